This design comes from an exercise in tuning for small area and a short achievable clock period on the open sky130 flow, not from production work. Where RTL was checked, it was by simulation tests only, not by an equivalence proof against the original. The runs stand in the order in which they began. Some may have run side by side, so a run need not build on the results above it, and the first need not be the original design. Not every run is shown, and edits may drop behaviour that the tests do not exercise. The RTL of runs 15, 16, 18, 30, 38 and 40 was laid out without a check of its function. No driver is modelled on the clock port, so clocking that relies on it looks cheaper here than on a real chip.

===== flow/run.sh =====
#!/bin/bash
# synth_recipe.tcl (not shown) runs the flow's synth.tcl, then flattens the netlist and writes it again
# the make line also repeats each setting of config.mk as NAME=value (left out here)
make -C /OpenROAD-flow-scripts/flow DESIGN_CONFIG=/design/flow/config.mk WORK_HOME=/design/flow/orfs CLKGATE_MAP_FILE= SYNTH_SCRIPT=/design/flow/synth_recipe.tcl finish

===== flow/constraint.sdc =====
create_clock -name core_clock -period 13.5 [get_ports {clk}]
set_input_delay 2.7000 -clock core_clock [delete_from_list [all_inputs] [get_ports {clk}]]
set_output_delay 2.7000 -clock core_clock [all_outputs]
set_load 0.01 [all_outputs]

===== flow/design.v =====
module trk_lane_rx (
    input  wire        clk,
    input  wire        rst,           
    input  wire        blk_valid,
    input  wire [1:0]  blk_sh,        
    input  wire [63:0] blk_pl,        
    input  wire [2:0]  cfg_lane,
    input  wire [1:0]  cfg_step,
    output reg         locked,
    output reg         dat_valid,
    output reg  [7:0]  dat_idx,
    output reg  [63:0] dat_pl,
    output reg         hdr_valid,
    output reg         hdr_ok,
    output reg  [47:0] hdr_fcnt,
    output reg  [15:0] hdr_claim,
    output reg  [3:0]  hdr_ql,
    output reg  [1:0]  hdr_step,
    output reg  [2:0]  hdr_state,
    output reg  [7:0]  hdr_msg,
    output reg         crc_valid,
    output reg         crc_ok
);
    localparam [1:0] SH_DATA = 2'b10;   
    localparam [1:0] SH_HDR  = 2'b01;   
    function [7:0] crc8_56;
        input [7:0]  c;
        input [55:0] d;
        integer i;
        reg fb;
        begin
            crc8_56 = c;
            for (i = 0; i < 56; i = i + 1) begin
                fb = crc8_56[7] ^ d[i];
                crc8_56 = {crc8_56[6:0], 1'b0} ^ (fb ? 8'h2F : 8'h00);
            end
        end
    endfunction
    function [7:0] crc8_64;
        input [7:0]  c;
        input [63:0] d;
        integer i;
        reg fb;
        begin
            crc8_64 = c;
            for (i = 0; i < 64; i = i + 1) begin
                fb = crc8_64[7] ^ d[i];
                crc8_64 = {crc8_64[6:0], 1'b0} ^ (fb ? 8'h2F : 8'h00);
            end
        end
    endfunction
    function [15:0] crc16_64;
        input [15:0] c;
        input [63:0] d;
        integer i;
        reg fb;
        begin
            crc16_64 = c;
            for (i = 0; i < 64; i = i + 1) begin
                fb = crc16_64[15] ^ d[i];
                crc16_64 = {crc16_64[14:0], 1'b0} ^ (fb ? 16'h1021 : 16'h0000);
            end
        end
    endfunction
    reg  [57:0]  hist;
    wire [121:0] sbits = {blk_pl, hist};
    reg  [63:0]  desc;
    integer k;
    always @* begin
        for (k = 0; k < 64; k = k + 1)
            desc[k] = sbits[58 + k] ^ sbits[19 + k] ^ sbits[k];
    end
    always @(posedge clk) begin
        if (rst)
            hist <= 58'd0;
        else if (blk_valid)
            hist <= blk_pl[63:6];
    end
    reg  [7:0]  pos;           
    reg         prev_hdr_sh;   
    reg  [9:0]  win_cnt;       
    reg  [5:0]  err_cnt;       
    reg         bad_prev;      
    reg         have_prev;     
    reg  [15:0] crc_run;       
    reg  [15:0] crc_last;      
    reg  [63:0] b0;            
    reg         b0_sh_ok;
    wire        is_hdr_sh  = (blk_sh == SH_HDR);
    wire        exp_hdr    = (pos == 8'd0) || (pos == 8'd1);
    wire        sh_err     = exp_hdr ? (blk_sh != SH_HDR) : (blk_sh != SH_DATA);
    wire [5:0]  err_next   = err_cnt + {5'd0, sh_err};
    wire        too_many   = (err_next >= 6'd32);
    wire [7:0]  hcrc_calc  = crc8_64(crc8_56(8'hFF, b0[55:0]), desc);
    wire        hdr_good   = b0_sh_ok && is_hdr_sh
                          && (b0[7:0] == 8'hB8) && (desc[7:0] == 8'h47)
                          && (hcrc_calc == b0[63:56])
                          && (desc[30:28] == cfg_lane)
                          && (desc[33:32] == cfg_step);
    wire        hdr_lost   = !hdr_good && bad_prev;
    wire [15:0] crc_upd    = crc16_64(crc_run, desc);
    always @(posedge clk) begin
        if (rst) begin
            locked      <= 1'b0;
            pos         <= 8'd0;
            prev_hdr_sh <= 1'b0;
            win_cnt     <= 10'd0;
            err_cnt     <= 6'd0;
            bad_prev    <= 1'b0;
            have_prev   <= 1'b0;
            crc_run     <= 16'hFFFF;
            crc_last    <= 16'd0;
            b0          <= 64'd0;
            b0_sh_ok    <= 1'b0;
            dat_valid   <= 1'b0;
            dat_idx     <= 8'd0;
            dat_pl      <= 64'd0;
            hdr_valid   <= 1'b0;
            hdr_ok      <= 1'b0;
            hdr_fcnt    <= 48'd0;
            hdr_claim   <= 16'd0;
            hdr_ql      <= 4'd0;
            hdr_step    <= 2'd0;
            hdr_state   <= 3'd0;
            hdr_msg     <= 8'd0;
            crc_valid   <= 1'b0;
            crc_ok      <= 1'b0;
        end else begin
            dat_valid <= 1'b0;
            hdr_valid <= 1'b0;
            crc_valid <= 1'b0;
            if (blk_valid) begin
                prev_hdr_sh <= is_hdr_sh;
                if (!locked) begin
                    if (is_hdr_sh && prev_hdr_sh) begin
                        locked    <= 1'b1;
                        pos       <= 8'd2;
                        win_cnt   <= 10'd0;
                        err_cnt   <= 6'd0;
                        bad_prev  <= 1'b0;
                        have_prev <= 1'b0;
                        crc_run   <= 16'hFFFF;
                    end
                end else begin
                    pos <= pos + 8'd1;
                    if (pos == 8'd0) begin
                        b0       <= desc;
                        b0_sh_ok <= is_hdr_sh;
                    end else if (pos == 8'd1) begin
                        hdr_valid <= 1'b1;
                        hdr_ok    <= hdr_good;
                        hdr_fcnt  <= b0[55:8];
                        hdr_claim <= desc[23:8];
                        hdr_ql    <= desc[27:24];
                        hdr_step  <= desc[33:32];
                        hdr_state <= desc[36:34];
                        hdr_msg   <= desc[47:40];
                        bad_prev  <= !hdr_good;
                        crc_run   <= 16'hFFFF;
                        if (hdr_good && have_prev) begin
                            crc_valid <= 1'b1;
                            crc_ok    <= (desc[63:48] == crc_last);
                        end
                    end else begin
                        dat_valid <= 1'b1;
                        dat_idx   <= pos;
                        dat_pl    <= desc;
                        crc_run   <= crc_upd;
                        if (pos == 8'd255) begin
                            crc_last  <= crc_upd;
                            have_prev <= 1'b1;
                        end
                    end
                    if (too_many || (pos == 8'd1 && hdr_lost)) begin
                        locked <= 1'b0;
                    end else if (win_cnt == 10'd1023) begin
                        win_cnt <= 10'd0;
                        err_cnt <= 6'd0;
                    end else begin
                        win_cnt <= win_cnt + 10'd1;
                        err_cnt <= err_next;
                    end
                end
            end
        end
    end
endmodule

===== flow/config.mk =====
export PLATFORM = sky130hd
export DESIGN_NAME = trk_lane_rx
export DESIGN_NICKNAME = trk_lane_rx
export VERILOG_FILES = /design/flow/design.v
export SDC_FILE = /design/flow/constraint.sdc
export NUM_CORES = 4
export LEC_CHECK = 0
export CAP_MARGIN = 20
export CORE_MARGIN = 2
export CORE_UTILIZATION = 40
export SLEW_MARGIN = 20

==> results of run 1 <==
[layout make-up]
class / count / area (sq um)
antenna: 1 / 2.50
tap: 748 / 936
fill: 5183 / 28000
clock inverter: 12 / 175
multi-input combinational: 1876 / 15100
inverter: 9 / 33.8
clock buffer: 59 / 1170
timing repair buffer: 291 / 2780
sequential: 341 / 6830
[tightest hold or removal path, cell delays in order, from the launching register on]
cell	delay [ns]
dfxtp_1	0.31
nand2_1	0.05
a21oi_1	0.05
[per-stage QoR]
step | instance area, sq um | hold WS, ns | setup slack, ns
after floorplan | 22200 | 0.434 | 2.74
after global placement | 25700 | 0.445 | 1.35
after detailed placement | 25700 | 0.447 | 1.15
after CTS | 27000 | 0.456 | 1.69
after global routing | 27000 | 0.478 | 1.13
final | 27000 | 0.456 | 1.68
[registers in the layout, summed over array words and instances (netlist names), 2 cells and up]
signal	cells
pos	8
err_cnt	6
hdr_state	3
dat_pl	64
win_cnt	10
crc_last	16
hist	58
hdr_claim	16
crc_run	16
b0	64
hdr_step	2
hdr_ql	4
dat_idx	8
hdr_msg	8
hdr_fcnt	48
[cell families (layout without fill, tap and decap cells)]
family | count (synthesis) | count (layout)
AO/OA/AOI/OAI | 302 | 302
flip-flops | 341 | 341
multiplexers | 74 | 74
buffers and inverters | 121 | 371
XOR/XNOR | 837 | 837
other | 0 | 1
adder cells (fa/ha/maj) | 7 | 7
AND/OR/NAND/NOR | 656 | 656
[worst min-delay path by stage]
stage / startpoint / to / slack [ns] / cells after the start
floorplan: err_cnt[4] / err_cnt[4] / 0.43 / 1
global placement: win_cnt[9] / win_cnt[9] / 0.45 / 1
detailed placement: hdr_fcnt[26] / hdr_fcnt[26] / 0.45 / 2
CTS: dat_idx[6] / dat_idx[6] / 0.46 / 2
global route: hdr_fcnt[5] / hdr_fcnt[5] / 0.48 / 2
finish: dat_idx[6] / dat_idx[6] / 0.46 / 2
[metal layers]
metal  global-route usage (%)  up-vias  share of wire [%]
met4                     7.05        2                2.8
li1                         -     8078                  -
met2                     41.6      445                 48
met3                     3.43       95                4.9
met5                        0        -              0.016
met1                     32.2     7990                 45
[cells in the final DEF (no fill, tap or decap), drive strengths merged, types with 3 or more instances in the layout]
master,synthesis,final
a21oi,245,245
a22o,3,3
a22oi,3,3
and2,3,3
and3,10,10
buf,9,61
bufinv,0,3
clkbuf,103,59
clkdlybuf4s50,0,230
clkinv,0,5
clkinvlp,0,3
dfxtp,341,341
ha,7,7
inv,9,10
mux2,3,3
mux2i,71,71
nand2,152,152
nand2b,4,4
nand3,18,18
nand4,6,6
nor2,439,439
nor2b,6,6
nor3,3,3
o211ai,23,23
o21ai,16,16
or2,3,3
or3,3,3
xnor2,468,468
xnor3,127,127
xor2,210,210
xor3,32,32
==> flow_summary.toml, run 1 <==
[grt]
number_of_antenna_violations_at_the_first_check_in_global_routing = 1
track_usage_pct = 24.4
grt_overflow = 0
largest_net_degree_at_the_start_of_global_routing = 185
vias_in_the_first_global_route = 16700
first_pass_grt_wire_length_um = 105000

[critical_path]
rrSetupSlack_ns = 1.68
cp_slowest_cell = "xnor3_1"
cp_num_buf_inv = 1
worstSetupPathDepth = 30
critical_path.startpoint = "b0[0]"
worst_ep_required_time_ns = 13.99
worst-path-max-fanout = 12
critPathMaxStageDelay_ns = 0.58
cp-start-kind = "register"
r2r_cells = 30
worst-setup-path-type = "reg -> reg"
critical-path-top-delay-family = "XOR/XNOR gates"
r2r_path_end = "win_cnt[9]"
critical_path_arrival_ns = 12.31
crit-reg2reg-launch = "b0[0]"
critPathCapture = "win_cnt[9]"
setup.worst_path.end_class = "register"
critical-path-top-cell-by-count = "xnor3_1"

[clocking]
clkSinkCount = 341
ctsHtreeMaxLevel = 2
ctsHoldBuffers = 0
cts_repair_resize_count = 0
clockBufferDepth = 3
tritoncts.num_buffers = 40
clk-insertion-delay-late_ns = 0.57
cts_post_setup_buffers_inserted = 0
cts_tree = "done"
cts_root_buf = "clkbuf_16"
clkSlewWorstSetupHoldPaths_ns = 0.06

[drt]
avgRoutedWirePerCell_um = 20.8
detail_route.vias_per_cell = 4.98
routed-via-count = 16600
post-route-drc-count = 0
post_detailed_route_count_of_antenna_violating_nets = 0
first_pass_iters = 5
routed_wire_length_um = 69500
drtIter0Drc = 975

[floorplan]
core_area_sq_mm = 0.0550
die_outline_area_sq_mm = 0.0574
die-width_um = 240
die_height_um = 240
placement_rows = 86
effective_utilization_at_floorplan_pct = 40.4
design.portCount = 233

[yosys]
postSynth.asyncResetShare_pct = 0
synth_seq_area_share_pct = 30.7
yosys.area_share.adder_pct = 0.394
netlist.top_cell.by_area = "dfxtp_1"
number_of_flops_mapped_to_enable_cells_by_yosys = 0
dominant_combinational_cell_family_by_area_after_synthesis = "XOR/XNOR gates"
netlist_top_cells_count = "449 x xnor2_1, 439 x nor2_1, 341 x dfxtp_1, 245 x a21oi_1, 207 x xor2_1"
yosys-mux-area-fraction_pct = 3.35
synth_top_cell_area_share_pct = 30.7
syn-instance-count = 2338
synth_seq_cells = 341
synth_area_per_cell_sq_um = 9.50
syn_nets = 2419
synth_simple_gate_area_share_pct = 11.8
post_synth_main_area_contributors = "dfxtp_1 31%, xnor2_1 18%, xnor3_1 12%"
primary_ff_master_synth = "dfxtp_1"
synth_xor_area_share_pct = 44.1
synth-compound-area-share_pct = 7.46
yosys.cell_count.top_type = "xnor2_1"
post_synthesis_cell_type_count = 54
post_synth_instance_area_sq_mm = 0.0222
yosys_warnings = 1

[timing]
period_minus_slack_ns = 11.82
timing_max_transition_violations_final = 0
max_freq_mhz = 84.6
finalSetupViolCount = 0
layout_worst_path_cycle_share_pct = 87.6
max-slew-margin-rel_pct = 22.7
setup_total_negative_slack_ns = 0
max_slew.worst_pin.slew_ns = 1.16
setup_repair_after_global_routing_missed_its_margin = "no"
hold_viol = 0
finalClockSkew_ns = 0.0315

[final_layout]
nNetsFinal = 2640
layout.cells.non_filler = 3337
area_growth_pct = 21.7
final_core_utilization_pct = 49.1
drive_above_1_share_pct = 7.50

[placed_design]
numPlacedInstances = 3265
routabilityCongestion = 0.874
place_hpwl_um = 52600
port-buffer-count = 232

[outcome]
run_status = "complete, no violations"

[run]
cap_violations = 0

[hold_path]
hold_class = "reg -> reg"
Power of run 1 is left out: the tool's default activity adds up to more than one toggle a clock period on the data nets, which glitch-free logic cannot reach.
==> run 2: changes to the inputs <==
==> flow/design.v (replaced) <==
module trk_lane_rx (
    input  wire        clk,
    input  wire        rst,
    input  wire        blk_valid,
    input  wire [1:0]  blk_sh,
    input  wire [63:0] blk_pl,
    input  wire [2:0]  cfg_lane,
    input  wire [1:0]  cfg_step,
    output reg         locked,
    output reg         dat_valid,
    output wire [7:0]  dat_idx,
    output wire [63:0] dat_pl,
    output reg         hdr_valid,
    output reg         hdr_ok,
    output reg  [47:0] hdr_fcnt,
    output reg  [15:0] hdr_claim,
    output reg  [3:0]  hdr_ql,
    output reg  [1:0]  hdr_step,
    output reg  [2:0]  hdr_state,
    output reg  [7:0]  hdr_msg,
    output reg         crc_valid,
    output reg         crc_ok
);
    function [7:0] crc8_56;
        input [7:0]  c;
        input [55:0] d;
        integer i;
        reg fb;
        begin
            crc8_56 = c;
            for (i = 0; i < 56; i = i + 1) begin
                fb = crc8_56[7] ^ d[i];
                crc8_56 = {crc8_56[6:0], 1'b0} ^ (fb ? 8'h2F : 8'h00);
            end
        end
    endfunction
    function [7:0] crc8_64;
        input [7:0]  c;
        input [63:0] d;
        integer i;
        reg fb;
        begin
            crc8_64 = c;
            for (i = 0; i < 64; i = i + 1) begin
                fb = crc8_64[7] ^ d[i];
                crc8_64 = {crc8_64[6:0], 1'b0} ^ (fb ? 8'h2F : 8'h00);
            end
        end
    endfunction
    function [15:0] crc16_64;
        input [15:0] c;
        input [63:0] d;
        integer i;
        reg fb;
        begin
            crc16_64 = c;
            for (i = 0; i < 64; i = i + 1) begin
                fb = crc16_64[15] ^ d[i];
                crc16_64 = {crc16_64[14:0], 1'b0} ^ (fb ? 16'h1021 : 16'h0000);
            end
        end
    endfunction
    reg  [57:0] hist;
    wire [121:0] sbits = {blk_pl, hist};
    reg  [63:0] desc;
    integer k;
    always @* for (k = 0; k < 64; k = k + 1) desc[k] = sbits[58 + k] ^ sbits[19 + k] ^ sbits[k];
    reg        lk, prev_hdr, bad_prev, have_prev;
    reg  [7:0] cnt;
    reg  [1:0] win;
    reg  [4:0] err;
    reg [63:0] dreg;
    reg        t1_b0, t1_b1, t1_sh;
    reg [15:0] c16;
    reg [7:0]  c8, hcrc;
    reg        ok0;
    assign dat_pl  = dreg;
    assign dat_idx = cnt;
    wire [7:0] hcrc_calc = crc8_64(c8, dreg);
    wire hdr_good = ok0 && t1_sh && (dreg[7:0] == 8'h47) && (hcrc_calc == hcrc)
                 && (dreg[30:28] == cfg_lane) && (dreg[33:32] == cfg_step);
    wire hdr_lost = t1_b1 && !hdr_good && bad_prev;
    wire lk_eff   = lk && !hdr_lost;
    wire is_hdr  = (blk_sh == 2'b01);
    wire nb0     = (cnt == 8'd255);
    wire nb1     = (cnt == 8'd0);
    wire sh_err  = (nb0 || nb1) ? !is_hdr : (blk_sh != 2'b10);
    wire too_many = sh_err && (err == 5'd31);
    wire take    = blk_valid && lk_eff;
    wire do_lock = blk_valid && !lk_eff && is_hdr && prev_hdr;
    always @(posedge clk) begin
        if (blk_valid) hist <= blk_pl[63:6];
        dreg <= desc;
        t1_sh <= is_hdr;
        hdr_claim <= dreg[23:8];
        hdr_ql    <= dreg[27:24];
        hdr_step  <= dreg[33:32];
        hdr_state <= dreg[36:34];
        hdr_msg   <= dreg[47:40];
        crc_ok    <= (dreg[63:48] == c16);
        hdr_ok    <= hdr_good;
        if (t1_b0) begin
            c8   <= crc8_56(8'hFF, dreg[55:0]);
            hcrc <= dreg[63:56];
            ok0  <= t1_sh && (dreg[7:0] == 8'hB8);
            hdr_fcnt <= dreg[55:8];
        end
        if (dat_valid)
            c16 <= crc16_64((cnt == 8'd2) ? 16'hFFFF : c16, dreg);
        if (do_lock) begin
            cnt <= 8'd1; win <= 2'd0; err <= 5'd0;
            bad_prev <= 1'b0; have_prev <= 1'b0;
        end else begin
            if (t1_b1) bad_prev <= !hdr_good;
            if (take) begin
                cnt <= cnt + 8'd1;
                if (nb1) win <= win + 2'd1;
                err <= (nb1 && win == 2'd3) ? 5'd0 : err + {4'd0, sh_err};
                if (cnt == 8'd254) have_prev <= 1'b1;
            end
        end
        if (rst) begin
            lk <= 1'b0; prev_hdr <= 1'b0; locked <= 1'b0;
            dat_valid <= 1'b0; t1_b0 <= 1'b0; t1_b1 <= 1'b0;
            hdr_valid <= 1'b0; crc_valid <= 1'b0;
        end else begin
            if (blk_valid) prev_hdr <= is_hdr;
            lk <= do_lock || (lk_eff && !(blk_valid && too_many));
            locked <= lk_eff;
            dat_valid <= take && !nb0 && !nb1;
            t1_b0 <= take && nb0;
            t1_b1 <= take && nb1;
            hdr_valid <= t1_b1;
            crc_valid <= t1_b1 && hdr_good && have_prev;
        end
    end
endmodule
==> run 2 against run 1 <==
Flip-flop and latch count is 77 lower. Die area is 26% lower. Synthesized area is 26% lower. Synthesized cell count is 47% lower. First-iteration DRC count is 38% lower. Sequential share of layout area is 7.6 points higher. Clock skew is 0.014 ns lower. Critical path depth is 14 lower. Highest routed layer unchanged.
==> flow_summary.toml, run 2 <==
[critical_path]
setup.worst_path.end_class = "register"
cp-start-kind = "register"
worst_ep_required_time_ns = 13.97
worst-setup-path-type = "reg -> reg"
worst-path-max-fanout = 18
critical_path_arrival_ns = 8.05

[clocking]
clk-insertion-delay-late_ns = 0.59
cts_tree = "done"
cts_post_setup_buffers_inserted = 0
cts_root_buf = "clkbuf_16"
tritoncts.num_buffers = 30
clockBufferDepth = 3
clkSlewWorstSetupHoldPaths_ns = 0.06
ctsHtreeMaxLevel = 1
ctsHoldBuffers = 0
cts_repair_resize_count = 0
clkSinkCount = 264

[drt]
first_pass_iters = 5
routed-via-count = 9718
detail_route.vias_per_cell = 4.73
avgRoutedWirePerCell_um = 23.2
routed_wire_length_um = 47600
post_detailed_route_count_of_antenna_violating_nets = 0
post-route-drc-count = 0
drtIter0Drc = 608

[placed_design]
port-buffer-count = 232
place_hpwl_um = 36700
routabilityCongestion = 0.833
placement.setup.worst_slack_ns = 5.98

[yosys]
primary_ff_master_synth = "edfxtp_1"
postSynth.asyncResetShare_pct = 0
syn_nets = 1329
yosys.cell_count.top_type = "xnor2_1"
netlist.top_cell.by_area = "xnor2_1"
synth_top_cell_area_share_pct = 29.8
post_synth_instance_area_sq_mm = 0.0164
yosys_warnings = 1
number_of_flops_mapped_to_enable_cells_by_yosys = 139
synth_seq_cells = 264
netlist_top_cells_count = "557 x xnor2_1, 139 x edfxtp_1, 125 x dfxtp_1, 123 x xor2_1, 73 x xnor3_1"
post_synthesis_cell_type_count = 54
synth_area_per_cell_sq_um = 13.1
syn-instance-count = 1247
post_synth_main_area_contributors = "xnor2_1 30%, edfxtp_1 26%, dfxtp_1 15%"
synth_seq_area_share_pct = 40.8

[outcome]
run_status = "complete, no violations"

[final_layout]
biggestRegsByFlops = "dreg: 64 flops, hist: 58 flops, hdr_fcnt: 48 flops"
most_frequent_cells_in_the_layout = "557 x xnor2_1, 231 x clkdlybuf4s50_1, 139 x edfxtp_1, 124 x dfxtp_1, 123 x xor2_1"
nNetsFinal = 1579
top_register = "dreg"
final_core_utilization_pct = 50.1
largest_register_ff_count = 64
drive_above_1_share_pct = 6.71
antenna-diode-count = 0
area_growth_pct = 24.3
leading_cell_type_in_the_layout_fill_and_taps_excluded = "xnor2_1"

[grt]
number_of_antenna_violations_at_the_first_check_in_global_routing = 1
vias_in_the_first_global_route = 10100
track_usage_pct = 22.5
grt_overflow = 0
first_pass_grt_wire_length_um = 68200
largest_net_degree_at_the_start_of_global_routing = 66

[floorplan]
core_area_sq_mm = 0.0406
die-width_um = 206
placement_rows = 74
die_outline_area_sq_mm = 0.0425
die_height_um = 206
effective_utilization_at_floorplan_pct = 40.3
design.portCount = 233

[timing]
finalClockSkew_ns = 0.0178
setup_total_negative_slack_ns = 0
finalSetupViolCount = 0
period_minus_slack_ns = 7.58
setup_repair_after_global_routing_missed_its_margin = "no"
hold_viol = 0
max-slew-margin-rel_pct = 31.9
fin_ws_ns = 5.92
timing_max_transition_violations_final = 0
hold_slack_ns = 0.474
max_slew.worst_pin.slew_ns = 1.02
max_freq_mhz = 132
layout_worst_path_cycle_share_pct = 56.1

[run]
cap_violations = 0

[hold_path]
hold_class = "reg -> reg"
[run 2: metal layers]
layer / GRT usage, % / part of all wire, %
met4: 5.13 / 1.9
met5: 0 / 0.027
met3: 3.64 / 5.2
met1: 30.6 / 45
met2: 37.8 / 48
[run 2: critical path: stages (launching register included)]
cell and delay, ns:
dfxtp_1 0.63, xnor3_1 0.64, xnor3_2 0.51, xnor3_1 0.39
xnor2_1 0.55, xnor3_2 0.51, xor3_1 0.47, xnor3_2 0.52
xor2_2 0.24, xnor3_1 0.46, xnor3_2 0.43, xor3_1 0.38
mux2i_2 0.25, a2111oi_4 0.11, o21ai_2 0.41, and4_1 0.73
o21ba_1 0.23
[run 2: final cells by class]
type                    count  area [sq um]
inverters                  10          37.5
fillers                  3601         20200
multi-input cells         936          9470
clock buffers              42           836
clock inverters            14           151
well taps                 532           666
repair buffers            255          2490
flip-flops and latches    264          6680
[run 2: path summary, 6_finish.rpt]
check,start,end,slack [ns],depth (start not counted)
setup / recovery,dreg[1],cnt[4],5.92,16
hold reg to reg,have_prev,have_prev,0.47,2
hold / removal,have_prev,have_prev,0.47,2
setup reg to reg,dreg[1],cnt[4],5.92,16
[run 2: stage by stage]
step / cells / area (sq um)
4_1_cts: 2053 / 20300
3_3_place_gp: 1997 / 19300
3_5_place_dp: 1997 / 19300
2_1_floorplan: 1247 / 16400
5_1_grt: 2053 / 20300
6_report: 2053 / 20300
[run 2: cells by family (layout without fill, tap and decap cells)]
family                   after synthesis  after routing  share of synthesized area [%]
AND/OR/NAND/NOR                       91             91                           3.01
flip-flops                           264            264                           40.8
AO/OA/AOI/OAI                         36             36                           1.60
multiplexers                           3              3                          0.207
buffers and inverters                 47            321                           1.29
XOR/XNOR                             798            798                           52.5
adder cells (fa/ha/maj)                8              8                          0.612
Power of run 2 is left out for the same reason.
==> run 3: changes to the inputs <==
--- a/flow/design.v
+++ b/flow/design.v
@@ -21,45 +21,6 @@
     output reg         crc_valid,
     output reg         crc_ok
 );
-    function [7:0] crc8_56;
-        input [7:0]  c;
-        input [55:0] d;
-        integer i;
-        reg fb;
-        begin
-            crc8_56 = c;
-            for (i = 0; i < 56; i = i + 1) begin
-                fb = crc8_56[7] ^ d[i];
-                crc8_56 = {crc8_56[6:0], 1'b0} ^ (fb ? 8'h2F : 8'h00);
-            end
-        end
-    endfunction
-    function [7:0] crc8_64;
-        input [7:0]  c;
-        input [63:0] d;
-        integer i;
-        reg fb;
-        begin
-            crc8_64 = c;
-            for (i = 0; i < 64; i = i + 1) begin
-                fb = crc8_64[7] ^ d[i];
-                crc8_64 = {crc8_64[6:0], 1'b0} ^ (fb ? 8'h2F : 8'h00);
-            end
-        end
-    endfunction
-    function [15:0] crc16_64;
-        input [15:0] c;
-        input [63:0] d;
-        integer i;
-        reg fb;
-        begin
-            crc16_64 = c;
-            for (i = 0; i < 64; i = i + 1) begin
-                fb = crc16_64[15] ^ d[i];
-                crc16_64 = {crc16_64[14:0], 1'b0} ^ (fb ? 16'h1021 : 16'h0000);
-            end
-        end
-    endfunction
     reg  [57:0] hist;
     wire [121:0] sbits = {blk_pl, hist};
     reg  [63:0] desc;
@@ -72,12 +33,424 @@
     reg [63:0] dreg;
     reg        t1_b0, t1_b1, t1_sh;
     reg [15:0] c16;
-    reg [7:0]  c8, hcrc;
+    reg [7:0]  z8;
     reg        ok0;
+    wire [63:0] v8 = {dreg[63:56] & {8{~t1_b0}}, dreg[55:0]};
+    wire [7:0]  f8;
+    wire q_64 = v8[20] ^ v8[21];
+    wire q_65 = v8[5] ^ v8[54];
+    wire q_66 = v8[33] ^ v8[42];
+    wire q_67 = v8[28] ^ v8[55];
+    wire q_68 = v8[17] ^ q_65;
+    wire q_69 = v8[62] ^ q_64;
+    wire q_70 = v8[56] ^ q_66;
+    wire q_71 = v8[1] ^ v8[53];
+    wire q_72 = v8[26] ^ v8[40];
+    wire q_73 = v8[16] ^ q_69;
+    wire q_74 = v8[34] ^ v8[61];
+    wire q_75 = v8[19] ^ v8[60];
+    wire q_76 = v8[10] ^ v8[27];
+    wire q_77 = v8[31] ^ q_68;
+    wire q_78 = v8[29] ^ v8[57];
+    wire q_79 = v8[36] ^ v8[63];
+    wire q_80 = v8[58] ^ q_75;
+    wire q_81 = v8[41] ^ q_70;
+    wire q_82 = v8[30] ^ v8[39];
+    wire q_83 = v8[2] ^ q_79;
+    wire q_84 = v8[59] ^ q_74;
+    wire q_85 = q_67 ^ q_81;
+    wire q_86 = v8[15] ^ v8[35];
+    wire q_87 = v8[11] ^ q_73;
+    wire q_88 = v8[12] ^ q_77;
+    wire q_89 = v8[24] ^ q_83;
+    wire q_90 = v8[14] ^ v8[52];
+    wire q_91 = v8[7] ^ q_86;
+    wire q_92 = v8[22] ^ q_84;
+    wire q_93 = v8[50] ^ q_87;
+    wire q_94 = v8[13] ^ q_85;
+    wire q_95 = q_72 ^ q_88;
+    wire q_96 = v8[49] ^ q_71;
+    wire q_97 = v8[18] ^ q_76;
+    wire q_98 = v8[51] ^ q_82;
+    wire q_99 = v8[43] ^ q_78;
+    wire q_100 = v8[4] ^ q_80;
+    wire q_101 = v8[9] ^ v8[45];
+    wire q_102 = v8[37] ^ v8[47];
+    wire q_103 = v8[46] ^ q_96;
+    wire q_104 = v8[23] ^ q_100;
+    wire q_105 = v8[25] ^ q_98;
+    wire q_106 = v8[44] ^ q_91;
+    wire q_107 = v8[0] ^ v8[3];
+    wire q_108 = v8[6] ^ q_92;
+    wire q_109 = v8[32] ^ q_94;
+    wire q_110 = v8[8] ^ v8[28];
+    wire q_111 = v8[38] ^ q_95;
+    wire q_112 = v8[14] ^ q_93;
+    wire q_113 = v8[48] ^ q_90;
+    wire q_114 = q_97 ^ q_109;
+    wire q_115 = q_105 ^ q_113;
+    wire q_116 = q_89 ^ q_102;
+    wire q_117 = q_99 ^ q_106;
+    wire q_118 = q_111 ^ q_115;
+    wire q_119 = v8[0] ^ v8[9];
+    wire q_120 = v8[21] ^ v8[53];
+    wire q_121 = q_119 ^ q_120;
+    wire q_122 = q_83 ^ q_121;
+    wire q_123 = q_100 ^ q_122;
+    wire q_124 = q_123 ^ q_114;
+    wire q_125 = q_118 ^ q_124;
+    wire q_126 = v8[1] ^ v8[5];
+    wire q_127 = v8[10] ^ v8[35];
+    wire q_128 = v8[48] ^ v8[59];
+    wire q_129 = q_78 ^ q_107;
+    wire q_130 = q_110 ^ q_126;
+    wire q_131 = q_127 ^ q_128;
+    wire q_132 = q_70 ^ q_80;
+    wire q_133 = q_129 ^ q_130;
+    wire q_134 = q_131 ^ q_132;
+    wire q_135 = q_133 ^ q_116;
+    wire q_136 = q_134 ^ q_135;
+    wire q_137 = q_112 ^ q_136;
+    wire q_138 = v8[23] ^ v8[47];
+    wire q_139 = v8[57] ^ v8[60];
+    wire q_140 = v8[63] ^ q_66;
+    wire q_141 = q_138 ^ q_139;
+    wire q_142 = q_69 ^ q_84;
+    wire q_143 = q_91 ^ q_140;
+    wire q_144 = q_141 ^ q_103;
+    wire q_145 = q_142 ^ q_143;
+    wire q_146 = q_144 ^ q_145;
+    wire q_147 = q_146 ^ q_118;
+    wire q_148 = v8[29] ^ v8[42];
+    wire q_149 = v8[46] ^ q_67;
+    wire q_150 = q_101 ^ q_148;
+    wire q_151 = q_97 ^ q_149;
+    wire q_152 = q_150 ^ q_151;
+    wire q_153 = q_108 ^ q_116;
+    wire q_154 = q_152 ^ q_93;
+    wire q_155 = q_95 ^ q_153;
+    wire q_156 = q_154 ^ q_155;
+    wire q_157 = v8[25] ^ v8[26];
+    wire q_158 = v8[33] ^ v8[36];
+    wire q_159 = v8[41] ^ v8[44];
+    wire q_160 = v8[61] ^ q_76;
+    wire q_161 = q_82 ^ q_86;
+    wire q_162 = q_101 ^ q_110;
+    wire q_163 = q_157 ^ q_158;
+    wire q_164 = q_159 ^ q_68;
+    wire q_165 = q_160 ^ q_161;
+    wire q_166 = q_162 ^ q_163;
+    wire q_167 = q_103 ^ q_164;
+    wire q_168 = q_165 ^ q_166;
+    wire q_169 = q_87 ^ q_104;
+    wire q_170 = q_167 ^ q_168;
+    wire q_171 = q_169 ^ q_170;
+    wire q_172 = v8[3] ^ v8[8];
+    wire q_173 = v8[16] ^ v8[45];
+    wire q_174 = v8[58] ^ q_64;
+    wire q_175 = q_172 ^ q_173;
+    wire q_176 = q_98 ^ q_174;
+    wire q_177 = q_175 ^ q_89;
+    wire q_178 = q_92 ^ q_176;
+    wire q_179 = q_88 ^ q_117;
+    wire q_180 = q_177 ^ q_178;
+    wire q_181 = q_94 ^ q_179;
+    wire q_182 = q_180 ^ q_181;
+    wire q_183 = v8[2] ^ v8[6];
+    wire q_184 = v8[12] ^ v8[27];
+    wire q_185 = v8[30] ^ v8[32];
+    wire q_186 = v8[34] ^ v8[38];
+    wire q_187 = v8[40] ^ v8[54];
+    wire q_188 = q_71 ^ q_183;
+    wire q_189 = q_184 ^ q_185;
+    wire q_190 = q_186 ^ q_187;
+    wire q_191 = q_188 ^ q_189;
+    wire q_192 = q_190 ^ q_191;
+    wire q_193 = q_85 ^ q_104;
+    wire q_194 = q_117 ^ q_192;
+    wire q_195 = q_193 ^ q_194;
+    wire q_196 = q_112 ^ q_195;
+    wire q_197 = v8[11] ^ v8[15];
+    wire q_198 = v8[19] ^ v8[20];
+    wire q_199 = v8[31] ^ v8[37];
+    wire q_200 = v8[39] ^ q_65;
+    wire q_201 = q_72 ^ q_90;
+    wire q_202 = q_107 ^ q_197;
+    wire q_203 = q_198 ^ q_199;
+    wire q_204 = q_96 ^ q_99;
+    wire q_205 = q_200 ^ q_201;
+    wire q_206 = q_202 ^ q_203;
+    wire q_207 = q_204 ^ q_205;
+    wire q_208 = q_206 ^ q_108;
+    wire q_209 = q_207 ^ q_208;
+    wire q_210 = q_209 ^ q_114;
+    assign f8[0] = q_125;
+    assign f8[1] = q_137;
+    assign f8[2] = q_147;
+    assign f8[3] = q_156;
+    assign f8[4] = q_171;
+    assign f8[5] = q_182;
+    assign f8[6] = q_196;
+    assign f8[7] = q_210;
+    wire [7:0]  a56;
+    wire m_8 = f8[4] ^ f8[5];
+    wire m_9 = f8[0] ^ f8[1];
+    wire m_10 = f8[2] ^ f8[3];
+    wire m_11 = f8[6] ^ m_8;
+    wire m_12 = f8[0] ^ f8[7];
+    wire m_13 = f8[3] ^ m_9;
+    wire m_14 = f8[1] ^ f8[5];
+    wire m_15 = f8[6] ^ m_10;
+    wire m_16 = m_14 ^ m_15;
+    wire m_17 = f8[1] ^ f8[7];
+    wire m_18 = m_8 ^ m_17;
+    wire m_19 = f8[3] ^ m_11;
+    wire m_20 = m_12 ^ m_11;
+    wire m_21 = m_10 ^ m_12;
+    wire m_22 = f8[4] ^ m_13;
+    wire m_23 = f8[2] ^ m_8;
+    wire m_24 = m_9 ^ m_23;
+    assign a56[0] = m_16;
+    assign a56[1] = m_18;
+    assign a56[2] = m_13;
+    assign a56[3] = m_19;
+    assign a56[4] = m_20;
+    assign a56[5] = m_21;
+    assign a56[6] = m_22;
+    assign a56[7] = m_24;
+    wire [63:0] v16;
+    wire [15:0] f16;
+    genvar gi;
+    generate for (gi = 0; gi < 16; gi = gi + 1) begin : g_inj
+        assign v16[gi] = dreg[gi] ^ (c16[15 - gi] | (cnt == 8'd2));
+    end endgenerate
+    assign v16[63:16] = dreg[63:16];
+    wire p_64 = v16[9] ^ v16[32];
+    wire p_65 = v16[11] ^ v16[34];
+    wire p_66 = v16[10] ^ v16[33];
+    wire p_67 = v16[8] ^ v16[37];
+    wire p_68 = v16[38] ^ p_64;
+    wire p_69 = v16[39] ^ p_66;
+    wire p_70 = v16[6] ^ v16[35];
+    wire p_71 = v16[3] ^ v16[41];
+    wire p_72 = v16[2] ^ v16[40];
+    wire p_73 = v16[46] ^ v16[54];
+    wire p_74 = v16[0] ^ v16[45];
+    wire p_75 = v16[7] ^ v16[36];
+    wire p_76 = v16[1] ^ p_69;
+    wire p_77 = v16[12] ^ v16[52];
+    wire p_78 = v16[5] ^ v16[49];
+    wire p_79 = p_65 ^ p_72;
+    wire p_80 = v16[42] ^ v16[50];
+    wire p_81 = v16[4] ^ v16[48];
+    wire p_82 = v16[31] ^ p_67;
+    wire p_83 = v16[43] ^ v16[51];
+    wire p_84 = v16[47] ^ v16[55];
+    wire p_85 = p_70 ^ p_71;
+    wire p_86 = v16[53] ^ v16[57];
+    wire p_87 = v16[15] ^ v16[44];
+    wire p_88 = v16[13] ^ v16[14];
+    wire p_89 = p_68 ^ p_78;
+    wire p_90 = v16[26] ^ p_85;
+    wire p_91 = v16[30] ^ p_75;
+    wire p_92 = v16[58] ^ p_73;
+    wire p_93 = v16[59] ^ p_84;
+    wire p_94 = v16[56] ^ p_77;
+    wire p_95 = v16[17] ^ p_76;
+    wire p_96 = v16[18] ^ p_79;
+    wire p_97 = v16[16] ^ p_74;
+    wire p_98 = v16[22] ^ p_82;
+    wire p_99 = v16[19] ^ p_81;
+    wire p_100 = v16[9] ^ p_80;
+    wire p_101 = v16[5] ^ p_83;
+    wire p_102 = v16[13] ^ v16[29];
+    wire p_103 = v16[20] ^ p_83;
+    wire p_104 = p_86 ^ p_88;
+    wire p_105 = v16[21] ^ v16[28];
+    wire p_106 = p_101 ^ p_105;
+    wire p_107 = v16[60] ^ p_94;
+    wire p_108 = v16[25] ^ p_96;
+    wire p_109 = v16[24] ^ p_95;
+    wire p_110 = v16[14] ^ p_87;
+    wire p_111 = v16[4] ^ v16[27];
+    wire p_112 = v16[8] ^ p_107;
+    wire p_113 = v16[10] ^ v16[62];
+    wire p_114 = v16[1] ^ v16[15];
+    wire p_115 = v16[23] ^ p_91;
+    wire p_116 = v16[12] ^ p_93;
+    wire p_117 = v16[23] ^ p_68;
+    wire p_118 = v16[27] ^ p_81;
+    wire p_119 = v16[38] ^ p_92;
+    wire p_120 = v16[24] ^ p_100;
+    wire p_121 = v16[21] ^ p_115;
+    wire p_122 = v16[53] ^ p_97;
+    wire p_123 = v16[11] ^ p_77;
+    wire p_124 = v16[6] ^ p_122;
+    wire p_125 = p_75 ^ p_103;
+    wire p_126 = p_74 ^ p_90;
+    wire p_127 = p_111 ^ p_113;
+    wire p_128 = p_79 ^ p_98;
+    wire p_129 = p_106 ^ p_110;
+    wire p_130 = v16[61] ^ p_104;
+    wire p_131 = p_108 ^ p_112;
+    wire p_132 = v16[3] ^ p_109;
+    wire p_133 = v16[7] ^ p_73;
+    wire p_134 = p_89 ^ p_131;
+    wire p_135 = p_65 ^ p_80;
+    wire p_136 = p_76 ^ p_121;
+    wire p_137 = v16[0] ^ p_84;
+    wire p_138 = v16[39] ^ v16[63];
+    wire p_139 = v16[20] ^ p_89;
+    wire p_140 = p_123 ^ p_129;
+    wire p_141 = p_99 ^ p_126;
+    wire p_142 = p_87 ^ p_98;
+    wire p_143 = v16[2] ^ p_117;
+    wire p_144 = p_99 ^ p_116;
+    wire p_145 = v16[0] ^ v16[35];
+    wire p_146 = v16[41] ^ v16[55];
+    wire p_147 = v16[59] ^ v16[63];
+    wire p_148 = p_145 ^ p_146;
+    wire p_149 = p_147 ^ p_82;
+    wire p_150 = p_91 ^ p_148;
+    wire p_151 = p_149 ^ p_150;
+    wire p_152 = p_151 ^ p_140;
+    wire p_153 = v16[29] ^ v16[40];
+    wire p_154 = v16[54] ^ v16[58];
+    wire p_155 = p_70 ^ p_88;
+    wire p_156 = p_153 ^ p_154;
+    wire p_157 = p_91 ^ p_103;
+    wire p_158 = p_127 ^ p_135;
+    wire p_159 = p_155 ^ p_156;
+    wire p_160 = p_157 ^ p_158;
+    wire p_161 = p_159 ^ p_160;
+    wire p_162 = v16[12] ^ v16[19];
+    wire p_163 = v16[28] ^ v16[34];
+    wire p_164 = v16[61] ^ p_78;
+    wire p_165 = p_86 ^ p_102;
+    wire p_166 = p_162 ^ p_163;
+    wire p_167 = p_69 ^ p_100;
+    wire p_168 = p_164 ^ p_165;
+    wire p_169 = p_166 ^ p_90;
+    wire p_170 = p_167 ^ p_168;
+    wire p_171 = p_169 ^ p_170;
+    wire p_172 = v16[28] ^ v16[33];
+    wire p_173 = v16[41] ^ p_172;
+    wire p_174 = p_118 ^ p_173;
+    wire p_175 = p_174 ^ p_134;
+    wire p_176 = v16[7] ^ v16[11];
+    wire p_177 = v16[26] ^ v16[32];
+    wire p_178 = v16[40] ^ v16[51];
+    wire p_179 = p_176 ^ p_177;
+    wire p_180 = p_178 ^ p_82;
+    wire p_181 = p_93 ^ p_118;
+    wire p_182 = p_179 ^ p_180;
+    wire p_183 = p_181 ^ p_182;
+    wire p_184 = p_183 ^ p_132;
+    wire p_185 = v16[10] ^ v16[16];
+    wire p_186 = v16[25] ^ v16[50];
+    wire p_187 = p_67 ^ p_138;
+    wire p_188 = p_185 ^ p_186;
+    wire p_189 = p_92 ^ p_93;
+    wire p_190 = p_187 ^ p_188;
+    wire p_191 = p_90 ^ p_189;
+    wire p_192 = p_190 ^ p_143;
+    wire p_193 = p_191 ^ p_140;
+    wire p_194 = p_192 ^ p_193;
+    wire p_195 = v16[25] ^ v16[45];
+    wire p_196 = p_78 ^ p_114;
+    wire p_197 = p_195 ^ p_104;
+    wire p_198 = p_127 ^ p_196;
+    wire p_199 = p_119 ^ p_120;
+    wire p_200 = p_125 ^ p_197;
+    wire p_201 = p_198 ^ p_128;
+    wire p_202 = p_199 ^ p_200;
+    wire p_203 = p_201 ^ p_202;
+    wire p_204 = v16[44] ^ v16[49];
+    wire p_205 = p_67 ^ p_204;
+    wire p_206 = p_94 ^ p_205;
+    wire p_207 = p_120 ^ p_130;
+    wire p_208 = p_206 ^ p_207;
+    wire p_209 = p_136 ^ p_141;
+    wire p_210 = p_208 ^ p_209;
+    wire p_211 = v16[22] ^ v16[23];
+    wire p_212 = v16[44] ^ v16[48];
+    wire p_213 = p_102 ^ p_211;
+    wire p_214 = p_212 ^ p_85;
+    wire p_215 = p_137 ^ p_213;
+    wire p_216 = p_125 ^ p_214;
+    wire p_217 = p_215 ^ p_216;
+    wire p_218 = p_217 ^ p_134;
+    wire p_219 = p_70 ^ p_80;
+    wire p_220 = p_133 ^ p_219;
+    wire p_221 = p_106 ^ p_220;
+    wire p_222 = p_128 ^ p_144;
+    wire p_223 = p_221 ^ p_109;
+    wire p_224 = p_222 ^ p_223;
+    wire p_225 = v16[18] ^ v16[47];
+    wire p_226 = p_71 ^ p_111;
+    wire p_227 = p_225 ^ p_92;
+    wire p_228 = p_135 ^ p_226;
+    wire p_229 = p_227 ^ p_228;
+    wire p_230 = p_124 ^ p_139;
+    wire p_231 = p_229 ^ p_136;
+    wire p_232 = p_230 ^ p_231;
+    wire p_233 = v16[17] ^ v16[29];
+    wire p_234 = v16[46] ^ v16[52];
+    wire p_235 = p_66 ^ p_72;
+    wire p_236 = p_86 ^ p_233;
+    wire p_237 = p_234 ^ p_235;
+    wire p_238 = p_236 ^ p_237;
+    wire p_239 = p_139 ^ p_142;
+    wire p_240 = p_238 ^ p_141;
+    wire p_241 = p_239 ^ p_240;
+    wire p_242 = v16[35] ^ v16[56];
+    wire p_243 = p_64 ^ p_71;
+    wire p_244 = p_114 ^ p_138;
+    wire p_245 = p_242 ^ p_97;
+    wire p_246 = p_243 ^ p_244;
+    wire p_247 = p_245 ^ p_246;
+    wire p_248 = p_108 ^ p_144;
+    wire p_249 = p_247 ^ p_248;
+    wire p_250 = v16[8] ^ v16[31];
+    wire p_251 = v16[62] ^ p_250;
+    wire p_252 = p_110 ^ p_137;
+    wire p_253 = p_251 ^ p_96;
+    wire p_254 = p_119 ^ p_252;
+    wire p_255 = p_253 ^ p_254;
+    wire p_256 = p_255 ^ p_132;
+    wire p_257 = v16[30] ^ v16[37];
+    wire p_258 = v16[43] ^ p_257;
+    wire p_259 = p_97 ^ p_133;
+    wire p_260 = p_258 ^ p_130;
+    wire p_261 = p_259 ^ p_95;
+    wire p_262 = p_143 ^ p_260;
+    wire p_263 = p_261 ^ p_262;
+    wire p_264 = v16[1] ^ v16[36];
+    wire p_265 = v16[42] ^ p_102;
+    wire p_266 = p_264 ^ p_68;
+    wire p_267 = p_265 ^ p_107;
+    wire p_268 = p_266 ^ p_124;
+    wire p_269 = p_142 ^ p_267;
+    wire p_270 = p_268 ^ p_269;
+    assign f16[0] = p_152;
+    assign f16[1] = p_161;
+    assign f16[2] = p_171;
+    assign f16[3] = p_175;
+    assign f16[4] = p_184;
+    assign f16[5] = p_194;
+    assign f16[6] = p_203;
+    assign f16[7] = p_210;
+    assign f16[8] = p_218;
+    assign f16[9] = p_224;
+    assign f16[10] = p_232;
+    assign f16[11] = p_241;
+    assign f16[12] = p_249;
+    assign f16[13] = p_256;
+    assign f16[14] = p_263;
+    assign f16[15] = p_270;
     assign dat_pl  = dreg;
     assign dat_idx = cnt;
-    wire [7:0] hcrc_calc = crc8_64(c8, dreg);
-    wire hdr_good = ok0 && t1_sh && (dreg[7:0] == 8'h47) && (hcrc_calc == hcrc)
+    wire hdr_good = ok0 && t1_sh && (dreg[7:0] == 8'h47) && (f8 == z8)
                  && (dreg[30:28] == cfg_lane) && (dreg[33:32] == cfg_step);
     wire hdr_lost = t1_b1 && !hdr_good && bad_prev;
     wire lk_eff   = lk && !hdr_lost;
@@ -100,13 +473,12 @@
         crc_ok    <= (dreg[63:48] == c16);
         hdr_ok    <= hdr_good;
         if (t1_b0) begin
-            c8   <= crc8_56(8'hFF, dreg[55:0]);
-            hcrc <= dreg[63:56];
+            z8   <= a56 ^ dreg[63:56] ^ 8'hFA;
             ok0  <= t1_sh && (dreg[7:0] == 8'hB8);
             hdr_fcnt <= dreg[55:8];
         end
         if (dat_valid)
-            c16 <= crc16_64((cnt == 8'd2) ? 16'hFFFF : c16, dreg);
+            c16 <= f16;
         if (do_lock) begin
             cnt <= 8'd1; win <= 2'd0; err <= 5'd0;
             bad_prev <= 1'b0; have_prev <= 1'b0;
==> run 3 against run 2 <==
Still clean. Die area down 21%. Non-clock buffer count decreased by 11. Via count shrank 19%. Critical path depth fell by 7. Register-to-register slack better by 3.1 ns. Utilization up 2.0 points. Sequential share of layout area rose by 6.3 points. Synthesized cell count fell by 21%. First-iteration DRC count fell by 2.8%. Critical path type is now in -> reg.
==> flow_summary.toml, run 3 <==
[outcome]
run_status = "complete, no violations"

[drt]
routed-via-count = 7904
first_pass_iters = 4
post_detailed_route_count_of_antenna_violating_nets = 0
detail_route.vias_per_cell = 4.78
drtIter0Drc = 591
avgRoutedWirePerCell_um = 23.8
post-route-drc-count = 0
routed_wire_length_um = 39300

[final_layout]
top_register = "dreg"
drive_above_1_share_pct = 6.17
n_fill_cell = 2777
area_growth_pct = 28.5
final-seq-area_sq_mm = 0.00644
nNetsFinal = 1306
multi_input_comb_area_sq_mm = 0.00613
largest_register_ff_count = 64
biggestRegsByFlops = "dreg: 64 flops, hist: 58 flops, hdr_fcnt: 48 flops"
most_frequent_cells_in_the_layout = "428 x xnor2_1, 231 x clkdlybuf4s50_1, 131 x edfxtp_1, 124 x dfxtp_1, 86 x xor2_1"
leading_cell_type_in_the_layout_fill_and_taps_excluded = "xnor2_1"

[clocking]
clkSlewWorstSetupHoldPaths_ns = 0.06
clk-insertion-delay-late_ns = 0.55
clockBufferDepth = 3
ctsHoldBuffers = 0
cts_repair_resize_count = 0
cts_root_buf = "clkbuf_16"
tritoncts.num_buffers = 28
ctsHtreeMaxLevel = 1
cts_post_setup_buffers_inserted = 0
clkSinkCount = 256
cts_tree = "done"

[yosys]
syn-instance-count = 988
synth_area_per_cell_sq_um = 13.0
synth_seq_area_share_pct = 50.3
synth_seq_cells = 256
synth_top_cell_area_share_pct = 30.7
netlist_top_cells_count = "428 x xnor2_1, 131 x edfxtp_1, 125 x dfxtp_1, 86 x xor2_1, 41 x nor2_1"
post_synthesis_cell_type_count = 51
number_of_flops_mapped_to_enable_cells_by_yosys = 131
primary_ff_master_synth = "edfxtp_1"
netlist.top_cell.by_area = "edfxtp_1"
post_synth_main_area_contributors = "edfxtp_1 31%, xnor2_1 29%, dfxtp_1 20%"
syn_nets = 1068
postSynth.asyncResetShare_pct = 0
yosys_warnings = 1
post_synth_instance_area_sq_mm = 0.0128
yosys.cell_count.top_type = "xnor2_1"

[grt]
track_usage_pct = 23.9
largest_net_degree_at_the_start_of_global_routing = 59
grt_overflow = 0
first_pass_grt_wire_length_um = 57500
vias_in_the_first_global_route = 8365
number_of_antenna_violations_at_the_first_check_in_global_routing = 2

[timing]
max-slew-margin-rel_pct = 48.1
setup_repair_after_global_routing_missed_its_margin = "no"
max_freq_mhz = 210
setup_total_negative_slack_ns = 0
max_slew.worst_pin.slew_ns = 0.776
finalClockSkew_ns = 0.0132
timing_max_transition_violations_final = 0
hold_viol = 0
period_minus_slack_ns = 4.76
finalSetupViolCount = 0
layout_worst_path_cycle_share_pct = 35.2

[floorplan]
effective_utilization_at_floorplan_pct = 40.6
placement_rows = 65
core_area_sq_mm = 0.0316
die_height_um = 183
die-width_um = 183
die_outline_area_sq_mm = 0.0334
design.portCount = 233

[critical_path]
worst-path-max-fanout = 10
setup.worst_path.end_class = "register"
critical_path_arrival_ns = 5.19
worst-setup-path-type = "in -> reg"
worst_ep_required_time_ns = 13.93
cp-start-kind = "primary input"

[placed_design]
place_hpwl_um = 30400
port-buffer-count = 232
routabilityCongestion = 0.903

[run]
cap_violations = 0

[hold_path]
hold_class = "reg -> reg"
run 3: cell count changes after synthesis, sizes merged, moves of 6 or more:
cell    delta
nor2      +27
nand2      -8
xor3      -21
xnor2    -138
nand3      +7
edfxtp     -8
a21oi     -12
xor2      -42
xnor3     -50
or4        -6
run 3: layer usage:
metal	routed length [um]	part of all wire [%]	up-vias	global-route usage, %
li1	-	-	3723	-
met1	17900	46	3910	32.8
met2	18500	47	228	39.8
met3	2170	5.5	41	4.13
met4	680	1.7	2	4.96
met5	13	0.033	-	0
run 3: path summary, 6_finish.rpt:
path | slack (ns) | startpoint | endpoint | cells after the start
max | 8.74 | cfg_step[0] | err[3] | 9
min | 0.48 | have_prev | have_prev | 2
max reg2reg | 9.00 | t1_b0 | err[3] | 11
min reg2reg | 0.48 | have_prev | have_prev | 2
run 3: area by class of cell:
cell class                      instances  area share [%]
Clock inverter                          3           0.205
Sequential cell                       256            39.2
Clock buffer                           49            5.48
Tap cell                              402            3.06
Multi-Input combinational cell        688            37.2
Antenna cell                            2          0.0304
Timing Repair Buffer                  244            14.6
Inverter                                8           0.183
run 3: cells by family (layout without fill, tap and decap cells):
group                      count (synthesis)  count (layout)  share of synthesized area, %
DFF                                      256             256                          50.3
other                                      0               2                             0
muxes                                      6               6                         0.479
buffers and inverters                     44             304                          1.85
adders and majority gates                  6               6                         0.587
xor gates and xnor gates                 547             547                          41.1
AOI/OAI and AO/OA                         15              15                         0.988
and+or+nand+nor                          114             114                          4.72
run 3: per-stage QoR:
| step | util, % | std cells | hold slack [ns] | area (sq um) | worst slack (ns) |
|---|---|---|---|---|---|
| after floorplan | - | 988 | 0.401 | 12800 | 8.65 |
| after global placement | 49.1 | 1598 | 0.462 | 15500 | 8.24 |
| after detailed placement | 49.1 | 1598 | 0.473 | 15500 | 8.20 |
| after CTS | 52.1 | 1650 | 0.488 | 16400 | 8.75 |
| after global routing | 52.1 | 1650 | 0.510 | 16400 | 8.61 |
| final | 52.1 | 1652 | 0.481 | 16400 | 8.74 |
run 3: worst max-delay path, cell delays in order:
cell	delay [ns]
clkdlybuf4s50_1	0.41
xor2_1	0.14
nor4_1	0.30
nand3_1	0.24
nor4_4	0.35
a41oi_4	0.26
or2_1	0.42
a32o_1	0.25
o2bb2ai_1	0.11
Power of run 3 is not shown: the default activity estimate is doubtful for this run.
==> run 4: changes to the inputs <==
==> flow/flow/run.sh (new file) <==
#!/bin/bash
# Layout: the standard ORFS flow, with timing repair aimed at a tighter setup margin
# than the clock period needs (so the achieved period shrinks), repairing only the worst paths.
set -euo pipefail
bash standard.sh SETUP_SLACK_MARGIN=9.5 TNS_END_PERCENT=0 finish > standard_flow.log 2>&1
==> flow/standard.sh (new file) <==
#!/bin/bash
# synth_recipe.tcl (not shown) runs the flow's synth.tcl, then flattens the netlist and writes it again
# the make line also repeats each setting of config.mk as NAME=value (left out here)
make -C /OpenROAD-flow-scripts/flow DESIGN_CONFIG=/design/flow/config.mk WORK_HOME=/design/flow/orfs CLKGATE_MAP_FILE= SYNTH_SCRIPT=/design/flow/synth_recipe.tcl "${@:-finish}"
removed: flow/run.sh
==> run 4 against run 3 <==
Cell count up 2.2%. Clock-buffer cell count decreased by 17. Flip-flop and latch count unchanged. Synthesized cell count unchanged. Clock skew shrank 0.00055 ns. Highest routed layer unchanged. Critical path type is now reg -> out. Utilization up 1.9 points. Maximum frequency increased by 12%.
==> flow_summary.toml, run 4 <==
[yosys]
synth_top_cell_area_share_pct = 30.7
syn_nets = 1068
netlist_top_cells_count = "428 x xnor2_1, 131 x edfxtp_1, 125 x dfxtp_1, 86 x xor2_1, 41 x nor2_1"
post_synth_main_area_contributors = "edfxtp_1 31%, xnor2_1 29%, dfxtp_1 20%"
dominant_combinational_cell_family_by_area_after_synthesis = "XOR/XNOR gates"
synth_area_per_cell_sq_um = 13.0
synth-compound-area-share_pct = 0.987
netlist.top_cell.by_area = "edfxtp_1"
synth_xor_area_share_pct = 41.1
postSynth.asyncResetShare_pct = 0
synth_seq_area_share_pct = 50.3
yosys.area_share.adder_pct = 0.587
synth_seq_cells = 256
yosys_warnings = 1
syn-instance-count = 988
number_of_flops_mapped_to_enable_cells_by_yosys = 131
post_synth_instance_area_sq_mm = 0.0128
primary_ff_master_synth = "edfxtp_1"
post_synthesis_cell_type_count = 51
yosys-mux-area-fraction_pct = 0.479
yosys.cell_count.top_type = "xnor2_1"
synth_simple_gate_area_share_pct = 4.72

[drt]
avgRoutedWirePerCell_um = 24.1
routed_wire_length_um = 40600
detail_route.vias_per_cell = 4.86
routed-via-count = 8197
drtIter0Drc = 643
post-route-drc-count = 0
post_detailed_route_count_of_antenna_violating_nets = 0
first_pass_iters = 5

[outcome]
run_status = "complete, no violations"

[timing]
setup_total_negative_slack_ns = 0
max_slew.worst_pin.slew_ns = 0.886
hold_viol = 0
finalClockSkew_ns = 0.0127
period_minus_slack_ns = 4.25
layout_worst_path_cycle_share_pct = 31.5
max_freq_mhz = 235
setup_repair_after_global_routing_missed_its_margin = "yes"
timing_max_transition_violations_final = 0
finalSetupViolCount = 0
max-slew-margin-rel_pct = 40.9

[clocking]
tritoncts.num_buffers = 29
clkSinkCount = 256
clkSlewWorstSetupHoldPaths_ns = 0.06
cts_root_buf = "clkbuf_16"
cts_tree = "done"
ctsHtreeMaxLevel = 1
clk-insertion-delay-late_ns = 0.57
clockBufferDepth = 3

[critical_path]
critical-path-top-delay-family = "buffers and inverters"
critPathMaxStageDelay_ns = 0.57
worst_ep_required_time_ns = 10.80
critical_path_arrival_ns = 1.55
worst-path-max-fanout = 6
cp_slowest_cell = "clkdlybuf4s50_1"
cp_cell_sequence = "clkdlybuf4s50_1"
cp-start-kind = "register"
critical_path.startpoint = "dreg[0]"
worst-setup-path-type = "reg -> out"
crit-reg2reg-launch = "t1_b0"
setup.worst_path.end_class = "output port"
cp_num_buf_inv = 1
rrSetupSlack_ns = 9.44

[hold_path]
hold_start = "dreg[15]"
hold_class = "reg -> reg"

[floorplan]
core_area_sq_mm = 0.0316
design.portCount = 233
die_outline_area_sq_mm = 0.0334
effective_utilization_at_floorplan_pct = 40.6
die_height_um = 183
placement_rows = 65
die-width_um = 183

[grt]
grt_overflow = 0
number_of_antenna_violations_at_the_first_check_in_global_routing = 3
track_usage_pct = 24.3
largest_net_degree_at_the_start_of_global_routing = 66
vias_in_the_first_global_route = 8429
first_pass_grt_wire_length_um = 58100

[final_layout]
final_core_utilization_pct = 54.0
biggestRegsByFlops = "dreg: 64 flops, hist: 58 flops, hdr_fcnt: 48 flops"
leading_cell_type_in_the_layout_fill_and_taps_excluded = "xnor2_1"
top_register = "dreg"
final-seq-area_sq_mm = 0.00663
area_growth_pct = 33.2
nNetsFinal = 1343
largest_register_ff_count = 64
n_fill_cell = 2728
multi_input_comb_area_sq_mm = 0.00624
antenna-diode-count = 0
drive_above_1_share_pct = 14.9
most_frequent_cells_in_the_layout = "427 x xnor2_1, 194 x clkdlybuf4s50_1, 131 x edfxtp_1, 85 x xor2_1, 67 x dfxtp_1"

[placed_design]
routabilityCongestion = 0.868
port-buffer-count = 232
place_hpwl_um = 29800

[run]
cap_violations = 0
-- run 4: cell count changes in the layout (fill, tap and decap cells not counted), moves of 8 or more --
cell	before	now
buf_4	12	36
buf_6	0	8
clkbuf_1	11	1
clkdlybuf4s50_1	231	194
clkinv_1	0	9
dfxtp_1	124	67
dfxtp_2	0	8
dfxtp_4	1	50
dlygate4sd2_1	0	32
-- run 4: layout make-up --
type                    count  share of cell area, %
clock buffers              32                   4.51
flip-flops and latches    256                   38.9
clock inverters            22                   1.02
multi-input cells         689                   36.6
inverters                   8                  0.176
well taps                 402                   2.95
repair buffers            279                   15.8
-- run 4: through the flow --
step	hold WS, ns	instances	setup WS (ns)	cell area (sq um)
after floorplan	0.401	988	9.07	12800
after global placement	0.470	1601	8.28	15500
after detailed placement	0.475	1601	8.25	15500
after CTS	0.432	1687	9.23	16900
after global routing	0.432	1688	9.14	17000
final	0.430	1688	9.25	17000
-- run 4: cell families after synthesis --
group                    count (synthesis)
AND/OR/NAND/NOR                        114
multiplexers                             6
buffers and inverters                   44
flip-flops                             256
AO/OA/AOI/OAI                           15
XOR/XNOR                               547
adder cells (fa/ha/maj)                  6
-- run 4: worst paths after layout --
path                                     end  cells after the start
worst max-delay path               dat_pl[0]                      1
worst min-delay path            hdr_claim[7]                      0
worst max register to register        cnt[6]                     13
worst min register to register  hdr_claim[7]                      0
-- run 4: timing repair --
item                       CTS  global route
pin swaps                    7             8
hold buffers                 0             0
setup buffers               31             1
gates resized for setup    166            20
setup endpoints to repair  182           181
gates cloned                 1             0
-- run 4: metal layers --
metal  vias to the layer above  GRT usage (%)  share of wire, %
met5                         -              0             0.032
met4                         2           7.20               3.0
met3                        68           6.08               7.8
met2                       334           39.3                47
met1                      3993           32.4                43
li1                       3800              -                 -
Power of run 4 is not shown: the default activity estimate is doubtful for this run.
==> run 5: changes to the inputs <==
==> flow/flow/run.sh (replaced) <==
#!/bin/bash
# Layout: the standard ORFS flow (standard.sh) with extra make settings from flow/params.sh:
# a smaller port-buffer cell, and timing repair aimed at a tighter setup margin.
set -euo pipefail
source flow/params.sh
bash standard.sh "${ARGS[@]}" finish > standard_flow.log 2>&1
==> flow/flow/params.sh (new file) <==
ARGS=("BUFFER_PORTS_ARGS=-buffer_cell sky130_fd_sc_hd__buf_2" SETUP_SLACK_MARGIN=9.5 TNS_END_PERCENT=0)
==> run 5 against run 4 <==
Clock-buffer cell count is 9 higher. Setup slack worse by 0.054 ns. Global-route usage is 2.0 points lower. Synthesized area stayed put. Worst hold slack better by 0.040 ns. Cell area is 9.3% lower. Via count is 3.4% lower. Register-to-register slack worse by 0.07 ns.
==> flow_summary.toml, run 5 <==
[clocking]
clk-insertion-delay-late_ns = 0.56
clockBufferDepth = 3
ctsHtreeMaxLevel = 1
cts_tree = "done"
clkSinkCount = 256
tritoncts.num_buffers = 27
clkSlewWorstSetupHoldPaths_ns = 0.06
cts_root_buf = "clkbuf_16"
ctsHoldBuffers = 0

[final_layout]
top_register = "dreg"
area_growth_pct = 20.8
multi_input_comb_area_sq_mm = 0.00622
biggestRegsByFlops = "dreg: 64 flops, hist: 58 flops, hdr_fcnt: 48 flops"
drive_above_1_share_pct = 26.4
n_fill_cell = 2887
leading_cell_type_in_the_layout_fill_and_taps_excluded = "xnor2_1"
most_frequent_cells_in_the_layout = "428 x xnor2_1, 230 x buf_2, 131 x edfxtp_1, 120 x dfxtp_1, 84 x xor2_1"
final-seq-area_sq_mm = 0.00644
nNetsFinal = 1304
largest_register_ff_count = 64

[drt]
drtIter0Drc = 553
detail_route.vias_per_cell = 4.80
routed_wire_length_um = 37700
avgRoutedWirePerCell_um = 22.9
routed-via-count = 7915
post-route-drc-count = 0
post_detailed_route_count_of_antenna_violating_nets = 0
first_pass_iters = 4

[yosys]
syn_nets = 1068
synth_seq_cells = 256
syn-instance-count = 988
synth_area_per_cell_sq_um = 13.0
synth_top_cell_area_share_pct = 30.7
number_of_flops_mapped_to_enable_cells_by_yosys = 131
primary_ff_master_synth = "edfxtp_1"
yosys_warnings = 1
netlist.top_cell.by_area = "edfxtp_1"
yosys.cell_count.top_type = "xnor2_1"
post_synthesis_cell_type_count = 51
netlist_top_cells_count = "428 x xnor2_1, 131 x edfxtp_1, 125 x dfxtp_1, 86 x xor2_1, 41 x nor2_1"
post_synth_instance_area_sq_mm = 0.0128
post_synth_main_area_contributors = "edfxtp_1 31%, xnor2_1 29%, dfxtp_1 20%"
postSynth.asyncResetShare_pct = 0
synth_seq_area_share_pct = 50.3

[floorplan]
die-width_um = 183
die_height_um = 183
effective_utilization_at_floorplan_pct = 40.6
design.portCount = 233
die_outline_area_sq_mm = 0.0334
placement_rows = 65
core_area_sq_mm = 0.0316

[timing]
max_slew.worst_pin.slew_ns = 0.857
period_minus_slack_ns = 4.31
setup_total_negative_slack_ns = 0
fin_ws_ns = 9.19
finalClockSkew_ns = 0.0208
max-slew-margin-rel_pct = 42.9
timing_max_transition_violations_final = 0
setup_repair_after_global_routing_missed_its_margin = "yes"
finalSetupViolCount = 0
max_freq_mhz = 232
hold_viol = 0
layout_worst_path_cycle_share_pct = 31.9

[critical_path]
critical_path_arrival_ns = 1.61
cp-start-kind = "register"
critPathMaxStageDelay_ns = 0.79
r2r_cells = 11
worst-path-max-fanout = 8
cp_slowest_cell = "dfxtp_1"
worst_ep_required_time_ns = 10.80
worstSetupPathDepth = 1
critical-path-top-delay-family = "flip-flops"
cp_cell_sequence = "buf_2"
setup.worst_path.end_class = "output port"
cp_num_buf_inv = 1
worst-setup-path-type = "reg -> out"

[outcome]
run_status = "complete, no violations"

[placed_design]
placement.setup.worst_slack_ns = 8.56
routabilityCongestion = 0.875
port-buffer-count = 232
place_hpwl_um = 28400

[grt]
number_of_antenna_violations_at_the_first_check_in_global_routing = 1
grt_overflow = 0
vias_in_the_first_global_route = 8005
track_usage_pct = 22.3
first_pass_grt_wire_length_um = 53700
largest_net_degree_at_the_start_of_global_routing = 66

[hold_path]
hold_class = "reg -> reg"
worstHoldPathCells = 2

[run]
cap_violations = 0
==> run 5: cell types whose count changed in the layout (fill, tap and decap cells not counted), sizes merged, moves of 8 or more <==
cell / delta
clkbuf: +8
clkinv: -12
dlygate4sd2: -32
buf: +191
clkdlybuf4s50: -194
==> run 5: path summary, 6_finish.rpt <==
check,start,end,slack [ns]
min,have_prev,have_prev,0.47
max reg2reg,t1_b0,err[2],9.37
min reg2reg,have_prev,have_prev,0.47
max,dreg[29],dat_pl[29],9.19
==> run 5: layout make-up <==
type | count | share of cell area (%)
Antenna cell | 1 | 0.0162
Tap cell | 402 | 3.25
Clock inverter | 9 | 0.615
Clock buffer | 41 | 5.78
Multi-Input combinational cell | 690 | 40.3
Sequential cell | 256 | 41.7
Timing Repair Buffer | 241 | 8.18
Inverter | 8 | 0.194
==> run 5: repair_timing <==
| action | CTS | global route |
|---|---|---|
| setup buffers | 0 | 5 |
| pin swaps | 1 | 7 |
| cloned | 0 | 2 |
| resized for setup | 6 | 19 |
| endpoints found under the setup margin | 85 | 85 |
==> run 5: per-layer routing <==
| metal | vias to the layer above | track usage, % | part of all wire (%) |
|---|---|---|---|
| met4 | 0 | 5.15 | 2.0 |
| met1 | 3871 | 30.3 | 44 |
| met2 | 288 | 37.5 | 48 |
| met3 | 52 | 3.65 | 6.5 |
| li1 | 3704 | - | - |
| met5 | - | 0 | 0 |
==> run 5: cells by family (layout without fill, tap and decap cells) <==
family | after synthesis | after routing | share of synthesized area (%)
other | 0 | 1 | 0
AND/OR/NAND/NOR | 114 | 115 | 4.72
flip-flops | 256 | 256 | 50.3
multiplexers | 6 | 6 | 0.479
AO/OA/AOI/OAI | 15 | 16 | 0.988
buffers and inverters | 44 | 299 | 1.85
XOR/XNOR | 547 | 547 | 41.1
adder cells (fa/ha/maj) | 6 | 6 | 0.587
==> run 5: stage by stage <==
step | instances | area [sq um] | util, % | hold slack (ns)
3_3_place_gp | 1590 | 14300 | 45.3 | 0.456
3_5_place_dp | 1590 | 14300 | 45.3 | 0.453
5_1_grt | 1647 | 15500 | 49.0 | 0.470
4_1_cts | 1640 | 15300 | 48.5 | 0.460
6_report | 1648 | 15500 | 49.0 | 0.470
2_1_floorplan | 988 | 12800 | - | 0.401
Power of run 5 is not shown: the default activity estimate is doubtful for this run.
==> run 6: changes to the inputs <==
==> flow/flow/params.sh (replaced) <==
ARGS=("BUFFER_PORTS_ARGS=-buffer_cell sky130_fd_sc_hd__buf_2" SETUP_SLACK_MARGIN=9.5 TNS_END_PERCENT=100)
==> run 6 against run 5 <==
Maximum frequency increased by 2.9%. First-iteration DRC count down 6.1%. Wire length rose by 0.88%. Cell area increased by 1.5%. Critical path type is now in -> reg. Flip-flop and latch count stayed put. Clock skew increased by 0.0067 ns.
==> flow_summary.toml, run 6 <==
[timing]
max-slew-margin-rel_pct = 50.3
max_freq_mhz = 239
layout_worst_path_cycle_share_pct = 31.0
timing_max_transition_violations_final = 0
setup_repair_after_global_routing_missed_its_margin = "yes"
fin_ws_ns = 9.32
hold_slack_ns = 0.404
hold_viol = 0
setup_total_negative_slack_ns = 0
max_slew.worst_pin.slew_ns = 0.740
finalSetupViolCount = 0
period_minus_slack_ns = 4.18
finalClockSkew_ns = 0.0276

[drt]
first_pass_iters = 5
routed-via-count = 7956
post-route-drc-count = 0
detail_route.vias_per_cell = 4.81
post_detailed_route_count_of_antenna_violating_nets = 0
drtIter0Drc = 519
avgRoutedWirePerCell_um = 23.0
routed_wire_length_um = 38100

[run]
cap_violations = 0

[clocking]
clkSlewWorstSetupHoldPaths_ns = 0.06
cts_root_buf = "clkbuf_16"
clk-insertion-delay-late_ns = 0.57
clkSinkCount = 256
cts_tree = "done"
ctsHtreeMaxLevel = 1
clockBufferDepth = 3
tritoncts.num_buffers = 27
ctsHoldBuffers = 0

[final_layout]
nNetsFinal = 1307
biggestRegsByFlops = "dreg: 64 flops, hist: 58 flops, hdr_fcnt: 48 flops"
area_growth_pct = 22.6
top_register = "dreg"
leading_cell_type_in_the_layout_fill_and_taps_excluded = "xnor2_1"
largest_register_ff_count = 64
drive_above_1_share_pct = 31.7
most_frequent_cells_in_the_layout = "428 x xnor2_1, 230 x buf_2, 131 x edfxtp_1, 85 x xor2_1, 62 x dfxtp_1"

[critical_path]
crit-reg2reg-launch = "t1_b0"
cp-start-kind = "primary input"
worst_ep_required_time_ns = 13.94
critical-path-top-delay-family = "simple AND/OR/NAND/NOR gates"
r2r_cells = 10
cp_num_buf_inv = 2
rrSetupSlack_ns = 9.55
r2r_path_end = "err[3]"
critPathMaxStageDelay_ns = 0.35
critical_path_arrival_ns = 4.63
worst-path-max-fanout = 5
setup.worst_path.end_class = "register"
cp_slowest_cell = "or2_4"
cp_cell_sequence = "buf_6, xor2_2, nor4_2, nand3_2, nor4_4, buf_4, a41oi_4, or2_4, a32o_1, o2bb2ai_1"
worst-setup-path-type = "in -> reg"

[yosys]
netlist.top_cell.by_area = "edfxtp_1"
syn_nets = 1068
synth_area_per_cell_sq_um = 13.0
synth_xor_area_share_pct = 41.1
post_synth_main_area_contributors = "edfxtp_1 31%, xnor2_1 29%, dfxtp_1 20%"
dominant_combinational_cell_family_by_area_after_synthesis = "XOR/XNOR gates"
yosys.cell_count.top_type = "xnor2_1"
synth_top_cell_area_share_pct = 30.7
post_synthesis_cell_type_count = 51
syn-instance-count = 988
synth_seq_cells = 256
netlist_top_cells_count = "428 x xnor2_1, 131 x edfxtp_1, 125 x dfxtp_1, 86 x xor2_1, 41 x nor2_1"
yosys_warnings = 1
primary_ff_master_synth = "edfxtp_1"
post_synth_instance_area_sq_mm = 0.0128
synth_simple_gate_area_share_pct = 4.72
postSynth.asyncResetShare_pct = 0
yosys-mux-area-fraction_pct = 0.479
synth_seq_area_share_pct = 50.3
yosys.area_share.adder_pct = 0.587
synth-compound-area-share_pct = 0.987
number_of_flops_mapped_to_enable_cells_by_yosys = 131

[floorplan]
die_height_um = 183
placement_rows = 65
effective_utilization_at_floorplan_pct = 40.6
die_outline_area_sq_mm = 0.0334
die-width_um = 183
core_area_sq_mm = 0.0316
design.portCount = 233

[hold_path]
hold_class = "reg -> reg"
hold_start = "dreg[20]"
holdPathEnd = "hdr_claim[12]"
worstHoldPathCells = 0

[placed_design]
routabilityCongestion = 0.903
place_hpwl_um = 28500
port-buffer-count = 232
placement.setup.worst_slack_ns = 8.56

[grt]
number_of_antenna_violations_at_the_first_check_in_global_routing = 2
first_pass_grt_wire_length_um = 54900
vias_in_the_first_global_route = 8283
grt_overflow = 0
track_usage_pct = 22.8
largest_net_degree_at_the_start_of_global_routing = 66

[outcome]
run_status = "complete, no violations"
[run 6: cell type report]
| cell class | instances | area (sq um) |
|---|---|---|
| antenna | 3 | 7.51 |
| clock buffer | 45 | 876 |
| clock inverter | 5 | 43.8 |
| fill | 2845 | 15900 |
| inverter | 8 | 30.0 |
| multi-input combinational | 690 | 6310 |
| sequential | 256 | 6600 |
| tap | 402 | 503 |
| timing repair buffer | 244 | 1320 |
[run 6: cells by family (layout without fill, tap and decap cells)]
family,Yosys count,in the layout
buffers and inverters,44,302
flip-flops,256,256
XOR/XNOR,547,547
multiplexers,6,6
AND/OR/NAND/NOR,114,115
other,0,3
AO/OA/AOI/OAI,15,16
adder cells (fa/ha/maj),6,6
[run 6: worst max path at each step]
stage / cells past startpoint / endpoint / slack, ns / start
floorplan: 9 / err[3] / 9.07 / cfg_step[0]
CTS: 10 / err[2] / 9.25 / cfg_step[0]
global placement: 9 / err[3] / 8.61 / cfg_step[0]
detailed placement: 9 / err[3] / 8.56 / cfg_step[0]
finish: 10 / err[3] / 9.32 / cfg_step[0]
global route: 11 / cnt[7] / 9.22 / cfg_step[0]
[run 6: routing by layer]
metal  vias to the layer above  track usage [%]  routed length, um
met4                         0             5.95                850
met1                      3883             30.4              16600
met5                         -                0                  0
met2                       281             38.1              18100
li1                       3735                -                  -
met3                        57             4.41               2570
[run 6: metrics by stage]
step | std cells | utilization (%) | area [sq um]
2_1_floorplan | 988 | - | 12800
6_report | 1653 | 49.7 | 15700
3_3_place_gp | 1590 | 45.3 | 14300
5_1_grt | 1650 | 49.7 | 15700
4_1_cts | 1650 | 49.3 | 15500
3_5_place_dp | 1590 | 45.3 | 14300
[run 6: repair_timing]
item / 4_1_cts / 5_1_grt
setup buffers: 8 / 0
gates cloned: 2 / 0
resized for setup: 104 / 31
setup endpoints to repair: 85 / 34
pin swaps: 10 / 4
Power of run 6 is not shown: the default activity estimate is doubtful for this run.
==> run 7: changes to the inputs <==
==> flow/design.v (replaced) <==
module trk_lane_rx (
    input  wire        clk,
    input  wire        rst,           
    input  wire        blk_valid,
    input  wire [1:0]  blk_sh,        
    input  wire [63:0] blk_pl,        
    input  wire [2:0]  cfg_lane,
    input  wire [1:0]  cfg_step,
    output reg         locked,
    output reg         dat_valid,
    output wire [7:0]  dat_idx,
    output wire [63:0] dat_pl,
    output reg         hdr_valid,
    output reg         hdr_ok,
    output reg  [47:0] hdr_fcnt,
    output reg  [15:0] hdr_claim,
    output reg  [3:0]  hdr_ql,
    output reg  [1:0]  hdr_step,
    output reg  [2:0]  hdr_state,
    output reg  [7:0]  hdr_msg,
    output reg         crc_valid,
    output reg         crc_ok
);
    reg  [57:0]  hist;
    wire [121:0] sbits = {blk_pl, hist};
    reg  [63:0]  desc;
    integer k;
    always @* for (k = 0; k < 64; k = k + 1) desc[k] = sbits[58 + k] ^ sbits[19 + k] ^ sbits[k];
    reg        lk;          
    reg        prev_hdr;    
    reg        bad_prev;    
    reg        have_prev;   
    reg  [7:0] cnt;         
    reg  [1:0] win;         
    reg  [4:0] err;         
    reg [63:0] dreg;        
    reg        t1_b0;       
    reg        t1_b1;       
    reg        t1_sh;       
    reg        t1_ls;       
    reg        ok0;         
    reg [7:0]  z8;          
    reg [15:0] c16;         
    assign dat_pl  = dreg;
    assign dat_idx = cnt;
    wire [63:0] v8 = dreg;
    wire [7:0]  f8;
    wire q_64 = v8[20] ^ v8[28];
    wire q_65 = v8[5] ^ v8[21];
    wire q_66 = v8[33] ^ v8[42];
    wire q_67 = v8[11] ^ q_64;
    wire q_68 = v8[39] ^ v8[54];
    wire q_69 = v8[14] ^ q_66;
    wire q_70 = v8[63] ^ q_65;
    wire q_71 = v8[35] ^ v8[57];
    wire q_72 = v8[19] ^ v8[41];
    wire q_73 = v8[12] ^ v8[17];
    wire q_74 = v8[2] ^ v8[29];
    wire q_75 = v8[36] ^ v8[58];
    wire q_76 = v8[15] ^ v8[53];
    wire q_77 = v8[31] ^ q_70;
    wire q_78 = v8[1] ^ q_76;
    wire q_79 = v8[40] ^ v8[55];
    wire q_80 = v8[27] ^ q_79;
    wire q_81 = q_73 ^ q_77;
    wire q_82 = v8[16] ^ q_74;
    wire q_83 = v8[26] ^ q_68;
    wire q_84 = v8[34] ^ v8[59];
    wire q_85 = v8[10] ^ q_67;
    wire q_86 = v8[60] ^ q_69;
    wire q_87 = v8[61] ^ q_84;
    wire q_88 = v8[4] ^ v8[30];
    wire q_89 = v8[48] ^ q_86;
    wire q_90 = q_72 ^ q_88;
    wire q_91 = v8[49] ^ q_83;
    wire q_92 = q_71 ^ q_82;
    wire q_93 = v8[37] ^ q_85;
    wire q_94 = v8[22] ^ q_87;
    wire q_95 = v8[32] ^ v8[56];
    wire q_96 = v8[6] ^ q_80;
    wire q_97 = v8[23] ^ v8[62];
    wire q_98 = v8[8] ^ q_75;
    wire q_99 = q_78 ^ q_97;
    wire q_100 = v8[51] ^ q_81;
    wire q_101 = v8[24] ^ v8[50];
    wire q_102 = v8[18] ^ q_95;
    wire q_103 = v8[38] ^ q_90;
    wire q_104 = q_94 ^ q_96;
    wire q_105 = v8[0] ^ v8[3];
    wire q_106 = v8[7] ^ q_92;
    wire q_107 = v8[25] ^ q_99;
    wire q_108 = v8[47] ^ q_93;
    wire q_109 = v8[43] ^ v8[44];
    wire q_110 = v8[46] ^ q_91;
    wire q_111 = v8[13] ^ v8[52];
    wire q_112 = v8[30] ^ q_100;
    wire q_113 = q_106 ^ q_109;
    wire q_114 = v8[56] ^ q_98;
    wire q_115 = v8[62] ^ q_108;
    wire q_116 = v8[9] ^ v8[45];
    wire q_117 = q_101 ^ q_115;
    wire q_118 = q_107 ^ q_110;
    wire q_119 = q_102 ^ q_111;
    wire q_120 = v8[0] ^ v8[2];
    wire q_121 = v8[9] ^ v8[10];
    wire q_122 = v8[25] ^ v8[28];
    wire q_123 = v8[53] ^ q_75;
    wire q_124 = q_120 ^ q_121;
    wire q_125 = q_122 ^ q_80;
    wire q_126 = q_83 ^ q_123;
    wire q_127 = q_124 ^ q_103;
    wire q_128 = q_119 ^ q_125;
    wire q_129 = q_126 ^ q_89;
    wire q_130 = q_127 ^ q_128;
    wire q_131 = q_100 ^ q_129;
    wire q_132 = q_130 ^ q_131;
    wire q_133 = v8[1] ^ v8[19];
    wire q_134 = v8[59] ^ q_105;
    wire q_135 = q_133 ^ q_70;
    wire q_136 = q_134 ^ q_92;
    wire q_137 = q_114 ^ q_135;
    wire q_138 = q_89 ^ q_136;
    wire q_139 = q_137 ^ q_138;
    wire q_140 = q_139 ^ q_117;
    wire q_141 = v8[7] ^ v8[20];
    wire q_142 = v8[38] ^ v8[40];
    wire q_143 = v8[47] ^ v8[52];
    wire q_144 = q_71 ^ q_141;
    wire q_145 = q_142 ^ q_143;
    wire q_146 = q_87 ^ q_144;
    wire q_147 = q_145 ^ q_146;
    wire q_148 = q_89 ^ q_147;
    wire q_149 = q_118 ^ q_148;
    wire q_150 = q_112 ^ q_149;
    wire q_151 = v8[18] ^ v8[26];
    wire q_152 = v8[36] ^ v8[42];
    wire q_153 = v8[46] ^ v8[54];
    wire q_154 = q_116 ^ q_151;
    wire q_155 = q_152 ^ q_153;
    wire q_156 = q_82 ^ q_154;
    wire q_157 = q_155 ^ q_156;
    wire q_158 = q_81 ^ q_104;
    wire q_159 = q_157 ^ q_158;
    wire q_160 = q_159 ^ q_117;
    wire q_161 = v8[16] ^ v8[17];
    wire q_162 = v8[27] ^ v8[33];
    wire q_163 = v8[35] ^ v8[44];
    wire q_164 = v8[60] ^ v8[61];
    wire q_165 = q_65 ^ q_116;
    wire q_166 = q_161 ^ q_162;
    wire q_167 = q_163 ^ q_164;
    wire q_168 = q_90 ^ q_98;
    wire q_169 = q_165 ^ q_166;
    wire q_170 = q_167 ^ q_85;
    wire q_171 = q_168 ^ q_169;
    wire q_172 = q_170 ^ q_171;
    wire q_173 = q_118 ^ q_172;
    wire q_174 = v8[3] ^ v8[13];
    wire q_175 = v8[15] ^ v8[24];
    wire q_176 = v8[41] ^ v8[45];
    wire q_177 = v8[55] ^ q_64;
    wire q_178 = q_66 ^ q_68;
    wire q_179 = q_174 ^ q_175;
    wire q_180 = q_176 ^ q_177;
    wire q_181 = q_178 ^ q_179;
    wire q_182 = q_94 ^ q_114;
    wire q_183 = q_180 ^ q_181;
    wire q_184 = q_182 ^ q_183;
    wire q_185 = q_113 ^ q_184;
    wire q_186 = q_112 ^ q_185;
    wire q_187 = v8[12] ^ v8[21];
    wire q_188 = v8[34] ^ v8[50];
    wire q_189 = v8[54] ^ v8[58];
    wire q_190 = q_95 ^ q_187;
    wire q_191 = q_188 ^ q_189;
    wire q_192 = q_67 ^ q_190;
    wire q_193 = q_191 ^ q_86;
    wire q_194 = q_96 ^ q_99;
    wire q_195 = q_103 ^ q_192;
    wire q_196 = q_193 ^ q_194;
    wire q_197 = q_195 ^ q_113;
    wire q_198 = q_196 ^ q_197;
    wire q_199 = v8[5] ^ v8[29];
    wire q_200 = v8[31] ^ v8[43];
    wire q_201 = v8[57] ^ q_72;
    wire q_202 = q_105 ^ q_199;
    wire q_203 = q_200 ^ q_69;
    wire q_204 = q_78 ^ q_201;
    wire q_205 = q_202 ^ q_91;
    wire q_206 = q_119 ^ q_203;
    wire q_207 = q_204 ^ q_93;
    wire q_208 = q_104 ^ q_205;
    wire q_209 = q_206 ^ q_207;
    wire q_210 = q_208 ^ q_209;
    assign f8[0] = q_132;
    assign f8[1] = q_140;
    assign f8[2] = q_150;
    assign f8[3] = q_160;
    assign f8[4] = q_173;
    assign f8[5] = q_186;
    assign f8[6] = q_198;
    assign f8[7] = q_210;
    wire [7:0]  zin;
    wire z_16 = f8[3] ^ dreg[58];
    wire z_17 = f8[5] ^ dreg[61];
    wire z_18 = f8[0] ^ dreg[57];
    wire z_19 = f8[4] ^ z_17;
    wire z_20 = f8[1] ^ z_18;
    wire z_21 = dreg[63] ^ z_16;
    wire z_22 = dreg[59] ^ z_19;
    wire z_23 = dreg[62] ^ z_22;
    wire z_24 = f8[6] ^ z_16;
    wire z_25 = z_20 ^ z_21;
    wire z_26 = f8[1] ^ f8[2];
    wire z_27 = dreg[60] ^ z_17;
    wire z_28 = z_26 ^ z_24;
    wire z_29 = z_27 ^ z_28;
    wire z_30 = f8[1] ^ f8[7];
    wire z_31 = dreg[56] ^ dreg[58];
    wire z_32 = z_30 ^ z_31;
    wire z_33 = z_32 ^ z_22;
    wire z_34 = dreg[61] ^ z_25;
    wire z_35 = z_24 ^ z_23;
    wire z_36 = f8[6] ^ f8[7];
    wire z_37 = z_18 ^ z_36;
    wire z_38 = z_19 ^ z_37;
    wire z_39 = f8[0] ^ f8[2];
    wire z_40 = f8[7] ^ dreg[59];
    wire z_41 = z_39 ^ z_40;
    wire z_42 = z_21 ^ z_41;
    wire z_43 = f8[4] ^ dreg[60];
    wire z_44 = z_43 ^ z_25;
    wire z_45 = f8[2] ^ dreg[56];
    wire z_46 = dreg[63] ^ z_45;
    wire z_47 = z_20 ^ z_46;
    wire z_48 = z_47 ^ z_23;
    assign zin[0] = z_29;
    assign zin[1] = ~z_33;
    assign zin[2] = z_34;
    assign zin[3] = ~z_35;
    assign zin[4] = ~z_38;
    assign zin[5] = ~z_42;
    assign zin[6] = ~z_44;
    assign zin[7] = ~z_48;
    wire [63:0] v16;
    wire [15:0] f16;
    genvar gi;
    generate for (gi = 0; gi < 16; gi = gi + 1) begin : g_inj
        assign v16[gi] = dreg[gi] ^ (c16[15 - gi] | (cnt == 8'd2));
    end endgenerate
    assign v16[63:16] = dreg[63:16];
    wire p_64 = v16[10] ^ v16[33];
    wire p_65 = v16[9] ^ v16[41];
    wire p_66 = v16[11] ^ v16[34];
    wire p_67 = v16[8] ^ v16[37];
    wire p_68 = v16[1] ^ v16[39];
    wire p_69 = v16[2] ^ v16[38];
    wire p_70 = v16[4] ^ v16[40];
    wire p_71 = v16[12] ^ v16[35];
    wire p_72 = v16[3] ^ p_65;
    wire p_73 = v16[46] ^ v16[54];
    wire p_74 = v16[43] ^ v16[51];
    wire p_75 = v16[5] ^ v16[6];
    wire p_76 = v16[0] ^ v16[44];
    wire p_77 = v16[7] ^ v16[36];
    wire p_78 = v16[42] ^ v16[50];
    wire p_79 = v16[47] ^ v16[55];
    wire p_80 = v16[45] ^ v16[53];
    wire p_81 = p_64 ^ p_68;
    wire p_82 = v16[31] ^ p_67;
    wire p_83 = v16[18] ^ p_66;
    wire p_84 = v16[16] ^ v16[32];
    wire p_85 = v16[52] ^ p_76;
    wire p_86 = v16[49] ^ p_72;
    wire p_87 = v16[48] ^ p_70;
    wire p_88 = v16[28] ^ p_71;
    wire p_89 = v16[20] ^ p_77;
    wire p_90 = v16[15] ^ p_82;
    wire p_91 = v16[59] ^ p_79;
    wire p_92 = v16[25] ^ p_69;
    wire p_93 = v16[13] ^ v16[57];
    wire p_94 = p_75 ^ p_86;
    wire p_95 = v16[14] ^ p_73;
    wire p_96 = v16[24] ^ p_81;
    wire p_97 = v16[27] ^ p_78;
    wire p_98 = v16[23] ^ v16[30];
    wire p_99 = v16[19] ^ p_87;
    wire p_100 = p_66 ^ p_74;
    wire p_101 = v16[58] ^ p_89;
    wire p_102 = v16[9] ^ p_80;
    wire p_103 = v16[29] ^ p_85;
    wire p_104 = v16[56] ^ p_71;
    wire p_105 = v16[0] ^ p_84;
    wire p_106 = v16[22] ^ p_103;
    wire p_107 = v16[8] ^ p_83;
    wire p_108 = v16[21] ^ p_88;
    wire p_109 = p_97 ^ p_101;
    wire p_110 = v16[61] ^ p_93;
    wire p_111 = v16[17] ^ p_96;
    wire p_112 = v16[26] ^ p_64;
    wire p_113 = v16[15] ^ p_72;
    wire p_114 = p_90 ^ p_102;
    wire p_115 = p_74 ^ p_92;
    wire p_116 = v16[48] ^ p_104;
    wire p_117 = p_94 ^ p_112;
    wire p_118 = p_91 ^ p_111;
    wire p_119 = v16[10] ^ p_109;
    wire p_120 = p_91 ^ p_113;
    wire p_121 = v16[56] ^ v16[60];
    wire p_122 = v16[6] ^ v16[14];
    wire p_123 = p_81 ^ p_105;
    wire p_124 = p_98 ^ p_123;
    wire p_125 = v16[21] ^ p_80;
    wire p_126 = p_79 ^ p_107;
    wire p_127 = p_100 ^ p_119;
    wire p_128 = v16[12] ^ p_121;
    wire p_129 = v16[5] ^ p_92;
    wire p_130 = p_78 ^ p_110;
    wire p_131 = v16[62] ^ p_127;
    wire p_132 = v16[40] ^ p_126;
    wire p_133 = v16[7] ^ p_118;
    wire p_134 = v16[17] ^ p_69;
    wire p_135 = v16[11] ^ v16[63];
    wire p_136 = v16[32] ^ p_106;
    wire p_137 = v16[26] ^ p_67;
    wire p_138 = v16[1] ^ p_114;
    wire p_139 = v16[4] ^ p_125;
    wire p_140 = p_77 ^ p_85;
    wire p_141 = v16[27] ^ p_87;
    wire p_142 = v16[49] ^ p_129;
    wire p_143 = p_108 ^ p_135;
    wire p_144 = v16[19] ^ p_130;
    wire p_145 = v16[58] ^ p_95;
    wire p_146 = p_70 ^ p_131;
    wire p_147 = v16[32] ^ p_141;
    wire p_148 = p_82 ^ p_133;
    wire p_149 = v16[2] ^ p_99;
    wire p_150 = v16[23] ^ p_115;
    wire p_151 = v16[5] ^ v16[14];
    wire p_152 = v16[30] ^ v16[41];
    wire p_153 = v16[55] ^ v16[59];
    wire p_154 = p_74 ^ p_151;
    wire p_155 = p_152 ^ p_153;
    wire p_156 = p_154 ^ p_155;
    wire p_157 = p_90 ^ p_140;
    wire p_158 = p_156 ^ p_143;
    wire p_159 = p_157 ^ p_158;
    wire p_160 = v16[13] ^ v16[29];
    wire p_161 = v16[30] ^ v16[35];
    wire p_162 = v16[54] ^ p_122;
    wire p_163 = p_160 ^ p_161;
    wire p_164 = p_162 ^ p_163;
    wire p_165 = p_164 ^ p_146;
    wire p_166 = v16[29] ^ v16[34];
    wire p_167 = v16[39] ^ v16[53];
    wire p_168 = p_166 ^ p_167;
    wire p_169 = p_88 ^ p_168;
    wire p_170 = p_169 ^ p_144;
    wire p_171 = p_117 ^ p_170;
    wire p_172 = v16[28] ^ v16[33];
    wire p_173 = v16[52] ^ p_65;
    wire p_174 = p_172 ^ p_128;
    wire p_175 = p_173 ^ p_107;
    wire p_176 = p_174 ^ p_142;
    wire p_177 = p_147 ^ p_175;
    wire p_178 = p_176 ^ p_177;
    wire p_179 = v16[3] ^ v16[11];
    wire p_180 = v16[26] ^ v16[51];
    wire p_181 = p_179 ^ p_180;
    wire p_182 = p_181 ^ p_147;
    wire p_183 = p_182 ^ p_148;
    wire p_184 = v16[10] ^ v16[39];
    wire p_185 = v16[44] ^ v16[50];
    wire p_186 = v16[52] ^ p_75;
    wire p_187 = p_84 ^ p_184;
    wire p_188 = p_185 ^ p_137;
    wire p_189 = p_186 ^ p_187;
    wire p_190 = p_145 ^ p_188;
    wire p_191 = p_189 ^ p_120;
    wire p_192 = p_143 ^ p_150;
    wire p_193 = p_190 ^ p_191;
    wire p_194 = p_192 ^ p_193;
    wire p_195 = v16[22] ^ v16[24];
    wire p_196 = p_93 ^ p_195;
    wire p_197 = p_95 ^ p_196;
    wire p_198 = p_197 ^ p_142;
    wire p_199 = p_138 ^ p_198;
    wire p_200 = p_199 ^ p_146;
    wire p_201 = p_98 ^ p_122;
    wire p_202 = p_137 ^ p_201;
    wire p_203 = p_86 ^ p_96;
    wire p_204 = p_116 ^ p_139;
    wire p_205 = p_140 ^ p_202;
    wire p_206 = p_144 ^ p_203;
    wire p_207 = p_204 ^ p_205;
    wire p_208 = p_206 ^ p_207;
    wire p_209 = v16[13] ^ v16[60];
    wire p_210 = p_209 ^ p_89;
    wire p_211 = p_116 ^ p_210;
    wire p_212 = p_94 ^ p_150;
    wire p_213 = p_211 ^ p_132;
    wire p_214 = p_136 ^ p_212;
    wire p_215 = p_213 ^ p_214;
    wire p_216 = v16[22] ^ p_73;
    wire p_217 = p_75 ^ p_78;
    wire p_218 = p_100 ^ p_216;
    wire p_219 = p_217 ^ p_108;
    wire p_220 = p_218 ^ p_149;
    wire p_221 = p_219 ^ p_220;
    wire p_222 = p_221 ^ p_148;
    wire p_223 = v16[38] ^ v16[47];
    wire p_224 = p_73 ^ p_223;
    wire p_225 = p_83 ^ p_224;
    wire p_226 = p_139 ^ p_225;
    wire p_227 = p_94 ^ p_109;
    wire p_228 = p_124 ^ p_226;
    wire p_229 = p_227 ^ p_228;
    wire p_230 = v16[20] ^ v16[35];
    wire p_231 = v16[46] ^ v16[57];
    wire p_232 = p_80 ^ p_230;
    wire p_233 = p_231 ^ p_134;
    wire p_234 = p_232 ^ p_90;
    wire p_235 = p_99 ^ p_233;
    wire p_236 = p_234 ^ p_235;
    wire p_237 = p_117 ^ p_136;
    wire p_238 = p_236 ^ p_237;
    wire p_239 = v16[25] ^ v16[45];
    wire p_240 = v16[63] ^ p_68;
    wire p_241 = p_239 ^ p_83;
    wire p_242 = p_104 ^ p_105;
    wire p_243 = p_240 ^ p_241;
    wire p_244 = p_242 ^ p_120;
    wire p_245 = p_149 ^ p_243;
    wire p_246 = p_244 ^ p_245;
    wire p_247 = v16[3] ^ v16[15];
    wire p_248 = v16[31] ^ v16[62];
    wire p_249 = p_69 ^ p_76;
    wire p_250 = p_247 ^ p_248;
    wire p_251 = p_249 ^ p_250;
    wire p_252 = p_145 ^ p_251;
    wire p_253 = p_111 ^ p_252;
    wire p_254 = p_132 ^ p_253;
    wire p_255 = v16[7] ^ v16[37];
    wire p_256 = v16[43] ^ p_255;
    wire p_257 = p_95 ^ p_102;
    wire p_258 = p_110 ^ p_134;
    wire p_259 = p_256 ^ p_257;
    wire p_260 = p_258 ^ p_124;
    wire p_261 = p_259 ^ p_260;
    wire p_262 = v16[6] ^ v16[13];
    wire p_263 = v16[36] ^ v16[38];
    wire p_264 = v16[42] ^ p_84;
    wire p_265 = p_262 ^ p_263;
    wire p_266 = p_128 ^ p_264;
    wire p_267 = p_265 ^ p_266;
    wire p_268 = p_106 ^ p_267;
    wire p_269 = p_138 ^ p_268;
    assign f16[0] = p_159;
    assign f16[1] = p_165;
    assign f16[2] = p_171;
    assign f16[3] = p_178;
    assign f16[4] = p_183;
    assign f16[5] = p_194;
    assign f16[6] = p_200;
    assign f16[7] = p_208;
    assign f16[8] = p_215;
    assign f16[9] = p_222;
    assign f16[10] = p_229;
    assign f16[11] = p_238;
    assign f16[12] = p_246;
    assign f16[13] = p_254;
    assign f16[14] = p_261;
    assign f16[15] = p_269;
    wire hdr_good = ok0 && t1_sh && t1_ls && (dreg[7:0] == 8'h47) && (f8 == z8);
    wire hdr_lost = t1_b1 && bad_prev && !hdr_good;
    wire is_hdr  = (blk_sh == 2'b01);
    wire nb0     = (cnt == 8'd255);     
    wire nb1     = (cnt == 8'd0);       
    wire sh_err  = (nb0 || nb1) ? !is_hdr : (blk_sh != 2'b10);
    wire too_many = sh_err && (err == 5'd31);
    wire lock_now = blk_valid && is_hdr && prev_hdr;
    reg        n_lk, h_lk;
    reg  [7:0] n_cnt, h_cnt;
    reg  [1:0] n_win, h_win;
    reg  [4:0] n_err, h_err;
    reg        n_bad, h_bad, n_have, h_have;
    reg        n_dv, n_b0, n_b1;
    always @* begin
        n_lk = lk; n_cnt = cnt; n_win = win; n_err = err;
        n_bad = t1_b1 ? !hdr_good : bad_prev;
        n_have = have_prev;
        n_dv = 1'b0; n_b0 = 1'b0; n_b1 = 1'b0;
        if (lk) begin
            if (blk_valid) begin
                n_cnt = cnt + 8'd1;
                if (nb1) n_win = win + 2'd1;
                n_err = (nb1 && win == 2'd3) ? 5'd0 : err + {4'd0, sh_err};
                if (cnt == 8'd254) n_have = 1'b1;
                if (too_many) n_lk = 1'b0;
                n_dv = !nb0 && !nb1;
                n_b0 = nb0;
                n_b1 = nb1;
            end
        end else if (lock_now) begin
            n_lk = 1'b1; n_cnt = 8'd1; n_win = 2'd0; n_err = 5'd0;
            n_bad = 1'b0; n_have = 1'b0;
        end
        h_lk = lock_now; h_cnt = 8'd1; h_win = 2'd0; h_err = 5'd0;
        h_bad = 1'b0; h_have = 1'b0;
    end
    always @(posedge clk) begin
        if (blk_valid) hist <= blk_pl[63:6];
        dreg   <= desc;
        t1_sh  <= is_hdr;
        t1_ls  <= (desc[30:28] == cfg_lane) && (desc[33:32] == cfg_step);
        hdr_claim <= dreg[23:8];
        hdr_ql    <= dreg[27:24];
        hdr_step  <= dreg[33:32];
        hdr_state <= dreg[36:34];
        hdr_msg   <= dreg[47:40];
        hdr_ok    <= hdr_good;
        crc_ok    <= (dreg[63:48] == c16);
        if (t1_b0) begin
            z8  <= zin;
            ok0 <= t1_sh && (dreg[7:0] == 8'hB8);
            hdr_fcnt <= dreg[55:8];
        end
        if (dat_valid) c16 <= f16;
        if (hdr_lost) begin
            cnt <= h_cnt; win <= h_win; err <= h_err;
            bad_prev <= h_bad; have_prev <= h_have;
        end else begin
            cnt <= n_cnt; win <= n_win; err <= n_err;
            bad_prev <= n_bad; have_prev <= n_have;
        end
        if (rst) begin
            lk <= 1'b0; prev_hdr <= 1'b0; locked <= 1'b0;
            dat_valid <= 1'b0; t1_b0 <= 1'b0; t1_b1 <= 1'b0;
            hdr_valid <= 1'b0; crc_valid <= 1'b0;
        end else begin
            if (blk_valid) prev_hdr <= is_hdr;
            lk        <= hdr_lost ? h_lk : n_lk;
            locked    <= lk && !hdr_lost;
            dat_valid <= !hdr_lost && n_dv;
            t1_b0     <= !hdr_lost && n_b0;
            t1_b1     <= !hdr_lost && n_b1;
            hdr_valid <= t1_b1;
            crc_valid <= t1_b1 && hdr_good && have_prev;
        end
    end
endmodule
==> run 7 against run 6 <==
Worst hold slack improved by 0.044 ns. Utilization decreased by 0.82 points. Clock-buffer cell count decreased by 2. Still clean. Largest cell class unchanged. Sequential share of layout area increased by 0.75 points. Highest routed layer is now met5. Flip-flop and latch count increased by 1. Clock skew decreased by 0.015 ns. Cell count decreased by 0.97%. Synthesized cell count decreased by 1.0%. Critical path type is now reg -> out. Die area decreased by 0.80%.
==> flow_summary.toml, run 7 <==
[timing]
hold_viol = 0
max_slew.worst_pin.slew_ns = 0.846
setup_repair_after_global_routing_missed_its_margin = "yes"
max_freq_mhz = 252
hold_slack_ns = 0.449
layout_worst_path_cycle_share_pct = 29.4
setup_total_negative_slack_ns = 0
period_minus_slack_ns = 3.97
finalSetupViolCount = 0
max-slew-margin-rel_pct = 43.6
timing_max_transition_violations_final = 0
finalClockSkew_ns = 0.0121

[clocking]
clockBufferDepth = 3
tritoncts.num_buffers = 28
cts_root_buf = "clkbuf_16"
clkSlewWorstSetupHoldPaths_ns = 0.06
cts_tree = "done"
ctsHoldBuffers = 0
ctsHtreeMaxLevel = 1
clkSinkCount = 257
clk-insertion-delay-late_ns = 0.55

[critical_path]
worst-setup-path-type = "reg -> out"
cp_cell_sequence = "buf_2"
worstSetupPathDepth = 1
cp-start-kind = "register"
setup.worst_path.end_class = "output port"
critical-path-top-delay-family = "flip-flops"
critPathCapture = "dat_pl[2]"
rrSetupSlack_ns = 9.61
crit-reg2reg-launch = "dreg[5]"
cp_slowest_cell = "dfxtp_1"
critical_path_arrival_ns = 1.27
worst_ep_required_time_ns = 10.80
critPathMaxStageDelay_ns = 0.47
worst-path-max-fanout = 6
r2r_path_end = "lk"
cp_num_buf_inv = 1
critical_path.startpoint = "dreg[2]"
r2r_cells = 9

[final_layout]
drive_above_1_share_pct = 28.6
leading_cell_type_in_the_layout_fill_and_taps_excluded = "xnor2_1"
most_frequent_cells_in_the_layout = "416 x xnor2_1, 232 x buf_2, 131 x edfxtp_1, 82 x xor2_1, 65 x dfxtp_1"
antenna-diode-count = 0
top_register = "dreg"
nNetsFinal = 1293
biggestRegsByFlops = "dreg: 64 flops, hist: 58 flops, hdr_fcnt: 48 flops"
area_growth_pct = 20.9
largest_register_ff_count = 64

[grt]
grt_busiest_layer = "met2"
track_usage_pct = 22.1
number_of_antenna_violations_at_the_first_check_in_global_routing = 2
gr-usage-met1_pct = 27.9
largest_net_degree_at_the_start_of_global_routing = 38
grt_overflow = 0
global_route.usage.met2_pct = 39.1
met3_usage_pct = 4.53
first_pass_grt_wire_length_um = 53500
vias_in_the_first_global_route = 8103

[drt]
avgRoutedWirePerCell_um = 22.5
first_pass_iters = 4
post-route-drc-count = 0
detail_route.vias_per_cell = 4.82
routed-via-count = 7892
post_detailed_route_count_of_antenna_violating_nets = 0
routed_wire_length_um = 36800
drtIter0Drc = 445

[yosys]
netlist.top_cell.by_area = "edfxtp_1"
post_synth_instance_area_sq_mm = 0.0127
primary_ff_master_synth = "edfxtp_1"
synth_seq_cells = 257
synth_seq_area_share_pct = 50.9
syn_nets = 1058
netlist_top_cells_count = "417 x xnor2_1, 131 x edfxtp_1, 126 x dfxtp_1, 83 x xor2_1, 41 x nor2_1"
synth_top_cell_area_share_pct = 31.0
post_synth_main_area_contributors = "edfxtp_1 31%, xnor2_1 29%, dfxtp_1 20%"
yosys.cell_count.top_type = "xnor2_1"
yosys_warnings = 1
post_synthesis_cell_type_count = 42
synth_area_per_cell_sq_um = 13.0
postSynth.asyncResetShare_pct = 0
syn-instance-count = 978
number_of_flops_mapped_to_enable_cells_by_yosys = 131

[placed_design]
port-buffer-count = 232
place_hpwl_um = 28500
routabilityCongestion = 0.854

[floorplan]
die-width_um = 182
die_outline_area_sq_mm = 0.0332
core_area_sq_mm = 0.0314
die_height_um = 182
effective_utilization_at_floorplan_pct = 40.4
placement_rows = 65
design.portCount = 233

[outcome]
run_status = "complete, no violations"

[hold_path]
hold_class = "reg -> reg"

[run]
cap_violations = 0
[run 7: cell types whose count changed after synthesis, sizes merged, moves of 4 or more]
cell,delta
buf,-4
xnor2,-11
inv,-5
a21oi,+4
a311oi,+5
and2,+4
[run 7: per-stage QoR]
| step | setup WS, ns | cell area (sq um) | std cells | util (%) |
|---|---|---|---|---|
| after floorplan | 9.55 | 12700 | 978 | - |
| after global placement | 9.10 | 14300 | 1584 | 45.4 |
| after detailed placement | 9.02 | 14300 | 1584 | 45.4 |
| after CTS | 9.43 | 15300 | 1637 | 48.8 |
| after global routing | 9.50 | 15300 | 1637 | 48.9 |
| final | 9.53 | 15300 | 1637 | 48.9 |
[run 7: how the worst min path moves through the flow]
stage,depth (start not counted),startpoint,slack (ns),end
2_1_floorplan,0,dreg[35],0.40,hdr_state[1]
3_3_place_gp,2,win[1],0.44,win[1]
3_5_place_dp,2,win[1],0.46,win[1]
4_1_cts,0,dreg[46],0.45,hdr_msg[6]
5_1_grt,0,dreg[46],0.45,hdr_msg[6]
6_report,0,dreg[46],0.45,hdr_msg[6]
[run 7: what timing repair did]
| action | in CTS | in global routing |
|---|---|---|
| endpoints found under the setup margin | 75 | 17 |
| setup buffers | 1 | 0 |
| resized for setup | 74 | 10 |
[run 7: routing by layer]
metal	wire (um)	vias to the layer above	share of wire [%]
li1	-	3714	-
met2	18500	244	50
met4	651	4	1.8
met3	2190	46	6.0
met1	15500	3884	42
met5	21	-	0.057
[run 7: area by class of cell]
| type | count | area (sq um) |
|---|---|---|
| Clock inverter | 9 | 67.6 |
| Sequential cell | 257 | 6570 |
| Clock buffer | 43 | 861 |
| Inverter | 3 | 11.3 |
| Fill cell | 2856 | 16000 |
| Tap cell | 402 | 503 |
| Multi-Input combinational cell | 684 | 6110 |
| Timing Repair Buffer | 239 | 1220 |
[run 7: cells by family after synthesis]
logic type | count (synthesis) | synth area share, %
flip-flops | 257 | 50.9
AND/OR/NAND/NOR | 108 | 4.26
multiplexers | 3 | 0.237
XOR/XNOR | 537 | 41.1
adder cells (fa/ha/maj) | 6 | 0.591
buffers and inverters | 37 | 1.22
AO/OA/AOI/OAI | 30 | 1.70
Power of run 7 is not shown: the default activity estimate is doubtful for this run.
==> run 8: changes to the inputs <==
--- a/flow/design.v
+++ b/flow/design.v
@@ -38,6 +38,7 @@
     reg        t1_b1;       
     reg        t1_sh;       
     reg        t1_ls;       
+    reg        t1_se;       
     reg        ok0;         
     reg [7:0]  z8;          
     reg [15:0] c16;         
@@ -473,45 +474,20 @@
     assign f16[15] = p_269;
     wire hdr_good = ok0 && t1_sh && t1_ls && (dreg[7:0] == 8'h47) && (f8 == z8);
     wire hdr_lost = t1_b1 && bad_prev && !hdr_good;
-    wire is_hdr  = (blk_sh == 2'b01);
-    wire nb0     = (cnt == 8'd255);     
-    wire nb1     = (cnt == 8'd0);       
-    wire sh_err  = (nb0 || nb1) ? !is_hdr : (blk_sh != 2'b10);
-    wire too_many = sh_err && (err == 5'd31);
-    wire lock_now = blk_valid && is_hdr && prev_hdr;
-    reg        n_lk, h_lk;
-    reg  [7:0] n_cnt, h_cnt;
-    reg  [1:0] n_win, h_win;
-    reg  [4:0] n_err, h_err;
-    reg        n_bad, h_bad, n_have, h_have;
-    reg        n_dv, n_b0, n_b1;
-    always @* begin
-        n_lk = lk; n_cnt = cnt; n_win = win; n_err = err;
-        n_bad = t1_b1 ? !hdr_good : bad_prev;
-        n_have = have_prev;
-        n_dv = 1'b0; n_b0 = 1'b0; n_b1 = 1'b0;
-        if (lk) begin
-            if (blk_valid) begin
-                n_cnt = cnt + 8'd1;
-                if (nb1) n_win = win + 2'd1;
-                n_err = (nb1 && win == 2'd3) ? 5'd0 : err + {4'd0, sh_err};
-                if (cnt == 8'd254) n_have = 1'b1;
-                if (too_many) n_lk = 1'b0;
-                n_dv = !nb0 && !nb1;
-                n_b0 = nb0;
-                n_b1 = nb1;
-            end
-        end else if (lock_now) begin
-            n_lk = 1'b1; n_cnt = 8'd1; n_win = 2'd0; n_err = 5'd0;
-            n_bad = 1'b0; n_have = 1'b0;
-        end
-        h_lk = lock_now; h_cnt = 8'd1; h_win = 2'd0; h_err = 5'd0;
-        h_bad = 1'b0; h_have = 1'b0;
-    end
+    wire t1_take  = dat_valid || t1_b0 || t1_b1;
+    wire se_lost  = t1_take && t1_se && (err == 5'd31);
+    wire lk_eff   = lk && !hdr_lost && !se_lost;
+    wire is_hdr   = (blk_sh == 2'b01);
+    wire is_dat   = (blk_sh == 2'b10);
+    wire nb0      = (cnt == 8'd255);     
+    wire nb1      = (cnt == 8'd0);       
+    wire take     = blk_valid && lk_eff;
+    wire lock_now = blk_valid && !lk_eff && is_hdr && prev_hdr;
     always @(posedge clk) begin
         if (blk_valid) hist <= blk_pl[63:6];
         dreg   <= desc;
         t1_sh  <= is_hdr;
+        t1_se  <= (nb0 || nb1) ? !is_hdr : !is_dat;
         t1_ls  <= (desc[30:28] == cfg_lane) && (desc[33:32] == cfg_step);
         hdr_claim <= dreg[23:8];
         hdr_ql    <= dreg[27:24];
@@ -526,12 +502,17 @@
             hdr_fcnt <= dreg[55:8];
         end
         if (dat_valid) c16 <= f16;
-        if (hdr_lost) begin
-            cnt <= h_cnt; win <= h_win; err <= h_err;
-            bad_prev <= h_bad; have_prev <= h_have;
+        if (lock_now) cnt <= 8'd1;
+        else if (take) cnt <= cnt + 8'd1;
+        if (lock_now) begin
+            win <= 2'd0; err <= 5'd0; bad_prev <= 1'b0; have_prev <= 1'b0;
         end else begin
-            cnt <= n_cnt; win <= n_win; err <= n_err;
-            bad_prev <= n_bad; have_prev <= n_have;
+            if (t1_take) begin
+                if (t1_b1) win <= win + 2'd1;
+                err <= (t1_b1 && win == 2'd3) ? 5'd0 : err + {4'd0, t1_se};
+            end
+            if (t1_b1) bad_prev <= !hdr_good;
+            if (take && cnt == 8'd254) have_prev <= 1'b1;
         end
         if (rst) begin
             lk <= 1'b0; prev_hdr <= 1'b0; locked <= 1'b0;
@@ -539,11 +520,11 @@
             hdr_valid <= 1'b0; crc_valid <= 1'b0;
         end else begin
             if (blk_valid) prev_hdr <= is_hdr;
-            lk        <= hdr_lost ? h_lk : n_lk;
-            locked    <= lk && !hdr_lost;
-            dat_valid <= !hdr_lost && n_dv;
-            t1_b0     <= !hdr_lost && n_b0;
-            t1_b1     <= !hdr_lost && n_b1;
+            lk        <= lk_eff || lock_now;
+            locked    <= lk_eff;
+            dat_valid <= take && !nb0 && !nb1;
+            t1_b0     <= take && nb0;
+            t1_b1     <= take && nb1;
             hdr_valid <= t1_b1;
             crc_valid <= t1_b1 && hdr_good && have_prev;
         end
==> run 8 against run 7 <==
Still clean. Clock skew increased by 0.014 ns. Sequential share of layout area increased by 0.19 points. Maximum frequency decreased by 0.63%. Non-clock buffer count decreased by 2. Clock-buffer cell count decreased by 4. Die area increased by 0.37%. Via count decreased by 1.3%. Register-to-register slack improved by 0.22 ns. Setup slack got worse by 0.025 ns. Critical path depth unchanged. First-iteration DRC count increased by 26%. Flip-flop and latch count increased by 1. Largest cell class unchanged. Highest routed layer is now met4.
==> flow_summary.toml, run 8 <==
[outcome]
run_status = "complete, no violations"

[critical_path]
critical_path.startpoint = "dreg[4]"
critPathCapture = "dat_pl[4]"
critical_path_arrival_ns = 1.29
cp-start-kind = "register"
worst-path-max-fanout = 5
setup.worst_path.end_class = "output port"
r2r_cells = 11
critPathMaxStageDelay_ns = 0.51
cp_num_buf_inv = 1
cp_cell_sequence = "buf_2"
worst-setup-path-type = "reg -> out"
cp_slowest_cell = "dfxtp_1"
r2r_path_end = "cnt[5]"
worst_ep_required_time_ns = 10.80
crit-reg2reg-launch = "dreg[57]"
worstSetupPathDepth = 1
critical-path-top-delay-family = "flip-flops"
rrSetupSlack_ns = 9.83

[drt]
avgRoutedWirePerCell_um = 22.7
routed_wire_length_um = 37100
routed-via-count = 7787
post-route-drc-count = 0
detail_route.vias_per_cell = 4.77
drtIter0Drc = 562
first_pass_iters = 5
post_detailed_route_count_of_antenna_violating_nets = 0

[yosys]
postSynth.asyncResetShare_pct = 0
post_synth_main_area_contributors = "edfxtp_1 31%, xnor2_1 29%, dfxtp_1 20%"
yosys.cell_count.top_type = "xnor2_1"
post_synth_instance_area_sq_mm = 0.0127
yosys_warnings = 1
number_of_flops_mapped_to_enable_cells_by_yosys = 131
netlist_top_cells_count = "426 x xnor2_1, 131 x edfxtp_1, 127 x dfxtp_1, 79 x xor2_1, 32 x nor2_1"
synth_seq_area_share_pct = 50.8
synth_seq_cells = 258
post_synthesis_cell_type_count = 42
synth_area_per_cell_sq_um = 13.1
primary_ff_master_synth = "edfxtp_1"
syn_nets = 1053
syn-instance-count = 973
synth_top_cell_area_share_pct = 30.9
netlist.top_cell.by_area = "edfxtp_1"

[grt]
number_of_antenna_violations_at_the_first_check_in_global_routing = 2
first_pass_grt_wire_length_um = 53100
track_usage_pct = 22.1
vias_in_the_first_global_route = 8057
grt_overflow = 0
largest_net_degree_at_the_start_of_global_routing = 60

[timing]
period_minus_slack_ns = 3.99
max_freq_mhz = 251
finalClockSkew_ns = 0.0265
finalSetupViolCount = 0
setup_total_negative_slack_ns = 0
fin_ws_ns = 9.51
setup_repair_after_global_routing_missed_its_margin = "no"
hold_viol = 0
max_slew.worst_pin.slew_ns = 0.895
layout_worst_path_cycle_share_pct = 29.6
timing_max_transition_violations_final = 0
max-slew-margin-rel_pct = 40.4

[clocking]
cts_root_buf = "clkbuf_16"
clkSinkCount = 258
cts_tree = "done"
clk-insertion-delay-late_ns = 0.56
tritoncts.num_buffers = 28
clockBufferDepth = 3
ctsHtreeMaxLevel = 1
ctsHoldBuffers = 0
clkSlewWorstSetupHoldPaths_ns = 0.06

[placed_design]
place_hpwl_um = 28800
port-buffer-count = 232
placement.setup.worst_slack_ns = 9.36
routabilityCongestion = 0.876

[final_layout]
nNetsFinal = 1286
area_growth_pct = 20.2
biggestRegsByFlops = "dreg: 64 flops, hist: 58 flops, hdr_fcnt: 48 flops"
most_frequent_cells_in_the_layout = "426 x xnor2_1, 232 x buf_2, 131 x edfxtp_1, 78 x xor2_1, 65 x dfxtp_1"
drive_above_1_share_pct = 29.3
largest_register_ff_count = 64
leading_cell_type_in_the_layout_fill_and_taps_excluded = "xnor2_1"
top_register = "dreg"

[floorplan]
die-width_um = 182
effective_utilization_at_floorplan_pct = 40.5
die_height_um = 182
core_area_sq_mm = 0.0315
design.portCount = 233
placement_rows = 65
die_outline_area_sq_mm = 0.0333

[hold_path]
hold_class = "reg -> reg"
worstHoldPathCells = 0

[run]
cap_violations = 0
-- run 8: area by class of cell --
cell class / count / area [sq um]
clock inverter: 13 / 129
sequential: 258 / 6590
antenna: 1 / 2.50
multi-input combinational: 676 / 6090
tap: 402 / 503
fill: 2766 / 16200
timing repair buffer: 237 / 1210
inverter: 5 / 18.8
clock buffer: 39 / 782
-- run 8: per-layer routing --
metal / wire length (um) / vias to the layer above / GRT usage, %
met4: 1060 / 0 / 7.19
met3: 2520 / 64 / 4.27
li1: - / 3665 / -
met5: 0 / - / 0
met1: 15700 / 3765 / 28.7
met2: 17800 / 293 / 37.1
-- run 8: per-stage QoR --
stage | utilization (%) | cells | hold slack [ns] | cell area, sq um
after floorplan | - | 973 | 0.399 | 12700
after global placement | 45.4 | 1578 | 0.438 | 14300
after detailed placement | 45.4 | 1578 | 0.434 | 14300
after CTS | 48.6 | 1630 | 0.438 | 15300
after global routing | 48.7 | 1631 | 0.450 | 15300
final | 48.7 | 1631 | 0.432 | 15300
-- run 8: timing repair --
action / in CTS / in global routing
resized for setup: 68 / 10
setup buffers: 0 / 0
setup endpoints to repair: 62 / 9
-- run 8: worst min path at each step --
| stage | startpoint | endpoint | slack [ns] |
|---|---|---|---|
| after global placement | have_prev | have_prev | 0.44 |
| after CTS | dreg[25] | hdr_ql[1] | 0.44 |
| after global routing | dreg[25] | hdr_ql[1] | 0.45 |
| after detailed placement | have_prev | have_prev | 0.43 |
| final | dreg[25] | hdr_ql[1] | 0.43 |
| after floorplan | dreg[20] | hdr_claim[12] | 0.40 |
-- run 8: logic make-up (layout without fill, tap and decap cells) --
| family | count (synthesis) | count (layout) | synth area share, % |
|---|---|---|---|
| xor+xnor | 546 | 546 | 41.7 |
| flops | 258 | 258 | 50.8 |
| simple gates | 95 | 95 | 3.86 |
| buf+inv | 39 | 294 | 1.45 |
| compound gates | 25 | 25 | 1.27 |
| fa+ha+maj | 6 | 6 | 0.589 |
| mux | 4 | 4 | 0.314 |
| other cells | 0 | 1 | 0 |
Power of run 8 is not shown: the default activity estimate is doubtful for this run.
==> run 9: changes to the inputs <==
==> flow/flow/params.sh (replaced) <==
ARGS=("BUFFER_PORTS_ARGS=-buffer_cell sky130_fd_sc_hd__buf_2" SETUP_SLACK_MARGIN=10 TNS_END_PERCENT=100)
==> run 9 against run 8 <==
Register-to-register slack improved by 0.27 ns. Synthesized area did not move. Clock-buffer cell count fell by 1. Setup slack improved by 0.16 ns. Utilization rose by 6.4 points. Clock skew fell by 0.015 ns. Critical endpoint is now dat_valid.
==> flow_summary.toml, run 9 <==
[critical_path]
cp_cell_sequence = "buf_12, buf_6"
cp-start-kind = "register"
r2r_path_end = "cnt[6]"
critPathMaxStageDelay_ns = 0.33
r2r_cells = 13
setup.worst_path.end_class = "output port"
critical_path.startpoint = "dat_valid"
critical_path_arrival_ns = 1.13
crit-reg2reg-launch = "dreg[63]"
critPathCapture = "dat_valid"
worst_ep_required_time_ns = 10.80
worst-setup-path-type = "reg -> out"
worst-path-max-fanout = 2
rrSetupSlack_ns = 10.10
cp_num_buf_inv = 2
critical-path-top-delay-family = "flip-flops"
worstSetupPathDepth = 2
cp_slowest_cell = "dfxtp_2"

[final_layout]
area_growth_pct = 35.9
multi_input_comb_area_sq_mm = 0.00646
antenna-diode-count = 0
nNetsFinal = 1390
fin_area_sq_mm = 0.0173
final-seq-area_sq_mm = 0.00675
most_frequent_cells_in_the_layout = "403 x xnor2_1, 143 x buf_2, 131 x edfxtp_1, 100 x buf_4, 89 x buf_6"
drive_above_1_share_pct = 40.0
leading_cell_type_in_the_layout_fill_and_taps_excluded = "xnor2_1"
largest_register_ff_count = 64
biggestRegsByFlops = "dreg: 64 flops, hist: 58 flops, hdr_fcnt: 48 flops"
top_register = "dreg"
n_fill_cell = 2595

[drt]
routed_wire_length_um = 39800
post_detailed_route_count_of_antenna_violating_nets = 0
first_pass_iters = 5
detail_route.vias_per_cell = 4.80
avgRoutedWirePerCell_um = 23.0
routed-via-count = 8312
post-route-drc-count = 0
drtIter0Drc = 578

[clocking]
clk-insertion-delay-late_ns = 0.56
tritoncts.num_buffers = 27
cts_tree = "done"
clkSlewWorstSetupHoldPaths_ns = 0.06
ctsHoldBuffers = 0
cts_root_buf = "clkbuf_16"
clockBufferDepth = 3
ctsHtreeMaxLevel = 1
clkSinkCount = 258

[timing]
period_minus_slack_ns = 3.83
setup_repair_after_global_routing_missed_its_margin = "yes"
max_freq_mhz = 261
finalSetupViolCount = 0
hold_viol = 0
layout_worst_path_cycle_share_pct = 28.4
max-slew-margin-rel_pct = 39.7
setup_total_negative_slack_ns = 0
timing_max_transition_violations_final = 0
finalClockSkew_ns = 0.0119
max_slew.worst_pin.slew_ns = 0.895

[grt]
vias_in_the_first_global_route = 8516
grt_overflow = 0
track_usage_pct = 23.6
first_pass_grt_wire_length_um = 56500
largest_net_degree_at_the_start_of_global_routing = 60
number_of_antenna_violations_at_the_first_check_in_global_routing = 0

[floorplan]
die_height_um = 182
design.portCount = 233
die_outline_area_sq_mm = 0.0333
placement_rows = 65
die-width_um = 182
effective_utilization_at_floorplan_pct = 40.5
core_area_sq_mm = 0.0315

[placed_design]
routabilityCongestion = 0.902
port-buffer-count = 232
place_hpwl_um = 27700
dpl_cell_area_sq_mm = 0.0143

[yosys]
post_synth_main_area_contributors = "edfxtp_1 31%, xnor2_1 29%, dfxtp_1 20%"
synth_seq_cells = 258
yosys_warnings = 1
netlist_top_cells_count = "426 x xnor2_1, 131 x edfxtp_1, 127 x dfxtp_1, 79 x xor2_1, 32 x nor2_1"
synth_top_cell_area_share_pct = 30.9
primary_ff_master_synth = "edfxtp_1"
number_of_flops_mapped_to_enable_cells_by_yosys = 131
syn-instance-count = 973
netlist.top_cell.by_area = "edfxtp_1"
post_synth_instance_area_sq_mm = 0.0127
postSynth.asyncResetShare_pct = 0
syn_nets = 1053
yosys.cell_count.top_type = "xnor2_1"
synth_area_per_cell_sq_um = 13.1
post_synthesis_cell_type_count = 42
synth_seq_area_share_pct = 50.8

[hold_path]
worstHoldPathCells = 0
hold_class = "reg -> reg"

[outcome]
run_status = "complete, no violations"

[run]
cap_violations = 0
[run 9: cell counts after synthesis]
No cell type changed its count.
[run 9: worst min path at each step]
| stage | startpoint | endpoint | slack (ns) |
|---|---|---|---|
| floorplan | dreg[20] | hdr_claim[12] | 0.40 |
| global placement | have_prev | have_prev | 0.43 |
| detailed placement | have_prev | have_prev | 0.44 |
| CTS | dreg[46] | hdr_msg[6] | 0.41 |
| global route | dreg[46] | hdr_msg[6] | 0.40 |
| finish | dreg[46] | hdr_msg[6] | 0.39 |
[run 9: what timing repair did]
action | in CTS | in global routing
setup endpoints to repair | 221 | 191
pin swaps | 0 | 9
setup buffers | 84 | 15
hold endpoints to repair | 0 | 0
resized for setup | 249 | 68
cloned | 0 | 6
[run 9: through the flow]
step | hold WS [ns] | cells | utilization (%) | setup WS, ns
global route | 0.397 | 1733 | 55.0 | 9.65
floorplan | 0.399 | 973 | - | 9.96
global placement | 0.432 | 1578 | 45.4 | 8.63
CTS | 0.413 | 1712 | 53.2 | 9.65
finish | 0.388 | 1733 | 55.0 | 9.67
detailed placement | 0.439 | 1578 | 45.4 | 8.64
[run 9: final cells by class]
class | instances | area share (%)
clock buffers | 38 | 4.57
well taps | 402 | 2.90
inverters | 5 | 0.108
multi-input cells | 680 | 37.3
flip-flops and latches | 258 | 39.0
clock inverters | 12 | 1.04
repair buffers | 338 | 15.1
[run 9: kinds of logic after synthesis]
family / after synthesis / synth area share [%]
compound gates: 25 / 1.27
xor+xnor: 546 / 41.7
fa+ha+maj: 6 / 0.589
buf+inv: 39 / 1.45
flops: 258 / 50.8
mux: 4 / 0.314
simple gates: 95 / 3.86
[run 9: routing by layer]
layer / wire, um / part of all wire (%) / GRT usage [%]
met5: 0 / 0 / 0
met3: 2720 / 6.8 / 4.91
met1: 16900 / 42 / 30.8
met4: 1190 / 3.0 / 7.00
met2: 19000 / 48 / 39.4
Power of run 9 is not shown: the default activity estimate is doubtful for this run.
==> run 10: changes to the inputs <==
==> flow/flow/params.sh (replaced) <==
ARGS=("BUFFER_PORTS_ARGS=-buffer_cell sky130_fd_sc_hd__buf_2" SETUP_SLACK_MARGIN=10.5 TNS_END_PERCENT=100)
==> run 10 against run 9 <==
Cell area rose by 13%. Non-clock buffer count rose by 38. Still clean. First-iteration DRC count rose by 12%. Flip-flop and latch count did not move.
==> flow_summary.toml, run 10 <==
[outcome]
run_status = "complete, no violations"

[timing]
max_slew.worst_pin.slew_ns = 1.02
finalClockSkew_ns = 0.0200
max_freq_mhz = 262
layout_worst_path_cycle_share_pct = 28.2
finalSetupViolCount = 0
period_minus_slack_ns = 3.81
hold_viol = 0
timing_max_transition_violations_final = 0
setup_repair_after_global_routing_missed_its_margin = "yes"
max-slew-margin-rel_pct = 31.4
setup_total_negative_slack_ns = 0

[drt]
avgRoutedWirePerCell_um = 24.3
detail_route.vias_per_cell = 4.90
post_detailed_route_count_of_antenna_violating_nets = 0
drtIter0Drc = 647
post-route-drc-count = 0
routed-via-count = 8691
first_pass_iters = 7
routed_wire_length_um = 43100

[floorplan]
die_outline_area_sq_mm = 0.0333
die-width_um = 182
die_height_um = 182
placement_rows = 65
effective_utilization_at_floorplan_pct = 40.5
design.portCount = 233
core_area_sq_mm = 0.0315

[final_layout]
area_growth_pct = 53.9
n_fill_cell = 2389
biggestRegsByFlops = "dreg: 64 flops, hist: 58 flops, hdr_fcnt: 48 flops"
drive_above_1_share_pct = 53.4
top_register = "dreg"
most_frequent_cells_in_the_layout = "304 x xnor2_1, 131 x edfxtp_1, 129 x buf_6, 125 x buf_4, 116 x buf_2"
nNetsFinal = 1429
leading_cell_type_in_the_layout_fill_and_taps_excluded = "xnor2_1"
largest_register_ff_count = 64

[critical_path]
cp-start-kind = "register"
cp_cell_sequence = "buf_6"
setup.worst_path.end_class = "output port"
worst_ep_required_time_ns = 10.80
cp_slowest_cell = "dfxtp_4"
cp_num_buf_inv = 1
worst-setup-path-type = "reg -> out"
critical_path_arrival_ns = 1.11
critPathMaxStageDelay_ns = 0.42
critical-path-top-delay-family = "flip-flops"
worst-path-max-fanout = 2

[placed_design]
port-buffer-count = 232
place_hpwl_um = 28100
routabilityCongestion = 0.858

[yosys]
primary_ff_master_synth = "edfxtp_1"
post_synth_main_area_contributors = "edfxtp_1 31%, xnor2_1 29%, dfxtp_1 20%"
synth_top_cell_area_share_pct = 30.9
netlist_top_cells_count = "426 x xnor2_1, 131 x edfxtp_1, 127 x dfxtp_1, 79 x xor2_1, 32 x nor2_1"
postSynth.asyncResetShare_pct = 0
netlist.top_cell.by_area = "edfxtp_1"
post_synth_instance_area_sq_mm = 0.0127
yosys_warnings = 1
synth_seq_cells = 258
yosys.cell_count.top_type = "xnor2_1"
number_of_flops_mapped_to_enable_cells_by_yosys = 131
syn-instance-count = 973
post_synthesis_cell_type_count = 42
syn_nets = 1053
synth_seq_area_share_pct = 50.8
synth_area_per_cell_sq_um = 13.1

[hold_path]
hold_class = "reg -> reg"

[clocking]
cts_tree = "done"
clkSinkCount = 258
ctsHoldBuffers = 0
clockBufferDepth = 3
ctsHtreeMaxLevel = 1
tritoncts.num_buffers = 29
clk-insertion-delay-late_ns = 0.58
cts_root_buf = "clkbuf_16"
clkSlewWorstSetupHoldPaths_ns = 0.06

[run]
cap_violations = 0

[grt]
grt_busiest_layer = "met2"
track_usage_pct = 25.5
gr-usage-met1_pct = 33.0
number_of_antenna_violations_at_the_first_check_in_global_routing = 2
global_route.usage.met2_pct = 43.4
largest_net_degree_at_the_start_of_global_routing = 60
met3_usage_pct = 5.11
vias_in_the_first_global_route = 8985
grt_overflow = 0
first_pass_grt_wire_length_um = 60200
## run 10: cell counts after synthesis
No cell type changed its count.
## run 10: worst paths after layout
path	start	to	slack, ns	cells after the start
setup reg to reg	dreg[20]	cnt[7]	10.11	12
hold / removal	have_prev	have_prev	0.46	2
setup / recovery	dreg[31]	dat_pl[31]	9.69	1
hold reg to reg	have_prev	have_prev	0.46	2
## run 10: area by class of cell
type                       instances  area [sq um]  share of cell area [%]
multi-input combinational        679          8240                    42.0
clock buffer                      41           823                    4.20
sequential                       258          6800                    34.7
timing repair buffer             376          3120                    15.9
tap                              402           503                    2.56
antenna                            1          2.50                  0.0128
clock inverter                    13           106                   0.542
inverter                           5          18.8                  0.0957
## run 10: through the flow
stage                     instance area (sq um)  std cells  hold WS, ns  setup WS [ns]  util, %
after global routing                      19600       1774        0.481           9.65     62.3
after floorplan                           14200        973        0.375           9.96        -
final                                     19600       1775        0.459           9.69     62.3
after global placement                    15700       1575        0.415           9.00     49.9
after CTS                                 19000       1751        0.445           9.66     60.4
after detailed placement                  15700       1575        0.415           8.97     49.9
## run 10: repair_timing
item,in CTS,in global routing
pin swaps,30,54
setup buffers,117,23
hold endpoints to repair,0,0
endpoints found under the setup margin,266,207
resized for setup,243,74
gates cloned,5,0
## run 10: cells by family after synthesis
group           Yosys count  share of synthesized area, %
simple gates             95                          3.86
flops                   258                          50.8
xor+xnor                546                          41.7
fa+ha+maj                 6                         0.589
mux                       4                         0.314
buf+inv                  39                          1.45
compound gates           25                          1.27
## run 10: per-layer routing
metal  up-vias  routed length (um)
met3        84                3060
met1      4281               17500
met5         -                   0
met2       374               21200
li1       3952                   -
met4         0                1330
Power of run 10 is not shown: the default activity estimate is doubtful for this run.
==> run 11: changes to the inputs <==
==> flow/flow/params.sh (replaced) <==
ARGS=("BUFFER_PORTS_ARGS=-buffer_cell sky130_fd_sc_hd__buf_2" SETUP_SLACK_MARGIN=9.7 TNS_END_PERCENT=0 CTS_CLUSTER_SIZE=25 CTS_CLUSTER_DIAMETER=100)
==> run 11 against run 10 <==
Still clean on timing, DRC and antenna. Global-route usage fell by 3.4 points. Maximum frequency fell by 1.6%. Non-clock buffer count fell by 134. Synthesized area did not move. Die area did not move. Register-to-register slack got worse by 0.29 ns. Clock-buffer cell count fell by 19. Worst hold slack got worse by 0.0076 ns. Cell area fell by 24%. Wire length fell by 14%.
==> flow_summary.toml, run 11 <==
[outcome]
run_status = "complete, no violations"

[grt]
track_usage_pct = 22.1
global_route.usage.met2_pct = 37.1
grt_overflow = 0
first_pass_grt_wire_length_um = 53000
gr-usage-met1_pct = 28.7
largest_net_degree_at_the_start_of_global_routing = 60
vias_in_the_first_global_route = 7974
grt_busiest_layer = "met2"
number_of_antenna_violations_at_the_first_check_in_global_routing = 1
met3_usage_pct = 4.39

[floorplan]
die_outline_area_sq_mm = 0.0333
die-width_um = 182
placement_rows = 65
design.portCount = 233
die_height_um = 182
effective_utilization_at_floorplan_pct = 40.5
core_area_sq_mm = 0.0315

[final_layout]
nNetsFinal = 1277
biggestRegsByFlops = "dreg: 64 flops, hist: 58 flops, hdr_fcnt: 48 flops"
area_growth_pct = 17.5
top_register = "dreg"
leading_cell_type_in_the_layout_fill_and_taps_excluded = "xnor2_1"
largest_register_ff_count = 64
drive_above_1_share_pct = 28.5
most_frequent_cells_in_the_layout = "425 x xnor2_1, 232 x buf_2, 131 x edfxtp_1, 78 x xor2_1, 62 x dfxtp_1"
n_fill_cell = 2829

[timing]
finalSetupViolCount = 0
max_freq_mhz = 258
period_minus_slack_ns = 3.87
timing_max_transition_violations_final = 0
setup_total_negative_slack_ns = 0
finalClockSkew_ns = 0.0195
setup_repair_after_global_routing_missed_its_margin = "yes"
layout_worst_path_cycle_share_pct = 28.7
max-slew-margin-rel_pct = 38.0
hold_viol = 0
hold_slack_ns = 0.451
max_slew.worst_pin.slew_ns = 0.930

[placed_design]
routabilityCongestion = 0.885
place_hpwl_um = 28600
port-buffer-count = 232

[yosys]
synth_area_per_cell_sq_um = 13.1
netlist.top_cell.by_area = "edfxtp_1"
yosys_warnings = 1
post_synth_main_area_contributors = "edfxtp_1 31%, xnor2_1 29%, dfxtp_1 20%"
netlist_top_cells_count = "426 x xnor2_1, 131 x edfxtp_1, 127 x dfxtp_1, 79 x xor2_1, 32 x nor2_1"
primary_ff_master_synth = "edfxtp_1"
post_synthesis_cell_type_count = 42
synth_seq_area_share_pct = 50.8
synth_seq_cells = 258
post_synth_instance_area_sq_mm = 0.0127
synth_top_cell_area_share_pct = 30.9
yosys.cell_count.top_type = "xnor2_1"
postSynth.asyncResetShare_pct = 0
syn_nets = 1053
number_of_flops_mapped_to_enable_cells_by_yosys = 131
syn-instance-count = 973

[critical_path]
cp_slowest_cell = "dfxtp_2"
critical-path-top-delay-family = "flip-flops"
worst-path-max-fanout = 7
worst-setup-path-type = "reg -> out"
setup.worst_path.end_class = "output port"
cp_num_buf_inv = 1
critPathMaxStageDelay_ns = 0.48
worst_ep_required_time_ns = 10.80
critical_path_arrival_ns = 1.17
cp_cell_sequence = "buf_2"
cp-start-kind = "register"

[drt]
post-route-drc-count = 0
post_detailed_route_count_of_antenna_violating_nets = 0
drtIter0Drc = 495
detail_route.vias_per_cell = 4.82
first_pass_iters = 5
routed-via-count = 7753
routed_wire_length_um = 37200
avgRoutedWirePerCell_um = 23.1

[clocking]
ctsHoldBuffers = 0
clkSinkCount = 258
cts_root_buf = "clkbuf_16"
clockBufferDepth = 3
cts_tree = "done"
tritoncts.num_buffers = 14
ctsHtreeMaxLevel = 1
clkSlewWorstSetupHoldPaths_ns = 0.10
clk-insertion-delay-late_ns = 0.50

[hold_path]
hold_class = "reg -> reg"

[run]
cap_violations = 0
## run 11: cell counts after synthesis
No cell type changed its count.
## run 11: logic make-up (layout without fill, tap and decap cells)
family | after synthesis | in the layout | synth area share [%]
DFF | 258 | 258 | 50.8
muxes | 4 | 4 | 0.314
and+or+nand+nor | 95 | 95 | 3.86
AOI/OAI and AO/OA | 25 | 25 | 1.27
xor gates and xnor gates | 546 | 546 | 41.7
adders and majority gates | 6 | 6 | 0.589
other | 0 | 1 | 0
buffers and inverters | 39 | 271 | 1.45
## run 11: final timing paths
check / endpoint / startpoint / slack [ns] / depth (start not counted)
worst max-delay path: dat_pl[61] / dreg[61] / 9.63 / 1
worst min-delay path: hdr_ql[3] / dreg[27] / 0.45 / 0
worst min register to register: hdr_ql[3] / dreg[27] / 0.45 / 0
worst max register to register: cnt[5] / dreg[57] / 9.82 / 11
## run 11: final cells by class
type                            count  area [sq um]  area share [%]
Multi-Input combinational cell    676          6100            40.7
Tap cell                          402           503            3.36
Antenna cell                        1          2.50          0.0167
Inverter                            5          18.8           0.125
Clock inverter                      2          22.5           0.150
Timing Repair Buffer              242          1260            8.45
Sequential cell                   258          6660            44.5
Clock buffer                       22           402            2.68
## run 11: what timing repair did
action | CTS | global route
resized for setup | 92 | 19
setup buffers | 2 | 4
setup endpoints to repair | 81 | 92
cloned | 0 | 0
## run 11: stage by stage
step,util [%],area [sq um],std cells,setup WS (ns)
after floorplan,-,12700,973,9.71
after global placement,45.4,14300,1577,9.38
after detailed placement,45.4,14300,1577,9.39
after CTS,47.2,14900,1603,9.59
after global routing,47.6,15000,1607,9.60
final,47.6,15000,1608,9.63
## run 11: metal layers
layer / part of all wire (%) / vias up
li1: - / 3639
met1: 43 / 3823
met2: 48 / 242
met3: 6.2 / 49
met4: 3.2 / 0
met5: 0 / -
Power of run 11 is not shown: the default activity estimate is doubtful for this run.
==> run 12: changes to the inputs <==
==> flow/flow/params.sh (replaced) <==
ARGS=("BUFFER_PORTS_ARGS=-buffer_cell sky130_fd_sc_hd__buf_2" SETUP_SLACK_MARGIN=9.7 TNS_END_PERCENT=100 CTS_CLUSTER_SIZE=25 CTS_CLUSTER_DIAMETER=100)
==> run 12 against run 11 <==
Clock skew is essentially flat. Die area is the same. Critical path depth is the same. Sequential share of layout area shrank 1.4 points. Cell area grew 4.4%. Flip-flop and latch count is the same. Wire length grew 4.1%. Via count grew 4.0%. Worst hold slack lost 0.045 ns. Still clean on timing, DRC and antenna. Maximum frequency grew 2.1%. Critical path type unchanged. Highest routed layer unchanged. Setup slack gained 0.078 ns. Cell count grew 4.2%.
==> flow_summary.toml, run 12 <==
[outcome]
run_status = "complete, no violations"

[final_layout]
drive_above_1_share_pct = 33.5
leading_cell_type_in_the_layout_fill_and_taps_excluded = "xnor2_1"
fin_area_sq_mm = 0.0156
antenna-diode-count = 0
nNetsFinal = 1346
biggestRegsByFlops = "dreg: 64 flops, hist: 58 flops, hdr_fcnt: 48 flops"
top_register = "dreg"
area_growth_pct = 22.6
largest_register_ff_count = 64
most_frequent_cells_in_the_layout = "421 x xnor2_1, 228 x buf_2, 131 x edfxtp_1, 78 x buf_4, 76 x xor2_1"

[drt]
post-route-drc-count = 0
detail_route.vias_per_cell = 4.81
routed_wire_length_um = 38700
routed-via-count = 8066
avgRoutedWirePerCell_um = 23.1
post_detailed_route_count_of_antenna_violating_nets = 0
first_pass_iters = 5
drtIter0Drc = 495

[critical_path]
cp_num_buf_inv = 1
worst-setup-path-type = "reg -> out"
crit-reg2reg-launch = "dreg[61]"
worst_ep_required_time_ns = 10.80
critical_path_arrival_ns = 1.10
rrSetupSlack_ns = 9.90
r2r_cells = 11
setup.worst_path.end_class = "output port"
worst-path-max-fanout = 1
cp_slowest_cell = "edfxtp_1"
cp_cell_sequence = "buf_2"
critical-path-top-delay-family = "flip-flops"
cp-start-kind = "register"
critPathMaxStageDelay_ns = 0.44
r2r_path_end = "cnt[5]"
worstSetupPathDepth = 1

[clocking]
cts_tree = "done"
clk-insertion-delay-late_ns = 0.51
tritoncts.num_buffers = 14
ctsHtreeMaxLevel = 1
clockBufferDepth = 3
clkSinkCount = 258
cts_root_buf = "clkbuf_16"
clkSlewWorstSetupHoldPaths_ns = 0.10
ctsHoldBuffers = 0

[grt]
grt_overflow = 0
grt_busiest_layer = "met2"
vias_in_the_first_global_route = 8274
first_pass_grt_wire_length_um = 54800
largest_net_degree_at_the_start_of_global_routing = 60
gr-usage-met1_pct = 29.5
global_route.usage.met2_pct = 38.2
number_of_antenna_violations_at_the_first_check_in_global_routing = 1
track_usage_pct = 23.0
met3_usage_pct = 4.97

[placed_design]
routabilityCongestion = 0.885
port-buffer-count = 232
place_hpwl_um = 28600
dpl_cell_area_sq_mm = 0.0143

[floorplan]
placement_rows = 65
core_area_sq_mm = 0.0315
die_outline_area_sq_mm = 0.0333
effective_utilization_at_floorplan_pct = 40.5
design.portCount = 233
die-width_um = 182
die_height_um = 182

[yosys]
synth_seq_cells = 258
netlist.top_cell.by_area = "edfxtp_1"
post_synth_main_area_contributors = "edfxtp_1 31%, xnor2_1 29%, dfxtp_1 20%"
post_synth_instance_area_sq_mm = 0.0127
yosys.cell_count.top_type = "xnor2_1"
synth_top_cell_area_share_pct = 30.9
post_synthesis_cell_type_count = 42
postSynth.asyncResetShare_pct = 0
syn-instance-count = 973
number_of_flops_mapped_to_enable_cells_by_yosys = 131
synth_seq_area_share_pct = 50.8
yosys_warnings = 1
netlist_top_cells_count = "426 x xnor2_1, 131 x edfxtp_1, 127 x dfxtp_1, 79 x xor2_1, 32 x nor2_1"
syn_nets = 1053
synth_area_per_cell_sq_um = 13.1
primary_ff_master_synth = "edfxtp_1"

[timing]
finalSetupViolCount = 0
max-slew-margin-rel_pct = 37.5
timing_max_transition_violations_final = 0
hold_viol = 0
setup_repair_after_global_routing_missed_its_margin = "yes"
max_slew.worst_pin.slew_ns = 0.938
layout_worst_path_cycle_share_pct = 28.1
finalClockSkew_ns = 0.0193
setup_total_negative_slack_ns = 0
period_minus_slack_ns = 3.80
max_freq_mhz = 263

[run]
cap_violations = 0

[hold_path]
hold_class = "reg -> reg"
holdPathEnd = "hdr_claim[5]"
worstHoldPathCells = 0
hold_start = "dreg[13]"
run 12: kinds of logic (layout without fill, tap and decap cells):
family | count (synthesis) | in the layout | share of synthesized area (%)
and+or+nand+nor | 95 | 95 | 3.86
buffers and inverters | 39 | 340 | 1.45
AOI/OAI and AO/OA | 25 | 25 | 1.27
xor gates and xnor gates | 546 | 546 | 41.7
DFF | 258 | 258 | 50.8
adders and majority gates | 6 | 6 | 0.589
muxes | 4 | 4 | 0.314
run 12: final cells by class:
cell class / instances / area [sq um]
inverter: 5 / 18.8
fill: 2800 / 15800
clock buffer: 22 / 402
multi-input combinational: 676 / 6150
sequential: 258 / 6730
tap: 402 / 503
clock inverter: 2 / 22.5
timing repair buffer: 311 / 1800
run 12: worst max path at each step:
| stage | slack [ns] | startpoint | end |
|---|---|---|---|
| final | 9.70 | hdr_fcnt[40] | hdr_fcnt[40] |
| after CTS | 9.68 | hdr_fcnt[40] | hdr_fcnt[40] |
| after floorplan | 9.71 | blk_sh[0] | cnt[5] |
| after global placement | 9.38 | blk_valid | cnt[5] |
| after global routing | 9.67 | hdr_fcnt[40] | hdr_fcnt[40] |
| after detailed placement | 9.39 | blk_valid | cnt[5] |
run 12: layer usage:
layer,part of all wire [%],vias to the layer above
met1,42,3935
met2,47,291
met3,7.2,69
li1,-,3771
met5,0,-
met4,4.1,0
run 12: repair_timing:
action                                 CTS  global route
resized for setup                      141            14
setup endpoints to repair               81            33
pin swaps                                0             1
endpoints found under the hold margin    0             0
setup buffers                           51            24
run 12: per-stage QoR:
stage	hold slack [ns]	std cells	util [%]	worst slack [ns]
3_5_place_dp	0.451	1577	45.4	9.39
5_1_grt	0.406	1676	49.6	9.67
3_3_place_gp	0.434	1577	45.4	9.38
2_1_floorplan	0.399	973	-	9.71
4_1_cts	0.445	1652	48.8	9.68
6_report	0.406	1676	49.6	9.70
Power of run 12 is not shown: the default activity estimate is doubtful for this run.
==> run 13: changes to the inputs <==
==> flow/flow/run.sh (replaced) <==
#!/bin/bash
# Layout: the standard ORFS flow (standard.sh) with extra make settings from flow/params.sh:
# a smaller port-buffer cell, timing repair aimed at a tighter setup margin, smaller clock-tree
# clusters, and a two-level clock tree (flow/cts_post.tcl).
set -euo pipefail
source flow/params.sh
bash standard.sh "${ARGS[@]}" "POST_CTS_TCL=$PWD/flow/cts_post.tcl" finish > standard_flow.log 2>&1
==> flow/flow/cts_post.tcl (new file) <==
# After CTS: take out the H-tree's branch level, so that the leaf clock
# buffers are driven straight from the root buffer (two buffers from the
# clock port to every flip-flop, all alike).
set block [ord::get_db_block]
set root [$block findInst clkbuf_0_clk]
if {$root != "NULL"} {
  set rootnet [[$root findITerm X] getNet]
  foreach inst [$block getInsts] {
    if {![string match "clkbuf_1_*" [$inst getName]]} { continue }
    set a [$inst findITerm A]
    if {[$a getNet] != $rootnet} { continue }
    set onet [[$inst findITerm X] getNet]
    foreach it [$onet getITerms] {
      if {[$it getInst] == $inst} { continue }
      $it disconnect
      $it connect $rootnet
    }
    puts "cts_post: removed [$inst getName]"
    odb::dbInst_destroy $inst
    odb::dbNet_destroy $onet
  }
  estimate_parasitics -placement
  report_clock_latency
}
==> flow/flow/params.sh (replaced) <==
ARGS=("BUFFER_PORTS_ARGS=-buffer_cell sky130_fd_sc_hd__buf_2" SETUP_SLACK_MARGIN=9.7 TNS_END_PERCENT=0 CTS_CLUSTER_SIZE=25 CTS_CLUSTER_DIAMETER=100)
==> run 13 against run 12 <==
Die area did not move. Synthesized cell count did not move. Wire length fell by 4.4%. Setup slack got worse by 0.058 ns. Register-to-register slack got worse by 0.08 ns. Maximum frequency fell by 1.5%. Sequential share of layout area rose by 1.5 points. Flip-flop and latch count did not move. First-iteration DRC count fell by 6.3%. Cell area fell by 4.7%.
==> flow_summary.toml, run 13 <==
[yosys]
yosys.cell_count.top_type = "xnor2_1"
number_of_flops_mapped_to_enable_cells_by_yosys = 131
netlist.top_cell.by_area = "edfxtp_1"
synth_top_cell_area_share_pct = 30.9
syn-instance-count = 973
syn_nets = 1053
post_synth_main_area_contributors = "edfxtp_1 31%, xnor2_1 29%, dfxtp_1 20%"
post_synthesis_cell_type_count = 42
yosys_warnings = 1
synth_seq_cells = 258
post_synth_instance_area_sq_mm = 0.0127
postSynth.asyncResetShare_pct = 0
synth_area_per_cell_sq_um = 13.1
primary_ff_master_synth = "edfxtp_1"
netlist_top_cells_count = "426 x xnor2_1, 131 x edfxtp_1, 127 x dfxtp_1, 79 x xor2_1, 32 x nor2_1"
synth_seq_area_share_pct = 50.8

[clocking]
cts_tree = "done"
clkSlewWorstSetupHoldPaths_ns = 0.10
clk-insertion-delay-late_ns = 0.45
clkSinkCount = 258

[placed_design]
place_hpwl_um = 28600
port-buffer-count = 232
numPlacedInstances = 1577
routabilityCongestion = 0.885

[timing]
timing_max_transition_violations_final = 0
setup_total_negative_slack_ns = 0
setup_repair_after_global_routing_missed_its_margin = "yes"
layout_worst_path_cycle_share_pct = 28.5
max_freq_mhz = 260
period_minus_slack_ns = 3.85
finalSetupViolCount = 0
max-slew-margin-rel_pct = 37.7
max_slew.worst_pin.slew_ns = 0.935
finalClockSkew_ns = 0.0140
hold_viol = 0

[outcome]
run_status = "complete, no violations"

[critical_path]
worst-setup-path-type = "reg -> out"
setup.worst_path.end_class = "output port"
worst_ep_required_time_ns = 10.80
cp_num_buf_inv = 1
cp_cell_sequence = "buf_2"
critPathMaxStageDelay_ns = 0.51
critical_path_arrival_ns = 1.15
critical-path-top-delay-family = "flip-flops"
rrSetupSlack_ns = 9.82
r2r_path_end = "cnt[5]"
worst-path-max-fanout = 6
r2r_cells = 10
crit-reg2reg-launch = "dreg[53]"
cp-start-kind = "register"
cp_slowest_cell = "dfxtp_2"

[final_layout]
biggestRegsByFlops = "dreg: 64 flops, hist: 58 flops, hdr_fcnt: 48 flops"
top_register = "dreg"
most_frequent_cells_in_the_layout = "425 x xnor2_1, 232 x buf_2, 131 x edfxtp_1, 77 x xor2_1, 63 x dfxtp_1"
antenna-diode-count = 0
leading_cell_type_in_the_layout_fill_and_taps_excluded = "xnor2_1"
n_fill_cell = 2831
layout.cells.non_filler = 1606
drive_above_1_share_pct = 28.5
nNetsFinal = 1276
largest_register_ff_count = 64
area_growth_pct = 16.9

[grt]
vias_in_the_first_global_route = 7960
first_pass_grt_wire_length_um = 52900
grt_overflow = 0
number_of_antenna_violations_at_the_first_check_in_global_routing = 1
track_usage_pct = 22.7
largest_net_degree_at_the_start_of_global_routing = 60

[drt]
routed-via-count = 7701
detail_route.vias_per_cell = 4.80
first_pass_iters = 4
post-route-drc-count = 0
routed_wire_length_um = 37000
drtIter0Drc = 464
avgRoutedWirePerCell_um = 23.0
post_detailed_route_count_of_antenna_violating_nets = 0

[floorplan]
core_area_sq_mm = 0.0315
design.portCount = 233
die_outline_area_sq_mm = 0.0333
die_height_um = 182
effective_utilization_at_floorplan_pct = 40.5
placement_rows = 65
die-width_um = 182

[hold_path]
worstHoldPathCells = 0
holdPathEnd = "hdr_ql[3]"
hold_start = "dreg[27]"
hold_class = "reg -> reg"

[run]
cap_violations = 0
-- run 13: logic make-up (layout without fill, tap and decap cells) --
family | Yosys count | in the layout | share of synthesized area (%)
xor gates and xnor gates | 546 | 546 | 41.7
DFF | 258 | 258 | 50.8
and+or+nand+nor | 95 | 95 | 3.86
buffers and inverters | 39 | 270 | 1.45
AOI/OAI and AO/OA | 25 | 25 | 1.27
adders and majority gates | 6 | 6 | 0.589
muxes | 4 | 4 | 0.314
-- run 13: worst max path at each step --
stage	from	end	slack [ns]	cells past startpoint
after detailed placement	blk_valid	cnt[5]	9.39	6
after floorplan	blk_sh[0]	cnt[5]	9.71	6
final	dreg[15]	dat_pl[15]	9.65	1
after global routing	dreg[53]	cnt[7]	9.60	10
after global placement	blk_valid	cnt[5]	9.38	6
-- run 13: per-stage QoR --
stage	util, %	area [sq um]	setup WS [ns]	hold slack (ns)
final	47.3	14900	9.65	0.453
after global routing	47.3	14900	9.60	0.460
after detailed placement	45.4	14300	9.39	0.451
after global placement	45.4	14300	9.38	0.434
after floorplan	-	12700	9.71	0.399
-- run 13: per-layer routing --
metal  vias to the layer above  routed length (um)  global-route usage [%]  part of all wire, %
met4                         0                1290                    8.90                  3.5
li1                       3640                   -                       -                    -
met1                      3778               15800                    28.7                   43
met5                         -                   0                       0                    0
met3                        53                2210                    5.95                  6.0
met2                       230               17600                    37.0                   48
-- run 13: area by class of cell --
class                           count  area, sq um  share of cell area, %
Multi-Input combinational cell    676         6100                   41.0
Sequential cell                   258         6630                   44.5
Clock buffer                       20          352                   2.36
Clock inverter                      2         22.5                  0.151
Tap cell                          402          503                   3.38
Timing Repair Buffer              243         1260                   8.46
Inverter                            5         18.8                  0.126
Power of run 13 is not shown: the default activity estimate is doubtful for this run.
==> run 14: changes to the inputs <==
==> flow/flow/run.sh (replaced) <==
#!/bin/bash
# Layout: the standard ORFS flow (standard.sh) with extra make settings from flow/params.sh:
# a smaller port-buffer cell, timing repair aimed at a tighter setup margin, smaller clock-tree
# clusters, and a two-level clock tree (flow/cts_post.tcl), and a buffer between each output flip-flop and its other loads (flow/resize_pre.tcl).
set -euo pipefail
source flow/params.sh
bash standard.sh "${ARGS[@]}" "POST_CTS_TCL=$PWD/flow/cts_post.tcl" "PRE_RESIZE_TCL=$PWD/flow/resize_pre.tcl" finish > standard_flow.log 2>&1
==> flow/flow/resize_pre.tcl (new file) <==
# Before repair_design: where a flip-flop drives an output port's buffer and
# also other logic, give the other logic a buffer of its own, so the output
# path sees a lightly loaded flip-flop.
set block [ord::get_db_block]
set bufm [[ord::get_db] findMaster sky130_fd_sc_hd__buf_1]
set n 0
foreach bt [$block getBTerms] {
  if {[$bt getIoType] != "OUTPUT"} { continue }
  set pnet [$bt getNet]
  # the port buffer driving the port
  set pbuf ""
  foreach it [$pnet getITerms] { if {[$it isOutputSignal]} { set pbuf [$it getInst] } }
  if {$pbuf == ""} { continue }
  set a [$pbuf findITerm A]
  if {$a == "NULL"} { continue }
  set m [$a getNet]
  set drv ""
  set others {}
  foreach it [$m getITerms] {
    if {[$it isOutputSignal]} { set drv $it } elseif {[$it getInst] != $pbuf} { lappend others $it }
  }
  if {$drv == "" || [llength $others] == 0 || [llength [$m getBTerms]] > 0} { continue }
  set dinst [$drv getInst]
  if {![[$dinst getMaster] isSequential]} { continue }
  set nm "osplit_$n"
  set m2 [odb::dbNet_create $block "${nm}_net"]
  set b [odb::dbInst_create $block $bufm $nm]
  foreach it $others { $it disconnect; $it connect $m2 }
  [$b findITerm A] connect $m
  [$b findITerm X] connect $m2
  set loc [$dinst getLocation]
  $b setLocation [lindex $loc 0] [lindex $loc 1]
  $b setPlacementStatus PLACED
  incr n
}
puts "resize_pre: split $n flip-flop outputs"
==> run 14 against run 13 <==
Clock skew is essentially flat. Wire length grew 4.2%. Sequential share of layout area shrank 1.6 points. Still clean on timing, DRC and antenna. Global-route usage grew 1.0 points.
==> flow_summary.toml, run 14 <==
[outcome]
run_status = "complete, no violations"

[yosys]
synth_top_cell_area_share_pct = 30.9
post_synth_instance_area_sq_mm = 0.0127
netlist.top_cell.by_area = "edfxtp_1"
post_synthesis_cell_type_count = 42
syn-instance-count = 973
syn_nets = 1053
netlist_top_cells_count = "426 x xnor2_1, 131 x edfxtp_1, 127 x dfxtp_1, 79 x xor2_1, 32 x nor2_1"
number_of_flops_mapped_to_enable_cells_by_yosys = 131
postSynth.asyncResetShare_pct = 0
yosys_warnings = 1
post_synth_main_area_contributors = "edfxtp_1 31%, xnor2_1 29%, dfxtp_1 20%"
primary_ff_master_synth = "edfxtp_1"
synth_area_per_cell_sq_um = 13.1
synth_seq_cells = 258
synth_seq_area_share_pct = 50.8
yosys.cell_count.top_type = "xnor2_1"

[floorplan]
effective_utilization_at_floorplan_pct = 40.5
die-width_um = 182
placement_rows = 65
die_outline_area_sq_mm = 0.0333
die_height_um = 182
core_area_sq_mm = 0.0315
design.portCount = 233

[final_layout]
nNetsFinal = 1342
area_growth_pct = 18.5
drive_above_1_share_pct = 25.8
most_frequent_cells_in_the_layout = "419 x xnor2_1, 243 x buf_2, 131 x edfxtp_1, 125 x dfxtp_1, 76 x xor2_1"
antenna-diode-count = 0
biggestRegsByFlops = "dreg: 64 flops, hist: 58 flops, hdr_fcnt: 48 flops"
top_register = "dreg"
largest_register_ff_count = 64
leading_cell_type_in_the_layout_fill_and_taps_excluded = "xnor2_1"

[critical_path]
critPathMaxStageDelay_ns = 0.45
worst_ep_required_time_ns = 10.80
critical_path.startpoint = "dreg[37]"
r2r_path_end = "cnt[5]"
cp_cell_sequence = "buf_2"
r2r_cells = 11
rrSetupSlack_ns = 9.78
worst-path-max-fanout = 2
setup.worst_path.end_class = "output port"
worst-setup-path-type = "reg -> out"
crit-reg2reg-launch = "dreg[58]"
critical_path_arrival_ns = 1.08
critical-path-top-delay-family = "flip-flops"
cp-start-kind = "register"
cp_slowest_cell = "dfxtp_1"
cp_num_buf_inv = 1

[timing]
hold_viol = 0
period_minus_slack_ns = 3.78
layout_worst_path_cycle_share_pct = 28.0
finalClockSkew_ns = 0.0144
timing_max_transition_violations_final = 0
max_freq_mhz = 264
finalSetupViolCount = 0
setup_total_negative_slack_ns = 0
max_slew.worst_pin.slew_ns = 0.945
setup_repair_after_global_routing_missed_its_margin = "yes"
max-slew-margin-rel_pct = 37.0

[drt]
routed-via-count = 7948
routed_wire_length_um = 38500
first_pass_iters = 5
drtIter0Drc = 499
detail_route.vias_per_cell = 4.75
post-route-drc-count = 0
post_detailed_route_count_of_antenna_violating_nets = 0
avgRoutedWirePerCell_um = 23.0

[hold_path]
hold_class = "reg -> reg"
holdPathEnd = "have_prev"
worstHoldPathCells = 2
hold_start = "have_prev"

[placed_design]
port-buffer-count = 232
place_hpwl_um = 30800
routabilityCongestion = 0.885

[clocking]
clk-insertion-delay-late_ns = 0.46
cts_tree = "done"
clkSlewWorstSetupHoldPaths_ns = 0.11
clkSinkCount = 258

[run]
cap_violations = 0

[grt]
first_pass_grt_wire_length_um = 55500
grt_overflow = 0
largest_net_degree_at_the_start_of_global_routing = 60
number_of_antenna_violations_at_the_first_check_in_global_routing = 0
track_usage_pct = 23.7
vias_in_the_first_global_route = 8277
[run 14: cell counts after synthesis]
Identical to the previous run, type by type.
[run 14: cell families after synthesis]
logic type               count (synthesis)  share of synthesized area, %
AO/OA/AOI/OAI                           25                          1.27
XOR/XNOR                               546                          41.7
adder cells (fa/ha/maj)                  6                         0.589
buffers and inverters                   39                          1.45
flip-flops                             258                          50.8
multiplexers                             4                         0.314
AND/OR/NAND/NOR                         95                          3.86
[run 14: layout make-up, clock buffers not listed]
class,count,area [sq um]
Tap cell,402,503
Clock inverter,2,22.5
Sequential cell,258,6480
Multi-Input combinational cell,676,6160
Inverter,5,18.8
Fill cell,2849,16400
Timing Repair Buffer,238,1220
Buffer,71,332
[run 14: worst max path at each step]
| stage | to | slack (ns) | cells past startpoint |
|---|---|---|---|
| floorplan | cnt[5] | 9.71 | 6 |
| global placement | cnt[5] | 9.38 | 6 |
| detailed placement | cnt[7] | 9.38 | 6 |
| global route | cnt[7] | 9.64 | 11 |
| finish | dat_pl[37] | 9.72 | 1 |
[run 14: per-stage QoR]
| step | setup slack, ns | util (%) | cell area (sq um) | hold WS, ns | cells |
|---|---|---|---|---|---|
| 5_1_grt | 9.64 | 48.0 | 15100 | 0.485 | 1672 |
| 3_3_place_gp | 9.38 | 45.4 | 14300 | 0.434 | 1577 |
| 2_1_floorplan | 9.71 | - | 12700 | 0.399 | 973 |
| 6_report | 9.72 | 48.0 | 15100 | 0.462 | 1672 |
| 3_5_place_dp | 9.38 | 46.2 | 14500 | 0.447 | 1648 |
[run 14: per-layer routing]
layer / vias to the layer above / share of wire (%) / GRT usage, %
met3: 42 / 6.4 / 6.92
met1: 3914 / 43 / 29.8
met5: - / 0 / 0
met4: 0 / 2.3 / 8.00
met2: 234 / 49 / 39.1
li1: 3758 / - / -
Power of run 14 is not shown: the default activity estimate is doubtful for this run.
==> run 15: changes to the inputs <==
--- a/flow/design.v
+++ b/flow/design.v
@@ -31,6 +31,7 @@
     reg        bad_prev;    
     reg        have_prev;   
     reg  [7:0] cnt;         
+    reg        rl;          
     reg  [1:0] win;         
     reg  [4:0] err;         
     reg [63:0] dreg;        
@@ -479,10 +480,12 @@
     wire lk_eff   = lk && !hdr_lost && !se_lost;
     wire is_hdr   = (blk_sh == 2'b01);
     wire is_dat   = (blk_sh == 2'b10);
-    wire nb0      = (cnt == 8'd255);     
-    wire nb1      = (cnt == 8'd0);       
+    wire nb0      = !rl && (cnt == 8'd255);     
+    wire nb1      = !rl && (cnt == 8'd0);       
     wire take     = blk_valid && lk_eff;
-    wire lock_now = blk_valid && !lk_eff && is_hdr && prev_hdr;
+    wire hp       = is_hdr && prev_hdr;
+    wire lock_now = blk_valid && !lk_eff && hp;
+    wire [7:0] cnt_inc = rl ? 8'd2 : cnt + 8'd1;
     always @(posedge clk) begin
         if (blk_valid) hist <= blk_pl[63:6];
         dreg   <= desc;
@@ -502,8 +505,8 @@
             hdr_fcnt <= dreg[55:8];
         end
         if (dat_valid) c16 <= f16;
-        if (lock_now) cnt <= 8'd1;
-        else if (take) cnt <= cnt + 8'd1;
+        if (blk_valid) cnt <= (!lk && hp) ? 8'd1 : cnt_inc;
+        else if (rl) cnt <= 8'd1;
         if (lock_now) begin
             win <= 2'd0; err <= 5'd0; bad_prev <= 1'b0; have_prev <= 1'b0;
         end else begin
@@ -512,15 +515,16 @@
                 err <= (t1_b1 && win == 2'd3) ? 5'd0 : err + {4'd0, t1_se};
             end
             if (t1_b1) bad_prev <= !hdr_good;
-            if (take && cnt == 8'd254) have_prev <= 1'b1;
+            if (dat_valid && cnt == 8'd255) have_prev <= 1'b1;
         end
         if (rst) begin
-            lk <= 1'b0; prev_hdr <= 1'b0; locked <= 1'b0;
+            lk <= 1'b0; prev_hdr <= 1'b0; locked <= 1'b0; rl <= 1'b0;
             dat_valid <= 1'b0; t1_b0 <= 1'b0; t1_b1 <= 1'b0;
             hdr_valid <= 1'b0; crc_valid <= 1'b0;
         end else begin
             if (blk_valid) prev_hdr <= is_hdr;
             lk        <= lk_eff || lock_now;
+            rl        <= lk && !lk_eff && lock_now;
             locked    <= lk_eff;
             dat_valid <= take && !nb0 && !nb1;
             t1_b0     <= take && nb0;
==> flow/flow/cts_post.tcl (replaced) <==
# After CTS: take out the H-tree's branch level and drive the leaf clock
# buffers from two root buffers on the clock port, each placed at the middle
# of its half of the leaves. Every flip-flop stays two like buffers from the
# clock port.
set block [ord::get_db_block]
set root [$block findInst clkbuf_0_clk]
if {$root != "NULL"} {
  set rootnet [[$root findITerm X] getNet]
  set clknet [[$root findITerm A] getNet]
  foreach inst [$block getInsts] {
    if {![string match "clkbuf_1_*" [$inst getName]]} { continue }
    if {[[$inst findITerm A] getNet] != $rootnet} { continue }
    set onet [[$inst findITerm X] getNet]
    foreach it [$onet getITerms] {
      if {[$it getInst] == $inst} { continue }
      $it disconnect
      $it connect $rootnet
    }
    puts "cts_post: removed [$inst getName]"
    odb::dbInst_destroy $inst
    odb::dbNet_destroy $onet
  }
  set leaves {}
  foreach it [$rootnet getITerms] { if {[$it getInst] != $root} { lappend leaves $it } }
  proc cmp_x {a b} { return [expr {[lindex [[$a getInst] getLocation] 0] - [lindex [[$b getInst] getLocation] 0]}] }
  set sorted [lsort -command cmp_x $leaves]
  set half [expr {[llength $sorted] / 2}]
  set root2 [odb::dbInst_create $block [$root getMaster] clkbuf_0b_clk]
  set net2 [odb::dbNet_create $block clknet_0b_clk]
  $net2 setSigType CLOCK
  [$root2 findITerm A] connect $clknet
  [$root2 findITerm X] connect $net2
  foreach it [lrange $sorted $half end] { $it disconnect; $it connect $net2 }
  foreach r [list $root $root2] n [list $rootnet $net2] {
    set sx 0; set sy 0; set k 0
    foreach it [$n getITerms] {
      if {[$it getInst] == $r} { continue }
      set l [[$it getInst] getLocation]
      incr sx [lindex $l 0]; incr sy [lindex $l 1]; incr k
    }
    $r setLocation [expr {$sx / $k}] [expr {$sy / $k}]
    $r setPlacementStatus PLACED
    puts "cts_post: [$r getName] drives $k leaves"
  }
  detailed_placement
  check_placement -verbose
  estimate_parasitics -placement
  report_clock_latency
}
==> run 15 against run 14 <==
Wire length rose by 0.83%. Clock skew is 0.014 ns higher. Maximum frequency shrank 1.7%. Sequential share of layout area rose by 0.27 points. Global-route usage decreased by 0.38 points. Critical endpoint is now cnt[2]. Worst hold slack gained 0.029 ns. Flip-flop and latch count is 1 higher. Die area rose by 1.5%. Highest routed layer unchanged. First-iteration DRC count fell by 1.8%. Cell count rose by 1.6%. Cell area up 0.99%. Via count grew 2.2%.
==> flow_summary.toml, run 15 <==
[drt]
detail_route.vias_per_cell = 4.78
post-route-drc-count = 0
first_pass_iters = 5
post_detailed_route_count_of_antenna_violating_nets = 0
routed_wire_length_um = 38800
routed-via-count = 8120
drtIter0Drc = 490
avgRoutedWirePerCell_um = 22.8

[critical_path]
critPathMaxStageDelay_ns = 0.41
critical-path-top-delay-family = "simple AND/OR/NAND/NOR gates"
cp_cell_sequence = "buf_2, buf_8, o21ai_0, or2_2, nor2_1"
cp-start-kind = "primary input"
worst-setup-path-type = "in -> reg"
r2r_path_end = "rl"
rrSetupSlack_ns = 9.72
cp_num_buf_inv = 2
critical_path_arrival_ns = 4.06
crit-reg2reg-launch = "dreg[5]"
worst-path-max-fanout = 64
setup.worst_path.end_class = "register"
r2r_cells = 10
worst_ep_required_time_ns = 13.71
cp_slowest_cell = "or2_2"

[floorplan]
placement_rows = 65
die-width_um = 184
die_outline_area_sq_mm = 0.0338
design.portCount = 233
core_area_sq_mm = 0.0317
die_height_um = 184
effective_utilization_at_floorplan_pct = 40.8

[grt]
largest_net_degree_at_the_start_of_global_routing = 65
track_usage_pct = 23.3
number_of_antenna_violations_at_the_first_check_in_global_routing = 4
first_pass_grt_wire_length_um = 55800
grt_overflow = 0
vias_in_the_first_global_route = 8297

[yosys]
synth_area_per_cell_sq_um = 12.9
yosys.area_share.adder_pct = 0.580
netlist.top_cell.by_area = "edfxtp_1"
dominant_combinational_cell_family_by_area_after_synthesis = "XOR/XNOR gates"
postSynth.asyncResetShare_pct = 0
syn_nets = 1083
yosys.cell_count.top_type = "xnor2_1"
synth-compound-area-share_pct = 1.05
synth_seq_area_share_pct = 50.8
primary_ff_master_synth = "edfxtp_1"
number_of_flops_mapped_to_enable_cells_by_yosys = 139
yosys_warnings = 1
netlist_top_cells_count = "449 x xnor2_1, 139 x edfxtp_1, 120 x dfxtp_1, 81 x xor2_1, 45 x nor2_1"
synth_seq_cells = 259
synth_top_cell_area_share_pct = 32.3
synth_xor_area_share_pct = 41.6
post_synthesis_cell_type_count = 49
synth_simple_gate_area_share_pct = 4.19
post_synth_instance_area_sq_mm = 0.0129
yosys-mux-area-fraction_pct = 0.0774
syn-instance-count = 1003
post_synth_main_area_contributors = "edfxtp_1 32%, xnor2_1 30%, dfxtp_1 19%"

[clocking]
clk-insertion-delay-late_ns = 0.38
cts_tree = "done"
clkSinkCount = 259
clkSlewWorstSetupHoldPaths_ns = 0.10

[timing]
setup_total_negative_slack_ns = 0
timing_max_transition_violations_final = 0
hold_slack_ns = 0.491
max_slew.worst_pin.slew_ns = 0.912
period_minus_slack_ns = 3.85
max-slew-margin-rel_pct = 39.2
finalClockSkew_ns = 0.0288
layout_worst_path_cycle_share_pct = 28.5
finalSetupViolCount = 0
hold_viol = 0
max_freq_mhz = 260
setup_repair_after_global_routing_missed_its_margin = "yes"

[final_layout]
n_fill_cell = 2929
leading_cell_type_in_the_layout_fill_and_taps_excluded = "xnor2_1"
multi_input_comb_area_sq_mm = 0.00615
largest_register_ff_count = 64
nNetsFinal = 1367
fin_area_sq_mm = 0.0152
most_frequent_cells_in_the_layout = "448 x xnor2_1, 238 x buf_2, 139 x edfxtp_1, 114 x dfxtp_1, 81 x xor2_1"
drive_above_1_share_pct = 23.3
top_register = "dreg"
biggestRegsByFlops = "dreg: 64 flops, hist: 58 flops, hdr_fcnt: 48 flops"
area_growth_pct = 17.8
final-seq-area_sq_mm = 0.00659

[hold_path]
worstHoldPathCells = 1
holdPathEnd = "crc_valid"
hold_start = "have_prev"
hold_class = "reg -> reg"

[placed_design]
routabilityCongestion = 0.875
dpl_cell_area_sq_mm = 0.0147
port-buffer-count = 232
place_hpwl_um = 30700

[run]
cap_violations = 0

[outcome]
run_status = "complete, no violations"
## run 15: changes by cell type in the layout (fill, tap and decap cells not counted), moves of 5 or more
cell	before	now
nand3_1	13	8
buf_1	26	54
dfxtp_1	125	114
xor2_2	7	1
buf_2	243	238
xor2_1	76	81
xnor2_1	419	448
edfxtp_1	131	139
nor2_1	32	45
clkbuf_2	32	10
xnor3_1	29	20
and3_1	3	8
## run 15: per-layer routing
layer	vias up	share of wire (%)	global-route usage, %
li1	3832	-	-
met1	3955	43	30.3
met2	285	48	38.8
met3	48	6.4	4.66
met4	0	3.0	8.10
met5	-	0	0
## run 15: logic make-up after synthesis
logic type	count (synthesis)
xor gates and xnor gates	564
muxes	1
adders and majority gates	6
buffers and inverters	48
AOI/OAI and AO/OA	21
DFF	259
and+or+nand+nor	104
## run 15: worst max path at each step
| stage | from | to | slack (ns) | cells past startpoint |
|---|---|---|---|---|
| global route | dreg[35] | t1_b0 | 9.52 | 10 |
| global placement | blk_valid | err[3] | 9.03 | 7 |
| floorplan | blk_sh[0] | cnt[2] | 9.72 | 6 |
| detailed placement | blk_valid | cnt[6] | 8.95 | 5 |
| finish | blk_valid | cnt[2] | 9.65 | 5 |
## run 15: stage by stage
stage | std cells | util, % | worst slack, ns
after floorplan | 1003 | - | 9.72
after global placement | 1602 | 45.6 | 9.03
after detailed placement | 1672 | 46.4 | 8.95
after global routing | 1699 | 48.1 | 9.52
final | 1699 | 48.1 | 9.65
## run 15: area by class of cell, clock buffers not listed
type | instances | area share (%)
sequential | 259 | 43.2
multi-input combinational | 696 | 40.4
timing repair buffer | 242 | 8.45
tap | 402 | 3.30
buffer | 71 | 2.02
clock inverter | 2 | 0.213
inverter | 5 | 0.123
antenna | 2 | 0.0328
Power of run 15 is not shown: the default activity estimate is doubtful for this run.
==> run 16: changes to the inputs <==
==> flow/flow/cts_post.tcl (replaced) <==
# After CTS: take out the H-tree's branch level, so that the leaf clock
# buffers are driven straight from the root buffer (two buffers from the
# clock port to every flip-flop, all alike).
set block [ord::get_db_block]
set root [$block findInst clkbuf_0_clk]
if {$root != "NULL"} {
  set rootnet [[$root findITerm X] getNet]
  foreach inst [$block getInsts] {
    if {![string match "clkbuf_1_*" [$inst getName]]} { continue }
    set a [$inst findITerm A]
    if {[$a getNet] != $rootnet} { continue }
    set onet [[$inst findITerm X] getNet]
    foreach it [$onet getITerms] {
      if {[$it getInst] == $inst} { continue }
      $it disconnect
      $it connect $rootnet
    }
    puts "cts_post: removed [$inst getName]"
    odb::dbInst_destroy $inst
    odb::dbNet_destroy $onet
  }
  estimate_parasitics -placement
  report_clock_latency
}
==> run 16 against run 15 <==
First-iteration DRC count increased by 9.0%. Clock skew shrank 0.015 ns. Flip-flop and latch count unchanged. Utilization grew 0.22 points. Sequential share of layout area fell by 0.20 points. Worst hold slack gained 0.0012 ns. Global-route usage rose by 0.33 points. Critical path type is now reg -> out.
==> flow_summary.toml, run 16 <==
[floorplan]
die_outline_area_sq_mm = 0.0338
placement_rows = 65
design.portCount = 233
effective_utilization_at_floorplan_pct = 40.8
die_height_um = 184
die-width_um = 184
core_area_sq_mm = 0.0317

[yosys]
post_synth_main_area_contributors = "edfxtp_1 32%, xnor2_1 30%, dfxtp_1 19%"
netlist.top_cell.by_area = "edfxtp_1"
number_of_flops_mapped_to_enable_cells_by_yosys = 139
postSynth.asyncResetShare_pct = 0
synth_top_cell_area_share_pct = 32.3
syn_nets = 1083
synth_seq_cells = 259
post_synthesis_cell_type_count = 49
primary_ff_master_synth = "edfxtp_1"
post_synth_instance_area_sq_mm = 0.0129
netlist_top_cells_count = "449 x xnor2_1, 139 x edfxtp_1, 120 x dfxtp_1, 81 x xor2_1, 45 x nor2_1"
synth_seq_area_share_pct = 50.8
syn-instance-count = 1003
yosys.cell_count.top_type = "xnor2_1"
yosys_warnings = 1
synth_area_per_cell_sq_um = 12.9

[clocking]
clkSlewWorstSetupHoldPaths_ns = 0.10
cts_tree = "done"
clkSinkCount = 259
clk-insertion-delay-late_ns = 0.47

[placed_design]
routabilityCongestion = 0.875
port-buffer-count = 232
placement.setup.worst_slack_ns = 8.95
place_hpwl_um = 30700

[critical_path]
critical-path-top-delay-family = "flip-flops"
crit-reg2reg-launch = "dreg[61]"
worst-setup-path-type = "reg -> out"
cp_slowest_cell = "dfxtp_1"
r2r_cells = 10
cp-start-kind = "register"
worst-path-max-fanout = 7
rrSetupSlack_ns = 9.81
cp_cell_sequence = "buf_6, buf_2"
cp_num_buf_inv = 2
worstSetupPathDepth = 2
critical_path.startpoint = "dreg[32]"
critPathMaxStageDelay_ns = 0.34
setup.worst_path.end_class = "output port"
r2r_path_end = "rl"
worst_ep_required_time_ns = 10.80
critical_path_arrival_ns = 1.12

[drt]
routed-via-count = 8155
routed_wire_length_um = 38900
post-route-drc-count = 0
drtIter0Drc = 534
post_detailed_route_count_of_antenna_violating_nets = 0
first_pass_iters = 5
avgRoutedWirePerCell_um = 22.9
detail_route.vias_per_cell = 4.79

[hold_path]
worstHoldPathCells = 1
hold_start = "have_prev"
hold_class = "reg -> reg"
holdPathEnd = "crc_valid"

[timing]
finalSetupViolCount = 0
setup_total_negative_slack_ns = 0
setup_repair_after_global_routing_missed_its_margin = "yes"
max_slew.worst_pin.slew_ns = 0.917
finalClockSkew_ns = 0.0137
fin_ws_ns = 9.68
max_freq_mhz = 262
timing_max_transition_violations_final = 0
hold_slack_ns = 0.492
period_minus_slack_ns = 3.82
max-slew-margin-rel_pct = 38.9
hold_viol = 0
layout_worst_path_cycle_share_pct = 28.3

[run]
cap_violations = 0

[final_layout]
nNetsFinal = 1370
most_frequent_cells_in_the_layout = "445 x xnor2_1, 237 x buf_2, 139 x edfxtp_1, 114 x dfxtp_1, 78 x xor2_1"
largest_register_ff_count = 64
leading_cell_type_in_the_layout_fill_and_taps_excluded = "xnor2_1"
top_register = "dreg"
biggestRegsByFlops = "dreg: 64 flops, hist: 58 flops, hdr_fcnt: 48 flops"
drive_above_1_share_pct = 24.8
area_growth_pct = 18.4

[grt]
grt_overflow = 0
track_usage_pct = 23.6
largest_net_degree_at_the_start_of_global_routing = 65
number_of_antenna_violations_at_the_first_check_in_global_routing = 4
first_pass_grt_wire_length_um = 55700
vias_in_the_first_global_route = 8278

[outcome]
run_status = "complete, no violations"
run 16: worst max path at each step:
stage | endpoint | slack, ns
finish | dat_pl[32] | 9.68
global route | dat_pl[32] | 9.64
detailed placement | cnt[6] | 8.95
global placement | err[3] | 9.03
floorplan | cnt[2] | 9.72
run 16: through the flow:
| stage | cells | cell area, sq um | utilization, % |
|---|---|---|---|
| after global routing | 1702 | 15300 | 48.3 |
| final | 1702 | 15300 | 48.3 |
| after detailed placement | 1672 | 14700 | 46.4 |
| after floorplan | 1003 | 12900 | - |
| after global placement | 1602 | 14500 | 45.6 |
run 16: cells by family (layout without fill, tap and decap cells):
| family | after synthesis | in the layout | share of synthesized area [%] |
|---|---|---|---|
| other cells | 0 | 2 | 0 |
| xor+xnor | 564 | 564 | 41.6 |
| fa+ha+maj | 6 | 6 | 0.580 |
| buf+inv | 48 | 343 | 1.71 |
| flops | 259 | 259 | 50.8 |
| mux | 1 | 1 | 0.0774 |
| compound gates | 21 | 21 | 1.05 |
| simple gates | 104 | 104 | 4.19 |
run 16: layout make-up, clock buffers not listed:
cell class / count / area (sq um)
flip-flops and latches: 259 / 6590
multi-input cells: 696 / 6200
plain buffers: 70 / 297
repair buffers: 246 / 1330
clock inverters: 2 / 32.5
well taps: 402 / 503
inverters: 5 / 18.8
fillers: 2917 / 16400
diodes: 2 / 5.00
run 16: per-layer routing:
layer / wire length, um / track usage, % / vias up / part of all wire (%)
met5: 0 / 0 / - / 0
met4: 876 / 7.10 / 0 / 2.3
met3: 2670 / 6.02 / 46 / 6.9
met2: 18700 / 39.3 / 286 / 48
met1: 16600 / 30.4 / 3988 / 43
li1: - / - / 3835 / -
Power of run 16 is not shown: the default activity estimate is doubtful for this run.
==> run 17: changes to the inputs <==
--- a/flow/design.v
+++ b/flow/design.v
@@ -31,7 +31,6 @@
     reg        bad_prev;    
     reg        have_prev;   
     reg  [7:0] cnt;         
-    reg        rl;          
     reg  [1:0] win;         
     reg  [4:0] err;         
     reg [63:0] dreg;        
@@ -480,12 +479,10 @@
     wire lk_eff   = lk && !hdr_lost && !se_lost;
     wire is_hdr   = (blk_sh == 2'b01);
     wire is_dat   = (blk_sh == 2'b10);
-    wire nb0      = !rl && (cnt == 8'd255);     
-    wire nb1      = !rl && (cnt == 8'd0);       
+    wire nb0      = (cnt == 8'd255);     
+    wire nb1      = (cnt == 8'd0);       
     wire take     = blk_valid && lk_eff;
-    wire hp       = is_hdr && prev_hdr;
-    wire lock_now = blk_valid && !lk_eff && hp;
-    wire [7:0] cnt_inc = rl ? 8'd2 : cnt + 8'd1;
+    wire lock_now = blk_valid && !lk_eff && is_hdr && prev_hdr;
     always @(posedge clk) begin
         if (blk_valid) hist <= blk_pl[63:6];
         dreg   <= desc;
@@ -505,8 +502,8 @@
             hdr_fcnt <= dreg[55:8];
         end
         if (dat_valid) c16 <= f16;
-        if (blk_valid) cnt <= (!lk && hp) ? 8'd1 : cnt_inc;
-        else if (rl) cnt <= 8'd1;
+        if (lock_now) cnt <= 8'd1;
+        else if (take) cnt <= cnt + 8'd1;
         if (lock_now) begin
             win <= 2'd0; err <= 5'd0; bad_prev <= 1'b0; have_prev <= 1'b0;
         end else begin
@@ -515,16 +512,15 @@
                 err <= (t1_b1 && win == 2'd3) ? 5'd0 : err + {4'd0, t1_se};
             end
             if (t1_b1) bad_prev <= !hdr_good;
-            if (dat_valid && cnt == 8'd255) have_prev <= 1'b1;
+            if (take && cnt == 8'd254) have_prev <= 1'b1;
         end
         if (rst) begin
-            lk <= 1'b0; prev_hdr <= 1'b0; locked <= 1'b0; rl <= 1'b0;
+            lk <= 1'b0; prev_hdr <= 1'b0; locked <= 1'b0;
             dat_valid <= 1'b0; t1_b0 <= 1'b0; t1_b1 <= 1'b0;
             hdr_valid <= 1'b0; crc_valid <= 1'b0;
         end else begin
             if (blk_valid) prev_hdr <= is_hdr;
             lk        <= lk_eff || lock_now;
-            rl        <= lk && !lk_eff && lock_now;
             locked    <= lk_eff;
             dat_valid <= take && !nb0 && !nb1;
             t1_b0     <= take && nb0;
==> flow/flow/cts_post.tcl (replaced) <==
# After CTS: take out the H-tree's branch level and drive the leaf clock
# buffers from two root buffers on the clock port, each placed at the middle
# of its half of the leaves. Every flip-flop stays two like buffers from the
# clock port.
set block [ord::get_db_block]
set root [$block findInst clkbuf_0_clk]
if {$root != "NULL"} {
  set rootnet [[$root findITerm X] getNet]
  set clknet [[$root findITerm A] getNet]
  foreach inst [$block getInsts] {
    if {![string match "clkbuf_1_*" [$inst getName]]} { continue }
    if {[[$inst findITerm A] getNet] != $rootnet} { continue }
    set onet [[$inst findITerm X] getNet]
    foreach it [$onet getITerms] {
      if {[$it getInst] == $inst} { continue }
      $it disconnect
      $it connect $rootnet
    }
    puts "cts_post: removed [$inst getName]"
    odb::dbInst_destroy $inst
    odb::dbNet_destroy $onet
  }
  set leaves {}
  foreach it [$rootnet getITerms] { if {[$it getInst] != $root} { lappend leaves $it } }
  proc cmp_x {a b} { return [expr {[lindex [[$a getInst] getLocation] 0] - [lindex [[$b getInst] getLocation] 0]}] }
  set sorted [lsort -command cmp_x $leaves]
  set half [expr {[llength $sorted] / 2}]
  set root2 [odb::dbInst_create $block [$root getMaster] clkbuf_0b_clk]
  set net2 [odb::dbNet_create $block clknet_0b_clk]
  $net2 setSigType CLOCK
  [$root2 findITerm A] connect $clknet
  [$root2 findITerm X] connect $net2
  foreach it [lrange $sorted $half end] { $it disconnect; $it connect $net2 }
  foreach r [list $root $root2] n [list $rootnet $net2] {
    set sx 0; set sy 0; set k 0
    foreach it [$n getITerms] {
      if {[$it getInst] == $r} { continue }
      set l [[$it getInst] getLocation]
      incr sx [lindex $l 0]; incr sy [lindex $l 1]; incr k
    }
    $r setLocation [expr {$sx / $k}] [expr {$sy / $k}]
    $r setPlacementStatus PLACED
    puts "cts_post: [$r getName] drives $k leaves"
  }
  detailed_placement
  check_placement -verbose
  estimate_parasitics -placement
  report_clock_latency
}
==> run 17 against run 16 <==
Still clean. Sequential share of layout area is 0.16 points lower. Cell count is 1.7% lower. Clock skew is 0.020 ns higher. Synthesized cell count is 3.0% lower. Critical path depth is 4 higher. Register-to-register slack hardly changed. Cell area is 1.2% lower. Utilization is 0.23 points lower. Wire length is 0.68% lower. Synthesized area is 1.5% lower. Via count is 2.3% lower. Highest routed layer unchanged.
==> flow_summary.toml, run 17 <==
[drt]
routed_wire_length_um = 38700
post-route-drc-count = 0
first_pass_iters = 4
detail_route.vias_per_cell = 4.76
avgRoutedWirePerCell_um = 23.1
drtIter0Drc = 536
routed-via-count = 7971
post_detailed_route_count_of_antenna_violating_nets = 0

[yosys]
post_synthesis_cell_type_count = 42
syn_nets = 1053
yosys.cell_count.top_type = "xnor2_1"
postSynth.asyncResetShare_pct = 0
synth_top_cell_area_share_pct = 30.9
synth_area_per_cell_sq_um = 13.1
post_synth_instance_area_sq_mm = 0.0127
syn-instance-count = 973
primary_ff_master_synth = "edfxtp_1"
synth_seq_cells = 258
post_synth_main_area_contributors = "edfxtp_1 31%, xnor2_1 29%, dfxtp_1 20%"
netlist.top_cell.by_area = "edfxtp_1"
yosys_warnings = 1
number_of_flops_mapped_to_enable_cells_by_yosys = 131
synth_seq_area_share_pct = 50.8
netlist_top_cells_count = "426 x xnor2_1, 131 x edfxtp_1, 127 x dfxtp_1, 79 x xor2_1, 32 x nor2_1"

[timing]
setup_total_negative_slack_ns = 0
layout_worst_path_cycle_share_pct = 27.5
finalClockSkew_ns = 0.0342
hold_viol = 0
max_freq_mhz = 270
finalSetupViolCount = 0
max-slew-margin-rel_pct = 36.5
max_slew.worst_pin.slew_ns = 0.952
timing_max_transition_violations_final = 0
period_minus_slack_ns = 3.71
setup_repair_after_global_routing_missed_its_margin = "yes"

[final_layout]
top_register = "dreg"
biggestRegsByFlops = "dreg: 64 flops, hist: 58 flops, hdr_fcnt: 48 flops"
largest_register_ff_count = 64
drive_above_1_share_pct = 25.9
nNetsFinal = 1343
multi_input_comb_area_sq_mm = 0.00617
area_growth_pct = 18.7
antenna-diode-count = 0
leading_cell_type_in_the_layout_fill_and_taps_excluded = "xnor2_1"
n_fill_cell = 2845
most_frequent_cells_in_the_layout = "418 x xnor2_1, 243 x buf_2, 131 x edfxtp_1, 126 x dfxtp_1, 76 x xor2_1"
final-seq-area_sq_mm = 0.00648

[floorplan]
placement_rows = 65
die_height_um = 182
die_outline_area_sq_mm = 0.0333
design.portCount = 233
core_area_sq_mm = 0.0315
effective_utilization_at_floorplan_pct = 40.5
die-width_um = 182

[critical_path]
cp_num_buf_inv = 2
critical_path_arrival_ns = 4.03
worst-path-max-fanout = 18
cp_cell_sequence = "buf_2, inv_1, nor2_1, o21ai_4, or4_1, a21oi_1"
cp_slowest_cell = "or4_1"
critPathMaxStageDelay_ns = 0.49
setup.worst_path.end_class = "register"
worst-setup-path-type = "in -> reg"
critical-path-top-delay-family = "simple AND/OR/NAND/NOR gates"
worst_ep_required_time_ns = 13.82
cp-start-kind = "primary input"

[clocking]
cts_tree = "done"
clkSinkCount = 258
clk-insertion-delay-late_ns = 0.38
clkSlewWorstSetupHoldPaths_ns = 0.11

[placed_design]
routabilityCongestion = 0.885
place_hpwl_um = 30800
port-buffer-count = 232

[grt]
number_of_antenna_violations_at_the_first_check_in_global_routing = 0
gr-usage-met1_pct = 29.7
largest_net_degree_at_the_start_of_global_routing = 60
met3_usage_pct = 5.53
grt_overflow = 0
track_usage_pct = 23.4
vias_in_the_first_global_route = 8294
global_route.usage.met2_pct = 39.1
grt_busiest_layer = "met2"
first_pass_grt_wire_length_um = 55600

[hold_path]
hold_class = "reg -> reg"

[run]
cap_violations = 0

[outcome]
run_status = "complete, no violations"
-- run 17: cell types whose count changed in the layout (fill, tap and decap cells not counted), sizes merged, moves of 4 or more --
cell / change
nand3: +5
edfxtp: -8
buf: -19
a211oi: +4
nor2: -13
and3: -4
clkbuf: +13
dfxtp: +7
xnor2: -26
xnor3: +9
or3: +4
-- run 17: layer usage --
metal | routed length, um | up-vias
met5 | 0 | -
met4 | 986 | 0
met2 | 18700 | 235
met3 | 2440 | 45
li1 | - | 3763
met1 | 16500 | 3928
-- run 17: final timing paths --
path | depth (start not counted) | start | slack [ns] | end
worst min-delay path | 2 | have_prev | 0.46 | have_prev
worst min register to register | 2 | have_prev | 0.46 | have_prev
worst max register to register | 11 | dreg[58] | 9.80 | cnt[5]
worst max-delay path | 6 | blk_valid | 9.79 | cnt[5]
-- run 17: tightest hold or removal path, stage by stage, from the launching register on --
cell and delay, ns:
dfxtp_1 0.33, inv_1 0.05, a21oi_1 0.05
-- run 17: final cells by class, clock buffers not listed --
class	instances	share of cell area (%)
clock inverters	2	0.149
plain buffers	72	2.36
multi-input cells	676	40.8
repair buffers	238	8.08
inverters	5	0.124
flip-flops and latches	258	42.8
well taps	402	3.33
-- run 17: per-stage QoR --
step                      instance area (sq um)  hold WS [ns]  cells  worst slack (ns)  utilization, %
after detailed placement                  14500         0.447   1648              9.38            46.2
final                                     15100         0.462   1673              9.79            48.1
after floorplan                           12700         0.399    973              9.71               -
after global routing                      15100         0.485   1673              9.66            48.1
after global placement                    14300         0.434   1577              9.38            45.4
-- run 17: cells by family after synthesis --
kind of cell	after synthesis	synth area share, %
flops	258	50.8
compound gates	25	1.27
buf+inv	39	1.45
fa+ha+maj	6	0.589
simple gates	95	3.86
xor+xnor	546	41.7
mux	4	0.314
Power of run 17 is not shown: the default activity estimate is doubtful for this run.
==> run 18: changes to the inputs <==
--- a/flow/design.v
+++ b/flow/design.v
@@ -482,7 +482,8 @@
     wire nb0      = (cnt == 8'd255);     
     wire nb1      = (cnt == 8'd0);       
     wire take     = blk_valid && lk_eff;
-    wire lock_now = blk_valid && !lk_eff && is_hdr && prev_hdr;
+    wire hp       = is_hdr && prev_hdr;
+    wire lock_now = blk_valid && !lk_eff && hp;
     always @(posedge clk) begin
         if (blk_valid) hist <= blk_pl[63:6];
         dreg   <= desc;
@@ -502,8 +503,7 @@
             hdr_fcnt <= dreg[55:8];
         end
         if (dat_valid) c16 <= f16;
-        if (lock_now) cnt <= 8'd1;
-        else if (take) cnt <= cnt + 8'd1;
+        if (blk_valid) cnt <= (!lk_eff && hp) ? 8'd1 : cnt + 8'd1;
         if (lock_now) begin
             win <= 2'd0; err <= 5'd0; bad_prev <= 1'b0; have_prev <= 1'b0;
         end else begin
==> run 18 against run 17 <==
Critical endpoint is now dat_valid. Flip-flop and latch count did not move. Register-to-register slack got worse by 0.14 ns. Setup slack got worse by 0.14 ns.
==> flow_summary.toml, run 18 <==
[floorplan]
die-width_um = 183
design.portCount = 233
core_area_sq_mm = 0.0316
die_height_um = 183
die_outline_area_sq_mm = 0.0336
placement_rows = 65
effective_utilization_at_floorplan_pct = 40.6

[drt]
avgRoutedWirePerCell_um = 22.9
post_detailed_route_count_of_antenna_violating_nets = 0
drtIter0Drc = 603
first_pass_iters = 5
post-route-drc-count = 0
routed-via-count = 8088
detail_route.vias_per_cell = 4.81
routed_wire_length_um = 38600

[timing]
max-slew-margin-rel_pct = 36.1
period_minus_slack_ns = 3.84
timing_max_transition_violations_final = 0
max_slew.worst_pin.slew_ns = 0.958
max_freq_mhz = 260
finalSetupViolCount = 0
layout_worst_path_cycle_share_pct = 28.5
hold_viol = 0
setup_total_negative_slack_ns = 0
setup_repair_after_global_routing_missed_its_margin = "yes"
finalClockSkew_ns = 0.0590

[critical_path]
worst-setup-path-type = "reg -> out"
critical_path_arrival_ns = 1.14
critPathMaxStageDelay_ns = 0.33
critical-path-top-delay-family = "buffers and inverters"
cp_cell_sequence = "buf_6, buf_2"
cp_num_buf_inv = 2
cp_slowest_cell = "dfxtp_1"
worst_ep_required_time_ns = 10.80
worst-path-max-fanout = 20
cp-start-kind = "register"
setup.worst_path.end_class = "output port"

[grt]
largest_net_degree_at_the_start_of_global_routing = 61
first_pass_grt_wire_length_um = 54800
vias_in_the_first_global_route = 8224
track_usage_pct = 22.9
grt_overflow = 0
number_of_antenna_violations_at_the_first_check_in_global_routing = 1

[final_layout]
n_fill_cell = 2889
nNetsFinal = 1350
multi_input_comb_area_sq_mm = 0.00620
most_frequent_cells_in_the_layout = "431 x xnor2_1, 256 x buf_2, 139 x edfxtp_1, 118 x dfxtp_1, 81 x xor2_1"
area_growth_pct = 18.7
top_register = "dreg"
drive_above_1_share_pct = 25.9
biggestRegsByFlops = "dreg: 64 flops, hist: 58 flops, hdr_fcnt: 48 flops"
largest_register_ff_count = 64
leading_cell_type_in_the_layout_fill_and_taps_excluded = "xnor2_1"
final-seq-area_sq_mm = 0.00656

[yosys]
synth_area_per_cell_sq_um = 13.1
syn_nets = 1064
yosys_warnings = 1
yosys.area_share.adder_pct = 0.584
netlist.top_cell.by_area = "edfxtp_1"
yosys-mux-area-fraction_pct = 0.312
postSynth.asyncResetShare_pct = 0
post_synthesis_cell_type_count = 41
synth-compound-area-share_pct = 1.13
synth_simple_gate_area_share_pct = 3.73
syn-instance-count = 984
post_synth_instance_area_sq_mm = 0.0129
primary_ff_master_synth = "edfxtp_1"
synth_seq_cells = 258
number_of_flops_mapped_to_enable_cells_by_yosys = 139
post_synth_main_area_contributors = "edfxtp_1 32%, xnor2_1 30%, dfxtp_1 19%"
synth_top_cell_area_share_pct = 32.5
netlist_top_cells_count = "436 x xnor2_1, 139 x edfxtp_1, 119 x dfxtp_1, 85 x xor2_1, 47 x nor2_1"
dominant_combinational_cell_family_by_area_after_synthesis = "XOR/XNOR gates"
yosys.cell_count.top_type = "xnor2_1"
synth_xor_area_share_pct = 41.8
synth_seq_area_share_pct = 51.0

[run]
cap_violations = 0

[placed_design]
place_hpwl_um = 31000
port-buffer-count = 232
routabilityCongestion = 0.880

[clocking]
cts_tree = "done"
clkSinkCount = 258
clk-insertion-delay-late_ns = 0.39
clkSlewWorstSetupHoldPaths_ns = 0.10

[outcome]
run_status = "complete, no violations"

[hold_path]
hold_class = "reg -> reg"
-- run 18: changes by cell type after synthesis, sizes merged, moves of 4 or more --
cell | previous run | this run
nor2 | 32 | 47
xnor2 | 430 | 440
dfxtp | 127 | 119
edfxtp | 131 | 139
clkbuf | 16 | 22
nor3 | 10 | 4
a21oi | 11 | 7
or3 | 5 | 1
xor2 | 83 | 87
-- run 18: final timing paths --
path                  start         to  slack (ns)  depth (start not counted)
setup reg to reg   dreg[50]     cnt[0]        9.66                         11
setup / recovery  dat_valid  dat_valid        9.66                          2
hold / removal    have_prev  have_prev        0.47                          2
hold reg to reg   have_prev  have_prev        0.47                          2
-- run 18: cells by family after synthesis --
family                     Yosys count
muxes                                4
DFF                                258
and+or+nand+nor                     97
adders and majority gates            6
xor gates and xnor gates           558
AOI/OAI and AO/OA                   18
buffers and inverters               43
-- run 18: through the flow --
step           hold slack [ns]  util, %  cell area [sq um]  setup slack (ns)  std cells
6_report                 0.472     48.2              15300              9.66       1682
5_1_grt                  0.499     48.2              15300              9.54       1681
3_5_place_dp             0.449     46.3              14600              9.12       1654
3_3_place_gp             0.436     45.4              14400              9.25       1583
2_1_floorplan            0.399        -              12900              9.96        984
-- run 18: area by class of cell, clock buffers not listed --
type,instances,share of cell area [%]
plain buffers,72,2.38
inverters,5,0.123
clock inverters,5,0.385
flip-flops and latches,258,43.0
well taps,402,3.30
multi-input cells,683,40.7
repair buffers,237,7.88
diodes,1,0.0164
-- run 18: per-layer routing --
layer | routed length (um) | track usage (%)
met1 | 16800 | 30.9
met2 | 18400 | 38.2
met3 | 2580 | 4.25
met4 | 793 | 5.86
met5 | 0 | 0
-- run 18: worst reg2reg max path, delay by kind of cell, from the launching register on --
kind,cells,cell delay [ns]
compound gates,2,0.60
simple gates,3,0.63
xor+xnor,5,1.58
flops,1,0.34
buf+inv,1,0.43
Power of run 18 is not shown: the default activity estimate is doubtful for this run.
==> run 19: changes to the inputs <==
--- a/flow/design.v
+++ b/flow/design.v
@@ -482,8 +482,7 @@
     wire nb0      = (cnt == 8'd255);     
     wire nb1      = (cnt == 8'd0);       
     wire take     = blk_valid && lk_eff;
-    wire hp       = is_hdr && prev_hdr;
-    wire lock_now = blk_valid && !lk_eff && hp;
+    wire lock_now = blk_valid && !lk_eff && is_hdr && prev_hdr;
     always @(posedge clk) begin
         if (blk_valid) hist <= blk_pl[63:6];
         dreg   <= desc;
@@ -503,7 +502,8 @@
             hdr_fcnt <= dreg[55:8];
         end
         if (dat_valid) c16 <= f16;
-        if (blk_valid) cnt <= (!lk_eff && hp) ? 8'd1 : cnt + 8'd1;
+        if (lock_now) cnt <= 8'd1;
+        else if (take) cnt <= cnt + 8'd1;
         if (lock_now) begin
             win <= 2'd0; err <= 5'd0; bad_prev <= 1'b0; have_prev <= 1'b0;
         end else begin
==> flow/flow/run.sh (replaced) <==
#!/bin/bash
# Layout: the standard ORFS flow (standard.sh) with extra make settings from flow/params.sh:
# a smaller port-buffer cell, timing repair aimed at a tighter setup margin, smaller clock-tree
# clusters, and a two-level clock tree (flow/cts_post.tcl), and the smallest buffer on input ports (flow/resize_pre.tcl).
set -euo pipefail
source flow/params.sh
bash standard.sh "${ARGS[@]}" "POST_CTS_TCL=$PWD/flow/cts_post.tcl" "PRE_RESIZE_TCL=$PWD/flow/resize_pre.tcl" finish > standard_flow.log 2>&1
==> flow/flow/resize_pre.tcl (replaced) <==
# Before repair_design: input ports get the smallest buffer; repair_design
# and repair_timing size them up where needed.
set block [ord::get_db_block]
set buf1 [[ord::get_db] findMaster sky130_fd_sc_hd__buf_1]
set n 0
foreach bt [$block getBTerms] {
  if {[$bt getIoType] != "INPUT"} { continue }
  set net [$bt getNet]
  if {$net == "NULL"} { continue }
  foreach it [$net getITerms] {
    set inst [$it getInst]
    if {[[$inst getMaster] getName] == "sky130_fd_sc_hd__buf_2" && [string match "input*" [$inst getName]]} {
      $inst swapMaster $buf1
      incr n
    }
  }
}
puts "resize_pre: $n input buffers set to buf_1"
==> run 19 against run 18 <==
Global-route usage fell by 0.53 points. Via count fell by 4.9%. Synthesized cell count fell by 1.1%. Critical path type unchanged.
==> flow_summary.toml, run 19 <==
[outcome]
run_status = "complete, no violations"

[yosys]
synth_seq_area_share_pct = 50.8
number_of_flops_mapped_to_enable_cells_by_yosys = 131
primary_ff_master_synth = "edfxtp_1"
post_synth_main_area_contributors = "edfxtp_1 31%, xnor2_1 29%, dfxtp_1 20%"
netlist.top_cell.by_area = "edfxtp_1"
yosys.cell_count.top_type = "xnor2_1"
synth_top_cell_area_share_pct = 30.9
netlist_top_cells_count = "426 x xnor2_1, 131 x edfxtp_1, 127 x dfxtp_1, 79 x xor2_1, 32 x nor2_1"
postSynth.asyncResetShare_pct = 0
post_synthesis_cell_type_count = 42
yosys_warnings = 1
syn_nets = 1053
synth_area_per_cell_sq_um = 13.1
post_synth_instance_area_sq_mm = 0.0127
synth_seq_cells = 258
syn-instance-count = 973

[critical_path]
cp_slowest_cell = "dfxtp_2"
critical-path-top-delay-family = "flip-flops"
cp_cell_sequence = "buf_2"
cp_num_buf_inv = 1
worst-path-max-fanout = 6
critical_path_arrival_ns = 1.09
cp-start-kind = "register"
worst-setup-path-type = "reg -> out"
setup.worst_path.end_class = "output port"
critPathMaxStageDelay_ns = 0.52
worst_ep_required_time_ns = 10.80

[clocking]
clkSlewWorstSetupHoldPaths_ns = 0.10
clk-insertion-delay-late_ns = 0.37
cts_tree = "done"
clkSinkCount = 258

[final_layout]
fin_area_sq_mm = 0.0147
top_register = "dreg"
nNetsFinal = 1272
leading_cell_type_in_the_layout_fill_and_taps_excluded = "xnor2_1"
multi_input_comb_area_sq_mm = 0.00609
final-seq-area_sq_mm = 0.00661
most_frequent_cells_in_the_layout = "426 x xnor2_1, 159 x buf_2, 131 x edfxtp_1, 78 x xor2_1, 72 x buf_1"
antenna-diode-count = 0
biggestRegsByFlops = "dreg: 64 flops, hist: 58 flops, hdr_fcnt: 48 flops"
drive_above_1_share_pct = 22.1
largest_register_ff_count = 64
area_growth_pct = 15.7
n_fill_cell = 2871

[placed_design]
dpl_cell_area_sq_mm = 0.0142
placement.setup.worst_slack_ns = 9.10
port-buffer-count = 232
routabilityCongestion = 0.885
place_hpwl_um = 28600

[drt]
drtIter0Drc = 448
first_pass_iters = 7
routed_wire_length_um = 37000
post-route-drc-count = 0
detail_route.vias_per_cell = 4.80
routed-via-count = 7689
avgRoutedWirePerCell_um = 23.1
post_detailed_route_count_of_antenna_violating_nets = 0

[floorplan]
die_outline_area_sq_mm = 0.0333
design.portCount = 233
die_height_um = 182
die-width_um = 182
effective_utilization_at_floorplan_pct = 40.5
core_area_sq_mm = 0.0315
placement_rows = 65

[timing]
timing_max_transition_violations_final = 0
layout_worst_path_cycle_share_pct = 28.1
hold_viol = 0
max_slew.worst_pin.slew_ns = 0.932
setup_total_negative_slack_ns = 0
max-slew-margin-rel_pct = 37.8
finalClockSkew_ns = 0.0220
setup_repair_after_global_routing_missed_its_margin = "yes"
period_minus_slack_ns = 3.79
fin_ws_ns = 9.71
max_freq_mhz = 264
finalSetupViolCount = 0

[grt]
number_of_antenna_violations_at_the_first_check_in_global_routing = 0
vias_in_the_first_global_route = 7961
track_usage_pct = 22.4
first_pass_grt_wire_length_um = 53300
grt_overflow = 0
largest_net_degree_at_the_start_of_global_routing = 60

[hold_path]
hold_class = "reg -> reg"

[run]
cap_violations = 0
run 19: changes by cell type in the layout (fill, tap and decap cells not counted), moves of 17 or more:
cell,previous run,this run
dfxtp_4,1,21
clkbuf_2,18,1
dfxtp_1,118,63
buf_1,25,72
dfxtp_2,0,43
buf_2,256,159
run 19: final cells by class, clock buffers not listed:
class	instances	share of cell area, %
plain buffers	1	0.170
well taps	402	3.41
inverters	5	0.127
repair buffers	238	7.66
multi-input cells	676	41.3
flip-flops and latches	258	44.8
clock inverters	2	0.119
run 19: metrics by stage:
stage	cells	util, %	hold slack, ns
2_1_floorplan	973	-	0.399
3_3_place_gp	1577	45.4	0.434
3_5_place_dp	1577	45.1	0.459
5_1_grt	1602	46.8	0.440
6_report	1602	46.8	0.439
run 19: logic make-up (layout without fill, tap and decap cells):
| logic type | after synthesis | count (layout) | synth area share, % |
|---|---|---|---|
| flops | 258 | 258 | 50.8 |
| xor+xnor | 546 | 546 | 41.7 |
| fa+ha+maj | 6 | 6 | 0.589 |
| mux | 4 | 4 | 0.314 |
| simple gates | 95 | 95 | 3.86 |
| compound gates | 25 | 25 | 1.27 |
| buf+inv | 39 | 266 | 1.45 |
run 19: worst paths after layout:
path                               start           to  slack, ns  cells past startpoint
worst min-delay path            dreg[32]  hdr_step[0]       0.44                      0
worst max register to register  dreg[53]       cnt[5]       9.74                     10
worst min register to register  dreg[32]  hdr_step[0]       0.44                      0
worst max-delay path            dreg[15]   dat_pl[15]       9.71                      1
run 19: routing by layer:
metal	GRT usage [%]	vias up	share of wire [%]
li1	-	3623	-
met1	29.0	3748	43
met2	37.5	262	48
met3	4.07	56	6.0
met4	8.58	0	3.4
met5	0	-	0
Power of run 19 is not shown: the default activity estimate is doubtful for this run.
==> run 20: changes to the inputs <==
==> flow/flow/run.sh (replaced) <==
#!/bin/bash
# Layout: the standard ORFS flow (standard.sh) with extra make settings from flow/params.sh:
# a smaller port-buffer cell, timing repair aimed at a tighter setup margin, smaller clock-tree
# clusters, and a two-level clock tree (flow/cts_post.tcl).
set -euo pipefail
source flow/params.sh
bash standard.sh "${ARGS[@]}" "POST_CTS_TCL=$PWD/flow/cts_post.tcl" finish > standard_flow.log 2>&1
==> flow/flow/params.sh (replaced) <==
ARGS=("BUFFER_PORTS_ARGS=-buffer_cell sky130_fd_sc_hd__buf_2" SETUP_SLACK_MARGIN=9.85 TNS_END_PERCENT=0 CTS_CLUSTER_SIZE=25 CTS_CLUSTER_DIAMETER=100)
removed: flow/flow/resize_pre.tcl
==> run 20 against run 19 <==
Still clean on timing, DRC and antenna. Cell count is 3.0% higher. Global-route usage up 0.77 points. Via count increased by 3.3%. Wire length grew 3.7%. First-iteration DRC count grew 19%. Utilization up 2.2 points. Synthesized cell count unchanged. Clock skew increased by 0.035 ns. Critical path depth unchanged. Setup slack better by 0.093 ns. Worst hold slack worse by 0.027 ns. Largest cell class unchanged. Highest routed layer unchanged.
==> flow_summary.toml, run 20 <==
[outcome]
run_status = "complete, no violations"

[critical_path]
cp-start-kind = "register"
setup.worst_path.end_class = "output port"
cp_slowest_cell = "dfxtp_1"
worst-path-max-fanout = 6
worst_ep_required_time_ns = 10.80
critPathMaxStageDelay_ns = 0.44
critical_path_arrival_ns = 0.99
cp_cell_sequence = "buf_2"
cp_num_buf_inv = 1
critical-path-top-delay-family = "flip-flops"
worst-setup-path-type = "reg -> out"

[timing]
setup_total_negative_slack_ns = 0
layout_worst_path_cycle_share_pct = 27.4
period_minus_slack_ns = 3.69
finalClockSkew_ns = 0.0571
max_freq_mhz = 271
timing_max_transition_violations_final = 0
setup_repair_after_global_routing_missed_its_margin = "yes"
max-slew-margin-rel_pct = 39.5
finalSetupViolCount = 0
hold_viol = 0
max_slew.worst_pin.slew_ns = 0.907

[floorplan]
die-width_um = 182
die_height_um = 182
core_area_sq_mm = 0.0315
placement_rows = 65
effective_utilization_at_floorplan_pct = 40.5
die_outline_area_sq_mm = 0.0333
design.portCount = 233

[drt]
detail_route.vias_per_cell = 4.82
routed_wire_length_um = 38400
post_detailed_route_count_of_antenna_violating_nets = 0
avgRoutedWirePerCell_um = 23.3
drtIter0Drc = 535
post-route-drc-count = 0
routed-via-count = 7946
first_pass_iters = 7

[grt]
first_pass_grt_wire_length_um = 55100
grt_overflow = 0
number_of_antenna_violations_at_the_first_check_in_global_routing = 0
vias_in_the_first_global_route = 8189
largest_net_degree_at_the_start_of_global_routing = 60
track_usage_pct = 23.2

[placed_design]
place_hpwl_um = 29000
routabilityCongestion = 0.927
port-buffer-count = 232

[final_layout]
drive_above_1_share_pct = 32.0
nNetsFinal = 1320
antenna-diode-count = 0
area_growth_pct = 21.1
leading_cell_type_in_the_layout_fill_and_taps_excluded = "xnor2_1"
biggestRegsByFlops = "dreg: 64 flops, hist: 58 flops, hdr_fcnt: 48 flops"
largest_register_ff_count = 64
top_register = "dreg"
most_frequent_cells_in_the_layout = "423 x xnor2_1, 228 x buf_2, 131 x edfxtp_1, 78 x xor2_1, 62 x dfxtp_4"

[yosys]
syn-instance-count = 973
netlist_top_cells_count = "426 x xnor2_1, 131 x edfxtp_1, 127 x dfxtp_1, 79 x xor2_1, 32 x nor2_1"
primary_ff_master_synth = "edfxtp_1"
number_of_flops_mapped_to_enable_cells_by_yosys = 131
synth_seq_area_share_pct = 50.8
synth_area_per_cell_sq_um = 13.1
yosys_warnings = 1
post_synth_main_area_contributors = "edfxtp_1 31%, xnor2_1 29%, dfxtp_1 20%"
postSynth.asyncResetShare_pct = 0
synth_top_cell_area_share_pct = 30.9
post_synth_instance_area_sq_mm = 0.0127
syn_nets = 1053
yosys.cell_count.top_type = "xnor2_1"
post_synthesis_cell_type_count = 42
synth_seq_cells = 258
netlist.top_cell.by_area = "edfxtp_1"

[clocking]
cts_tree = "done"
clk-insertion-delay-late_ns = 0.40
clkSlewWorstSetupHoldPaths_ns = 0.09
clkSinkCount = 258

[run]
cap_violations = 0

[hold_path]
hold_class = "reg -> reg"
run 20: area by class of cell, clock buffers not listed:
type	instances	area [sq um]
Clock inverter	6	86.3
Inverter	5	18.8
Multi-Input combinational cell	676	6120
Tap cell	402	503
Timing Repair Buffer	285	1610
Fill cell	2788	16000
Sequential cell	258	6720
Buffer	1	25.0
run 20: logic make-up after synthesis:
group | after synthesis | share of synthesized area [%]
xor+xnor | 546 | 41.7
simple gates | 95 | 3.86
buf+inv | 39 | 1.45
fa+ha+maj | 6 | 0.589
flops | 258 | 50.8
mux | 4 | 0.314
compound gates | 25 | 1.27
run 20: worst paths after layout:
| check | to | cells after the start | startpoint | slack (ns) |
|---|---|---|---|---|
| worst min-delay path | hdr_ql[3] | 0 | dreg[27] | 0.41 |
| worst min register to register | hdr_ql[3] | 0 | dreg[27] | 0.41 |
| worst max register to register | cnt[7] | 11 | dreg[57] | 9.98 |
| worst max-delay path | dat_idx[7] | 1 | cnt[7] | 9.81 |
run 20: layer usage:
layer	track usage (%)	up-vias	share of wire, %
li1	-	3729	-
met1	31.0	3912	43
met2	39.5	272	49
met3	3.89	33	6.4
met4	5.32	0	1.7
met5	0	-	0
run 20: per-stage QoR:
stage / hold slack [ns] / area (sq um) / std cells / setup slack (ns) / util (%)
6_report: 0.412 / 15400 / 1650 / 9.81 / 49.0
5_1_grt: 0.413 / 15400 / 1650 / 9.78 / 49.0
3_5_place_dp: 0.444 / 14300 / 1579 / 9.44 / 45.4
3_3_place_gp: 0.435 / 14300 / 1579 / 9.44 / 45.4
2_1_floorplan: 0.399 / 12700 / 973 / 9.86 / -
Power of run 20 is not shown: the default activity estimate is doubtful for this run.
==> run 21: changes to the inputs <==
==> flow/flow/params.sh (replaced) <==
ARGS=("BUFFER_PORTS_ARGS=-buffer_cell sky130_fd_sc_hd__buf_2" SETUP_SLACK_MARGIN=9.7 TNS_END_PERCENT=0 CTS_CLUSTER_SIZE=25 CTS_CLUSTER_DIAMETER=100)
==> run 21 against run 20 <==
Sequential share of layout area is 0.87 points higher. Die area stayed put. Critical path depth stayed put. Clock skew is 0.021 ns lower. Global-route usage is 0.84 points lower. Synthesized cell count stayed put. Wire length is 3.6% lower.
==> flow_summary.toml, run 21 <==
[outcome]
run_status = "complete, no violations"

[critical_path]
crit-reg2reg-launch = "dreg[53]"
worst_ep_required_time_ns = 10.80
cp_slowest_cell = "dfxtp_2"
worstSetupPathDepth = 1
setup.worst_path.end_class = "output port"
r2r_path_end = "cnt[5]"
rrSetupSlack_ns = 9.89
r2r_cells = 10
critical-path-top-delay-family = "flip-flops"
critical_path_arrival_ns = 1.07
worst-setup-path-type = "reg -> out"
worst-path-max-fanout = 6
cp_cell_sequence = "buf_2"
critPathMaxStageDelay_ns = 0.51
critical_path.startpoint = "dreg[15]"
cp-start-kind = "register"
critPathCapture = "dat_pl[15]"
cp_num_buf_inv = 1

[final_layout]
drive_above_1_share_pct = 28.5
largest_register_ff_count = 64
top_register = "dreg"
multi_input_comb_area_sq_mm = 0.00613
most_frequent_cells_in_the_layout = "424 x xnor2_1, 231 x buf_2, 131 x edfxtp_1, 76 x xor2_1, 63 x dfxtp_1"
nNetsFinal = 1273
final-seq-area_sq_mm = 0.00662
layout.cells.non_filler = 1604
n_fill_cell = 2833
biggestRegsByFlops = "dreg: 64 flops, hist: 58 flops, hdr_fcnt: 48 flops"
area_growth_pct = 17.0
leading_cell_type_in_the_layout_fill_and_taps_excluded = "xnor2_1"

[timing]
max_slew.worst_pin.slew_ns = 0.943
setup_repair_after_global_routing_missed_its_margin = "yes"
finalClockSkew_ns = 0.0362
finalSetupViolCount = 0
layout_worst_path_cycle_share_pct = 28.0
hold_viol = 0
setup_total_negative_slack_ns = 0
timing_max_transition_violations_final = 0
fin_ws_ns = 9.73
max_freq_mhz = 265
max-slew-margin-rel_pct = 37.1
period_minus_slack_ns = 3.77

[drt]
post_detailed_route_count_of_antenna_violating_nets = 0
drtIter0Drc = 517
post-route-drc-count = 0
avgRoutedWirePerCell_um = 23.1
routed_wire_length_um = 37000
first_pass_iters = 5
detail_route.vias_per_cell = 4.83
routed-via-count = 7748

[yosys]
synth_seq_area_share_pct = 50.8
netlist.top_cell.by_area = "edfxtp_1"
synth_seq_cells = 258
syn_nets = 1053
netlist_top_cells_count = "426 x xnor2_1, 131 x edfxtp_1, 127 x dfxtp_1, 79 x xor2_1, 32 x nor2_1"
synth_top_cell_area_share_pct = 30.9
synth_area_per_cell_sq_um = 13.1
primary_ff_master_synth = "edfxtp_1"
postSynth.asyncResetShare_pct = 0
syn-instance-count = 973
post_synth_instance_area_sq_mm = 0.0127
yosys_warnings = 1
post_synthesis_cell_type_count = 42
number_of_flops_mapped_to_enable_cells_by_yosys = 131
post_synth_main_area_contributors = "edfxtp_1 31%, xnor2_1 29%, dfxtp_1 20%"
yosys.cell_count.top_type = "xnor2_1"

[floorplan]
effective_utilization_at_floorplan_pct = 40.5
die_outline_area_sq_mm = 0.0333
core_area_sq_mm = 0.0315
placement_rows = 65
die_height_um = 182
design.portCount = 233
die-width_um = 182

[clocking]
clk-insertion-delay-late_ns = 0.37
cts_tree = "done"
clkSinkCount = 258
clkSlewWorstSetupHoldPaths_ns = 0.09

[grt]
vias_in_the_first_global_route = 7947
global_route.usage.met2_pct = 37.5
first_pass_grt_wire_length_um = 53000
grt_overflow = 0
number_of_antenna_violations_at_the_first_check_in_global_routing = 1
track_usage_pct = 22.4
gr-usage-met1_pct = 28.8
grt_busiest_layer = "met2"
met3_usage_pct = 4.37
largest_net_degree_at_the_start_of_global_routing = 60

[placed_design]
place_hpwl_um = 28600
placement.setup.worst_slack_ns = 9.39
port-buffer-count = 232
routabilityCongestion = 0.885
numPlacedInstances = 1577

[run]
cap_violations = 0

[hold_path]
hold_class = "reg -> reg"
run 21: cell counts after synthesis:
No cell type changed its count.
run 21: how the worst min path moves through the flow:
stage	from	to	slack, ns	cells after the start
final	dreg[32]	hdr_step[0]	0.44	0
after global placement	have_prev	have_prev	0.43	2
after floorplan	dreg[20]	hdr_claim[12]	0.40	0
after detailed placement	have_prev	have_prev	0.45	2
after global routing	dreg[32]	hdr_step[0]	0.44	0
run 21: area by class of cell, clock buffers not listed:
cell class              count  share of cell area (%)
flip-flops and latches    258                    44.4
repair buffers            239                    8.27
inverters                   5                   0.126
well taps                 402                    3.37
plain buffers               1                   0.168
clock inverters             2                   0.151
diodes                      1                  0.0168
multi-input cells         676                    41.1
run 21: kinds of logic after synthesis:
group	count (synthesis)	share of synthesized area (%)
compound gates	25	1.27
fa+ha+maj	6	0.589
xor+xnor	546	41.7
flops	258	50.8
mux	4	0.314
simple gates	95	3.86
buf+inv	39	1.45
run 21: metrics by stage:
stage / utilization, % / hold slack (ns) / area [sq um]
floorplan: - / 0.399 / 12700
global placement: 45.4 / 0.434 / 14300
detailed placement: 45.4 / 0.451 / 14300
global route: 47.3 / 0.445 / 14900
finish: 47.4 / 0.441 / 14900
run 21: layer usage:
metal | wire (um) | vias to the layer above
met5 | 0 | -
met4 | 1170 | 0
met3 | 2210 | 53
met2 | 17900 | 253
met1 | 15800 | 3810
li1 | - | 3632
Power of run 21 is not shown: the default activity estimate is doubtful for this run.
==> run 22: changes to the inputs <==
==> flow/flow/params.sh (replaced) <==
ARGS=("BUFFER_PORTS_ARGS=-buffer_cell sky130_fd_sc_hd__buf_1" SETUP_SLACK_MARGIN=9.7 TNS_END_PERCENT=0 CTS_CLUSTER_SIZE=25 CTS_CLUSTER_DIAMETER=100)
==> run 22 against run 21 <==
Still clean. Worst hold slack got worse by 0.0083 ns. Sequential share of layout area increased by 0.81 points. Maximum frequency decreased by 3.1%. First-iteration DRC count decreased by 9.7%. Largest cell class unchanged.
==> flow_summary.toml, run 22 <==
[yosys]
syn-instance-count = 973
post_synth_instance_area_sq_mm = 0.0127
yosys.cell_count.top_type = "xnor2_1"
post_synth_main_area_contributors = "edfxtp_1 31%, xnor2_1 29%, dfxtp_1 20%"
number_of_flops_mapped_to_enable_cells_by_yosys = 131
netlist_top_cells_count = "426 x xnor2_1, 131 x edfxtp_1, 127 x dfxtp_1, 79 x xor2_1, 32 x nor2_1"
synth_area_per_cell_sq_um = 13.1
post_synthesis_cell_type_count = 42
postSynth.asyncResetShare_pct = 0
primary_ff_master_synth = "edfxtp_1"
synth_seq_area_share_pct = 50.8
netlist.top_cell.by_area = "edfxtp_1"
synth_top_cell_area_share_pct = 30.9
yosys_warnings = 1
synth_seq_cells = 258
syn_nets = 1053

[final_layout]
most_frequent_cells_in_the_layout = "426 x xnor2_1, 229 x buf_1, 131 x edfxtp_1, 78 x xor2_1, 65 x dfxtp_1"
top_register = "dreg"
final-seq-area_sq_mm = 0.00659
nNetsFinal = 1271
largest_register_ff_count = 64
antenna-diode-count = 0
leading_cell_type_in_the_layout_fill_and_taps_excluded = "xnor2_1"
drive_above_1_share_pct = 8.76
multi_input_comb_area_sq_mm = 0.00610
n_fill_cell = 2891
area_growth_pct = 14.3
biggestRegsByFlops = "dreg: 64 flops, hist: 58 flops, hdr_fcnt: 48 flops"

[critical_path]
worst-setup-path-type = "in -> reg"
critical_path.startpoint = "blk_valid"
critical_path_arrival_ns = 4.10
r2r_cells = 10
cp-start-kind = "primary input"
worst_ep_required_time_ns = 13.71
rrSetupSlack_ns = 9.78
r2r_path_end = "cnt[5]"
worst-path-max-fanout = 31
setup.worst_path.end_class = "register"
crit-reg2reg-launch = "dreg[26]"

[placed_design]
routabilityCongestion = 0.881
port-buffer-count = 232
place_hpwl_um = 27800
placement.setup.worst_slack_ns = 8.69

[grt]
track_usage_pct = 21.9
largest_net_degree_at_the_start_of_global_routing = 60
first_pass_grt_wire_length_um = 52100
number_of_antenna_violations_at_the_first_check_in_global_routing = 2
grt_overflow = 0
vias_in_the_first_global_route = 7865

[drt]
routed-via-count = 7618
drtIter0Drc = 467
first_pass_iters = 5
routed_wire_length_um = 36000
post-route-drc-count = 0
detail_route.vias_per_cell = 4.76
post_detailed_route_count_of_antenna_violating_nets = 0
avgRoutedWirePerCell_um = 22.5

[run]
cap_violations = 0

[hold_path]
worstHoldPathCells = 0
hold_class = "reg -> reg"
holdPathEnd = "hdr_step[0]"
hold_start = "dreg[32]"

[timing]
max-slew-margin-rel_pct = 38.6
max_slew.worst_pin.slew_ns = 0.922
setup_total_negative_slack_ns = 0
period_minus_slack_ns = 3.89
timing_max_transition_violations_final = 0
fin_ws_ns = 9.61
setup_repair_after_global_routing_missed_its_margin = "yes"
layout_worst_path_cycle_share_pct = 28.8
hold_slack_ns = 0.432
finalClockSkew_ns = 0.0317
hold_viol = 0
finalSetupViolCount = 0
max_freq_mhz = 257

[floorplan]
core_area_sq_mm = 0.0315
placement_rows = 65
die-width_um = 182
die_height_um = 182
design.portCount = 233
die_outline_area_sq_mm = 0.0333
effective_utilization_at_floorplan_pct = 40.5

[outcome]
run_status = "complete, no violations"

[clocking]
cts_tree = "done"
clkSinkCount = 258
clkSlewWorstSetupHoldPaths_ns = 0.10
clk-insertion-delay-late_ns = 0.37
## run 22: critical path, stage by stage
cell and delay, ns:
buf_6 0.30, buf_6 0.36, nand3_1 0.15, o21ba_2 0.48, a211oi_1 0.09
## run 22: cell families (layout without fill, tap and decap cells)
kind of cell,after synthesis,count (layout),synth area share [%]
adder cells (fa/ha/maj),6,6,0.589
AND/OR/NAND/NOR,95,95,3.86
AO/OA/AOI/OAI,25,25,1.27
flip-flops,258,258,50.8
buffers and inverters,39,265,1.45
multiplexers,4,4,0.314
XOR/XNOR,546,546,41.7
## run 22: metal layers
metal	up-vias	track usage, %	wire, um
met1	3713	28.9	15800
met5	-	0	0
met3	44	3.97	2030
met4	0	6.71	967
met2	238	36.5	17200
li1	3623	-	-
## run 22: how the worst max path moves through the flow
stage               slack, ns  cells past startpoint        to
global placement         8.73                      5    err[3]
floorplan                9.71                      6    cnt[5]
global route             9.48                     10    cnt[7]
detailed placement       8.69                      5  bad_prev
finish                   9.61                      5  bad_prev
## run 22: stage by stage
step	utilization, %	cells	area [sq um]
floorplan	-	973	12700
detailed placement	44.4	1577	14000
global route	46.3	1601	14600
global placement	44.4	1577	14000
finish	46.3	1601	14600
## run 22: area by class of cell, clock buffers not listed
cell class	count	share of cell area [%]
Multi-Input combinational cell	676	41.9
Sequential cell	258	45.2
Clock inverter	2	0.137
Tap cell	402	3.45
Inverter	5	0.129
Buffer	1	0.172
Timing Repair Buffer	237	6.44
Power of run 22 is not shown: the default activity estimate is doubtful for this run.
==> run 23: changes to the inputs <==
==> flow/flow/cts_post.tcl (replaced) <==
# After CTS: take out the H-tree's branch level and drive the leaf clock
# buffers from four root buffers on the clock port, one per quarter of the
# leaves, each placed at the middle of its leaves. Every flip-flop stays two
# like buffers from the clock port.
set block [ord::get_db_block]
set root [$block findInst clkbuf_0_clk]
if {$root != "NULL"} {
  set rootnet [[$root findITerm X] getNet]
  set clknet [[$root findITerm A] getNet]
  foreach inst [$block getInsts] {
    if {![string match "clkbuf_1_*" [$inst getName]]} { continue }
    if {[[$inst findITerm A] getNet] != $rootnet} { continue }
    set onet [[$inst findITerm X] getNet]
    foreach it [$onet getITerms] {
      if {[$it getInst] == $inst} { continue }
      $it disconnect
      $it connect $rootnet
    }
    puts "cts_post: removed [$inst getName]"
    odb::dbInst_destroy $inst
    odb::dbNet_destroy $onet
  }
  set leaves {}
  foreach it [$rootnet getITerms] { if {[$it getInst] != $root} { lappend leaves $it } }
  proc cmp_x {a b} { return [expr {[lindex [[$a getInst] getLocation] 0] - [lindex [[$b getInst] getLocation] 0]}] }
  proc cmp_y {a b} { return [expr {[lindex [[$a getInst] getLocation] 1] - [lindex [[$b getInst] getLocation] 1]}] }
  set sx [lsort -command cmp_x $leaves]
  set h [expr {[llength $sx] / 2}]
  set groups {}
  foreach part [list [lrange $sx 0 [expr {$h - 1}]] [lrange $sx $h end]] {
    set sy [lsort -command cmp_y $part]
    set q [expr {[llength $sy] / 2}]
    lappend groups [lrange $sy 0 [expr {$q - 1}]] [lrange $sy $q end]
  }
  set i 0
  foreach g $groups {
    if {[llength $g] == 0} { continue }
    if {$i == 0} {
      set r $root; set n $rootnet
    } else {
      set r [odb::dbInst_create $block [$root getMaster] "clkbuf_0_${i}_clk"]
      set n [odb::dbNet_create $block "clknet_0_${i}_clk"]
      $n setSigType CLOCK
      [$r findITerm A] connect $clknet
      [$r findITerm X] connect $n
    }
    set sxx 0; set syy 0; set k 0
    foreach it $g {
      if {$i != 0} { $it disconnect; $it connect $n }
      set l [[$it getInst] getLocation]
      incr sxx [lindex $l 0]; incr syy [lindex $l 1]; incr k
    }
    $r setLocation [expr {$sxx / $k}] [expr {$syy / $k}]
    $r setPlacementStatus PLACED
    puts "cts_post: [$r getName] drives $k leaves"
    incr i
  }
  detailed_placement
  check_placement -verbose
  estimate_parasitics -placement
  report_clock_latency
}
==> flow/flow/params.sh (replaced) <==
ARGS=("BUFFER_PORTS_ARGS=-buffer_cell sky130_fd_sc_hd__buf_2" SETUP_SLACK_MARGIN=9.7 TNS_END_PERCENT=0 CTS_CLUSTER_SIZE=25 CTS_CLUSTER_DIAMETER=100)
==> run 23 against run 22 <==
Via count grew 2.0%. Utilization grew 1.2 points. Synthesized area is the same.
==> flow_summary.toml, run 23 <==
[floorplan]
die_height_um = 182
die-width_um = 182
effective_utilization_at_floorplan_pct = 40.5
design.portCount = 233
core_area_sq_mm = 0.0315
placement_rows = 65
die_outline_area_sq_mm = 0.0333

[final_layout]
area_growth_pct = 17.2
fin_area_sq_mm = 0.0149
top_register = "dreg"
most_frequent_cells_in_the_layout = "425 x xnor2_1, 231 x buf_2, 131 x edfxtp_1, 78 x xor2_1, 63 x dfxtp_1"
drive_above_1_share_pct = 28.4
antenna-diode-count = 0
biggestRegsByFlops = "dreg: 64 flops, hist: 58 flops, hdr_fcnt: 48 flops"
nNetsFinal = 1274
leading_cell_type_in_the_layout_fill_and_taps_excluded = "xnor2_1"
largest_register_ff_count = 64

[grt]
largest_net_degree_at_the_start_of_global_routing = 60
vias_in_the_first_global_route = 7994
first_pass_grt_wire_length_um = 53100
grt_overflow = 0
track_usage_pct = 22.4
number_of_antenna_violations_at_the_first_check_in_global_routing = 1

[clocking]
clkSlewWorstSetupHoldPaths_ns = 0.09
clk-insertion-delay-late_ns = 0.32
clkSinkCount = 258
cts_tree = "done"

[timing]
fin_ws_ns = 9.79
layout_worst_path_cycle_share_pct = 27.5
period_minus_slack_ns = 3.71
timing_max_transition_violations_final = 0
setup_repair_after_global_routing_missed_its_margin = "yes"
max_freq_mhz = 269
hold_viol = 0
finalClockSkew_ns = 0.0215
finalSetupViolCount = 0
setup_total_negative_slack_ns = 0
max_slew.worst_pin.slew_ns = 0.919
max-slew-margin-rel_pct = 38.7

[drt]
routed-via-count = 7774
detailroute.wirelength.met2_um = 17600
detail_route.wirelength.met1_um = 15700
avgRoutedWirePerCell_um = 23.1
post-route-drc-count = 0
met3_length_um = 2390
post_detailed_route_count_of_antenna_violating_nets = 0
drtIter0Drc = 469
detail_route.vias_per_cell = 4.85
first_pass_iters = 5
top_layer = "met4"
routed_wire_length_um = 37000

[placed_design]
port-buffer-count = 232
place_hpwl_um = 28600
routabilityCongestion = 0.885
dpl_cell_area_sq_mm = 0.0143
placement.setup.worst_slack_ns = 9.39

[hold_path]
hold_class = "reg -> reg"

[critical_path]
worstSetupPathDepth = 1
cp_cell_sequence = "buf_2"
critical-path-top-delay-family = "flip-flops"
worst-setup-path-type = "reg -> out"
r2r_cells = 10
critical_path.startpoint = "dreg[45]"
critPathMaxStageDelay_ns = 0.52
critPathCapture = "dat_pl[45]"
critical_path_arrival_ns = 1.01
worst_ep_required_time_ns = 10.80
crit-reg2reg-launch = "dreg[53]"
rrSetupSlack_ns = 9.90
cp_num_buf_inv = 1
setup.worst_path.end_class = "output port"
worst-path-max-fanout = 6
cp-start-kind = "register"
cp_slowest_cell = "dfxtp_2"
r2r_path_end = "cnt[5]"

[yosys]
netlist.top_cell.by_area = "edfxtp_1"
synth_seq_area_share_pct = 50.8
yosys.cell_count.top_type = "xnor2_1"
synth_top_cell_area_share_pct = 30.9
post_synthesis_cell_type_count = 42
post_synth_instance_area_sq_mm = 0.0127
yosys_warnings = 1
synth_seq_cells = 258
post_synth_main_area_contributors = "edfxtp_1 31%, xnor2_1 29%, dfxtp_1 20%"
syn_nets = 1053
postSynth.asyncResetShare_pct = 0
synth_area_per_cell_sq_um = 13.1
number_of_flops_mapped_to_enable_cells_by_yosys = 131
syn-instance-count = 973
primary_ff_master_synth = "edfxtp_1"
netlist_top_cells_count = "426 x xnor2_1, 131 x edfxtp_1, 127 x dfxtp_1, 79 x xor2_1, 32 x nor2_1"

[outcome]
run_status = "complete, no violations"

[run]
cap_violations = 0
[run 23: metrics by stage]
step	util, %	hold WS (ns)	cells
3_3_place_gp	45.4	0.434	1577
3_5_place_dp	45.4	0.451	1577
2_1_floorplan	-	0.399	973
6_report	47.4	0.453	1604
5_1_grt	47.4	0.454	1604
[run 23: logic make-up (layout without fill, tap and decap cells)]
kind of cell	after synthesis	after routing	synth area share, %
adders and majority gates	6	6	0.589
muxes	4	4	0.314
and+or+nand+nor	95	95	3.86
buffers and inverters	39	268	1.45
AOI/OAI and AO/OA	25	25	1.27
DFF	258	258	50.8
xor gates and xnor gates	546	546	41.7
[run 23: layer usage]
metal	global-route usage (%)	vias up
met2	37.1	265
met4	8.42	0
met5	0	-
met1	28.8	3819
met3	4.77	57
li1	-	3633
[run 23: how the worst min path moves through the flow]
stage,slack [ns],end,from,cells past startpoint
5_1_grt,0.45,hdr_step[0],dreg[32],0
3_3_place_gp,0.43,have_prev,have_prev,2
3_5_place_dp,0.45,have_prev,have_prev,2
2_1_floorplan,0.40,hdr_claim[12],dreg[20],0
6_report,0.45,hdr_claim[1],dreg[9],0
[run 23: area by class of cell, clock buffers not listed]
class                   instances  area, sq um
plain buffers                   3         75.1
clock inverters                 2         22.5
fillers                      2833        16500
inverters                       5         18.8
multi-input cells             676         6110
flip-flops and latches        258         6620
well taps                     402          503
repair buffers                238         1220
Power of run 23 is not shown: the default activity estimate is doubtful for this run.
==> run 24: changes to the inputs <==
==> flow/flow/run.sh (replaced) <==
#!/bin/bash
# Layout: the standard ORFS flow (standard.sh) with extra make settings from flow/params.sh:
# a smaller port-buffer cell, timing repair aimed at a tighter setup margin, smaller clock-tree
# clusters, and a two-level clock tree with four root buffers (flow/cts_post.tcl).
set -euo pipefail
source flow/params.sh
bash standard.sh "${ARGS[@]}" "POST_CTS_TCL=$PWD/flow/cts_post.tcl" finish > standard_flow.log 2>&1
==> run 24 against run 23 <==
Cell area did not move. Global-route usage did not move. Maximum frequency did not move. Sequential share of layout area did not move. Synthesized area did not move. Setup slack did not move. Highest routed layer unchanged. Wire length did not move. Flip-flop and latch count did not move.
==> flow_summary.toml, run 24 <==
[run]
cap_violations = 0

[final_layout]
n_fill_cell = 2833
top_register = "dreg"
final-seq-area_sq_mm = 0.00662
most_frequent_cells_in_the_layout = "425 x xnor2_1, 231 x buf_2, 131 x edfxtp_1, 78 x xor2_1, 63 x dfxtp_1"
drive_above_1_share_pct = 28.4
nNetsFinal = 1274
antenna-diode-count = 0
final_core_utilization_pct = 47.4
leading_cell_type_in_the_layout_fill_and_taps_excluded = "xnor2_1"
largest_register_ff_count = 64
area_growth_pct = 17.2
multi_input_comb_area_sq_mm = 0.00611
biggestRegsByFlops = "dreg: 64 flops, hist: 58 flops, hdr_fcnt: 48 flops"

[critical_path]
crit-reg2reg-launch = "dreg[53]"
worst_ep_required_time_ns = 10.80
worst-setup-path-type = "reg -> out"
worst-path-max-fanout = 6
setup.worst_path.end_class = "output port"
cp_num_buf_inv = 1
critical_path.startpoint = "dreg[45]"
critical-path-top-delay-family = "flip-flops"
critical_path_arrival_ns = 1.01
cp_cell_sequence = "buf_2"
cp-start-kind = "register"
cp_slowest_cell = "dfxtp_2"
critPathMaxStageDelay_ns = 0.52

[yosys]
yosys_warnings = 1
netlist.top_cell.by_area = "edfxtp_1"
post_synth_main_area_contributors = "edfxtp_1 31%, xnor2_1 29%, dfxtp_1 20%"
synth_seq_cells = 258
number_of_flops_mapped_to_enable_cells_by_yosys = 131
syn_nets = 1053
post_synthesis_cell_type_count = 42
netlist_top_cells_count = "426 x xnor2_1, 131 x edfxtp_1, 127 x dfxtp_1, 79 x xor2_1, 32 x nor2_1"
synth_seq_area_share_pct = 50.8
postSynth.asyncResetShare_pct = 0
primary_ff_master_synth = "edfxtp_1"
synth_top_cell_area_share_pct = 30.9
syn-instance-count = 973
post_synth_instance_area_sq_mm = 0.0127
yosys.cell_count.top_type = "xnor2_1"
synth_area_per_cell_sq_um = 13.1

[outcome]
run_status = "complete, no violations"

[hold_path]
hold_class = "reg -> reg"
hold_start = "dreg[9]"

[clocking]
clkSlewWorstSetupHoldPaths_ns = 0.09
cts_tree = "done"
clk-insertion-delay-late_ns = 0.32
clkSinkCount = 258

[timing]
max_slew.worst_pin.slew_ns = 0.919
max-slew-margin-rel_pct = 38.7
setup_total_negative_slack_ns = 0
finalClockSkew_ns = 0.0215
fin_ws_ns = 9.79
timing_max_transition_violations_final = 0
period_minus_slack_ns = 3.71
layout_worst_path_cycle_share_pct = 27.5
setup_repair_after_global_routing_missed_its_margin = "yes"
hold_viol = 0
max_freq_mhz = 269
finalSetupViolCount = 0

[grt]
first_pass_grt_wire_length_um = 53100
vias_in_the_first_global_route = 7994
largest_net_degree_at_the_start_of_global_routing = 60
grt_overflow = 0
track_usage_pct = 22.4
number_of_antenna_violations_at_the_first_check_in_global_routing = 1

[placed_design]
placement.setup.worst_slack_ns = 9.39
place_hpwl_um = 28600
port-buffer-count = 232
routabilityCongestion = 0.885

[floorplan]
die_outline_area_sq_mm = 0.0333
placement_rows = 65
die_height_um = 182
design.portCount = 233
die-width_um = 182
effective_utilization_at_floorplan_pct = 40.5
core_area_sq_mm = 0.0315

[drt]
post_detailed_route_count_of_antenna_violating_nets = 0
drtIter0Drc = 469
detail_route.vias_per_cell = 4.85
routed-via-count = 7774
routed_wire_length_um = 37000
first_pass_iters = 5
avgRoutedWirePerCell_um = 23.1
post-route-drc-count = 0
[run 24: cell counts after synthesis]
No cell type changed its count.
[run 24: metrics by stage]
step / std cells / hold slack (ns) / instance area (sq um)
final: 1604 / 0.453 / 14900
after global routing: 1604 / 0.454 / 14900
after detailed placement: 1577 / 0.451 / 14300
after global placement: 1577 / 0.434 / 14300
after floorplan: 973 / 0.399 / 12700
[run 24: path summary, 6_finish.rpt]
check	endpoint	slack, ns	depth (start not counted)
setup / recovery	dat_pl[45]	9.79	1
hold / removal	hdr_claim[1]	0.45	0
setup reg to reg	cnt[5]	9.90	10
hold reg to reg	hdr_claim[1]	0.45	0
[run 24: area by class of cell, clock buffers not listed]
class | count | share of cell area [%]
sequential | 258 | 44.3
inverter | 5 | 0.126
timing repair buffer | 238 | 8.20
buffer | 3 | 0.503
tap | 402 | 3.37
clock inverter | 2 | 0.151
multi-input combinational | 676 | 40.9
[run 24: layer usage]
metal,GRT usage (%),wire (um)
met4,8.42,1330
met5,0,0
met1,28.8,15700
met3,4.77,2390
met2,37.1,17600
[run 24: cells by family after synthesis]
family | Yosys count | share of synthesized area [%]
XOR/XNOR | 546 | 41.7
buffers and inverters | 39 | 1.45
adder cells (fa/ha/maj) | 6 | 0.589
multiplexers | 4 | 0.314
AO/OA/AOI/OAI | 25 | 1.27
flip-flops | 258 | 50.8
AND/OR/NAND/NOR | 95 | 3.86
Power of run 24 is not shown: the default activity estimate is doubtful for this run.
==> run 25: changes to the inputs <==
==> flow/flow/run.sh (replaced) <==
#!/bin/bash
# Layout: the standard ORFS flow (standard.sh) with extra make settings from flow/params.sh:
# a smaller port-buffer cell, timing repair aimed at a tighter setup margin, smaller clock-tree
# clusters, and a two-level clock tree (flow/cts_post.tcl).
set -euo pipefail
source flow/params.sh
bash standard.sh "${ARGS[@]}" "POST_CTS_TCL=$PWD/flow/cts_post.tcl" finish > standard_flow.log 2>&1
==> flow/flow/params.sh (replaced) <==
ARGS=("BUFFER_PORTS_ARGS=-buffer_cell sky130_fd_sc_hd__buf_2" SETUP_SLACK_MARGIN=9.7 TNS_END_PERCENT=0 CTS_CLUSTER_SIZE=25 CTS_CLUSTER_DIAMETER=100 SLEW_MARGIN=70)
==> run 25 against run 24 <==
Still clean. Worst hold slack worse by 0.0020 ns. Cell count up 0.31%. Global-route usage is 0.12 points higher. Sequential share of layout area is 1.2 points lower. Synthesized cell count is the same.
==> flow_summary.toml, run 25 <==
[outcome]
run_status = "complete, no violations"

[critical_path]
critical-path-top-delay-family = "flip-flops"
critical_path.startpoint = "dreg[6]"
r2r_path_end = "cnt[5]"
critPathCapture = "dat_pl[6]"
cp_slowest_cell = "dfxtp_2"
worst-path-max-fanout = 6
critical_path_arrival_ns = 1.05
worstSetupPathDepth = 1
setup.worst_path.end_class = "output port"
worst-setup-path-type = "reg -> out"
crit-reg2reg-launch = "dreg[53]"
cp_cell_sequence = "buf_2"
critPathMaxStageDelay_ns = 0.54
r2r_cells = 11
cp_num_buf_inv = 1
cp-start-kind = "register"
rrSetupSlack_ns = 9.84
worst_ep_required_time_ns = 10.80

[drt]
first_pass_iters = 5
routed-via-count = 7744
post_detailed_route_count_of_antenna_violating_nets = 0
detail_route.vias_per_cell = 4.81
avgRoutedWirePerCell_um = 23.1
post-route-drc-count = 0
routed_wire_length_um = 37100
drtIter0Drc = 589

[final_layout]
biggestRegsByFlops = "dreg: 64 flops, hist: 58 flops, hdr_fcnt: 48 flops"
area_growth_pct = 20.6
leading_cell_type_in_the_layout_fill_and_taps_excluded = "xnor2_1"
multi_input_comb_area_sq_mm = 0.00642
drive_above_1_share_pct = 31.6
final-seq-area_sq_mm = 0.00663
layout.cells.non_filler = 1609
most_frequent_cells_in_the_layout = "398 x xnor2_1, 231 x buf_2, 131 x edfxtp_1, 71 x xor2_1, 62 x dfxtp_1"
n_fill_cell = 2760
fin_area_sq_mm = 0.0154
nNetsFinal = 1279
top_register = "dreg"
largest_register_ff_count = 64
antenna-diode-count = 0

[yosys]
yosys_warnings = 1
syn-instance-count = 973
post_synth_instance_area_sq_mm = 0.0127
synth_area_per_cell_sq_um = 13.1
synth-compound-area-share_pct = 1.27
synth_simple_gate_area_share_pct = 3.86
synth_seq_cells = 258
netlist_top_cells_count = "426 x xnor2_1, 131 x edfxtp_1, 127 x dfxtp_1, 79 x xor2_1, 32 x nor2_1"
synth_xor_area_share_pct = 41.7
syn_nets = 1053
netlist.top_cell.by_area = "edfxtp_1"
post_synthesis_cell_type_count = 42
dominant_combinational_cell_family_by_area_after_synthesis = "XOR/XNOR gates"
yosys-mux-area-fraction_pct = 0.314
synth_seq_area_share_pct = 50.8
synth_top_cell_area_share_pct = 30.9
number_of_flops_mapped_to_enable_cells_by_yosys = 131
yosys.area_share.adder_pct = 0.589
yosys.cell_count.top_type = "xnor2_1"
post_synth_main_area_contributors = "edfxtp_1 31%, xnor2_1 29%, dfxtp_1 20%"
postSynth.asyncResetShare_pct = 0
primary_ff_master_synth = "edfxtp_1"

[clocking]
clkSlewWorstSetupHoldPaths_ns = 0.09
clk-insertion-delay-late_ns = 0.32
clkSinkCount = 258
cts_tree = "done"

[grt]
grt_overflow = 0
track_usage_pct = 22.5
first_pass_grt_wire_length_um = 53100
vias_in_the_first_global_route = 8016
largest_net_degree_at_the_start_of_global_routing = 57
number_of_antenna_violations_at_the_first_check_in_global_routing = 1

[run]
cap_violations = 0

[timing]
max-slew-margin-rel_pct = 67.4
setup_total_negative_slack_ns = 0
setup_repair_after_global_routing_missed_its_margin = "yes"
layout_worst_path_cycle_share_pct = 27.8
finalClockSkew_ns = 0.0203
hold_viol = 0
hold_slack_ns = 0.451
timing_max_transition_violations_final = 0
max_slew.worst_pin.slew_ns = 0.484
max_freq_mhz = 267
finalSetupViolCount = 0
period_minus_slack_ns = 3.75

[floorplan]
effective_utilization_at_floorplan_pct = 40.5
die-width_um = 182
die_outline_area_sq_mm = 0.0333
design.portCount = 233
core_area_sq_mm = 0.0315
placement_rows = 65
die_height_um = 182

[placed_design]
numPlacedInstances = 1580
dpl_cell_area_sq_mm = 0.0146
place_hpwl_um = 29000
routabilityCongestion = 0.885
port-buffer-count = 232

[hold_path]
hold_class = "reg -> reg"
run 25: cell counts after synthesis:
Identical to the previous run, type by type.
run 25: how the worst min path moves through the flow:
stage	from	to	slack, ns	depth (start not counted)
finish	dreg[25]	hdr_ql[1]	0.45	0
detailed placement	have_prev	have_prev	0.45	2
floorplan	dreg[20]	hdr_claim[12]	0.40	0
global placement	have_prev	have_prev	0.43	2
global route	dreg[25]	hdr_ql[1]	0.46	0
run 25: layer usage:
layer	up-vias	wire, um	global-route usage, %
met5	-	0	0
met4	0	1080	6.52
met3	50	2450	4.71
met2	262	18000	38.0
met1	3787	15600	29.1
li1	3645	-	-
run 25: area by class of cell, clock buffers not listed:
type                       instances  share of cell area (%)
timing repair buffer             243                    8.76
clock inverter                     2                   0.155
sequential                       258                    43.1
inverter                           5                   0.122
multi-input combinational        676                    41.8
buffer                             3                   0.489
tap                              402                    3.27
run 25: cell families (layout without fill, tap and decap cells):
family,count (synthesis),count (layout)
XOR/XNOR,546,546
flip-flops,258,258
AND/OR/NAND/NOR,95,95
buffers and inverters,39,273
AO/OA/AOI/OAI,25,25
adder cells (fa/ha/maj),6,6
multiplexers,4,4
run 25: metrics by stage:
step	util [%]	setup slack, ns
2_1_floorplan	-	9.71
3_3_place_gp	45.4	9.38
3_5_place_dp	46.5	9.39
5_1_grt	48.8	9.70
6_report	48.8	9.75
Power of run 25 is not shown: the default activity estimate is doubtful for this run.
==> run 26: changes to the inputs <==
==> flow/flow/params.sh (replaced) <==
ARGS=("BUFFER_PORTS_ARGS=-buffer_cell sky130_fd_sc_hd__buf_2" SETUP_SLACK_MARGIN=9.7 TNS_END_PERCENT=0 CTS_CLUSTER_SIZE=25 CTS_CLUSTER_DIAMETER=100 SLEW_MARGIN=50)
==> run 26 against run 25 <==
Die area unchanged. Cell count decreased by 0.19%. Flip-flop and latch count unchanged. Global-route usage about the same. Synthesized area unchanged. Critical path type unchanged. Still clean. Largest cell class unchanged. Cell area decreased by 2.3%. Utilization decreased by 1.1 points. Synthesized cell count unchanged.
==> flow_summary.toml, run 26 <==
[final_layout]
biggestRegsByFlops = "dreg: 64 flops, hist: 58 flops, hdr_fcnt: 48 flops"
drive_above_1_share_pct = 28.8
nNetsFinal = 1276
area_growth_pct = 17.8
n_fill_cell = 2818
top_register = "dreg"
leading_cell_type_in_the_layout_fill_and_taps_excluded = "xnor2_1"
most_frequent_cells_in_the_layout = "423 x xnor2_1, 231 x buf_2, 131 x edfxtp_1, 76 x xor2_1, 63 x dfxtp_1"
largest_register_ff_count = 64
antenna-diode-count = 0

[placed_design]
port-buffer-count = 232
routabilityCongestion = 0.885
place_hpwl_um = 28900

[critical_path]
critPathMaxStageDelay_ns = 0.52
cp_cell_sequence = "buf_2"
worst-setup-path-type = "reg -> out"
rrSetupSlack_ns = 9.91
r2r_path_end = "cnt[7]"
critical_path_arrival_ns = 1.02
cp_num_buf_inv = 1
setup.worst_path.end_class = "output port"
critical_path.startpoint = "dreg[45]"
critPathCapture = "dat_pl[45]"
r2r_cells = 10
worst_ep_required_time_ns = 10.80
worstSetupPathDepth = 1
cp-start-kind = "register"
worst-path-max-fanout = 6
cp_slowest_cell = "dfxtp_2"
crit-reg2reg-launch = "dreg[61]"
critical-path-top-delay-family = "flip-flops"

[timing]
setup_total_negative_slack_ns = 0
period_minus_slack_ns = 3.72
max_slew.worst_pin.slew_ns = 0.634
finalSetupViolCount = 0
hold_viol = 0
timing_max_transition_violations_final = 0
setup_repair_after_global_routing_missed_its_margin = "yes"
max-slew-margin-rel_pct = 57.4
finalClockSkew_ns = 0.0208
layout_worst_path_cycle_share_pct = 27.5
max_freq_mhz = 269

[yosys]
synth_seq_area_share_pct = 50.8
synth_area_per_cell_sq_um = 13.1
number_of_flops_mapped_to_enable_cells_by_yosys = 131
yosys_warnings = 1
postSynth.asyncResetShare_pct = 0
syn_nets = 1053
post_synth_instance_area_sq_mm = 0.0127
yosys.area_share.adder_pct = 0.589
netlist.top_cell.by_area = "edfxtp_1"
dominant_combinational_cell_family_by_area_after_synthesis = "XOR/XNOR gates"
synth_simple_gate_area_share_pct = 3.86
yosys-mux-area-fraction_pct = 0.314
synth_top_cell_area_share_pct = 30.9
post_synth_main_area_contributors = "edfxtp_1 31%, xnor2_1 29%, dfxtp_1 20%"
synth-compound-area-share_pct = 1.27
post_synthesis_cell_type_count = 42
netlist_top_cells_count = "426 x xnor2_1, 131 x edfxtp_1, 127 x dfxtp_1, 79 x xor2_1, 32 x nor2_1"
synth_xor_area_share_pct = 41.7
yosys.cell_count.top_type = "xnor2_1"
syn-instance-count = 973
primary_ff_master_synth = "edfxtp_1"
synth_seq_cells = 258

[outcome]
run_status = "complete, no violations"

[floorplan]
core_area_sq_mm = 0.0315
die_height_um = 182
effective_utilization_at_floorplan_pct = 40.5
die-width_um = 182
die_outline_area_sq_mm = 0.0333
design.portCount = 233
placement_rows = 65

[drt]
first_pass_iters = 4
detail_route.vias_per_cell = 4.81
routed_wire_length_um = 37200
post-route-drc-count = 0
drtIter0Drc = 419
routed-via-count = 7731
avgRoutedWirePerCell_um = 23.2
post_detailed_route_count_of_antenna_violating_nets = 0

[clocking]
clk-insertion-delay-late_ns = 0.32
cts_tree = "done"
clkSlewWorstSetupHoldPaths_ns = 0.10
clkSinkCount = 258

[run]
cap_violations = 0

[grt]
number_of_antenna_violations_at_the_first_check_in_global_routing = 1
vias_in_the_first_global_route = 7989
largest_net_degree_at_the_start_of_global_routing = 57
track_usage_pct = 22.5
first_pass_grt_wire_length_um = 53500
grt_overflow = 0

[hold_path]
hold_class = "reg -> reg"
## run 26: how the worst min path moves through the flow
stage               startpoint       endpoint  slack, ns  depth (start not counted)
detailed placement   have_prev      have_prev       0.46                          2
global placement     have_prev      have_prev       0.43                          2
finish                dreg[17]   hdr_claim[9]       0.46                          0
floorplan             dreg[20]  hdr_claim[12]       0.40                          0
global route          dreg[13]   hdr_claim[5]       0.47                          0
## run 26: area by class of cell, clock buffers not listed
type | count | area, sq um | share of cell area, %
Sequential cell | 258 | 6620 | 44.1
Multi-Input combinational cell | 676 | 6140 | 40.9
Timing Repair Buffer | 240 | 1270 | 8.45
Tap cell | 402 | 503 | 3.35
Buffer | 3 | 75.1 | 0.500
Clock inverter | 2 | 25.0 | 0.167
Inverter | 5 | 18.8 | 0.125
## run 26: kinds of logic (layout without fill, tap and decap cells)
family | count (synthesis) | after routing
xor+xnor | 546 | 546
simple gates | 95 | 95
compound gates | 25 | 25
buf+inv | 39 | 270
flops | 258 | 258
fa+ha+maj | 6 | 6
mux | 4 | 4
## run 26: per-stage QoR
stage	std cells	area, sq um	util [%]	setup slack (ns)	hold WS (ns)
finish	1606	15000	47.7	9.78	0.459
detailed placement	1579	14300	45.5	9.38	0.458
global placement	1577	14300	45.4	9.38	0.434
global route	1606	15000	47.7	9.67	0.471
floorplan	973	12700	-	9.71	0.399
## run 26: per-layer routing
metal / global-route usage, % / share of wire, % / up-vias
met2: 36.7 / 47 / 246
li1: - / - / 3636
met3: 4.81 / 6.1 / 60
met1: 29.4 / 43 / 3789
met4: 8.71 / 3.9 / 0
met5: 0 / 0 / -
Power of run 26 is not shown: the default activity estimate is doubtful for this run.
==> run 27: changes to the inputs <==
==> flow/flow/params.sh (replaced) <==
ARGS=("BUFFER_PORTS_ARGS=-buffer_cell sky130_fd_sc_hd__buf_2" SETUP_SLACK_MARGIN=9.7 TNS_END_PERCENT=0 CTS_CLUSTER_SIZE=25 CTS_CLUSTER_DIAMETER=100 CORE_UTILIZATION=60 PLACE_DENSITY=0.7)
==> run 27 against run 26 <==
Critical path depth rose by 6. Cell count shrank 7.2%. Sequential share of layout area up 0.078 points. Via count is 2.4% higher. Utilization grew 23 points. Maximum frequency is 1.1% lower. Clock skew increased by 0.018 ns. Die area down 33%. Register-to-register slack got worse by 0.10 ns. Synthesized area unchanged. Global-route usage up 8.3 points.
==> flow_summary.toml, run 27 <==
[outcome]
run_status = "complete, no violations"

[grt]
largest_net_degree_at_the_start_of_global_routing = 62
number_of_antenna_violations_at_the_first_check_in_global_routing = 2
first_pass_grt_wire_length_um = 48700
grt_overflow = 0
track_usage_pct = 30.8
vias_in_the_first_global_route = 7855

[timing]
fin_ws_ns = 9.74
timing_max_transition_violations_final = 0
finalClockSkew_ns = 0.0383
period_minus_slack_ns = 3.76
setup_repair_after_global_routing_missed_its_margin = "yes"
max-slew-margin-rel_pct = 32.4
finalSetupViolCount = 0
max_slew.worst_pin.slew_ns = 1.01
setup_total_negative_slack_ns = 0
max_freq_mhz = 266
layout_worst_path_cycle_share_pct = 27.8
hold_viol = 0

[final_layout]
top_register = "dreg"
fin_area_sq_mm = 0.0149
drive_above_1_share_pct = 28.8
biggestRegsByFlops = "dreg: 64 flops, hist: 58 flops, hdr_fcnt: 48 flops"
leading_cell_type_in_the_layout_fill_and_taps_excluded = "xnor2_1"
area_growth_pct = 16.8
final_core_utilization_pct = 71.0
n_fill_cell = 1553
nNetsFinal = 1287
most_frequent_cells_in_the_layout = "425 x xnor2_1, 230 x buf_2, 131 x edfxtp_1, 78 x xor2_1, 67 x dfxtp_1"
largest_register_ff_count = 64

[yosys]
netlist.top_cell.by_area = "edfxtp_1"
netlist_top_cells_count = "426 x xnor2_1, 131 x edfxtp_1, 127 x dfxtp_1, 79 x xor2_1, 32 x nor2_1"
synth_seq_area_share_pct = 50.8
post_synth_instance_area_sq_mm = 0.0127
post_synth_main_area_contributors = "edfxtp_1 31%, xnor2_1 29%, dfxtp_1 20%"
synth_seq_cells = 258
postSynth.asyncResetShare_pct = 0
synth_area_per_cell_sq_um = 13.1
post_synthesis_cell_type_count = 42
syn_nets = 1053
yosys.cell_count.top_type = "xnor2_1"
synth_top_cell_area_share_pct = 30.9
yosys_warnings = 1
number_of_flops_mapped_to_enable_cells_by_yosys = 131
primary_ff_master_synth = "edfxtp_1"
syn-instance-count = 973

[clocking]
clk-insertion-delay-late_ns = 0.33
cts_tree = "done"
clkSlewWorstSetupHoldPaths_ns = 0.10
clkSinkCount = 258

[floorplan]
die-width_um = 150
design.portCount = 233
die_outline_area_sq_mm = 0.0224
placement_rows = 53
core_area_sq_mm = 0.0210
die_height_um = 150
effective_utilization_at_floorplan_pct = 60.8

[critical_path]
cp-start-kind = "primary input"
worst_ep_required_time_ns = 13.74
critical_path_arrival_ns = 4.00
worst-setup-path-type = "in -> reg"
setup.worst_path.end_class = "register"
rrSetupSlack_ns = 9.81
worst-path-max-fanout = 10

[drt]
avgRoutedWirePerCell_um = 23.1
post-route-drc-count = 0
routed_wire_length_um = 34500
post_detailed_route_count_of_antenna_violating_nets = 0
drtIter0Drc = 558
first_pass_iters = 5
routed-via-count = 7916
detail_route.vias_per_cell = 5.31

[placed_design]
placement.setup.worst_slack_ns = 8.88
place_hpwl_um = 26300
dpl_cell_area_sq_mm = 0.0141
port-buffer-count = 232
routabilityCongestion = 0.928

[hold_path]
hold_class = "reg -> reg"

[run]
cap_violations = 0
==> run 27: path summary, 6_finish.rpt <==
kind              startpoint            to  depth (start not counted)
setup / recovery   blk_valid        cnt[7]                          7
hold / removal      dreg[17]  hdr_claim[9]                          0
hold reg to reg     dreg[17]  hdr_claim[9]                          0
setup reg to reg    dreg[21]        cnt[7]                         10
==> run 27: layer usage <==
metal | vias up | routed length, um | GRT usage [%]
met5 | - | 0 | 0
met4 | 0 | 1210 | 12.3
met3 | 67 | 2590 | 7.01
met2 | 351 | 16800 | 51.0
met1 | 3846 | 13900 | 39.6
li1 | 3652 | - | -
==> run 27: worst max-delay path, stage by stage <==
cell and delay (ns):
clkbuf_4 0.20, buf_16 0.15, inv_1 0.06, nor2_4 0.13, o21ai_4 0.11, or4_1 0.50
a21oi_1 0.15
==> run 27: logic make-up after synthesis <==
group	count (synthesis)	synth area share (%)
and+or+nand+nor	95	3.86
DFF	258	50.8
buffers and inverters	39	1.45
AOI/OAI and AO/OA	25	1.27
xor gates and xnor gates	546	41.7
adders and majority gates	6	0.589
muxes	4	0.314
==> run 27: cell type report, clock buffers not listed <==
class	instances	area, sq um	share of cell area [%]
flip-flops and latches	258	6580	44.2
multi-input cells	677	6120	41.1
repair buffers	250	1380	9.25
well taps	275	344	2.31
plain buffers	3	75.1	0.504
clock inverters	3	41.3	0.277
inverters	5	18.8	0.126
diodes	1	2.50	0.0168
==> run 27: per-stage QoR <==
step,hold WS [ns],cells
final,0.436,1491
after global routing,0.438,1490
after detailed placement,0.436,1452
after global placement,0.431,1452
after floorplan,0.399,973
Power of run 27 is not shown: the default activity estimate is doubtful for this run.
==> run 28: changes to the inputs <==
==> flow/flow/params.sh (replaced) <==
ARGS=("BUFFER_PORTS_ARGS=-buffer_cell sky130_fd_sc_hd__buf_2" SETUP_SLACK_MARGIN=9.7 TNS_END_PERCENT=0 CTS_CLUSTER_SIZE=25 CTS_CLUSTER_DIAMETER=100 CORE_UTILIZATION=70 PLACE_DENSITY=0.8)
==> run 28 against run 27 <==
Setup slack worse by 0.10 ns. Cell area down 0.27%. Sequential share of layout area up 0.19 points. Synthesized area unchanged. Flip-flop and latch count unchanged. Critical path type unchanged. Largest cell class unchanged. Highest routed layer unchanged.
==> flow_summary.toml, run 28 <==
[outcome]
run_status = "complete, no violations"

[timing]
period_minus_slack_ns = 3.86
layout_worst_path_cycle_share_pct = 28.6
finalClockSkew_ns = 0.0490
setup_repair_after_global_routing_missed_its_margin = "no"
timing_max_transition_violations_final = 0
max_slew.worst_pin.slew_ns = 0.843
max_freq_mhz = 259
hold_viol = 0
setup_total_negative_slack_ns = 0
max-slew-margin-rel_pct = 43.8
finalSetupViolCount = 0

[yosys]
post_synth_main_area_contributors = "edfxtp_1 31%, xnor2_1 29%, dfxtp_1 20%"
syn-instance-count = 973
synth_seq_area_share_pct = 50.8
synth_seq_cells = 258
netlist.top_cell.by_area = "edfxtp_1"
synth_top_cell_area_share_pct = 30.9
primary_ff_master_synth = "edfxtp_1"
synth_area_per_cell_sq_um = 13.1
syn_nets = 1053
yosys.cell_count.top_type = "xnor2_1"
post_synthesis_cell_type_count = 42
postSynth.asyncResetShare_pct = 0
yosys_warnings = 1
number_of_flops_mapped_to_enable_cells_by_yosys = 131
netlist_top_cells_count = "426 x xnor2_1, 131 x edfxtp_1, 127 x dfxtp_1, 79 x xor2_1, 32 x nor2_1"
post_synth_instance_area_sq_mm = 0.0127

[floorplan]
effective_utilization_at_floorplan_pct = 71.2
core_area_sq_mm = 0.0179
design.portCount = 233
placement_rows = 49
die_height_um = 139
die_outline_area_sq_mm = 0.0193
die-width_um = 139

[final_layout]
biggestRegsByFlops = "dreg: 64 flops, hist: 58 flops, hdr_fcnt: 48 flops"
leading_cell_type_in_the_layout_fill_and_taps_excluded = "xnor2_1"
final-seq-area_sq_mm = 0.00659
n_fill_cell = 986
most_frequent_cells_in_the_layout = "424 x xnor2_1, 231 x buf_2, 131 x edfxtp_1, 78 x xor2_1, 65 x dfxtp_1"
area_growth_pct = 16.5
drive_above_1_share_pct = 29.2
top_register = "dreg"
antenna-diode-count = 0
largest_register_ff_count = 64
multi_input_comb_area_sq_mm = 0.00613
nNetsFinal = 1289

[clocking]
cts_tree = "done"
clkSinkCount = 258
clkSlewWorstSetupHoldPaths_ns = 0.10
clk-insertion-delay-late_ns = 0.34

[grt]
largest_net_degree_at_the_start_of_global_routing = 62
global_route.usage.met2_pct = 61.7
grt_busiest_layer = "met2"
met3_usage_pct = 7.32
gr-usage-met1_pct = 45.4
vias_in_the_first_global_route = 8398
track_usage_pct = 36.6
number_of_antenna_violations_at_the_first_check_in_global_routing = 0
grt_overflow = 0
first_pass_grt_wire_length_um = 51500

[drt]
drtIter0Drc = 677
routed_wire_length_um = 37100
detail_route.vias_per_cell = 5.82
post_detailed_route_count_of_antenna_violating_nets = 0
first_pass_iters = 5
avgRoutedWirePerCell_um = 25.7
post-route-drc-count = 0
routed-via-count = 8412

[critical_path]
critical_path_arrival_ns = 4.08
cp-start-kind = "primary input"
worst-setup-path-type = "in -> reg"
setup.worst_path.end_class = "register"
worst_ep_required_time_ns = 13.72
worst-path-max-fanout = 12

[hold_path]
hold_class = "reg -> reg"

[placed_design]
routabilityCongestion = 0.972
place_hpwl_um = 26300
port-buffer-count = 232

[run]
cap_violations = 0
==> run 28: area by class of cell, clock buffers not listed <==
cell class / count / area share, %
plain buffers: 3 / 0.506
clock inverters: 3 / 0.244
inverters: 5 / 0.126
multi-input cells: 677 / 41.3
flip-flops and latches: 258 / 44.4
well taps: 229 / 1.93
repair buffers: 252 / 9.31
==> run 28: per-stage QoR <==
step           utilization [%]  setup slack [ns]  instance area (sq um)  hold slack (ns)  cells
2_1_floorplan                -              9.71                  12700            0.399    973
3_3_place_gp              78.6              8.92                  14100            0.429   1406
3_5_place_dp              78.6              8.86                  14100            0.432   1406
5_1_grt                   82.9              9.58                  14800            0.436   1446
6_report                  82.9              9.64                  14800            0.432   1446
==> run 28: kinds of logic after synthesis <==
| family | synth area share (%) |
|---|---|
| muxes | 0.314 |
| DFF | 50.8 |
| buffers and inverters | 1.45 |
| AOI/OAI and AO/OA | 1.27 |
| and+or+nand+nor | 3.86 |
| adders and majority gates | 0.589 |
| xor gates and xnor gates | 41.7 |
==> run 28: final timing paths <==
kind / from / cells after the start / slack (ns) / endpoint
setup reg to reg: dreg[57] / 11 / 9.75 / cnt[7]
hold / removal: dreg[43] / 0 / 0.43 / hdr_msg[3]
hold reg to reg: dreg[43] / 0 / 0.43 / hdr_msg[3]
setup / recovery: blk_valid / 7 / 9.64 / cnt[7]
==> run 28: critical path, stage by stage <==
cell,delay [ns]
buf_4,0.17
buf_16,0.16
inv_1,0.08
nor2_4,0.13
o21ai_4,0.11
or4_1,0.50
a21oi_1,0.22
==> run 28: routing by layer <==
layer,share of wire [%],vias up
met5,0,-
met4,5.1,0
met3,9.2,114
met2,50,535
met1,36,4099
li1,-,3664
Power of run 28 is not shown: the default activity estimate is doubtful for this run.
==> run 29: changes to the inputs <==
==> flow/flow/params.sh (replaced) <==
ARGS=("BUFFER_PORTS_ARGS=-buffer_cell sky130_fd_sc_hd__buf_2" SETUP_SLACK_MARGIN=9.7 TNS_END_PERCENT=0 CTS_CLUSTER_SIZE=30 CTS_CLUSTER_DIAMETER=120)
==> run 29 against run 28 <==
Utilization decreased by 36 points. Cell count increased by 11%. Die area increased by 73%. Synthesized cell count unchanged. Global-route usage decreased by 14 points. Via count decreased by 8.7%. Wire length decreased by 1.1%. Flip-flop and latch count unchanged. Highest routed layer unchanged. Sequential share of layout area increased by 0.14 points. Still clean. Critical path depth decreased by 6.
==> flow_summary.toml, run 29 <==
[outcome]
run_status = "complete, no violations"

[final_layout]
nNetsFinal = 1271
top_register = "dreg"
n_fill_cell = 2846
biggestRegsByFlops = "dreg: 64 flops, hist: 58 flops, hdr_fcnt: 48 flops"
most_frequent_cells_in_the_layout = "424 x xnor2_1, 231 x buf_2, 131 x edfxtp_1, 77 x xor2_1, 62 x dfxtp_1"
drive_above_1_share_pct = 28.5
leading_cell_type_in_the_layout_fill_and_taps_excluded = "xnor2_1"
final-seq-area_sq_mm = 0.00662
multi_input_comb_area_sq_mm = 0.00612
largest_register_ff_count = 64
area_growth_pct = 16.7

[yosys]
number_of_flops_mapped_to_enable_cells_by_yosys = 131
primary_ff_master_synth = "edfxtp_1"
post_synthesis_cell_type_count = 42
netlist_top_cells_count = "426 x xnor2_1, 131 x edfxtp_1, 127 x dfxtp_1, 79 x xor2_1, 32 x nor2_1"
synth_top_cell_area_share_pct = 30.9
netlist.top_cell.by_area = "edfxtp_1"
syn_nets = 1053
syn-instance-count = 973
yosys.cell_count.top_type = "xnor2_1"
synth_seq_cells = 258
yosys_warnings = 1
synth_seq_area_share_pct = 50.8
post_synth_instance_area_sq_mm = 0.0127
postSynth.asyncResetShare_pct = 0
synth_area_per_cell_sq_um = 13.1
post_synth_main_area_contributors = "edfxtp_1 31%, xnor2_1 29%, dfxtp_1 20%"

[timing]
finalSetupViolCount = 0
setup_total_negative_slack_ns = 0
layout_worst_path_cycle_share_pct = 27.6
max_slew.worst_pin.slew_ns = 0.910
timing_max_transition_violations_final = 0
max_freq_mhz = 268
period_minus_slack_ns = 3.73
hold_viol = 0
finalClockSkew_ns = 0.0298
max-slew-margin-rel_pct = 39.3
setup_repair_after_global_routing_missed_its_margin = "yes"
hold_slack_ns = 0.448

[hold_path]
holdPathEnd = "hdr_step[0]"
hold_start = "dreg[32]"
hold_class = "reg -> reg"
worstHoldPathCells = 0

[drt]
detail_route.vias_per_cell = 4.80
avgRoutedWirePerCell_um = 22.9
routed_wire_length_um = 36700
drtIter0Drc = 451
first_pass_iters = 5
post_detailed_route_count_of_antenna_violating_nets = 0
routed-via-count = 7678
post-route-drc-count = 0

[floorplan]
die-width_um = 182
die_height_um = 182
effective_utilization_at_floorplan_pct = 40.5
placement_rows = 65
die_outline_area_sq_mm = 0.0333
design.portCount = 233
core_area_sq_mm = 0.0315

[critical_path]
worst-setup-path-type = "reg -> out"
crit-reg2reg-launch = "dreg[57]"
worst-path-max-fanout = 6
cp-start-kind = "register"
r2r_path_end = "cnt[7]"
cp_num_buf_inv = 1
cp_cell_sequence = "buf_2"
critical-path-top-delay-family = "flip-flops"
critical_path_arrival_ns = 1.03
rrSetupSlack_ns = 9.89
r2r_cells = 11
critPathMaxStageDelay_ns = 0.52
cp_slowest_cell = "dfxtp_2"
setup.worst_path.end_class = "output port"
worst_ep_required_time_ns = 10.80

[clocking]
cts_tree = "done"
clk-insertion-delay-late_ns = 0.33
clkSlewWorstSetupHoldPaths_ns = 0.11
clkSinkCount = 258

[grt]
vias_in_the_first_global_route = 7995
first_pass_grt_wire_length_um = 52900
grt_overflow = 0
number_of_antenna_violations_at_the_first_check_in_global_routing = 1
track_usage_pct = 22.3
largest_net_degree_at_the_start_of_global_routing = 60

[run]
cap_violations = 0

[placed_design]
place_hpwl_um = 28600
port-buffer-count = 232
routabilityCongestion = 0.885
==> run 29: cell counts after synthesis <==
No cell type changed its count.
==> run 29: layout make-up, clock buffers not listed <==
| class | count | area share [%] |
|---|---|---|
| inverters | 5 | 0.126 |
| plain buffers | 3 | 0.505 |
| repair buffers | 237 | 8.19 |
| clock inverters | 2 | 0.109 |
| well taps | 402 | 3.38 |
| multi-input cells | 676 | 41.2 |
| diodes | 1 | 0.0168 |
| flip-flops and latches | 258 | 44.5 |
==> run 29: kinds of logic after synthesis <==
kind of cell             share of synthesized area, %
AO/OA/AOI/OAI                                    1.27
XOR/XNOR                                         41.7
adder cells (fa/ha/maj)                         0.589
buffers and inverters                            1.45
flip-flops                                       50.8
multiplexers                                    0.314
AND/OR/NAND/NOR                                  3.86
==> run 29: per-stage QoR <==
step	utilization [%]	area, sq um	std cells	worst slack (ns)
after floorplan	-	12700	973	9.71
after global placement	45.4	14300	1577	9.38
after detailed placement	45.4	14300	1577	9.39
after global routing	47.2	14900	1599	9.69
final	47.2	14900	1600	9.77
==> run 29: worst max path at each step <==
stage | from | endpoint | slack [ns] | depth (start not counted)
finish | dreg[51] | dat_pl[51] | 9.77 | 1
detailed placement | blk_valid | cnt[5] | 9.39 | 6
global route | dreg[53] | cnt[7] | 9.69 | 10
global placement | blk_valid | cnt[5] | 9.38 | 6
floorplan | blk_sh[0] | cnt[5] | 9.71 | 6
==> run 29: routing by layer <==
layer  track usage, %  vias to the layer above  share of wire, %
met2             37.1                      238                48
li1                 -                     3624                 -
met4             8.23                        0               3.4
met5                0                        -                 0
met1             28.6                     3764                43
met3             4.75                       52               5.9
Power of run 29 is not shown: the default activity estimate is doubtful for this run.
==> run 30: changes to the inputs <==
--- a/flow/design.v
+++ b/flow/design.v
@@ -36,7 +36,6 @@
     reg [63:0] dreg;        
     reg        t1_b0;       
     reg        t1_b1;       
-    reg        t1_sh;       
     reg        t1_ls;       
     reg        t1_se;       
     reg        ok0;         
@@ -472,7 +471,7 @@
     assign f16[13] = p_254;
     assign f16[14] = p_261;
     assign f16[15] = p_269;
-    wire hdr_good = ok0 && t1_sh && t1_ls && (dreg[7:0] == 8'h47) && (f8 == z8);
+    wire hdr_good = ok0 && !t1_se && t1_ls && (dreg[7:0] == 8'h47) && (f8 == z8);
     wire hdr_lost = t1_b1 && bad_prev && !hdr_good;
     wire t1_take  = dat_valid || t1_b0 || t1_b1;
     wire se_lost  = t1_take && t1_se && (err == 5'd31);
@@ -486,7 +485,6 @@
     always @(posedge clk) begin
         if (blk_valid) hist <= blk_pl[63:6];
         dreg   <= desc;
-        t1_sh  <= is_hdr;
         t1_se  <= (nb0 || nb1) ? !is_hdr : !is_dat;
         t1_ls  <= (desc[30:28] == cfg_lane) && (desc[33:32] == cfg_step);
         hdr_claim <= dreg[23:8];
@@ -498,7 +496,7 @@
         crc_ok    <= (dreg[63:48] == c16);
         if (t1_b0) begin
             z8  <= zin;
-            ok0 <= t1_sh && (dreg[7:0] == 8'hB8);
+            ok0 <= !t1_se && (dreg[7:0] == 8'hB8);
             hdr_fcnt <= dreg[55:8];
         end
         if (dat_valid) c16 <= f16;
==> flow/flow/params.sh (replaced) <==
ARGS=("BUFFER_PORTS_ARGS=-buffer_cell sky130_fd_sc_hd__buf_2" SETUP_SLACK_MARGIN=9.7 TNS_END_PERCENT=0 CTS_CLUSTER_SIZE=25 CTS_CLUSTER_DIAMETER=100)
==> run 30 against run 29 <==
Cell count increased by 1.2%. Synthesized cell count up 2.7%. Register-to-register slack lost 0.15 ns. Critical path depth rose by 8. Worst hold slack better by 0.0041 ns. Via count increased by 1.7%. Largest cell class unchanged. Maximum frequency is 0.93% lower. Wire length increased by 3.9%. Utilization grew 0.38 points. First-iteration DRC count increased by 12%. Cell area increased by 1.6%.
==> flow_summary.toml, run 30 <==
[timing]
period_minus_slack_ns = 3.76
max-slew-margin-rel_pct = 32.3
timing_max_transition_violations_final = 0
layout_worst_path_cycle_share_pct = 27.9
setup_repair_after_global_routing_missed_its_margin = "yes"
finalSetupViolCount = 0
max_freq_mhz = 266
finalClockSkew_ns = 0.0245
max_slew.worst_pin.slew_ns = 1.01
setup_total_negative_slack_ns = 0
hold_viol = 0

[yosys]
postSynth.asyncResetShare_pct = 0
yosys-mux-area-fraction_pct = 0.154
synth_xor_area_share_pct = 41.5
post_synth_instance_area_sq_mm = 0.0130
post_synth_main_area_contributors = "edfxtp_1 30%, xnor2_1 29%, dfxtp_1 19%"
yosys.area_share.adder_pct = 0.578
synth_seq_area_share_pct = 49.7
post_synthesis_cell_type_count = 51
syn_nets = 1079
syn-instance-count = 999
yosys_warnings = 1
synth_seq_cells = 257
synth-compound-area-share_pct = 1.67
yosys.cell_count.top_type = "xnor2_1"
primary_ff_master_synth = "edfxtp_1"
synth_area_per_cell_sq_um = 13.0
dominant_combinational_cell_family_by_area_after_synthesis = "XOR/XNOR gates"
number_of_flops_mapped_to_enable_cells_by_yosys = 131
synth_simple_gate_area_share_pct = 4.28
synth_top_cell_area_share_pct = 30.3
netlist_top_cells_count = "437 x xnor2_1, 131 x edfxtp_1, 126 x dfxtp_1, 73 x xor2_1, 32 x nor2_1"
netlist.top_cell.by_area = "edfxtp_1"

[critical_path]
cp_num_buf_inv = 0
critical-path-top-delay-family = "XOR/XNOR gates"
worstSetupPathDepth = 9
cp-start-kind = "register"
r2r_cells = 9
worst_ep_required_time_ns = 13.73
worst-path-max-fanout = 14
critPathMaxStageDelay_ns = 0.55
critical_path.startpoint = "dreg[55]"
setup.worst_path.end_class = "register"
cp_cell_sequence = "xor2_1, xnor2_1, xnor3_1, xor3_1, or3_4, a2111oi_4, a21boi_2, or4_1, a21oi_1"
critical_path_arrival_ns = 3.99
cp_slowest_cell = "or4_1"
worst-setup-path-type = "reg -> reg"
crit-reg2reg-launch = "dreg[55]"

[final_layout]
largest_register_ff_count = 64
most_frequent_cells_in_the_layout = "437 x xnor2_1, 232 x buf_2, 131 x edfxtp_1, 73 x xor2_1, 63 x dfxtp_1"
antenna-diode-count = 0
final_core_utilization_pct = 47.6
drive_above_1_share_pct = 28.7
biggestRegsByFlops = "dreg: 64 flops, hist: 58 flops, hdr_fcnt: 48 flops"
leading_cell_type_in_the_layout_fill_and_taps_excluded = "xnor2_1"
nNetsFinal = 1290
top_register = "dreg"
n_fill_cell = 2930
area_growth_pct = 16.4

[grt]
largest_net_degree_at_the_start_of_global_routing = 59
first_pass_grt_wire_length_um = 54700
track_usage_pct = 22.9
number_of_antenna_violations_at_the_first_check_in_global_routing = 2
vias_in_the_first_global_route = 8137
grt_overflow = 0

[clocking]
clkSinkCount = 257
clk-insertion-delay-late_ns = 0.32
cts_tree = "done"
clkSlewWorstSetupHoldPaths_ns = 0.09

[drt]
detail_route.vias_per_cell = 4.82
post_detailed_route_count_of_antenna_violating_nets = 0
routed_wire_length_um = 38100
met3_length_um = 2810
detail_route.wirelength.met1_um = 16300
first_pass_iters = 5
post-route-drc-count = 0
top_layer = "met5"
avgRoutedWirePerCell_um = 23.6
routed-via-count = 7808
detailroute.wirelength.met2_um = 18200
drtIter0Drc = 504

[floorplan]
effective_utilization_at_floorplan_pct = 40.9
die_height_um = 184
die-width_um = 184
core_area_sq_mm = 0.0317
die_outline_area_sq_mm = 0.0339
placement_rows = 65
design.portCount = 233

[hold_path]
hold_start = "dreg[42]"
hold_class = "reg -> reg"
worstHoldPathCells = 0

[placed_design]
routabilityCongestion = 0.929
port-buffer-count = 232
place_hpwl_um = 29500

[run]
cap_violations = 0

[outcome]
run_status = "complete, no violations"
==> run 30: cell count changes after synthesis, moves of 3 or more <==
cell      delta
a211oi_1     -4
buf_2        -6
buf_6        +7
clkbuf_1    +10
nor3_1       +3
or3_1        -4
xnor2_1     +11
xnor3_2      +5
xor2_1       -6
xor2_2       -3
==> run 30: kinds of logic after synthesis <==
logic type,Yosys count
AO/OA/AOI/OAI,29
XOR/XNOR,551
adder cells (fa/ha/maj),6
buffers and inverters,50
flip-flops,257
multiplexers,2
AND/OR/NAND/NOR,104
==> run 30: metrics by stage <==
step / hold slack, ns / area [sq um] / instances / setup slack, ns
floorplan: 0.399 / 13000 / 999 / 9.90
global route: 0.459 / 15100 / 1619 / 9.62
finish: 0.452 / 15100 / 1619 / 9.74
detailed placement: 0.467 / 14400 / 1593 / 9.38
global placement: 0.460 / 14400 / 1593 / 9.38
==> run 30: per-layer routing <==
| layer | global-route usage (%) | vias up |
|---|---|---|
| li1 | - | 3700 |
| met1 | 29.4 | 3804 |
| met2 | 38.2 | 266 |
| met3 | 6.32 | 36 |
| met4 | 5.92 | 2 |
| met5 | 0 | - |
==> run 30: area by class of cell, clock buffers not listed <==
type	count	area, sq um	area share [%]
sequential	257	6630	43.9
multi-input combinational	692	6260	41.4
timing repair buffer	240	1240	8.19
tap	402	503	3.33
buffer	3	75.1	0.497
clock inverter	4	53.8	0.356
inverter	3	11.3	0.0745
==> run 30: final timing paths <==
| check | to | slack [ns] |
|---|---|---|
| worst max register to register | cnt[3] | 9.74 |
| worst min-delay path | hdr_msg[2] | 0.45 |
| worst min register to register | hdr_msg[2] | 0.45 |
| worst max-delay path | cnt[3] | 9.74 |
==> run 30: worst reg2reg max path, cell delays in order (launching register included) <==
cell,delay (ns)
dfxtp_2,0.48
xor2_1,0.12
xnor2_1,0.47
xnor3_1,0.47
xor3_1,0.38
or3_4,0.35
a2111oi_4,0.47
a21boi_2,0.24
or4_1,0.55
a21oi_1,0.15
Power of run 30 is not shown: the default activity estimate is doubtful for this run.
==> run 31: changes to the inputs <==
--- a/flow/design.v
+++ b/flow/design.v
@@ -36,6 +36,7 @@
     reg [63:0] dreg;        
     reg        t1_b0;       
     reg        t1_b1;       
+    reg        t1_sh;       
     reg        t1_ls;       
     reg        t1_se;       
     reg        ok0;         
@@ -471,7 +472,7 @@
     assign f16[13] = p_254;
     assign f16[14] = p_261;
     assign f16[15] = p_269;
-    wire hdr_good = ok0 && !t1_se && t1_ls && (dreg[7:0] == 8'h47) && (f8 == z8);
+    wire hdr_good = ok0 && t1_sh && t1_ls && (dreg[7:0] == 8'h47) && (f8 == z8);
     wire hdr_lost = t1_b1 && bad_prev && !hdr_good;
     wire t1_take  = dat_valid || t1_b0 || t1_b1;
     wire se_lost  = t1_take && t1_se && (err == 5'd31);
@@ -485,6 +486,7 @@
     always @(posedge clk) begin
         if (blk_valid) hist <= blk_pl[63:6];
         dreg   <= desc;
+        t1_sh  <= is_hdr;
         t1_se  <= (nb0 || nb1) ? !is_hdr : !is_dat;
         t1_ls  <= (desc[30:28] == cfg_lane) && (desc[33:32] == cfg_step);
         hdr_claim <= dreg[23:8];
@@ -496,7 +498,7 @@
         crc_ok    <= (dreg[63:48] == c16);
         if (t1_b0) begin
             z8  <= zin;
-            ok0 <= !t1_se && (dreg[7:0] == 8'hB8);
+            ok0 <= t1_sh && (dreg[7:0] == 8'hB8);
             hdr_fcnt <= dreg[55:8];
         end
         if (dat_valid) c16 <= f16;
==> flow/flow/params.sh (replaced) <==
ARGS=("BUFFER_PORTS_ARGS=-buffer_cell sky130_fd_sc_hd__buf_2" SETUP_SLACK_MARGIN=9.85 TNS_END_PERCENT=0 CTS_CLUSTER_SIZE=25 CTS_CLUSTER_DIAMETER=100)
==> run 31 against run 30 <==
Via count is 2.3% higher. First-iteration DRC count is 3.0% higher. Flip-flop and latch count is 1 higher. Global-route usage is 0.32 points higher.
==> flow_summary.toml, run 31 <==
[outcome]
run_status = "complete, no violations"

[grt]
first_pass_grt_wire_length_um = 55300
track_usage_pct = 23.2
vias_in_the_first_global_route = 8238
grt_overflow = 0
number_of_antenna_violations_at_the_first_check_in_global_routing = 0
largest_net_degree_at_the_start_of_global_routing = 60

[drt]
detail_route.wirelength.met1_um = 16800
routed_wire_length_um = 38600
post-route-drc-count = 0
routed-via-count = 7991
detailroute.wirelength.met2_um = 18800
met3_length_um = 2400
detail_route.vias_per_cell = 4.84
avgRoutedWirePerCell_um = 23.4
first_pass_iters = 5
top_layer = "met4"
post_detailed_route_count_of_antenna_violating_nets = 0
drtIter0Drc = 519

[placed_design]
dpl_cell_area_sq_mm = 0.0143
port-buffer-count = 232
routabilityCongestion = 0.927
placement.setup.worst_slack_ns = 9.44
place_hpwl_um = 29000

[yosys]
synth_simple_gate_area_share_pct = 3.86
yosys.area_share.adder_pct = 0.589
yosys.cell_count.top_type = "xnor2_1"
netlist_top_cells_count = "426 x xnor2_1, 131 x edfxtp_1, 127 x dfxtp_1, 79 x xor2_1, 32 x nor2_1"
post_synth_main_area_contributors = "edfxtp_1 31%, xnor2_1 29%, dfxtp_1 20%"
primary_ff_master_synth = "edfxtp_1"
dominant_combinational_cell_family_by_area_after_synthesis = "XOR/XNOR gates"
synth_seq_area_share_pct = 50.8
number_of_flops_mapped_to_enable_cells_by_yosys = 131
synth_top_cell_area_share_pct = 30.9
syn-instance-count = 973
post_synthesis_cell_type_count = 42
synth-compound-area-share_pct = 1.27
yosys-mux-area-fraction_pct = 0.314
netlist.top_cell.by_area = "edfxtp_1"
postSynth.asyncResetShare_pct = 0
synth_seq_cells = 258
post_synth_instance_area_sq_mm = 0.0127
yosys_warnings = 1
synth_area_per_cell_sq_um = 13.1
synth_xor_area_share_pct = 41.7
syn_nets = 1053

[clocking]
clkSlewWorstSetupHoldPaths_ns = 0.09
clk-insertion-delay-late_ns = 0.33
cts_tree = "done"
clkSinkCount = 258

[timing]
finalClockSkew_ns = 0.0449
hold_slack_ns = 0.439
max_slew.worst_pin.slew_ns = 0.903
hold_viol = 0
max_freq_mhz = 271
period_minus_slack_ns = 3.69
setup_repair_after_global_routing_missed_its_margin = "yes"
fin_ws_ns = 9.81
finalSetupViolCount = 0
setup_total_negative_slack_ns = 0
max-slew-margin-rel_pct = 39.8
layout_worst_path_cycle_share_pct = 27.3
timing_max_transition_violations_final = 0

[final_layout]
drive_above_1_share_pct = 31.5
n_fill_cell = 2784
largest_register_ff_count = 64
area_growth_pct = 21.2
leading_cell_type_in_the_layout_fill_and_taps_excluded = "xnor2_1"
most_frequent_cells_in_the_layout = "425 x xnor2_1, 228 x buf_2, 131 x edfxtp_1, 78 x xor2_1"
fin_area_sq_mm = 0.0154
nNetsFinal = 1321
antenna-diode-count = 0
biggestRegsByFlops = "dreg: 64 flops, hist: 58 flops, hdr_fcnt: 48 flops"
top_register = "dreg"

[critical_path]
critPathMaxStageDelay_ns = 0.48
worst_ep_required_time_ns = 13.77
setup.worst_path.end_class = "register"
worst-setup-path-type = "in -> reg"
cp-start-kind = "primary input"
cp_num_buf_inv = 2
critical-path-top-delay-family = "simple AND/OR/NAND/NOR gates"
worst-path-max-fanout = 14
cp_slowest_cell = "or4_1"
critical_path_arrival_ns = 3.95
cp_cell_sequence = "buf_2, inv_1, nor2_1, o21ai_4, or4_1, a21oi_1"

[floorplan]
effective_utilization_at_floorplan_pct = 40.5
die_outline_area_sq_mm = 0.0333
placement_rows = 65
die_height_um = 182
design.portCount = 233
die-width_um = 182
core_area_sq_mm = 0.0315

[hold_path]
hold_class = "reg -> reg"

[run]
cap_violations = 0
[run 31: path summary, 6_finish.rpt]
path / to / cells after the start / start / slack (ns)
max reg2reg: cnt[7] / 11 / dreg[57] / 9.96
min: hdr_ql[3] / 0 / dreg[27] / 0.44
max: cnt[7] / 6 / blk_valid / 9.81
min reg2reg: hdr_ql[3] / 0 / dreg[27] / 0.44
[run 31: cells by family after synthesis]
logic type               Yosys count
AO/OA/AOI/OAI                     25
flip-flops                       258
buffers and inverters             39
XOR/XNOR                         546
AND/OR/NAND/NOR                   95
adder cells (fa/ha/maj)            6
multiplexers                       4
[run 31: layout make-up, clock buffers not listed]
cell class | count | area, sq um | share of cell area, %
buffer | 3 | 75.1 | 0.486
clock inverter | 6 | 86.3 | 0.559
inverter | 5 | 18.8 | 0.121
multi-input combinational | 676 | 6110 | 39.5
sequential | 258 | 6710 | 43.4
tap | 402 | 503 | 3.26
timing repair buffer | 284 | 1610 | 10.4
[run 31: per-layer routing]
metal | track usage [%] | up-vias
met3 | 4.05 | 36
met2 | 39.5 | 289
met1 | 31.1 | 3939
met5 | 0 | -
li1 | - | 3727
met4 | 4.90 | 0
[run 31: per-stage QoR]
stage	utilization [%]	instances
floorplan	-	973
global placement	45.4	1579
detailed placement	45.4	1579
global route	49.1	1651
finish	49.1	1651
Power of run 31 is not shown: the default activity estimate is doubtful for this run.
==> run 32: changes to the inputs <==
==> flow/flow/params.sh (replaced) <==
ARGS=("BUFFER_PORTS_ARGS=-buffer_cell sky130_fd_sc_hd__buf_2" SETUP_SLACK_MARGIN=9.5 TNS_END_PERCENT=0 CTS_CLUSTER_SIZE=25 CTS_CLUSTER_DIAMETER=100)
==> run 32 against run 31 <==
Setup slack worse by 0.32 ns. Via count down 3.0%. Cell count down 2.7%. Die area unchanged.
==> flow_summary.toml, run 32 <==
[yosys]
syn-instance-count = 973
post_synth_main_area_contributors = "edfxtp_1 31%, xnor2_1 29%, dfxtp_1 20%"
synth_area_per_cell_sq_um = 13.1
yosys_warnings = 1
postSynth.asyncResetShare_pct = 0
synth_seq_cells = 258
synth_seq_area_share_pct = 50.8
synth_top_cell_area_share_pct = 30.9
primary_ff_master_synth = "edfxtp_1"
netlist.top_cell.by_area = "edfxtp_1"
post_synthesis_cell_type_count = 42
yosys.cell_count.top_type = "xnor2_1"
syn_nets = 1053
netlist_top_cells_count = "426 x xnor2_1, 131 x edfxtp_1, 127 x dfxtp_1, 79 x xor2_1, 32 x nor2_1"
post_synth_instance_area_sq_mm = 0.0127
number_of_flops_mapped_to_enable_cells_by_yosys = 131

[floorplan]
design.portCount = 233
core_area_sq_mm = 0.0315
effective_utilization_at_floorplan_pct = 40.5
die-width_um = 182
die_outline_area_sq_mm = 0.0333
placement_rows = 65
die_height_um = 182

[critical_path]
cp_num_buf_inv = 1
cp_cell_sequence = "buf_2"
setup.worst_path.end_class = "output port"
worst-path-max-fanout = 6
critical_path_arrival_ns = 1.31
cp_slowest_cell = "dfxtp_1"
critPathMaxStageDelay_ns = 0.76
worst_ep_required_time_ns = 10.80
cp-start-kind = "register"
critical-path-top-delay-family = "flip-flops"
worst-setup-path-type = "reg -> out"

[placed_design]
port-buffer-count = 232
placement.setup.worst_slack_ns = 9.36
place_hpwl_um = 28800
routabilityCongestion = 0.876

[grt]
track_usage_pct = 22.1
number_of_antenna_violations_at_the_first_check_in_global_routing = 1
grt_overflow = 0
largest_net_degree_at_the_start_of_global_routing = 60
vias_in_the_first_global_route = 7883
first_pass_grt_wire_length_um = 52800

[timing]
finalSetupViolCount = 0
max_slew.worst_pin.slew_ns = 0.894
setup_total_negative_slack_ns = 0
timing_max_transition_violations_final = 0
max-slew-margin-rel_pct = 40.4
finalClockSkew_ns = 0.0519
hold_viol = 0
fin_ws_ns = 9.49
layout_worst_path_cycle_share_pct = 29.7
setup_repair_after_global_routing_missed_its_margin = "yes"
period_minus_slack_ns = 4.01
max_freq_mhz = 249

[drt]
post-route-drc-count = 0
post_detailed_route_count_of_antenna_violating_nets = 0
drtIter0Drc = 592
first_pass_iters = 4
routed_wire_length_um = 36700
detail_route.vias_per_cell = 4.83
avgRoutedWirePerCell_um = 22.8
routed-via-count = 7750

[final_layout]
most_frequent_cells_in_the_layout = "426 x xnor2_1, 232 x buf_2, 131 x edfxtp_1, 119 x dfxtp_1, 78 x xor2_1"
area_growth_pct = 16.1
nNetsFinal = 1274
drive_above_1_share_pct = 23.6
largest_register_ff_count = 64
n_fill_cell = 2823
top_register = "dreg"
biggestRegsByFlops = "dreg: 64 flops, hist: 58 flops, hdr_fcnt: 48 flops"
leading_cell_type_in_the_layout_fill_and_taps_excluded = "xnor2_1"

[clocking]
cts_tree = "done"
clk-insertion-delay-late_ns = 0.34
clkSinkCount = 258
clkSlewWorstSetupHoldPaths_ns = 0.09

[outcome]
run_status = "complete, no violations"

[hold_path]
hold_class = "reg -> reg"

[run]
cap_violations = 0
run 32: final cells by class, clock buffers not listed:
class / instances / area, sq um / area share (%)
timing repair buffer: 237 / 1200 / 8.10
antenna: 1 / 2.50 / 0.0169
clock inverter: 5 / 61.3 / 0.415
tap: 402 / 503 / 3.40
multi-input combinational: 676 / 6100 / 41.2
buffer: 3 / 75.1 / 0.508
sequential: 258 / 6490 / 43.9
inverter: 5 / 18.8 / 0.127
run 32: cell families (layout without fill, tap and decap cells):
family | count (synthesis) | after routing | synth area share, %
AOI/OAI and AO/OA | 25 | 25 | 1.27
xor gates and xnor gates | 546 | 546 | 41.7
adders and majority gates | 6 | 6 | 0.589
buffers and inverters | 39 | 269 | 1.45
DFF | 258 | 258 | 50.8
muxes | 4 | 4 | 0.314
other | 0 | 1 | 0
and+or+nand+nor | 95 | 95 | 3.86
run 32: path summary, 6_finish.rpt:
path,slack [ns],cells past startpoint,start,endpoint
worst max-delay path,9.49,1,dreg[59],dat_pl[59]
worst min-delay path,0.45,2,have_prev,have_prev
worst max register to register,9.76,10,dreg[21],cnt[5]
worst min register to register,0.45,2,have_prev,have_prev
run 32: through the flow:
step / hold slack (ns) / util, % / instance area [sq um] / instances
floorplan: 0.399 / - / 12700 / 973
global route: 0.470 / 47.0 / 14800 / 1606
global placement: 0.438 / 45.4 / 14300 / 1578
finish: 0.446 / 47.0 / 14800 / 1606
detailed placement: 0.434 / 45.4 / 14300 / 1578
run 32: metal layers:
layer	vias up	routed length (um)	global-route usage [%]
met3	50	2220	4.17
met4	0	884	6.32
met1	3818	15800	28.8
met5	-	0	0
met2	261	17800	37.4
li1	3621	-	-
Power of run 32 is not shown: the default activity estimate is doubtful for this run.
==> run 33: changes to the inputs <==
--- a/flow/flow/cts_post.tcl
+++ b/flow/flow/cts_post.tcl
@@ -56,7 +56,10 @@
     incr i
   }
   detailed_placement
-  check_placement -verbose
   estimate_parasitics -placement
   report_clock_latency
+  # the timing repair that CTS skipped (SKIP_CTS_REPAIR_TIMING), now on the final tree
+  repair_timing_helper
+  detailed_placement
+  check_placement -verbose
 }
==> flow/flow/params.sh (replaced) <==
ARGS=("BUFFER_PORTS_ARGS=-buffer_cell sky130_fd_sc_hd__buf_2" SETUP_SLACK_MARGIN=9.7 TNS_END_PERCENT=0 CTS_CLUSTER_SIZE=25 CTS_CLUSTER_DIAMETER=100 SKIP_CTS_REPAIR_TIMING=1)
==> run 33 against run 32 <==
Still clean on timing, DRC and antenna. Utilization is 0.14 points lower. Flip-flop and latch count is the same. Register-to-register slack worse by 0.08 ns. Largest cell class unchanged. Critical path type unchanged.
==> flow_summary.toml, run 33 <==
[final_layout]
layout.cells.non_filler = 1602
nNetsFinal = 1272
area_growth_pct = 15.7
biggestRegsByFlops = "dreg: 64 flops, hist: 58 flops, hdr_fcnt: 48 flops"
leading_cell_type_in_the_layout_fill_and_taps_excluded = "xnor2_1"
top_register = "dreg"
drive_above_1_share_pct = 23.8
largest_register_ff_count = 64
antenna-diode-count = 0
fin_area_sq_mm = 0.0147
most_frequent_cells_in_the_layout = "426 x xnor2_1, 232 x buf_2, 131 x edfxtp_1, 114 x dfxtp_1, 78 x xor2_1"

[critical_path]
critical_path_arrival_ns = 1.33
worst_ep_required_time_ns = 10.80
critPathMaxStageDelay_ns = 0.77
worst-path-max-fanout = 7
cp_cell_sequence = "buf_2"
cp-start-kind = "register"
setup.worst_path.end_class = "output port"
cp_num_buf_inv = 1
cp_slowest_cell = "dfxtp_1"
critical-path-top-delay-family = "flip-flops"
worst-setup-path-type = "reg -> out"

[yosys]
yosys_warnings = 1
netlist.top_cell.by_area = "edfxtp_1"
syn_nets = 1053
number_of_flops_mapped_to_enable_cells_by_yosys = 131
syn-instance-count = 973
primary_ff_master_synth = "edfxtp_1"
synth_area_per_cell_sq_um = 13.1
synth_top_cell_area_share_pct = 30.9
post_synth_instance_area_sq_mm = 0.0127
post_synth_main_area_contributors = "edfxtp_1 31%, xnor2_1 29%, dfxtp_1 20%"
yosys.cell_count.top_type = "xnor2_1"
synth_seq_cells = 258
netlist_top_cells_count = "426 x xnor2_1, 131 x edfxtp_1, 127 x dfxtp_1, 79 x xor2_1, 32 x nor2_1"
post_synthesis_cell_type_count = 42
synth_seq_area_share_pct = 50.8
postSynth.asyncResetShare_pct = 0

[timing]
hold_slack_ns = 0.460
period_minus_slack_ns = 4.03
setup_repair_after_global_routing_missed_its_margin = "yes"
hold_viol = 0
finalClockSkew_ns = 0.0242
max_freq_mhz = 248
finalSetupViolCount = 0
max-slew-margin-rel_pct = 39.6
layout_worst_path_cycle_share_pct = 29.8
max_slew.worst_pin.slew_ns = 0.907
timing_max_transition_violations_final = 0
setup_total_negative_slack_ns = 0

[hold_path]
hold_class = "reg -> reg"

[floorplan]
placement_rows = 65
die-width_um = 182
design.portCount = 233
die_height_um = 182
core_area_sq_mm = 0.0315
effective_utilization_at_floorplan_pct = 40.5
die_outline_area_sq_mm = 0.0333

[drt]
first_pass_iters = 5
post_detailed_route_count_of_antenna_violating_nets = 0
avgRoutedWirePerCell_um = 23.0
post-route-drc-count = 0
routed-via-count = 7728
drtIter0Drc = 483
detail_route.vias_per_cell = 4.82
routed_wire_length_um = 36800

[placed_design]
dpl_cell_area_sq_mm = 0.0143
routabilityCongestion = 0.885
numPlacedInstances = 1577
place_hpwl_um = 28600
port-buffer-count = 232

[grt]
track_usage_pct = 22.3
first_pass_grt_wire_length_um = 52800
largest_net_degree_at_the_start_of_global_routing = 60
grt_overflow = 0
vias_in_the_first_global_route = 7931
number_of_antenna_violations_at_the_first_check_in_global_routing = 1

[outcome]
run_status = "complete, no violations"

[run]
cap_violations = 0

[clocking]
clkSlewWorstSetupHoldPaths_ns = 0.10
cts_tree = "done"
clk-insertion-delay-late_ns = 0.32
clkSinkCount = 258
## run 33: path summary, 6_finish.rpt
path | start | endpoint | slack [ns] | cells past startpoint
worst max-delay path | dreg[19] | dat_pl[19] | 9.47 | 1
worst min-delay path | dreg[41] | hdr_msg[1] | 0.46 | 0
worst max register to register | dreg[61] | cnt[5] | 9.68 | 10
worst min register to register | dreg[41] | hdr_msg[1] | 0.46 | 0
## run 33: through the flow
stage          util, %  worst slack [ns]
2_1_floorplan        -              9.71
5_1_grt           46.9              9.46
6_report          46.9              9.47
3_5_place_dp      45.4              9.39
3_3_place_gp      45.4              9.38
## run 33: kinds of logic after synthesis
logic type      share of synthesized area (%)
fa+ha+maj                               0.589
xor+xnor                                 41.7
buf+inv                                  1.45
compound gates                           1.27
mux                                     0.314
flops                                    50.8
simple gates                             3.86
## run 33: routing by layer
layer	share of wire, %	track usage [%]	wire length, um
met1	42	28.7	15600
met2	48	37.0	17500
met3	6.5	4.67	2390
met4	3.4	8.10	1270
met5	0	0	0
## run 33: layout make-up, clock buffers not listed
type / instances / area, sq um
buffer: 3 / 75.1
clock inverter: 2 / 22.5
fill: 2838 / 16700
inverter: 5 / 18.8
multi-input combinational: 676 / 6090
sequential: 258 / 6490
tap: 402 / 503
timing repair buffer: 236 / 1190
Power of run 33 is not shown: the default activity estimate is doubtful for this run.
==> run 34: changes to the inputs <==
==> flow/flow/params.sh (replaced) <==
ARGS=("BUFFER_PORTS_ARGS=-buffer_cell sky130_fd_sc_hd__buf_2" SETUP_SLACK_MARGIN=9.85 TNS_END_PERCENT=0 CTS_CLUSTER_SIZE=25 CTS_CLUSTER_DIAMETER=100 SKIP_CTS_REPAIR_TIMING=1)
==> run 34 against run 33 <==
Still clean. Wire length rose by 0.85%. Clock skew is 0.023 ns higher. Flip-flop and latch count did not move. Register-to-register slack improved by 0.26 ns. Cell area up 1.9%. Synthesized area unchanged. Maximum frequency grew 7.3%. Highest routed layer unchanged.
==> flow_summary.toml, run 34 <==
[outcome]
run_status = "complete, no violations"

[floorplan]
die_outline_area_sq_mm = 0.0333
die_height_um = 182
placement_rows = 65
die-width_um = 182
core_area_sq_mm = 0.0315
design.portCount = 233
effective_utilization_at_floorplan_pct = 40.5

[timing]
setup_total_negative_slack_ns = 0
period_minus_slack_ns = 3.75
max-slew-margin-rel_pct = 40.0
timing_max_transition_violations_final = 0
setup_repair_after_global_routing_missed_its_margin = "yes"
finalSetupViolCount = 0
finalClockSkew_ns = 0.0474
layout_worst_path_cycle_share_pct = 27.8
hold_viol = 0
max_freq_mhz = 267
max_slew.worst_pin.slew_ns = 0.900

[yosys]
netlist_top_cells_count = "426 x xnor2_1, 131 x edfxtp_1, 127 x dfxtp_1, 79 x xor2_1, 32 x nor2_1"
syn_nets = 1053
yosys_warnings = 1
synth_top_cell_area_share_pct = 30.9
number_of_flops_mapped_to_enable_cells_by_yosys = 131
synth_seq_area_share_pct = 50.8
primary_ff_master_synth = "edfxtp_1"
netlist.top_cell.by_area = "edfxtp_1"
post_synthesis_cell_type_count = 42
syn-instance-count = 973
yosys.cell_count.top_type = "xnor2_1"
post_synth_main_area_contributors = "edfxtp_1 31%, xnor2_1 29%, dfxtp_1 20%"
synth_area_per_cell_sq_um = 13.1
synth_seq_cells = 258
post_synth_instance_area_sq_mm = 0.0127
postSynth.asyncResetShare_pct = 0

[final_layout]
largest_register_ff_count = 64
drive_above_1_share_pct = 29.3
top_register = "dreg"
nNetsFinal = 1285
leading_cell_type_in_the_layout_fill_and_taps_excluded = "xnor2_1"
layout.cells.non_filler = 1616
area_growth_pct = 18.0
biggestRegsByFlops = "dreg: 64 flops, hist: 58 flops, hdr_fcnt: 48 flops"
most_frequent_cells_in_the_layout = "424 x xnor2_1, 232 x buf_2, 131 x edfxtp_1, 77 x xor2_1, 65 x dfxtp_1"

[run]
cap_violations = 0

[critical_path]
critical-path-top-delay-family = "flip-flops"
cp_num_buf_inv = 1
worst_ep_required_time_ns = 10.80
rrSetupSlack_ns = 9.94
critPathMaxStageDelay_ns = 0.54
critical_path_arrival_ns = 1.05
cp_cell_sequence = "buf_2"
worst-setup-path-type = "reg -> out"
cp-start-kind = "register"
r2r_cells = 11
setup.worst_path.end_class = "output port"
critical_path.startpoint = "dreg[3]"
cp_slowest_cell = "dfxtp_2"
r2r_path_end = "cnt[7]"
critPathCapture = "dat_pl[3]"
worstSetupPathDepth = 1
worst-path-max-fanout = 7
crit-reg2reg-launch = "dreg[57]"

[drt]
routed_wire_length_um = 37100
post_detailed_route_count_of_antenna_violating_nets = 0
post-route-drc-count = 0
drtIter0Drc = 517
detail_route.vias_per_cell = 4.79
avgRoutedWirePerCell_um = 23.0
routed-via-count = 7742
first_pass_iters = 5

[placed_design]
routabilityCongestion = 0.927
port-buffer-count = 232
place_hpwl_um = 29000
numPlacedInstances = 1579

[clocking]
clk-insertion-delay-late_ns = 0.33
clkSinkCount = 258
cts_tree = "done"
clkSlewWorstSetupHoldPaths_ns = 0.10

[grt]
grt_overflow = 0
largest_net_degree_at_the_start_of_global_routing = 60
number_of_antenna_violations_at_the_first_check_in_global_routing = 1
track_usage_pct = 22.3
first_pass_grt_wire_length_um = 53300
vias_in_the_first_global_route = 7968

[hold_path]
hold_class = "reg -> reg"
[run 34: logic make-up (layout without fill, tap and decap cells)]
logic type,count (synthesis),count (layout),synth area share (%)
flip-flops,258,258,50.8
multiplexers,4,4,0.314
buffers and inverters,39,279,1.45
XOR/XNOR,546,546,41.7
AND/OR/NAND/NOR,95,95,3.86
adder cells (fa/ha/maj),6,6,0.589
other,0,1,0
AO/OA/AOI/OAI,25,25,1.27
[run 34: tightest hold or removal path, cell delays in order (launching register included)]
cell     delay, ns
dfxtp_1       0.32
inv_1         0.05
a21oi_1       0.05
[run 34: worst min path at each step]
stage	slack, ns	cells after the start	end	start
3_5_place_dp	0.44	2	have_prev	have_prev
5_1_grt	0.46	0	hdr_ql[1]	dreg[25]
6_report	0.45	2	have_prev	have_prev
3_3_place_gp	0.44	2	have_prev	have_prev
2_1_floorplan	0.40	0	hdr_claim[12]	dreg[20]
[run 34: final cells by class, clock buffers not listed]
| type | count | area [sq um] |
|---|---|---|
| inverters | 5 | 18.8 |
| well taps | 402 | 503 |
| diodes | 1 | 2.50 |
| fillers | 2824 | 16400 |
| multi-input cells | 676 | 6120 |
| plain buffers | 3 | 75.1 |
| repair buffers | 248 | 1310 |
| flip-flops and latches | 258 | 6580 |
| clock inverters | 6 | 86.3 |
[run 34: per-layer routing]
metal / GRT usage (%) / up-vias / share of wire, %
met5: 0 / - / 0
met4: 4.81 / 0 / 1.9
met3: 4.17 / 42 / 6.2
met2: 38.0 / 262 / 48
met1: 29.6 / 3788 / 44
li1: - / 3650 / -
[run 34: through the flow]
step | instance area, sq um | hold slack [ns] | util, % | setup WS, ns
detailed placement | 14300 | 0.444 | 45.4 | 9.44
floorplan | 12700 | 0.399 | - | 9.86
global route | 15000 | 0.463 | 47.8 | 9.73
finish | 15000 | 0.452 | 47.8 | 9.75
global placement | 14300 | 0.435 | 45.4 | 9.44
Power of run 34 is not shown: the default activity estimate is doubtful for this run.
==> run 35: changes to the inputs <==
--- a/flow/flow/cts_post.tcl
+++ b/flow/flow/cts_post.tcl
@@ -58,8 +58,8 @@
   detailed_placement
   estimate_parasitics -placement
   report_clock_latency
-  # the timing repair that CTS skipped (SKIP_CTS_REPAIR_TIMING), now on the final tree
-  repair_timing_helper
+  # setup repair on the final tree, of every path short of a 3.7 ns period
+  repair_timing -setup -setup_margin 9.8 -repair_tns 100 -match_cell_footprint -verbose
   detailed_placement
   check_placement -verbose
 }
==> flow/flow/params.sh (replaced) <==
ARGS=("BUFFER_PORTS_ARGS=-buffer_cell sky130_fd_sc_hd__buf_2" SETUP_SLACK_MARGIN=9.7 TNS_END_PERCENT=0 CTS_CLUSTER_SIZE=25 CTS_CLUSTER_DIAMETER=100)
==> run 35 against run 34 <==
Still clean. Worst hold slack gained 0.0020 ns. Register-to-register slack worse by 0.05 ns. Global-route usage up 0.059 points. Sequential share of layout area rose by 0.62 points. Via count is 0.17% lower. Maximum frequency up 1.5%. Critical path depth unchanged. Cell area is 0.42% lower. Clock skew shrank 0.025 ns. Wire length shrank 0.51%. Critical endpoint is now dat_pl[22]. Largest cell class unchanged.
==> flow_summary.toml, run 35 <==
[run]
cap_violations = 0

[yosys]
syn-instance-count = 973
primary_ff_master_synth = "edfxtp_1"
post_synthesis_cell_type_count = 42
synth_top_cell_area_share_pct = 30.9
synth_seq_area_share_pct = 50.8
yosys_warnings = 1
synth_area_per_cell_sq_um = 13.1
syn_nets = 1053
postSynth.asyncResetShare_pct = 0
netlist_top_cells_count = "426 x xnor2_1, 131 x edfxtp_1, 127 x dfxtp_1, 79 x xor2_1, 32 x nor2_1"
yosys.cell_count.top_type = "xnor2_1"
synth_seq_cells = 258
post_synth_instance_area_sq_mm = 0.0127
netlist.top_cell.by_area = "edfxtp_1"
number_of_flops_mapped_to_enable_cells_by_yosys = 131
post_synth_main_area_contributors = "edfxtp_1 31%, xnor2_1 29%, dfxtp_1 20%"

[final_layout]
n_fill_cell = 2825
multi_input_comb_area_sq_mm = 0.00613
top_register = "dreg"
area_growth_pct = 17.5
largest_register_ff_count = 64
most_frequent_cells_in_the_layout = "425 x xnor2_1, 231 x buf_2, 131 x edfxtp_1, 76 x xor2_1, 63 x dfxtp_1"
biggestRegsByFlops = "dreg: 64 flops, hist: 58 flops, hdr_fcnt: 48 flops"
leading_cell_type_in_the_layout_fill_and_taps_excluded = "xnor2_1"
final-seq-area_sq_mm = 0.00664
antenna-diode-count = 0
nNetsFinal = 1274
drive_above_1_share_pct = 28.5

[critical_path]
setup.worst_path.end_class = "output port"
critical_path_arrival_ns = 1.00
worst_ep_required_time_ns = 10.80
critical-path-top-delay-family = "flip-flops"
cp-start-kind = "register"
cp_slowest_cell = "dfxtp_2"
cp_cell_sequence = "buf_2"
worst-setup-path-type = "reg -> out"
cp_num_buf_inv = 1
critPathMaxStageDelay_ns = 0.50
worst-path-max-fanout = 7

[grt]
track_usage_pct = 22.4
grt_overflow = 0
first_pass_grt_wire_length_um = 53100
largest_net_degree_at_the_start_of_global_routing = 60
vias_in_the_first_global_route = 8008
number_of_antenna_violations_at_the_first_check_in_global_routing = 1

[timing]
max_freq_mhz = 271
timing_max_transition_violations_final = 0
max_slew.worst_pin.slew_ns = 0.923
max-slew-margin-rel_pct = 38.5
setup_total_negative_slack_ns = 0
layout_worst_path_cycle_share_pct = 27.4
period_minus_slack_ns = 3.70
hold_viol = 0
finalSetupViolCount = 0
finalClockSkew_ns = 0.0219
setup_repair_after_global_routing_missed_its_margin = "yes"

[floorplan]
core_area_sq_mm = 0.0315
effective_utilization_at_floorplan_pct = 40.5
die-width_um = 182
die_height_um = 182
design.portCount = 233
placement_rows = 65
die_outline_area_sq_mm = 0.0333

[hold_path]
hold_class = "reg -> reg"

[drt]
post_detailed_route_count_of_antenna_violating_nets = 0
routed_wire_length_um = 36900
first_pass_iters = 5
avgRoutedWirePerCell_um = 23.0
drtIter0Drc = 490
routed-via-count = 7729
post-route-drc-count = 0
detail_route.vias_per_cell = 4.82

[placed_design]
routabilityCongestion = 0.885
port-buffer-count = 232
place_hpwl_um = 28600

[outcome]
run_status = "complete, no violations"

[clocking]
clkSlewWorstSetupHoldPaths_ns = 0.10
clkSinkCount = 258
clk-insertion-delay-late_ns = 0.32
cts_tree = "done"
[run 35: cell types whose count changed in the layout (fill, tap and decap cells not counted), sizes merged]
cell    before  now
inv          9    6
diode        1    0
clkbuf      20   23
bufinv       1    0
buf        248  238
[run 35: metrics by stage]
| stage | util [%] | hold slack [ns] | instance area, sq um | worst slack, ns | instances |
|---|---|---|---|---|---|
| after floorplan | - | 0.399 | 12700 | 9.71 | 973 |
| after global placement | 45.4 | 0.434 | 14300 | 9.38 | 1577 |
| after detailed placement | 45.4 | 0.451 | 14300 | 9.39 | 1577 |
| after global routing | 47.6 | 0.454 | 15000 | 9.68 | 1604 |
| final | 47.6 | 0.454 | 15000 | 9.80 | 1604 |
[run 35: logic make-up (layout without fill, tap and decap cells)]
| group | after synthesis | in the layout | share of synthesized area (%) |
|---|---|---|---|
| flops | 258 | 258 | 50.8 |
| xor+xnor | 546 | 546 | 41.7 |
| buf+inv | 39 | 268 | 1.45 |
| compound gates | 25 | 25 | 1.27 |
| simple gates | 95 | 95 | 3.86 |
| mux | 4 | 4 | 0.314 |
| fa+ha+maj | 6 | 6 | 0.589 |
[run 35: area by class of cell, clock buffers not listed]
type                            count  share of cell area (%)
Timing Repair Buffer              238                    8.18
Buffer                              3                   0.502
Clock inverter                      2                   0.150
Tap cell                          402                    3.36
Multi-Input combinational cell    676                    40.9
Sequential cell                   258                    44.4
Inverter                            5                   0.125
[run 35: path summary, 6_finish.rpt]
check           start           end  slack, ns  cells past startpoint
min reg2reg   dreg[9]  hdr_claim[1]       0.45                      0
max reg2reg  dreg[57]        cnt[5]       9.89                     11
max          dreg[22]    dat_pl[22]       9.80                      1
min           dreg[9]  hdr_claim[1]       0.45                      0
[run 35: layer usage]
| layer | vias up | routed length, um | GRT usage, % |
|---|---|---|---|
| met5 | - | 0 | 0 |
| li1 | 3633 | - | - |
| met2 | 262 | 17500 | 37.1 |
| met4 | 0 | 1370 | 8.42 |
| met1 | 3777 | 15700 | 28.7 |
| met3 | 57 | 2360 | 4.77 |
Power of run 35 is not shown: the default activity estimate is doubtful for this run.
==> run 36: changes to the inputs <==
==> flow/flow/params.sh (replaced) <==
ARGS=("BUFFER_PORTS_ARGS=-buffer_cell sky130_fd_sc_hd__buf_2" SETUP_SLACK_MARGIN=9.7 TNS_END_PERCENT=0 CTS_CLUSTER_SIZE=25 CTS_CLUSTER_DIAMETER=100 SKIP_CTS_REPAIR_TIMING=1)
==> run 36 against run 35 <==
Synthesized cell count unchanged. Wire length increased by 0.12%. Register-to-register slack about the same. Critical endpoint is now dat_pl[58]. First-iteration DRC count decreased by 2.0%. Largest cell class unchanged.
==> flow_summary.toml, run 36 <==
[placed_design]
routabilityCongestion = 0.885
numPlacedInstances = 1577
placement.setup.worst_slack_ns = 9.39
port-buffer-count = 232
dpl_cell_area_sq_mm = 0.0143
place_hpwl_um = 28600

[yosys]
yosys-mux-area-fraction_pct = 0.314
synth-compound-area-share_pct = 1.27
synth_xor_area_share_pct = 41.7
synth_seq_area_share_pct = 50.8
netlist.top_cell.by_area = "edfxtp_1"
post_synthesis_cell_type_count = 42
dominant_combinational_cell_family_by_area_after_synthesis = "XOR/XNOR gates"
synth_simple_gate_area_share_pct = 3.86
post_synth_instance_area_sq_mm = 0.0127
yosys_warnings = 1
syn_nets = 1053
primary_ff_master_synth = "edfxtp_1"
postSynth.asyncResetShare_pct = 0
synth_area_per_cell_sq_um = 13.1
syn-instance-count = 973
synth_top_cell_area_share_pct = 30.9
number_of_flops_mapped_to_enable_cells_by_yosys = 131
synth_seq_cells = 258
post_synth_main_area_contributors = "edfxtp_1 31%, xnor2_1 29%, dfxtp_1 20%"
yosys.cell_count.top_type = "xnor2_1"
netlist_top_cells_count = "426 x xnor2_1, 131 x edfxtp_1, 127 x dfxtp_1, 79 x xor2_1, 32 x nor2_1"
yosys.area_share.adder_pct = 0.589

[outcome]
run_status = "complete, no violations"

[final_layout]
fin_area_sq_mm = 0.0150
layout.cells.non_filler = 1604
drive_above_1_share_pct = 28.5
leading_cell_type_in_the_layout_fill_and_taps_excluded = "xnor2_1"
biggestRegsByFlops = "dreg: 64 flops, hist: 58 flops, hdr_fcnt: 48 flops"
top_register = "dreg"
largest_register_ff_count = 64
most_frequent_cells_in_the_layout = "425 x xnor2_1, 231 x buf_2, 131 x edfxtp_1, 76 x xor2_1, 63 x dfxtp_1"
nNetsFinal = 1273
area_growth_pct = 17.4

[critical_path]
cp_slowest_cell = "dfxtp_4"
setup.worst_path.end_class = "output port"
critical-path-top-delay-family = "flip-flops"
worst-path-max-fanout = 8
critPathMaxStageDelay_ns = 0.51
worst_ep_required_time_ns = 10.80
worst-setup-path-type = "reg -> out"
cp_num_buf_inv = 1
cp-start-kind = "register"
cp_cell_sequence = "buf_2"
critical_path_arrival_ns = 1.02

[hold_path]
hold_class = "reg -> reg"

[floorplan]
die_height_um = 182
die_outline_area_sq_mm = 0.0333
placement_rows = 65
die-width_um = 182
effective_utilization_at_floorplan_pct = 40.5
design.portCount = 233
core_area_sq_mm = 0.0315

[clocking]
cts_tree = "done"
clk-insertion-delay-late_ns = 0.32
clkSinkCount = 258
clkSlewWorstSetupHoldPaths_ns = 0.10

[timing]
max_slew.worst_pin.slew_ns = 0.911
timing_max_transition_violations_final = 0
finalClockSkew_ns = 0.0224
setup_total_negative_slack_ns = 0
fin_ws_ns = 9.78
finalSetupViolCount = 0
hold_viol = 0
period_minus_slack_ns = 3.72
max_freq_mhz = 269
max-slew-margin-rel_pct = 39.2
layout_worst_path_cycle_share_pct = 27.5
setup_repair_after_global_routing_missed_its_margin = "yes"

[grt]
number_of_antenna_violations_at_the_first_check_in_global_routing = 1
grt_busiest_layer = "met2"
grt_overflow = 0
vias_in_the_first_global_route = 8019
largest_net_degree_at_the_start_of_global_routing = 60
met3_usage_pct = 4.77
first_pass_grt_wire_length_um = 53100
track_usage_pct = 22.4
global_route.usage.met2_pct = 37.2
gr-usage-met1_pct = 28.7

[drt]
post-route-drc-count = 0
drtIter0Drc = 480
detail_route.vias_per_cell = 4.82
post_detailed_route_count_of_antenna_violating_nets = 0
routed-via-count = 7739
first_pass_iters = 5
avgRoutedWirePerCell_um = 23.1
routed_wire_length_um = 37000

[run]
cap_violations = 0
run 36: cell count changes in the layout (fill, tap and decap cells not counted), sizes merged:
cell   change
buf        -1
diode      +1
run 36: stage by stage:
stage | util [%] | hold slack [ns]
3_5_place_dp | 45.4 | 0.451
5_1_grt | 47.5 | 0.464
2_1_floorplan | - | 0.399
3_3_place_gp | 45.4 | 0.434
6_report | 47.5 | 0.452
run 36: kinds of logic (layout without fill, tap and decap cells):
| group | after synthesis | count (layout) |
|---|---|---|
| xor+xnor | 546 | 546 |
| flops | 258 | 258 |
| simple gates | 95 | 95 |
| buf+inv | 39 | 267 |
| compound gates | 25 | 25 |
| fa+ha+maj | 6 | 6 |
| mux | 4 | 4 |
| other cells | 0 | 1 |
run 36: area by class of cell, clock buffers not listed:
cell class / instances / area, sq um
multi-input combinational: 676 / 6130
buffer: 3 / 75.1
antenna: 1 / 2.50
timing repair buffer: 237 / 1220
sequential: 258 / 6640
fill: 2825 / 16500
clock inverter: 2 / 22.5
inverter: 5 / 18.8
tap: 402 / 503
run 36: worst paths after layout:
kind / from / to / depth (start not counted) / slack, ns
worst max-delay path: dreg[58] / dat_pl[58] / 1 / 9.78
worst min-delay path: dreg[9] / hdr_claim[1] / 0 / 0.45
worst max register to register: dreg[57] / cnt[5] / 11 / 9.90
worst min register to register: dreg[9] / hdr_claim[1] / 0 / 0.45
run 36: worst register-to-register path: cells and delay by family (launching register included):
| family | cells | cell delay, ns |
|---|---|---|
| xor+xnor | 4 | 1.40 |
| simple gates | 3 | 1.02 |
| compound gates | 3 | 0.54 |
| flops | 1 | 0.35 |
| buf+inv | 1 | 0.23 |
run 36: per-layer routing:
metal	wire [um]	part of all wire, %	vias up
met4	1300	3.5	0
met2	17700	48	264
met5	0	0	-
met3	2460	6.7	55
li1	-	-	3631
met1	15500	42	3789
Power of run 36 is not shown: the default activity estimate is doubtful for this run.
==> run 37: changes to the inputs <==
==> flow/flow/run.sh (replaced) <==
#!/bin/bash
# Layout: the standard ORFS flow (standard.sh) with extra make settings from flow/params.sh:
# a smaller port-buffer cell, timing repair aimed at a tighter setup margin, smaller clock-tree
# clusters, and a two-level clock tree (flow/cts_post.tcl), and the smallest buffer on the payload and configuration inputs (flow/resize_pre.tcl).
set -euo pipefail
source flow/params.sh
bash standard.sh "${ARGS[@]}" "POST_CTS_TCL=$PWD/flow/cts_post.tcl" "PRE_RESIZE_TCL=$PWD/flow/resize_pre.tcl" finish > standard_flow.log 2>&1
--- a/flow/flow/cts_post.tcl
+++ b/flow/flow/cts_post.tcl
@@ -56,10 +56,7 @@
     incr i
   }
   detailed_placement
+  check_placement -verbose
   estimate_parasitics -placement
   report_clock_latency
-  # setup repair on the final tree, of every path short of a 3.7 ns period
-  repair_timing -setup -setup_margin 9.8 -repair_tns 100 -match_cell_footprint -verbose
-  detailed_placement
-  check_placement -verbose
 }
==> flow/flow/params.sh (replaced) <==
ARGS=("BUFFER_PORTS_ARGS=-buffer_cell sky130_fd_sc_hd__buf_2" SETUP_SLACK_MARGIN=9.7 TNS_END_PERCENT=0 CTS_CLUSTER_SIZE=25 CTS_CLUSTER_DIAMETER=100)
==> flow/flow/resize_pre.tcl (new file) <==
# Before repair_design: the payload and configuration input ports, whose paths
# have slack, get the smallest buffer; repair sizes them up where needed.
set block [ord::get_db_block]
set buf1 [[ord::get_db] findMaster sky130_fd_sc_hd__buf_1]
set n 0
foreach bt [$block getBTerms] {
  if {[$bt getIoType] != "INPUT"} { continue }
  if {![string match "blk_pl*" [$bt getName]] && ![string match "cfg_*" [$bt getName]]} { continue }
  set net [$bt getNet]
  if {$net == "NULL"} { continue }
  foreach it [$net getITerms] {
    set inst [$it getInst]
    if {[[$inst getMaster] getName] == "sky130_fd_sc_hd__buf_2" && [string match "input*" [$inst getName]]} {
      $inst swapMaster $buf1
      incr n
    }
  }
}
puts "resize_pre: $n input buffers set to buf_1"
==> run 37 against run 36 <==
Still clean. Cell count unchanged. First-iteration DRC count is 2.1% higher. Global-route usage is 0.25 points lower. Critical path depth is 5 higher. Sequential share of layout area rose by 0.29 points. Die area is the same. Setup slack got worse by 0.079 ns. Cell area shrank 1.2%. Flip-flop and latch count unchanged. Critical path type is now in -> reg.
==> flow_summary.toml, run 37 <==
[critical_path]
cp-start-kind = "primary input"
r2r_cells = 10
cp_cell_sequence = "buf_2, inv_1, nor2_1, o21ai_2, or4_1, a21oi_1"
worst-setup-path-type = "in -> reg"
cp_slowest_cell = "or4_1"
worst-path-max-fanout = 18
critPathMaxStageDelay_ns = 0.52
worst_ep_required_time_ns = 13.76
setup.worst_path.end_class = "register"
critical_path_arrival_ns = 4.06

[final_layout]
final-seq-area_sq_mm = 0.00660
top_register = "dreg"
most_frequent_cells_in_the_layout = "426 x xnor2_1, 163 x buf_2, 131 x edfxtp_1, 78 x xor2_1, 69 x buf_1"
n_fill_cell = 2857
drive_above_1_share_pct = 22.3
largest_register_ff_count = 64
area_growth_pct = 16.0
nNetsFinal = 1273
leading_cell_type_in_the_layout_fill_and_taps_excluded = "xnor2_1"
biggestRegsByFlops = "dreg: 64 flops, hist: 58 flops, hdr_fcnt: 48 flops"
layout.cells.non_filler = 1604
multi_input_comb_area_sq_mm = 0.00609

[drt]
detail_route.vias_per_cell = 4.80
drtIter0Drc = 490
post_detailed_route_count_of_antenna_violating_nets = 0
avgRoutedWirePerCell_um = 22.9
routed_wire_length_um = 36800
post-route-drc-count = 0
routed-via-count = 7698
first_pass_iters = 4

[placed_design]
routabilityCongestion = 0.885
port-buffer-count = 232
place_hpwl_um = 28500
numPlacedInstances = 1577

[yosys]
primary_ff_master_synth = "edfxtp_1"
synth_xor_area_share_pct = 41.7
number_of_flops_mapped_to_enable_cells_by_yosys = 131
dominant_combinational_cell_family_by_area_after_synthesis = "XOR/XNOR gates"
post_synth_instance_area_sq_mm = 0.0127
postSynth.asyncResetShare_pct = 0
synth_seq_area_share_pct = 50.8
post_synthesis_cell_type_count = 42
syn-instance-count = 973
syn_nets = 1053
yosys.cell_count.top_type = "xnor2_1"
synth_area_per_cell_sq_um = 13.1
yosys.area_share.adder_pct = 0.589
synth_seq_cells = 258
netlist.top_cell.by_area = "edfxtp_1"
synth_top_cell_area_share_pct = 30.9
netlist_top_cells_count = "426 x xnor2_1, 131 x edfxtp_1, 127 x dfxtp_1, 79 x xor2_1, 32 x nor2_1"
yosys_warnings = 1
synth-compound-area-share_pct = 1.27
synth_simple_gate_area_share_pct = 3.86
post_synth_main_area_contributors = "edfxtp_1 31%, xnor2_1 29%, dfxtp_1 20%"
yosys-mux-area-fraction_pct = 0.314

[floorplan]
die_height_um = 182
die-width_um = 182
core_area_sq_mm = 0.0315
die_outline_area_sq_mm = 0.0333
design.portCount = 233
placement_rows = 65
effective_utilization_at_floorplan_pct = 40.5

[timing]
max-slew-margin-rel_pct = 39.3
hold_viol = 0
setup_total_negative_slack_ns = 0
finalSetupViolCount = 0
timing_max_transition_violations_final = 0
setup_repair_after_global_routing_missed_its_margin = "yes"
max_freq_mhz = 263
period_minus_slack_ns = 3.80
finalClockSkew_ns = 0.0210
layout_worst_path_cycle_share_pct = 28.1
max_slew.worst_pin.slew_ns = 0.911

[grt]
number_of_antenna_violations_at_the_first_check_in_global_routing = 1
first_pass_grt_wire_length_um = 52700
vias_in_the_first_global_route = 7952
largest_net_degree_at_the_start_of_global_routing = 60
grt_overflow = 0
track_usage_pct = 22.2

[hold_path]
worstHoldPathCells = 0
hold_class = "reg -> reg"

[clocking]
cts_tree = "done"
clk-insertion-delay-late_ns = 0.32
clkSinkCount = 258
clkSlewWorstSetupHoldPaths_ns = 0.10

[outcome]
run_status = "complete, no violations"

[run]
cap_violations = 0
==> run 37: worst paths after layout <==
kind | from | slack, ns | to
worst max-delay path | blk_valid | 9.70 | cnt[5]
worst min-delay path | dreg[27] | 0.45 | hdr_ql[3]
worst min register to register | dreg[27] | 0.45 | hdr_ql[3]
worst max register to register | dreg[53] | 9.77 | cnt[5]
==> run 37: routing by layer <==
layer	GRT usage, %	up-vias	wire, um
met2	36.6	258	17500
met3	4.99	51	2320
met5	0	-	0
met1	28.9	3764	15800
li1	-	3625	-
met4	7.06	0	1130
==> run 37: worst max-delay path: cells and delay by family <==
kind | cells | cell delay (ns)
simple gates | 2 | 0.66
compound gates | 2 | 0.36
buf+inv | 2 | 0.32
==> run 37: cells by family after synthesis <==
group,Yosys count
mux,4
flops,258
xor+xnor,546
fa+ha+maj,6
compound gates,25
simple gates,95
buf+inv,39
==> run 37: per-stage QoR <==
stage	setup WS (ns)	hold slack, ns	area [sq um]	util [%]
2_1_floorplan	9.71	0.399	12700	-
3_3_place_gp	9.38	0.434	14300	45.4
3_5_place_dp	9.39	0.449	14200	45.1
5_1_grt	9.52	0.458	14800	46.9
6_report	9.70	0.450	14800	46.9
==> run 37: final cells by class, clock buffers not listed <==
class                      instances  area share, %
multi-input combinational        676           41.2
inverter                           5          0.127
antenna                            1         0.0169
buffer                             3          0.508
tap                              402           3.40
timing repair buffer             237           7.58
sequential                       258           44.7
clock inverter                     4          0.279
Power of run 37 is not shown: the default activity estimate is doubtful for this run.
==> run 38: changes to the inputs <==
--- a/flow/design.v
+++ b/flow/design.v
@@ -483,6 +483,8 @@
     wire nb1      = (cnt == 8'd0);       
     wire take     = blk_valid && lk_eff;
     wire lock_now = blk_valid && !lk_eff && is_hdr && prev_hdr;
+    wire [7:0] cnt_n;
+    trk_cnt_sel u_cnt_sel (.lock(lock_now), .take(take), .inc(cnt + 8'd1), .cur(cnt), .nxt(cnt_n));
     always @(posedge clk) begin
         if (blk_valid) hist <= blk_pl[63:6];
         dreg   <= desc;
@@ -502,8 +504,7 @@
             hdr_fcnt <= dreg[55:8];
         end
         if (dat_valid) c16 <= f16;
-        if (lock_now) cnt <= 8'd1;
-        else if (take) cnt <= cnt + 8'd1;
+        cnt <= cnt_n;
         if (lock_now) begin
             win <= 2'd0; err <= 5'd0; bad_prev <= 1'b0; have_prev <= 1'b0;
         end else begin
@@ -530,3 +531,12 @@
         end
     end
 endmodule
+module trk_cnt_sel (
+    input  wire       lock,
+    input  wire       take,
+    input  wire [7:0] inc,
+    input  wire [7:0] cur,
+    output wire [7:0] nxt
+);
+    assign nxt = lock ? 8'd1 : take ? inc : cur;
+endmodule
==> flow/flow/run.sh (replaced) <==
#!/bin/bash
# Layout: the standard ORFS flow (standard.sh) with extra make settings from flow/params.sh:
# a smaller port-buffer cell, timing repair aimed at a tighter setup margin, smaller clock-tree
# clusters, and a two-level clock tree (flow/cts_post.tcl).
set -euo pipefail
source flow/params.sh
bash standard.sh "${ARGS[@]}" "POST_CTS_TCL=$PWD/flow/cts_post.tcl" finish > standard_flow.log 2>&1
--- a/flow/config.mk
+++ b/flow/config.mk
@@ -9,3 +9,5 @@
 export CORE_MARGIN = 2
 export CORE_UTILIZATION = 40
 export SLEW_MARGIN = 20
+export SYNTH_HIERARCHICAL = 1
+export SYNTH_MINIMUM_KEEP_SIZE = 0
removed: flow/flow/resize_pre.tcl
==> run 38 against run 37 <==
Still clean on timing, DRC and antenna. Flip-flop and latch count unchanged. Highest routed layer unchanged. Sequential share of layout area down 0.14 points. Maximum frequency about the same. Clock skew up 0.019 ns. Synthesized cell count down 2.6%.
==> flow_summary.toml, run 38 <==
[outcome]
run_status = "complete, no violations"

[critical_path]
critical_path_arrival_ns = 4.02
worst-path-max-fanout = 61
cp_slowest_cell = "clkbuf_8"
critPathMaxStageDelay_ns = 0.44
rrSetupSlack_ns = 9.81
cp_cell_sequence = "buf_2, clkbuf_8, nand3_4, clkinvlp_4, nor2b_2, a211o_1"
worst_ep_required_time_ns = 13.73
cp-start-kind = "primary input"
setup.worst_path.end_class = "register"
critical-path-top-delay-family = "buffers and inverters"
cp_num_buf_inv = 3
worst-setup-path-type = "in -> reg"

[floorplan]
die_height_um = 182
effective_utilization_at_floorplan_pct = 40.3
die_outline_area_sq_mm = 0.0331
core_area_sq_mm = 0.0314
placement_rows = 65
die-width_um = 182
design.portCount = 233

[yosys]
synth_seq_area_share_pct = 51.2
post_synth_main_area_contributors = "edfxtp_1 31%, xnor2_1 28%, dfxtp_1 20%"
syn_nets = 1028
netlist_top_cells_count = "407 x xnor2_1, 131 x edfxtp_1, 127 x dfxtp_1, 84 x xor2_1, 31 x xnor3_1"
yosys_warnings = 7
post_synth_instance_area_sq_mm = 0.0127
dominant_combinational_cell_family_by_area_after_synthesis = "XOR/XNOR gates"
postSynth.asyncResetShare_pct = 0
netlist.top_cell.by_area = "edfxtp_1"
synth-compound-area-share_pct = 1.08
post_synthesis_cell_type_count = 43
synth_seq_cells = 258
synth_simple_gate_area_share_pct = 3.64
primary_ff_master_synth = "edfxtp_1"
synth_top_cell_area_share_pct = 31.1
number_of_flops_mapped_to_enable_cells_by_yosys = 131
yosys.area_share.adder_pct = 0.593
synth_area_per_cell_sq_um = 13.4
yosys-mux-area-fraction_pct = 0.791
syn-instance-count = 948
yosys.cell_count.top_type = "xnor2_1"
synth_xor_area_share_pct = 41.3

[final_layout]
leading_cell_type_in_the_layout_fill_and_taps_excluded = "xnor2_1"
biggestRegsByFlops = "dreg: 64 flops, hist: 58 flops, hdr_fcnt: 48 flops"
n_fill_cell = 2870
antenna-diode-count = 0
nNetsFinal = 1257
largest_register_ff_count = 64
drive_above_1_share_pct = 29.3
top_register = "dreg"
most_frequent_cells_in_the_layout = "407 x xnor2_1, 232 x buf_2, 131 x edfxtp_1, 84 x xor2_1, 62 x dfxtp_1"
area_growth_pct = 18.0
final_core_utilization_pct = 47.6

[timing]
period_minus_slack_ns = 3.79
setup_total_negative_slack_ns = 0
finalSetupViolCount = 0
setup_repair_after_global_routing_missed_its_margin = "yes"
hold_slack_ns = 0.431
layout_worst_path_cycle_share_pct = 28.1
fin_ws_ns = 9.71
finalClockSkew_ns = 0.0403
max-slew-margin-rel_pct = 40.7
max_freq_mhz = 264
hold_viol = 0
max_slew.worst_pin.slew_ns = 0.890
timing_max_transition_violations_final = 0

[drt]
post-route-drc-count = 0
routed_wire_length_um = 35600
routed-via-count = 7514
post_detailed_route_count_of_antenna_violating_nets = 0
first_pass_iters = 4
drtIter0Drc = 424
avgRoutedWirePerCell_um = 22.4
detail_route.vias_per_cell = 4.73

[placed_design]
port-buffer-count = 232
placement.setup.worst_slack_ns = 8.98
routabilityCongestion = 0.894
place_hpwl_um = 27600

[clocking]
clk-insertion-delay-late_ns = 0.34
clkSinkCount = 258
clkSlewWorstSetupHoldPaths_ns = 0.10
cts_tree = "done"

[grt]
grt_overflow = 0
track_usage_pct = 21.7
largest_net_degree_at_the_start_of_global_routing = 62
number_of_antenna_violations_at_the_first_check_in_global_routing = 0
first_pass_grt_wire_length_um = 51400
vias_in_the_first_global_route = 7865

[hold_path]
hold_class = "reg -> reg"

[run]
cap_violations = 0
==> run 38: per-module statistics from Yosys (local to each module, per instance) <==
| module | copies in the design | area (sq um) |
|---|---|---|
| trk_cnt_sel | 1 | 129 |
| trk_lane_rx | 1 | 12500 |
==> run 38: through the flow <==
stage	cell area (sq um)	std cells
after global placement	14200	1554
final	14900	1588
after detailed placement	14200	1554
after global routing	14900	1588
after floorplan	12700	948
==> run 38: worst reg2reg max path, cell delays in order (launching register included) <==
cell and delay [ns]:
dfxtp_2 0.43, xor2_1 0.40, xnor3_1 0.56, xnor3_2 0.43
xnor3_1 0.41, xnor2_1 0.16, nor3_2 0.21, a41o_2 0.30
nand3_4 0.13, clkinvlp_4 0.27, nor2b_2 0.07, a211o_1 0.26
==> run 38: cells by family after synthesis <==
group | Yosys count
AO/OA/AOI/OAI | 18
adder cells (fa/ha/maj) | 6
buffers and inverters | 37
AND/OR/NAND/NOR | 86
multiplexers | 10
XOR/XNOR | 533
flip-flops | 258
==> run 38: worst paths after layout <==
kind | depth (start not counted) | start | to
max | 6 | blk_valid | cnt[0]
max reg2reg | 11 | dreg[17] | cnt[0]
min | 0 | dreg[17] | hdr_claim[9]
min reg2reg | 0 | dreg[17] | hdr_claim[9]
==> run 38: per-layer routing <==
metal | vias up | wire length, um | track usage, %
li1 | 3572 | - | -
met1 | 3608 | 15300 | 28.1
met2 | 274 | 16900 | 36.0
met3 | 60 | 2410 | 5.19
met4 | 0 | 995 | 6.97
met5 | - | 0 | 0
==> run 38: cell type report, clock buffers not listed <==
class / count / area [sq um] / share of cell area, %
buffer: 3 / 75.1 / 0.503
inverter: 5 / 22.5 / 0.151
sequential: 258 / 6650 / 44.5
multi-input combinational: 653 / 6000 / 40.2
clock inverter: 5 / 61.3 / 0.411
timing repair buffer: 243 / 1270 / 8.54
tap: 402 / 503 / 3.37
Power of run 38 is not shown: the default activity estimate is doubtful for this run.
==> run 39: changes to the inputs <==
--- a/flow/design.v
+++ b/flow/design.v
@@ -483,8 +483,6 @@
     wire nb1      = (cnt == 8'd0);       
     wire take     = blk_valid && lk_eff;
     wire lock_now = blk_valid && !lk_eff && is_hdr && prev_hdr;
-    wire [7:0] cnt_n;
-    trk_cnt_sel u_cnt_sel (.lock(lock_now), .take(take), .inc(cnt + 8'd1), .cur(cnt), .nxt(cnt_n));
     always @(posedge clk) begin
         if (blk_valid) hist <= blk_pl[63:6];
         dreg   <= desc;
@@ -504,7 +502,8 @@
             hdr_fcnt <= dreg[55:8];
         end
         if (dat_valid) c16 <= f16;
-        cnt <= cnt_n;
+        if (lock_now) cnt <= 8'd1;
+        else if (take) cnt <= cnt + 8'd1;
         if (lock_now) begin
             win <= 2'd0; err <= 5'd0; bad_prev <= 1'b0; have_prev <= 1'b0;
         end else begin
@@ -531,12 +530,3 @@
         end
     end
 endmodule
-module trk_cnt_sel (
-    input  wire       lock,
-    input  wire       take,
-    input  wire [7:0] inc,
-    input  wire [7:0] cur,
-    output wire [7:0] nxt
-);
-    assign nxt = lock ? 8'd1 : take ? inc : cur;
-endmodule
--- a/flow/flow/cts_post.tcl
+++ b/flow/flow/cts_post.tcl
@@ -59,4 +59,81 @@
   check_placement -verbose
   estimate_parasitics -placement
   report_clock_latency
+
+# Output flip-flops: the strength-2 flip-flop, so the clock-to-output delay
+# of the output paths is short.
+set dfx2 [[ord::get_db] findMaster sky130_fd_sc_hd__dfxtp_2]
+set nup 0
+foreach bt [$block getBTerms] {
+  if {[$bt getIoType] != "OUTPUT"} { continue }
+  foreach it [[$bt getNet] getITerms] {
+    set pb [$it getInst]
+    set a [$pb findITerm A]
+    if {$a == "NULL"} { continue }
+    foreach jt [[$a getNet] getITerms] {
+      if {![$jt isOutputSignal]} { continue }
+      set f [$jt getInst]
+      if {[[$f getMaster] getName] == "sky130_fd_sc_hd__dfxtp_1"} { $f swapMaster $dfx2; incr nup }
+    }
+  }
 }
+puts "cts_post: $nup output flip-flops sized up"
+# blk_valid: the flip-flop enable pins it drives get a buffer of their own,
+# apart from the framing logic it also drives.
+set bt [$block findBTerm blk_valid]
+set inb ""
+foreach it [[$bt getNet] getITerms] { set inb [$it getInst] }
+set vnet [[$inb findITerm X] getNet]
+set de {}
+proc collect_de {net} {
+  set r {}
+  foreach it [$net getITerms] {
+    if {[$it isOutputSignal]} { continue }
+    set i [$it getInst]
+    if {[$it getMTerm] != "NULL" && [[$it getMTerm] getName] == "DE"} { lappend r $it; continue }
+    set m [[$i getMaster] getName]
+    if {[string match "sky130_fd_sc_hd__buf_*" $m] || [string match "sky130_fd_sc_hd__clkbuf_*" $m]} {
+      set r [concat $r [collect_de [[$i findITerm X] getNet]]]
+    }
+  }
+  return $r
+}
+set de [collect_de $vnet]
+if {[llength $de] > 0} {
+  set b8 [[ord::get_db] findMaster sky130_fd_sc_hd__buf_8]
+  set nb [expr {([llength $de] + 29) / 30}]
+  set per [expr {([llength $de] + $nb - 1) / $nb}]
+  for {set g 0} {$g < $nb} {incr g} {
+    set grp [lrange $de [expr {$g * $per}] [expr {($g + 1) * $per - 1}]]
+    if {[llength $grp] == 0} { continue }
+    set b [odb::dbInst_create $block $b8 "vde_buf_$g"]
+    set n [odb::dbNet_create $block "vde_net_$g"]
+    [$b findITerm A] connect $vnet
+    [$b findITerm X] connect $n
+    set sx 0; set sy 0
+    foreach it $grp {
+      $it disconnect; $it connect $n
+      set l [[$it getInst] getLocation]; incr sx [lindex $l 0]; incr sy [lindex $l 1]
+    }
+    $b setLocation [expr {$sx / [llength $grp]}] [expr {$sy / [llength $grp]}]
+    $b setPlacementStatus PLACED
+  }
+  puts "cts_post: [llength $de] enable pins of blk_valid on $nb buffers"
+  # buffers of the old tree that now drive nothing
+  foreach i [$block getInsts] {
+    set m [[$i getMaster] getName]
+    if {![string match "sky130_fd_sc_hd__buf_*" $m] && ![string match "sky130_fd_sc_hd__clkbuf_*" $m]} { continue }
+    set x [$i findITerm X]
+    if {$x == "NULL"} { continue }
+    set xn [$x getNet]
+    if {$xn == "NULL"} { continue }
+    if {[llength [$xn getITerms]] == 1 && [llength [$xn getBTerms]] == 0} {
+      puts "cts_post: removed unused [$i getName]"
+      odb::dbInst_destroy $i
+      odb::dbNet_destroy $xn
+    }
+  }
+}
+detailed_placement
+estimate_parasitics -placement
+}
--- a/flow/config.mk
+++ b/flow/config.mk
@@ -9,5 +9,3 @@
 export CORE_MARGIN = 2
 export CORE_UTILIZATION = 40
 export SLEW_MARGIN = 20
-export SYNTH_HIERARCHICAL = 1
-export SYNTH_MINIMUM_KEEP_SIZE = 0
==> run 39 against run 38 <==
Maximum frequency fell by 1.4%. Critical path type unchanged. Cell count grew 1.1%. Still clean on timing, DRC and antenna. Worst hold slack better by 0.011 ns. Synthesized cell count increased by 2.6%.
==> flow_summary.toml, run 39 <==
[outcome]
run_status = "complete, no violations"

[critical_path]
worst_ep_required_time_ns = 13.74
critical_path.startpoint = "blk_valid"
crit-reg2reg-launch = "dreg[53]"
cp_cell_sequence = "buf_2, inv_1, nor2_1, o21ai_2, or4_1, a21oi_1"
cp_slowest_cell = "or4_1"
rrSetupSlack_ns = 9.74
worst-path-max-fanout = 18
setup.worst_path.end_class = "register"
critPathMaxStageDelay_ns = 0.53
critical_path_arrival_ns = 4.09
worst-setup-path-type = "in -> reg"
cp-start-kind = "primary input"

[yosys]
primary_ff_master_synth = "edfxtp_1"
synth_seq_cells = 258
post_synthesis_cell_type_count = 42
syn_nets = 1053
netlist_top_cells_count = "426 x xnor2_1, 131 x edfxtp_1, 127 x dfxtp_1, 79 x xor2_1, 32 x nor2_1"
synth_area_per_cell_sq_um = 13.1
synth_top_cell_area_share_pct = 30.9
number_of_flops_mapped_to_enable_cells_by_yosys = 131
syn-instance-count = 973
yosys_warnings = 1
netlist.top_cell.by_area = "edfxtp_1"
post_synth_instance_area_sq_mm = 0.0127
synth_seq_area_share_pct = 50.8
yosys.cell_count.top_type = "xnor2_1"
post_synth_main_area_contributors = "edfxtp_1 31%, xnor2_1 29%, dfxtp_1 20%"
postSynth.asyncResetShare_pct = 0

[timing]
timing_max_transition_violations_final = 0
max_freq_mhz = 260
max_slew.worst_pin.slew_ns = 0.921
finalClockSkew_ns = 0.0214
layout_worst_path_cycle_share_pct = 28.5
finalSetupViolCount = 0
setup_repair_after_global_routing_missed_its_margin = "yes"
max-slew-margin-rel_pct = 38.6
period_minus_slack_ns = 3.85
hold_viol = 0
fin_ws_ns = 9.65
setup_total_negative_slack_ns = 0

[final_layout]
n_fill_cell = 2816
multi_input_comb_area_sq_mm = 0.00609
top_register = "dreg"
largest_register_ff_count = 64
biggestRegsByFlops = "dreg: 64 flops, hist: 58 flops, hdr_fcnt: 48 flops"
nNetsFinal = 1275
final-seq-area_sq_mm = 0.00668
area_growth_pct = 17.6
antenna-diode-count = 0
drive_above_1_share_pct = 32.1
leading_cell_type_in_the_layout_fill_and_taps_excluded = "xnor2_1"
most_frequent_cells_in_the_layout = "426 x xnor2_1, 232 x buf_2, 131 x edfxtp_1, 84 x dfxtp_2, 78 x xor2_1"

[clocking]
clk-insertion-delay-late_ns = 0.32
cts_tree = "done"
clkSinkCount = 258
clkSlewWorstSetupHoldPaths_ns = 0.09

[hold_path]
hold_start = "dreg[27]"
hold_class = "reg -> reg"

[drt]
routed-via-count = 7764
met3_length_um = 2640
drtIter0Drc = 479
first_pass_iters = 5
detail_route.wirelength.met1_um = 15500
detailroute.wirelength.met2_um = 17700
top_layer = "met4"
routed_wire_length_um = 37300
post-route-drc-count = 0
detail_route.vias_per_cell = 4.84
post_detailed_route_count_of_antenna_violating_nets = 0
avgRoutedWirePerCell_um = 23.2

[grt]
grt_overflow = 0
number_of_antenna_violations_at_the_first_check_in_global_routing = 1
largest_net_degree_at_the_start_of_global_routing = 60
track_usage_pct = 22.5
first_pass_grt_wire_length_um = 53500
vias_in_the_first_global_route = 8069

[placed_design]
routabilityCongestion = 0.885
placement.setup.worst_slack_ns = 9.39
port-buffer-count = 232
place_hpwl_um = 28600

[floorplan]
effective_utilization_at_floorplan_pct = 40.5
die_height_um = 182
die_outline_area_sq_mm = 0.0333
die-width_um = 182
core_area_sq_mm = 0.0315
placement_rows = 65
design.portCount = 233

[run]
cap_violations = 0
-- run 39: cell count changes after synthesis, sizes merged, moves of 6 or more --
cell | before | now
xnor2 | 411 | 430
a21oi | 5 | 11
mux2i | 10 | 4
a31oi | 8 | 0
-- run 39: logic make-up (layout without fill, tap and decap cells) --
family,after synthesis,in the layout,synth area share (%)
AO/OA/AOI/OAI,25,25,1.27
multiplexers,4,4,0.314
AND/OR/NAND/NOR,95,95,3.86
flip-flops,258,258,50.8
XOR/XNOR,546,546,41.7
adder cells (fa/ha/maj),6,6,0.589
buffers and inverters,39,269,1.45
-- run 39: per-stage QoR --
step | area [sq um] | cells | utilization, % | hold slack, ns
6_report | 15000 | 1605 | 47.6 | 0.442
5_1_grt | 15000 | 1605 | 47.6 | 0.444
3_5_place_dp | 14300 | 1577 | 45.4 | 0.451
3_3_place_gp | 14300 | 1577 | 45.4 | 0.434
2_1_floorplan | 12700 | 973 | - | 0.399
-- run 39: final timing paths --
kind / to / cells after the start
max: cnt[5] / 6
min: hdr_ql[3] / 0
max reg2reg: cnt[5] / 10
min reg2reg: hdr_ql[3] / 0
-- run 39: layer usage --
layer / up-vias / track usage, %
met2: 299 / 37.4
met3: 65 / 4.97
li1: 3633 / -
met4: 0 / 8.81
met1: 3767 / 28.8
met5: - / 0
-- run 39: layout make-up, clock buffers not listed --
type / instances / area share, %
Buffer: 5 / 0.701
Clock inverter: 2 / 0.150
Inverter: 5 / 0.125
Multi-Input combinational cell: 676 / 40.6
Sequential cell: 258 / 44.6
Tap cell: 402 / 3.36
Timing Repair Buffer: 237 / 8.11
-- run 39: worst max-delay path, delay by kind of cell --
family                 cells  cell delay [ns]
and+or+nand+nor            2             0.67
AOI/OAI and AO/OA          2             0.37
buffers and inverters      2             0.34
Power of run 39 is not shown: the default activity estimate is doubtful for this run.
==> run 40: changes to the inputs <==
==> flow/design.v (replaced) <==
module trk_lane_rx (
    input  wire        clk,
    input  wire        rst,           
    input  wire        blk_valid,
    input  wire [1:0]  blk_sh,        
    input  wire [63:0] blk_pl,        
    input  wire [2:0]  cfg_lane,
    input  wire [1:0]  cfg_step,
    output reg         locked,
    output reg         dat_valid,
    output wire [7:0]  dat_idx,
    output wire [63:0] dat_pl,
    output reg         hdr_valid,
    output reg         hdr_ok,
    output reg  [47:0] hdr_fcnt,
    output reg  [15:0] hdr_claim,
    output reg  [3:0]  hdr_ql,
    output reg  [1:0]  hdr_step,
    output reg  [2:0]  hdr_state,
    output reg  [7:0]  hdr_msg,
    output reg         crc_valid,
    output reg         crc_ok
);
    reg  [57:0]  hist;
    wire [121:0] sbits = {blk_pl, hist};
    reg  [63:0]  desc;
    integer k;
    always @* for (k = 0; k < 64; k = k + 1) desc[k] = sbits[58 + k] ^ sbits[19 + k] ^ sbits[k];
    reg        lk;          
    reg        prev_hdr;    
    reg        bad_prev;    
    reg        have_prev;   
    reg  [7:0] cnt;         
    reg  [1:0] win;         
    reg  [4:0] err;         
    reg [63:0] dreg;        
    reg        t1_b0;       
    reg        t1_b1;       
    reg        t1_sh;       
    reg        t1_ls;       
    reg        t1_se;       
    reg        ok0;         
    reg [7:0]  z8;          
    reg [15:0] c16;         
    assign dat_pl  = dreg;
    assign dat_idx = cnt;
    wire [63:0] v16;
    wire [15:0] f16;
    wire [7:0]  f8;
    genvar gi;
    generate for (gi = 0; gi < 16; gi = gi + 1) begin : g_inj
        assign v16[gi] = dreg[gi] ^ ((c16[15 - gi] | (cnt == 8'd2)) & dat_valid);
    end endgenerate
    assign v16[63:16] = dreg[63:16];
    wire p_64 = v16[33] ^ v16[39];
    wire p_65 = v16[11] ^ v16[34];
    wire p_66 = v16[5] ^ v16[41];
    wire p_67 = v16[10] ^ v16[54];
    wire p_68 = v16[40] ^ p_65;
    wire p_69 = v16[12] ^ v16[35];
    wire p_70 = v16[2] ^ v16[8];
    wire p_71 = v16[6] ^ v16[42];
    wire p_72 = v16[32] ^ v16[38];
    wire p_73 = v16[21] ^ v16[28];
    wire p_74 = v16[9] ^ v16[45];
    wire p_75 = v16[1] ^ v16[53];
    wire p_76 = v16[7] ^ v16[43];
    wire p_77 = v16[15] ^ v16[44];
    wire p_78 = v16[4] ^ v16[27];
    wire p_79 = v16[17] ^ v16[31];
    wire p_80 = v16[55] ^ v16[59];
    wire p_81 = v16[20] ^ v16[29];
    wire p_82 = v16[46] ^ p_67;
    wire p_83 = v16[0] ^ v16[3];
    wire p_84 = v16[26] ^ p_64;
    wire p_85 = v16[52] ^ p_66;
    wire p_86 = v16[14] ^ v16[30];
    wire p_87 = v16[50] ^ p_71;
    wire p_88 = v16[13] ^ v16[36];
    wire p_89 = v16[58] ^ p_73;
    wire p_90 = v16[49] ^ p_75;
    wire p_91 = v16[57] ^ v16[61];
    wire p_92 = v16[22] ^ v16[37];
    wire p_93 = v16[16] ^ p_74;
    wire p_94 = v16[47] ^ v16[48];
    wire p_95 = v16[19] ^ v16[56];
    wire p_96 = v16[51] ^ p_69;
    wire p_97 = v16[18] ^ p_68;
    wire p_98 = p_72 ^ p_85;
    wire p_99 = v16[24] ^ p_70;
    wire p_100 = v16[63] ^ p_80;
    wire p_101 = v16[25] ^ v16[60];
    wire p_102 = v16[23] ^ p_82;
    wire p_103 = v16[11] ^ v16[37];
    wire p_104 = v16[40] ^ p_79;
    wire p_105 = v16[20] ^ p_90;
    wire p_106 = v16[62] ^ p_81;
    wire p_107 = v16[9] ^ p_98;
    wire p_108 = v16[16] ^ p_89;
    wire p_109 = p_83 ^ p_95;
    wire p_110 = v16[51] ^ p_78;
    wire p_111 = p_68 ^ p_76;
    wire p_112 = v16[1] ^ p_94;
    wire p_113 = p_84 ^ p_91;
    wire p_114 = v16[6] ^ p_70;
    wire p_115 = p_82 ^ p_92;
    wire p_116 = p_96 ^ p_100;
    wire p_117 = v16[30] ^ p_66;
    wire p_118 = p_101 ^ p_107;
    wire p_119 = v16[33] ^ v16[57];
    wire p_120 = v16[2] ^ p_93;
    wire p_121 = p_87 ^ p_111;
    wire p_122 = v16[5] ^ v16[42];
    wire p_123 = p_77 ^ p_116;
    wire p_124 = v16[0] ^ p_86;
    wire p_125 = v16[41] ^ p_69;
    wire p_126 = v16[38] ^ v16[62];
    wire p_127 = p_88 ^ p_110;
    wire p_128 = p_64 ^ p_79;
    wire p_129 = p_99 ^ p_128;
    wire p_130 = p_72 ^ p_75;
    wire p_131 = v16[7] ^ v16[21];
    wire p_132 = v16[56] ^ p_88;
    wire p_133 = v16[14] ^ v16[50];
    wire p_134 = v16[23] ^ p_86;
    wire p_135 = v16[3] ^ v16[10];
    wire p_136 = v16[13] ^ p_113;
    wire p_137 = v16[52] ^ p_134;
    wire p_138 = p_109 ^ p_112;
    wire p_139 = v16[2] ^ v16[55];
    wire p_140 = v16[12] ^ p_97;
    wire p_141 = v16[31] ^ p_71;
    wire p_142 = v16[36] ^ p_103;
    wire p_143 = p_131 ^ p_137;
    wire p_144 = p_94 ^ p_96;
    wire p_145 = v16[58] ^ p_126;
    wire p_146 = p_102 ^ p_117;
    wire p_147 = p_93 ^ p_146;
    wire p_148 = p_73 ^ p_115;
    wire p_149 = v16[55] ^ p_97;
    wire p_150 = v16[8] ^ v16[24];
    wire p_151 = v16[60] ^ p_119;
    wire p_152 = p_76 ^ p_132;
    wire p_153 = v16[36] ^ v16[47];
    wire p_154 = p_108 ^ p_151;
    wire p_155 = p_101 ^ p_105;
    wire p_156 = p_106 ^ p_121;
    wire p_157 = v16[19] ^ v16[35];
    wire p_158 = v16[49] ^ p_118;
    wire p_159 = p_99 ^ p_133;
    wire p_160 = p_108 ^ p_123;
    wire p_161 = v16[63] ^ p_122;
    wire p_162 = v16[10] ^ p_74;
    wire p_163 = p_77 ^ p_130;
    wire p_164 = v16[4] ^ v16[48];
    wire p_165 = p_81 ^ p_152;
    wire p_166 = p_162 ^ p_164;
    wire p_167 = v16[32] ^ p_97;
    wire p_168 = v16[3] ^ p_160;
    wire p_169 = p_77 ^ p_157;
    wire p_170 = p_83 ^ p_149;
    wire p_171 = p_76 ^ p_124;
    wire p_172 = p_67 ^ p_127;
    wire p_173 = p_80 ^ p_112;
    wire p_174 = v16[5] ^ p_148;
    wire p_175 = p_92 ^ p_141;
    wire p_176 = p_90 ^ p_109;
    wire p_177 = p_84 ^ p_104;
    wire p_178 = v16[15] ^ p_167;
    wire p_179 = v16[46] ^ p_104;
    wire p_180 = v16[28] ^ p_136;
    wire p_181 = p_78 ^ p_147;
    wire p_182 = v16[25] ^ v16[39];
    wire p_183 = p_87 ^ p_153;
    wire p_184 = p_95 ^ p_139;
    wire p_185 = v16[49] ^ v16[53];
    wire p_186 = v16[26] ^ p_114;
    wire p_187 = v16[34] ^ v16[54];
    wire p_188 = p_100 ^ p_120;
    wire p_189 = p_113 ^ p_143;
    wire p_190 = v16[59] ^ p_161;
    wire p_191 = v16[22] ^ p_165;
    wire p_192 = v16[8] ^ v16[31];
    wire p_193 = p_73 ^ p_192;
    wire p_194 = p_85 ^ p_142;
    wire p_195 = p_193 ^ p_171;
    wire p_196 = p_194 ^ p_123;
    wire p_197 = p_195 ^ p_196;
    wire p_198 = v16[35] ^ v16[58];
    wire p_199 = p_86 ^ p_198;
    wire p_200 = p_199 ^ p_172;
    wire p_201 = p_156 ^ p_200;
    wire p_202 = v16[9] ^ v16[19];
    wire p_203 = v16[29] ^ v16[34];
    wire p_204 = p_66 ^ p_69;
    wire p_205 = p_135 ^ p_185;
    wire p_206 = p_202 ^ p_203;
    wire p_207 = p_87 ^ p_204;
    wire p_208 = p_205 ^ p_206;
    wire p_209 = p_207 ^ p_208;
    wire p_210 = p_209 ^ p_180;
    wire p_211 = v16[28] ^ v16[33];
    wire p_212 = v16[48] ^ v16[56];
    wire p_213 = p_70 ^ p_78;
    wire p_214 = p_211 ^ p_212;
    wire p_215 = p_213 ^ p_214;
    wire p_216 = p_215 ^ p_140;
    wire p_217 = p_216 ^ p_158;
    wire p_218 = v16[7] ^ v16[32];
    wire p_219 = p_103 ^ p_135;
    wire p_220 = p_150 ^ p_218;
    wire p_221 = p_110 ^ p_219;
    wire p_222 = p_220 ^ p_173;
    wire p_223 = p_177 ^ p_221;
    wire p_224 = p_222 ^ p_223;
    wire p_225 = v16[43] ^ v16[47];
    wire p_226 = p_103 ^ p_133;
    wire p_227 = p_182 ^ p_225;
    wire p_228 = p_226 ^ p_227;
    wire p_229 = p_102 ^ p_186;
    wire p_230 = p_228 ^ p_107;
    wire p_231 = p_229 ^ p_230;
    wire p_232 = p_168 ^ p_231;
    wire p_233 = v16[15] ^ v16[25];
    wire p_234 = v16[31] ^ v16[57];
    wire p_235 = p_74 ^ p_122;
    wire p_236 = p_233 ^ p_234;
    wire p_237 = p_145 ^ p_235;
    wire p_238 = p_236 ^ p_105;
    wire p_239 = p_111 ^ p_115;
    wire p_240 = p_127 ^ p_159;
    wire p_241 = p_237 ^ p_238;
    wire p_242 = p_239 ^ p_240;
    wire p_243 = p_241 ^ p_242;
    wire p_244 = v16[37] ^ v16[44];
    wire p_245 = p_88 ^ p_150;
    wire p_246 = p_244 ^ p_87;
    wire p_247 = p_125 ^ p_245;
    wire p_248 = p_166 ^ p_176;
    wire p_249 = p_246 ^ p_247;
    wire p_250 = p_248 ^ p_249;
    wire p_251 = p_189 ^ p_250;
    wire p_252 = v16[23] ^ v16[44];
    wire p_253 = p_252 ^ p_114;
    wire p_254 = p_144 ^ p_253;
    wire p_255 = p_254 ^ p_170;
    wire p_256 = p_191 ^ p_158;
    wire p_257 = p_255 ^ p_256;
    wire p_258 = v16[4] ^ v16[19];
    wire p_259 = p_258 ^ p_96;
    wire p_260 = p_129 ^ p_173;
    wire p_261 = p_259 ^ p_121;
    wire p_262 = p_260 ^ p_174;
    wire p_263 = p_261 ^ p_262;
    wire p_264 = v16[18] ^ v16[58];
    wire p_265 = p_64 ^ p_65;
    wire p_266 = p_72 ^ p_83;
    wire p_267 = p_131 ^ p_264;
    wire p_268 = p_265 ^ p_266;
    wire p_269 = p_267 ^ p_105;
    wire p_270 = p_183 ^ p_268;
    wire p_271 = p_269 ^ p_270;
    wire p_272 = p_271 ^ p_181;
    wire p_273 = p_81 ^ p_83;
    wire p_274 = p_92 ^ p_119;
    wire p_275 = p_185 ^ p_169;
    wire p_276 = p_273 ^ p_274;
    wire p_277 = p_98 ^ p_166;
    wire p_278 = p_179 ^ p_186;
    wire p_279 = p_275 ^ p_276;
    wire p_280 = p_277 ^ p_278;
    wire p_281 = p_279 ^ p_280;
    wire p_282 = v16[4] ^ p_182;
    wire p_283 = p_125 ^ p_282;
    wire p_284 = p_138 ^ p_283;
    wire p_285 = p_188 ^ p_284;
    wire p_286 = p_178 ^ p_285;
    wire p_287 = v16[1] ^ v16[14];
    wire p_288 = v16[47] ^ p_77;
    wire p_289 = p_287 ^ p_82;
    wire p_290 = p_145 ^ p_288;
    wire p_291 = p_129 ^ p_289;
    wire p_292 = p_290 ^ p_291;
    wire p_293 = p_170 ^ p_292;
    wire p_294 = v16[13] ^ v16[17];
    wire p_295 = v16[37] ^ p_64;
    wire p_296 = p_91 ^ p_294;
    wire p_297 = p_130 ^ p_295;
    wire p_298 = p_296 ^ p_102;
    wire p_299 = p_120 ^ p_171;
    wire p_300 = p_297 ^ p_298;
    wire p_301 = p_299 ^ p_300;
    wire p_302 = v16[0] ^ v16[8];
    wire p_303 = v16[12] ^ v16[29];
    wire p_304 = v16[52] ^ v16[60];
    wire p_305 = p_302 ^ p_303;
    wire p_306 = p_304 ^ p_93;
    wire p_307 = p_132 ^ p_305;
    wire p_308 = p_163 ^ p_175;
    wire p_309 = p_306 ^ p_307;
    wire p_310 = p_308 ^ p_309;
    wire p_311 = v16[12] ^ v16[18];
    wire p_312 = v16[42] ^ v16[48];
    wire p_313 = v16[53] ^ v16[63];
    wire p_314 = p_311 ^ p_312;
    wire p_315 = p_313 ^ p_89;
    wire p_316 = p_124 ^ p_184;
    wire p_317 = p_314 ^ p_177;
    wire p_318 = p_315 ^ p_316;
    wire p_319 = p_172 ^ p_317;
    wire p_320 = p_318 ^ p_118;
    wire p_321 = p_319 ^ p_320;
    wire p_322 = v16[10] ^ v16[35];
    wire p_323 = p_322 ^ p_106;
    wire p_324 = p_142 ^ p_138;
    wire p_325 = p_159 ^ p_190;
    wire p_326 = p_323 ^ p_154;
    wire p_327 = p_324 ^ p_325;
    wire p_328 = p_326 ^ p_327;
    wire p_329 = v16[15] ^ p_126;
    wire p_330 = p_187 ^ p_329;
    wire p_331 = p_144 ^ p_179;
    wire p_332 = p_190 ^ p_330;
    wire p_333 = p_155 ^ p_331;
    wire p_334 = p_332 ^ p_189;
    wire p_335 = p_333 ^ p_334;
    wire p_336 = v16[24] ^ v16[26];
    wire p_337 = v16[27] ^ v16[61];
    wire p_338 = p_79 ^ p_336;
    wire p_339 = p_337 ^ p_106;
    wire p_340 = p_338 ^ p_183;
    wire p_341 = p_339 ^ p_140;
    wire p_342 = p_188 ^ p_340;
    wire p_343 = p_174 ^ p_341;
    wire p_344 = p_342 ^ p_343;
    wire p_345 = v16[8] ^ v16[11];
    wire p_346 = v16[17] ^ v16[36];
    wire p_347 = v16[61] ^ v16[62];
    wire p_348 = p_345 ^ p_346;
    wire p_349 = p_347 ^ p_84;
    wire p_350 = p_89 ^ p_169;
    wire p_351 = p_348 ^ p_349;
    wire p_352 = p_350 ^ p_155;
    wire p_353 = p_351 ^ p_352;
    wire p_354 = p_181 ^ p_353;
    wire p_355 = v16[42] ^ v16[45];
    wire p_356 = p_91 ^ p_187;
    wire p_357 = p_355 ^ p_117;
    wire p_358 = p_356 ^ p_129;
    wire p_359 = p_357 ^ p_358;
    wire p_360 = p_191 ^ p_359;
    wire p_361 = p_168 ^ p_360;
    wire p_362 = v16[54] ^ p_78;
    wire p_363 = p_125 ^ p_134;
    wire p_364 = p_184 ^ p_362;
    wire p_365 = p_163 ^ p_363;
    wire p_366 = p_364 ^ p_154;
    wire p_367 = p_365 ^ p_156;
    wire p_368 = p_366 ^ p_367;
    wire p_369 = v16[14] ^ v16[27];
    wire p_370 = v16[43] ^ p_67;
    wire p_371 = p_80 ^ p_81;
    wire p_372 = p_369 ^ p_85;
    wire p_373 = p_370 ^ p_371;
    wire p_374 = p_175 ^ p_176;
    wire p_375 = p_372 ^ p_373;
    wire p_376 = p_374 ^ p_375;
    wire p_377 = p_178 ^ p_180;
    wire p_378 = p_376 ^ p_377;
    assign f16[0] = p_197;
    assign f16[1] = p_201;
    assign f16[2] = p_210;
    assign f16[3] = p_217;
    assign f16[4] = p_224;
    assign f16[5] = p_232;
    assign f16[6] = p_243;
    assign f16[7] = p_251;
    assign f16[8] = p_257;
    assign f16[9] = p_263;
    assign f16[10] = p_272;
    assign f16[11] = p_281;
    assign f16[12] = p_286;
    assign f16[13] = p_293;
    assign f16[14] = p_301;
    assign f16[15] = p_310;
    assign f8[0] = p_321;
    assign f8[1] = p_328;
    assign f8[2] = p_335;
    assign f8[3] = p_344;
    assign f8[4] = p_354;
    assign f8[5] = p_361;
    assign f8[6] = p_368;
    assign f8[7] = p_378;
    wire [7:0]  zin;
    wire z_16 = f8[3] ^ dreg[58];
    wire z_17 = f8[5] ^ dreg[61];
    wire z_18 = f8[0] ^ dreg[57];
    wire z_19 = f8[4] ^ z_17;
    wire z_20 = f8[1] ^ z_18;
    wire z_21 = dreg[63] ^ z_16;
    wire z_22 = dreg[59] ^ z_19;
    wire z_23 = dreg[62] ^ z_22;
    wire z_24 = f8[6] ^ z_16;
    wire z_25 = z_20 ^ z_21;
    wire z_26 = f8[1] ^ f8[2];
    wire z_27 = dreg[60] ^ z_17;
    wire z_28 = z_26 ^ z_24;
    wire z_29 = z_27 ^ z_28;
    wire z_30 = f8[1] ^ f8[7];
    wire z_31 = dreg[56] ^ dreg[58];
    wire z_32 = z_30 ^ z_31;
    wire z_33 = z_32 ^ z_22;
    wire z_34 = dreg[61] ^ z_25;
    wire z_35 = z_24 ^ z_23;
    wire z_36 = f8[6] ^ f8[7];
    wire z_37 = z_18 ^ z_36;
    wire z_38 = z_19 ^ z_37;
    wire z_39 = f8[0] ^ f8[2];
    wire z_40 = f8[7] ^ dreg[59];
    wire z_41 = z_39 ^ z_40;
    wire z_42 = z_21 ^ z_41;
    wire z_43 = f8[4] ^ dreg[60];
    wire z_44 = z_43 ^ z_25;
    wire z_45 = f8[2] ^ dreg[56];
    wire z_46 = dreg[63] ^ z_45;
    wire z_47 = z_20 ^ z_46;
    wire z_48 = z_47 ^ z_23;
    assign zin[0] = z_29;
    assign zin[1] = ~z_33;
    assign zin[2] = z_34;
    assign zin[3] = ~z_35;
    assign zin[4] = ~z_38;
    assign zin[5] = ~z_42;
    assign zin[6] = ~z_44;
    assign zin[7] = ~z_48;
    wire hdr_good = ok0 && t1_sh && t1_ls && (dreg[7:0] == 8'h47) && (f8 == z8);
    wire hdr_lost = t1_b1 && bad_prev && !hdr_good;
    wire t1_take  = dat_valid || t1_b0 || t1_b1;
    wire se_lost  = t1_take && t1_se && (err == 5'd31);
    wire lk_eff   = lk && !hdr_lost && !se_lost;
    wire is_hdr   = (blk_sh == 2'b01);
    wire is_dat   = (blk_sh == 2'b10);
    wire nb0      = (cnt == 8'd255);     
    wire nb1      = (cnt == 8'd0);       
    wire take     = blk_valid && lk_eff;
    wire lock_now = blk_valid && !lk_eff && is_hdr && prev_hdr;
    always @(posedge clk) begin
        if (blk_valid) hist <= blk_pl[63:6];
        dreg   <= desc;
        t1_sh  <= is_hdr;
        t1_se  <= (nb0 || nb1) ? !is_hdr : !is_dat;
        t1_ls  <= (desc[30:28] == cfg_lane) && (desc[33:32] == cfg_step);
        hdr_claim <= dreg[23:8];
        hdr_ql    <= dreg[27:24];
        hdr_step  <= dreg[33:32];
        hdr_state <= dreg[36:34];
        hdr_msg   <= dreg[47:40];
        hdr_ok    <= hdr_good;
        crc_ok    <= (dreg[63:48] == c16);
        if (t1_b0) begin
            z8  <= zin;
            ok0 <= t1_sh && (dreg[7:0] == 8'hB8);
            hdr_fcnt <= dreg[55:8];
        end
        if (dat_valid) c16 <= f16;
        if (lock_now) cnt <= 8'd1;
        else if (take) cnt <= cnt + 8'd1;
        if (lock_now) begin
            win <= 2'd0; err <= 5'd0; bad_prev <= 1'b0; have_prev <= 1'b0;
        end else begin
            if (t1_take) begin
                if (t1_b1) win <= win + 2'd1;
                err <= (t1_b1 && win == 2'd3) ? 5'd0 : err + {4'd0, t1_se};
            end
            if (t1_b1) bad_prev <= !hdr_good;
            if (take && cnt == 8'd254) have_prev <= 1'b1;
        end
        if (rst) begin
            lk <= 1'b0; prev_hdr <= 1'b0; locked <= 1'b0;
            dat_valid <= 1'b0; t1_b0 <= 1'b0; t1_b1 <= 1'b0;
            hdr_valid <= 1'b0; crc_valid <= 1'b0;
        end else begin
            if (blk_valid) prev_hdr <= is_hdr;
            lk        <= lk_eff || lock_now;
            locked    <= lk_eff;
            dat_valid <= take && !nb0 && !nb1;
            t1_b0     <= take && nb0;
            t1_b1     <= take && nb1;
            hdr_valid <= t1_b1;
            crc_valid <= t1_b1 && hdr_good && have_prev;
        end
    end
endmodule
==> flow/flow/cts_post.tcl (replaced) <==
# After CTS: take out the H-tree's branch level and drive the leaf clock
# buffers from four root buffers on the clock port, one per quarter of the
# leaves, each placed at the middle of its leaves. Every flip-flop stays two
# like buffers from the clock port.
set block [ord::get_db_block]
set root [$block findInst clkbuf_0_clk]
if {$root != "NULL"} {
  set rootnet [[$root findITerm X] getNet]
  set clknet [[$root findITerm A] getNet]
  foreach inst [$block getInsts] {
    if {![string match "clkbuf_1_*" [$inst getName]]} { continue }
    if {[[$inst findITerm A] getNet] != $rootnet} { continue }
    set onet [[$inst findITerm X] getNet]
    foreach it [$onet getITerms] {
      if {[$it getInst] == $inst} { continue }
      $it disconnect
      $it connect $rootnet
    }
    puts "cts_post: removed [$inst getName]"
    odb::dbInst_destroy $inst
    odb::dbNet_destroy $onet
  }
  set leaves {}
  foreach it [$rootnet getITerms] { if {[$it getInst] != $root} { lappend leaves $it } }
  proc cmp_x {a b} { return [expr {[lindex [[$a getInst] getLocation] 0] - [lindex [[$b getInst] getLocation] 0]}] }
  proc cmp_y {a b} { return [expr {[lindex [[$a getInst] getLocation] 1] - [lindex [[$b getInst] getLocation] 1]}] }
  set sx [lsort -command cmp_x $leaves]
  set h [expr {[llength $sx] / 2}]
  set groups {}
  foreach part [list [lrange $sx 0 [expr {$h - 1}]] [lrange $sx $h end]] {
    set sy [lsort -command cmp_y $part]
    set q [expr {[llength $sy] / 2}]
    lappend groups [lrange $sy 0 [expr {$q - 1}]] [lrange $sy $q end]
  }
  set i 0
  foreach g $groups {
    if {[llength $g] == 0} { continue }
    if {$i == 0} {
      set r $root; set n $rootnet
    } else {
      set r [odb::dbInst_create $block [$root getMaster] "clkbuf_0_${i}_clk"]
      set n [odb::dbNet_create $block "clknet_0_${i}_clk"]
      $n setSigType CLOCK
      [$r findITerm A] connect $clknet
      [$r findITerm X] connect $n
    }
    set sxx 0; set syy 0; set k 0
    foreach it $g {
      if {$i != 0} { $it disconnect; $it connect $n }
      set l [[$it getInst] getLocation]
      incr sxx [lindex $l 0]; incr syy [lindex $l 1]; incr k
    }
    $r setLocation [expr {$sxx / $k}] [expr {$syy / $k}]
    $r setPlacementStatus PLACED
    puts "cts_post: [$r getName] drives $k leaves"
    incr i
  }
  detailed_placement
  check_placement -verbose
  estimate_parasitics -placement
  report_clock_latency
}
==> run 40 against run 39 <==
Maximum frequency is 0.77% higher. Via count is 6.3% higher. Flip-flop and latch count stayed put. Cell area is 8.5% higher. Clock skew is 0.00096 ns higher. First-iteration DRC count is 19% higher. Worst hold slack better by 0.0042 ns. Wire length is 10% higher. Synthesized area is 3.8% higher. Utilization is 2.4 points higher. Global-route usage is 1.6 points higher.
==> flow_summary.toml, run 40 <==
[yosys]
post_synthesis_cell_type_count = 57
post_synth_instance_area_sq_mm = 0.0132
synth_seq_area_share_pct = 49.0
yosys.area_share.adder_pct = 0.568
yosys.cell_count.top_type = "xnor2_1"
number_of_flops_mapped_to_enable_cells_by_yosys = 131
synth_seq_cells = 258
netlist_top_cells_count = "421 x xnor2_1, 131 x edfxtp_1, 127 x dfxtp_1, 78 x xor2_1, 36 x xnor3_1"
primary_ff_master_synth = "edfxtp_1"
synth_simple_gate_area_share_pct = 3.72
synth_area_per_cell_sq_um = 13.4
syn-instance-count = 983
postSynth.asyncResetShare_pct = 0
dominant_combinational_cell_family_by_area_after_synthesis = "XOR/XNOR gates"
syn_nets = 1063
post_synth_main_area_contributors = "edfxtp_1 30%, xnor2_1 28%, dfxtp_1 19%"
synth_xor_area_share_pct = 42.4
yosys-mux-area-fraction_pct = 0.227
yosys_warnings = 1
netlist.top_cell.by_area = "edfxtp_1"
synth-compound-area-share_pct = 2.89
synth_top_cell_area_share_pct = 29.8

[floorplan]
design.portCount = 233
core_area_sq_mm = 0.0325
placement_rows = 66
die_height_um = 186
die_outline_area_sq_mm = 0.0345
effective_utilization_at_floorplan_pct = 40.6
die-width_um = 186

[grt]
grt_overflow = 0
first_pass_grt_wire_length_um = 57800
track_usage_pct = 24.1
largest_net_degree_at_the_start_of_global_routing = 60
number_of_antenna_violations_at_the_first_check_in_global_routing = 1
vias_in_the_first_global_route = 8145

[placed_design]
routabilityCongestion = 1.00
numPlacedInstances = 1635
placement.setup.worst_slack_ns = 8.35
port-buffer-count = 232
place_hpwl_um = 32000

[critical_path]
crit-reg2reg-launch = "dreg[28]"
setup.worst_path.end_class = "register"
r2r_path_end = "cnt[0]"
r2r_cells = 13
rrSetupSlack_ns = 9.68
worst-path-max-fanout = 14
critical_path_arrival_ns = 4.04
cp-start-kind = "register"
worst_ep_required_time_ns = 13.72
worst-setup-path-type = "reg -> reg"

[final_layout]
most_frequent_cells_in_the_layout = "399 x xnor2_1, 232 x buf_2, 131 x edfxtp_1, 71 x xor2_1, 64 x dfxtp_1"
layout.cells.non_filler = 1706
multi_input_comb_area_sq_mm = 0.00701
biggestRegsByFlops = "dreg: 64 flops, hist: 58 flops, hdr_fcnt: 48 flops"
final_core_utilization_pct = 50.0
final-seq-area_sq_mm = 0.00662
antenna-diode-count = 0
top_register = "dreg"
area_growth_pct = 23.0
nNetsFinal = 1336
leading_cell_type_in_the_layout_fill_and_taps_excluded = "xnor2_1"
largest_register_ff_count = 64
drive_above_1_share_pct = 35.9
n_fill_cell = 2983

[drt]
first_pass_iters = 5
avgRoutedWirePerCell_um = 24.1
met3_length_um = 2740
drtIter0Drc = 572
post_detailed_route_count_of_antenna_violating_nets = 0
detailroute.wirelength.met2_um = 19700
detail_route.wirelength.met1_um = 18100
routed-via-count = 8253
routed_wire_length_um = 41200
top_layer = "met5"
detail_route.vias_per_cell = 4.84
post-route-drc-count = 0

[hold_path]
worstHoldPathCells = 0
holdPathEnd = "hdr_msg[1]"
hold_start = "dreg[41]"
hold_class = "reg -> reg"

[clocking]
clkSinkCount = 258
cts_tree = "done"
clk-insertion-delay-late_ns = 0.32
clkSlewWorstSetupHoldPaths_ns = 0.10

[run]
cap_violations = 0

[timing]
finalSetupViolCount = 0
setup_total_negative_slack_ns = 0
layout_worst_path_cycle_share_pct = 28.3
period_minus_slack_ns = 3.82
max_slew.worst_pin.slew_ns = 0.919
setup_repair_after_global_routing_missed_its_margin = "yes"
hold_viol = 0
finalClockSkew_ns = 0.0224
timing_max_transition_violations_final = 0
fin_ws_ns = 9.68
max_freq_mhz = 262
max-slew-margin-rel_pct = 38.7

[outcome]
run_status = "complete, no violations"
run 40: changes by cell type after synthesis, sizes merged, moves of 6 or more:
cell	previous run	this run
nand3	13	7
nand2	10	17
buf	18	12
a22oi	0	12
nor2	32	13
xor3	2	8
run 40: critical path: stages, from the launching register on:
cell and delay, ns:
dfxtp_2 0.39, xnor2_4 0.30, xnor3_2 0.45, xor2_1 0.19, xnor2_1 0.30, xnor3_1 0.50, xnor3_1 0.41, nand4_1 0.17
nor3_4 0.26, buf_4 0.17, a21o_4 0.15, a21oi_4 0.07, buf_12 0.16, o21ba_2 0.20
run 40: how the worst max path moves through the flow:
stage	slack, ns	start	to
6_report	9.68	dreg[28]	cnt[0]
5_1_grt	9.60	cnt[0]	cnt[4]
3_5_place_dp	8.35	dat_valid	have_prev
3_3_place_gp	8.39	dat_valid	have_prev
2_1_floorplan	9.73	blk_valid	cnt[6]
run 40: layout make-up, clock buffers not listed:
class                           instances  area share [%]
Tap cell                              442            3.40
Buffer                                  3           0.462
Multi-Input combinational cell        692            43.1
Clock inverter                          2           0.123
Inverter                                4          0.0923
Sequential cell                       258            40.7
Timing Repair Buffer                  285            9.97
run 40: routing by layer:
| metal | vias up | GRT usage (%) |
|---|---|---|
| met5 | - | 0 |
| met3 | 39 | 5.11 |
| li1 | 3818 | - |
| met1 | 4095 | 32.8 |
| met4 | 2 | 5.64 |
| met2 | 299 | 39.4 |
run 40: cell families after synthesis:
| kind of cell | after synthesis |
|---|---|
| xor gates and xnor gates | 556 |
| DFF | 258 |
| and+or+nand+nor | 82 |
| AOI/OAI and AO/OA | 44 |
| buffers and inverters | 34 |
| adders and majority gates | 6 |
| muxes | 3 |
run 40: metrics by stage:
| step | hold WS [ns] | area, sq um |
|---|---|---|
| after detailed placement | 0.460 | 14900 |
| after global routing | 0.456 | 16300 |
| after floorplan | 0.401 | 13200 |
| after global placement | 0.455 | 14800 |
| final | 0.446 | 16300 |
Power of run 40 is not shown: the default activity estimate is doubtful for this run.

[separate check: timing with driven ports]
How much do the figures lean on ideal ports? The routed layouts below were timed once more, with nothing changed but the port constraints.
Step 1 assumes that a clkbuf_16 drives the clock port and a buf_2 every other input.
Step 2 adds t to the input delays and takes it off the output delays; t is the mean of the earliest and latest rising clock arrival at the registers after step 1. Input paths then give back, and output paths get back, about the clock's delay inside the block.
a / b / c = ideal / step 1 / step 2; a / b = the first two.
run | t (ns) | setup WS [ns] | hold WS [ns]
run 1 | 0.615 | 1.680 / 1.680 / 1.107 | 0.456 / 0.456 / 0.456
run 2 | 0.631 | 5.924 / 5.924 / 5.924 | 0.474 / 0.474 / 0.474
run 3 | 0.592 | 8.744 / 8.718 / 8.180 | 0.481 / 0.481 / 0.481
run 4 | 0.613 | 9.248 / 9.195 / 8.690 | 0.430 / 0.430 / 0.430
run 5 | 0.603 | 9.193 / 9.142 / 8.625 | 0.470 / 0.470 / 0.470
run 6 | 0.603 | 9.315 / 9.333 / 8.730 | 0.404 / 0.404 / 0.404
run 7 | 0.599 | 9.535 / 9.483 / 9.089 | 0.449 / 0.449 / 0.449
run 8 | 0.597 | 9.510 / 9.459 / 9.310 | 0.432 / 0.432 / 0.432
run 9 | 0.609 | 9.672 / 9.619 / 9.360 | 0.388 / 0.388 / 0.388
run 10 | 0.623 | 9.687 / 9.634 / 9.475 | 0.459 / 0.459 / 0.459
run 11 | 0.550 | 9.626 / 9.574 / 9.376 | 0.451 / 0.451 / 0.451
run 12 | 0.547 | 9.705 / 9.654 / 9.323 | 0.406 / 0.406 / 0.406
run 13 | 0.497 | 9.647 / 9.595 / 9.377 | 0.453 / 0.453 / 0.453
run 14 | 0.505 | 9.719 / 9.670 / 9.395 | 0.462 / 0.462 / 0.462
run 15 | 0.433 | 9.652 / 9.673 / 9.270 | 0.491 / 0.491 / 0.491
run 16 | 0.517 | 9.678 / 9.625 / 9.376 | 0.492 / 0.492 / 0.492
run 17 | 0.435 | 9.791 / 9.737 / 9.401 | 0.462 / 0.462 / 0.462
run 18 | 0.431 | 9.656 / 9.588 / 9.285 | 0.472 / 0.472 / 0.472
run 19 | 0.423 | 9.712 / 9.647 / 9.352 | 0.439 / 0.439 / 0.439
run 20 | 0.431 | 9.805 / 9.742 / 9.430 | 0.412 / 0.412 / 0.412
run 21 | 0.418 | 9.726 / 9.662 / 9.453 | 0.441 / 0.441 / 0.441
run 22 | 0.419 | 9.607 / 9.615 / 9.216 | 0.432 / 0.432 / 0.432
run 23 | 0.403 | 9.789 / 9.690 / 9.486 | 0.453 / 0.453 / 0.453
run 24 | 0.403 | 9.789 / 9.690 / 9.486 | 0.453 / 0.453 / 0.453
run 25 | 0.415 | 9.750 / 9.645 / 9.444 | 0.451 / 0.451 / 0.451
run 26 | 0.412 | 9.782 / 9.679 / 9.472 | 0.459 / 0.459 / 0.459
run 27 | 0.413 | 9.743 / 9.644 / 9.404 | 0.436 / 0.436 / 0.436
run 28 | 0.413 | 9.639 / 9.644 / 9.305 | 0.432 / 0.432 / 0.432
run 29 | 0.417 | 9.773 / 9.666 / 9.498 | 0.448 / 0.448 / 0.448
run 30 | 0.409 | 9.738 / 9.698 / 9.393 | 0.452 / 0.452 / 0.452
run 31 | 0.407 | 9.812 / 9.760 / 9.480 | 0.439 / 0.439 / 0.439
run 32 | 0.413 | 9.491 / 9.389 / 9.379 | 0.446 / 0.446 / 0.446
run 33 | 0.403 | 9.475 / 9.376 / 9.382 | 0.460 / 0.460 / 0.460
run 34 | 0.409 | 9.749 / 9.648 / 9.492 | 0.452 / 0.452 / 0.452
run 35 | 0.404 | 9.804 / 9.706 / 9.519 | 0.454 / 0.454 / 0.454
run 36 | 0.402 | 9.783 / 9.686 / 9.521 | 0.452 / 0.452 / 0.452
run 37 | 0.417 | 9.704 / 9.652 / 9.364 | 0.450 / 0.450 / 0.450
run 38 | 0.422 | 9.707 / 9.666 / 9.369 | 0.431 / 0.431 / 0.431
run 39 | 0.405 | 9.651 / 9.677 / 9.321 | 0.442 / 0.442 / 0.442
run 40 | 0.416 | 9.681 / 9.650 / 9.391 | 0.446 / 0.446 / 0.446
After both steps every run listed still meets setup and hold. The setup slack of run 6, which loses most, moves by +0.018 ns with the drivers and by -0.585 ns with both steps.
